From an optimization exercise on the open Yosys and OpenROAD flow, aimed at small area, a short achievable clock period and few clock cycles per item; shortcuts taken in it are not production practice. RTL that was checked went through simulation tests only; none was proved equivalent to the original. Order is by start time. A run may have started before the one above it ended, and the first run may already hold edits. Not every run is shown, and edits may drop behaviour that the tests do not exercise. No functional check of the RTL was part of runs 1 to 5.

==> design/flow/config.mk <==
export PLATFORM = sky130hd
export DESIGN_NAME = chestnut_cordic
export DESIGN_NICKNAME = chestnut_cordic
export VERILOG_FILES = /design/flow/design.v
export SDC_FILE = /design/flow/constraint.sdc
export NUM_CORES = 4
export LEC_CHECK = 0
export ABC_CLOCK_PERIOD_IN_PS = 4000
export CAP_MARGIN = 20
export CORE_MARGIN = 2
export CORE_UTILIZATION = 40
export PLACE_DENSITY = 0.6
export SLEW_MARGIN = 20
==> design/flow/constraint.sdc <==
create_clock -name core_clock -period 12.0 [get_ports {clk}]
set_input_delay 2.4000 -clock core_clock [delete_from_list [all_inputs] [get_ports {clk}]]
set_output_delay 2.4000 -clock core_clock [all_outputs]
set_load 0.01 [all_outputs]
==> design/flow/design.v <==
module chestnut_cordic (
    input  wire        clk,
    input  wire        rst,
    input  wire        in_valid,
    output wire        in_ready,
    input  wire [23:0] in_re,
    input  wire [23:0] in_im,
    input  wire [3:0]  in_ash,
    output reg         out_valid,
    output reg  [23:0] out_phase,
    output reg  [15:0] out_amp,
    output reg         out_sat
);
    assign in_ready = 1'b1;
    reg        v_in;
    reg [23:0] re_in, im_in;
    reg [3:0]  ash_in;
    always @(posedge clk) begin
        v_in   <= in_valid & ~rst;
        re_in  <= in_re;
        im_in  <= in_im;
        ash_in <= in_ash;
    end
    wire sr = re_in[23], si = im_in[23];
    wire im_z = (im_in == 24'd0);
    wire b0 = sr ? (si | im_z) : ~si;           
    wire nre = b0 ^ sr;
    wire [24:0] x1q = {1'b0, re_in ^ {24{sr}}} + {1'b0, im_in ^ {24{si}}} + sr + si;
    wire [25:0] y1q = {{2{im_in[23] ^ sr}}, im_in ^ {24{sr}}} + {{2{re_in[23] ^ nre}}, re_in ^ {24{nre}}} + sr + nre;
    wire [27:0] s0_i0_x = {x1q, 3'b000};
    wire signed [27:0] s0_i0_y = {y1q[24:0], 3'b000};
    wire s0_i1_d = ~s0_i0_y[27];
    wire s0_i1_ry = s0_i0_y[0] & (s0_i0_y[1]);
    wire [27:0] s0_i1_xn = s0_i0_x + {2'd0, s0_i0_y[26:1] ^ {26{s0_i0_y[27]}}} + (s0_i1_ry ^ s0_i0_y[27]);
    wire s0_i1_rx = s0_i0_x[0] & (s0_i0_x[1]);
    wire [27:0] s0_i1_yn = s0_i0_y[27:0] + ({1'd0, s0_i0_x[27:1]} ^ {28{s0_i1_d}}) + (s0_i1_rx ^ s0_i1_d);
    reg        q0_v;
    reg [3:0]  q0_ash;
    reg [2:0] q0_b;
    reg [27:0] q0_x;
    reg [27:0] q0_y;
    always @(posedge clk) begin
        q0_v   <= v_in & ~rst;
        q0_ash <= ash_in;
        q0_b   <= {s0_i1_d, b0, sr};
        q0_x   <= s0_i1_xn;
        q0_y   <= s0_i1_yn;
    end
    wire s1_i2_d = ~q0_y[27];
    wire s1_i2_ry = q0_y[1] & (q0_y[2] | (|q0_y[0:0]));
    wire [27:0] s1_i2_xn = q0_x + {3'd0, q0_y[26:2] ^ {25{q0_y[27]}}} + (s1_i2_ry ^ q0_y[27]);
    wire s1_i2_rx = q0_x[1] & (q0_x[2] | (|q0_x[0:0]));
    wire [26:0] s1_i2_yn = q0_y[26:0] + ({1'd0, q0_x[27:2]} ^ {27{s1_i2_d}}) + (s1_i2_rx ^ s1_i2_d);
    wire s1_i3_d = ~s1_i2_yn[26];
    wire s1_i3_ry = s1_i2_yn[2] & (s1_i2_yn[3] | (|s1_i2_yn[1:0]));
    wire [27:0] s1_i3_xn = s1_i2_xn + {5'd0, s1_i2_yn[25:3] ^ {23{s1_i2_yn[26]}}} + (s1_i3_ry ^ s1_i2_yn[26]);
    wire s1_i3_rx = s1_i2_xn[2] & (s1_i2_xn[3] | (|s1_i2_xn[1:0]));
    wire [25:0] s1_i3_yn = s1_i2_yn[25:0] + ({1'd0, s1_i2_xn[27:3]} ^ {26{s1_i3_d}}) + (s1_i3_rx ^ s1_i3_d);
    reg        q1_v;
    reg [3:0]  q1_ash;
    reg [4:0] q1_b;
    reg [27:0] q1_x;
    reg [25:0] q1_y;
    always @(posedge clk) begin
        q1_v   <= q0_v & ~rst;
        q1_ash <= q0_ash;
        q1_b   <= {s1_i3_d, s1_i2_d, q0_b};
        q1_x   <= s1_i3_xn;
        q1_y   <= s1_i3_yn;
    end
    wire s2_i4_d = ~q1_y[25];
    wire s2_i4_ry = q1_y[3] & (q1_y[4] | (|q1_y[2:0]));
    wire [27:0] s2_i4_xn = q1_x + {7'd0, q1_y[24:4] ^ {21{q1_y[25]}}} + (s2_i4_ry ^ q1_y[25]);
    wire s2_i4_rx = q1_x[3] & (q1_x[4] | (|q1_x[2:0]));
    wire [24:0] s2_i4_yn = q1_y[24:0] + ({1'd0, q1_x[27:4]} ^ {25{s2_i4_d}}) + (s2_i4_rx ^ s2_i4_d);
    wire s2_i5_d = ~s2_i4_yn[24];
    wire s2_i5_ry = s2_i4_yn[4] & (s2_i4_yn[5] | (|s2_i4_yn[3:0]));
    wire [27:0] s2_i5_xn = s2_i4_xn + {9'd0, s2_i4_yn[23:5] ^ {19{s2_i4_yn[24]}}} + (s2_i5_ry ^ s2_i4_yn[24]);
    wire s2_i5_rx = s2_i4_xn[4] & (s2_i4_xn[5] | (|s2_i4_xn[3:0]));
    wire [23:0] s2_i5_yn = s2_i4_yn[23:0] + ({1'd0, s2_i4_xn[27:5]} ^ {24{s2_i5_d}}) + (s2_i5_rx ^ s2_i5_d);
    reg        q2_v;
    reg [3:0]  q2_ash;
    reg [6:0] q2_b;
    reg [27:0] q2_x;
    reg [23:0] q2_y;
    always @(posedge clk) begin
        q2_v   <= q1_v & ~rst;
        q2_ash <= q1_ash;
        q2_b   <= {s2_i5_d, s2_i4_d, q1_b};
        q2_x   <= s2_i5_xn;
        q2_y   <= s2_i5_yn;
    end
    wire s3_i6_d = ~q2_y[23];
    wire s3_i6_ry = q2_y[5] & (q2_y[6] | (|q2_y[4:0]));
    wire [27:0] s3_i6_xn = q2_x + {11'd0, q2_y[22:6] ^ {17{q2_y[23]}}} + (s3_i6_ry ^ q2_y[23]);
    wire s3_i6_rx = q2_x[5] & (q2_x[6] | (|q2_x[4:0]));
    wire [22:0] s3_i6_yn = q2_y[22:0] + ({1'd0, q2_x[27:6]} ^ {23{s3_i6_d}}) + (s3_i6_rx ^ s3_i6_d);
    wire s3_i7_d = ~s3_i6_yn[22];
    wire s3_i7_ry = s3_i6_yn[6] & (s3_i6_yn[7] | (|s3_i6_yn[5:0]));
    wire [27:0] s3_i7_xn = s3_i6_xn + {13'd0, s3_i6_yn[21:7] ^ {15{s3_i6_yn[22]}}} + (s3_i7_ry ^ s3_i6_yn[22]);
    wire s3_i7_rx = s3_i6_xn[6] & (s3_i6_xn[7] | (|s3_i6_xn[5:0]));
    wire [21:0] s3_i7_yn = s3_i6_yn[21:0] + ({1'd0, s3_i6_xn[27:7]} ^ {22{s3_i7_d}}) + (s3_i7_rx ^ s3_i7_d);
    reg        q3_v;
    reg [3:0]  q3_ash;
    reg [8:0] q3_b;
    reg [27:0] q3_x;
    reg [21:0] q3_y;
    always @(posedge clk) begin
        q3_v   <= q2_v & ~rst;
        q3_ash <= q2_ash;
        q3_b   <= {s3_i7_d, s3_i6_d, q2_b};
        q3_x   <= s3_i7_xn;
        q3_y   <= s3_i7_yn;
    end
    wire s4_i8_d = ~q3_y[21];
    wire s4_i8_ry = q3_y[7] & (q3_y[8] | (|q3_y[6:0]));
    wire [27:0] s4_i8_xn = q3_x + {15'd0, q3_y[20:8] ^ {13{q3_y[21]}}} + (s4_i8_ry ^ q3_y[21]);
    wire s4_i8_rx = q3_x[7] & (q3_x[8] | (|q3_x[6:0]));
    wire [20:0] s4_i8_yn = q3_y[20:0] + ({1'd0, q3_x[27:8]} ^ {21{s4_i8_d}}) + (s4_i8_rx ^ s4_i8_d);
    wire s4_i9_d = ~s4_i8_yn[20];
    wire s4_i9_ry = s4_i8_yn[8] & (s4_i8_yn[9] | (|s4_i8_yn[7:0]));
    wire [27:0] s4_i9_xn = s4_i8_xn + {17'd0, s4_i8_yn[19:9] ^ {11{s4_i8_yn[20]}}} + (s4_i9_ry ^ s4_i8_yn[20]);
    wire s4_i9_rx = s4_i8_xn[8] & (s4_i8_xn[9] | (|s4_i8_xn[7:0]));
    wire [19:0] s4_i9_yn = s4_i8_yn[19:0] + ({1'd0, s4_i8_xn[27:9]} ^ {20{s4_i9_d}}) + (s4_i9_rx ^ s4_i9_d);
    reg        q4_v;
    reg [3:0]  q4_ash;
    reg [10:0] q4_b;
    reg [27:0] q4_x;
    reg [19:0] q4_y;
    always @(posedge clk) begin
        q4_v   <= q3_v & ~rst;
        q4_ash <= q3_ash;
        q4_b   <= {s4_i9_d, s4_i8_d, q3_b};
        q4_x   <= s4_i9_xn;
        q4_y   <= s4_i9_yn;
    end
    wire s5_i10_d = ~q4_y[19];
    wire s5_i10_ry = q4_y[9] & (q4_y[10] | (|q4_y[8:0]));
    wire [27:0] s5_i10_xn = q4_x + {19'd0, q4_y[18:10] ^ {9{q4_y[19]}}} + (s5_i10_ry ^ q4_y[19]);
    wire s5_i10_rx = q4_x[9] & (q4_x[10] | (|q4_x[8:0]));
    wire [18:0] s5_i10_yn = q4_y[18:0] + ({1'd0, q4_x[27:10]} ^ {19{s5_i10_d}}) + (s5_i10_rx ^ s5_i10_d);
    wire s5_i11_d = ~s5_i10_yn[18];
    wire s5_i11_ry = s5_i10_yn[10] & (s5_i10_yn[11] | (|s5_i10_yn[9:0]));
    wire [27:0] s5_i11_xn = s5_i10_xn + {21'd0, s5_i10_yn[17:11] ^ {7{s5_i10_yn[18]}}} + (s5_i11_ry ^ s5_i10_yn[18]);
    wire s5_i11_rx = s5_i10_xn[10] & (s5_i10_xn[11] | (|s5_i10_xn[9:0]));
    wire [17:0] s5_i11_yn = s5_i10_yn[17:0] + ({1'd0, s5_i10_xn[27:11]} ^ {18{s5_i11_d}}) + (s5_i11_rx ^ s5_i11_d);
    reg        q5_v;
    reg [3:0]  q5_ash;
    reg [12:0] q5_b;
    reg [27:0] q5_x;
    reg [17:0] q5_y;
    always @(posedge clk) begin
        q5_v   <= q4_v & ~rst;
        q5_ash <= q4_ash;
        q5_b   <= {s5_i11_d, s5_i10_d, q4_b};
        q5_x   <= s5_i11_xn;
        q5_y   <= s5_i11_yn;
    end
    wire s6_i12_d = ~q5_y[17];
    wire s6_i12_ry = q5_y[11] & (q5_y[12] | (|q5_y[10:0]));
    wire [27:0] s6_i12_xn = q5_x + {23'd0, q5_y[16:12] ^ {5{q5_y[17]}}} + (s6_i12_ry ^ q5_y[17]);
    wire s6_i12_rx = q5_x[11] & (q5_x[12] | (|q5_x[10:0]));
    wire [16:0] s6_i12_yn = q5_y[16:0] + ({1'd0, q5_x[27:12]} ^ {17{s6_i12_d}}) + (s6_i12_rx ^ s6_i12_d);
    wire s6_i13_d = ~s6_i12_yn[16];
    wire s6_i13_ry = s6_i12_yn[12] & (s6_i12_yn[13] | (|s6_i12_yn[11:0]));
    wire [27:0] s6_i13_xn = s6_i12_xn + {25'd0, s6_i12_yn[15:13] ^ {3{s6_i12_yn[16]}}} + (s6_i13_ry ^ s6_i12_yn[16]);
    wire s6_i13_rx = s6_i12_xn[12] & (s6_i12_xn[13] | (|s6_i12_xn[11:0]));
    wire [15:0] s6_i13_yn = s6_i12_yn[15:0] + ({1'd0, s6_i12_xn[27:13]} ^ {16{s6_i13_d}}) + (s6_i13_rx ^ s6_i13_d);
    reg        q6_v;
    reg [3:0]  q6_ash;
    reg [14:0] q6_b;
    reg [27:0] q6_x;
    reg [15:0] q6_y;
    always @(posedge clk) begin
        q6_v   <= q5_v & ~rst;
        q6_ash <= q5_ash;
        q6_b   <= {s6_i13_d, s6_i12_d, q5_b};
        q6_x   <= s6_i13_xn;
        q6_y   <= s6_i13_yn;
    end
    wire s7_i14_d = ~q6_y[15];
    wire s7_i14_ry = q6_y[13] & (q6_y[14] | (|q6_y[12:0]));
    wire [27:0] s7_i14_xn = q6_x + {27'd0, q6_y[14:14] ^ {1{q6_y[15]}}} + (s7_i14_ry ^ q6_y[15]);
    wire s7_i14_rx = q6_x[13] & (q6_x[14] | (|q6_x[12:0]));
    wire [14:0] s7_i14_yn = q6_y[14:0] + ({1'd0, q6_x[27:14]} ^ {15{s7_i14_d}}) + (s7_i14_rx ^ s7_i14_d);
    wire s7_i15_d = ~s7_i14_yn[14];
    wire s7_i15_rx = s7_i14_xn[14] & (s7_i14_xn[15] | (|s7_i14_xn[13:0]));
    wire [13:0] s7_i15_yn = s7_i14_yn[13:0] + ({1'd0, s7_i14_xn[27:15]} ^ {14{s7_i15_d}}) + (s7_i15_rx ^ s7_i15_d);
    reg        q7_v;
    reg [3:0]  q7_ash;
    reg [16:0] q7_b;
    reg [27:0] q7_x;
    reg [13:0] q7_y;
    always @(posedge clk) begin
        q7_v   <= q6_v & ~rst;
        q7_ash <= q6_ash;
        q7_b   <= {s7_i15_d, s7_i14_d, q6_b};
        q7_x   <= s7_i14_xn;
        q7_y   <= s7_i15_yn;
    end
    wire s8_i16_d = ~q7_y[13];
    wire s8_i16_rx = q7_x[15] & (q7_x[16] | (|q7_x[14:0]));
    wire [12:0] s8_i16_yn = q7_y[12:0] + ({1'd0, q7_x[27:16]} ^ {13{s8_i16_d}}) + (s8_i16_rx ^ s8_i16_d);
    wire s8_i17_d = ~s8_i16_yn[12];
    wire s8_i17_rx = q7_x[16] & (q7_x[17] | (|q7_x[15:0]));
    wire [11:0] s8_i17_yn = s8_i16_yn[11:0] + ({1'd0, q7_x[27:17]} ^ {12{s8_i17_d}}) + (s8_i17_rx ^ s8_i17_d);
    reg        q8_v;
    reg [3:0]  q8_ash;
    reg [18:0] q8_b;
    reg [27:0] q8_x;
    reg [11:0] q8_y;
    always @(posedge clk) begin
        q8_v   <= q7_v & ~rst;
        q8_ash <= q7_ash;
        q8_b   <= {s8_i17_d, s8_i16_d, q7_b};
        q8_x   <= q7_x;
        q8_y   <= s8_i17_yn;
    end
    wire s9_i18_d = ~q8_y[11];
    wire s9_i18_rx = q8_x[17] & (q8_x[18] | (|q8_x[16:0]));
    wire [10:0] s9_i18_yn = q8_y[10:0] + ({1'd0, q8_x[27:18]} ^ {11{s9_i18_d}}) + (s9_i18_rx ^ s9_i18_d);
    wire s9_i19_d = ~s9_i18_yn[10];
    wire s9_i19_rx = q8_x[18] & (q8_x[19] | (|q8_x[17:0]));
    wire [9:0] s9_i19_yn = s9_i18_yn[9:0] + ({1'd0, q8_x[27:19]} ^ {10{s9_i19_d}}) + (s9_i19_rx ^ s9_i19_d);
    reg        q9_v;
    reg [3:0]  q9_ash;
    reg [20:0] q9_b;
    reg [27:0] q9_x;
    reg [9:0] q9_y;
    always @(posedge clk) begin
        q9_v   <= q8_v & ~rst;
        q9_ash <= q8_ash;
        q9_b   <= {s9_i19_d, s9_i18_d, q8_b};
        q9_x   <= q8_x;
        q9_y   <= s9_i19_yn;
    end
    wire s10_i20_d = ~q9_y[9];
    wire s10_i20_rx = q9_x[19] & (q9_x[20] | (|q9_x[18:0]));
    wire [8:0] s10_i20_yn = q9_y[8:0] + ({1'd0, q9_x[27:20]} ^ {9{s10_i20_d}}) + (s10_i20_rx ^ s10_i20_d);
    wire s10_i21_d = ~s10_i20_yn[8];
    wire s10_i21_rx = q9_x[20] & (q9_x[21] | (|q9_x[19:0]));
    wire [7:0] s10_i21_yn = s10_i20_yn[7:0] + ({1'd0, q9_x[27:21]} ^ {8{s10_i21_d}}) + (s10_i21_rx ^ s10_i21_d);
    reg        q10_v;
    reg [3:0]  q10_ash;
    reg [22:0] q10_b;
    reg [27:0] q10_x;
    reg [7:0] q10_y;
    always @(posedge clk) begin
        q10_v   <= q9_v & ~rst;
        q10_ash <= q9_ash;
        q10_b   <= {s10_i21_d, s10_i20_d, q9_b};
        q10_x   <= q9_x;
        q10_y   <= s10_i21_yn;
    end
    wire s11_i22_d = ~q10_y[7];
    wire s11_i22_rx = q10_x[21] & (q10_x[22] | (|q10_x[20:0]));
    wire [6:0] s11_i22_yn = q10_y[6:0] + ({1'd0, q10_x[27:22]} ^ {7{s11_i22_d}}) + (s11_i22_rx ^ s11_i22_d);
    wire s11_i23_d = ~s11_i22_yn[6];
    reg        q11_v;
    reg [3:0]  q11_ash;
    reg [24:0] q11_b;
    reg [27:0] q11_x;
    always @(posedge clk) begin
        q11_v   <= q10_v & ~rst;
        q11_ash <= q10_ash;
        q11_b   <= {s11_i23_d, s11_i22_d, q10_b};
        q11_x   <= q10_x;
    end
    reg [27:0] rom0;
    always @(*) begin
        case (q11_b[3:0])
            4'd0: rom0 = 28'd193957324;
            4'd1: rom0 = 28'd59739596;
            4'd2: rom0 = 28'd261066188;
            4'd3: rom0 = 28'd126848460;
            4'd4: rom0 = 28'd233574000;
            4'd5: rom0 = 28'd99356272;
            4'd6: rom0 = 28'd32247408;
            4'd7: rom0 = 28'd166465136;
            4'd8: rom0 = 28'd214889688;
            4'd9: rom0 = 28'd80671960;
            4'd10: rom0 = 28'd13563096;
            4'd11: rom0 = 28'd147780824;
            4'd12: rom0 = 28'd254506364;
            4'd13: rom0 = 28'd120288636;
            4'd14: rom0 = 28'd53179772;
            4'd15: rom0 = 28'd187397500;
            default: rom0 = 28'd0;
        endcase
    end
    reg [24:0] rom1;
    always @(*) begin
        case (q11_b[7:4])
            4'd0: rom1 = 25'd0;
            4'd1: rom1 = 25'd10625594;
            4'd2: rom1 = 25'd5333416;
            4'd3: rom1 = 25'd15959010;
            4'd4: rom1 = 25'd2669308;
            4'd5: rom1 = 25'd13294902;
            4'd6: rom1 = 25'd8002724;
            4'd7: rom1 = 25'd18628318;
            4'd8: rom1 = 25'd1334980;
            4'd9: rom1 = 25'd11960574;
            4'd10: rom1 = 25'd6668396;
            4'd11: rom1 = 25'd17293990;
            4'd12: rom1 = 25'd4004288;
            4'd13: rom1 = 25'd14629882;
            4'd14: rom1 = 25'd9337704;
            4'd15: rom1 = 25'd19963298;
            default: rom1 = 25'd0;
        endcase
    end
    reg [20:0] rom2;
    always @(*) begin
        case (q11_b[11:8])
            4'd0: rom2 = 21'd0;
            4'd1: rom2 = 21'd667530;
            4'd2: rom2 = 21'd333770;
            4'd3: rom2 = 21'd1001300;
            4'd4: rom2 = 21'd166886;
            4'd5: rom2 = 21'd834416;
            4'd6: rom2 = 21'd500656;
            4'd7: rom2 = 21'd1168186;
            4'd8: rom2 = 21'd83444;
            4'd9: rom2 = 21'd750974;
            4'd10: rom2 = 21'd417214;
            4'd11: rom2 = 21'd1084744;
            4'd12: rom2 = 21'd250330;
            4'd13: rom2 = 21'd917860;
            4'd14: rom2 = 21'd584100;
            4'd15: rom2 = 21'd1251630;
            default: rom2 = 21'd0;
        endcase
    end
    reg [16:0] rom3;
    always @(*) begin
        case (q11_b[15:12])
            4'd0: rom3 = 17'd0;
            4'd1: rom3 = 17'd41722;
            4'd2: rom3 = 17'd20860;
            4'd3: rom3 = 17'd62582;
            4'd4: rom3 = 17'd10430;
            4'd5: rom3 = 17'd52152;
            4'd6: rom3 = 17'd31290;
            4'd7: rom3 = 17'd73012;
            4'd8: rom3 = 17'd5216;
            4'd9: rom3 = 17'd46938;
            4'd10: rom3 = 17'd26076;
            4'd11: rom3 = 17'd67798;
            4'd12: rom3 = 17'd15646;
            4'd13: rom3 = 17'd57368;
            4'd14: rom3 = 17'd36506;
            4'd15: rom3 = 17'd78228;
            default: rom3 = 17'd0;
        endcase
    end
    reg [12:0] rom4;
    always @(*) begin
        case (q11_b[19:16])
            4'd0: rom4 = 13'd0;
            4'd1: rom4 = 13'd2608;
            4'd2: rom4 = 13'd1304;
            4'd3: rom4 = 13'd3912;
            4'd4: rom4 = 13'd652;
            4'd5: rom4 = 13'd3260;
            4'd6: rom4 = 13'd1956;
            4'd7: rom4 = 13'd4564;
            4'd8: rom4 = 13'd326;
            4'd9: rom4 = 13'd2934;
            4'd10: rom4 = 13'd1630;
            4'd11: rom4 = 13'd4238;
            4'd12: rom4 = 13'd978;
            4'd13: rom4 = 13'd3586;
            4'd14: rom4 = 13'd2282;
            4'd15: rom4 = 13'd4890;
            default: rom4 = 13'd0;
        endcase
    end
    reg [8:0] rom5;
    always @(*) begin
        case (q11_b[24:20])
            5'd0: rom5 = 9'd0;
            5'd1: rom5 = 9'd162;
            5'd2: rom5 = 9'd82;
            5'd3: rom5 = 9'd244;
            5'd4: rom5 = 9'd40;
            5'd5: rom5 = 9'd202;
            5'd6: rom5 = 9'd122;
            5'd7: rom5 = 9'd284;
            5'd8: rom5 = 9'd20;
            5'd9: rom5 = 9'd182;
            5'd10: rom5 = 9'd102;
            5'd11: rom5 = 9'd264;
            5'd12: rom5 = 9'd60;
            5'd13: rom5 = 9'd222;
            5'd14: rom5 = 9'd142;
            5'd15: rom5 = 9'd304;
            5'd16: rom5 = 9'd10;
            5'd17: rom5 = 9'd172;
            5'd18: rom5 = 9'd92;
            5'd19: rom5 = 9'd254;
            5'd20: rom5 = 9'd50;
            5'd21: rom5 = 9'd212;
            5'd22: rom5 = 9'd132;
            5'd23: rom5 = 9'd294;
            5'd24: rom5 = 9'd30;
            5'd25: rom5 = 9'd192;
            5'd26: rom5 = 9'd112;
            5'd27: rom5 = 9'd274;
            5'd28: rom5 = 9'd70;
            5'd29: rom5 = 9'd232;
            5'd30: rom5 = 9'd152;
            5'd31: rom5 = 9'd314;
            default: rom5 = 9'd0;
        endcase
    end
    reg [27:0] z1a;
    reg [21:0] z1b;
    reg [13:0] z1c;
    reg [27:0] z2;
    reg [27:0] xm;
    reg [42:0] t1;
    reg [38:0] t2;
    reg [3:0]  m1_ash, m2_ash;
    reg        m1_st, m2_st, m1_z, m2_z, m1_v, m2_v;
    reg [24:0] pt;
    wire [42:0] xf = {15'd0, q11_x};
    wire [9:0]  ash_mask = ~(10'h3ff << q11_ash);
    always @(posedge clk) begin
        z1a   <= rom0 + rom1;
        z1b   <= rom2 + rom3;
        z1c   <= rom4 + rom5;
        t1    <= xf + (xf << 2) + (xf << 13) + (xf << 15);
        t2    <= (xf << 4) + (xf << 7) + (xf << 10);
        m1_ash <= q11_ash;
        m1_st <= (|q11_x[17:0]) | (|(q11_x[27:18] & ash_mask));
        m1_z  <= ~(|q11_x);
        m1_v  <= q11_v & ~rst;
    end
    wire [42:0] p = t1 - {4'd0, t2};
    always @(posedge clk) begin
        z2    <= z1a + z1b + z1c;
        pt    <= p[42:18];
        m2_ash <= m1_ash;
        m2_st <= m1_st;
        m2_z  <= m1_z;
        m2_v  <= m1_v & ~rst;
    end
    wire [24:0] vsh = pt >> m2_ash;
    wire        amp_r = vsh[0] & (m2_st | vsh[1]);
    wire [15:0] amp_q = vsh[16:1] + amp_r;
    wire        sat = (|vsh[24:17]) | (&vsh[16:0]);
    wire        ph_r = z2[3] & (z2[4] | (|z2[2:0]));
    wire [23:0] ph = z2[27:4] + ph_r;
    always @(posedge clk) begin
        out_valid <= m2_v & ~rst;
        out_phase <= m2_z ? 24'd0 : ph;
        out_amp   <= sat ? 16'hffff : amp_q;
        out_sat   <= sat;
    end
endmodule
==> design/flow/run.sh <==
#!/bin/bash
# synth_recipe.tcl (not shown) runs the flow's synth.tcl, then flattens the netlist and writes it again
# the make line also repeats each setting of config.mk as NAME=value (left out here)
make -C /OpenROAD-flow-scripts/flow DESIGN_CONFIG=/design/flow/config.mk WORK_HOME=/design/flow/orfs CLKGATE_MAP_FILE= SYNTH_SCRIPT=/design/flow/synth_recipe.tcl finish
==> notes.md, run 1 <==
- The flow ran to the end and the layout has no timing, DRC or antenna violations.
- Setup repair after global routing left no endpoint under its margin.
- Once placement finished, the instance area stood at just under 0.08 mm².
- The final weighted congestion of routability-driven global placement is around 0.90.
- The count of nets left with antenna violations once routing finished came out at 0.
- After synthesis the netlist holds a flip-flop and latch count of approximately 1100.
- The routed design could run at a clock period as short as 8.37 ns.
- Measured against its own limit, the worst slew margin works out to 0.292.
- The number of hold buffers added after CTS was 0.
- After detailed routing, the average wire length per cell comes to 16.9 µm.
- The remaining global-route overflow is 0.
- Final hold analysis gives a worst-case slack of 0.298 ns.
- The aggregate global-route resource usage is 0.188.
- The remaining design rule violation count is 0.
- The area fraction of the dominant cell type after synthesis is 0.304.
- The number of buffer and inverter instances along the worst setup path is 6.
- The final setup violation count is 0.
- STA classifies the critical path endpoint as a flip-flop.
- The die is 434 µm wide.
- The startpoint identified for the worst hold timing path is q5_ash[2].
- For this run, the number of Yosys warnings is 1.
- The port buffer count is 96.
- The post-cts gate resize count is 0.
- For flop-to-flop paths, the worst setup slack is 3.63 ns.
- Data on the critical path is required at its endpoint by 12.64 ns.
- After filler insertion, the fill cell instance count of the layout stands at 17700.
- The clock tree synthesis step divided the H-tree into 3 levels.
- The highest achievable clock rate is ~0.12 GHz.
- In this design, the critical path's most frequently occurring cell is ha_1.
- The initial utilization of the core area, before any placement, comes to 0.403.
- The clock buffer count from CTS is 120.
- STA classifies the critical path startpoint as a flip-flop.
- The library cell used most frequently in the layout, excluding fill and tap cells, is dfxtp_1.
- The count of endpoints failing hold in the final timing report is 0.
- The floorplan step set the die height to ~430 µm.
- The detailed placement HPWL is 145000 µm.
- The number of enable flip-flop cells after synthesis is 0.
- The startpoint of the most critical register-to-register path is im_in[23].
- At the worst endpoint, the arrival time is around 9.0 ns.
- The stage delay of the slowest cell on the critical path is 0.64 ns.
- The number of antenna violations at the first check in global routing is 5.
- The die covers 0.188 mm².
- The sequential area share after synthesis is 0.304.
- Entering global routing, the biggest net connects 52 pins.
- The launch point of the worst path is im_in[23].
- Summing over every cut layer, the via total after detailed routing is 54800.
- The largest driver fanout on the critical path is 31.
- The number of library cell types mapped by synthesis is 120.
- Measured on the finished design, the core utilization comes to 0.447.
- The iteration count of the initial detailed-routing pass is 5.
- The total area inside the core boundary comes to 0.183 mm².
- The gate count after technology mapping is just under 8000.
- The clock passes through at most 3 buffers.
- The number of violations reported at the end of detailed-routing iteration 0 is 3175.
- The number of setup buffers added after CTS is 0.
- In this run the core area contains 157 standard-cell rows.
- Across the run, the number of max-cap violations was 0.
- The path class of the tightest hold or removal check is reg -> reg.
- In the final layout, the share of cells above drive strength 1 is 0.0476.
- From synthesis to final layout, the design area changed by 10.7%.
- The number of global-route vias before repair is about 54000.
- The fraction of synthesis flops using an asynchronous set or reset pin is 0.
- In the final timing run, aggregate negative setup slack is 0 ns.
- In the final layout, the registers with the most flip-flops are t1 x39, t2 x35.
- The cell area after layout is 0.0818 mm².
- The CTS tree is done.
- The register with the most flip-flops in the final layout is t1.
- The max-slew violation count was 0.
- In this run the count of I/O pins placed on the die edge is 98.
- For this run, the post-layout net count is 9078.
- The area used by multi-input combinational logic is 0.0494 mm².
- The clock latency at the later pin of the worst-skew pair is 0.79 ns.
- The post-route clock period utilization is 0.697.
- For this design, the slowest cell found on the critical path is inv_2.
- The kind of critical path is reg -> reg.
- After clock tree synthesis, the clock-pin slew on the worst setup and hold paths is about 0.060 ns.
- The register with the most flip-flops in the layout has 39 of them.
- The family of cells with the greatest summed delay on the critical path is compound AO/OA/AOI/OAI gates.
- Across the whole layout, storage elements account for roughly 0.022 mm².
- The number of clock sinks is 1121.
- The final setup skew is 0.0441 ns.
- In this run the clock root is driven by a clkbuf_16.
- The library cells used most frequently in the layout, excluding fill and tap cells, are dfxtp_1, xnor2_1, ha_1.
- The actual slew at the worst max-slew pin is 1.06 ns.
- The wire length after detailed routing is 179000 µm.
- The summed instance area of the synthesized netlist is 0.0739 mm².
- The leading area contributor after synthesis is dfxtp_1.
- The detail-routed via count per cell is 5.18.
- Sorting the synthesized cells by area gives the leading types as dfxtp_1, ha_1, xnor2_1, xor2_1, a21oi_1.
- The global-route wire length before repair is roughly 290000 µm.
- The synthesized area per cell is between 9 and 10 µm².
- For this run, the leading register cell type out of synthesis is dfxtp_1.
-- cell families after synthesis --
group,after synthesis,share of synthesized area
compound gates,1864,0.164
simple gates,1778,0.119
xor+xnor,1543,0.184
flops,1121,0.304
fa+ha+maj,1018,0.186
buf+inv,538,0.0287
mux,78,0.0152
other cells,1,0.0000507
-- synth_stat cells, drive strengths merged (32+ instances only) --
master	instances
o21bai	98
o21a	128
o21ai	359
a31oi	58
o211ai	53
mux2i	39
nand2b	98
nor2	523
nand2	371
a21oi	581
ha	884
buf	75
nor4	66
nand4	64
dfxtp	1121
or3	46
clkbuf	103
a211oi	52
inv	360
a21o	245
and3	81
fa	133
xnor2	1011
a21boi	32
nor3	126
o31ai	43
and2	35
nand3	123
xor2	529
nor2b	120
-- routing by layer --
layer | track usage | wire length (µm)
met4 | 0.0495 | 4400
met3 | 0.0211 | 6240
met5 | 0 | 0
met1 | 0.254 | 85400
met2 | 0.318 | 83000
-- layout make-up --
| cell class | count | share of cell area |
|---|---|---|
| antenna | 2 | 0.0000612 |
| clock buffer | 155 | 0.0412 |
| clock inverter | 73 | 0.0123 |
| inverter | 360 | 0.0165 |
| multi-input combinational | 6282 | 0.604 |
| sequential | 1121 | 0.274 |
| tap | 2464 | 0.0377 |
| timing repair buffer | 121 | 0.0143 |
-- stage by stage --
| step | worst slack (ns) | cells |
|---|---|---|
| 2_1_floorplan | 4.83 | 7941 |
| 3_3_place_gp | 3.23 | 10300 |
| 3_5_place_dp | 3.13 | 10300 |
| 4_1_cts | 3.11 | 10600 |
| 5_1_grt | 2.94 | 10600 |
| 6_report | 3.63 | 10600 |
-- worst paths after layout --
path	cells after the start	end
worst max-delay path	32	q0_x[27]
worst min-delay path	0	q6_ash[2]
worst max register to register	32	q0_x[27]
worst min register to register	0	q6_ash[2]
Power of run 1 is left out: the tool's default activity adds up to more than one toggle a clock period on the data nets, which glitch-free logic cannot reach.
==> run 2: changes to the inputs <==
==> design/flow/design.v (replaced) <==
module chestnut_cordic (
    input  wire        clk,
    input  wire        rst,
    input  wire        in_valid,
    output wire        in_ready,
    input  wire [23:0] in_re,
    input  wire [23:0] in_im,
    input  wire [3:0]  in_ash,
    output reg         out_valid,
    output reg  [23:0] out_phase,
    output reg  [15:0] out_amp,
    output reg         out_sat
);
    assign in_ready = 1'b1;
    reg        v_in;
    reg [23:0] re_in, im_in;
    reg [3:0]  ash_in;
    always @(posedge clk) begin
        v_in   <= in_valid & ~rst;
        re_in  <= in_re;
        im_in  <= in_im;
        ash_in <= in_ash;
    end
    wire sr = re_in[23], si = im_in[23];
    wire im_z = (im_in == 24'd0);
    wire b0 = sr ? (si | im_z) : ~si;           
    wire nre = b0 ^ sr;
    wire [24:0] x1q = {1'b0, re_in ^ {24{sr}}} + {1'b0, im_in ^ {24{si}}} + sr + si;
    wire [25:0] y1q = {{2{im_in[23] ^ sr}}, im_in ^ {24{sr}}} + {{2{re_in[23] ^ nre}}, re_in ^ {24{nre}}} + sr + nre;
    wire [27:0] s0_i0_x = {x1q, 3'b000};
    wire signed [27:0] s0_i0_y = {y1q[24:0], 3'b000};
    reg        q0_v;
    reg [3:0]  q0_ash;
    reg [1:0] q0_b;
    reg [27:0] q0_x;
    reg [27:0] q0_y;
    always @(posedge clk) begin
        q0_v   <= v_in & ~rst;
        q0_ash <= ash_in;
        q0_b   <= {b0, sr};
        q0_x   <= s0_i0_x;
        q0_y   <= s0_i0_y;
    end
    wire s1_i1_d = ~q0_y[27];
    wire s1_i1_ry = q0_y[0] & (q0_y[1]);
    wire [27:0] s1_i1_xn = q0_x + {2'd0, q0_y[26:1] ^ {26{q0_y[27]}}} + (s1_i1_ry ^ q0_y[27]);
    wire s1_i1_rx = q0_x[0] & (q0_x[1]);
    wire [27:0] s1_i1_yn = q0_y[27:0] + ({1'd0, q0_x[27:1]} ^ {28{s1_i1_d}}) + (s1_i1_rx ^ s1_i1_d);
    reg        q1_v;
    reg [3:0]  q1_ash;
    reg [2:0] q1_b;
    reg [27:0] q1_x;
    reg [27:0] q1_y;
    always @(posedge clk) begin
        q1_v   <= q0_v & ~rst;
        q1_ash <= q0_ash;
        q1_b   <= {s1_i1_d, q0_b};
        q1_x   <= s1_i1_xn;
        q1_y   <= s1_i1_yn;
    end
    wire s2_i2_d = ~q1_y[27];
    wire s2_i2_ry = q1_y[1] & (q1_y[2] | (|q1_y[0:0]));
    wire [27:0] s2_i2_xn = q1_x + {3'd0, q1_y[26:2] ^ {25{q1_y[27]}}} + (s2_i2_ry ^ q1_y[27]);
    wire s2_i2_rx = q1_x[1] & (q1_x[2] | (|q1_x[0:0]));
    wire [26:0] s2_i2_yn = q1_y[26:0] + ({1'd0, q1_x[27:2]} ^ {27{s2_i2_d}}) + (s2_i2_rx ^ s2_i2_d);
    reg        q2_v;
    reg [3:0]  q2_ash;
    reg [3:0] q2_b;
    reg [27:0] q2_x;
    reg [26:0] q2_y;
    always @(posedge clk) begin
        q2_v   <= q1_v & ~rst;
        q2_ash <= q1_ash;
        q2_b   <= {s2_i2_d, q1_b};
        q2_x   <= s2_i2_xn;
        q2_y   <= s2_i2_yn;
    end
    wire s3_i3_d = ~q2_y[26];
    wire s3_i3_ry = q2_y[2] & (q2_y[3] | (|q2_y[1:0]));
    wire [27:0] s3_i3_xn = q2_x + {5'd0, q2_y[25:3] ^ {23{q2_y[26]}}} + (s3_i3_ry ^ q2_y[26]);
    wire s3_i3_rx = q2_x[2] & (q2_x[3] | (|q2_x[1:0]));
    wire [25:0] s3_i3_yn = q2_y[25:0] + ({1'd0, q2_x[27:3]} ^ {26{s3_i3_d}}) + (s3_i3_rx ^ s3_i3_d);
    reg        q3_v;
    reg [3:0]  q3_ash;
    reg [4:0] q3_b;
    reg [27:0] q3_x;
    reg [25:0] q3_y;
    always @(posedge clk) begin
        q3_v   <= q2_v & ~rst;
        q3_ash <= q2_ash;
        q3_b   <= {s3_i3_d, q2_b};
        q3_x   <= s3_i3_xn;
        q3_y   <= s3_i3_yn;
    end
    wire s4_i4_d = ~q3_y[25];
    wire s4_i4_ry = q3_y[3] & (q3_y[4] | (|q3_y[2:0]));
    wire [27:0] s4_i4_xn = q3_x + {7'd0, q3_y[24:4] ^ {21{q3_y[25]}}} + (s4_i4_ry ^ q3_y[25]);
    wire s4_i4_rx = q3_x[3] & (q3_x[4] | (|q3_x[2:0]));
    wire [24:0] s4_i4_yn = q3_y[24:0] + ({1'd0, q3_x[27:4]} ^ {25{s4_i4_d}}) + (s4_i4_rx ^ s4_i4_d);
    reg        q4_v;
    reg [3:0]  q4_ash;
    reg [5:0] q4_b;
    reg [27:0] q4_x;
    reg [24:0] q4_y;
    always @(posedge clk) begin
        q4_v   <= q3_v & ~rst;
        q4_ash <= q3_ash;
        q4_b   <= {s4_i4_d, q3_b};
        q4_x   <= s4_i4_xn;
        q4_y   <= s4_i4_yn;
    end
    wire s5_i5_d = ~q4_y[24];
    wire s5_i5_ry = q4_y[4] & (q4_y[5] | (|q4_y[3:0]));
    wire [27:0] s5_i5_xn = q4_x + {9'd0, q4_y[23:5] ^ {19{q4_y[24]}}} + (s5_i5_ry ^ q4_y[24]);
    wire s5_i5_rx = q4_x[4] & (q4_x[5] | (|q4_x[3:0]));
    wire [23:0] s5_i5_yn = q4_y[23:0] + ({1'd0, q4_x[27:5]} ^ {24{s5_i5_d}}) + (s5_i5_rx ^ s5_i5_d);
    reg        q5_v;
    reg [3:0]  q5_ash;
    reg [6:0] q5_b;
    reg [27:0] q5_x;
    reg [23:0] q5_y;
    always @(posedge clk) begin
        q5_v   <= q4_v & ~rst;
        q5_ash <= q4_ash;
        q5_b   <= {s5_i5_d, q4_b};
        q5_x   <= s5_i5_xn;
        q5_y   <= s5_i5_yn;
    end
    wire s6_i6_d = ~q5_y[23];
    wire s6_i6_ry = q5_y[5] & (q5_y[6] | (|q5_y[4:0]));
    wire [27:0] s6_i6_xn = q5_x + {11'd0, q5_y[22:6] ^ {17{q5_y[23]}}} + (s6_i6_ry ^ q5_y[23]);
    wire s6_i6_rx = q5_x[5] & (q5_x[6] | (|q5_x[4:0]));
    wire [22:0] s6_i6_yn = q5_y[22:0] + ({1'd0, q5_x[27:6]} ^ {23{s6_i6_d}}) + (s6_i6_rx ^ s6_i6_d);
    reg        q6_v;
    reg [3:0]  q6_ash;
    reg [7:0] q6_b;
    reg [27:0] q6_x;
    reg [22:0] q6_y;
    always @(posedge clk) begin
        q6_v   <= q5_v & ~rst;
        q6_ash <= q5_ash;
        q6_b   <= {s6_i6_d, q5_b};
        q6_x   <= s6_i6_xn;
        q6_y   <= s6_i6_yn;
    end
    wire s7_i7_d = ~q6_y[22];
    wire s7_i7_ry = q6_y[6] & (q6_y[7] | (|q6_y[5:0]));
    wire [27:0] s7_i7_xn = q6_x + {13'd0, q6_y[21:7] ^ {15{q6_y[22]}}} + (s7_i7_ry ^ q6_y[22]);
    wire s7_i7_rx = q6_x[6] & (q6_x[7] | (|q6_x[5:0]));
    wire [21:0] s7_i7_yn = q6_y[21:0] + ({1'd0, q6_x[27:7]} ^ {22{s7_i7_d}}) + (s7_i7_rx ^ s7_i7_d);
    reg        q7_v;
    reg [3:0]  q7_ash;
    reg [8:0] q7_b;
    reg [27:0] q7_x;
    reg [21:0] q7_y;
    always @(posedge clk) begin
        q7_v   <= q6_v & ~rst;
        q7_ash <= q6_ash;
        q7_b   <= {s7_i7_d, q6_b};
        q7_x   <= s7_i7_xn;
        q7_y   <= s7_i7_yn;
    end
    wire s8_i8_d = ~q7_y[21];
    wire s8_i8_ry = q7_y[7] & (q7_y[8] | (|q7_y[6:0]));
    wire [27:0] s8_i8_xn = q7_x + {15'd0, q7_y[20:8] ^ {13{q7_y[21]}}} + (s8_i8_ry ^ q7_y[21]);
    wire s8_i8_rx = q7_x[7] & (q7_x[8] | (|q7_x[6:0]));
    wire [20:0] s8_i8_yn = q7_y[20:0] + ({1'd0, q7_x[27:8]} ^ {21{s8_i8_d}}) + (s8_i8_rx ^ s8_i8_d);
    reg        q8_v;
    reg [3:0]  q8_ash;
    reg [9:0] q8_b;
    reg [27:0] q8_x;
    reg [20:0] q8_y;
    always @(posedge clk) begin
        q8_v   <= q7_v & ~rst;
        q8_ash <= q7_ash;
        q8_b   <= {s8_i8_d, q7_b};
        q8_x   <= s8_i8_xn;
        q8_y   <= s8_i8_yn;
    end
    wire s9_i9_d = ~q8_y[20];
    wire s9_i9_ry = q8_y[8] & (q8_y[9] | (|q8_y[7:0]));
    wire [27:0] s9_i9_xn = q8_x + {17'd0, q8_y[19:9] ^ {11{q8_y[20]}}} + (s9_i9_ry ^ q8_y[20]);
    wire s9_i9_rx = q8_x[8] & (q8_x[9] | (|q8_x[7:0]));
    wire [19:0] s9_i9_yn = q8_y[19:0] + ({1'd0, q8_x[27:9]} ^ {20{s9_i9_d}}) + (s9_i9_rx ^ s9_i9_d);
    reg        q9_v;
    reg [3:0]  q9_ash;
    reg [10:0] q9_b;
    reg [27:0] q9_x;
    reg [19:0] q9_y;
    always @(posedge clk) begin
        q9_v   <= q8_v & ~rst;
        q9_ash <= q8_ash;
        q9_b   <= {s9_i9_d, q8_b};
        q9_x   <= s9_i9_xn;
        q9_y   <= s9_i9_yn;
    end
    wire s10_i10_d = ~q9_y[19];
    wire s10_i10_ry = q9_y[9] & (q9_y[10] | (|q9_y[8:0]));
    wire [27:0] s10_i10_xn = q9_x + {19'd0, q9_y[18:10] ^ {9{q9_y[19]}}} + (s10_i10_ry ^ q9_y[19]);
    wire s10_i10_rx = q9_x[9] & (q9_x[10] | (|q9_x[8:0]));
    wire [18:0] s10_i10_yn = q9_y[18:0] + ({1'd0, q9_x[27:10]} ^ {19{s10_i10_d}}) + (s10_i10_rx ^ s10_i10_d);
    reg        q10_v;
    reg [3:0]  q10_ash;
    reg [11:0] q10_b;
    reg [27:0] q10_x;
    reg [18:0] q10_y;
    always @(posedge clk) begin
        q10_v   <= q9_v & ~rst;
        q10_ash <= q9_ash;
        q10_b   <= {s10_i10_d, q9_b};
        q10_x   <= s10_i10_xn;
        q10_y   <= s10_i10_yn;
    end
    wire s11_i11_d = ~q10_y[18];
    wire s11_i11_ry = q10_y[10] & (q10_y[11] | (|q10_y[9:0]));
    wire [27:0] s11_i11_xn = q10_x + {21'd0, q10_y[17:11] ^ {7{q10_y[18]}}} + (s11_i11_ry ^ q10_y[18]);
    wire s11_i11_rx = q10_x[10] & (q10_x[11] | (|q10_x[9:0]));
    wire [17:0] s11_i11_yn = q10_y[17:0] + ({1'd0, q10_x[27:11]} ^ {18{s11_i11_d}}) + (s11_i11_rx ^ s11_i11_d);
    reg        q11_v;
    reg [3:0]  q11_ash;
    reg [12:0] q11_b;
    reg [27:0] q11_x;
    reg [17:0] q11_y;
    always @(posedge clk) begin
        q11_v   <= q10_v & ~rst;
        q11_ash <= q10_ash;
        q11_b   <= {s11_i11_d, q10_b};
        q11_x   <= s11_i11_xn;
        q11_y   <= s11_i11_yn;
    end
    wire s12_i12_d = ~q11_y[17];
    wire s12_i12_ry = q11_y[11] & (q11_y[12] | (|q11_y[10:0]));
    wire [27:0] s12_i12_xn = q11_x + {23'd0, q11_y[16:12] ^ {5{q11_y[17]}}} + (s12_i12_ry ^ q11_y[17]);
    wire s12_i12_rx = q11_x[11] & (q11_x[12] | (|q11_x[10:0]));
    wire [16:0] s12_i12_yn = q11_y[16:0] + ({1'd0, q11_x[27:12]} ^ {17{s12_i12_d}}) + (s12_i12_rx ^ s12_i12_d);
    reg        q12_v;
    reg [3:0]  q12_ash;
    reg [13:0] q12_b;
    reg [27:0] q12_x;
    reg [16:0] q12_y;
    always @(posedge clk) begin
        q12_v   <= q11_v & ~rst;
        q12_ash <= q11_ash;
        q12_b   <= {s12_i12_d, q11_b};
        q12_x   <= s12_i12_xn;
        q12_y   <= s12_i12_yn;
    end
    wire s13_i13_d = ~q12_y[16];
    wire s13_i13_ry = q12_y[12] & (q12_y[13] | (|q12_y[11:0]));
    wire [27:0] s13_i13_xn = q12_x + {25'd0, q12_y[15:13] ^ {3{q12_y[16]}}} + (s13_i13_ry ^ q12_y[16]);
    wire s13_i13_rx = q12_x[12] & (q12_x[13] | (|q12_x[11:0]));
    wire [15:0] s13_i13_yn = q12_y[15:0] + ({1'd0, q12_x[27:13]} ^ {16{s13_i13_d}}) + (s13_i13_rx ^ s13_i13_d);
    reg        q13_v;
    reg [3:0]  q13_ash;
    reg [14:0] q13_b;
    reg [27:0] q13_x;
    reg [15:0] q13_y;
    always @(posedge clk) begin
        q13_v   <= q12_v & ~rst;
        q13_ash <= q12_ash;
        q13_b   <= {s13_i13_d, q12_b};
        q13_x   <= s13_i13_xn;
        q13_y   <= s13_i13_yn;
    end
    wire s14_i14_d = ~q13_y[15];
    wire s14_i14_ry = q13_y[13] & (q13_y[14] | (|q13_y[12:0]));
    wire [27:0] s14_i14_xn = q13_x + {27'd0, q13_y[14:14] ^ {1{q13_y[15]}}} + (s14_i14_ry ^ q13_y[15]);
    wire s14_i14_rx = q13_x[13] & (q13_x[14] | (|q13_x[12:0]));
    wire [14:0] s14_i14_yn = q13_y[14:0] + ({1'd0, q13_x[27:14]} ^ {15{s14_i14_d}}) + (s14_i14_rx ^ s14_i14_d);
    reg        q14_v;
    reg [3:0]  q14_ash;
    reg [15:0] q14_b;
    reg [27:0] q14_x;
    reg [14:0] q14_y;
    always @(posedge clk) begin
        q14_v   <= q13_v & ~rst;
        q14_ash <= q13_ash;
        q14_b   <= {s14_i14_d, q13_b};
        q14_x   <= s14_i14_xn;
        q14_y   <= s14_i14_yn;
    end
    wire s15_i15_d = ~q14_y[14];
    wire s15_i15_rx = q14_x[14] & (q14_x[15] | (|q14_x[13:0]));
    wire [13:0] s15_i15_yn = q14_y[13:0] + ({1'd0, q14_x[27:15]} ^ {14{s15_i15_d}}) + (s15_i15_rx ^ s15_i15_d);
    reg        q15_v;
    reg [3:0]  q15_ash;
    reg [16:0] q15_b;
    reg [27:0] q15_x;
    reg [13:0] q15_y;
    always @(posedge clk) begin
        q15_v   <= q14_v & ~rst;
        q15_ash <= q14_ash;
        q15_b   <= {s15_i15_d, q14_b};
        q15_x   <= q14_x;
        q15_y   <= s15_i15_yn;
    end
    wire s16_i16_d = ~q15_y[13];
    wire s16_i16_rx = q15_x[15] & (q15_x[16] | (|q15_x[14:0]));
    wire [12:0] s16_i16_yn = q15_y[12:0] + ({1'd0, q15_x[27:16]} ^ {13{s16_i16_d}}) + (s16_i16_rx ^ s16_i16_d);
    reg        q16_v;
    reg [3:0]  q16_ash;
    reg [17:0] q16_b;
    reg [27:0] q16_x;
    reg [12:0] q16_y;
    always @(posedge clk) begin
        q16_v   <= q15_v & ~rst;
        q16_ash <= q15_ash;
        q16_b   <= {s16_i16_d, q15_b};
        q16_x   <= q15_x;
        q16_y   <= s16_i16_yn;
    end
    wire s17_i17_d = ~q16_y[12];
    wire s17_i17_rx = q16_x[16] & (q16_x[17] | (|q16_x[15:0]));
    wire [11:0] s17_i17_yn = q16_y[11:0] + ({1'd0, q16_x[27:17]} ^ {12{s17_i17_d}}) + (s17_i17_rx ^ s17_i17_d);
    reg        q17_v;
    reg [3:0]  q17_ash;
    reg [18:0] q17_b;
    reg [27:0] q17_x;
    reg [11:0] q17_y;
    always @(posedge clk) begin
        q17_v   <= q16_v & ~rst;
        q17_ash <= q16_ash;
        q17_b   <= {s17_i17_d, q16_b};
        q17_x   <= q16_x;
        q17_y   <= s17_i17_yn;
    end
    wire s18_i18_d = ~q17_y[11];
    wire s18_i18_rx = q17_x[17] & (q17_x[18] | (|q17_x[16:0]));
    wire [10:0] s18_i18_yn = q17_y[10:0] + ({1'd0, q17_x[27:18]} ^ {11{s18_i18_d}}) + (s18_i18_rx ^ s18_i18_d);
    reg        q18_v;
    reg [3:0]  q18_ash;
    reg [19:0] q18_b;
    reg [27:0] q18_x;
    reg [10:0] q18_y;
    always @(posedge clk) begin
        q18_v   <= q17_v & ~rst;
        q18_ash <= q17_ash;
        q18_b   <= {s18_i18_d, q17_b};
        q18_x   <= q17_x;
        q18_y   <= s18_i18_yn;
    end
    wire s19_i19_d = ~q18_y[10];
    wire s19_i19_rx = q18_x[18] & (q18_x[19] | (|q18_x[17:0]));
    wire [9:0] s19_i19_yn = q18_y[9:0] + ({1'd0, q18_x[27:19]} ^ {10{s19_i19_d}}) + (s19_i19_rx ^ s19_i19_d);
    reg        q19_v;
    reg [3:0]  q19_ash;
    reg [20:0] q19_b;
    reg [27:0] q19_x;
    reg [9:0] q19_y;
    always @(posedge clk) begin
        q19_v   <= q18_v & ~rst;
        q19_ash <= q18_ash;
        q19_b   <= {s19_i19_d, q18_b};
        q19_x   <= q18_x;
        q19_y   <= s19_i19_yn;
    end
    wire s20_i20_d = ~q19_y[9];
    wire s20_i20_rx = q19_x[19] & (q19_x[20] | (|q19_x[18:0]));
    wire [8:0] s20_i20_yn = q19_y[8:0] + ({1'd0, q19_x[27:20]} ^ {9{s20_i20_d}}) + (s20_i20_rx ^ s20_i20_d);
    reg        q20_v;
    reg [3:0]  q20_ash;
    reg [21:0] q20_b;
    reg [27:0] q20_x;
    reg [8:0] q20_y;
    always @(posedge clk) begin
        q20_v   <= q19_v & ~rst;
        q20_ash <= q19_ash;
        q20_b   <= {s20_i20_d, q19_b};
        q20_x   <= q19_x;
        q20_y   <= s20_i20_yn;
    end
    wire s21_i21_d = ~q20_y[8];
    wire s21_i21_rx = q20_x[20] & (q20_x[21] | (|q20_x[19:0]));
    wire [7:0] s21_i21_yn = q20_y[7:0] + ({1'd0, q20_x[27:21]} ^ {8{s21_i21_d}}) + (s21_i21_rx ^ s21_i21_d);
    reg        q21_v;
    reg [3:0]  q21_ash;
    reg [22:0] q21_b;
    reg [27:0] q21_x;
    reg [7:0] q21_y;
    always @(posedge clk) begin
        q21_v   <= q20_v & ~rst;
        q21_ash <= q20_ash;
        q21_b   <= {s21_i21_d, q20_b};
        q21_x   <= q20_x;
        q21_y   <= s21_i21_yn;
    end
    wire s22_i22_d = ~q21_y[7];
    wire s22_i22_rx = q21_x[21] & (q21_x[22] | (|q21_x[20:0]));
    wire [6:0] s22_i22_yn = q21_y[6:0] + ({1'd0, q21_x[27:22]} ^ {7{s22_i22_d}}) + (s22_i22_rx ^ s22_i22_d);
    reg        q22_v;
    reg [3:0]  q22_ash;
    reg [23:0] q22_b;
    reg [27:0] q22_x;
    reg [6:0] q22_y;
    always @(posedge clk) begin
        q22_v   <= q21_v & ~rst;
        q22_ash <= q21_ash;
        q22_b   <= {s22_i22_d, q21_b};
        q22_x   <= q21_x;
        q22_y   <= s22_i22_yn;
    end
    wire s23_i23_d = ~q22_y[6];
    reg        q23_v;
    reg [3:0]  q23_ash;
    reg [24:0] q23_b;
    reg [27:0] q23_x;
    always @(posedge clk) begin
        q23_v   <= q22_v & ~rst;
        q23_ash <= q22_ash;
        q23_b   <= {s23_i23_d, q22_b};
        q23_x   <= q22_x;
    end
    reg [27:0] rom0;
    always @(*) begin
        case (q23_b[3:0])
            4'd0: rom0 = 28'd193957324;
            4'd1: rom0 = 28'd59739596;
            4'd2: rom0 = 28'd261066188;
            4'd3: rom0 = 28'd126848460;
            4'd4: rom0 = 28'd233574000;
            4'd5: rom0 = 28'd99356272;
            4'd6: rom0 = 28'd32247408;
            4'd7: rom0 = 28'd166465136;
            4'd8: rom0 = 28'd214889688;
            4'd9: rom0 = 28'd80671960;
            4'd10: rom0 = 28'd13563096;
            4'd11: rom0 = 28'd147780824;
            4'd12: rom0 = 28'd254506364;
            4'd13: rom0 = 28'd120288636;
            4'd14: rom0 = 28'd53179772;
            4'd15: rom0 = 28'd187397500;
            default: rom0 = 28'd0;
        endcase
    end
    reg [24:0] rom1;
    always @(*) begin
        case (q23_b[7:4])
            4'd0: rom1 = 25'd0;
            4'd1: rom1 = 25'd10625594;
            4'd2: rom1 = 25'd5333416;
            4'd3: rom1 = 25'd15959010;
            4'd4: rom1 = 25'd2669308;
            4'd5: rom1 = 25'd13294902;
            4'd6: rom1 = 25'd8002724;
            4'd7: rom1 = 25'd18628318;
            4'd8: rom1 = 25'd1334980;
            4'd9: rom1 = 25'd11960574;
            4'd10: rom1 = 25'd6668396;
            4'd11: rom1 = 25'd17293990;
            4'd12: rom1 = 25'd4004288;
            4'd13: rom1 = 25'd14629882;
            4'd14: rom1 = 25'd9337704;
            4'd15: rom1 = 25'd19963298;
            default: rom1 = 25'd0;
        endcase
    end
    reg [20:0] rom2;
    always @(*) begin
        case (q23_b[11:8])
            4'd0: rom2 = 21'd0;
            4'd1: rom2 = 21'd667530;
            4'd2: rom2 = 21'd333770;
            4'd3: rom2 = 21'd1001300;
            4'd4: rom2 = 21'd166886;
            4'd5: rom2 = 21'd834416;
            4'd6: rom2 = 21'd500656;
            4'd7: rom2 = 21'd1168186;
            4'd8: rom2 = 21'd83444;
            4'd9: rom2 = 21'd750974;
            4'd10: rom2 = 21'd417214;
            4'd11: rom2 = 21'd1084744;
            4'd12: rom2 = 21'd250330;
            4'd13: rom2 = 21'd917860;
            4'd14: rom2 = 21'd584100;
            4'd15: rom2 = 21'd1251630;
            default: rom2 = 21'd0;
        endcase
    end
    reg [16:0] rom3;
    always @(*) begin
        case (q23_b[15:12])
            4'd0: rom3 = 17'd0;
            4'd1: rom3 = 17'd41722;
            4'd2: rom3 = 17'd20860;
            4'd3: rom3 = 17'd62582;
            4'd4: rom3 = 17'd10430;
            4'd5: rom3 = 17'd52152;
            4'd6: rom3 = 17'd31290;
            4'd7: rom3 = 17'd73012;
            4'd8: rom3 = 17'd5216;
            4'd9: rom3 = 17'd46938;
            4'd10: rom3 = 17'd26076;
            4'd11: rom3 = 17'd67798;
            4'd12: rom3 = 17'd15646;
            4'd13: rom3 = 17'd57368;
            4'd14: rom3 = 17'd36506;
            4'd15: rom3 = 17'd78228;
            default: rom3 = 17'd0;
        endcase
    end
    reg [12:0] rom4;
    always @(*) begin
        case (q23_b[19:16])
            4'd0: rom4 = 13'd0;
            4'd1: rom4 = 13'd2608;
            4'd2: rom4 = 13'd1304;
            4'd3: rom4 = 13'd3912;
            4'd4: rom4 = 13'd652;
            4'd5: rom4 = 13'd3260;
            4'd6: rom4 = 13'd1956;
            4'd7: rom4 = 13'd4564;
            4'd8: rom4 = 13'd326;
            4'd9: rom4 = 13'd2934;
            4'd10: rom4 = 13'd1630;
            4'd11: rom4 = 13'd4238;
            4'd12: rom4 = 13'd978;
            4'd13: rom4 = 13'd3586;
            4'd14: rom4 = 13'd2282;
            4'd15: rom4 = 13'd4890;
            default: rom4 = 13'd0;
        endcase
    end
    reg [8:0] rom5;
    always @(*) begin
        case (q23_b[24:20])
            5'd0: rom5 = 9'd0;
            5'd1: rom5 = 9'd162;
            5'd2: rom5 = 9'd82;
            5'd3: rom5 = 9'd244;
            5'd4: rom5 = 9'd40;
            5'd5: rom5 = 9'd202;
            5'd6: rom5 = 9'd122;
            5'd7: rom5 = 9'd284;
            5'd8: rom5 = 9'd20;
            5'd9: rom5 = 9'd182;
            5'd10: rom5 = 9'd102;
            5'd11: rom5 = 9'd264;
            5'd12: rom5 = 9'd60;
            5'd13: rom5 = 9'd222;
            5'd14: rom5 = 9'd142;
            5'd15: rom5 = 9'd304;
            5'd16: rom5 = 9'd10;
            5'd17: rom5 = 9'd172;
            5'd18: rom5 = 9'd92;
            5'd19: rom5 = 9'd254;
            5'd20: rom5 = 9'd50;
            5'd21: rom5 = 9'd212;
            5'd22: rom5 = 9'd132;
            5'd23: rom5 = 9'd294;
            5'd24: rom5 = 9'd30;
            5'd25: rom5 = 9'd192;
            5'd26: rom5 = 9'd112;
            5'd27: rom5 = 9'd274;
            5'd28: rom5 = 9'd70;
            5'd29: rom5 = 9'd232;
            5'd30: rom5 = 9'd152;
            5'd31: rom5 = 9'd314;
            default: rom5 = 9'd0;
        endcase
    end
    reg [27:0] z1a;
    reg [21:0] z1b;
    reg [13:0] z1c;
    reg [27:0] z2;
    reg [27:0] xm;
    reg [42:0] t1;
    reg [38:0] t2;
    reg [3:0]  m1_ash, m2_ash;
    reg        m1_st, m2_st, m1_z, m2_z, m1_v, m2_v;
    reg [24:0] pt;
    wire [42:0] xf = {15'd0, q23_x};
    wire [9:0]  ash_mask = ~(10'h3ff << q23_ash);
    always @(posedge clk) begin
        z1a   <= rom0 + rom1;
        z1b   <= rom2 + rom3;
        z1c   <= rom4 + rom5;
        t1    <= xf + (xf << 2) + (xf << 13) + (xf << 15);
        t2    <= (xf << 4) + (xf << 7) + (xf << 10);
        m1_ash <= q23_ash;
        m1_st <= (|q23_x[17:0]) | (|(q23_x[27:18] & ash_mask));
        m1_z  <= ~(|q23_x);
        m1_v  <= q23_v & ~rst;
    end
    wire [42:0] p = t1 - {4'd0, t2};
    always @(posedge clk) begin
        z2    <= z1a + z1b + z1c;
        pt    <= p[42:18];
        m2_ash <= m1_ash;
        m2_st <= m1_st;
        m2_z  <= m1_z;
        m2_v  <= m1_v & ~rst;
    end
    wire [24:0] vsh = pt >> m2_ash;
    wire        amp_r = vsh[0] & (m2_st | vsh[1]);
    wire [15:0] amp_q = vsh[16:1] + amp_r;
    wire        sat = (|vsh[24:17]) | (&vsh[16:0]);
    wire        ph_r = z2[3] & (z2[4] | (|z2[2:0]));
    wire [23:0] ph = z2[27:4] + ph_r;
    always @(posedge clk) begin
        out_valid <= m2_v & ~rst;
        out_phase <= m2_z ? 24'd0 : ph;
        out_amp   <= sat ? 16'hffff : amp_q;
        out_sat   <= sat;
    end
endmodule
--- a/design/flow/config.mk
+++ b/design/flow/config.mk
@@ -5,7 +5,7 @@
 export SDC_FILE = /design/flow/constraint.sdc
 export NUM_CORES = 4
 export LEC_CHECK = 0
-export ABC_CLOCK_PERIOD_IN_PS = 4000
+export ABC_CLOCK_PERIOD_IN_PS = 3000
 export CAP_MARGIN = 20
 export CORE_MARGIN = 2
 export CORE_UTILIZATION = 40
==> run 2 against run 1 <==
Clock skew up 0.022 ns. Fmax grew 58%. Largest cell class unchanged. Critical endpoint is now q0_y[27]. Routed wire length rose by 6.3%.
==> notes.md, run 2 <==
- The cell type with the highest occurrence count on the critical path is ha_1 (unchanged).
- The clock latency at the later pin of the worst-skew pair is 0.86 ns (was 0.79 ns).
- The number of clock sinks was 1876 (was 1121).
- The via count is 60800 (was 54800).
- The global-route wire length before repair is 311000 µm (was 288000 µm).
- The count of nets after finishing came to 10100 (was 9078).
- The non-filler instance count after layout is 12200 (was 10600).
- The minimum clock period after layout is 5.29 ns (was 8.37 ns).
- The count of endpoints failing hold in the final timing report is 0 (unchanged).
- The port buffer count is 96 (unchanged).
- The class of the tightest hold or removal check is reg -> reg (unchanged).
- The total area of sequential cells is 0.0376 mm² (was 0.0224 mm²).
- The number of enable flip-flop cells after synthesis came to 0 (unchanged).
- The horizontal die dimension came to 476 µm (was 434 µm).
- The signal on the critical path passes through buf_4 -> inv_1 -> ha_1 -> nor4bb_1 -> nand4_1 -> o21ai_2 -> buf_4 -> xnor2_1 -> ha_1 -> ha_1 -> a2111oi_1 -> o21ai_1 -> nand4_1 -> a41oi_1 -> o211ai_1 -> a31oi_1 -> o41ai_2 -> nor3_1 -> a2111oi_0 -> xor2_1.
- The family of cells with the greatest summed delay on the critical path is compound AO/OA/AOI/OAI gates (unchanged).
- Largest cells by area after synthesis: dfxtp_1, ha_1, xnor2_1, xor2_1, fa_1 (was dfxtp_1, ha_1, xnor2_1, xor2_1, a21oi_1).
- The H-tree level count is 4 (was 3).
- The share of post-route cells with drive strength above 1 came to 0.0528 (was 0.0476).
- Registers with the most flip-flops: t1 x39, t2 x35 (unchanged).
- The setup fix buffers added after clock tree synthesis is 0 (unchanged).
- The final antenna-violating net count is 0 (unchanged).
- The synthesized area per cell is 10.0 µm² (was 9.31 µm²).
- The remaining design rule violation count is 0 (unchanged).
- The largest driver fanout on the critical path is 24 (was 31).
- The die area is 0.227 mm² (was 0.188 mm²).
- The gate count after technology mapping is 8888 (was 7941).
- The number of global-route vias before repair was 60900 (was 53700).
- The actual slew at the worst max-slew pin came to 1.09 ns (was 1.06 ns).
- The number of buffer and inverter instances along the worst setup path came to 3 (was 6).
- The clock buffer count from CTS is 200 (was 120).
- The number of cells on the worst reg-to-reg path was 20 (was 32).
- The most frequent cell after synthesis is dfxtp_1 (unchanged).
- The tightest hold margin is 0.262 ns (was 0.298 ns).
- The warning count from the yosys run was 1 (unchanged).
- The fraction of synthesis flops using an asynchronous set or reset pin came to 0 (unchanged).
- The effective utilization at floorplan came to 0.402 (was 0.403).
- The stage delay of the slowest cell on the critical path is 0.56 ns (was 0.64 ns).
- The synthesized flop and latch total came to 1876 (was 1121).
- The leading area contributor after synthesis is dfxtp_1 (unchanged).
- The register bank with the most flops is t1 (unchanged).
- The startpoint of the most critical register-to-register path is im_in[23] (unchanged).
- The share of the core filled with cells came to 0.454 (was 0.447).
- The cell count after placement is 11800 (was 10300).
- The data required time of the critical path is 12.68 ns (was 12.64 ns).
- The floorplan core area was 0.222 mm² (was 0.183 mm²).
- Top post-synthesis cells by count: dfxtp_1, xnor2_1, ha_1 (unchanged).
- The wire length after detailed routing is 190000 µm (was 179000 µm).
- The kind of start point of the critical path is a flip-flop (unchanged).
- The number of violations reported at the end of detailed-routing iteration 0 is 2796 (was 3175).
- The number of buffers between clock root and the deepest sink is 3 (unchanged).
- The worst hold path depth came to 0 (unchanged).
- The type of element capturing the critical path is a flip-flop (unchanged).
- The CTS tree is done (unchanged).
- The pin count of the biggest net entering global routing was 57 (was 52).
- The iteration count of the initial detailed-routing pass is 6 (was 5).
- The count of max-cap constraint violations was 0 (unchanged).
- The worst slew slack as a fraction of its limit is 0.273 (was 0.292).
- The setup total negative slack was 0 ns (unchanged).
- The post-cts gate resize count is 0 (unchanged).
- The number of fill cells in the layout is 20900 (was 17700).
- The flip-flop count of the largest register, all copies and words added is 39 (unchanged).
- The summed instance area of the synthesized netlist is 0.0892 mm² (was 0.0739 mm²).
- The final weighted congestion of routability-driven global placement came to 0.872 (was 0.895).
- The cell with the largest stage delay on the worst path is a2111oi_0 (was inv_2).
- The number of antenna violations at the first check in global routing was 2 (was 5).
- The standard-cell row count is 173 (was 157).
- The post-route clock period utilization is 0.441 (was 0.697).
- The data arrival time of the critical path is 5.97 ns (was 9.00 ns).
- The detailed placement HPWL is 149000 µm (was 145000 µm).
- The most common cell after layout, fill and taps aside was dfxtp_1 (unchanged).
- Result of the run: no timing/DRC/antenna violations (unchanged).
- The kind of critical path is reg -> reg (unchanged).
- The detail-routed via count per cell is 4.98 (was 5.18).
- The clock transition at the register clock pins on the worst setup and hold paths after CTS is 0.06 ns (about the same).
- The max-slew violation count is 0 (unchanged).
- Setup repair after global routing missed its margin: false (unchanged).
- The final setup skew is 0.0662 ns (was 0.0441 ns).
- The setup slack of the most critical reg-to-reg path was 6.71 ns (was 3.63 ns).
- The sequential area share after synthesis is 0.421 (was 0.304).
- The final routed wire length divided by cell count is 15.6 µm (was 16.9 µm).
- The worst hold path startpoint is q15_b[11] (was q5_ash[2]).
- The clock root buffer master was clkbuf_16 (unchanged).
- The aggregate global-route resource usage is 0.165 (was 0.188).
- The height of the chip is 476 µm (was 434 µm).
- The highest achievable clock rate was 0.189 GHz (was 0.120 GHz).
- The endpoint of the worst-slack reg-to-reg timing path was q0_y[27] (was q0_x[27]).
- The layout-stage area growth over the synthesis result is 12.9% (was 10.7%).
- The remaining global-route overflow was 0 (unchanged).
- The top-level I/O count is 98 (unchanged).
- The post-cts hold buffer count is 0 (unchanged).
- The number of library cell types mapped by synthesis is 91 (was 120).
- The final setup violation count was 0 (unchanged).
- The end point of the worst hold path was q16_b[11] (was q6_ash[2]).
- The main flop type after synthesis is dfxtp_1 (unchanged).
- The area used by multi-input combinational logic is 0.0492 mm² (was 0.0494 mm²).
- The area fraction of the dominant cell type after synthesis came to 0.421 (was 0.304).
- Top library cells by usage in the layout, fill and taps aside: dfxtp_1, xnor2_1, ha_1 (unchanged).
## run 2: changes by cell type after synthesis, sizes merged, moves of 29 or more
| cell | delta |
|---|---|
| dfxtp | +755 |
| nand2b | +29 |
| nand2 | +75 |
| nand3 | +53 |
| buf | -31 |
| nor2b | +34 |
| o21bai | -37 |
| a21boi | +31 |
| a21oi | -111 |
| inv | +125 |
## run 2: worst max-delay path by stage
| stage | slack [ns] | from | depth (start not counted) | end |
|---|---|---|---|---|
| global placement | 6.48 | im_in[23] | 20 | q0_y[27] |
| CTS | 6.71 | im_in[23] | 20 | q0_y[27] |
| finish | 6.71 | im_in[23] | 20 | q0_y[27] |
| detailed placement | 6.74 | im_in[23] | 20 | q0_y[27] |
| global route | 6.31 | im_in[23] | 20 | q0_y[27] |
| floorplan | 7.23 | im_in[23] | 20 | q0_y[27] |
## run 2: cells by family (layout without fill, tap and decap cells)
kind of cell,count (synthesis),in the layout,synth area share
AND/OR/NAND/NOR,2038,2038,0.112
flip-flops,1876,1876,0.421
AO/OA/AOI/OAI,1713,1713,0.123
XOR/XNOR,1517,1517,0.149
adder cells (fa/ha/maj),1018,1018,0.154
buffers and inverters,642,979,0.0275
multiplexers,83,83,0.0129
other,1,4,0.0000420
## run 2: layout make-up
class                   count  area share
repair buffers            118      0.0111
clock inverters           131      0.0185
multi-input cells        6370       0.488
flip-flops and latches   1876       0.373
well taps                2975      0.0369
diodes                      3   0.0000745
inverters                 485      0.0181
clock buffers             245      0.0540
## run 2: per-stage QoR
stage	instance area, µm²	setup slack [ns]
6_report	101000	6.71
5_1_grt	101000	6.31
4_1_cts	101000	6.71
3_5_place_dp	93500	6.74
3_3_place_gp	93500	6.48
2_1_floorplan	89200	7.23
## run 2: metal layers
metal  wire length (µm)  GRT usage  share of wire
met5                  0          0              0
met4               5000     0.0503          0.026
met3               6810     0.0237          0.036
met2              89000      0.280           0.47
met1              89500      0.215           0.47
Power of run 2 is left out for the same reason.
==> run 3: changes to the inputs <==
--- a/design/flow/design.v
+++ b/design/flow/design.v
@@ -13,22 +13,24 @@
 );
     assign in_ready = 1'b1;
     reg        v_in;
-    reg [23:0] re_in, im_in;
+    reg [23:0] ar_in, ai_in;
+    reg        sr_in, sg_in;
     reg [3:0]  ash_in;
+    wire       in_sr = in_re[23], in_si = in_im[23];
     always @(posedge clk) begin
         v_in   <= in_valid & ~rst;
-        re_in  <= in_re;
-        im_in  <= in_im;
+        ar_in  <= (in_re ^ {24{in_sr}}) + in_sr;
+        ai_in  <= (in_im ^ {24{in_si}}) + in_si;
+        sr_in  <= in_sr;                                    
+        sg_in  <= ~(in_sr ^ in_si) | (in_im == 24'd0);      
         ash_in <= in_ash;
     end
-    wire sr = re_in[23], si = im_in[23];
-    wire im_z = (im_in == 24'd0);
-    wire b0 = sr ? (si | im_z) : ~si;           
-    wire nre = b0 ^ sr;
-    wire [24:0] x1q = {1'b0, re_in ^ {24{sr}}} + {1'b0, im_in ^ {24{si}}} + sr + si;
-    wire [25:0] y1q = {{2{im_in[23] ^ sr}}, im_in ^ {24{sr}}} + {{2{re_in[23] ^ nre}}, re_in ^ {24{nre}}} + sr + nre;
+    wire [24:0] x1q;
+    wire [24:0] y1q;
+    assign x1q = ({1'b0, ar_in}) + ({1'b0, ai_in}) + (1'b0);
+    assign y1q = ({1'b0, ai_in} ^ {25{~sg_in}}) + ({1'b0, ar_in} ^ {25{sg_in}}) + (1'b1);
     wire [27:0] s0_i0_x = {x1q, 3'b000};
-    wire signed [27:0] s0_i0_y = {y1q[24:0], 3'b000};
+    wire [27:0] s0_i0_y = {y1q[24:0], 3'b000};
     reg        q0_v;
     reg [3:0]  q0_ash;
     reg [1:0] q0_b;
@@ -37,15 +39,17 @@
     always @(posedge clk) begin
         q0_v   <= v_in & ~rst;
         q0_ash <= ash_in;
-        q0_b   <= {b0, sr};
+        q0_b   <= {sg_in, sr_in};
         q0_x   <= s0_i0_x;
         q0_y   <= s0_i0_y;
     end
     wire s1_i1_d = ~q0_y[27];
     wire s1_i1_ry = q0_y[0] & (q0_y[1]);
-    wire [27:0] s1_i1_xn = q0_x + {2'd0, q0_y[26:1] ^ {26{q0_y[27]}}} + (s1_i1_ry ^ q0_y[27]);
+    wire [27:0] s1_i1_xn;
+    assign s1_i1_xn = (q0_x) + ({2'd0, q0_y[26:1] ^ {26{q0_y[27]}}}) + (s1_i1_ry ^ q0_y[27]);
     wire s1_i1_rx = q0_x[0] & (q0_x[1]);
-    wire [27:0] s1_i1_yn = q0_y[27:0] + ({1'd0, q0_x[27:1]} ^ {28{s1_i1_d}}) + (s1_i1_rx ^ s1_i1_d);
+    wire [27:0] s1_i1_yn;
+    assign s1_i1_yn = (q0_y[27:0]) + ({1'd0, q0_x[27:1]} ^ {28{s1_i1_d}}) + (s1_i1_rx ^ s1_i1_d);
     reg        q1_v;
     reg [3:0]  q1_ash;
     reg [2:0] q1_b;
@@ -60,9 +64,11 @@
     end
     wire s2_i2_d = ~q1_y[27];
     wire s2_i2_ry = q1_y[1] & (q1_y[2] | (|q1_y[0:0]));
-    wire [27:0] s2_i2_xn = q1_x + {3'd0, q1_y[26:2] ^ {25{q1_y[27]}}} + (s2_i2_ry ^ q1_y[27]);
+    wire [27:0] s2_i2_xn;
+    assign s2_i2_xn = (q1_x) + ({3'd0, q1_y[26:2] ^ {25{q1_y[27]}}}) + (s2_i2_ry ^ q1_y[27]);
     wire s2_i2_rx = q1_x[1] & (q1_x[2] | (|q1_x[0:0]));
-    wire [26:0] s2_i2_yn = q1_y[26:0] + ({1'd0, q1_x[27:2]} ^ {27{s2_i2_d}}) + (s2_i2_rx ^ s2_i2_d);
+    wire [26:0] s2_i2_yn;
+    assign s2_i2_yn = (q1_y[26:0]) + ({1'd0, q1_x[27:2]} ^ {27{s2_i2_d}}) + (s2_i2_rx ^ s2_i2_d);
     reg        q2_v;
     reg [3:0]  q2_ash;
     reg [3:0] q2_b;
@@ -77,9 +83,11 @@
     end
     wire s3_i3_d = ~q2_y[26];
     wire s3_i3_ry = q2_y[2] & (q2_y[3] | (|q2_y[1:0]));
-    wire [27:0] s3_i3_xn = q2_x + {5'd0, q2_y[25:3] ^ {23{q2_y[26]}}} + (s3_i3_ry ^ q2_y[26]);
+    wire [27:0] s3_i3_xn;
+    assign s3_i3_xn = (q2_x) + ({5'd0, q2_y[25:3] ^ {23{q2_y[26]}}}) + (s3_i3_ry ^ q2_y[26]);
     wire s3_i3_rx = q2_x[2] & (q2_x[3] | (|q2_x[1:0]));
-    wire [25:0] s3_i3_yn = q2_y[25:0] + ({1'd0, q2_x[27:3]} ^ {26{s3_i3_d}}) + (s3_i3_rx ^ s3_i3_d);
+    wire [25:0] s3_i3_yn;
+    assign s3_i3_yn = (q2_y[25:0]) + ({1'd0, q2_x[27:3]} ^ {26{s3_i3_d}}) + (s3_i3_rx ^ s3_i3_d);
     reg        q3_v;
     reg [3:0]  q3_ash;
     reg [4:0] q3_b;
@@ -94,9 +102,11 @@
     end
     wire s4_i4_d = ~q3_y[25];
     wire s4_i4_ry = q3_y[3] & (q3_y[4] | (|q3_y[2:0]));
-    wire [27:0] s4_i4_xn = q3_x + {7'd0, q3_y[24:4] ^ {21{q3_y[25]}}} + (s4_i4_ry ^ q3_y[25]);
+    wire [27:0] s4_i4_xn;
+    assign s4_i4_xn = (q3_x) + ({7'd0, q3_y[24:4] ^ {21{q3_y[25]}}}) + (s4_i4_ry ^ q3_y[25]);
     wire s4_i4_rx = q3_x[3] & (q3_x[4] | (|q3_x[2:0]));
-    wire [24:0] s4_i4_yn = q3_y[24:0] + ({1'd0, q3_x[27:4]} ^ {25{s4_i4_d}}) + (s4_i4_rx ^ s4_i4_d);
+    wire [24:0] s4_i4_yn;
+    assign s4_i4_yn = (q3_y[24:0]) + ({1'd0, q3_x[27:4]} ^ {25{s4_i4_d}}) + (s4_i4_rx ^ s4_i4_d);
     reg        q4_v;
     reg [3:0]  q4_ash;
     reg [5:0] q4_b;
@@ -111,9 +121,11 @@
     end
     wire s5_i5_d = ~q4_y[24];
     wire s5_i5_ry = q4_y[4] & (q4_y[5] | (|q4_y[3:0]));
-    wire [27:0] s5_i5_xn = q4_x + {9'd0, q4_y[23:5] ^ {19{q4_y[24]}}} + (s5_i5_ry ^ q4_y[24]);
+    wire [27:0] s5_i5_xn;
+    assign s5_i5_xn = (q4_x) + ({9'd0, q4_y[23:5] ^ {19{q4_y[24]}}}) + (s5_i5_ry ^ q4_y[24]);
     wire s5_i5_rx = q4_x[4] & (q4_x[5] | (|q4_x[3:0]));
-    wire [23:0] s5_i5_yn = q4_y[23:0] + ({1'd0, q4_x[27:5]} ^ {24{s5_i5_d}}) + (s5_i5_rx ^ s5_i5_d);
+    wire [23:0] s5_i5_yn;
+    assign s5_i5_yn = (q4_y[23:0]) + ({1'd0, q4_x[27:5]} ^ {24{s5_i5_d}}) + (s5_i5_rx ^ s5_i5_d);
     reg        q5_v;
     reg [3:0]  q5_ash;
     reg [6:0] q5_b;
@@ -128,9 +140,11 @@
     end
     wire s6_i6_d = ~q5_y[23];
     wire s6_i6_ry = q5_y[5] & (q5_y[6] | (|q5_y[4:0]));
-    wire [27:0] s6_i6_xn = q5_x + {11'd0, q5_y[22:6] ^ {17{q5_y[23]}}} + (s6_i6_ry ^ q5_y[23]);
+    wire [27:0] s6_i6_xn;
+    assign s6_i6_xn = (q5_x) + ({11'd0, q5_y[22:6] ^ {17{q5_y[23]}}}) + (s6_i6_ry ^ q5_y[23]);
     wire s6_i6_rx = q5_x[5] & (q5_x[6] | (|q5_x[4:0]));
-    wire [22:0] s6_i6_yn = q5_y[22:0] + ({1'd0, q5_x[27:6]} ^ {23{s6_i6_d}}) + (s6_i6_rx ^ s6_i6_d);
+    wire [22:0] s6_i6_yn;
+    assign s6_i6_yn = (q5_y[22:0]) + ({1'd0, q5_x[27:6]} ^ {23{s6_i6_d}}) + (s6_i6_rx ^ s6_i6_d);
     reg        q6_v;
     reg [3:0]  q6_ash;
     reg [7:0] q6_b;
@@ -145,9 +159,11 @@
     end
     wire s7_i7_d = ~q6_y[22];
     wire s7_i7_ry = q6_y[6] & (q6_y[7] | (|q6_y[5:0]));
-    wire [27:0] s7_i7_xn = q6_x + {13'd0, q6_y[21:7] ^ {15{q6_y[22]}}} + (s7_i7_ry ^ q6_y[22]);
+    wire [27:0] s7_i7_xn;
+    assign s7_i7_xn = (q6_x) + ({13'd0, q6_y[21:7] ^ {15{q6_y[22]}}}) + (s7_i7_ry ^ q6_y[22]);
     wire s7_i7_rx = q6_x[6] & (q6_x[7] | (|q6_x[5:0]));
-    wire [21:0] s7_i7_yn = q6_y[21:0] + ({1'd0, q6_x[27:7]} ^ {22{s7_i7_d}}) + (s7_i7_rx ^ s7_i7_d);
+    wire [21:0] s7_i7_yn;
+    assign s7_i7_yn = (q6_y[21:0]) + ({1'd0, q6_x[27:7]} ^ {22{s7_i7_d}}) + (s7_i7_rx ^ s7_i7_d);
     reg        q7_v;
     reg [3:0]  q7_ash;
     reg [8:0] q7_b;
@@ -162,9 +178,11 @@
     end
     wire s8_i8_d = ~q7_y[21];
     wire s8_i8_ry = q7_y[7] & (q7_y[8] | (|q7_y[6:0]));
-    wire [27:0] s8_i8_xn = q7_x + {15'd0, q7_y[20:8] ^ {13{q7_y[21]}}} + (s8_i8_ry ^ q7_y[21]);
+    wire [27:0] s8_i8_xn;
+    assign s8_i8_xn = (q7_x) + ({15'd0, q7_y[20:8] ^ {13{q7_y[21]}}}) + (s8_i8_ry ^ q7_y[21]);
     wire s8_i8_rx = q7_x[7] & (q7_x[8] | (|q7_x[6:0]));
-    wire [20:0] s8_i8_yn = q7_y[20:0] + ({1'd0, q7_x[27:8]} ^ {21{s8_i8_d}}) + (s8_i8_rx ^ s8_i8_d);
+    wire [20:0] s8_i8_yn;
+    assign s8_i8_yn = (q7_y[20:0]) + ({1'd0, q7_x[27:8]} ^ {21{s8_i8_d}}) + (s8_i8_rx ^ s8_i8_d);
     reg        q8_v;
     reg [3:0]  q8_ash;
     reg [9:0] q8_b;
@@ -179,9 +197,11 @@
     end
     wire s9_i9_d = ~q8_y[20];
     wire s9_i9_ry = q8_y[8] & (q8_y[9] | (|q8_y[7:0]));
-    wire [27:0] s9_i9_xn = q8_x + {17'd0, q8_y[19:9] ^ {11{q8_y[20]}}} + (s9_i9_ry ^ q8_y[20]);
+    wire [27:0] s9_i9_xn;
+    assign s9_i9_xn = (q8_x) + ({17'd0, q8_y[19:9] ^ {11{q8_y[20]}}}) + (s9_i9_ry ^ q8_y[20]);
     wire s9_i9_rx = q8_x[8] & (q8_x[9] | (|q8_x[7:0]));
-    wire [19:0] s9_i9_yn = q8_y[19:0] + ({1'd0, q8_x[27:9]} ^ {20{s9_i9_d}}) + (s9_i9_rx ^ s9_i9_d);
+    wire [19:0] s9_i9_yn;
+    assign s9_i9_yn = (q8_y[19:0]) + ({1'd0, q8_x[27:9]} ^ {20{s9_i9_d}}) + (s9_i9_rx ^ s9_i9_d);
     reg        q9_v;
     reg [3:0]  q9_ash;
     reg [10:0] q9_b;
@@ -196,9 +216,11 @@
     end
     wire s10_i10_d = ~q9_y[19];
     wire s10_i10_ry = q9_y[9] & (q9_y[10] | (|q9_y[8:0]));
-    wire [27:0] s10_i10_xn = q9_x + {19'd0, q9_y[18:10] ^ {9{q9_y[19]}}} + (s10_i10_ry ^ q9_y[19]);
+    wire [27:0] s10_i10_xn;
+    assign s10_i10_xn = (q9_x) + ({19'd0, q9_y[18:10] ^ {9{q9_y[19]}}}) + (s10_i10_ry ^ q9_y[19]);
     wire s10_i10_rx = q9_x[9] & (q9_x[10] | (|q9_x[8:0]));
-    wire [18:0] s10_i10_yn = q9_y[18:0] + ({1'd0, q9_x[27:10]} ^ {19{s10_i10_d}}) + (s10_i10_rx ^ s10_i10_d);
+    wire [18:0] s10_i10_yn;
+    assign s10_i10_yn = (q9_y[18:0]) + ({1'd0, q9_x[27:10]} ^ {19{s10_i10_d}}) + (s10_i10_rx ^ s10_i10_d);
     reg        q10_v;
     reg [3:0]  q10_ash;
     reg [11:0] q10_b;
@@ -213,9 +235,11 @@
     end
     wire s11_i11_d = ~q10_y[18];
     wire s11_i11_ry = q10_y[10] & (q10_y[11] | (|q10_y[9:0]));
-    wire [27:0] s11_i11_xn = q10_x + {21'd0, q10_y[17:11] ^ {7{q10_y[18]}}} + (s11_i11_ry ^ q10_y[18]);
+    wire [27:0] s11_i11_xn;
+    assign s11_i11_xn = (q10_x) + ({21'd0, q10_y[17:11] ^ {7{q10_y[18]}}}) + (s11_i11_ry ^ q10_y[18]);
     wire s11_i11_rx = q10_x[10] & (q10_x[11] | (|q10_x[9:0]));
-    wire [17:0] s11_i11_yn = q10_y[17:0] + ({1'd0, q10_x[27:11]} ^ {18{s11_i11_d}}) + (s11_i11_rx ^ s11_i11_d);
+    wire [17:0] s11_i11_yn;
+    assign s11_i11_yn = (q10_y[17:0]) + ({1'd0, q10_x[27:11]} ^ {18{s11_i11_d}}) + (s11_i11_rx ^ s11_i11_d);
     reg        q11_v;
     reg [3:0]  q11_ash;
     reg [12:0] q11_b;
@@ -230,9 +254,11 @@
     end
     wire s12_i12_d = ~q11_y[17];
     wire s12_i12_ry = q11_y[11] & (q11_y[12] | (|q11_y[10:0]));
-    wire [27:0] s12_i12_xn = q11_x + {23'd0, q11_y[16:12] ^ {5{q11_y[17]}}} + (s12_i12_ry ^ q11_y[17]);
+    wire [27:0] s12_i12_xn;
+    assign s12_i12_xn = (q11_x) + ({23'd0, q11_y[16:12] ^ {5{q11_y[17]}}}) + (s12_i12_ry ^ q11_y[17]);
     wire s12_i12_rx = q11_x[11] & (q11_x[12] | (|q11_x[10:0]));
-    wire [16:0] s12_i12_yn = q11_y[16:0] + ({1'd0, q11_x[27:12]} ^ {17{s12_i12_d}}) + (s12_i12_rx ^ s12_i12_d);
+    wire [16:0] s12_i12_yn;
+    assign s12_i12_yn = (q11_y[16:0]) + ({1'd0, q11_x[27:12]} ^ {17{s12_i12_d}}) + (s12_i12_rx ^ s12_i12_d);
     reg        q12_v;
     reg [3:0]  q12_ash;
     reg [13:0] q12_b;
@@ -247,9 +273,11 @@
     end
     wire s13_i13_d = ~q12_y[16];
     wire s13_i13_ry = q12_y[12] & (q12_y[13] | (|q12_y[11:0]));
-    wire [27:0] s13_i13_xn = q12_x + {25'd0, q12_y[15:13] ^ {3{q12_y[16]}}} + (s13_i13_ry ^ q12_y[16]);
+    wire [27:0] s13_i13_xn;
+    assign s13_i13_xn = (q12_x) + ({25'd0, q12_y[15:13] ^ {3{q12_y[16]}}}) + (s13_i13_ry ^ q12_y[16]);
     wire s13_i13_rx = q12_x[12] & (q12_x[13] | (|q12_x[11:0]));
-    wire [15:0] s13_i13_yn = q12_y[15:0] + ({1'd0, q12_x[27:13]} ^ {16{s13_i13_d}}) + (s13_i13_rx ^ s13_i13_d);
+    wire [15:0] s13_i13_yn;
+    assign s13_i13_yn = (q12_y[15:0]) + ({1'd0, q12_x[27:13]} ^ {16{s13_i13_d}}) + (s13_i13_rx ^ s13_i13_d);
     reg        q13_v;
     reg [3:0]  q13_ash;
     reg [14:0] q13_b;
@@ -264,9 +292,11 @@
     end
     wire s14_i14_d = ~q13_y[15];
     wire s14_i14_ry = q13_y[13] & (q13_y[14] | (|q13_y[12:0]));
-    wire [27:0] s14_i14_xn = q13_x + {27'd0, q13_y[14:14] ^ {1{q13_y[15]}}} + (s14_i14_ry ^ q13_y[15]);
+    wire [27:0] s14_i14_xn;
+    assign s14_i14_xn = (q13_x) + ({27'd0, q13_y[14:14] ^ {1{q13_y[15]}}}) + (s14_i14_ry ^ q13_y[15]);
     wire s14_i14_rx = q13_x[13] & (q13_x[14] | (|q13_x[12:0]));
-    wire [14:0] s14_i14_yn = q13_y[14:0] + ({1'd0, q13_x[27:14]} ^ {15{s14_i14_d}}) + (s14_i14_rx ^ s14_i14_d);
+    wire [14:0] s14_i14_yn;
+    assign s14_i14_yn = (q13_y[14:0]) + ({1'd0, q13_x[27:14]} ^ {15{s14_i14_d}}) + (s14_i14_rx ^ s14_i14_d);
     reg        q14_v;
     reg [3:0]  q14_ash;
     reg [15:0] q14_b;
@@ -281,7 +311,8 @@
     end
     wire s15_i15_d = ~q14_y[14];
     wire s15_i15_rx = q14_x[14] & (q14_x[15] | (|q14_x[13:0]));
-    wire [13:0] s15_i15_yn = q14_y[13:0] + ({1'd0, q14_x[27:15]} ^ {14{s15_i15_d}}) + (s15_i15_rx ^ s15_i15_d);
+    wire [13:0] s15_i15_yn;
+    assign s15_i15_yn = (q14_y[13:0]) + ({1'd0, q14_x[27:15]} ^ {14{s15_i15_d}}) + (s15_i15_rx ^ s15_i15_d);
     reg        q15_v;
     reg [3:0]  q15_ash;
     reg [16:0] q15_b;
@@ -296,7 +327,8 @@
     end
     wire s16_i16_d = ~q15_y[13];
     wire s16_i16_rx = q15_x[15] & (q15_x[16] | (|q15_x[14:0]));
-    wire [12:0] s16_i16_yn = q15_y[12:0] + ({1'd0, q15_x[27:16]} ^ {13{s16_i16_d}}) + (s16_i16_rx ^ s16_i16_d);
+    wire [12:0] s16_i16_yn;
+    assign s16_i16_yn = (q15_y[12:0]) + ({1'd0, q15_x[27:16]} ^ {13{s16_i16_d}}) + (s16_i16_rx ^ s16_i16_d);
     reg        q16_v;
     reg [3:0]  q16_ash;
     reg [17:0] q16_b;
@@ -311,7 +343,8 @@
     end
     wire s17_i17_d = ~q16_y[12];
     wire s17_i17_rx = q16_x[16] & (q16_x[17] | (|q16_x[15:0]));
-    wire [11:0] s17_i17_yn = q16_y[11:0] + ({1'd0, q16_x[27:17]} ^ {12{s17_i17_d}}) + (s17_i17_rx ^ s17_i17_d);
+    wire [11:0] s17_i17_yn;
+    assign s17_i17_yn = (q16_y[11:0]) + ({1'd0, q16_x[27:17]} ^ {12{s17_i17_d}}) + (s17_i17_rx ^ s17_i17_d);
     reg        q17_v;
     reg [3:0]  q17_ash;
     reg [18:0] q17_b;
@@ -326,7 +359,8 @@
     end
     wire s18_i18_d = ~q17_y[11];
     wire s18_i18_rx = q17_x[17] & (q17_x[18] | (|q17_x[16:0]));
-    wire [10:0] s18_i18_yn = q17_y[10:0] + ({1'd0, q17_x[27:18]} ^ {11{s18_i18_d}}) + (s18_i18_rx ^ s18_i18_d);
+    wire [10:0] s18_i18_yn;
+    assign s18_i18_yn = (q17_y[10:0]) + ({1'd0, q17_x[27:18]} ^ {11{s18_i18_d}}) + (s18_i18_rx ^ s18_i18_d);
     reg        q18_v;
     reg [3:0]  q18_ash;
     reg [19:0] q18_b;
@@ -341,7 +375,8 @@
     end
     wire s19_i19_d = ~q18_y[10];
     wire s19_i19_rx = q18_x[18] & (q18_x[19] | (|q18_x[17:0]));
-    wire [9:0] s19_i19_yn = q18_y[9:0] + ({1'd0, q18_x[27:19]} ^ {10{s19_i19_d}}) + (s19_i19_rx ^ s19_i19_d);
+    wire [9:0] s19_i19_yn;
+    assign s19_i19_yn = (q18_y[9:0]) + ({1'd0, q18_x[27:19]} ^ {10{s19_i19_d}}) + (s19_i19_rx ^ s19_i19_d);
     reg        q19_v;
     reg [3:0]  q19_ash;
     reg [20:0] q19_b;
@@ -356,7 +391,8 @@
     end
     wire s20_i20_d = ~q19_y[9];
     wire s20_i20_rx = q19_x[19] & (q19_x[20] | (|q19_x[18:0]));
-    wire [8:0] s20_i20_yn = q19_y[8:0] + ({1'd0, q19_x[27:20]} ^ {9{s20_i20_d}}) + (s20_i20_rx ^ s20_i20_d);
+    wire [8:0] s20_i20_yn;
+    assign s20_i20_yn = (q19_y[8:0]) + ({1'd0, q19_x[27:20]} ^ {9{s20_i20_d}}) + (s20_i20_rx ^ s20_i20_d);
     reg        q20_v;
     reg [3:0]  q20_ash;
     reg [21:0] q20_b;
@@ -371,7 +407,8 @@
     end
     wire s21_i21_d = ~q20_y[8];
     wire s21_i21_rx = q20_x[20] & (q20_x[21] | (|q20_x[19:0]));
-    wire [7:0] s21_i21_yn = q20_y[7:0] + ({1'd0, q20_x[27:21]} ^ {8{s21_i21_d}}) + (s21_i21_rx ^ s21_i21_d);
+    wire [7:0] s21_i21_yn;
+    assign s21_i21_yn = (q20_y[7:0]) + ({1'd0, q20_x[27:21]} ^ {8{s21_i21_d}}) + (s21_i21_rx ^ s21_i21_d);
     reg        q21_v;
     reg [3:0]  q21_ash;
     reg [22:0] q21_b;
@@ -386,7 +423,8 @@
     end
     wire s22_i22_d = ~q21_y[7];
     wire s22_i22_rx = q21_x[21] & (q21_x[22] | (|q21_x[20:0]));
-    wire [6:0] s22_i22_yn = q21_y[6:0] + ({1'd0, q21_x[27:22]} ^ {7{s22_i22_d}}) + (s22_i22_rx ^ s22_i22_d);
+    wire [6:0] s22_i22_yn;
+    assign s22_i22_yn = (q21_y[6:0]) + ({1'd0, q21_x[27:22]} ^ {7{s22_i22_d}}) + (s22_i22_rx ^ s22_i22_d);
     reg        q22_v;
     reg [3:0]  q22_ash;
     reg [23:0] q22_b;
--- a/design/flow/config.mk
+++ b/design/flow/config.mk
@@ -5,7 +5,6 @@
 export SDC_FILE = /design/flow/constraint.sdc
 export NUM_CORES = 4
 export LEC_CHECK = 0
-export ABC_CLOCK_PERIOD_IN_PS = 3000
 export CAP_MARGIN = 20
 export CORE_MARGIN = 2
 export CORE_UTILIZATION = 40
==> run 3 against run 2 <==
Hold slack better by 0.023 ns. Clock-buffer cell count is 3 lower. Synthesized cell count is 0.64% higher. Routed wire length is 0.41% lower. Flip-flop and latch count is 2 higher. Clock skew is 0.0019 ns higher. Final cell count is 0.26% higher. Synthesized area is 0.23% lower. Critical path type unchanged. Critical endpoint is now q8_y[20].
==> notes.md, run 3 <==
- Result of the run: no timing/DRC/antenna violations (unchanged).
- The setup fix buffers added after clock tree synthesis is 0 (unchanged).
- The H-tree level count came to 4 (unchanged).
- The actual slew at the worst max-slew pin is 1.04 ns (was 1.09 ns).
- The top-level I/O count came to 98 (unchanged).
- The sequential area share after synthesis is 0.422 (was 0.421).
- The standard-cell row count is 173 (unchanged).
- The max-slew violation count was 0 (unchanged).
- The synthesized area per cell is 9.95 µm² (was 10.0 µm²).
- The final setup skew is 0.0680 ns (was 0.0662 ns).
- The final antenna-violating net count is 0 (unchanged).
- The via count was 60500 (was 60800).
- The clock root buffer master is clkbuf_16 (unchanged).
- The pin count of the biggest net entering global routing is 56 (was 57).
- Setup repair after global routing missed its margin: false (unchanged).
- The port buffer count is 96 (unchanged).
- The setup slack of the most critical reg-to-reg path is 7.24 ns (was 6.71 ns).
- The count of endpoints failing hold in the final timing report is 0 (unchanged).
- The remaining design rule violation count is 0 (unchanged).
- The cell with the largest stage delay on the worst path is dfxtp_2 (was a2111oi_0).
- The complex-gate fraction of the synthesized area came to 0.132 (was 0.123).
- The detail-routed via count per cell is 4.95 (was 4.98).
- The total inserted antenna cells is 0 (was 3).
- The number of buffer and inverter instances along the worst setup path is 1 (was 3).
- The class of the tightest hold or removal check was reg -> reg (unchanged).
- The wire length after detailed routing came to 190000 µm (about the same).
- The number of cells on the worst reg-to-reg path is 14 (was 20).
- The worst slew slack as a fraction of its limit is 0.304 (was 0.273).
- The aggregate global-route resource usage is 0.166 (was 0.165).
- The number of enable flip-flop cells after synthesis is 0 (unchanged).
- The kind of start point of the critical path is a flip-flop (unchanged).
- The post-cts hold buffer count is 0 (unchanged).
- Cells along the critical path: inv_1 -> xnor2_1 -> fa_1 -> fa_1 -> a21o_1 -> a21oi_1 -> nor2b_1 -> o21ai_0 -> a31o_2 -> o21ai_0 -> or4b_1 -> a31oi_1 -> o21ai_0 -> xnor2_1 (was buf_4 -> inv_1 -> ha_1 -> nor4bb_1 -> nand4_1 -> o21ai_2 -> buf_4 -> xnor2_1 -> ha_1 -> ha_1 -> a2111oi_1 -> o21ai_1 -> nand4_1 -> a41oi_1 -> o211ai_1 -> a31oi_1 -> o41ai_2 -> nor3_1 -> a2111oi_0 -> xor2_1).
- Registers with the most flip-flops: t1 x39, t2 x35 (unchanged).
- The post-cts gate resize count is 0 (unchanged).
- Top post-synthesis cells by count: dfxtp_1, xnor2_1, ha_1 (unchanged).
- The post-route clock period utilization came to 0.397 (was 0.441).
- The highest achievable clock rate is 0.210 GHz (was 0.189 GHz).
- The share of the synthesized netlist area taken by xor and xnor gates is 0.148 (was 0.149).
- The remaining global-route overflow came to 0 (unchanged).
- The flip-flop count of the largest register, all copies and words added was 39 (unchanged).
- The most frequent cell after synthesis is dfxtp_1 (unchanged).
- The layout-stage area growth over the synthesis result is 12.8% (was 12.9%).
- The summed instance area of the synthesized netlist came to 0.0890 mm² (was 0.0892 mm²).
- The number of library cell types mapped by synthesis is 102 (was 91).
- The largest family of logic cells by synthesized area is XOR/XNOR gates (was adder cells).
- The number of buffers between clock root and the deepest sink is 3 (unchanged).
- The family of cells with the greatest summed delay on the critical path is compound AO/OA/AOI/OAI gates (unchanged).
- Largest cells by area after synthesis: dfxtp_1, ha_1, xnor2_1, xor2_1, fa_1 (unchanged).
- The share of post-route cells with drive strength above 1 was 0.0518 (was 0.0528).
- The warning count from the yosys run is 1 (unchanged).
- The kind of critical path was reg -> reg (unchanged).
- The number of clock sinks is 1878 (was 1876).
- The total cell area at the placement stage was 0.0932 mm² (was 0.0935 mm²).
- The most common cell after layout, fill and taps aside is dfxtp_1 (unchanged).
- The clock transition at the register clock pins on the worst setup and hold paths after CTS is 0.06 ns (about the same).
- The clock buffer count from CTS was 196 (was 200).
- The worst hold path depth was 0 (unchanged).
- The synthesized flop and latch total is 1878 (was 1876).
- The detailed placement HPWL is 150000 µm (was 149000 µm).
- The effective utilization at floorplan is 0.402 (about the same).
- The adder-cell area share of the yosys netlist is 0.146 (was 0.154).
- Top library cells by usage in the layout, fill and taps aside: dfxtp_1, xnor2_1, ha_1 (unchanged).
- The floorplan core area came to 0.222 mm² (about the same).
- The startpoint of the most critical register-to-register path is q7_y[21] (was im_in[23]).
- The simple-gate area share of the yosys netlist is 0.113 (was 0.112).
- The clock latency at the later pin of the worst-skew pair is 0.85 ns (was 0.86 ns).
- The final weighted congestion of routability-driven global placement was 0.885 (was 0.872).
- The stage delay of the slowest cell on the critical path came to 0.98 ns (was 0.56 ns).
- The minimum clock period after layout is 4.76 ns (was 5.29 ns).
- The largest driver fanout on the critical path is 34 (was 24).
- The data arrival time of the critical path is 5.44 ns (was 5.97 ns).
- The count of max-cap constraint violations is 0 (unchanged).
- The iteration count of the initial detailed-routing pass is 6 (unchanged).
- The final routed wire length divided by cell count is 15.5 µm (was 15.6 µm).
- The endpoint of the worst-slack reg-to-reg timing path is q8_y[20] (was q0_y[27]).
- The gate count after technology mapping is 8945 (was 8888).
- The number of violations reported at the end of detailed-routing iteration 0 is 3259 (was 2796).
- The type of element capturing the critical path is a flip-flop (unchanged).
- The setup total negative slack is 0 ns (unchanged).
- The CTS tree is done (unchanged).
- The number of global-route vias before repair came to 60300 (was 60900).
- The leading area contributor after synthesis is dfxtp_1 (unchanged).
- The horizontal die dimension is 476 µm (about the same).
- The count of nets after finishing was 10100 (about the same).
- The cell count after placement is 11900 (was 11800).
- The multiplexer fraction of the synthesized cell area is 0.0109 (was 0.0129).
- The main flop type after synthesis is dfxtp_1 (unchanged).
- The final setup violation count was 0 (unchanged).
- The worst hold path startpoint is q13_b[12] (was q15_b[11]).
- The global-route wire length before repair came to 308000 µm (was 311000 µm).
- The cell area after layout is 0.100 mm² (was 0.101 mm²).
- The data required time of the critical path was 12.68 ns (about the same).
- The die area was 0.226 mm² (was 0.227 mm²).
- The non-filler instance count after layout is 12200 (about the same).
- The height of the chip is 476 µm (about the same).
- The register bank with the most flops is t1 (unchanged).
- The area fraction of the dominant cell type after synthesis is 0.422 (was 0.421).
- The cell type with the highest occurrence count on the critical path is o21ai_0 (was ha_1).
- The end point of the worst hold path is q14_b[12] (was q16_b[11]).
- The fraction of synthesis flops using an asynchronous set or reset pin is 0 (unchanged).
- The number of antenna violations at the first check in global routing was 3 (was 2).
==> run 3: cell types whose count changed after synthesis, moves of 19 or more <==
cell	change
nor2_1	+27
o21bai_1	+27
nor3_1	-19
xnor2_1	+55
xor2_1	-68
a21o_1	-28
o22ai_1	+25
a21oi_1	+62
ha_1	-63
==> run 3: cells by family after synthesis <==
logic type,after synthesis
muxes,79
other,1
adders and majority gates,955
AOI/OAI and AO/OA,1830
DFF,1878
and+or+nand+nor,2057
xor gates and xnor gates,1505
buffers and inverters,640
==> run 3: worst max-delay path by stage <==
| stage | depth (start not counted) | endpoint | from | slack, ns |
|---|---|---|---|---|
| CTS | 15 | q3_x[26] | q2_y[26] | 7.24 |
| global route | 14 | q8_x[16] | q7_y[21] | 6.77 |
| floorplan | 13 | ar_in[22] | in_re[23] | 6.60 |
| finish | 14 | q8_y[20] | q7_y[21] | 7.24 |
| detailed placement | 10 | ar_in[22] | in_re[23] | 6.66 |
| global placement | 12 | ai_in[21] | in_im[23] | 6.63 |
==> run 3: layout make-up <==
class / count / area, µm²
clock buffer: 242 / 5360
clock inverter: 117 / 1860
fill: 20900 / 121000
inverter: 478 / 1790
multi-input combinational: 6427 / 49000
sequential: 1878 / 37600
tap: 2975 / 3720
timing repair buffer: 118 / 1120
==> run 3: worst reg2reg max path, delay by kind of cell, from the launching register on <==
kind                     cells  cell delay, ns
AO/OA/AOI/OAI                7            1.60
XOR/XNOR                     2            0.35
adder cells (fa/ha/maj)      2            0.85
buffers and inverters        1            0.26
flip-flops                   1            0.98
AND/OR/NAND/NOR              2            0.61
==> run 3: metal layers <==
| layer | vias up | GRT usage | routed length [µm] |
|---|---|---|---|
| li1 | 31100 | - | - |
| met1 | 28100 | 0.200 | 83700 |
| met2 | 984 | 0.298 | 93100 |
| met3 | 321 | 0.0245 | 6640 |
| met4 | 2 | 0.0587 | 6120 |
| met5 | - | 0 | 18 |
==> run 3: stage by stage <==
step                utilization  hold WS, ns  setup slack (ns)
floorplan                     -        0.310              6.60
global placement          0.421        0.309              6.63
detailed placement        0.421        0.312              6.66
global route              0.453        0.294              6.77
finish                    0.453        0.285              7.24
CTS                       0.453        0.282              7.24
Power of run 3 is left out for the same reason.
==> run 4: changes to the inputs <==
--- a/design/flow/config.mk
+++ b/design/flow/config.mk
@@ -7,6 +7,6 @@
 export LEC_CHECK = 0
 export CAP_MARGIN = 20
 export CORE_MARGIN = 2
-export CORE_UTILIZATION = 40
-export PLACE_DENSITY = 0.6
+export CORE_UTILIZATION = 65
+export PLACE_DENSITY = 0.75
 export SLEW_MARGIN = 20
==> run 4 against run 3 <==
Sequential share of layout area grew 0.96 points. Clock skew shrank 0.031 ns. Die area shrank 38%. Final cell count shrank 10%. Routed wire length grew 0.64%. Synthesized cell count is the same. Highest routed layer unchanged.
==> notes.md, run 4 <==
- Result of the run: no timing/DRC/antenna violations (unchanged).
- The launch point of the worst path is q3_y[25] (was q7_y[21]).
- The final weighted congestion of routability-driven global placement is 0.917 (was 0.885).
- The kind of start point of the critical path was a flip-flop (unchanged).
- The largest family of logic cells by synthesized area is XOR/XNOR gates (unchanged).
- The global-route wire length before repair is 310000 µm (was 308000 µm).
- The flip-flop count of the largest register, all copies and words added is 39 (unchanged).
- The worst slew slack as a fraction of its limit is 0.271 (was 0.304).
- The count of nets after finishing is 10100 (about the same).
- The summed instance area of the synthesized netlist is 0.0890 mm² (unchanged).
- The data arrival time of the critical path was 5.49 ns (was 5.44 ns).
- The total cell area at the placement stage is 0.0917 mm² (was 0.0932 mm²).
- Top post-synthesis cells by count: dfxtp_1, xnor2_1, ha_1 (unchanged).
- The sequential area share after synthesis was 0.422 (unchanged).
- The clock transition at the register clock pins on the worst setup and hold paths after CTS is 0.06 ns (about the same).
- The iteration count of the initial detailed-routing pass came to 6 (unchanged).
- The synthesized area per cell is 9.95 µm² (unchanged).
- The setup fix buffers added after clock tree synthesis is 0 (unchanged).
- The highest achievable clock rate is 0.210 GHz (about the same).
- The number of violations reported at the end of detailed-routing iteration 0 is 3768 (was 3259).
- The H-tree level count is 4 (unchanged).
- The number of library cell types mapped by synthesis is 102 (unchanged).
- The detailed placement HPWL was 147000 µm (was 150000 µm).
- The type of element capturing the critical path is a flip-flop (unchanged).
- The height of the chip was 374 µm (was 476 µm).
- The share of the core filled with cells came to 0.722 (was 0.453).
- The worst slack after detailed placement was 6.66 ns (about the same).
- Registers with the most flip-flops: t1 x39, t2 x35 (unchanged).
- Top library cells by usage in the layout, fill and taps aside: dfxtp_1, xnor2_1, ha_1 (unchanged).
- The effective utilization at floorplan is 0.656 (was 0.402).
- The share of the synthesized netlist area taken by xor and xnor gates is 0.148 (unchanged).
- The top-level I/O count is 98 (unchanged).
- The warning count from the yosys run was 1 (unchanged).
- The die area came to 0.140 mm² (was 0.226 mm²).
- The class of the tightest hold or removal check is reg -> reg (unchanged).
- The gate count after technology mapping was 8945 (unchanged).
- The most frequent cell after synthesis is dfxtp_1 (unchanged).
- The synthesized flop and latch total is 1878 (unchanged).
- The horizontal die dimension was 374 µm (was 476 µm).
- The port buffer count was 96 (unchanged).
- The total inserted antenna cells is 0 (unchanged).
- The actual slew at the worst max-slew pin was 1.08 ns (was 1.04 ns).
- The final routed wire length divided by cell count came to 17.3 µm (was 15.5 µm).
- The count of max-cap constraint violations is 0 (unchanged).
- The most common cell after layout, fill and taps aside was dfxtp_1 (unchanged).
- The minimum clock period after layout came to 4.77 ns (was 4.76 ns).
- The final antenna-violating net count is 0 (unchanged).
- The area fraction of the dominant cell type after synthesis is 0.422 (unchanged).
- The main flop type after synthesis is dfxtp_1 (unchanged).
- The kind of critical path is reg -> reg (unchanged).
- The layout-stage area growth over the synthesis result is 10.0% (was 12.8%).
- The post-cts gate resize count is 0 (unchanged).
- The multiplexer fraction of the synthesized cell area was 0.0109 (unchanged).
- The number of enable flip-flop cells after synthesis is 0 (unchanged).
- The worst hold path startpoint is q15_b[3] (was q13_b[12]).
- The fraction of synthesis flops using an asynchronous set or reset pin came to 0 (unchanged).
- The largest driver fanout on the critical path is 46 (was 34).
- The number of buffers between clock root and the deepest sink is 3 (unchanged).
- The adder-cell area share of the yosys netlist is 0.146 (unchanged).
- The leading area contributor after synthesis is dfxtp_1 (unchanged).
- The pin count of the biggest net entering global routing came to 54 (was 56).
- The remaining global-route overflow is 0 (unchanged).
- The number of clock sinks is 1878 (unchanged).
- The cell area after layout is 0.0979 mm² (was 0.100 mm²).
- The share of post-route cells with drive strength above 1 is 0.0470 (was 0.0518).
- The wire length after detailed routing came to 191000 µm (was 190000 µm).
- The register bank with the most flops is t1 (unchanged).
- The simple-gate area share of the yosys netlist is 0.113 (unchanged).
- The number of global-route vias before repair is 61200 (was 60300).
- The number of antenna violations at the first check in global routing is 2 (was 3).
- The final setup skew is 0.0368 ns (was 0.0680 ns).
- The setup total negative slack came to 0 ns (unchanged).
- The aggregate global-route resource usage is 0.269 (was 0.166).
- The CTS tree is done (unchanged).
- The clock buffer count from CTS is 182 (was 196).
- The count of endpoints failing hold in the final timing report came to 0 (unchanged).
- The data required time of the critical path is 12.72 ns (was 12.68 ns).
- The complex-gate fraction of the synthesized area is 0.132 (unchanged).
- The max-slew violation count is 0 (unchanged).
- The floorplan core area is 0.136 mm² (was 0.222 mm²).
- The startpoint of the most critical register-to-register path is q3_y[25] (was q7_y[21]).
- The final setup violation count is 0 (unchanged).
- The standard-cell row count is 135 (was 173).
- Setup repair after global routing missed its margin: false (unchanged).
- The clock root buffer master is clkbuf_16 (unchanged).
- The via count is 61700 (was 60500).
- Largest cells by area after synthesis: dfxtp_1, ha_1, xnor2_1, xor2_1, fa_1 (unchanged).
- The detail-routed via count per cell came to 5.61 (was 4.95).
- The clock latency at the later pin of the worst-skew pair is 0.81 ns (was 0.85 ns).
- The final worst-path setup slack is 7.23 ns (was 7.24 ns).
- The remaining design rule violation count is 0 (unchanged).
- The post-cts hold buffer count is 0 (unchanged).
- The post-route clock period utilization was 0.398 (was 0.397).
## run 4: cell counts after synthesis
Identical to the previous run, type by type.
## run 4: area by class of cell
class / count / area, µm²
inverters: 478 / 1790
well taps: 1781 / 2230
multi-input cells: 6427 / 49000
clock inverters: 84 / 1050
clock buffers: 249 / 5170
fillers: 10000 / 37700
flip-flops and latches: 1878 / 37600
repair buffers: 114 / 1090
## run 4: critical path, stage by stage, from the launching register on
cell       delay, ns
dfxtp_2         0.31
buf_4           0.56
inv_1           0.22
xnor2_1         0.21
fa_1            0.44
fa_1            0.44
a21o_1          0.19
a21oi_2         0.18
o21bai_1        0.12
a2111oi_2       0.43
nor3_1          0.15
o311a_1         0.45
a221oi_2        0.42
o221ai_1        0.18
a21oi_1         0.19
xor2_1          0.15
## run 4: worst paths after layout
path | end | slack, ns | depth (start not counted)
setup reg to reg | q4_y[24] | 7.23 | 15
setup / recovery | q4_y[24] | 7.23 | 15
hold / removal | q16_b[3] | 0.32 | 0
hold reg to reg | q16_b[3] | 0.32 | 0
## run 4: per-stage QoR
step,hold WS (ns),cells
floorplan,0.310,8945
global placement,0.310,10700
detailed placement,0.312,10700
CTS,0.319,11000
global route,0.322,11000
finish,0.318,11000
## run 4: cells by family after synthesis
kind of cell               Yosys count
DFF                               1878
buffers and inverters              640
other                                1
and+or+nand+nor                   2057
adders and majority gates          955
muxes                               79
AOI/OAI and AO/OA                 1830
xor gates and xnor gates          1505
## run 4: per-layer routing
metal	part of all wire	GRT usage	wire length, µm
met5	0.000068	0	13
met4	0.029	0.0834	5480
met3	0.042	0.0384	7990
met2	0.47	0.463	90500
met1	0.45	0.350	86800
Power of run 4 is left out for the same reason.
==> run 5: changes to the inputs <==
--- a/design/flow/design.v
+++ b/design/flow/design.v
@@ -27,8 +27,8 @@
     end
     wire [24:0] x1q;
     wire [24:0] y1q;
-    assign x1q = ({1'b0, ar_in}) + ({1'b0, ai_in}) + (1'b0);
-    assign y1q = ({1'b0, ai_in} ^ {25{~sg_in}}) + ({1'b0, ar_in} ^ {25{sg_in}}) + (1'b1);
+    sk_add #(.W(25)) u_add1 (.a({1'b0, ar_in}), .b({1'b0, ai_in}), .cin(1'b0), .s(x1q));
+    sk_add #(.W(25)) u_add2 (.a({1'b0, ai_in} ^ {25{~sg_in}}), .b({1'b0, ar_in} ^ {25{sg_in}}), .cin(1'b1), .s(y1q));
     wire [27:0] s0_i0_x = {x1q, 3'b000};
     wire [27:0] s0_i0_y = {y1q[24:0], 3'b000};
     reg        q0_v;
@@ -46,10 +46,10 @@
     wire s1_i1_d = ~q0_y[27];
     wire s1_i1_ry = q0_y[0] & (q0_y[1]);
     wire [27:0] s1_i1_xn;
-    assign s1_i1_xn = (q0_x) + ({2'd0, q0_y[26:1] ^ {26{q0_y[27]}}}) + (s1_i1_ry ^ q0_y[27]);
+    sk_add #(.W(28)) u_add3 (.a(q0_x), .b({2'd0, q0_y[26:1] ^ {26{q0_y[27]}}}), .cin(s1_i1_ry ^ q0_y[27]), .s(s1_i1_xn));
     wire s1_i1_rx = q0_x[0] & (q0_x[1]);
     wire [27:0] s1_i1_yn;
-    assign s1_i1_yn = (q0_y[27:0]) + ({1'd0, q0_x[27:1]} ^ {28{s1_i1_d}}) + (s1_i1_rx ^ s1_i1_d);
+    sk_add #(.W(28)) u_add4 (.a(q0_y[27:0]), .b({1'd0, q0_x[27:1]} ^ {28{s1_i1_d}}), .cin(s1_i1_rx ^ s1_i1_d), .s(s1_i1_yn));
     reg        q1_v;
     reg [3:0]  q1_ash;
     reg [2:0] q1_b;
@@ -65,10 +65,10 @@
     wire s2_i2_d = ~q1_y[27];
     wire s2_i2_ry = q1_y[1] & (q1_y[2] | (|q1_y[0:0]));
     wire [27:0] s2_i2_xn;
-    assign s2_i2_xn = (q1_x) + ({3'd0, q1_y[26:2] ^ {25{q1_y[27]}}}) + (s2_i2_ry ^ q1_y[27]);
+    sk_add #(.W(28)) u_add5 (.a(q1_x), .b({3'd0, q1_y[26:2] ^ {25{q1_y[27]}}}), .cin(s2_i2_ry ^ q1_y[27]), .s(s2_i2_xn));
     wire s2_i2_rx = q1_x[1] & (q1_x[2] | (|q1_x[0:0]));
     wire [26:0] s2_i2_yn;
-    assign s2_i2_yn = (q1_y[26:0]) + ({1'd0, q1_x[27:2]} ^ {27{s2_i2_d}}) + (s2_i2_rx ^ s2_i2_d);
+    sk_add #(.W(27)) u_add6 (.a(q1_y[26:0]), .b({1'd0, q1_x[27:2]} ^ {27{s2_i2_d}}), .cin(s2_i2_rx ^ s2_i2_d), .s(s2_i2_yn));
     reg        q2_v;
     reg [3:0]  q2_ash;
     reg [3:0] q2_b;
@@ -84,10 +84,10 @@
     wire s3_i3_d = ~q2_y[26];
     wire s3_i3_ry = q2_y[2] & (q2_y[3] | (|q2_y[1:0]));
     wire [27:0] s3_i3_xn;
-    assign s3_i3_xn = (q2_x) + ({5'd0, q2_y[25:3] ^ {23{q2_y[26]}}}) + (s3_i3_ry ^ q2_y[26]);
+    sk_add #(.W(28)) u_add7 (.a(q2_x), .b({5'd0, q2_y[25:3] ^ {23{q2_y[26]}}}), .cin(s3_i3_ry ^ q2_y[26]), .s(s3_i3_xn));
     wire s3_i3_rx = q2_x[2] & (q2_x[3] | (|q2_x[1:0]));
     wire [25:0] s3_i3_yn;
-    assign s3_i3_yn = (q2_y[25:0]) + ({1'd0, q2_x[27:3]} ^ {26{s3_i3_d}}) + (s3_i3_rx ^ s3_i3_d);
+    sk_add #(.W(26)) u_add8 (.a(q2_y[25:0]), .b({1'd0, q2_x[27:3]} ^ {26{s3_i3_d}}), .cin(s3_i3_rx ^ s3_i3_d), .s(s3_i3_yn));
     reg        q3_v;
     reg [3:0]  q3_ash;
     reg [4:0] q3_b;
@@ -103,10 +103,10 @@
     wire s4_i4_d = ~q3_y[25];
     wire s4_i4_ry = q3_y[3] & (q3_y[4] | (|q3_y[2:0]));
     wire [27:0] s4_i4_xn;
-    assign s4_i4_xn = (q3_x) + ({7'd0, q3_y[24:4] ^ {21{q3_y[25]}}}) + (s4_i4_ry ^ q3_y[25]);
+    sk_add #(.W(28)) u_add9 (.a(q3_x), .b({7'd0, q3_y[24:4] ^ {21{q3_y[25]}}}), .cin(s4_i4_ry ^ q3_y[25]), .s(s4_i4_xn));
     wire s4_i4_rx = q3_x[3] & (q3_x[4] | (|q3_x[2:0]));
     wire [24:0] s4_i4_yn;
-    assign s4_i4_yn = (q3_y[24:0]) + ({1'd0, q3_x[27:4]} ^ {25{s4_i4_d}}) + (s4_i4_rx ^ s4_i4_d);
+    sk_add #(.W(25)) u_add10 (.a(q3_y[24:0]), .b({1'd0, q3_x[27:4]} ^ {25{s4_i4_d}}), .cin(s4_i4_rx ^ s4_i4_d), .s(s4_i4_yn));
     reg        q4_v;
     reg [3:0]  q4_ash;
     reg [5:0] q4_b;
@@ -122,10 +122,10 @@
     wire s5_i5_d = ~q4_y[24];
     wire s5_i5_ry = q4_y[4] & (q4_y[5] | (|q4_y[3:0]));
     wire [27:0] s5_i5_xn;
-    assign s5_i5_xn = (q4_x) + ({9'd0, q4_y[23:5] ^ {19{q4_y[24]}}}) + (s5_i5_ry ^ q4_y[24]);
+    sk_add #(.W(28)) u_add11 (.a(q4_x), .b({9'd0, q4_y[23:5] ^ {19{q4_y[24]}}}), .cin(s5_i5_ry ^ q4_y[24]), .s(s5_i5_xn));
     wire s5_i5_rx = q4_x[4] & (q4_x[5] | (|q4_x[3:0]));
     wire [23:0] s5_i5_yn;
-    assign s5_i5_yn = (q4_y[23:0]) + ({1'd0, q4_x[27:5]} ^ {24{s5_i5_d}}) + (s5_i5_rx ^ s5_i5_d);
+    sk_add #(.W(24)) u_add12 (.a(q4_y[23:0]), .b({1'd0, q4_x[27:5]} ^ {24{s5_i5_d}}), .cin(s5_i5_rx ^ s5_i5_d), .s(s5_i5_yn));
     reg        q5_v;
     reg [3:0]  q5_ash;
     reg [6:0] q5_b;
@@ -141,10 +141,10 @@
     wire s6_i6_d = ~q5_y[23];
     wire s6_i6_ry = q5_y[5] & (q5_y[6] | (|q5_y[4:0]));
     wire [27:0] s6_i6_xn;
-    assign s6_i6_xn = (q5_x) + ({11'd0, q5_y[22:6] ^ {17{q5_y[23]}}}) + (s6_i6_ry ^ q5_y[23]);
+    sk_add #(.W(28)) u_add13 (.a(q5_x), .b({11'd0, q5_y[22:6] ^ {17{q5_y[23]}}}), .cin(s6_i6_ry ^ q5_y[23]), .s(s6_i6_xn));
     wire s6_i6_rx = q5_x[5] & (q5_x[6] | (|q5_x[4:0]));
     wire [22:0] s6_i6_yn;
-    assign s6_i6_yn = (q5_y[22:0]) + ({1'd0, q5_x[27:6]} ^ {23{s6_i6_d}}) + (s6_i6_rx ^ s6_i6_d);
+    sk_add #(.W(23)) u_add14 (.a(q5_y[22:0]), .b({1'd0, q5_x[27:6]} ^ {23{s6_i6_d}}), .cin(s6_i6_rx ^ s6_i6_d), .s(s6_i6_yn));
     reg        q6_v;
     reg [3:0]  q6_ash;
     reg [7:0] q6_b;
@@ -160,10 +160,10 @@
     wire s7_i7_d = ~q6_y[22];
     wire s7_i7_ry = q6_y[6] & (q6_y[7] | (|q6_y[5:0]));
     wire [27:0] s7_i7_xn;
-    assign s7_i7_xn = (q6_x) + ({13'd0, q6_y[21:7] ^ {15{q6_y[22]}}}) + (s7_i7_ry ^ q6_y[22]);
+    sk_add #(.W(28)) u_add15 (.a(q6_x), .b({13'd0, q6_y[21:7] ^ {15{q6_y[22]}}}), .cin(s7_i7_ry ^ q6_y[22]), .s(s7_i7_xn));
     wire s7_i7_rx = q6_x[6] & (q6_x[7] | (|q6_x[5:0]));
     wire [21:0] s7_i7_yn;
-    assign s7_i7_yn = (q6_y[21:0]) + ({1'd0, q6_x[27:7]} ^ {22{s7_i7_d}}) + (s7_i7_rx ^ s7_i7_d);
+    sk_add #(.W(22)) u_add16 (.a(q6_y[21:0]), .b({1'd0, q6_x[27:7]} ^ {22{s7_i7_d}}), .cin(s7_i7_rx ^ s7_i7_d), .s(s7_i7_yn));
     reg        q7_v;
     reg [3:0]  q7_ash;
     reg [8:0] q7_b;
@@ -179,10 +179,10 @@
     wire s8_i8_d = ~q7_y[21];
     wire s8_i8_ry = q7_y[7] & (q7_y[8] | (|q7_y[6:0]));
     wire [27:0] s8_i8_xn;
-    assign s8_i8_xn = (q7_x) + ({15'd0, q7_y[20:8] ^ {13{q7_y[21]}}}) + (s8_i8_ry ^ q7_y[21]);
+    sk_add #(.W(28)) u_add17 (.a(q7_x), .b({15'd0, q7_y[20:8] ^ {13{q7_y[21]}}}), .cin(s8_i8_ry ^ q7_y[21]), .s(s8_i8_xn));
     wire s8_i8_rx = q7_x[7] & (q7_x[8] | (|q7_x[6:0]));
     wire [20:0] s8_i8_yn;
-    assign s8_i8_yn = (q7_y[20:0]) + ({1'd0, q7_x[27:8]} ^ {21{s8_i8_d}}) + (s8_i8_rx ^ s8_i8_d);
+    sk_add #(.W(21)) u_add18 (.a(q7_y[20:0]), .b({1'd0, q7_x[27:8]} ^ {21{s8_i8_d}}), .cin(s8_i8_rx ^ s8_i8_d), .s(s8_i8_yn));
     reg        q8_v;
     reg [3:0]  q8_ash;
     reg [9:0] q8_b;
@@ -198,10 +198,10 @@
     wire s9_i9_d = ~q8_y[20];
     wire s9_i9_ry = q8_y[8] & (q8_y[9] | (|q8_y[7:0]));
     wire [27:0] s9_i9_xn;
-    assign s9_i9_xn = (q8_x) + ({17'd0, q8_y[19:9] ^ {11{q8_y[20]}}}) + (s9_i9_ry ^ q8_y[20]);
+    sk_add #(.W(28)) u_add19 (.a(q8_x), .b({17'd0, q8_y[19:9] ^ {11{q8_y[20]}}}), .cin(s9_i9_ry ^ q8_y[20]), .s(s9_i9_xn));
     wire s9_i9_rx = q8_x[8] & (q8_x[9] | (|q8_x[7:0]));
     wire [19:0] s9_i9_yn;
-    assign s9_i9_yn = (q8_y[19:0]) + ({1'd0, q8_x[27:9]} ^ {20{s9_i9_d}}) + (s9_i9_rx ^ s9_i9_d);
+    sk_add #(.W(20)) u_add20 (.a(q8_y[19:0]), .b({1'd0, q8_x[27:9]} ^ {20{s9_i9_d}}), .cin(s9_i9_rx ^ s9_i9_d), .s(s9_i9_yn));
     reg        q9_v;
     reg [3:0]  q9_ash;
     reg [10:0] q9_b;
@@ -217,10 +217,10 @@
     wire s10_i10_d = ~q9_y[19];
     wire s10_i10_ry = q9_y[9] & (q9_y[10] | (|q9_y[8:0]));
     wire [27:0] s10_i10_xn;
-    assign s10_i10_xn = (q9_x) + ({19'd0, q9_y[18:10] ^ {9{q9_y[19]}}}) + (s10_i10_ry ^ q9_y[19]);
+    sk_add #(.W(28)) u_add21 (.a(q9_x), .b({19'd0, q9_y[18:10] ^ {9{q9_y[19]}}}), .cin(s10_i10_ry ^ q9_y[19]), .s(s10_i10_xn));
     wire s10_i10_rx = q9_x[9] & (q9_x[10] | (|q9_x[8:0]));
     wire [18:0] s10_i10_yn;
-    assign s10_i10_yn = (q9_y[18:0]) + ({1'd0, q9_x[27:10]} ^ {19{s10_i10_d}}) + (s10_i10_rx ^ s10_i10_d);
+    sk_add #(.W(19)) u_add22 (.a(q9_y[18:0]), .b({1'd0, q9_x[27:10]} ^ {19{s10_i10_d}}), .cin(s10_i10_rx ^ s10_i10_d), .s(s10_i10_yn));
     reg        q10_v;
     reg [3:0]  q10_ash;
     reg [11:0] q10_b;
@@ -236,10 +236,10 @@
     wire s11_i11_d = ~q10_y[18];
     wire s11_i11_ry = q10_y[10] & (q10_y[11] | (|q10_y[9:0]));
     wire [27:0] s11_i11_xn;
-    assign s11_i11_xn = (q10_x) + ({21'd0, q10_y[17:11] ^ {7{q10_y[18]}}}) + (s11_i11_ry ^ q10_y[18]);
+    sk_add #(.W(28)) u_add23 (.a(q10_x), .b({21'd0, q10_y[17:11] ^ {7{q10_y[18]}}}), .cin(s11_i11_ry ^ q10_y[18]), .s(s11_i11_xn));
     wire s11_i11_rx = q10_x[10] & (q10_x[11] | (|q10_x[9:0]));
     wire [17:0] s11_i11_yn;
-    assign s11_i11_yn = (q10_y[17:0]) + ({1'd0, q10_x[27:11]} ^ {18{s11_i11_d}}) + (s11_i11_rx ^ s11_i11_d);
+    sk_add #(.W(18)) u_add24 (.a(q10_y[17:0]), .b({1'd0, q10_x[27:11]} ^ {18{s11_i11_d}}), .cin(s11_i11_rx ^ s11_i11_d), .s(s11_i11_yn));
     reg        q11_v;
     reg [3:0]  q11_ash;
     reg [12:0] q11_b;
@@ -255,10 +255,10 @@
     wire s12_i12_d = ~q11_y[17];
     wire s12_i12_ry = q11_y[11] & (q11_y[12] | (|q11_y[10:0]));
     wire [27:0] s12_i12_xn;
-    assign s12_i12_xn = (q11_x) + ({23'd0, q11_y[16:12] ^ {5{q11_y[17]}}}) + (s12_i12_ry ^ q11_y[17]);
+    sk_add #(.W(28)) u_add25 (.a(q11_x), .b({23'd0, q11_y[16:12] ^ {5{q11_y[17]}}}), .cin(s12_i12_ry ^ q11_y[17]), .s(s12_i12_xn));
     wire s12_i12_rx = q11_x[11] & (q11_x[12] | (|q11_x[10:0]));
     wire [16:0] s12_i12_yn;
-    assign s12_i12_yn = (q11_y[16:0]) + ({1'd0, q11_x[27:12]} ^ {17{s12_i12_d}}) + (s12_i12_rx ^ s12_i12_d);
+    sk_add #(.W(17)) u_add26 (.a(q11_y[16:0]), .b({1'd0, q11_x[27:12]} ^ {17{s12_i12_d}}), .cin(s12_i12_rx ^ s12_i12_d), .s(s12_i12_yn));
     reg        q12_v;
     reg [3:0]  q12_ash;
     reg [13:0] q12_b;
@@ -274,10 +274,10 @@
     wire s13_i13_d = ~q12_y[16];
     wire s13_i13_ry = q12_y[12] & (q12_y[13] | (|q12_y[11:0]));
     wire [27:0] s13_i13_xn;
-    assign s13_i13_xn = (q12_x) + ({25'd0, q12_y[15:13] ^ {3{q12_y[16]}}}) + (s13_i13_ry ^ q12_y[16]);
+    sk_add #(.W(28)) u_add27 (.a(q12_x), .b({25'd0, q12_y[15:13] ^ {3{q12_y[16]}}}), .cin(s13_i13_ry ^ q12_y[16]), .s(s13_i13_xn));
     wire s13_i13_rx = q12_x[12] & (q12_x[13] | (|q12_x[11:0]));
     wire [15:0] s13_i13_yn;
-    assign s13_i13_yn = (q12_y[15:0]) + ({1'd0, q12_x[27:13]} ^ {16{s13_i13_d}}) + (s13_i13_rx ^ s13_i13_d);
+    sk_add #(.W(16)) u_add28 (.a(q12_y[15:0]), .b({1'd0, q12_x[27:13]} ^ {16{s13_i13_d}}), .cin(s13_i13_rx ^ s13_i13_d), .s(s13_i13_yn));
     reg        q13_v;
     reg [3:0]  q13_ash;
     reg [14:0] q13_b;
@@ -293,10 +293,10 @@
     wire s14_i14_d = ~q13_y[15];
     wire s14_i14_ry = q13_y[13] & (q13_y[14] | (|q13_y[12:0]));
     wire [27:0] s14_i14_xn;
-    assign s14_i14_xn = (q13_x) + ({27'd0, q13_y[14:14] ^ {1{q13_y[15]}}}) + (s14_i14_ry ^ q13_y[15]);
+    sk_add #(.W(28)) u_add29 (.a(q13_x), .b({27'd0, q13_y[14:14] ^ {1{q13_y[15]}}}), .cin(s14_i14_ry ^ q13_y[15]), .s(s14_i14_xn));
     wire s14_i14_rx = q13_x[13] & (q13_x[14] | (|q13_x[12:0]));
     wire [14:0] s14_i14_yn;
-    assign s14_i14_yn = (q13_y[14:0]) + ({1'd0, q13_x[27:14]} ^ {15{s14_i14_d}}) + (s14_i14_rx ^ s14_i14_d);
+    sk_add #(.W(15)) u_add30 (.a(q13_y[14:0]), .b({1'd0, q13_x[27:14]} ^ {15{s14_i14_d}}), .cin(s14_i14_rx ^ s14_i14_d), .s(s14_i14_yn));
     reg        q14_v;
     reg [3:0]  q14_ash;
     reg [15:0] q14_b;
@@ -312,142 +312,133 @@
     wire s15_i15_d = ~q14_y[14];
     wire s15_i15_rx = q14_x[14] & (q14_x[15] | (|q14_x[13:0]));
     wire [13:0] s15_i15_yn;
-    assign s15_i15_yn = (q14_y[13:0]) + ({1'd0, q14_x[27:15]} ^ {14{s15_i15_d}}) + (s15_i15_rx ^ s15_i15_d);
+    sk_add #(.W(14)) u_add31 (.a(q14_y[13:0]), .b({1'd0, q14_x[27:15]} ^ {14{s15_i15_d}}), .cin(s15_i15_rx ^ s15_i15_d), .s(s15_i15_yn));
     reg        q15_v;
-    reg [3:0]  q15_ash;
     reg [16:0] q15_b;
-    reg [27:0] q15_x;
+    reg [13:0] q15_xh;
     reg [13:0] q15_y;
     always @(posedge clk) begin
         q15_v   <= q14_v & ~rst;
-        q15_ash <= q14_ash;
         q15_b   <= {s15_i15_d, q14_b};
-        q15_x   <= q14_x;
+        q15_xh  <= {q14_x[27:15], |q14_x[14:0]};
         q15_y   <= s15_i15_yn;
     end
+    wire [27:0] q15_x = {q15_xh, 14'd0};
     wire s16_i16_d = ~q15_y[13];
     wire s16_i16_rx = q15_x[15] & (q15_x[16] | (|q15_x[14:0]));
     wire [12:0] s16_i16_yn;
-    assign s16_i16_yn = (q15_y[12:0]) + ({1'd0, q15_x[27:16]} ^ {13{s16_i16_d}}) + (s16_i16_rx ^ s16_i16_d);
+    sk_add #(.W(13)) u_add32 (.a(q15_y[12:0]), .b({1'd0, q15_x[27:16]} ^ {13{s16_i16_d}}), .cin(s16_i16_rx ^ s16_i16_d), .s(s16_i16_yn));
     reg        q16_v;
-    reg [3:0]  q16_ash;
     reg [17:0] q16_b;
-    reg [27:0] q16_x;
+    reg [12:0] q16_xh;
     reg [12:0] q16_y;
     always @(posedge clk) begin
         q16_v   <= q15_v & ~rst;
-        q16_ash <= q15_ash;
         q16_b   <= {s16_i16_d, q15_b};
-        q16_x   <= q15_x;
+        q16_xh  <= {q15_x[27:16], |q15_x[15:0]};
         q16_y   <= s16_i16_yn;
     end
+    wire [27:0] q16_x = {q16_xh, 15'd0};
     wire s17_i17_d = ~q16_y[12];
     wire s17_i17_rx = q16_x[16] & (q16_x[17] | (|q16_x[15:0]));
     wire [11:0] s17_i17_yn;
-    assign s17_i17_yn = (q16_y[11:0]) + ({1'd0, q16_x[27:17]} ^ {12{s17_i17_d}}) + (s17_i17_rx ^ s17_i17_d);
+    sk_add #(.W(12)) u_add33 (.a(q16_y[11:0]), .b({1'd0, q16_x[27:17]} ^ {12{s17_i17_d}}), .cin(s17_i17_rx ^ s17_i17_d), .s(s17_i17_yn));
     reg        q17_v;
-    reg [3:0]  q17_ash;
     reg [18:0] q17_b;
-    reg [27:0] q17_x;
+    reg [11:0] q17_xh;
     reg [11:0] q17_y;
     always @(posedge clk) begin
         q17_v   <= q16_v & ~rst;
-        q17_ash <= q16_ash;
         q17_b   <= {s17_i17_d, q16_b};
-        q17_x   <= q16_x;
+        q17_xh  <= {q16_x[27:17], |q16_x[16:0]};
         q17_y   <= s17_i17_yn;
     end
+    wire [27:0] q17_x = {q17_xh, 16'd0};
     wire s18_i18_d = ~q17_y[11];
     wire s18_i18_rx = q17_x[17] & (q17_x[18] | (|q17_x[16:0]));
     wire [10:0] s18_i18_yn;
-    assign s18_i18_yn = (q17_y[10:0]) + ({1'd0, q17_x[27:18]} ^ {11{s18_i18_d}}) + (s18_i18_rx ^ s18_i18_d);
+    sk_add #(.W(11)) u_add34 (.a(q17_y[10:0]), .b({1'd0, q17_x[27:18]} ^ {11{s18_i18_d}}), .cin(s18_i18_rx ^ s18_i18_d), .s(s18_i18_yn));
     reg        q18_v;
-    reg [3:0]  q18_ash;
     reg [19:0] q18_b;
-    reg [27:0] q18_x;
+    reg [10:0] q18_xh;
     reg [10:0] q18_y;
     always @(posedge clk) begin
         q18_v   <= q17_v & ~rst;
-        q18_ash <= q17_ash;
         q18_b   <= {s18_i18_d, q17_b};
-        q18_x   <= q17_x;
+        q18_xh  <= {q17_x[27:18], |q17_x[17:0]};
         q18_y   <= s18_i18_yn;
     end
+    wire [27:0] q18_x = {q18_xh, 17'd0};
     wire s19_i19_d = ~q18_y[10];
     wire s19_i19_rx = q18_x[18] & (q18_x[19] | (|q18_x[17:0]));
     wire [9:0] s19_i19_yn;
-    assign s19_i19_yn = (q18_y[9:0]) + ({1'd0, q18_x[27:19]} ^ {10{s19_i19_d}}) + (s19_i19_rx ^ s19_i19_d);
+    sk_add #(.W(10)) u_add35 (.a(q18_y[9:0]), .b({1'd0, q18_x[27:19]} ^ {10{s19_i19_d}}), .cin(s19_i19_rx ^ s19_i19_d), .s(s19_i19_yn));
     reg        q19_v;
-    reg [3:0]  q19_ash;
     reg [20:0] q19_b;
-    reg [27:0] q19_x;
+    reg [9:0] q19_xh;
     reg [9:0] q19_y;
     always @(posedge clk) begin
         q19_v   <= q18_v & ~rst;
-        q19_ash <= q18_ash;
         q19_b   <= {s19_i19_d, q18_b};
-        q19_x   <= q18_x;
+        q19_xh  <= {q18_x[27:19], |q18_x[18:0]};
         q19_y   <= s19_i19_yn;
     end
+    wire [27:0] q19_x = {q19_xh, 18'd0};
     wire s20_i20_d = ~q19_y[9];
     wire s20_i20_rx = q19_x[19] & (q19_x[20] | (|q19_x[18:0]));
     wire [8:0] s20_i20_yn;
-    assign s20_i20_yn = (q19_y[8:0]) + ({1'd0, q19_x[27:20]} ^ {9{s20_i20_d}}) + (s20_i20_rx ^ s20_i20_d);
+    sk_add #(.W(9)) u_add36 (.a(q19_y[8:0]), .b({1'd0, q19_x[27:20]} ^ {9{s20_i20_d}}), .cin(s20_i20_rx ^ s20_i20_d), .s(s20_i20_yn));
     reg        q20_v;
-    reg [3:0]  q20_ash;
     reg [21:0] q20_b;
-    reg [27:0] q20_x;
+    reg [8:0] q20_xh;
     reg [8:0] q20_y;
     always @(posedge clk) begin
         q20_v   <= q19_v & ~rst;
-        q20_ash <= q19_ash;
         q20_b   <= {s20_i20_d, q19_b};
-        q20_x   <= q19_x;
+        q20_xh  <= {q19_x[27:20], |q19_x[19:0]};
         q20_y   <= s20_i20_yn;
     end
+    wire [27:0] q20_x = {q20_xh, 19'd0};
     wire s21_i21_d = ~q20_y[8];
     wire s21_i21_rx = q20_x[20] & (q20_x[21] | (|q20_x[19:0]));
     wire [7:0] s21_i21_yn;
-    assign s21_i21_yn = (q20_y[7:0]) + ({1'd0, q20_x[27:21]} ^ {8{s21_i21_d}}) + (s21_i21_rx ^ s21_i21_d);
+    sk_add #(.W(8)) u_add37 (.a(q20_y[7:0]), .b({1'd0, q20_x[27:21]} ^ {8{s21_i21_d}}), .cin(s21_i21_rx ^ s21_i21_d), .s(s21_i21_yn));
     reg        q21_v;
-    reg [3:0]  q21_ash;
     reg [22:0] q21_b;
-    reg [27:0] q21_x;
+    reg [7:0] q21_xh;
     reg [7:0] q21_y;
     always @(posedge clk) begin
         q21_v   <= q20_v & ~rst;
-        q21_ash <= q20_ash;
         q21_b   <= {s21_i21_d, q20_b};
-        q21_x   <= q20_x;
+        q21_xh  <= {q20_x[27:21], |q20_x[20:0]};
         q21_y   <= s21_i21_yn;
     end
+    wire [27:0] q21_x = {q21_xh, 20'd0};
     wire s22_i22_d = ~q21_y[7];
     wire s22_i22_rx = q21_x[21] & (q21_x[22] | (|q21_x[20:0]));
     wire [6:0] s22_i22_yn;
-    assign s22_i22_yn = (q21_y[6:0]) + ({1'd0, q21_x[27:22]} ^ {7{s22_i22_d}}) + (s22_i22_rx ^ s22_i22_d);
+    sk_add #(.W(7)) u_add38 (.a(q21_y[6:0]), .b({1'd0, q21_x[27:22]} ^ {7{s22_i22_d}}), .cin(s22_i22_rx ^ s22_i22_d), .s(s22_i22_yn));
     reg        q22_v;
-    reg [3:0]  q22_ash;
     reg [23:0] q22_b;
-    reg [27:0] q22_x;
+    reg [6:0] q22_xh;
     reg [6:0] q22_y;
     always @(posedge clk) begin
         q22_v   <= q21_v & ~rst;
-        q22_ash <= q21_ash;
         q22_b   <= {s22_i22_d, q21_b};
-        q22_x   <= q21_x;
+        q22_xh  <= {q21_x[27:22], |q21_x[21:0]};
         q22_y   <= s22_i22_yn;
     end
+    wire [27:0] q22_x = {q22_xh, 21'd0};
     wire s23_i23_d = ~q22_y[6];
     reg        q23_v;
-    reg [3:0]  q23_ash;
     reg [24:0] q23_b;
-    reg [27:0] q23_x;
+    reg [5:0] q23_xh;
     always @(posedge clk) begin
         q23_v   <= q22_v & ~rst;
-        q23_ash <= q22_ash;
         q23_b   <= {s23_i23_d, q22_b};
-        q23_x   <= q22_x;
+        q23_xh  <= {q22_x[27:23], |q22_x[22:0]};
     end
+    wire [27:0] q23_x = {q23_xh, 22'd0};
     reg [27:0] rom0;
     always @(*) begin
         case (q23_b[3:0])
@@ -600,44 +591,120 @@
     reg [21:0] z1b;
     reg [13:0] z1c;
     reg [27:0] z2;
-    reg [27:0] xm;
     reg [42:0] t1;
     reg [38:0] t2;
     reg [3:0]  m1_ash, m2_ash;
-    reg        m1_st, m2_st, m1_z, m2_z, m1_v, m2_v;
+    reg        m1_st, m2_st, m1_z, m2_z, z1_v, z2_v;
     reg [24:0] pt;
-    wire [42:0] xf = {15'd0, q23_x};
-    wire [9:0]  ash_mask = ~(10'h3ff << q23_ash);
+    wire [42:0] xf = {15'd0, q14_x};
+    wire [9:0]  ash_mask = ~(10'h3ff << q14_ash);
     always @(posedge clk) begin
-        z1a   <= rom0 + rom1;
-        z1b   <= rom2 + rom3;
-        z1c   <= rom4 + rom5;
         t1    <= xf + (xf << 2) + (xf << 13) + (xf << 15);
         t2    <= (xf << 4) + (xf << 7) + (xf << 10);
-        m1_ash <= q23_ash;
-        m1_st <= (|q23_x[17:0]) | (|(q23_x[27:18] & ash_mask));
-        m1_z  <= ~(|q23_x);
-        m1_v  <= q23_v & ~rst;
+        m1_ash <= q14_ash;
+        m1_st <= (|xf[17:0]) | (|(xf[27:18] & ash_mask));
+        m1_z  <= ~(|xf);
     end
     wire [42:0] p = t1 - {4'd0, t2};
     always @(posedge clk) begin
-        z2    <= z1a + z1b + z1c;
         pt    <= p[42:18];
         m2_ash <= m1_ash;
         m2_st <= m1_st;
         m2_z  <= m1_z;
-        m2_v  <= m1_v & ~rst;
     end
     wire [24:0] vsh = pt >> m2_ash;
     wire        amp_r = vsh[0] & (m2_st | vsh[1]);
     wire [15:0] amp_q = vsh[16:1] + amp_r;
     wire        sat = (|vsh[24:17]) | (&vsh[16:0]);
+    wire [17:0] a0 = {m2_z, sat, sat ? 16'hffff : amp_q};
+    reg  [17:0] a1;
+    always @(posedge clk) a1 <= a0;
+    reg  [17:0] a2;
+    always @(posedge clk) a2 <= a1;
+    reg  [17:0] a3;
+    always @(posedge clk) a3 <= a2;
+    reg  [17:0] a4;
+    always @(posedge clk) a4 <= a3;
+    reg  [17:0] a5;
+    always @(posedge clk) a5 <= a4;
+    reg  [17:0] a6;
+    always @(posedge clk) a6 <= a5;
+    reg  [17:0] a7;
+    always @(posedge clk) a7 <= a6;
+    reg  [17:0] a8;
+    always @(posedge clk) a8 <= a7;
+    reg  [17:0] a9;
+    always @(posedge clk) a9 <= a8;
+    always @(posedge clk) begin
+        z1a   <= rom0 + rom1;
+        z1b   <= rom2 + rom3;
+        z1c   <= rom4 + rom5;
+        z1_v  <= q23_v & ~rst;
+        z2    <= z1a + z1b + z1c;
+        z2_v  <= z1_v & ~rst;
+    end
     wire        ph_r = z2[3] & (z2[4] | (|z2[2:0]));
     wire [23:0] ph = z2[27:4] + ph_r;
     always @(posedge clk) begin
-        out_valid <= m2_v & ~rst;
-        out_phase <= m2_z ? 24'd0 : ph;
-        out_amp   <= sat ? 16'hffff : amp_q;
-        out_sat   <= sat;
+        out_valid <= z2_v & ~rst;
+        out_phase <= a9[17] ? 24'd0 : ph;
+        out_amp   <= a9[15:0];
+        out_sat   <= a9[16];
     end
 endmodule
+module ks_add #(parameter W = 8) (
+    input  wire [W-1:0] a,
+    input  wire [W-1:0] b,
+    input  wire         cin,
+    output wire [W-1:0] s
+);
+    localparam L = (W <= 1) ? 1 : $clog2(W);
+    wire [W-1:0] g [0:L];
+    wire [W-1:0] p [0:L];
+    wire [W-1:0] p0 = a ^ b;
+    assign g[0] = (a & b) | {{(W-1){1'b0}}, p0[0] & cin};
+    assign p[0] = p0;
+    genvar l, i;
+    generate
+        for (l = 0; l < L; l = l + 1) begin : lv
+            for (i = 0; i < W; i = i + 1) begin : bt
+                if (i >= (1 << l)) begin : c
+                    assign g[l+1][i] = g[l][i] | (p[l][i] & g[l][i - (1 << l)]);
+                    assign p[l+1][i] = p[l][i] & p[l][i - (1 << l)];
+                end else begin : n
+                    assign g[l+1][i] = g[l][i];
+                    assign p[l+1][i] = p[l][i];
+                end
+            end
+        end
+    endgenerate
+    assign s = p0 ^ {g[L][W-2:0], cin};
+endmodule
+module sk_add #(parameter W = 8) (
+    input  wire [W-1:0] a,
+    input  wire [W-1:0] b,
+    input  wire         cin,
+    output wire [W-1:0] s
+);
+    localparam L = (W <= 1) ? 1 : $clog2(W);
+    wire [W-1:0] g [0:L];
+    wire [W-1:0] p [0:L];
+    wire [W-1:0] p0 = a ^ b;
+    assign g[0] = (a & b) | {{(W-1){1'b0}}, p0[0] & cin};
+    assign p[0] = p0;
+    genvar l, i;
+    generate
+        for (l = 0; l < L; l = l + 1) begin : lv
+            for (i = 0; i < W; i = i + 1) begin : bt
+                if ((i >> l) & 1) begin : c
+                    assign g[l+1][i] = g[l][i] | (p[l][i] & g[l][((i >> l) << l) - 1]);
+                    assign p[l+1][i] = p[l][i] & p[l][((i >> l) << l) - 1];
+                end else begin : n
+                    assign g[l+1][i] = g[l][i];
+                    assign p[l+1][i] = p[l][i];
+                end
+            end
+        end
+    endgenerate
+    assign s = p0 ^ {g[L][W-2:0], cin};
+endmodule
==> design/flow/flow/run.sh (new file) <==
#!/bin/bash
set -euo pipefail
MARGIN=8.4
SETUP_SLACK_MARGIN=$MARGIN bash standard.sh SETUP_SLACK_MARGIN=$MARGIN finish > standard_flow.log 2>&1
==> design/flow/standard.sh (new file) <==
#!/bin/bash
# synth_recipe.tcl (not shown) runs the flow's synth.tcl, then flattens the netlist and writes it again
# the make line also repeats each setting of config.mk as NAME=value (left out here)
make -C /OpenROAD-flow-scripts/flow DESIGN_CONFIG=/design/flow/config.mk WORK_HOME=/design/flow/orfs CLKGATE_MAP_FILE= SYNTH_SCRIPT=/design/flow/synth_recipe.tcl "${@:-finish}"
removed: design/flow/run.sh
==> run 5 against run 4 <==
Routed wire length down 5.6%. Fmax is 11% higher. Clock-buffer cell count is 1 higher. Non-clock buffer count is 338 higher. Largest cell class unchanged. Critical path type unchanged. First-iteration DRC count decreased by 23%. Hold slack worse by 0.0047 ns. Clock skew fell by 0.011 ns. Global-route usage shrank 0.73 points. Setup slack better by 0.46 ns. Register-to-register slack better by 0.46 ns. Design area rose by 1.7%.
==> notes.md, run 5 <==
- The actual slew at the worst max-slew pin came to 0.994 ns (was 1.08 ns).
- The aggregate global-route resource usage is 0.262 (was 0.269).
- The clock transition at the register clock pins on the worst setup and hold paths after CTS is 0.06 ns (about the same).
- The non-filler instance count after layout is 10500 (was 11000).
- The CTS tree is done (unchanged).
- Top library cells by usage in the layout, fill and taps aside: dfxtp_1, xnor2_1, ha_1 (unchanged).
- The floorplan core area is 0.129 mm² (was 0.136 mm²).
- The number of enable flip-flop cells after synthesis is 0 (unchanged).
- The share of the core filled with cells is 0.771 (was 0.722).
- The class of the tightest hold or removal check is reg -> reg (unchanged).
- The kind of start point of the critical path is a flip-flop (unchanged).
- The gate count after technology mapping came to 8103 (was 8945).
- The clock root buffer master is clkbuf_16 (unchanged).
- The remaining global-route overflow came to 0 (unchanged).
- The most common cell after layout, fill and taps aside was dfxtp_1 (unchanged).
- The kind of critical path is reg -> reg (unchanged).
- The startpoint of the most critical register-to-register path is q14_x[5] (was q3_y[25]).
- The cell count after placement is 9803 (was 10700).
- The final routed wire length divided by cell count came to 17.2 µm (was 17.3 µm).
- The leading area contributor after synthesis is dfxtp_1 (unchanged).
- The layout-stage area growth over the synthesis result is 18.1% (was 10.0%).
- The highest achievable clock rate was 0.232 GHz (was 0.210 GHz).
- The die area was 0.133 mm² (was 0.140 mm²).
- The warning count from the yosys run was 23 (was 1).
- The area fraction of the dominant cell type after synthesis is 0.434 (was 0.422).
- The final weighted congestion of routability-driven global placement is 0.897 (was 0.917).
- The top-level I/O count was 98 (unchanged).
- The detailed placement HPWL came to 126000 µm (was 147000 µm).
- The number of library cell types mapped by synthesis is 92 (was 102).
- The number of violations reported at the end of detailed-routing iteration 0 was 2893 (was 3768).
- The total cell area at the placement stage is 0.0875 mm² (was 0.0917 mm²).
- The endpoint of the worst-slack reg-to-reg timing path was t1[40] (was q4_y[24]).
- The H-tree level count is 4 (unchanged).
- The worst hold path startpoint is q7_ash[2] (was q15_b[3]).
- The standard-cell row count is 132 (was 135).
- The flip-flop count of the largest register, all copies and words added is 39 (unchanged).
- The worst slew slack as a fraction of its limit is 0.337 (was 0.271).
- The clock buffer count from CTS is 180 (was 182).
- The summed instance area of the synthesized netlist is 0.0843 mm² (was 0.0890 mm²).
- Registers with the most flip-flops: t1 x39, t2 x35 (unchanged).
- The register bank with the most flops is t1 (unchanged).
- The final setup violation count is 0 (unchanged).
- The worst hold path depth is 0 (unchanged).
- The total area of sequential cells came to 0.0368 mm² (was 0.0376 mm²).
- The height of the chip is 364 µm (was 374 µm).
- The synthesized flop and latch total came to 1828 (was 1878).
- The most frequent cell after synthesis is dfxtp_1 (unchanged).
- The clock latency at the later pin of the worst-skew pair is 0.79 ns (was 0.81 ns).
- The data arrival time of the critical path was 5.00 ns (was 5.49 ns).
- The detail-routed via count per cell is 5.46 (was 5.61).
- The setup slack of the most critical reg-to-reg path came to 7.68 ns (was 7.23 ns).
- The setup total negative slack is 0 ns (unchanged).
- The type of element capturing the critical path is a flip-flop (unchanged).
- The largest driver fanout on the critical path is 3 (was 46).
- Result of the run: no timing/DRC/antenna violations (unchanged).
- The synthesized area per cell came to 10.4 µm² (was 9.95 µm²).
- The final setup skew is 0.0257 ns (was 0.0368 ns).
- The number of buffers between clock root and the deepest sink came to 3 (unchanged).
- The via count came to 57100 (was 61700).
- The number of antenna violations at the first check in global routing is 1 (was 2).
- The pin count of the biggest net entering global routing came to 50 (was 54).
- The end point of the worst hold path is q8_ash[2] (was q16_b[3]).
- The final antenna-violating net count is 0 (unchanged).
- The count of nets after finishing is 9686 (was 10100).
- The main flop type after synthesis is dfxtp_1 (unchanged).
- The count of endpoints failing hold in the final timing report came to 0 (unchanged).
- The number of global-route vias before repair is 57600 (was 61200).
- The fraction of synthesis flops using an asynchronous set or reset pin came to 0 (unchanged).
- The sequential area share after synthesis is 0.434 (was 0.422).
- Largest cells by area after synthesis: dfxtp_1, ha_1, xnor2_1, fa_1, xor2_1 (was dfxtp_1, ha_1, xnor2_1, xor2_1, fa_1).
- The remaining design rule violation count came to 0 (unchanged).
- Top post-synthesis cells by count: dfxtp_1, xnor2_1, ha_1 (unchanged).
- The share of post-route cells with drive strength above 1 came to 0.157 (was 0.0470).
- The minimum clock period after layout is 4.32 ns (was 4.77 ns).
- The max-slew violation count is 0 (unchanged).
- The data required time of the critical path came to 12.68 ns (was 12.72 ns).
- The count of max-cap constraint violations is 0 (unchanged).
- The number of clock sinks was 1828 (was 1878).
- The effective utilization at floorplan came to 0.653 (was 0.656).
- The post-route clock period utilization came to 0.360 (was 0.398).
- The number of cells on the worst reg-to-reg path was 15 (unchanged).
- The port buffer count came to 96 (unchanged).
- The cell area after layout is 0.0996 mm² (was 0.0979 mm²).
- The horizontal die dimension came to 364 µm (was 374 µm).
- Setup repair after global routing missed its margin: true (was false).
- The wire length after detailed routing came to 180000 µm (was 191000 µm).
- The area used by multi-input combinational logic is 0.0476 mm² (was 0.0490 mm²).
- The global-route wire length before repair is 283000 µm (was 310000 µm).
- The number of fill cells in the layout is 8453 (was 10000).
- The iteration count of the initial detailed-routing pass is 7 (was 6).
==> run 5: worst max-delay path by stage <==
| stage | from | to | slack [ns] |
|---|---|---|---|
| 4_1_cts | q14_x[4] | t1[40] | 7.74 |
| 6_report | q14_x[5] | t1[40] | 7.68 |
| 2_1_floorplan | in_re[23] | ar_in[22] | 7.69 |
| 3_5_place_dp | in_re[23] | ar_in[21] | 6.77 |
| 5_1_grt | q14_x[4] | t1[40] | 7.52 |
| 3_3_place_gp | in_re[23] | ar_in[21] | 6.80 |
==> run 5: kinds of logic after synthesis <==
family	after synthesis	synth area share
AO/OA/AOI/OAI	1252	0.0958
XOR/XNOR	1380	0.143
adder cells (fa/ha/maj)	1054	0.178
buffers and inverters	892	0.0400
flip-flops	1828	0.434
multiplexers	74	0.0131
other	1	0.0000445
AND/OR/NAND/NOR	1622	0.0953
==> run 5: per-stage QoR <==
step | setup WS, ns | hold WS [ns]
finish | 7.68 | 0.313
global route | 7.52 | 0.316
CTS | 7.74 | 0.309
detailed placement | 6.77 | 0.312
global placement | 6.80 | 0.310
floorplan | 7.69 | 0.310
==> run 5: critical path, cell delays in order, from the launching register on <==
cell and delay, ns:
dfxtp_4 0.36, inv_2 0.06, fa_1 0.47, fa_1 0.54
inv_2 0.05, ha_4 0.21, a222oi_1 0.43, nor4b_4 0.30
or4b_4 0.50, a311oi_4 0.26, o31a_2 0.20, nor3_2 0.05
o22a_4 0.20, a221oi_4 0.30, o21bai_1 0.11, xor2_1 0.14
==> run 5: layer usage <==
| layer | GRT usage | share of wire |
|---|---|---|
| met5 | 0 | 0 |
| met4 | 0.0931 | 0.035 |
| met3 | 0.0370 | 0.039 |
| met2 | 0.478 | 0.51 |
| met1 | 0.314 | 0.42 |
==> run 5: final cells by class <==
type | count | area share
Sequential cell | 1828 | 0.369
Multi-Input combinational cell | 5384 | 0.478
Inverter | 732 | 0.0277
Clock buffer | 250 | 0.0513
Tap cell | 1742 | 0.0219
Clock inverter | 75 | 0.0108
Timing Repair Buffer | 452 | 0.0409
Antenna cell | 1 | 0.0000251
==> run 5: repair_timing <==
item | 4_1_cts | 5_1_grt
setup buffers | 196 | 128
hold buffers | 0 | 0
endpoints found under the setup margin | 386 | 339
gates cloned | 8 | 3
pin swaps | 157 | 213
gates resized for setup | 624 | 396
Power of run 5 is left out for the same reason.
==> run 6: changes to the inputs <==
--- a/design/flow/design.v
+++ b/design/flow/design.v
@@ -658,7 +658,7 @@
     input  wire         cin,
     output wire [W-1:0] s
 );
-    localparam L = (W <= 1) ? 1 : $clog2(W);
+    localparam L = (W <= 2) ? 1 : (W <= 4) ? 2 : (W <= 8) ? 3 : (W <= 16) ? 4 : (W <= 32) ? 5 : 6;
     wire [W-1:0] g [0:L];
     wire [W-1:0] p [0:L];
     wire [W-1:0] p0 = a ^ b;
@@ -686,7 +686,7 @@
     input  wire         cin,
     output wire [W-1:0] s
 );
-    localparam L = (W <= 1) ? 1 : $clog2(W);
+    localparam L = (W <= 2) ? 1 : (W <= 4) ? 2 : (W <= 8) ? 3 : (W <= 16) ? 4 : (W <= 32) ? 5 : 6;
     wire [W-1:0] g [0:L];
     wire [W-1:0] p [0:L];
     wire [W-1:0] p0 = a ^ b;
==> design/flow/flow/run.sh (replaced) <==
#!/bin/bash
set -euo pipefail
MARGIN=7.9
SETUP_SLACK_MARGIN=$MARGIN bash standard.sh SETUP_SLACK_MARGIN=$MARGIN finish > standard_flow.log 2>&1
==> run 6 against run 5 <==
Global-route usage is 0.89 points lower. Synthesized area stayed put. Sequential share of layout area up 1.4 points.
==> notes.md, run 6 <==
- The register bank with the most flops was t1 (unchanged).
- Largest cells by area after synthesis: dfxtp_1, ha_1, xnor2_1, fa_1, xor2_1 (unchanged).
- The H-tree level count is 4 (unchanged).
- The synthesized flop and latch total came to 1828 (unchanged).
- The clock buffer count from CTS is 180 (unchanged).
- The clock latency at the later pin of the worst-skew pair is 0.80 ns (was 0.79 ns).
- Result of the run: no timing/DRC/antenna violations (unchanged).
- The effective utilization at floorplan was 0.653 (unchanged).
- The gate count after technology mapping was 8103 (unchanged).
- The wire length after detailed routing came to 169000 µm (was 180000 µm).
- The kind of start point of the critical path is a flip-flop (unchanged).
- The warning count from the yosys run came to 23 (unchanged).
- The count of endpoints failing hold in the final timing report is 0 (unchanged).
- The global-route wire length before repair is 273000 µm (was 283000 µm).
- The number of global-route vias before repair is 55300 (was 57600).
- The detailed placement HPWL is 126000 µm (about the same).
- The layout-stage area growth over the synthesis result is 13.5% (was 18.1%).
- The data required time of the critical path came to 12.68 ns (about the same).
- The aggregate global-route resource usage is 0.253 (was 0.262).
- The area fraction of the dominant cell type after synthesis came to 0.434 (unchanged).
- The fraction of synthesis flops using an asynchronous set or reset pin came to 0 (unchanged).
- The number of clock sinks is 1828 (unchanged).
- The count of max-cap constraint violations came to 0 (unchanged).
- Setup repair after global routing missed its margin: true (unchanged).
- The standard-cell row count is 132 (unchanged).
- The main flop type after synthesis is dfxtp_1 (unchanged).
- The most common cell after layout, fill and taps aside is dfxtp_1 (unchanged).
- The remaining global-route overflow was 0 (unchanged).
- The die area came to 0.133 mm² (unchanged).
- The minimum clock period after layout is 4.29 ns (was 4.32 ns).
- The summed instance area of the synthesized netlist is 0.0843 mm² (unchanged).
- The clock transition at the register clock pins on the worst setup and hold paths after CTS is 0.06 ns (about the same).
- The data arrival time of the critical path is 4.97 ns (was 5.00 ns).
- The top-level I/O count is 98 (unchanged).
- The cell area after layout was 0.0957 mm² (was 0.0996 mm²).
- The height of the chip is 364 µm (unchanged).
- The leading area contributor after synthesis was dfxtp_1 (unchanged).
- The detail-routed via count per cell came to 5.39 (was 5.46).
- The actual slew at the worst max-slew pin is 0.926 ns (was 0.994 ns).
- The horizontal die dimension is 364 µm (unchanged).
- The cell count after placement is 9805 (was 9803).
- The post-cts hold buffer count is 0 (unchanged).
- The highest achievable clock rate came to 0.233 GHz (was 0.232 GHz).
- The total cell area at the placement stage was 0.0872 mm² (was 0.0875 mm²).
- Top post-synthesis cells by count: dfxtp_1, xnor2_1, ha_1 (unchanged).
- The iteration count of the initial detailed-routing pass is 5 (was 7).
- The post-route clock period utilization was 0.358 (was 0.360).
- The final setup violation count came to 0 (unchanged).
- The type of element capturing the critical path is a flip-flop (unchanged).
- The most frequent cell after synthesis is dfxtp_1 (unchanged).
- The largest driver fanout on the critical path was 3 (unchanged).
- The worst slew slack as a fraction of its limit was 0.382 (was 0.337).
- The final antenna-violating net count came to 0 (unchanged).
- The non-filler instance count after layout is 10200 (was 10500).
- The share of post-route cells with drive strength above 1 was 0.0902 (was 0.157).
- The port buffer count came to 96 (unchanged).
- The sequential area share after synthesis was 0.434 (unchanged).
- The pin count of the biggest net entering global routing is 54 (was 50).
- The number of enable flip-flop cells after synthesis was 0 (unchanged).
- The final setup skew is 0.0317 ns (was 0.0257 ns).
- The CTS tree is done (unchanged).
- The floorplan core area was 0.129 mm² (unchanged).
- Top library cells by usage in the layout, fill and taps aside: dfxtp_1, xnor2_1, ha_1 (unchanged).
- The clock root buffer master is clkbuf_16 (unchanged).
- The setup total negative slack is 0 ns (unchanged).
- The max-slew violation count is 0 (unchanged).
- The number of violations reported at the end of detailed-routing iteration 0 is 2769 (was 2893).
- The synthesized area per cell came to 10.4 µm² (unchanged).
- The class of the tightest hold or removal check is reg -> reg (unchanged).
- The kind of critical path is reg -> reg (unchanged).
- The number of antenna violations at the first check in global routing is 0 (was 1).
- The count of nets after finishing is 9465 (was 9686).
- The number of buffers between clock root and the deepest sink is 3 (unchanged).
- The final weighted congestion of routability-driven global placement is 0.905 (was 0.897).
- The final routed wire length divided by cell count was 16.5 µm (was 17.2 µm).
- The number of library cell types mapped by synthesis came to 92 (unchanged).
- Registers with the most flip-flops: t1 x39, t2 x35 (unchanged).
- The flip-flop count of the largest register, all copies and words added was 39 (unchanged).
- The via count came to 55200 (was 57100).
- The remaining design rule violation count is 0 (unchanged).
-- run 6: routing by layer --
metal / track usage / vias up / part of all wire
met4: 0.105 / 0 / 0.040
met2: 0.452 / 1072 / 0.50
met3: 0.0361 / 390 / 0.036
met1: 0.305 / 26100 / 0.43
li1: - / 27600 / -
met5: 0 / - / 0
-- run 6: path summary, 6_finish.rpt --
check | startpoint | endpoint | slack [ns] | cells past startpoint
max | q14_x[19] | t1[40] | 7.71 | 15
min | q7_b[0] | q8_b[0] | 0.31 | 0
max reg2reg | q14_x[19] | t1[40] | 7.71 | 15
min reg2reg | q7_b[0] | q8_b[0] | 0.31 | 0
-- run 6: stage by stage --
step | hold WS, ns | setup WS, ns | util
floorplan | 0.310 | 7.69 | -
global placement | 0.309 | 6.73 | 0.675
detailed placement | 0.312 | 6.78 | 0.675
CTS | 0.299 | 7.70 | 0.732
global route | 0.306 | 7.55 | 0.741
finish | 0.309 | 7.71 | 0.741
-- run 6: cell type report --
| cell class | instances | area [µm²] |
|---|---|---|
| antenna | 1 | 2.50 |
| inverter | 732 | 2750 |
| sequential | 1828 | 36700 |
| clock inverter | 83 | 1170 |
| tap | 1742 | 2180 |
| multi-input combinational | 5384 | 45500 |
| timing repair buffer | 231 | 2170 |
| clock buffer | 244 | 5210 |
| fill | 9088 | 33500 |
-- run 6: critical path, stage by stage, from the launching register on --
cell and delay, ns:
dfxtp_4 0.38, inv_2 0.04, fa_1 0.50, fa_1 0.51, inv_2 0.05, ha_4 0.21
a222oi_1 0.40, nor4b_4 0.30, or4b_4 0.51, a311oi_4 0.26, o31a_2 0.20, nor3_2 0.05
o22a_4 0.21, a221oi_4 0.31, o21bai_1 0.11, xor2_1 0.14
-- run 6: timing repair --
action	CTS	global route
setup buffers	62	46
endpoints found under the setup margin	181	185
pin swaps	49	97
gates resized for setup	145	193
gates cloned	0	4
-- run 6: cells by family (layout without fill, tap and decap cells) --
kind of cell	count (synthesis)	count (layout)	share of synthesized area
buffers and inverters	892	1290	0.0400
AO/OA/AOI/OAI	1252	1252	0.0958
flip-flops	1828	1828	0.434
multiplexers	74	74	0.0131
adder cells (fa/ha/maj)	1054	1054	0.178
other	1	2	0.0000445
XOR/XNOR	1380	1380	0.143
AND/OR/NAND/NOR	1622	1623	0.0953
Testbench counts for the RTL of run 6, summed over its fixed seeds: cycles 12,224, items 12,000.
Power of run 6 is left out for the same reason.
==> run 7: changes to the inputs <==
--- a/design/flow/design.v
+++ b/design/flow/design.v
@@ -590,27 +590,17 @@
     reg [27:0] z1a;
     reg [21:0] z1b;
     reg [13:0] z1c;
-    reg [27:0] z2;
-    reg [42:0] t1;
-    reg [38:0] t2;
     reg [3:0]  m1_ash, m2_ash;
-    reg        m1_st, m2_st, m1_z, m2_z, z1_v, z2_v;
+    reg        m1_st, m2_st, m1_z, m2_z, z1_v;
     reg [24:0] pt;
     wire [42:0] xf = {15'd0, q14_x};
     wire [9:0]  ash_mask = ~(10'h3ff << q14_ash);
-    always @(posedge clk) begin
-        t1    <= xf + (xf << 2) + (xf << 13) + (xf << 15);
-        t2    <= (xf << 4) + (xf << 7) + (xf << 10);
-        m1_ash <= q14_ash;
-        m1_st <= (|xf[17:0]) | (|(xf[27:18] & ash_mask));
-        m1_z  <= ~(|xf);
-    end
-    wire [42:0] p = t1 - {4'd0, t2};
+    wire [42:0] p = xf + (xf << 2) + (xf << 13) + (xf << 15) - (xf << 4) - (xf << 7) - (xf << 10);
     always @(posedge clk) begin
         pt    <= p[42:18];
-        m2_ash <= m1_ash;
-        m2_st <= m1_st;
-        m2_z  <= m1_z;
+        m2_ash <= q14_ash;
+        m2_st <= (|xf[17:0]) | (|(xf[27:18] & ash_mask));
+        m2_z  <= ~(|xf);
     end
     wire [24:0] vsh = pt >> m2_ash;
     wire        amp_r = vsh[0] & (m2_st | vsh[1]);
@@ -640,13 +630,12 @@
         z1b   <= rom2 + rom3;
         z1c   <= rom4 + rom5;
         z1_v  <= q23_v & ~rst;
-        z2    <= z1a + z1b + z1c;
-        z2_v  <= z1_v & ~rst;
     end
-    wire        ph_r = z2[3] & (z2[4] | (|z2[2:0]));
-    wire [23:0] ph = z2[27:4] + ph_r;
+    wire [4:0]  zlo = z1a[4:0] + z1b[4:0] + z1c[4:0];
+    wire [27:0] zr  = z1a + z1b + z1c + 28'd7 + zlo[4];
+    wire [23:0] ph = zr[27:4];
     always @(posedge clk) begin
-        out_valid <= z2_v & ~rst;
+        out_valid <= z1_v & ~rst;
         out_phase <= a9[17] ? 24'd0 : ph;
         out_amp   <= a9[15:0];
         out_sat   <= a9[16];
==> design/flow/flow/run.sh (replaced) <==
#!/bin/bash
set -euo pipefail
MARGIN=8.3
SETUP_SLACK_MARGIN=$MARGIN bash standard.sh SETUP_SLACK_MARGIN=$MARGIN finish > standard_flow.log 2>&1
==> run 7 against run 6 <==
Critical path depth increased by 2. Fmax decreased by 9.2%. Synthesized cell count decreased by 4.8%. Design area decreased by 1.1%. First-iteration DRC count increased by 3.8%. Synthesized area decreased by 4.0%. Clock skew increased by 0.015 ns. Largest cell class unchanged.
==> notes.md, run 7 <==
- The number of enable flip-flop cells after synthesis was 0 (unchanged).
- The count of max-cap constraint violations is 0 (unchanged).
- The kind of start point of the critical path is a flip-flop (unchanged).
- The area fraction of the dominant cell type after synthesis is 0.425 (was 0.434).
- Top post-synthesis cells by count: dfxtp_1, xnor2_1, inv_1 (was dfxtp_1, xnor2_1, ha_1).
- The data required time of the critical path is 12.68 ns (about the same).
- Result of the run: no timing/DRC/antenna violations (unchanged).
- The non-filler instance count after layout is 9887 (was 10200).
- The max-slew violation count was 0 (unchanged).
- The top-level I/O count is 98 (unchanged).
- The fraction of synthesis flops using an asynchronous set or reset pin came to 0 (unchanged).
- The summed instance area of the synthesized netlist was 0.0810 mm² (was 0.0843 mm²).
- The synthesized flop and latch total is 1720 (was 1828).
- The pin count of the biggest net entering global routing is 54 (unchanged).
- The wire length after detailed routing is 167000 µm (was 169000 µm).
- The class of the tightest hold or removal check is reg -> reg (unchanged).
- The final setup skew is 0.0472 ns (was 0.0317 ns).
- The H-tree level count is 4 (unchanged).
- Setup repair after global routing missed its margin: true (unchanged).
- The clock root buffer master is clkbuf_16 (unchanged).
- The CTS tree was done (unchanged).
- The iteration count of the initial detailed-routing pass is 5 (unchanged).
- The number of library cell types mapped by synthesis is 98 (was 92).
- The sequential area share after synthesis is 0.425 (was 0.434).
- The setup total negative slack came to 0 ns (unchanged).
- The synthesized area per cell is 10.5 µm² (was 10.4 µm²).
- The detailed placement HPWL was 121000 µm (was 126000 µm).
- The height of the chip is 357 µm (was 364 µm).
- The tightest hold margin is 0.289 ns (was 0.309 ns).
- The main flop type after synthesis is dfxtp_1 (unchanged).
- The end point of the worst hold path is q14_b[12] (was q8_b[0]).
- The count of endpoints failing hold in the final timing report is 0 (unchanged).
- The clock buffer count from CTS is 169 (was 180).
- The most frequent cell after synthesis is dfxtp_1 (unchanged).
- The final setup violation count came to 0 (unchanged).
- The number of fill cells in the layout is 8111 (was 9088).
- The setup slack of the most critical reg-to-reg path came to 7.28 ns (was 7.71 ns).
- The kind of critical path is reg -> reg (unchanged).
- The leading area contributor after synthesis was dfxtp_1 (unchanged).
- The aggregate global-route resource usage is 0.257 (was 0.253).
- The floorplan core area came to 0.124 mm² (was 0.129 mm²).
- The endpoint of the worst-slack reg-to-reg timing path is pt[22] (was t1[40]).
- The cell count after placement is 9309 (was 9805).
- The gate count after technology mapping is 7712 (was 8103).
- The data arrival time of the critical path is 5.41 ns (was 4.97 ns).
- Top library cells by usage in the layout, fill and taps aside: dfxtp_1, xnor2_1, inv_1 (was dfxtp_1, xnor2_1, ha_1).
- The number of cells on the worst reg-to-reg path was 17 (was 15).
- The number of antenna violations at the first check in global routing is 0 (unchanged).
- The number of global-route vias before repair was 53200 (was 55300).
- The warning count from the yosys run is 23 (unchanged).
- The worst slew slack as a fraction of its limit is 0.271 (was 0.382).
- The share of the core filled with cells is 0.765 (was 0.741).
- The effective utilization at floorplan was 0.655 (was 0.653).
- The type of element capturing the critical path is a flip-flop (unchanged).
- The actual slew at the worst max-slew pin came to 1.09 ns (was 0.926 ns).
- The post-route clock period utilization was 0.394 (was 0.358).
- The post-cts hold buffer count is 0 (unchanged).
- The clock transition at the register clock pins on the worst setup and hold paths after CTS came to 0.06 ns (about the same).
- The total inserted antenna cells came to 0 (was 1).
- The remaining design rule violation count came to 0 (unchanged).
- The worst hold path startpoint is q13_b[12] (was q7_b[0]).
- The remaining global-route overflow came to 0 (unchanged).
- The final antenna-violating net count came to 0 (unchanged).
- The count of nets after finishing is 9258 (was 9465).
- The number of clock sinks is 1720 (was 1828).
- The final routed wire length divided by cell count is 16.9 µm (was 16.5 µm).
- The layout-stage area growth over the synthesis result is 16.9% (was 13.5%).
- The via count is 52700 (was 55200).
- The minimum clock period after layout is 4.72 ns (was 4.29 ns).
- The number of violations reported at the end of detailed-routing iteration 0 is 2873 (was 2769).
- The number of buffers between clock root and the deepest sink was 3 (unchanged).
- The startpoint of the most critical register-to-register path was q14_x[7] (was q14_x[19]).
- The standard-cell row count is 129 (was 132).
- The highest achievable clock rate is 0.212 GHz (was 0.233 GHz).
- Largest cells by area after synthesis: dfxtp_1, ha_1, xnor2_1, fa_1, xor2_1 (unchanged).
- The most common cell after layout, fill and taps aside is dfxtp_1 (unchanged).
- The die area is 0.127 mm² (was 0.133 mm²).
- The port buffer count came to 96 (unchanged).
- The worst hold path depth is 0 (unchanged).
- The share of post-route cells with drive strength above 1 is 0.148 (was 0.0902).
- The final weighted congestion of routability-driven global placement came to 0.873 (was 0.905).
- The horizontal die dimension was 357 µm (was 364 µm).
- The largest driver fanout on the critical path is 6 (was 3).
- The global-route wire length before repair came to 266000 µm (was 273000 µm).
- The clock latency at the later pin of the worst-skew pair is 0.82 ns (was 0.80 ns).
- The detail-routed via count per cell is 5.33 (was 5.39).
run 7: cell count changes after synthesis, sizes merged, moves of 23 or more:
cell,change
xor2,-41
fa,+60
nand2,-41
nand3,-36
dfxtp,-108
xnor2,-30
inv,+103
ha,-23
a21o,-44
nor2,-44
o21ai,-33
a21oi,-34
run 7: area by class of cell:
class                           count  area (µm²)  share of cell area
Clock buffer                      226        4750              0.0502
Clock inverter                     82        1220              0.0129
Inverter                          834        3170              0.0335
Multi-Input combinational cell   5006       45500               0.480
Sequential cell                  1720       34600               0.366
Tap cell                         1637        2050              0.0216
Timing Repair Buffer              382        3370              0.0356
run 7: stage by stage:
step / instance area, µm² / setup WS, ns
floorplan: 81700 / 7.51
global placement: 84000 / 6.91
detailed placement: 84000 / 6.88
CTS: 92100 / 7.27
global route: 94600 / 7.09
finish: 94600 / 7.28
run 7: logic make-up after synthesis:
logic type | share of synthesized area
multiplexers | 0.0137
adder cells (fa/ha/maj) | 0.197
XOR/XNOR | 0.142
flip-flops | 0.425
buffers and inverters | 0.0465
AND/OR/NAND/NOR | 0.0870
other | 0.0000463
AO/OA/AOI/OAI | 0.0886
run 7: layer usage:
metal	routed length, µm	part of all wire	vias up	GRT usage
met4	4990	0.030	0	0.0866
met3	5680	0.034	353	0.0326
met5	0	0	-	0
met2	83200	0.50	929	0.456
met1	73500	0.44	25200	0.323
li1	-	-	26300	-
run 7: what timing repair did:
| action | 4_1_cts | 5_1_grt |
|---|---|---|
| gates cloned | 3 | 2 |
| setup buffers | 141 | 124 |
| endpoints found under the setup margin | 325 | 281 |
| pin swaps | 137 | 238 |
| gates resized for setup | 471 | 343 |
run 7: critical path, stage by stage (launching register included):
cell and delay, ns:
dfxtp_4 0.40, inv_4 0.07, fa_1 0.54, inv_1 0.05
fa_1 0.48, inv_1 0.05, fa_1 0.52, ha_4 0.21
ha_4 0.28, nand2_2 0.05, or4_4 0.58, nand3_4 0.13
o31ai_4 0.08, o31a_1 0.30, o21a_2 0.24, o31ai_4 0.31
nor4_2 0.06, a311o_1 0.26
run 7: how the worst max path moves through the flow:
stage | from | end | slack (ns) | cells past startpoint
after floorplan | q14_x[7] | pt[22] | 7.51 | 17
after detailed placement | in_re[23] | ar_in[22] | 6.88 | 9
after global placement | in_re[23] | ar_in[22] | 6.91 | 9
after global routing | q14_x[14] | pt[22] | 7.09 | 16
after CTS | q14_x[25] | pt[22] | 7.27 | 16
final | q14_x[7] | pt[22] | 7.28 | 17
Testbench counts for the RTL of run 7, summed over its fixed seeds: cycles 12,216, items 12,000.
Power of run 7 is left out for the same reason.
==> run 8: changes to the inputs <==
==> design/flow/flow/run.sh (replaced) <==
#!/bin/bash
set -euo pipefail
MARGIN=8.0
SETUP_SLACK_MARGIN=$MARGIN bash standard.sh SETUP_SLACK_MARGIN=$MARGIN finish > standard_flow.log 2>&1
==> run 8 against run 7 <==
Still clean on timing, DRC and antenna. Final cell count fell by 1.4%. Fmax decreased by 0.96%. Global-route usage is 0.46 points lower. Die area is the same. First-iteration DRC count is 11% lower. Critical path depth is 2 lower. Synthesized cell count did not move. Sequential share of layout area is 0.85 points higher. Core utilization down 1.9 points.
==> notes.md, run 8 <==
- The via count was 51500 (was 52700).
- Top library cells by usage in the layout, fill and taps aside: dfxtp_1, xnor2_1, inv_1 (unchanged).
- The iteration count of the initial detailed-routing pass came to 7 (was 5).
- The synthesized flop and latch total was 1720 (unchanged).
- The final setup skew is 0.0293 ns (was 0.0472 ns).
- The port buffer count is 96 (unchanged).
- The setup total negative slack is 0 ns (unchanged).
- The number of library cell types mapped by synthesis is 98 (unchanged).
- The pin count of the biggest net entering global routing was 55 (was 54).
- The count of nets after finishing came to 9122 (was 9258).
- The worst hold path startpoint is q18_b[19] (was q13_b[12]).
- The final setup violation count came to 0 (unchanged).
- The floorplan core area came to 0.124 mm² (unchanged).
- The post-cts hold buffer count is 0 (unchanged).
- The final weighted congestion of routability-driven global placement is 0.866 (was 0.873).
- The highest achievable clock rate is 0.210 GHz (was 0.212 GHz).
- The number of clock sinks is 1720 (unchanged).
- The synthesized area per cell is 10.5 µm² (unchanged).
- The endpoint of the worst-slack reg-to-reg timing path is pt[22] (unchanged).
- The data required time of the critical path is 12.66 ns (was 12.68 ns).
- The post-route clock period utilization is 0.398 (was 0.394).
- The total inserted antenna cells is 0 (unchanged).
- The standard-cell row count is 129 (unchanged).
- The data arrival time of the critical path is 5.43 ns (was 5.41 ns).
- Largest cells by area after synthesis: dfxtp_1, ha_1, xnor2_1, fa_1, xor2_1 (unchanged).
- Top post-synthesis cells by count: dfxtp_1, xnor2_1, inv_1 (unchanged).
- The actual slew at the worst max-slew pin is 1.04 ns (was 1.09 ns).
- The number of buffers between clock root and the deepest sink is 3 (unchanged).
- The H-tree level count was 4 (unchanged).
- The clock root buffer master was clkbuf_16 (unchanged).
- The layout-stage area growth over the synthesis result is 14.1% (was 16.9%).
- The detail-routed via count per cell came to 5.28 (was 5.33).
- The clock buffer count from CTS came to 168 (was 169).
- The remaining global-route overflow is 0 (unchanged).
- The minimum clock period after layout is 4.77 ns (was 4.72 ns).
- The aggregate global-route resource usage was 0.253 (was 0.257).
- The summed instance area of the synthesized netlist is 0.0810 mm² (unchanged).
- The startpoint of the most critical register-to-register path is q14_x[12] (was q14_x[7]).
- The number of violations reported at the end of detailed-routing iteration 0 is 2558 (was 2873).
- The gate count after technology mapping came to 7712 (unchanged).
- The clock latency at the later pin of the worst-skew pair is 0.80 ns (was 0.82 ns).
- The count of endpoints failing hold in the final timing report is 0 (unchanged).
- The number of cells on the worst reg-to-reg path is 15 (was 17).
- The most frequent cell after synthesis is dfxtp_1 (unchanged).
- The top-level I/O count is 98 (unchanged).
- The share of post-route cells with drive strength above 1 is 0.102 (was 0.148).
- Setup repair after global routing missed its margin: true (unchanged).
- The area fraction of the dominant cell type after synthesis came to 0.425 (unchanged).
- The leading area contributor after synthesis is dfxtp_1 (unchanged).
- The most common cell after layout, fill and taps aside is dfxtp_1 (unchanged).
- The sequential area share after synthesis is 0.425 (unchanged).
- The worst slew slack as a fraction of its limit is 0.303 (was 0.271).
- The final routed wire length divided by cell count is 16.5 µm (was 16.9 µm).
- Result of the run: no timing/DRC/antenna violations (unchanged).
- The type of element capturing the critical path was a flip-flop (unchanged).
- The horizontal die dimension is 357 µm (unchanged).
- The worst hold path depth was 0 (unchanged).
- The kind of critical path is reg -> reg (unchanged).
- The max-slew violation count is 0 (unchanged).
- The kind of start point of the critical path is a flip-flop (unchanged).
- The effective utilization at floorplan is 0.655 (unchanged).
- The largest driver fanout on the critical path is 6 (unchanged).
- The number of enable flip-flop cells after synthesis came to 0 (unchanged).
- The setup slack of the most critical reg-to-reg path is 7.23 ns (was 7.28 ns).
- The fraction of synthesis flops using an asynchronous set or reset pin is 0 (unchanged).
- The wire length after detailed routing was 161000 µm (was 167000 µm).
- The remaining design rule violation count came to 0 (unchanged).
- The count of max-cap constraint violations was 0 (unchanged).
- The height of the chip is 357 µm (unchanged).
- The warning count from the yosys run came to 23 (unchanged).
- The CTS tree is done (unchanged).
- The final antenna-violating net count is 0 (unchanged).
- The die area is 0.127 mm² (unchanged).
- The class of the tightest hold or removal check is reg -> reg (unchanged).
- The detailed placement HPWL is 121000 µm (about the same).
- The share of the core filled with cells is 0.747 (was 0.765).
- The main flop type after synthesis is dfxtp_1 (unchanged).
- The end point of the worst hold path is q19_b[19] (was q14_b[12]).
- The number of global-route vias before repair was 52600 (was 53200).
- The global-route wire length before repair was 261000 µm (was 266000 µm).
- The clock transition at the register clock pins on the worst setup and hold paths after CTS was 0.06 ns (about the same).
- The number of antenna violations at the first check in global routing is 2 (was 0).
-- run 8: kinds of logic (layout without fill, tap and decap cells) --
family / after synthesis / after routing / share of synthesized area
adder cells (fa/ha/maj): 1091 / 1091 / 0.197
AND/OR/NAND/NOR: 1416 / 1416 / 0.0870
AO/OA/AOI/OAI: 1111 / 1111 / 0.0886
XOR/XNOR: 1309 / 1309 / 0.142
multiplexers: 78 / 78 / 0.0137
flip-flops: 1720 / 1720 / 0.425
other: 1 / 1 / 0.0000463
buffers and inverters: 986 / 1388 / 0.0465
-- run 8: routing by layer --
layer | share of wire | wire, µm | GRT usage | up-vias
met4 | 0.027 | 4400 | 0.0790 | 2
li1 | - | - | - | 26000
met5 | 0.000068 | 11 | 0 | -
met2 | 0.49 | 79600 | 0.450 | 818
met3 | 0.034 | 5470 | 0.0342 | 294
met1 | 0.44 | 71600 | 0.317 | 24400
-- run 8: how the worst max path moves through the flow --
| stage | cells after the start | startpoint | to |
|---|---|---|---|
| floorplan | 17 | q14_x[7] | pt[22] |
| CTS | 17 | q14_x[2] | pt[22] |
| global placement | 9 | in_re[23] | ar_in[22] |
| global route | 16 | q14_x[14] | pt[22] |
| detailed placement | 9 | in_re[23] | ar_in[22] |
| finish | 15 | q14_x[12] | pt[22] |
-- run 8: what timing repair did --
item	CTS	global route
setup buffers	72	63
endpoints found under the setup margin	217	195
pin swaps	76	112
gates cloned	0	1
gates resized for setup	177	189
-- run 8: area by class of cell --
class / instances / area [µm²]
multi-input cells: 5006 / 44300
flip-flops and latches: 1720 / 34600
fillers: 8592 / 31300
clock buffers: 232 / 4870
inverters: 834 / 3160
repair buffers: 247 / 2210
well taps: 1637 / 2050
clock inverters: 75 / 1210
-- run 8: metrics by stage --
stage	area (µm²)	std cells	hold WS (ns)	worst slack [ns]
finish	92300	9751	0.316	7.23
global placement	83900	9308	0.310	6.93
global route	92300	9751	0.321	7.07
floorplan	81500	7712	0.310	7.51
CTS	91100	9687	0.305	7.25
detailed placement	83900	9308	0.312	6.87
-- run 8: worst max-delay path, stage by stage, from the launching register on --
cell and delay (ns):
dfxtp_4 0.39, buf_4 0.15, fa_1 0.49, fa_2 0.59
fa_1 0.45, ha_4 0.24, ha_4 0.29, nand3_4 0.08
or4_4 0.57, nand3_4 0.12, o31ai_4 0.07, o31a_1 0.30
o21a_2 0.24, o31ai_4 0.28, nor4_2 0.08, a311o_1 0.29
Power of run 8 is left out for the same reason.
==> run 9: changes to the inputs <==
==> design/flow/design.v (replaced) <==
module chestnut_cordic (
    input  wire        clk,
    input  wire        rst,
    input  wire        in_valid,
    output wire        in_ready,
    input  wire [23:0] in_re,
    input  wire [23:0] in_im,
    input  wire [3:0]  in_ash,
    output reg         out_valid,
    output reg  [23:0] out_phase,
    output reg  [15:0] out_amp,
    output reg         out_sat
);
    assign in_ready = 1'b1;
    reg        v_in;
    reg [23:0] ar_in, ai_in;
    reg        sr_in, sg_in, si_in;
    reg [3:0]  ash_in;
    wire       in_sr = in_re[23], in_si = in_im[23];
    always @(posedge clk) begin
        v_in   <= in_valid & ~rst;
        ar_in  <= in_re ^ {24{in_sr}};                      
        ai_in  <= in_im ^ {24{in_si}};                      
        si_in  <= in_si;
        sr_in  <= in_sr;                                    
        sg_in  <= ~(in_sr ^ in_si) | (in_im == 24'd0);      
        ash_in <= in_ash;
    end
    wire [24:0] x1q;
    wire [24:0] y1q;
    wire [1:0] cx1 = {sr_in & si_in, sr_in ^ si_in};
    wire [1:0] cy1 = sg_in ? 2'd1 + si_in - sr_in : 2'd1 + sr_in - si_in;
    assign x1q = {1'b0, ar_in} + {1'b0, ai_in} + cx1;
    assign y1q = ({1'b0, ai_in} ^ {25{~sg_in}}) + ({1'b0, ar_in} ^ {25{sg_in}}) + cy1;
    wire [27:0] s0_i0_x = {x1q, 3'b000};
    wire [27:0] s0_i0_y = {y1q[24:0], 3'b000};
    reg        q0_v;
    reg [3:0]  q0_ash;
    reg [1:0] q0_b;
    reg [27:0] q0_x;
    reg [27:0] q0_y;
    always @(posedge clk) begin
        q0_v   <= v_in & ~rst;
        q0_ash <= ash_in;
        q0_b   <= {sg_in, sr_in};
        q0_x   <= s0_i0_x;
        q0_y   <= s0_i0_y;
    end
    wire s1_i1_d = ~q0_y[27];
    wire s1_i1_ry = q0_y[0] & (q0_y[1]);
    wire [27:0] s1_i1_xn;
    sk_add #(.W(28)) u_add1 (.a(q0_x), .b({2'd0, q0_y[26:1] ^ {26{q0_y[27]}}}), .cin(s1_i1_ry ^ q0_y[27]), .s(s1_i1_xn));
    wire s1_i1_rx = q0_x[0] & (q0_x[1]);
    wire [27:0] s1_i1_yn;
    sk_add #(.W(28)) u_add2 (.a(q0_y[27:0]), .b({1'd0, q0_x[27:1]} ^ {28{s1_i1_d}}), .cin(s1_i1_rx ^ s1_i1_d), .s(s1_i1_yn));
    reg        q1_v;
    reg [3:0]  q1_ash;
    reg [2:0] q1_b;
    reg [27:0] q1_x;
    reg [27:0] q1_y;
    always @(posedge clk) begin
        q1_v   <= q0_v & ~rst;
        q1_ash <= q0_ash;
        q1_b   <= {s1_i1_d, q0_b};
        q1_x   <= s1_i1_xn;
        q1_y   <= s1_i1_yn;
    end
    wire s2_i2_d = ~q1_y[27];
    wire s2_i2_ry = q1_y[1] & (q1_y[2] | (|q1_y[0:0]));
    wire [27:0] s2_i2_xn;
    sk_add #(.W(28)) u_add3 (.a(q1_x), .b({3'd0, q1_y[26:2] ^ {25{q1_y[27]}}}), .cin(s2_i2_ry ^ q1_y[27]), .s(s2_i2_xn));
    wire s2_i2_rx = q1_x[1] & (q1_x[2] | (|q1_x[0:0]));
    wire [26:0] s2_i2_yn;
    sk_add #(.W(27)) u_add4 (.a(q1_y[26:0]), .b({1'd0, q1_x[27:2]} ^ {27{s2_i2_d}}), .cin(s2_i2_rx ^ s2_i2_d), .s(s2_i2_yn));
    reg        q2_v;
    reg [3:0]  q2_ash;
    reg [3:0] q2_b;
    reg [27:0] q2_x;
    reg [26:0] q2_y;
    always @(posedge clk) begin
        q2_v   <= q1_v & ~rst;
        q2_ash <= q1_ash;
        q2_b   <= {s2_i2_d, q1_b};
        q2_x   <= s2_i2_xn;
        q2_y   <= s2_i2_yn;
    end
    wire s3_i3_d = ~q2_y[26];
    wire s3_i3_ry = q2_y[2] & (q2_y[3] | (|q2_y[1:0]));
    wire [27:0] s3_i3_xn;
    sk_add #(.W(28)) u_add5 (.a(q2_x), .b({5'd0, q2_y[25:3] ^ {23{q2_y[26]}}}), .cin(s3_i3_ry ^ q2_y[26]), .s(s3_i3_xn));
    wire s3_i3_rx = q2_x[2] & (q2_x[3] | (|q2_x[1:0]));
    wire [25:0] s3_i3_yn;
    sk_add #(.W(26)) u_add6 (.a(q2_y[25:0]), .b({1'd0, q2_x[27:3]} ^ {26{s3_i3_d}}), .cin(s3_i3_rx ^ s3_i3_d), .s(s3_i3_yn));
    reg        q3_v;
    reg [3:0]  q3_ash;
    reg [4:0] q3_b;
    reg [27:0] q3_x;
    reg [25:0] q3_y;
    always @(posedge clk) begin
        q3_v   <= q2_v & ~rst;
        q3_ash <= q2_ash;
        q3_b   <= {s3_i3_d, q2_b};
        q3_x   <= s3_i3_xn;
        q3_y   <= s3_i3_yn;
    end
    wire s4_i4_d = ~q3_y[25];
    wire s4_i4_ry = q3_y[3] & (q3_y[4] | (|q3_y[2:0]));
    wire [27:0] s4_i4_xn;
    sk_add #(.W(28)) u_add7 (.a(q3_x), .b({7'd0, q3_y[24:4] ^ {21{q3_y[25]}}}), .cin(s4_i4_ry ^ q3_y[25]), .s(s4_i4_xn));
    wire s4_i4_rx = q3_x[3] & (q3_x[4] | (|q3_x[2:0]));
    wire [24:0] s4_i4_yn;
    sk_add #(.W(25)) u_add8 (.a(q3_y[24:0]), .b({1'd0, q3_x[27:4]} ^ {25{s4_i4_d}}), .cin(s4_i4_rx ^ s4_i4_d), .s(s4_i4_yn));
    reg        q4_v;
    reg [3:0]  q4_ash;
    reg [5:0] q4_b;
    reg [27:0] q4_x;
    reg [24:0] q4_y;
    always @(posedge clk) begin
        q4_v   <= q3_v & ~rst;
        q4_ash <= q3_ash;
        q4_b   <= {s4_i4_d, q3_b};
        q4_x   <= s4_i4_xn;
        q4_y   <= s4_i4_yn;
    end
    wire s5_i5_d = ~q4_y[24];
    wire s5_i5_ry = q4_y[4] & (q4_y[5] | (|q4_y[3:0]));
    wire [27:0] s5_i5_xn;
    sk_add #(.W(28)) u_add9 (.a(q4_x), .b({9'd0, q4_y[23:5] ^ {19{q4_y[24]}}}), .cin(s5_i5_ry ^ q4_y[24]), .s(s5_i5_xn));
    wire s5_i5_rx = q4_x[4] & (q4_x[5] | (|q4_x[3:0]));
    wire [23:0] s5_i5_yn;
    sk_add #(.W(24)) u_add10 (.a(q4_y[23:0]), .b({1'd0, q4_x[27:5]} ^ {24{s5_i5_d}}), .cin(s5_i5_rx ^ s5_i5_d), .s(s5_i5_yn));
    reg        q5_v;
    reg [3:0]  q5_ash;
    reg [6:0] q5_b;
    reg [27:0] q5_x;
    reg [23:0] q5_y;
    always @(posedge clk) begin
        q5_v   <= q4_v & ~rst;
        q5_ash <= q4_ash;
        q5_b   <= {s5_i5_d, q4_b};
        q5_x   <= s5_i5_xn;
        q5_y   <= s5_i5_yn;
    end
    wire s6_i6_d = ~q5_y[23];
    wire s6_i6_ry = q5_y[5] & (q5_y[6] | (|q5_y[4:0]));
    wire [27:0] s6_i6_xn;
    sk_add #(.W(28)) u_add11 (.a(q5_x), .b({11'd0, q5_y[22:6] ^ {17{q5_y[23]}}}), .cin(s6_i6_ry ^ q5_y[23]), .s(s6_i6_xn));
    wire s6_i6_rx = q5_x[5] & (q5_x[6] | (|q5_x[4:0]));
    wire [22:0] s6_i6_yn;
    sk_add #(.W(23)) u_add12 (.a(q5_y[22:0]), .b({1'd0, q5_x[27:6]} ^ {23{s6_i6_d}}), .cin(s6_i6_rx ^ s6_i6_d), .s(s6_i6_yn));
    reg        q6_v;
    reg [3:0]  q6_ash;
    reg [7:0] q6_b;
    reg [27:0] q6_x;
    reg [22:0] q6_y;
    always @(posedge clk) begin
        q6_v   <= q5_v & ~rst;
        q6_ash <= q5_ash;
        q6_b   <= {s6_i6_d, q5_b};
        q6_x   <= s6_i6_xn;
        q6_y   <= s6_i6_yn;
    end
    wire s7_i7_d = ~q6_y[22];
    wire s7_i7_ry = q6_y[6] & (q6_y[7] | (|q6_y[5:0]));
    wire [27:0] s7_i7_xn;
    sk_add #(.W(28)) u_add13 (.a(q6_x), .b({13'd0, q6_y[21:7] ^ {15{q6_y[22]}}}), .cin(s7_i7_ry ^ q6_y[22]), .s(s7_i7_xn));
    wire s7_i7_rx = q6_x[6] & (q6_x[7] | (|q6_x[5:0]));
    wire [21:0] s7_i7_yn;
    sk_add #(.W(22)) u_add14 (.a(q6_y[21:0]), .b({1'd0, q6_x[27:7]} ^ {22{s7_i7_d}}), .cin(s7_i7_rx ^ s7_i7_d), .s(s7_i7_yn));
    reg        q7_v;
    reg [3:0]  q7_ash;
    reg [8:0] q7_b;
    reg [27:0] q7_x;
    reg [21:0] q7_y;
    always @(posedge clk) begin
        q7_v   <= q6_v & ~rst;
        q7_ash <= q6_ash;
        q7_b   <= {s7_i7_d, q6_b};
        q7_x   <= s7_i7_xn;
        q7_y   <= s7_i7_yn;
    end
    wire s8_i8_d = ~q7_y[21];
    wire s8_i8_ry = q7_y[7] & (q7_y[8] | (|q7_y[6:0]));
    wire [27:0] s8_i8_xn;
    sk_add #(.W(28)) u_add15 (.a(q7_x), .b({15'd0, q7_y[20:8] ^ {13{q7_y[21]}}}), .cin(s8_i8_ry ^ q7_y[21]), .s(s8_i8_xn));
    wire s8_i8_rx = q7_x[7] & (q7_x[8] | (|q7_x[6:0]));
    wire [20:0] s8_i8_yn;
    sk_add #(.W(21)) u_add16 (.a(q7_y[20:0]), .b({1'd0, q7_x[27:8]} ^ {21{s8_i8_d}}), .cin(s8_i8_rx ^ s8_i8_d), .s(s8_i8_yn));
    reg        q8_v;
    reg [3:0]  q8_ash;
    reg [9:0] q8_b;
    reg [27:0] q8_x;
    reg [20:0] q8_y;
    always @(posedge clk) begin
        q8_v   <= q7_v & ~rst;
        q8_ash <= q7_ash;
        q8_b   <= {s8_i8_d, q7_b};
        q8_x   <= s8_i8_xn;
        q8_y   <= s8_i8_yn;
    end
    wire s9_i9_d = ~q8_y[20];
    wire s9_i9_ry = q8_y[8] & (q8_y[9] | (|q8_y[7:0]));
    wire [27:0] s9_i9_xn;
    sk_add #(.W(28)) u_add17 (.a(q8_x), .b({17'd0, q8_y[19:9] ^ {11{q8_y[20]}}}), .cin(s9_i9_ry ^ q8_y[20]), .s(s9_i9_xn));
    wire s9_i9_rx = q8_x[8] & (q8_x[9] | (|q8_x[7:0]));
    wire [19:0] s9_i9_yn;
    sk_add #(.W(20)) u_add18 (.a(q8_y[19:0]), .b({1'd0, q8_x[27:9]} ^ {20{s9_i9_d}}), .cin(s9_i9_rx ^ s9_i9_d), .s(s9_i9_yn));
    reg        q9_v;
    reg [3:0]  q9_ash;
    reg [10:0] q9_b;
    reg [27:0] q9_x;
    reg [19:0] q9_y;
    always @(posedge clk) begin
        q9_v   <= q8_v & ~rst;
        q9_ash <= q8_ash;
        q9_b   <= {s9_i9_d, q8_b};
        q9_x   <= s9_i9_xn;
        q9_y   <= s9_i9_yn;
    end
    wire s10_i10_d = ~q9_y[19];
    wire s10_i10_ry = q9_y[9] & (q9_y[10] | (|q9_y[8:0]));
    wire [27:0] s10_i10_xn;
    sk_add #(.W(28)) u_add19 (.a(q9_x), .b({19'd0, q9_y[18:10] ^ {9{q9_y[19]}}}), .cin(s10_i10_ry ^ q9_y[19]), .s(s10_i10_xn));
    wire s10_i10_rx = q9_x[9] & (q9_x[10] | (|q9_x[8:0]));
    wire [18:0] s10_i10_yn;
    sk_add #(.W(19)) u_add20 (.a(q9_y[18:0]), .b({1'd0, q9_x[27:10]} ^ {19{s10_i10_d}}), .cin(s10_i10_rx ^ s10_i10_d), .s(s10_i10_yn));
    reg        q10_v;
    reg [3:0]  q10_ash;
    reg [11:0] q10_b;
    reg [27:0] q10_x;
    reg [18:0] q10_y;
    always @(posedge clk) begin
        q10_v   <= q9_v & ~rst;
        q10_ash <= q9_ash;
        q10_b   <= {s10_i10_d, q9_b};
        q10_x   <= s10_i10_xn;
        q10_y   <= s10_i10_yn;
    end
    wire s11_i11_d = ~q10_y[18];
    wire s11_i11_ry = q10_y[10] & (q10_y[11] | (|q10_y[9:0]));
    wire [27:0] s11_i11_xn;
    sk_add #(.W(28)) u_add21 (.a(q10_x), .b({21'd0, q10_y[17:11] ^ {7{q10_y[18]}}}), .cin(s11_i11_ry ^ q10_y[18]), .s(s11_i11_xn));
    wire s11_i11_rx = q10_x[10] & (q10_x[11] | (|q10_x[9:0]));
    wire [17:0] s11_i11_yn;
    sk_add #(.W(18)) u_add22 (.a(q10_y[17:0]), .b({1'd0, q10_x[27:11]} ^ {18{s11_i11_d}}), .cin(s11_i11_rx ^ s11_i11_d), .s(s11_i11_yn));
    reg        q11_v;
    reg [3:0]  q11_ash;
    reg [12:0] q11_b;
    reg [27:0] q11_x;
    reg [17:0] q11_y;
    always @(posedge clk) begin
        q11_v   <= q10_v & ~rst;
        q11_ash <= q10_ash;
        q11_b   <= {s11_i11_d, q10_b};
        q11_x   <= s11_i11_xn;
        q11_y   <= s11_i11_yn;
    end
    wire s12_i12_d = ~q11_y[17];
    wire s12_i12_ry = q11_y[11] & (q11_y[12] | (|q11_y[10:0]));
    wire [27:0] s12_i12_xn;
    sk_add #(.W(28)) u_add23 (.a(q11_x), .b({23'd0, q11_y[16:12] ^ {5{q11_y[17]}}}), .cin(s12_i12_ry ^ q11_y[17]), .s(s12_i12_xn));
    wire s12_i12_rx = q11_x[11] & (q11_x[12] | (|q11_x[10:0]));
    wire [16:0] s12_i12_yn;
    sk_add #(.W(17)) u_add24 (.a(q11_y[16:0]), .b({1'd0, q11_x[27:12]} ^ {17{s12_i12_d}}), .cin(s12_i12_rx ^ s12_i12_d), .s(s12_i12_yn));
    reg        q12_v;
    reg [3:0]  q12_ash;
    reg [13:0] q12_b;
    reg [27:0] q12_x;
    reg [16:0] q12_y;
    always @(posedge clk) begin
        q12_v   <= q11_v & ~rst;
        q12_ash <= q11_ash;
        q12_b   <= {s12_i12_d, q11_b};
        q12_x   <= s12_i12_xn;
        q12_y   <= s12_i12_yn;
    end
    wire s13_i13_d = ~q12_y[16];
    wire s13_i13_ry = q12_y[12] & (q12_y[13] | (|q12_y[11:0]));
    wire [27:0] s13_i13_xn;
    sk_add #(.W(28)) u_add25 (.a(q12_x), .b({25'd0, q12_y[15:13] ^ {3{q12_y[16]}}}), .cin(s13_i13_ry ^ q12_y[16]), .s(s13_i13_xn));
    wire s13_i13_rx = q12_x[12] & (q12_x[13] | (|q12_x[11:0]));
    wire [15:0] s13_i13_yn;
    sk_add #(.W(16)) u_add26 (.a(q12_y[15:0]), .b({1'd0, q12_x[27:13]} ^ {16{s13_i13_d}}), .cin(s13_i13_rx ^ s13_i13_d), .s(s13_i13_yn));
    reg        q13_v;
    reg [3:0]  q13_ash;
    reg [14:0] q13_b;
    reg [27:0] q13_x;
    reg [15:0] q13_y;
    always @(posedge clk) begin
        q13_v   <= q12_v & ~rst;
        q13_ash <= q12_ash;
        q13_b   <= {s13_i13_d, q12_b};
        q13_x   <= s13_i13_xn;
        q13_y   <= s13_i13_yn;
    end
    wire s14_i14_d = ~q13_y[15];
    wire s14_i14_ry = q13_y[13] & (q13_y[14] | (|q13_y[12:0]));
    wire [27:0] s14_i14_xn;
    sk_add #(.W(28)) u_add27 (.a(q13_x), .b({27'd0, q13_y[14:14] ^ {1{q13_y[15]}}}), .cin(s14_i14_ry ^ q13_y[15]), .s(s14_i14_xn));
    wire s14_i14_rx = q13_x[13] & (q13_x[14] | (|q13_x[12:0]));
    wire [14:0] s14_i14_yn;
    sk_add #(.W(15)) u_add28 (.a(q13_y[14:0]), .b({1'd0, q13_x[27:14]} ^ {15{s14_i14_d}}), .cin(s14_i14_rx ^ s14_i14_d), .s(s14_i14_yn));
    reg        q14_v;
    reg [3:0]  q14_ash;
    reg [15:0] q14_b;
    reg [27:0] q14_x;
    reg [14:0] q14_y;
    always @(posedge clk) begin
        q14_v   <= q13_v & ~rst;
        q14_ash <= q13_ash;
        q14_b   <= {s14_i14_d, q13_b};
        q14_x   <= s14_i14_xn;
        q14_y   <= s14_i14_yn;
    end
    wire s15_i15_d = ~q14_y[14];
    wire s15_i15_rx = q14_x[14] & (q14_x[15] | (|q14_x[13:0]));
    wire [13:0] s15_i15_yn;
    sk_add #(.W(14)) u_add29 (.a(q14_y[13:0]), .b({1'd0, q14_x[27:15]} ^ {14{s15_i15_d}}), .cin(s15_i15_rx ^ s15_i15_d), .s(s15_i15_yn));
    reg        q15_v;
    reg [16:0] q15_b;
    reg [13:0] q15_xh;
    reg [13:0] q15_y;
    always @(posedge clk) begin
        q15_v   <= q14_v & ~rst;
        q15_b   <= {s15_i15_d, q14_b};
        q15_xh  <= {q14_x[27:15], |q14_x[14:0]};
        q15_y   <= s15_i15_yn;
    end
    wire [27:0] q15_x = {q15_xh, 14'd0};
    wire s16_i16_d = ~q15_y[13];
    wire s16_i16_rx = q15_x[15] & (q15_x[16] | (|q15_x[14:0]));
    wire [12:0] s16_i16_yn;
    sk_add #(.W(13)) u_add30 (.a(q15_y[12:0]), .b({1'd0, q15_x[27:16]} ^ {13{s16_i16_d}}), .cin(s16_i16_rx ^ s16_i16_d), .s(s16_i16_yn));
    reg        q16_v;
    reg [17:0] q16_b;
    reg [12:0] q16_xh;
    reg [12:0] q16_y;
    always @(posedge clk) begin
        q16_v   <= q15_v & ~rst;
        q16_b   <= {s16_i16_d, q15_b};
        q16_xh  <= {q15_x[27:16], |q15_x[15:0]};
        q16_y   <= s16_i16_yn;
    end
    wire [27:0] q16_x = {q16_xh, 15'd0};
    wire s17_i17_d = ~q16_y[12];
    wire s17_i17_rx = q16_x[16] & (q16_x[17] | (|q16_x[15:0]));
    wire [11:0] s17_i17_yn;
    sk_add #(.W(12)) u_add31 (.a(q16_y[11:0]), .b({1'd0, q16_x[27:17]} ^ {12{s17_i17_d}}), .cin(s17_i17_rx ^ s17_i17_d), .s(s17_i17_yn));
    reg        q17_v;
    reg [18:0] q17_b;
    reg [11:0] q17_xh;
    reg [11:0] q17_y;
    always @(posedge clk) begin
        q17_v   <= q16_v & ~rst;
        q17_b   <= {s17_i17_d, q16_b};
        q17_xh  <= {q16_x[27:17], |q16_x[16:0]};
        q17_y   <= s17_i17_yn;
    end
    wire [27:0] q17_x = {q17_xh, 16'd0};
    wire s18_i18_d = ~q17_y[11];
    wire s18_i18_rx = q17_x[17] & (q17_x[18] | (|q17_x[16:0]));
    wire [10:0] s18_i18_yn;
    sk_add #(.W(11)) u_add32 (.a(q17_y[10:0]), .b({1'd0, q17_x[27:18]} ^ {11{s18_i18_d}}), .cin(s18_i18_rx ^ s18_i18_d), .s(s18_i18_yn));
    reg        q18_v;
    reg [19:0] q18_b;
    reg [10:0] q18_xh;
    reg [10:0] q18_y;
    always @(posedge clk) begin
        q18_v   <= q17_v & ~rst;
        q18_b   <= {s18_i18_d, q17_b};
        q18_xh  <= {q17_x[27:18], |q17_x[17:0]};
        q18_y   <= s18_i18_yn;
    end
    wire [27:0] q18_x = {q18_xh, 17'd0};
    wire s19_i19_d = ~q18_y[10];
    wire s19_i19_rx = q18_x[18] & (q18_x[19] | (|q18_x[17:0]));
    wire [9:0] s19_i19_yn;
    sk_add #(.W(10)) u_add33 (.a(q18_y[9:0]), .b({1'd0, q18_x[27:19]} ^ {10{s19_i19_d}}), .cin(s19_i19_rx ^ s19_i19_d), .s(s19_i19_yn));
    reg        q19_v;
    reg [20:0] q19_b;
    reg [9:0] q19_xh;
    reg [9:0] q19_y;
    always @(posedge clk) begin
        q19_v   <= q18_v & ~rst;
        q19_b   <= {s19_i19_d, q18_b};
        q19_xh  <= {q18_x[27:19], |q18_x[18:0]};
        q19_y   <= s19_i19_yn;
    end
    wire [27:0] q19_x = {q19_xh, 18'd0};
    wire s20_i20_d = ~q19_y[9];
    wire s20_i20_rx = q19_x[19] & (q19_x[20] | (|q19_x[18:0]));
    wire [8:0] s20_i20_yn;
    sk_add #(.W(9)) u_add34 (.a(q19_y[8:0]), .b({1'd0, q19_x[27:20]} ^ {9{s20_i20_d}}), .cin(s20_i20_rx ^ s20_i20_d), .s(s20_i20_yn));
    reg        q20_v;
    reg [21:0] q20_b;
    reg [8:0] q20_xh;
    reg [8:0] q20_y;
    always @(posedge clk) begin
        q20_v   <= q19_v & ~rst;
        q20_b   <= {s20_i20_d, q19_b};
        q20_xh  <= {q19_x[27:20], |q19_x[19:0]};
        q20_y   <= s20_i20_yn;
    end
    wire [27:0] q20_x = {q20_xh, 19'd0};
    wire s21_i21_d = ~q20_y[8];
    wire s21_i21_rx = q20_x[20] & (q20_x[21] | (|q20_x[19:0]));
    wire [7:0] s21_i21_yn;
    sk_add #(.W(8)) u_add35 (.a(q20_y[7:0]), .b({1'd0, q20_x[27:21]} ^ {8{s21_i21_d}}), .cin(s21_i21_rx ^ s21_i21_d), .s(s21_i21_yn));
    wire s21_i22_d = ~s21_i21_yn[7];
    wire s21_i22_rx = q20_x[21] & (q20_x[22] | (|q20_x[20:0]));
    wire [6:0] s21_i22_yn;
    sk_add #(.W(7)) u_add36 (.a(s21_i21_yn[6:0]), .b({1'd0, q20_x[27:22]} ^ {7{s21_i22_d}}), .cin(s21_i22_rx ^ s21_i22_d), .s(s21_i22_yn));
    wire s21_i23_d = ~s21_i22_yn[6];
    reg        q21_v;
    reg [24:0] q21_b;
    reg [5:0] q21_xh;
    always @(posedge clk) begin
        q21_v   <= q20_v & ~rst;
        q21_b   <= {s21_i23_d, s21_i22_d, s21_i21_d, q20_b};
        q21_xh  <= {q20_x[27:23], |q20_x[22:0]};
    end
    wire [27:0] q21_x = {q21_xh, 22'd0};
    wire [3:0] ra0 = q21_b[3:0];
    wire [27:0] rom0;
    assign rom0[0] = 1'b0;
    assign rom0[1] = 1'b0;
    assign rom0[2] = (ra0 == 4'd0) | (ra0 == 4'd1) | (ra0 == 4'd2) | (ra0 == 4'd3) | (ra0 == 4'd12) | (ra0 == 4'd13) | (ra0 == 4'd14) | (ra0 == 4'd15);
    assign rom0[3] = (ra0 == 4'd0) | (ra0 == 4'd1) | (ra0 == 4'd2) | (ra0 == 4'd3) | (ra0 == 4'd8) | (ra0 == 4'd9) | (ra0 == 4'd10) | (ra0 == 4'd11) | (ra0 == 4'd12) | (ra0 == 4'd13) | (ra0 == 4'd14) | (ra0 == 4'd15);
    assign rom0[4] = (ra0 == 4'd4) | (ra0 == 4'd5) | (ra0 == 4'd6) | (ra0 == 4'd7) | (ra0 == 4'd8) | (ra0 == 4'd9) | (ra0 == 4'd10) | (ra0 == 4'd11) | (ra0 == 4'd12) | (ra0 == 4'd13) | (ra0 == 4'd14) | (ra0 == 4'd15);
    assign rom0[5] = (ra0 == 4'd4) | (ra0 == 4'd5) | (ra0 == 4'd6) | (ra0 == 4'd7) | (ra0 == 4'd12) | (ra0 == 4'd13) | (ra0 == 4'd14) | (ra0 == 4'd15);
    assign rom0[6] = 1'b1;
    assign rom0[7] = (ra0 == 4'd0) | (ra0 == 4'd1) | (ra0 == 4'd2) | (ra0 == 4'd3) | (ra0 == 4'd8) | (ra0 == 4'd9) | (ra0 == 4'd10) | (ra0 == 4'd11);
    assign rom0[8] = (ra0 == 4'd0) | (ra0 == 4'd1) | (ra0 == 4'd2) | (ra0 == 4'd3) | (ra0 == 4'd12) | (ra0 == 4'd13) | (ra0 == 4'd14) | (ra0 == 4'd15);
    assign rom0[9] = (ra0 == 4'd4) | (ra0 == 4'd5) | (ra0 == 4'd6) | (ra0 == 4'd7);
    assign rom0[10] = 1'b1;
    assign rom0[11] = (ra0 == 4'd0) | (ra0 == 4'd1) | (ra0 == 4'd2) | (ra0 == 4'd3) | (ra0 == 4'd4) | (ra0 == 4'd5) | (ra0 == 4'd6) | (ra0 == 4'd7);
    assign rom0[12] = (ra0 == 4'd8) | (ra0 == 4'd9) | (ra0 == 4'd10) | (ra0 == 4'd11) | (ra0 == 4'd12) | (ra0 == 4'd13) | (ra0 == 4'd14) | (ra0 == 4'd15);
    assign rom0[13] = (ra0 == 4'd8) | (ra0 == 4'd9) | (ra0 == 4'd10) | (ra0 == 4'd11) | (ra0 == 4'd12) | (ra0 == 4'd13) | (ra0 == 4'd14) | (ra0 == 4'd15);
    assign rom0[14] = (ra0 == 4'd8) | (ra0 == 4'd9) | (ra0 == 4'd10) | (ra0 == 4'd11) | (ra0 == 4'd12) | (ra0 == 4'd13) | (ra0 == 4'd14) | (ra0 == 4'd15);
    assign rom0[15] = (ra0 == 4'd0) | (ra0 == 4'd1) | (ra0 == 4'd2) | (ra0 == 4'd3) | (ra0 == 4'd8) | (ra0 == 4'd9) | (ra0 == 4'd10) | (ra0 == 4'd11);
    assign rom0[16] = (ra0 == 4'd0) | (ra0 == 4'd1) | (ra0 == 4'd2) | (ra0 == 4'd3) | (ra0 == 4'd12) | (ra0 == 4'd13) | (ra0 == 4'd14) | (ra0 == 4'd15);
    assign rom0[17] = (ra0 == 4'd0) | (ra0 == 4'd1) | (ra0 == 4'd2) | (ra0 == 4'd3) | (ra0 == 4'd8) | (ra0 == 4'd9) | (ra0 == 4'd10) | (ra0 == 4'd11) | (ra0 == 4'd12) | (ra0 == 4'd13) | (ra0 == 4'd14) | (ra0 == 4'd15);
    assign rom0[18] = (ra0 == 4'd0) | (ra0 == 4'd1) | (ra0 == 4'd2) | (ra0 == 4'd3) | (ra0 == 4'd4) | (ra0 == 4'd5) | (ra0 == 4'd6) | (ra0 == 4'd7) | (ra0 == 4'd8) | (ra0 == 4'd9) | (ra0 == 4'd10) | (ra0 == 4'd11);
    assign rom0[19] = 1'b1;
    assign rom0[20] = 1'b0;
    assign rom0[21] = (ra0 == 4'd4) | (ra0 == 4'd5) | (ra0 == 4'd6) | (ra0 == 4'd7) | (ra0 == 4'd12) | (ra0 == 4'd13) | (ra0 == 4'd14) | (ra0 == 4'd15);
    assign rom0[22] = (ra0 == 4'd4) | (ra0 == 4'd5) | (ra0 == 4'd6) | (ra0 == 4'd7) | (ra0 == 4'd8) | (ra0 == 4'd9) | (ra0 == 4'd10) | (ra0 == 4'd11);
    assign rom0[23] = (ra0 == 4'd0) | (ra0 == 4'd1) | (ra0 == 4'd2) | (ra0 == 4'd3) | (ra0 == 4'd4) | (ra0 == 4'd5) | (ra0 == 4'd6) | (ra0 == 4'd7) | (ra0 == 4'd8) | (ra0 == 4'd9) | (ra0 == 4'd10) | (ra0 == 4'd11);
    assign rom0[24] = (ra0 == 4'd0) | (ra0 == 4'd1) | (ra0 == 4'd2) | (ra0 == 4'd3) | (ra0 == 4'd4) | (ra0 == 4'd5) | (ra0 == 4'd6) | (ra0 == 4'd7) | (ra0 == 4'd12) | (ra0 == 4'd13) | (ra0 == 4'd14) | (ra0 == 4'd15);
    assign rom0[25] = (ra0 == 4'd0) | (ra0 == 4'd1) | (ra0 == 4'd2) | (ra0 == 4'd3) | (ra0 == 4'd12) | (ra0 == 4'd13) | (ra0 == 4'd14) | (ra0 == 4'd15);
    assign rom0[26] = (ra0 == 4'd2) | (ra0 == 4'd3) | (ra0 == 4'd4) | (ra0 == 4'd5) | (ra0 == 4'd8) | (ra0 == 4'd9) | (ra0 == 4'd12) | (ra0 == 4'd13);
    assign rom0[27] = (ra0 == 4'd0) | (ra0 == 4'd2) | (ra0 == 4'd4) | (ra0 == 4'd7) | (ra0 == 4'd8) | (ra0 == 4'd11) | (ra0 == 4'd12) | (ra0 == 4'd15);
    wire [3:0] ra1 = q21_b[7:4];
    wire [24:0] rom1;
    assign rom1[0] = 1'b0;
    assign rom1[1] = (ra1 == 4'd1) | (ra1 == 4'd3) | (ra1 == 4'd5) | (ra1 == 4'd7) | (ra1 == 4'd9) | (ra1 == 4'd11) | (ra1 == 4'd13) | (ra1 == 4'd15);
    assign rom1[2] = (ra1 == 4'd4) | (ra1 == 4'd5) | (ra1 == 4'd6) | (ra1 == 4'd7) | (ra1 == 4'd8) | (ra1 == 4'd9) | (ra1 == 4'd10) | (ra1 == 4'd11);
    assign rom1[3] = (ra1 == 4'd1) | (ra1 == 4'd2) | (ra1 == 4'd4) | (ra1 == 4'd7) | (ra1 == 4'd9) | (ra1 == 4'd10) | (ra1 == 4'd13) | (ra1 == 4'd14);
    assign rom1[4] = (ra1 == 4'd1) | (ra1 == 4'd4) | (ra1 == 4'd5) | (ra1 == 4'd7) | (ra1 == 4'd9) | (ra1 == 4'd13);
    assign rom1[5] = (ra1 == 4'd1) | (ra1 == 4'd2) | (ra1 == 4'd3) | (ra1 == 4'd4) | (ra1 == 4'd5) | (ra1 == 4'd6) | (ra1 == 4'd9) | (ra1 == 4'd10) | (ra1 == 4'd11) | (ra1 == 4'd13) | (ra1 == 4'd14) | (ra1 == 4'd15);
    assign rom1[6] = (ra1 == 4'd3) | (ra1 == 4'd4) | (ra1 == 4'd7) | (ra1 == 4'd8) | (ra1 == 4'd9) | (ra1 == 4'd10) | (ra1 == 4'd12) | (ra1 == 4'd13) | (ra1 == 4'd14);
    assign rom1[7] = (ra1 == 4'd2) | (ra1 == 4'd3) | (ra1 == 4'd4) | (ra1 == 4'd6) | (ra1 == 4'd7) | (ra1 == 4'd8) | (ra1 == 4'd9) | (ra1 == 4'd11) | (ra1 == 4'd12) | (ra1 == 4'd13) | (ra1 == 4'd15);
    assign rom1[8] = (ra1 == 4'd2) | (ra1 == 4'd3) | (ra1 == 4'd5) | (ra1 == 4'd12) | (ra1 == 4'd13) | (ra1 == 4'd14) | (ra1 == 4'd15);
    assign rom1[9] = (ra1 == 4'd1) | (ra1 == 4'd3) | (ra1 == 4'd4) | (ra1 == 4'd7) | (ra1 == 4'd8) | (ra1 == 4'd11) | (ra1 == 4'd13) | (ra1 == 4'd14);
    assign rom1[10] = (ra1 == 4'd5) | (ra1 == 4'd6) | (ra1 == 4'd7) | (ra1 == 4'd8) | (ra1 == 4'd15);
    assign rom1[11] = (ra1 == 4'd4) | (ra1 == 4'd5) | (ra1 == 4'd6) | (ra1 == 4'd7) | (ra1 == 4'd8) | (ra1 == 4'd12) | (ra1 == 4'd13) | (ra1 == 4'd14) | (ra1 == 4'd15);
    assign rom1[12] = (ra1 == 4'd4) | (ra1 == 4'd5) | (ra1 == 4'd6) | (ra1 == 4'd7) | (ra1 == 4'd8) | (ra1 == 4'd12) | (ra1 == 4'd13) | (ra1 == 4'd14) | (ra1 == 4'd15);
    assign rom1[13] = (ra1 == 4'd1) | (ra1 == 4'd2) | (ra1 == 4'd4) | (ra1 == 4'd7) | (ra1 == 4'd11) | (ra1 == 4'd13) | (ra1 == 4'd14);
    assign rom1[14] = (ra1 == 4'd2) | (ra1 == 4'd5) | (ra1 == 4'd8) | (ra1 == 4'd10) | (ra1 == 4'd11) | (ra1 == 4'd14);
    assign rom1[15] = (ra1 == 4'd3) | (ra1 == 4'd4) | (ra1 == 4'd5) | (ra1 == 4'd9) | (ra1 == 4'd10) | (ra1 == 4'd11) | (ra1 == 4'd15);
    assign rom1[16] = (ra1 == 4'd2) | (ra1 == 4'd3) | (ra1 == 4'd10) | (ra1 == 4'd11) | (ra1 == 4'd12) | (ra1 == 4'd13);
    assign rom1[17] = (ra1 == 4'd1) | (ra1 == 4'd3) | (ra1 == 4'd5) | (ra1 == 4'd6) | (ra1 == 4'd9) | (ra1 == 4'd11) | (ra1 == 4'd13) | (ra1 == 4'd14);
    assign rom1[18] = (ra1 == 4'd7) | (ra1 == 4'd8) | (ra1 == 4'd9) | (ra1 == 4'd10) | (ra1 == 4'd11) | (ra1 == 4'd12) | (ra1 == 4'd13) | (ra1 == 4'd14);
    assign rom1[19] = (ra1 == 4'd4) | (ra1 == 4'd5) | (ra1 == 4'd6) | (ra1 == 4'd7) | (ra1 == 4'd12) | (ra1 == 4'd13) | (ra1 == 4'd14);
    assign rom1[20] = (ra1 == 4'd2) | (ra1 == 4'd3) | (ra1 == 4'd6) | (ra1 == 4'd7) | (ra1 == 4'd8) | (ra1 == 4'd9) | (ra1 == 4'd12) | (ra1 == 4'd13) | (ra1 == 4'd15);
    assign rom1[21] = (ra1 == 4'd1) | (ra1 == 4'd3) | (ra1 == 4'd4) | (ra1 == 4'd6) | (ra1 == 4'd9) | (ra1 == 4'd10) | (ra1 == 4'd12) | (ra1 == 4'd15);
    assign rom1[22] = (ra1 == 4'd2) | (ra1 == 4'd3) | (ra1 == 4'd5) | (ra1 == 4'd6) | (ra1 == 4'd10) | (ra1 == 4'd13);
    assign rom1[23] = (ra1 == 4'd1) | (ra1 == 4'd3) | (ra1 == 4'd5) | (ra1 == 4'd9) | (ra1 == 4'd13) | (ra1 == 4'd14);
    assign rom1[24] = (ra1 == 4'd7) | (ra1 == 4'd11) | (ra1 == 4'd15);
    wire [3:0] ra2 = q21_b[11:8];
    wire [20:0] rom2;
    assign rom2[0] = 1'b0;
    assign rom2[1] = (ra2 == 4'd1) | (ra2 == 4'd2) | (ra2 == 4'd4) | (ra2 == 4'd7) | (ra2 == 4'd9) | (ra2 == 4'd10) | (ra2 == 4'd12) | (ra2 == 4'd15);
    assign rom2[2] = (ra2 == 4'd3) | (ra2 == 4'd4) | (ra2 == 4'd8) | (ra2 == 4'd9) | (ra2 == 4'd10) | (ra2 == 4'd13) | (ra2 == 4'd14) | (ra2 == 4'd15);
    assign rom2[3] = (ra2 == 4'd1) | (ra2 == 4'd2) | (ra2 == 4'd7) | (ra2 == 4'd9) | (ra2 == 4'd10) | (ra2 == 4'd11) | (ra2 == 4'd12) | (ra2 == 4'd15);
    assign rom2[4] = (ra2 == 4'd3) | (ra2 == 4'd5) | (ra2 == 4'd6) | (ra2 == 4'd7) | (ra2 == 4'd8) | (ra2 == 4'd9) | (ra2 == 4'd10) | (ra2 == 4'd12);
    assign rom2[5] = (ra2 == 4'd4) | (ra2 == 4'd5) | (ra2 == 4'd6) | (ra2 == 4'd7) | (ra2 == 4'd8) | (ra2 == 4'd9) | (ra2 == 4'd10) | (ra2 == 4'd13) | (ra2 == 4'd14) | (ra2 == 4'd15);
    assign rom2[6] = (ra2 == 4'd2) | (ra2 == 4'd3) | (ra2 == 4'd4) | (ra2 == 4'd5) | (ra2 == 4'd8) | (ra2 == 4'd9) | (ra2 == 4'd11) | (ra2 == 4'd12) | (ra2 == 4'd13);
    assign rom2[7] = (ra2 == 4'd1) | (ra2 == 4'd2) | (ra2 == 4'd4) | (ra2 == 4'd6) | (ra2 == 4'd8) | (ra2 == 4'd10) | (ra2 == 4'd12) | (ra2 == 4'd14);
    assign rom2[8] = (ra2 == 4'd1) | (ra2 == 4'd2) | (ra2 == 4'd3) | (ra2 == 4'd4) | (ra2 == 4'd5) | (ra2 == 4'd6) | (ra2 == 4'd7) | (ra2 == 4'd8) | (ra2 == 4'd9) | (ra2 == 4'd10) | (ra2 == 4'd11) | (ra2 == 4'd12) | (ra2 == 4'd13) | (ra2 == 4'd14) | (ra2 == 4'd15);
    assign rom2[9] = (ra2 == 4'd1) | (ra2 == 4'd2) | (ra2 == 4'd3) | (ra2 == 4'd4) | (ra2 == 4'd5) | (ra2 == 4'd6) | (ra2 == 4'd7);
    assign rom2[10] = (ra2 == 4'd1) | (ra2 == 4'd2) | (ra2 == 4'd3) | (ra2 == 4'd8) | (ra2 == 4'd9) | (ra2 == 4'd10) | (ra2 == 4'd11);
    assign rom2[11] = (ra2 == 4'd1) | (ra2 == 4'd4) | (ra2 == 4'd5) | (ra2 == 4'd10) | (ra2 == 4'd11) | (ra2 == 4'd14) | (ra2 == 4'd15);
    assign rom2[12] = (ra2 == 4'd2) | (ra2 == 4'd5) | (ra2 == 4'd7) | (ra2 == 4'd9) | (ra2 == 4'd10) | (ra2 == 4'd12) | (ra2 == 4'd15);
    assign rom2[13] = (ra2 == 4'd1) | (ra2 == 4'd5) | (ra2 == 4'd6) | (ra2 == 4'd9) | (ra2 == 4'd14);
    assign rom2[14] = (ra2 == 4'd3) | (ra2 == 4'd7) | (ra2 == 4'd8) | (ra2 == 4'd9) | (ra2 == 4'd10) | (ra2 == 4'd12) | (ra2 == 4'd14);
    assign rom2[15] = (ra2 == 4'd4) | (ra2 == 4'd5) | (ra2 == 4'd6) | (ra2 == 4'd7) | (ra2 == 4'd11) | (ra2 == 4'd12) | (ra2 == 4'd14);
    assign rom2[16] = (ra2 == 4'd2) | (ra2 == 4'd3) | (ra2 == 4'd6) | (ra2 == 4'd7) | (ra2 == 4'd8) | (ra2 == 4'd9) | (ra2 == 4'd12) | (ra2 == 4'd15);
    assign rom2[17] = (ra2 == 4'd1) | (ra2 == 4'd3) | (ra2 == 4'd4) | (ra2 == 4'd6) | (ra2 == 4'd9) | (ra2 == 4'd10) | (ra2 == 4'd12) | (ra2 == 4'd13) | (ra2 == 4'd15);
    assign rom2[18] = (ra2 == 4'd2) | (ra2 == 4'd3) | (ra2 == 4'd5) | (ra2 == 4'd6) | (ra2 == 4'd10) | (ra2 == 4'd13);
    assign rom2[19] = (ra2 == 4'd1) | (ra2 == 4'd3) | (ra2 == 4'd5) | (ra2 == 4'd9) | (ra2 == 4'd13) | (ra2 == 4'd14);
    assign rom2[20] = (ra2 == 4'd7) | (ra2 == 4'd11) | (ra2 == 4'd15);
    wire [3:0] ra3 = q21_b[15:12];
    wire [16:0] rom3;
    assign rom3[0] = 1'b0;
    assign rom3[1] = (ra3 == 4'd1) | (ra3 == 4'd3) | (ra3 == 4'd4) | (ra3 == 4'd6) | (ra3 == 4'd9) | (ra3 == 4'd11) | (ra3 == 4'd12) | (ra3 == 4'd14);
    assign rom3[2] = (ra3 == 4'd2) | (ra3 == 4'd3) | (ra3 == 4'd4) | (ra3 == 4'd7) | (ra3 == 4'd10) | (ra3 == 4'd11) | (ra3 == 4'd12) | (ra3 == 4'd15);
    assign rom3[3] = (ra3 == 4'd1) | (ra3 == 4'd2) | (ra3 == 4'd4) | (ra3 == 4'd5) | (ra3 == 4'd6) | (ra3 == 4'd9) | (ra3 == 4'd10) | (ra3 == 4'd12) | (ra3 == 4'd13) | (ra3 == 4'd14);
    assign rom3[4] = (ra3 == 4'd1) | (ra3 == 4'd2) | (ra3 == 4'd3) | (ra3 == 4'd4) | (ra3 == 4'd5) | (ra3 == 4'd6) | (ra3 == 4'd7) | (ra3 == 4'd9) | (ra3 == 4'd10) | (ra3 == 4'd11) | (ra3 == 4'd12) | (ra3 == 4'd13) | (ra3 == 4'd14) | (ra3 == 4'd15);
    assign rom3[5] = (ra3 == 4'd1) | (ra3 == 4'd2) | (ra3 == 4'd3) | (ra3 == 4'd4) | (ra3 == 4'd5) | (ra3 == 4'd6) | (ra3 == 4'd7) | (ra3 == 4'd8);
    assign rom3[6] = (ra3 == 4'd1) | (ra3 == 4'd2) | (ra3 == 4'd3) | (ra3 == 4'd8) | (ra3 == 4'd9) | (ra3 == 4'd10) | (ra3 == 4'd11);
    assign rom3[7] = (ra3 == 4'd1) | (ra3 == 4'd4) | (ra3 == 4'd5) | (ra3 == 4'd10) | (ra3 == 4'd11) | (ra3 == 4'd14) | (ra3 == 4'd15);
    assign rom3[8] = (ra3 == 4'd2) | (ra3 == 4'd5) | (ra3 == 4'd7) | (ra3 == 4'd9) | (ra3 == 4'd10) | (ra3 == 4'd12) | (ra3 == 4'd15);
    assign rom3[9] = (ra3 == 4'd1) | (ra3 == 4'd5) | (ra3 == 4'd6) | (ra3 == 4'd9) | (ra3 == 4'd14);
    assign rom3[10] = (ra3 == 4'd3) | (ra3 == 4'd7) | (ra3 == 4'd8) | (ra3 == 4'd9) | (ra3 == 4'd10) | (ra3 == 4'd12) | (ra3 == 4'd14);
    assign rom3[11] = (ra3 == 4'd4) | (ra3 == 4'd5) | (ra3 == 4'd6) | (ra3 == 4'd7) | (ra3 == 4'd11) | (ra3 == 4'd12) | (ra3 == 4'd14);
    assign rom3[12] = (ra3 == 4'd2) | (ra3 == 4'd3) | (ra3 == 4'd6) | (ra3 == 4'd7) | (ra3 == 4'd8) | (ra3 == 4'd9) | (ra3 == 4'd12) | (ra3 == 4'd15);
    assign rom3[13] = (ra3 == 4'd1) | (ra3 == 4'd3) | (ra3 == 4'd4) | (ra3 == 4'd6) | (ra3 == 4'd9) | (ra3 == 4'd10) | (ra3 == 4'd12) | (ra3 == 4'd13) | (ra3 == 4'd15);
    assign rom3[14] = (ra3 == 4'd2) | (ra3 == 4'd3) | (ra3 == 4'd5) | (ra3 == 4'd6) | (ra3 == 4'd10) | (ra3 == 4'd13);
    assign rom3[15] = (ra3 == 4'd1) | (ra3 == 4'd3) | (ra3 == 4'd5) | (ra3 == 4'd9) | (ra3 == 4'd13) | (ra3 == 4'd14);
    assign rom3[16] = (ra3 == 4'd7) | (ra3 == 4'd11) | (ra3 == 4'd15);
    wire [3:0] ra4 = q21_b[19:16];
    wire [12:0] rom4;
    assign rom4[0] = 1'b0;
    assign rom4[1] = (ra4 == 4'd8) | (ra4 == 4'd9) | (ra4 == 4'd10) | (ra4 == 4'd11) | (ra4 == 4'd12) | (ra4 == 4'd13) | (ra4 == 4'd14) | (ra4 == 4'd15);
    assign rom4[2] = (ra4 == 4'd4) | (ra4 == 4'd5) | (ra4 == 4'd6) | (ra4 == 4'd7) | (ra4 == 4'd8) | (ra4 == 4'd9) | (ra4 == 4'd10) | (ra4 == 4'd11);
    assign rom4[3] = (ra4 == 4'd2) | (ra4 == 4'd3) | (ra4 == 4'd4) | (ra4 == 4'd5) | (ra4 == 4'd10) | (ra4 == 4'd11) | (ra4 == 4'd14) | (ra4 == 4'd15);
    assign rom4[4] = (ra4 == 4'd1) | (ra4 == 4'd2) | (ra4 == 4'd5) | (ra4 == 4'd7) | (ra4 == 4'd9) | (ra4 == 4'd10) | (ra4 == 4'd12) | (ra4 == 4'd15);
    assign rom4[5] = (ra4 == 4'd1) | (ra4 == 4'd5) | (ra4 == 4'd6) | (ra4 == 4'd9) | (ra4 == 4'd14);
    assign rom4[6] = (ra4 == 4'd3) | (ra4 == 4'd7) | (ra4 == 4'd8) | (ra4 == 4'd9) | (ra4 == 4'd10) | (ra4 == 4'd12) | (ra4 == 4'd14);
    assign rom4[7] = (ra4 == 4'd4) | (ra4 == 4'd5) | (ra4 == 4'd6) | (ra4 == 4'd7) | (ra4 == 4'd11) | (ra4 == 4'd12) | (ra4 == 4'd14);
    assign rom4[8] = (ra4 == 4'd2) | (ra4 == 4'd3) | (ra4 == 4'd6) | (ra4 == 4'd7) | (ra4 == 4'd8) | (ra4 == 4'd9) | (ra4 == 4'd12) | (ra4 == 4'd15);
    assign rom4[9] = (ra4 == 4'd1) | (ra4 == 4'd3) | (ra4 == 4'd4) | (ra4 == 4'd6) | (ra4 == 4'd9) | (ra4 == 4'd10) | (ra4 == 4'd12) | (ra4 == 4'd13) | (ra4 == 4'd15);
    assign rom4[10] = (ra4 == 4'd2) | (ra4 == 4'd3) | (ra4 == 4'd5) | (ra4 == 4'd6) | (ra4 == 4'd10) | (ra4 == 4'd13);
    assign rom4[11] = (ra4 == 4'd1) | (ra4 == 4'd3) | (ra4 == 4'd5) | (ra4 == 4'd9) | (ra4 == 4'd13) | (ra4 == 4'd14);
    assign rom4[12] = (ra4 == 4'd7) | (ra4 == 4'd11) | (ra4 == 4'd15);
    wire [4:0] ra5 = q21_b[24:20];
    wire [8:0] rom5;
    assign rom5[0] = 1'b0;
    assign rom5[1] = (ra5 == 5'd1) | (ra5 == 5'd2) | (ra5 == 5'd5) | (ra5 == 5'd6) | (ra5 == 5'd9) | (ra5 == 5'd10) | (ra5 == 5'd13) | (ra5 == 5'd14) | (ra5 == 5'd16) | (ra5 == 5'd19) | (ra5 == 5'd20) | (ra5 == 5'd23) | (ra5 == 5'd24) | (ra5 == 5'd27) | (ra5 == 5'd28) | (ra5 == 5'd31);
    assign rom5[2] = (ra5 == 5'd3) | (ra5 == 5'd7) | (ra5 == 5'd8) | (ra5 == 5'd9) | (ra5 == 5'd10) | (ra5 == 5'd12) | (ra5 == 5'd13) | (ra5 == 5'd14) | (ra5 == 5'd17) | (ra5 == 5'd18) | (ra5 == 5'd19) | (ra5 == 5'd21) | (ra5 == 5'd22) | (ra5 == 5'd23) | (ra5 == 5'd24) | (ra5 == 5'd28);
    assign rom5[3] = (ra5 == 5'd4) | (ra5 == 5'd5) | (ra5 == 5'd6) | (ra5 == 5'd7) | (ra5 == 5'd11) | (ra5 == 5'd12) | (ra5 == 5'd13) | (ra5 == 5'd14) | (ra5 == 5'd16) | (ra5 == 5'd17) | (ra5 == 5'd18) | (ra5 == 5'd19) | (ra5 == 5'd24) | (ra5 == 5'd29) | (ra5 == 5'd30) | (ra5 == 5'd31);
    assign rom5[4] = (ra5 == 5'd2) | (ra5 == 5'd3) | (ra5 == 5'd6) | (ra5 == 5'd7) | (ra5 == 5'd8) | (ra5 == 5'd9) | (ra5 == 5'd12) | (ra5 == 5'd13) | (ra5 == 5'd15) | (ra5 == 5'd18) | (ra5 == 5'd19) | (ra5 == 5'd20) | (ra5 == 5'd21) | (ra5 == 5'd24) | (ra5 == 5'd26) | (ra5 == 5'd27) | (ra5 == 5'd30) | (ra5 == 5'd31);
    assign rom5[5] = (ra5 == 5'd1) | (ra5 == 5'd3) | (ra5 == 5'd4) | (ra5 == 5'd6) | (ra5 == 5'd9) | (ra5 == 5'd10) | (ra5 == 5'd12) | (ra5 == 5'd15) | (ra5 == 5'd17) | (ra5 == 5'd19) | (ra5 == 5'd20) | (ra5 == 5'd23) | (ra5 == 5'd26) | (ra5 == 5'd29) | (ra5 == 5'd31);
    assign rom5[6] = (ra5 == 5'd2) | (ra5 == 5'd3) | (ra5 == 5'd5) | (ra5 == 5'd6) | (ra5 == 5'd10) | (ra5 == 5'd13) | (ra5 == 5'd18) | (ra5 == 5'd19) | (ra5 == 5'd21) | (ra5 == 5'd25) | (ra5 == 5'd26) | (ra5 == 5'd28) | (ra5 == 5'd29);
    assign rom5[7] = (ra5 == 5'd1) | (ra5 == 5'd3) | (ra5 == 5'd5) | (ra5 == 5'd9) | (ra5 == 5'd13) | (ra5 == 5'd14) | (ra5 == 5'd17) | (ra5 == 5'd19) | (ra5 == 5'd21) | (ra5 == 5'd22) | (ra5 == 5'd25) | (ra5 == 5'd29) | (ra5 == 5'd30);
    assign rom5[8] = (ra5 == 5'd7) | (ra5 == 5'd11) | (ra5 == 5'd15) | (ra5 == 5'd23) | (ra5 == 5'd27) | (ra5 == 5'd31);
    reg [27:0] z1a;
    reg [21:0] z1b;
    reg [13:0] z1c;
    reg [3:0]  m1_ash, m2_ash;
    reg        m1_st, m2_st, m1_z, m2_z, z1_v;
    reg [24:0] pt;
    wire [42:0] xf = {15'd0, q14_x};
    wire [9:0]  ash_mask = ~(10'h3ff << q14_ash);
    wire [42:0] mo1 = xf, mo2 = xf << 2, mo3 = xf << 13, mo4 = xf << 15;
    wire [42:0] mo5 = ~(xf << 4), mo6 = ~(xf << 7), mo7 = ~(xf << 10), mo8 = 43'd3;
    wire [42:0] cs1s = mo1 ^ mo2 ^ mo3, cs1c = ((mo1 & mo2) | (mo1 & mo3) | (mo2 & mo3)) << 1;
    wire [42:0] cs2s = mo4 ^ mo5 ^ mo6, cs2c = ((mo4 & mo5) | (mo4 & mo6) | (mo5 & mo6)) << 1;
    wire [42:0] cs3s = cs1s ^ cs1c ^ cs2s, cs3c = ((cs1s & cs1c) | (cs1s & cs2s) | (cs1c & cs2s)) << 1;
    wire [42:0] cs4s = cs2c ^ mo7 ^ mo8, cs4c = ((cs2c & mo7) | (cs2c & mo8) | (mo7 & mo8)) << 1;
    wire [42:0] cs5s = cs3s ^ cs3c ^ cs4s, cs5c = ((cs3s & cs3c) | (cs3s & cs4s) | (cs3c & cs4s)) << 1;
    wire [42:0] cs6s = cs5s ^ cs5c ^ cs4c, cs6c = ((cs5s & cs5c) | (cs5s & cs4c) | (cs5c & cs4c)) << 1;
    wire [18:0] mlo = cs6s[17:0] + cs6c[17:0];
    reg  [24:0] mps, mpc;
    reg         mc18;
    always @(posedge clk) begin
        mps   <= cs6s[42:18];
        mpc   <= cs6c[42:18];
        mc18  <= mlo[18];
        m1_ash <= q14_ash;
        m1_st <= (|xf[17:0]) | (|(xf[27:18] & ash_mask));
        m1_z  <= ~(|xf);
    end
    always @(posedge clk) begin
        pt    <= mps + mpc + mc18;
        m2_ash <= m1_ash;
        m2_st <= m1_st;
        m2_z  <= m1_z;
    end
    wire [24:0] vsh = pt >> m2_ash;
    wire        amp_r = vsh[0] & (m2_st | vsh[1]);
    wire [15:0] amp_q = vsh[16:1] + amp_r;
    wire        sat = (|vsh[24:17]) | (&vsh[16:0]);
    wire [17:0] a0 = {m2_z, sat, sat ? 16'hffff : amp_q};
    reg  [17:0] a1;
    always @(posedge clk) a1 <= a0;
    reg  [17:0] a2;
    always @(posedge clk) a2 <= a1;
    reg  [17:0] a3;
    always @(posedge clk) a3 <= a2;
    reg  [17:0] a4;
    always @(posedge clk) a4 <= a3;
    reg  [17:0] a5;
    always @(posedge clk) a5 <= a4;
    reg  [17:0] a6;
    always @(posedge clk) a6 <= a5;
    always @(posedge clk) begin
        z1a   <= rom0 + rom1;
        z1b   <= rom2 + rom3;
        z1c   <= rom4 + rom5;
        z1_v  <= q21_v & ~rst;
    end
    wire [4:0]  zlo = z1a[4:0] + z1b[4:0] + z1c[4:0];
    wire [27:0] zr  = z1a + z1b + z1c + 28'd7 + zlo[4];
    wire [23:0] ph = zr[27:4];
    always @(posedge clk) begin
        out_valid <= z1_v & ~rst;
        out_phase <= a6[17] ? 24'd0 : ph;
        out_amp   <= a6[15:0];
        out_sat   <= a6[16];
    end
endmodule
module ks_add #(parameter W = 8) (
    input  wire [W-1:0] a,
    input  wire [W-1:0] b,
    input  wire         cin,
    output wire [W-1:0] s
);
    localparam L = (W <= 2) ? 1 : (W <= 4) ? 2 : (W <= 8) ? 3 : (W <= 16) ? 4 : (W <= 32) ? 5 : 6;
    wire [W-1:0] g [0:L];
    wire [W-1:0] p [0:L];
    wire [W-1:0] p0 = a ^ b;
    assign g[0] = (a & b) | {{(W-1){1'b0}}, p0[0] & cin};
    assign p[0] = p0;
    genvar l, i;
    generate
        for (l = 0; l < L; l = l + 1) begin : lv
            for (i = 0; i < W; i = i + 1) begin : bt
                if (i >= (1 << l)) begin : c
                    assign g[l+1][i] = g[l][i] | (p[l][i] & g[l][i - (1 << l)]);
                    assign p[l+1][i] = p[l][i] & p[l][i - (1 << l)];
                end else begin : n
                    assign g[l+1][i] = g[l][i];
                    assign p[l+1][i] = p[l][i];
                end
            end
        end
    endgenerate
    assign s = p0 ^ {g[L][W-2:0], cin};
endmodule
module sk_add #(parameter W = 8) (
    input  wire [W-1:0] a,
    input  wire [W-1:0] b,
    input  wire         cin,
    output wire [W-1:0] s
);
    localparam L = (W <= 2) ? 1 : (W <= 4) ? 2 : (W <= 8) ? 3 : (W <= 16) ? 4 : (W <= 32) ? 5 : 6;
    wire [W-1:0] g [0:L];
    wire [W-1:0] p [0:L];
    wire [W-1:0] p0 = a ^ b;
    assign g[0] = (a & b) | {{(W-1){1'b0}}, p0[0] & cin};
    assign p[0] = p0;
    genvar l, i;
    generate
        for (l = 0; l < L; l = l + 1) begin : lv
            for (i = 0; i < W; i = i + 1) begin : bt
                if ((i >> l) & 1) begin : c
                    assign g[l+1][i] = g[l][i] | (p[l][i] & g[l][((i >> l) << l) - 1]);
                    assign p[l+1][i] = p[l][i] & p[l][((i >> l) << l) - 1];
                end else begin : n
                    assign g[l+1][i] = g[l][i];
                    assign p[l+1][i] = p[l][i];
                end
            end
        end
    endgenerate
    assign s = p0 ^ {g[L][W-2:0], cin};
endmodule
==> run 9 against run 8 <==
Fmax is 11% higher. Synthesized cell count is 3.8% lower. Hold slack worse by 0.00098 ns. Clock skew is 0.0083 ns lower. Global-route usage is 0.53 points lower. Critical path type unchanged. Final cell count is 3.6% lower. Still clean. Register-to-register slack better by 0.46 ns. Critical path depth is 3 higher. Flip-flop and latch count is 130 lower. Sequential share of layout area is 1.5 points lower.
==> notes.md, run 9 <==
- Result of the run: no timing/DRC/antenna violations (unchanged).
- The detail-routed via count per cell came to 5.29 (was 5.28).
- The number of enable flip-flop cells after synthesis is 0 (unchanged).
- The fraction of synthesis flops using an asynchronous set or reset pin is 0 (unchanged).
- The leading area contributor after synthesis is dfxtp_1 (unchanged).
- The kind of start point of the critical path was a flip-flop (unchanged).
- The aggregate global-route resource usage is 0.247 (was 0.253).
- The final routed wire length divided by cell count is 16.2 µm (was 16.5 µm).
- The share of post-route cells with drive strength above 1 was 0.111 (was 0.102).
- The iteration count of the initial detailed-routing pass is 5 (was 7).
- The number of violations reported at the end of detailed-routing iteration 0 is 2270 (was 2558).
- The actual slew at the worst max-slew pin came to 0.899 ns (was 1.04 ns).
- The most used routing layer is met2 (unchanged).
- The max-slew violation count is 0 (unchanged).
- The kind of critical path is reg -> reg (unchanged).
- The data arrival time of the critical path is 4.98 ns (was 5.43 ns).
- The remaining global-route overflow is 0 (unchanged).
- The die area is 0.122 mm² (was 0.127 mm²).
- Largest cells by area after synthesis: dfxtp_1, ha_1, xnor2_1, fa_1, xor2_1 (unchanged).
- The warning count from the yosys run is 23 (unchanged).
- The wire length after detailed routing is 152000 µm (was 161000 µm).
- The detailed placement HPWL was 113000 µm (was 121000 µm).
- The standard-cell row count is 126 (was 129).
- Top post-synthesis cells by count: dfxtp_1, xnor2_1, inv_1 (unchanged).
- The largest driver fanout on the critical path is 2 (was 6).
- The met1 routing resource usage after global routing is 0.313 (was 0.317).
- The type of element capturing the critical path is a flip-flop (unchanged).
- The multiplexer fraction of the synthesized cell area was 0.00803 (was 0.0137).
- The count of nets after finishing was 8900 (was 9122).
- The clock buffer count from CTS came to 161 (was 168).
- The main flop type after synthesis was dfxtp_1 (unchanged).
- The height of the chip is 349 µm (was 357 µm).
- The synthesized flop and latch total is 1590 (was 1720).
- The summed instance area of the synthesized netlist came to 0.0774 mm² (was 0.0810 mm²).
- The complex-gate fraction of the synthesized area is 0.0864 (was 0.0886).
- The most frequent cell after synthesis is dfxtp_1 (unchanged).
- Setup repair after global routing missed its margin: true (unchanged).
- The H-tree level count is 4 (unchanged).
- The setup total negative slack is 0 ns (unchanged).
- The count of endpoints failing hold in the final timing report is 0 (unchanged).
- The via count is 49800 (was 51500).
- The layout-stage area growth over the synthesis result is 14.8% (was 14.1%).
- The adder-cell area share of the yosys netlist was 0.211 (was 0.197).
- The worst slew slack as a fraction of its limit is 0.400 (was 0.303).
- The number of global-route vias before repair is 50400 (was 52600).
- The final setup skew was 0.0209 ns (was 0.0293 ns).
- The total inserted antenna cells is 0 (unchanged).
- The count of max-cap constraint violations is 0 (unchanged).
- The clock transition at the register clock pins on the worst setup and hold paths after CTS is 0.06 ns (about the same).
- The minimum clock period after layout was 4.31 ns (was 4.77 ns).
- The clock latency at the later pin of the worst-skew pair is 0.78 ns (was 0.80 ns).
- The largest family of logic cells by synthesized area is adder cells (unchanged).
- The number of buffers between clock root and the deepest sink is 3 (unchanged).
- The port buffer count is 96 (unchanged).
- The floorplan core area is 0.118 mm² (was 0.124 mm²).
- The number of clock sinks is 1590 (was 1720).
- The pin count of the biggest net entering global routing is 54 (was 55).
- The remaining design rule violation count is 0 (unchanged).
- The area fraction of the dominant cell type after synthesis came to 0.411 (was 0.425).
- The class of the tightest hold or removal check is reg -> reg (unchanged).
- The horizontal die dimension is 349 µm (was 357 µm).
- The highest achievable clock rate came to 0.232 GHz (was 0.210 GHz).
- The number of fill cells in the layout was 8065 (was 8592).
- The final setup violation count was 0 (unchanged).
- The global-route wire length before repair came to 247000 µm (was 261000 µm).
- The top-level I/O count is 98 (unchanged).
- The number of library cell types mapped by synthesis is 96 (was 98).
- The most common cell after layout, fill and taps aside is dfxtp_1 (unchanged).
- The gate count after technology mapping is 7422 (was 7712).
- The total area of sequential cells was 0.0319 mm² (was 0.0346 mm²).
- The final weighted congestion of routability-driven global placement was 0.879 (was 0.866).
- The data required time of the critical path is 12.67 ns (was 12.66 ns).
- The simple-gate area share of the yosys netlist is 0.0903 (was 0.0870).
- The CTS tree is done (unchanged).
- The effective utilization at floorplan is 0.656 (was 0.655).
- The synthesized area per cell came to 10.4 µm² (was 10.5 µm²).
- The clock root buffer master is clkbuf_16 (unchanged).
- The global routing met3 resource utilization came to 0.0367 (was 0.0342).
- Top library cells by usage in the layout, fill and taps aside: dfxtp_1, xnor2_1, inv_1 (unchanged).
- The area used by multi-input combinational logic is 0.0436 mm² (was 0.0443 mm²).
- The number of antenna violations at the first check in global routing is 2 (unchanged).
- The post-route clock period utilization came to 0.359 (was 0.398).
- The final antenna-violating net count came to 0 (unchanged).
- The met2 layer usage reported by global route is 0.433 (was 0.450).
- The share of the synthesized netlist area taken by xor and xnor gates came to 0.146 (was 0.142).
- The sequential area share after synthesis is 0.411 (was 0.425).
[run 9: what timing repair did]
item / CTS / global route
setup buffers: 74 / 99
gates resized for setup: 250 / 283
setup endpoints to repair: 239 / 183
cloned: 3 / 3
pin swaps: 77 / 165
hold buffers: 0 / 0
[run 9: routing by layer]
metal  vias to the layer above  part of all wire
met4                         0             0.028
met1                     23500              0.44
met2                       866              0.49
li1                      25100                 -
met3                       296             0.040
met5                         -                 0
[run 9: per-stage QoR]
stage	utilization	hold slack, ns	area [µm²]	setup WS (ns)	instances
after floorplan	-	0.310	77500	7.83	7423
after global placement	0.677	0.310	79900	7.38	8928
after CTS	0.737	0.308	87000	7.60	9297
after detailed placement	0.677	0.312	79900	7.34	8928
after global routing	0.753	0.313	88900	7.47	9399
final	0.753	0.315	88900	7.69	9399
[run 9: final timing paths]
check                to  slack [ns]  cells past startpoint  startpoint
max           q10_y[16]        7.69                     18     q9_x[3]
min          q13_ash[1]        0.31                      0  q12_ash[1]
max reg2reg   q10_y[16]        7.69                     18     q9_x[3]
min reg2reg  q13_ash[1]        0.31                      0  q12_ash[1]
[run 9: cell families (layout without fill, tap and decap cells)]
family / Yosys count / after routing
flip-flops: 1590 / 1590
AND/OR/NAND/NOR: 1396 / 1396
XOR/XNOR: 1291 / 1291
adder cells (fa/ha/maj): 1115 / 1115
AO/OA/AOI/OAI: 1020 / 1020
buffers and inverters: 962 / 1402
multiplexers: 46 / 46
other: 2 / 3
[run 9: final cells by class]
cell class	count	share of cell area
clock inverter	86	0.0141
tap	1536	0.0216
sequential	1590	0.359
inverter	818	0.0348
timing repair buffer	292	0.0303
clock buffer	206	0.0499
multi-input combinational	4871	0.490
[run 9: critical path, cell delays in order, from the launching register on]
cell and delay (ns):
dfxtp_2 0.32, or4_4 0.54, o41ai_4 0.26, xnor2_1 0.15
fa_2 0.36, fa_2 0.36, nor2b_1 0.12, o21a_1 0.13
o21a_1 0.14, o21ai_2 0.07, a211o_1 0.30, o21ai_2 0.18
nor4_2 0.06, nor4b_2 0.34, o21ai_1 0.10, nand2b_1 0.13
a21oi_2 0.08, fa_2 0.54, inv_1 0.05
Testbench counts for the RTL of run 9, summed over its fixed seeds: cycles 12,200, items 12,000.
Power of run 9 is left out for the same reason.
==> run 10: changes to the inputs <==
--- a/design/flow/config.mk
+++ b/design/flow/config.mk
@@ -8,5 +8,6 @@
 export CAP_MARGIN = 20
 export CORE_MARGIN = 2
 export CORE_UTILIZATION = 65
+export CTS_BUF_LIST = sky130_fd_sc_hd__clkbuf_4 sky130_fd_sc_hd__clkbuf_8
 export PLACE_DENSITY = 0.75
 export SLEW_MARGIN = 20
==> run 10 against run 9 <==
Still clean on timing, DRC and antenna. Setup slack worse by 0.045 ns. Hold slack got worse by 0.021 ns. Critical path depth is the same. Final cell count grew 1.8%. Sequential share of layout area barely moved. Flip-flop and latch count did not move. Die area is the same. Core utilization about the same. Clock skew is 0.033 ns higher. Critical endpoint is now q13_x[23].
==> notes.md, run 10 <==
- Result of the run: no timing/DRC/antenna violations (unchanged).
- The setup slack of the most critical reg-to-reg path is 7.65 ns (was 7.69 ns).
- The height of the chip is 349 µm (unchanged).
- The final setup skew is 0.0538 ns (was 0.0209 ns).
- The effective utilization at floorplan is 0.656 (unchanged).
- The max-slew violation count is 0 (unchanged).
- The number of buffers between clock root and the deepest sink is 3 (unchanged).
- The iteration count of the initial detailed-routing pass is 5 (unchanged).
- The remaining global-route overflow is 0 (unchanged).
- The largest driver fanout on the critical path is 4 (was 2).
- The layout-stage area growth over the synthesis result came to 14.8% (about the same).
- The warning count from the yosys run was 23 (unchanged).
- The data arrival time of the critical path came to 5.20 ns (was 4.98 ns).
- The type of element capturing the critical path is a flip-flop (unchanged).
- The setup total negative slack was 0 ns (unchanged).
- The sequential area share after synthesis is 0.411 (unchanged).
- The detailed placement HPWL is 113000 µm (unchanged).
- The synthesized area per cell is 10.4 µm² (unchanged).
- The data required time of the critical path is 12.85 ns (was 12.67 ns).
- The minimum clock period after layout is 4.35 ns (was 4.31 ns).
- The port buffer count is 96 (unchanged).
- The clock latency at the later pin of the worst-skew pair was 0.96 ns (was 0.78 ns).
- The horizontal die dimension was 349 µm (unchanged).
- The clock buffer count from CTS is 239 (was 161).
- The main flop type after synthesis is dfxtp_1 (unchanged).
- The fraction of synthesis flops using an asynchronous set or reset pin was 0 (unchanged).
- The number of violations reported at the end of detailed-routing iteration 0 is 2370 (was 2270).
- The number of antenna violations at the first check in global routing was 3 (was 2).
- The launch point of the worst path was q12_y[3] (was q9_x[3]).
- Setup repair after global routing missed its margin: true (unchanged).
- The count of max-cap constraint violations is 0 (unchanged).
- The detail-routed via count per cell is 5.26 (was 5.29).
- The standard-cell row count came to 126 (unchanged).
- The final antenna-violating net count is 0 (unchanged).
- The endpoint of the worst-slack reg-to-reg timing path is q13_x[23] (was q10_y[16]).
- The synthesized flop and latch total came to 1590 (unchanged).
- The number of global-route vias before repair is 50800 (was 50400).
- The most common cell after layout, fill and taps aside is dfxtp_1 (unchanged).
- The worst slew slack as a fraction of its limit came to 0.408 (was 0.400).
- The number of cells on the worst reg-to-reg path was 18 (unchanged).
- The floorplan core area came to 0.118 mm² (unchanged).
- The gate count after technology mapping is 7422 (unchanged).
- The actual slew at the worst max-slew pin was 0.887 ns (was 0.899 ns).
- The number of enable flip-flop cells after synthesis is 0 (unchanged).
- The H-tree level count is 4 (unchanged).
- The final weighted congestion of routability-driven global placement was 0.879 (unchanged).
- The clock transition at the register clock pins on the worst setup and hold paths after CTS is 0.06 ns (about the same).
- The capturing instance or port of the critical path is q13_x[23] (was q10_y[16]).
- The final routed wire length divided by cell count is 15.9 µm (was 16.2 µm).
- The count of endpoints failing hold in the final timing report is 0 (unchanged).
- The final setup violation count is 0 (unchanged).
- Top library cells by usage in the layout, fill and taps aside: dfxtp_1, xnor2_1, inv_1 (unchanged).
- The remaining design rule violation count is 0 (unchanged).
- The clock root buffer master is clkbuf_8 (was clkbuf_16).
- The count of nets after finishing is 8998 (was 8900).
- The number of clock sinks came to 1590 (unchanged).
- Largest cells by area after synthesis: dfxtp_1, ha_1, xnor2_1, fa_1, xor2_1 (unchanged).
- The summed instance area of the synthesized netlist was 0.0774 mm² (unchanged).
- The CTS tree is done (unchanged).
- Top post-synthesis cells by count: dfxtp_1, xnor2_1, inv_1 (unchanged).
- The wire length after detailed routing is 152000 µm (about the same).
- The worst hold path depth is 0 (unchanged).
- The aggregate global-route resource usage is 0.246 (was 0.247).
- The most frequent cell after synthesis is dfxtp_1 (unchanged).
- The pin count of the biggest net entering global routing came to 54 (unchanged).
- The class of the tightest hold or removal check is reg -> reg (unchanged).
- The kind of start point of the critical path was a flip-flop (unchanged).
- The highest achievable clock rate was 0.230 GHz (was 0.232 GHz).
- The top-level I/O count is 98 (unchanged).
- The share of post-route cells with drive strength above 1 was 0.131 (was 0.111).
- The area fraction of the dominant cell type after synthesis is 0.411 (unchanged).
- The post-route clock period utilization was 0.363 (was 0.359).
- The number of fill cells in the layout came to 8069 (was 8065).
- The kind of critical path is reg -> reg (unchanged).
- The global-route wire length before repair is 246000 µm (was 247000 µm).
- The via count is 50400 (was 49800).
- The leading area contributor after synthesis is dfxtp_1 (unchanged).
- The die area is 0.122 mm² (unchanged).
- The startpoint of the most critical register-to-register path is q12_y[3] (was q9_x[3]).
- The number of library cell types mapped by synthesis is 96 (unchanged).
==> run 10: cell counts after synthesis <==
No cell type changed its count.
==> run 10: cell families after synthesis <==
group | count (synthesis) | share of synthesized area
flip-flops | 1590 | 0.411
AND/OR/NAND/NOR | 1396 | 0.0903
XOR/XNOR | 1291 | 0.146
adder cells (fa/ha/maj) | 1115 | 0.211
AO/OA/AOI/OAI | 1020 | 0.0864
buffers and inverters | 962 | 0.0470
multiplexers | 46 | 0.00803
other | 2 | 0.0000970
==> run 10: layout make-up <==
cell class / instances / area (µm²) / area share
Timing Repair Buffer: 312 / 2920 / 0.0328
Clock inverter: 76 / 747 / 0.00841
Tap cell: 1536 / 1920 / 0.0216
Inverter: 818 / 3100 / 0.0348
Multi-Input combinational cell: 4871 / 43600 / 0.491
Antenna cell: 3 / 7.51 / 0.0000845
Clock buffer: 360 / 4620 / 0.0520
Sequential cell: 1590 / 31900 / 0.359
==> run 10: what timing repair did <==
item / 4_1_cts / 5_1_grt
setup buffers: 90 / 103
endpoints found under the hold margin: 0 / 0
cloned: 3 / 3
pin swaps: 81 / 169
setup endpoints to repair: 232 / 194
hold buffers: 0 / 0
resized for setup: 260 / 300
==> run 10: through the flow <==
| stage | instances | util | cell area [µm²] | setup WS, ns | hold WS [ns] |
|---|---|---|---|---|---|
| 6_report | 9566 | 0.752 | 88800 | 7.65 | 0.294 |
| 5_1_grt | 9566 | 0.752 | 88800 | 7.46 | 0.275 |
| 4_1_cts | 9457 | 0.735 | 86800 | 7.68 | 0.277 |
| 3_5_place_dp | 8928 | 0.677 | 79900 | 7.34 | 0.312 |
| 3_3_place_gp | 8928 | 0.677 | 79900 | 7.38 | 0.310 |
| 2_1_floorplan | 7423 | - | 77500 | 7.83 | 0.310 |
==> run 10: worst min path at each step <==
stage,start,end,slack [ns]
after floorplan,m2_z,a1[17],0.31
after global placement,q3_b[0],q4_b[0],0.31
after detailed placement,a3[11],a4[11],0.31
after global routing,a6[13],out_amp[13],0.27
final,a6[13],out_amp[13],0.29
after CTS,q12_ash[1],q13_ash[1],0.28
==> run 10: worst max-delay path, cell delays in order, from the launching register on <==
cell,delay (ns)
dfxtp_2,0.32
or4_4,0.53
nor4_4,0.15
nand4_1,0.15
nand2_2,0.16
xnor2_4,0.08
fa_2,0.40
fa_2,0.38
nor2b_4,0.16
o2111ai_4,0.13
nor2_2,0.16
buf_4,0.13
and3_4,0.18
and4_4,0.22
and4_1,0.22
and3_4,0.23
and3_4,0.24
nand4_1,0.15
xnor2_1,0.24
==> run 10: metal layers <==
| layer | part of all wire | global-route usage | vias to the layer above |
|---|---|---|---|
| li1 | - | - | 25300 |
| met1 | 0.45 | 0.311 | 23800 |
| met2 | 0.49 | 0.427 | 930 |
| met3 | 0.039 | 0.0389 | 319 |
| met4 | 0.027 | 0.0815 | 0 |
| met5 | 0 | 0 | - |
Power of run 10 is left out for the same reason.
==> run 11: changes to the inputs <==
==> design/flow/flow/run.sh (replaced) <==
#!/bin/bash
set -euo pipefail
MARGIN=8.0
SETUP_SLACK_MARGIN=$MARGIN MATCH_CELL_FOOTPRINT=0 bash standard.sh SETUP_SLACK_MARGIN=$MARGIN MATCH_CELL_FOOTPRINT=0 finish > standard_flow.log 2>&1
--- a/design/flow/config.mk
+++ b/design/flow/config.mk
@@ -8,6 +8,7 @@
 export CAP_MARGIN = 20
 export CORE_MARGIN = 2
 export CORE_UTILIZATION = 65
-export CTS_BUF_LIST = sky130_fd_sc_hd__clkbuf_4 sky130_fd_sc_hd__clkbuf_8
+export CTS_CLUSTER_DIAMETER = 80
+export CTS_CLUSTER_SIZE = 30
 export PLACE_DENSITY = 0.75
 export SLEW_MARGIN = 20
==> run 11 against run 10 <==
Highest routed layer unchanged. Register-to-register slack got worse by 0.08 ns. Clock-buffer cell count decreased by 282. Setup slack got worse by 0.084 ns. Critical path type unchanged. Clock skew decreased by 0.023 ns.
==> notes.md, run 11 <==
- The number of enable flip-flop cells after synthesis came to 0 (unchanged).
- Result of the run: no timing/DRC/antenna violations (unchanged).
- The stage delay of the slowest cell on the critical path is 0.53 ns (about the same).
- The global-route wire length before repair is 242000 µm (was 246000 µm).
- The iteration count of the initial detailed-routing pass is 5 (unchanged).
- The top-level I/O count came to 98 (unchanged).
- The max-slew violation count was 0 (unchanged).
- The final worst-path setup slack is 7.56 ns (was 7.65 ns).
- The count of max-cap constraint violations is 0 (unchanged).
- The height of the chip was 349 µm (unchanged).
- The clock root buffer master is clkbuf_16 (was clkbuf_8).
- Top library cells by usage in the layout, fill and taps aside: dfxtp_1, xnor2_1, inv_1 (unchanged).
- The wire length after detailed routing was 148000 µm (was 152000 µm).
- The cell type with the highest occurrence count on the critical path is fa_2 (was and3_4).
- The detail-routed via count per cell is 5.34 (was 5.26).
- The highest achievable clock rate is 0.225 GHz (was 0.230 GHz).
- The final routed wire length divided by cell count is 16.0 µm (was 15.9 µm).
- The post-route clock period utilization is 0.370 (was 0.363).
- Cells along the critical path: or4_4 -> o41ai_4 -> xnor2_2 -> fa_2 -> fa_2 -> nor2b_1 -> o21a_1 -> o21a_1 -> o21ai_2 -> a211o_1 -> o21ai_2 -> nor4_2 -> nor4b_2 -> o21ai_1 -> nand2b_1 -> a21oi_2 -> fa_2 -> inv_1 (was or4_4 -> nor4_4 -> nand4_1 -> nand2_2 -> xnor2_4 -> fa_2 -> fa_2 -> nor2b_4 -> o2111ai_4 -> nor2_2 -> buf_4 -> and3_4 -> and4_4 -> and4_1 -> and3_4 -> and3_4 -> nand4_1 -> xnor2_1).
- The worst slew slack as a fraction of its limit is 0.412 (was 0.408).
- The synthesized area per cell is 10.4 µm² (unchanged).
- The post-cts hold buffer count is 0 (unchanged).
- The number of violations reported at the end of detailed-routing iteration 0 was 2581 (was 2370).
- The count of nets after finishing came to 8819 (was 8998).
- The fraction of synthesis flops using an asynchronous set or reset pin came to 0 (unchanged).
- The number of clock sinks was 1590 (unchanged).
- The total inserted antenna cells is 0 (was 3).
- The final antenna-violating net count is 0 (unchanged).
- The share of the core filled with cells was 0.728 (was 0.752).
- The summed instance area of the synthesized netlist came to 0.0774 mm² (unchanged).
- The kind of start point of the critical path was a flip-flop (unchanged).
- The actual slew at the worst max-slew pin is 0.881 ns (was 0.887 ns).
- The final weighted congestion of routability-driven global placement is 0.878 (was 0.879).
- The cell with the largest stage delay on the worst path is or4_4 (unchanged).
- The setup total negative slack is 0 ns (unchanged).
- The remaining global-route overflow came to 0 (unchanged).
- The pin count of the biggest net entering global routing came to 54 (unchanged).
- The warning count from the yosys run is 23 (unchanged).
- The data required time of the critical path is 12.61 ns (was 12.85 ns).
- The standard-cell row count was 126 (unchanged).
- The final setup skew is 0.0305 ns (was 0.0538 ns).
- The minimum clock period after layout was 4.44 ns (was 4.35 ns).
- The CTS tree is done (unchanged).
- The main flop type after synthesis is dfxtp_1 (unchanged).
- The gate count after technology mapping is 7422 (unchanged).
- The worst slack after detailed placement is 7.37 ns (was 7.34 ns).
- The most frequent cell after synthesis was dfxtp_1 (unchanged).
- The via count is 49200 (was 50400).
- Top post-synthesis cells by count: dfxtp_1, xnor2_1, inv_1 (unchanged).
- The largest driver fanout on the critical path is 3 (was 4).
- The most common cell after layout, fill and taps aside is dfxtp_1 (unchanged).
- The number of buffer and inverter instances along the worst setup path is 1 (unchanged).
- The number of antenna violations at the first check in global routing is 1 (was 3).
- The share of post-route cells with drive strength above 1 was 0.0970 (was 0.131).
- The number of global-route vias before repair is 49300 (was 50800).
- The class of the tightest hold or removal check is reg -> reg (unchanged).
- The leading area contributor after synthesis is dfxtp_1 (unchanged).
- The count of endpoints failing hold in the final timing report is 0 (unchanged).
- The detailed placement HPWL is 113000 µm (about the same).
- The sequential area share after synthesis came to 0.411 (unchanged).
- The data arrival time of the critical path was 5.05 ns (was 5.20 ns).
- The port buffer count is 96 (unchanged).
- The number of library cell types mapped by synthesis is 96 (unchanged).
- The clock transition at the register clock pins on the worst setup and hold paths after CTS is 0.11 ns (was 0.06 ns).
- The floorplan core area came to 0.118 mm² (unchanged).
- The type of element capturing the critical path is a flip-flop (unchanged).
- Largest cells by area after synthesis: dfxtp_1, ha_1, xnor2_1, fa_1, xor2_1 (unchanged).
- The family of cells with the greatest summed delay on the critical path is compound AO/OA/AOI/OAI gates (was simple AND/OR/NAND/NOR gates).
- The H-tree level count was 3 (was 4).
- The aggregate global-route resource usage is 0.241 (was 0.246).
- The horizontal die dimension is 349 µm (unchanged).
- The number of buffers between clock root and the deepest sink is 3 (unchanged).
- The clock buffer count from CTS came to 71 (was 239).
- The die area is 0.122 mm² (unchanged).
- Setup repair after global routing missed its margin: true (unchanged).
- The synthesized flop and latch total is 1590 (unchanged).
- The clock latency at the later pin of the worst-skew pair is 0.70 ns (was 0.96 ns).
- The effective utilization at floorplan is 0.656 (unchanged).
- The remaining design rule violation count is 0 (unchanged).
- The layout-stage area growth over the synthesis result was 11.1% (was 14.8%).
- The kind of critical path is reg -> reg (unchanged).
- The area fraction of the dominant cell type after synthesis is 0.411 (unchanged).
- The final setup violation count came to 0 (unchanged).
-- run 11: cell types whose count changed in the layout (fill, tap and decap cells not counted), sizes merged, moves of 4 or more --
cell / previous run / this run
buf: 208 / 195
clkdlybuf4s50: 54 / 72
clkbuf: 365 / 87
clkdlybuf4s15: 15 / 0
bufinv: 8 / 4
clkinv: 49 / 8
dlymetal6s2s: 0 / 24
dlygate4sd2: 27 / 0
-- run 11: final timing paths --
| check | start | end | slack, ns | cells past startpoint |
|---|---|---|---|---|
| hold / removal | q16_b[11] | q17_b[11] | 0.32 | 0 |
| setup / recovery | q9_x[3] | q10_y[16] | 7.56 | 18 |
| hold reg to reg | q16_b[11] | q17_b[11] | 0.32 | 0 |
| setup reg to reg | q9_x[3] | q10_y[16] | 7.56 | 18 |
-- run 11: through the flow --
step,hold WS (ns),area (µm²),std cells
after global routing,0.309,86000,9223
after detailed placement,0.312,79900,8928
after global placement,0.310,79900,8928
after floorplan,0.310,77500,7423
after CTS,0.319,83600,9104
final,0.317,86000,9223
-- run 11: layer usage --
| layer | track usage | routed length [µm] | share of wire | up-vias |
|---|---|---|---|---|
| li1 | - | - | - | 24800 |
| met1 | 0.318 | 67200 | 0.45 | 23400 |
| met2 | 0.420 | 71800 | 0.49 | 756 |
| met3 | 0.0255 | 5110 | 0.035 | 216 |
| met4 | 0.0669 | 3500 | 0.024 | 0 |
| met5 | 0 | 0 | 0 | - |
-- run 11: logic make-up (layout without fill, tap and decap cells) --
| kind of cell | count (synthesis) | count (layout) | synth area share |
|---|---|---|---|
| AOI/OAI and AO/OA | 1020 | 1020 | 0.0864 |
| xor gates and xnor gates | 1291 | 1291 | 0.146 |
| adders and majority gates | 1115 | 1115 | 0.211 |
| buffers and inverters | 962 | 1225 | 0.0470 |
| DFF | 1590 | 1590 | 0.411 |
| muxes | 46 | 46 | 0.00803 |
| other | 2 | 3 | 0.0000970 |
| and+or+nand+nor | 1396 | 1397 | 0.0903 |
-- run 11: final cells by class --
type                            instances  area [µm²]
Timing Repair Buffer                  300        2870
Clock inverter                         29         442
Tap cell                             1536        1920
Clock buffer                           78        1910
Multi-Input combinational cell       4872       43800
Sequential cell                      1590       32000
Inverter                              818        3100
Fill cell                            8386       32100
-- run 11: what timing repair did --
action,4_1_cts,5_1_grt
setup buffers,66,115
gates cloned,3,4
gates resized for setup,217,345
endpoints found under the setup margin,216,205
pin swaps,65,191
endpoints found under the hold margin,0,0
Power of run 11 is left out for the same reason.
==> run 12: changes to the inputs <==
--- a/design/flow/config.mk
+++ b/design/flow/config.mk
@@ -8,7 +8,5 @@
 export CAP_MARGIN = 20
 export CORE_MARGIN = 2
 export CORE_UTILIZATION = 65
-export CTS_CLUSTER_DIAMETER = 80
-export CTS_CLUSTER_SIZE = 30
 export PLACE_DENSITY = 0.75
 export SLEW_MARGIN = 20
==> run 12 against run 11 <==
Hold slack gained 0.0046 ns. Setup slack improved by 0.036 ns. Critical path depth unchanged. Clock-buffer cell count up 121. Design area grew 3.9%. First-iteration DRC count decreased by 3.3%. Fmax rose by 0.83%. Global-route usage increased by 0.88 points. Critical path type unchanged. Flip-flop and latch count is the same. Clock skew decreased by 0.0083 ns. Die area is the same. Synthesized area unchanged.
==> notes.md, run 12 <==
- Result of the run: no timing/DRC/antenna violations (unchanged).
- The number of clock sinks was 1590 (unchanged).
- The die area came to 0.122 mm² (unchanged).
- The aggregate global-route resource usage is 0.250 (was 0.241).
- The total cell area at the placement stage is 0.0799 mm² (unchanged).
- The number of fill cells in the layout was 7893 (was 8386).
- The number of antenna violations at the first check in global routing is 3 (was 1).
- The wire length after detailed routing is 153000 µm (was 148000 µm).
- The top-level I/O count was 98 (unchanged).
- The minimum clock period after layout came to 4.40 ns (was 4.44 ns).
- The floorplan core area was 0.118 mm² (unchanged).
- The data required time of the critical path came to 12.68 ns (was 12.61 ns).
- The area fraction of the dominant cell type after synthesis is 0.411 (unchanged).
- The clock transition at the register clock pins on the worst setup and hold paths after CTS is 0.06 ns (was 0.11 ns).
- The actual slew at the worst max-slew pin is 0.887 ns (was 0.881 ns).
- The via count was 50000 (was 49200).
- The final antenna-violating net count is 0 (unchanged).
- The share of post-route cells with drive strength above 1 is 0.113 (was 0.0970).
- The startpoint of the most critical register-to-register path is q9_x[3] (unchanged).
- The sequential area share after synthesis was 0.411 (unchanged).
- The warning count from the yosys run came to 23 (unchanged).
- The highest achievable clock rate is 0.227 GHz (was 0.225 GHz).
- The post-route clock period utilization is 0.367 (was 0.370).
- The clock latency at the later pin of the worst-skew pair was 0.78 ns (was 0.70 ns).
- The horizontal die dimension is 349 µm (unchanged).
- The gate count after technology mapping is 7422 (unchanged).
- The most frequent cell after synthesis is dfxtp_1 (unchanged).
- The met2 layer usage reported by global route is 0.439 (was 0.420).
- The clock buffer count from CTS is 158 (was 71).
- The final routed wire length divided by cell count is 16.3 µm (was 16.0 µm).
- The effective utilization at floorplan is 0.656 (unchanged).
- Largest cells by area after synthesis: dfxtp_1, ha_1, xnor2_1, fa_1, xor2_1 (unchanged).
- The remaining global-route overflow is 0 (unchanged).
- The clock root buffer master is clkbuf_16 (unchanged).
- The number of global-route vias before repair is 50700 (was 49300).
- The most used routing layer is met2 (unchanged).
- The data arrival time of the critical path is 5.08 ns (was 5.05 ns).
- The tightest hold margin came to 0.321 ns (was 0.317 ns).
- The kind of start point of the critical path is a flip-flop (unchanged).
- The class of the tightest hold or removal check is reg -> reg (unchanged).
- The summed instance area of the synthesized netlist was 0.0774 mm² (unchanged).
- Top library cells by usage in the layout, fill and taps aside: dfxtp_1, xnor2_1, inv_1 (unchanged).
- The standard-cell row count is 126 (unchanged).
- The synthesized flop and latch total is 1590 (unchanged).
- The number of enable flip-flop cells after synthesis is 0 (unchanged).
- The worst hold path startpoint is q20_b[6] (was q16_b[11]).
- The global routing met3 resource utilization was 0.0342 (was 0.0255).
- The H-tree level count is 4 (was 3).
- Setup repair after global routing missed its margin: true (unchanged).
- The final setup violation count was 0 (unchanged).
- The area used by multi-input combinational logic is 0.0437 mm² (was 0.0438 mm²).
- The type of element capturing the critical path is a flip-flop (unchanged).
- The fraction of synthesis flops using an asynchronous set or reset pin was 0 (unchanged).
- The final setup skew is 0.0223 ns (was 0.0305 ns).
- The port buffer count is 96 (unchanged).
- The height of the chip is 349 µm (unchanged).
- The CTS tree is done (unchanged).
- The iteration count of the initial detailed-routing pass is 6 (was 5).
- The cell area after layout is 0.0893 mm² (was 0.0860 mm²).
- The detailed placement HPWL is 113000 µm (unchanged).
- The count of nets after finishing is 8903 (was 8819).
- The number of library cell types mapped by synthesis was 96 (unchanged).
- The count of endpoints failing hold in the final timing report came to 0 (unchanged).
- The detail-routed via count per cell is 5.32 (was 5.34).
- The remaining design rule violation count is 0 (unchanged).
- The layout-stage area growth over the synthesis result is 15.4% (was 11.1%).
- The share of the core filled with cells is 0.757 (was 0.728).
- The pin count of the biggest net entering global routing came to 54 (unchanged).
- The worst slew slack as a fraction of its limit is 0.408 (was 0.412).
- The final weighted congestion of routability-driven global placement came to 0.878 (unchanged).
- The worst hold path depth is 0 (unchanged).
- The number of buffers between clock root and the deepest sink is 3 (unchanged).
- The synthesized area per cell is 10.4 µm² (unchanged).
- The number of violations reported at the end of detailed-routing iteration 0 is 2496 (was 2581).
- The launch point of the worst path is q9_x[3] (unchanged).
- The total area of sequential cells came to 0.0319 mm² (was 0.0320 mm²).
- The met1 routing resource usage after global routing came to 0.321 (was 0.318).
- The total inserted antenna cells is 0 (unchanged).
- The global-route wire length before repair is 250000 µm (was 242000 µm).
- Top post-synthesis cells by count: dfxtp_1, xnor2_1, inv_1 (unchanged).
- The number of cells on the worst reg-to-reg path is 18 (unchanged).
- The kind of critical path is reg -> reg (unchanged).
- The max-slew violation count came to 0 (unchanged).
- The setup total negative slack is 0 ns (unchanged).
- The leading area contributor after synthesis is dfxtp_1 (unchanged).
- The largest driver fanout on the critical path was 3 (unchanged).
- The main flop type after synthesis is dfxtp_1 (unchanged).
- The count of max-cap constraint violations is 0 (unchanged).
- The most common cell after layout, fill and taps aside is dfxtp_1 (unchanged).
[run 12: cell counts after synthesis]
Identical to the previous run, type by type.
[run 12: worst paths after layout]
check	slack, ns	endpoint
max	7.60	q10_y[16]
min	0.32	q21_b[6]
max reg2reg	7.60	q10_y[16]
min reg2reg	0.32	q21_b[6]
[run 12: logic make-up after synthesis]
family,Yosys count,share of synthesized area
DFF,1590,0.411
and+or+nand+nor,1396,0.0903
xor gates and xnor gates,1291,0.146
adders and majority gates,1115,0.211
AOI/OAI and AO/OA,1020,0.0864
buffers and inverters,962,0.0470
muxes,46,0.00803
other,2,0.0000970
[run 12: worst max-delay path, cell delays in order, from the launching register on]
cell      delay [ns]
dfxtp_2         0.32
or4_4           0.54
o41ai_4         0.27
xnor2_2         0.13
fa_2            0.37
fa_2            0.34
nor2b_1         0.12
o21a_1          0.15
o21a_1          0.13
o21ai_2         0.06
a211o_1         0.37
o21ai_4         0.21
nor4_4          0.06
nor4b_2         0.31
o21ai_1         0.12
nand2b_1        0.15
a21oi_2         0.09
fa_2            0.54
inv_2           0.03
[run 12: what timing repair did]
| item | in CTS | in global routing |
|---|---|---|
| hold buffers | 0 | 0 |
| pin swaps | 59 | 160 |
| gates resized for setup | 237 | 323 |
| endpoints found under the setup margin | 239 | 195 |
| cloned | 3 | 4 |
| setup buffers | 76 | 102 |
| hold endpoints to repair | 0 | 0 |
[run 12: metal layers]
layer,vias up,wire [µm]
li1,25100,-
met1,23800,68000
met2,885,75400
met3,264,5880
met4,0,3830
met5,-,0
[run 12: area by class of cell]
cell class	count	area share
inverter	818	0.0347
multi-input combinational	4872	0.489
timing repair buffer	297	0.0327
tap	1536	0.0215
clock inverter	92	0.0152
sequential	1590	0.358
clock buffer	199	0.0491
[run 12: through the flow]
stage | std cells | worst slack (ns)
after CTS | 9298 | 7.64
after floorplan | 7423 | 7.83
after global routing | 9404 | 7.42
after detailed placement | 8928 | 7.37
after global placement | 8928 | 7.36
final | 9404 | 7.60
Power of run 12 is left out for the same reason.
==> run 13: changes to the inputs <==
--- a/design/flow/config.mk
+++ b/design/flow/config.mk
@@ -5,8 +5,11 @@
 export SDC_FILE = /design/flow/constraint.sdc
 export NUM_CORES = 4
 export LEC_CHECK = 0
+export ABC_AREA = 1
 export CAP_MARGIN = 20
 export CORE_MARGIN = 2
 export CORE_UTILIZATION = 65
+export CTS_CLUSTER_DIAMETER = 80
+export CTS_CLUSTER_SIZE = 30
 export PLACE_DENSITY = 0.75
 export SLEW_MARGIN = 20
==> run 13 against run 12 <==
Register-to-register slack improved by 0.65 ns. Clock skew rose by 0.0029 ns. Still clean. Fmax rose by 12%. Die area rose by 4.3%. Highest routed layer unchanged. Synthesized area rose by 4.4%. Setup slack improved by 0.46 ns. Clock-buffer cell count fell by 118. Non-clock buffer count fell by 180. First-iteration DRC count rose by 33%. Flip-flop and latch count did not move. Sequential share of layout area rose by 1.2 points. Routed wire length rose by 6.4%.
==> notes.md, run 13 <==
- Result of the run: no timing/DRC/antenna violations (unchanged).
- The most frequent cell after synthesis is dfxtp_1 (unchanged).
- The fraction of synthesis flops using an asynchronous set or reset pin is 0 (unchanged).
- The effective utilization at floorplan is 0.655 (was 0.656).
- The remaining global-route overflow came to 0 (unchanged).
- The number of fill cells in the layout is 9791 (was 7893).
- The summed instance area of the synthesized netlist is 0.0808 mm² (was 0.0774 mm²).
- The type of element capturing the critical path is a primary output (was flip-flop).
- The total inserted antenna cells came to 0 (unchanged).
- The layout-stage area growth over the synthesis result is 6.66% (was 15.4%).
- The number of buffer and inverter instances along the worst setup path is 1 (unchanged).
- The detail-routed via count per cell is 5.23 (was 5.32).
- The gate count after technology mapping is 8954 (was 7422).
- The synthesized flop and latch total is 1590 (unchanged).
- The top-level I/O count is 98 (unchanged).
- The complex-gate fraction of the synthesized area came to 0.0688 (was 0.0864).
- The height of the chip came to 357 µm (was 349 µm).
- The startpoint of the most critical register-to-register path was q6_y[2] (was q9_x[3]).
- Top library cells by usage in the layout, fill and taps aside: dfxtp_1, inv_1, nand2_1 (was dfxtp_1, xnor2_1, inv_1).
- The tightest hold margin is 0.314 ns (was 0.321 ns).
- The minimum clock period after layout is 3.94 ns (was 4.40 ns).
- The simple-gate area share of the yosys netlist is 0.136 (was 0.0903).
- The worst slew slack as a fraction of its limit is 0.316 (was 0.408).
- The leading area contributor after synthesis is dfxtp_1 (unchanged).
- The setup slack of the most critical reg-to-reg path is 8.25 ns (was 7.60 ns).
- Cells along the critical path: clkdlybuf4s50_1 (was or4_4 -> o41ai_4 -> xnor2_2 -> fa_2 -> fa_2 -> nor2b_1 -> o21a_1 -> o21a_1 -> o21ai_2 -> a211o_1 -> o21ai_4 -> nor4_4 -> nor4b_2 -> o21ai_1 -> nand2b_1 -> a21oi_2 -> fa_2 -> inv_2).
- The share of the synthesized netlist area taken by xor and xnor gates came to 0.128 (was 0.146).
- The adder-cell area share of the yosys netlist is 0.202 (was 0.211).
- The number of antenna violations at the first check in global routing is 0 (was 3).
- The cell with the largest stage delay on the worst path is clkdlybuf4s50_1 (was or4_4).
- The clock root buffer master is clkbuf_16 (unchanged).
- The number of clock sinks was 1590 (unchanged).
- The clock transition at the register clock pins on the worst setup and hold paths after CTS is 0.10 ns (was 0.06 ns).
- The count of endpoints failing hold in the final timing report came to 0 (unchanged).
- The largest driver fanout on the critical path was 1 (was 3).
- The final antenna-violating net count is 0 (unchanged).
- The final setup violation count is 0 (unchanged).
- The number of buffers between clock root and the deepest sink is 3 (unchanged).
- The setup total negative slack is 0 ns (unchanged).
- The detailed placement HPWL is 131000 µm (was 113000 µm).
- The floorplan core area came to 0.123 mm² (was 0.118 mm²).
- The final weighted congestion of routability-driven global placement is 0.916 (was 0.878).
- The aggregate global-route resource usage is 0.258 (was 0.250).
- The count of nets after finishing is 10200 (was 8903).
- The H-tree level count is 3 (was 4).
- The sequential area share after synthesis is 0.394 (was 0.411).
- The number of cells on the worst reg-to-reg path is 21 (was 18).
- The final routed wire length divided by cell count is 15.2 µm (was 16.3 µm).
- The number of enable flip-flop cells after synthesis came to 0 (unchanged).
- The number of library cell types mapped by synthesis came to 65 (was 96).
- The post-route clock period utilization is 0.328 (was 0.367).
- The count of max-cap constraint violations came to 0 (unchanged).
- The kind of start point of the critical path was a flip-flop (unchanged).
- The end point of the worst hold path is m2_ash[2] (was q21_b[6]).
- The horizontal die dimension was 357 µm (was 349 µm).
- The number of violations reported at the end of detailed-routing iteration 0 is 3319 (was 2496).
- The actual slew at the worst max-slew pin is 1.01 ns (was 0.887 ns).
- The stage delay of the slowest cell on the critical path is 0.52 ns (was 0.54 ns).
- The synthesized area per cell is 9.03 µm² (was 10.4 µm²).
- The global-route wire length before repair is 270000 µm (was 250000 µm).
- Largest cells by area after synthesis: dfxtp_1, ha_1, fa_1, xor2_1, inv_1 (was dfxtp_1, ha_1, xnor2_1, fa_1, xor2_1).
- The warning count from the yosys run is 23 (unchanged).
- The via count is 55900 (was 50000).
- Top post-synthesis cells by count: dfxtp_1, inv_1, nand2_1 (was dfxtp_1, xnor2_1, inv_1).
- The family of cells with the greatest summed delay on the critical path was buffers and inverters (was compound AO/OA/AOI/OAI gates).
- Setup repair after global routing missed its margin: false (was true).
- The endpoint of the worst-slack reg-to-reg timing path was q7_x[26] (was q10_y[16]).
- The kind of critical path is reg -> out (was reg -> reg).
- The iteration count of the initial detailed-routing pass is 6 (unchanged).
- The pin count of the biggest net entering global routing is 54 (unchanged).
- The CTS tree was done (unchanged).
- The clock latency at the later pin of the worst-skew pair is 0.70 ns (was 0.78 ns).
- The clock buffer count from CTS came to 75 (was 158).
- The worst hold path depth is 0 (unchanged).
- The multiplexer fraction of the synthesized cell area came to 0 (was 0.00803).
- The wire length after detailed routing came to 163000 µm (was 153000 µm).
- The final setup skew is 0.0252 ns (was 0.0223 ns).
- The data arrival time of the critical path is 1.54 ns (was 5.08 ns).
- The class of the tightest hold or removal check is reg -> reg (unchanged).
- The data required time of the critical path is 9.60 ns (was 12.68 ns).
- The worst hold path startpoint is m1_ash[2] (was q20_b[6]).
- The most common cell after layout, fill and taps aside is dfxtp_1 (unchanged).
- The number of global-route vias before repair is 55300 (was 50700).
- The main flop type after synthesis is dfxtp_1 (unchanged).
- The highest achievable clock rate came to 0.254 GHz (was 0.227 GHz).
- The die area is 0.127 mm² (was 0.122 mm²).
- The largest family of logic cells by synthesized area is adder cells (unchanged).
- The max-slew violation count was 0 (unchanged).
- The remaining design rule violation count was 0 (unchanged).
- The area fraction of the dominant cell type after synthesis is 0.394 (was 0.411).
- The share of post-route cells with drive strength above 1 is 0.0307 (was 0.113).
- The port buffer count is 96 (unchanged).
- The standard-cell row count came to 129 (was 126).
- The post-cts hold buffer count is 0 (unchanged).
==> run 13: cell count changes after synthesis, moves of 228 or more <==
cell     previous run  this run
xnor2_1           860       543
nand3_1            96       421
inv_1             816      1365
nand2_1           258      1245
nor2_1            388       622
a21oi_1           262       490
==> run 13: worst max-delay path by stage <==
stage	cells after the start	slack [ns]	to	from
2_1_floorplan	17	8.18	q13_x[17]	q12_y[16]
4_1_cts	1	8.00	out_amp[12]	out_amp[12]
3_3_place_gp	15	7.97	q8_x[22]	q7_y[21]
3_5_place_dp	15	7.86	q8_x[22]	q7_y[21]
6_report	1	8.06	out_phase[21]	out_phase[21]
5_1_grt	21	7.99	q7_x[26]	q6_y[2]
==> run 13: what timing repair did <==
item,4_1_cts,5_1_grt
pin swaps,0,2
resized for setup,34,59
setup buffers,0,4
endpoints found under the setup margin,44,103
==> run 13: worst reg2reg max path, cell delays in order, from the launching register on <==
cell	delay, ns
dfxtp_1	0.36
inv_1	0.11
nand4_1	0.11
o41ai_1	0.32
xor2_1	0.14
fa_1	0.40
fa_1	0.42
inv_1	0.08
nand3_1	0.06
nand2_1	0.09
nand3_1	0.07
nand2_1	0.12
nand3_1	0.08
nand2_1	0.10
a21oi_1	0.12
o21ai_0	0.31
nand2_1	0.22
clkinvlp_4	0.24
buf_4	0.15
nand2_1	0.04
nand2_1	0.06
nand2_1	0.05
==> run 13: kinds of logic after synthesis <==
family                   count (synthesis)
adder cells (fa/ha/maj)               1111
buffers and inverters                 1505
other                                    2
AO/OA/AOI/OAI                          979
AND/OR/NAND/NOR                       2583
flip-flops                            1590
XOR/XNOR                              1184
==> run 13: area by class of cell <==
class                      instances  area (µm²)  area share
tap                             1637        2050      0.0238
inverter                        1377        5180      0.0601
clock inverter                    39         523     0.00607
clock buffer                      81        1960      0.0228
timing repair buffer             117        1230      0.0143
sequential                      1590       31800       0.369
multi-input combinational       5860       43400       0.504
==> run 13: metal layers <==
layer,vias up,global-route usage,part of all wire
met5,-,0,0
met3,227,0.0228,0.034
met4,0,0.0700,0.023
li1,28500,-,-
met1,26300,0.335,0.45
met2,928,0.459,0.49
==> run 13: per-stage QoR <==
stage	cells	util	setup slack (ns)	instance area, µm²
finish	10700	0.698	8.06	86200
global route	10700	0.698	7.99	86200
CTS	10700	0.696	8.00	86000
detailed placement	10600	0.676	7.86	83400
global placement	10600	0.676	7.97	83400
floorplan	8955	-	8.18	80800
Power of run 13 is left out for the same reason.
==> run 14: changes to the inputs <==
==> design/flow/flow/run.sh (replaced) <==
#!/bin/bash
set -euo pipefail
MARGIN=8.4
SETUP_SLACK_MARGIN=$MARGIN bash standard.sh SETUP_SLACK_MARGIN=$MARGIN finish > standard_flow.log 2>&1
==> run 14 against run 13 <==
Routed wire length rose by 3.1%. Clock-buffer cell count rose by 2. Via count rose by 0.97%. Die area did not move. Setup slack improved by 0.31 ns. Critical path type is now reg -> reg. Flip-flop and latch count did not move. Core utilization rose by 1.5 points. Critical path depth rose by 16. First-iteration DRC count fell by 0.30%.
==> notes.md, run 14 <==
- Result of the run: no timing/DRC/antenna violations (unchanged).
- The warning count from the yosys run was 23 (unchanged).
- The gate count after technology mapping is 8954 (unchanged).
- The leading area contributor after synthesis is dfxtp_1 (unchanged).
- The post-cts hold buffer count is 0 (unchanged).
- The height of the chip is 357 µm (unchanged).
- The final weighted congestion of routability-driven global placement was 0.910 (was 0.916).
- The standard-cell row count came to 129 (unchanged).
- The synthesized flop and latch total is 1590 (unchanged).
- The most frequent cell after synthesis was dfxtp_1 (unchanged).
- The top-level I/O count was 98 (unchanged).
- The number of buffers between clock root and the deepest sink is 3 (unchanged).
- The share of the core filled with cells is 0.713 (was 0.698).
- The via count came to 56500 (was 55900).
- The largest driver fanout on the critical path is 3 (was 1).
- The floorplan core area came to 0.123 mm² (unchanged).
- The CTS tree was done (unchanged).
- The data required time of the critical path came to 12.61 ns (was 9.60 ns).
- The post-route clock period utilization came to 0.303 (was 0.328).
- The detail-routed via count per cell is 5.23 (about the same).
- The max-slew violation count was 0 (unchanged).
- The area used by multi-input combinational logic is 0.0444 mm² (was 0.0434 mm²).
- The final setup skew is 0.0443 ns (was 0.0252 ns).
- The startpoint of the most critical register-to-register path is q10_x[7] (was q6_y[2]).
- The share of post-route cells with drive strength above 1 is 0.0710 (was 0.0307).
- The number of library cell types mapped by synthesis came to 65 (unchanged).
- The cell with the largest stage delay on the worst path is fa_2 (was clkdlybuf4s50_1).
- The kind of start point of the critical path is a flip-flop (unchanged).
- The setup total negative slack is 0 ns (unchanged).
- The final routed wire length divided by cell count was 15.6 µm (was 15.2 µm).
- The clock latency at the later pin of the worst-skew pair was 0.71 ns (was 0.70 ns).
- The layout-stage area growth over the synthesis result is 8.93% (was 6.66%).
- The number of buffer and inverter instances along the worst setup path was 1 (unchanged).
- The number of global-route vias before repair is 56500 (was 55300).
- The die area is 0.127 mm² (unchanged).
- Largest cells by area after synthesis: dfxtp_1, ha_1, fa_1, xor2_1, inv_1 (unchanged).
- The tightest hold margin is 0.314 ns (about the same).
- The detailed placement HPWL is 132000 µm (was 131000 µm).
- The worst hold path depth is 0 (unchanged).
- Top post-synthesis cells by count: dfxtp_1, inv_1, nand2_1 (unchanged).
- The sequential area share after synthesis came to 0.394 (unchanged).
- The setup slack of the most critical reg-to-reg path came to 8.37 ns (was 8.25 ns).
- The stage delay of the slowest cell on the critical path is 0.53 ns (was 0.52 ns).
- The synthesized area per cell is 9.03 µm² (unchanged).
- The worst slack after detailed placement is 7.81 ns (was 7.86 ns).
- The minimum clock period after layout is 3.63 ns (was 3.94 ns).
- Setup repair after global routing missed its margin: true (was false).
- The clock root buffer master is clkbuf_16 (unchanged).
- The count of nets after finishing came to 10300 (was 10200).
- The number of fill cells in the layout is 9509 (was 9791).
- The pin count of the biggest net entering global routing is 54 (unchanged).
- Cells along the critical path: nor4_4 -> nand2_1 -> o41ai_2 -> xor2_1 -> fa_2 -> fa_2 -> nor2_2 -> a211oi_2 -> o21ai_1 -> nand2_1 -> nand2_2 -> a21o_1 -> nand3_2 -> nand2_2 -> a21oi_2 -> fa_2 -> inv_2 (was clkdlybuf4s50_1).
- The number of enable flip-flop cells after synthesis is 0 (unchanged).
- The fraction of synthesis flops using an asynchronous set or reset pin came to 0 (unchanged).
- The horizontal die dimension came to 357 µm (unchanged).
- The summed instance area of the synthesized netlist is 0.0808 mm² (unchanged).
- The final worst-path setup slack is 8.37 ns (was 8.06 ns).
- The number of antenna violations at the first check in global routing is 0 (unchanged).
- The wire length after detailed routing is 168000 µm (was 163000 µm).
- The count of endpoints failing hold in the final timing report came to 0 (unchanged).
- The kind of critical path is reg -> reg (was reg -> out).
- The cell type with the highest occurrence count on the critical path is fa_2.
- The family of cells with the greatest summed delay on the critical path is adder cells (was buffers and inverters).
- The main flop type after synthesis is dfxtp_1 (unchanged).
- The iteration count of the initial detailed-routing pass was 6 (unchanged).
- The total inserted antenna cells is 0 (unchanged).
- The number of cells on the worst reg-to-reg path came to 17 (was 21).
- The endpoint of the worst-slack reg-to-reg timing path is q11_y[16] (was q7_x[26]).
- The port buffer count was 96 (unchanged).
- The highest achievable clock rate is 0.275 GHz (was 0.254 GHz).
- The area fraction of the dominant cell type after synthesis came to 0.394 (unchanged).
- The clock buffer count from CTS is 74 (was 75).
- The total area of sequential cells was 0.0320 mm² (was 0.0318 mm²).
- The worst slew slack as a fraction of its limit came to 0.376 (was 0.316).
- The effective utilization at floorplan is 0.655 (unchanged).
- The count of max-cap constraint violations is 0 (unchanged).
- The class of the tightest hold or removal check is reg -> reg (unchanged).
- The global-route wire length before repair was 275000 µm (was 270000 µm).
- The end point of the worst hold path was q9_ash[2] (was m2_ash[2]).
- The clock transition at the register clock pins on the worst setup and hold paths after CTS came to 0.10 ns (about the same).
- The number of violations reported at the end of detailed-routing iteration 0 is 3309 (was 3319).
- The final setup violation count is 0 (unchanged).
- The actual slew at the worst max-slew pin is 0.927 ns (was 1.01 ns).
- The most common cell after layout, fill and taps aside is dfxtp_1 (unchanged).
- Top library cells by usage in the layout, fill and taps aside: dfxtp_1, inv_1, nand2_1 (unchanged).
- The remaining global-route overflow is 0 (unchanged).
- The data arrival time of the critical path is 4.24 ns (was 1.54 ns).
- The final antenna-violating net count came to 0 (unchanged).
- The aggregate global-route resource usage was 0.262 (was 0.258).
- The H-tree level count is 3 (unchanged).
- The remaining design rule violation count is 0 (unchanged).
- The number of clock sinks is 1590 (unchanged).
- The type of element capturing the critical path is a flip-flop (was primary output).
- The worst hold path startpoint is q8_ash[2] (was m1_ash[2]).
run 14: area by class of cell:
| type | count | area share |
|---|---|---|
| Clock buffer | 83 | 0.0230 |
| Timing Repair Buffer | 214 | 0.0221 |
| Clock inverter | 32 | 0.00526 |
| Multi-Input combinational cell | 5860 | 0.504 |
| Sequential cell | 1590 | 0.363 |
| Tap cell | 1637 | 0.0233 |
| Inverter | 1377 | 0.0593 |
run 14: what timing repair did:
| item | CTS | global route |
|---|---|---|
| setup endpoints to repair | 251 | 274 |
| gates resized for setup | 302 | 277 |
| cloned | 0 | 6 |
| pin swaps | 11 | 99 |
| setup buffers | 17 | 80 |
run 14: cell families (layout without fill, tap and decap cells):
| family | Yosys count | in the layout | synth area share |
|---|---|---|---|
| DFF | 1590 | 1590 | 0.394 |
| AOI/OAI and AO/OA | 979 | 979 | 0.0688 |
| and+or+nand+nor | 2583 | 2583 | 0.136 |
| xor gates and xnor gates | 1184 | 1184 | 0.128 |
| buffers and inverters | 1505 | 1706 | 0.0709 |
| other | 2 | 3 | 0.0000929 |
| adders and majority gates | 1111 | 1111 | 0.202 |
run 14: per-stage QoR:
step,instances,instance area (µm²)
floorplan,8955,80800
global placement,10600,83400
detailed placement,10600,83400
CTS,10700,86200
global route,10800,88000
finish,10800,88000
run 14: layer usage:
metal / wire, µm / GRT usage / vias to the layer above / share of wire
li1: - / - / 28600 / -
met1: 75500 / 0.338 / 26600 / 0.45
met2: 81900 / 0.464 / 947 / 0.49
met3: 5570 / 0.0249 / 285 / 0.033
met4: 4900 / 0.0821 / 0 / 0.029
met5: 0 / 0 / - / 0
run 14: how the worst max path moves through the flow:
stage	from	to	slack [ns]	cells past startpoint
3_5_place_dp	q7_y[21]	q8_x[22]	7.81	15
4_1_cts	q14_x[17]	mc18	8.38	10
2_1_floorplan	q6_y[22]	q7_y[17]	8.40	17
5_1_grt	q10_x[7]	q11_y[16]	8.17	17
6_report	q10_x[7]	q11_y[16]	8.37	17
3_3_place_gp	q7_y[21]	q8_x[22]	7.99	15
Power of run 14 is left out for the same reason.
==> run 15: changes to the inputs <==
==> design/flow/flow/run.sh (replaced) <==
#!/bin/bash
set -euo pipefail
MARGIN=8.4
SETUP_SLACK_MARGIN=$MARGIN MATCH_CELL_FOOTPRINT=0 bash standard.sh SETUP_SLACK_MARGIN=$MARGIN MATCH_CELL_FOOTPRINT=0 finish > standard_flow.log 2>&1
==> run 15 against run 14 <==
Final cell count barely moved. Setup slack gained 0.071 ns. Synthesized area is the same. Critical path depth down 16. Die area did not move. Global-route usage down 0.50 points. Register-to-register slack gained 0.11 ns.
==> notes.md, run 15 <==
- The number of global-route vias before repair is 56400 (was 56500).
- The detail-routed via count per cell is 5.24 (was 5.23).
- The port buffer count came to 96 (unchanged).
- The wire length after detailed routing is 165000 µm (was 168000 µm).
- The startpoint of the most critical register-to-register path is q8_x[1] (was q10_x[7]).
- The uppermost signal routing layer after detailed routing is met4 (unchanged).
- The leading area contributor after synthesis is dfxtp_1 (unchanged).
- The most frequent cell after synthesis is dfxtp_1 (unchanged).
- The most common cell after layout, fill and taps aside is dfxtp_1 (unchanged).
- The kind of start point of the critical path is a flip-flop (unchanged).
- The area fraction of the dominant cell type after synthesis is 0.394 (unchanged).
- The final weighted congestion of routability-driven global placement is 0.895 (was 0.910).
- The number of antenna violations at the first check in global routing came to 0 (unchanged).
- The final setup skew is 0.0397 ns (was 0.0443 ns).
- The via count is 56600 (was 56500).
- The worst hold path depth was 0 (unchanged).
- The actual slew at the worst max-slew pin came to 0.961 ns (was 0.927 ns).
- The total area of sequential cells is 0.0320 mm² (about the same).
- The standard-cell row count was 129 (unchanged).
- The worst slack after detailed placement came to 8.00 ns (was 7.81 ns).
- The type of element capturing the critical path is a primary output (was flip-flop).
- The setup total negative slack is 0 ns (unchanged).
- The number of clock sinks came to 1590 (unchanged).
- The stage delay of the slowest cell on the critical path came to 0.35 ns (was 0.53 ns).
- Top post-synthesis cells by count: dfxtp_1, inv_1, nand2_1 (unchanged).
- The number of fill cells in the layout is 9498 (was 9509).
- The endpoint of the worst-slack reg-to-reg timing path is q9_y[17] (was q11_y[16]).
- The remaining design rule violation count is 0 (unchanged).
- The family of cells with the greatest summed delay on the critical path is flip-flops (was adder cells).
- The pin count of the biggest net entering global routing is 54 (unchanged).
- The sequential area share after synthesis was 0.394 (unchanged).
- The global-route wire length before repair was 270000 µm (was 275000 µm).
- The kind of critical path is reg -> out (was reg -> reg).
- The cell with the largest stage delay on the worst path is dfxtp_2 (was fa_2).
- Largest cells by area after synthesis: dfxtp_1, ha_1, fa_1, xor2_1, inv_1 (unchanged).
- The clock transition at the register clock pins on the worst setup and hold paths after CTS is 0.11 ns (was 0.10 ns).
- The synthesized flop and latch total is 1590 (unchanged).
- The gate count after technology mapping came to 8954 (unchanged).
- The final setup violation count is 0 (unchanged).
- The floorplan core area is 0.123 mm² (unchanged).
- The routed length on met3 was 5690 µm (was 5570 µm).
- The effective utilization at floorplan is 0.655 (unchanged).
- The count of endpoints failing hold in the final timing report is 0 (unchanged).
- The remaining global-route overflow is 0 (unchanged).
- The number of buffers between clock root and the deepest sink is 3 (unchanged).
- The data arrival time of the critical path is 1.16 ns (was 4.24 ns).
- The setup slack of the most critical reg-to-reg path was 8.48 ns (was 8.37 ns).
- The H-tree level count is 3 (unchanged).
- The clock buffer count from CTS is 74 (unchanged).
- The final worst-path setup slack came to 8.44 ns (was 8.37 ns).
- The number of violations reported at the end of detailed-routing iteration 0 is 3494 (was 3309).
- Top library cells by usage in the layout, fill and taps aside: dfxtp_1, inv_1, nand2_1 (unchanged).
- The fraction of synthesis flops using an asynchronous set or reset pin is 0 (unchanged).
- The amount of wire on met2 after detailed routing is 81700 µm (was 81900 µm).
- The largest driver fanout on the critical path is 1 (was 3).
- The iteration count of the initial detailed-routing pass is 8 (was 6).
- Setup repair after global routing missed its margin: true (unchanged).
- The warning count from the yosys run was 23 (unchanged).
- The number of enable flip-flop cells after synthesis is 0 (unchanged).
- The minimum clock period after layout is 3.56 ns (was 3.63 ns).
- The main flop type after synthesis is dfxtp_1 (unchanged).
- The count of max-cap constraint violations is 0 (unchanged).
- The final antenna-violating net count is 0 (unchanged).
- The clock root buffer master is clkbuf_16 (unchanged).
- The max-slew violation count is 0 (unchanged).
- The worst hold path startpoint is q15_b[5] (was q8_ash[2]).
- The die area is 0.127 mm² (unchanged).
- The CTS tree is done (unchanged).
- The end point of the worst hold path was q16_b[5] (was q9_ash[2]).
- The synthesized area per cell came to 9.03 µm² (unchanged).
- The number of cells on the worst reg-to-reg path is 18 (was 17).
- The aggregate global-route resource usage is 0.257 (was 0.262).
- The area used by multi-input combinational logic is 0.0443 mm² (was 0.0444 mm²).
- The height of the chip came to 357 µm (unchanged).
- The number of buffer and inverter instances along the worst setup path is 1 (unchanged).
- The data required time of the critical path is 9.60 ns (was 12.61 ns).
- The post-route clock period utilization came to 0.297 (was 0.303).
- The routed length on met1 is 73200 µm (was 75500 µm).
- Result of the run: no timing/DRC/antenna violations (unchanged).
- The worst slew slack as a fraction of its limit came to 0.354 (was 0.376).
- The count of nets after finishing came to 10300 (about the same).
- The layout-stage area growth over the synthesis result came to 8.86% (was 8.93%).
- The clock latency at the later pin of the worst-skew pair is 0.71 ns (about the same).
- The highest achievable clock rate is 0.281 GHz (was 0.275 GHz).
- The detailed placement HPWL came to 130000 µm (was 132000 µm).
- The class of the tightest hold or removal check is reg -> reg (unchanged).
- The horizontal die dimension is 357 µm (unchanged).
- The final routed wire length divided by cell count is 15.3 µm (was 15.6 µm).
- The total inserted antenna cells came to 0 (unchanged).
- The number of library cell types mapped by synthesis is 65 (unchanged).
- Cells along the critical path: buf_6 (was nor4_4 -> nand2_1 -> o41ai_2 -> xor2_1 -> fa_2 -> fa_2 -> nor2_2 -> a211oi_2 -> o21ai_1 -> nand2_1 -> nand2_2 -> a21o_1 -> nand3_2 -> nand2_2 -> a21oi_2 -> fa_2 -> inv_2).
- The share of post-route cells with drive strength above 1 was 0.0702 (was 0.0710).
- The summed instance area of the synthesized netlist came to 0.0808 mm² (unchanged).
- The top-level I/O count came to 98 (unchanged).
## run 15: cell counts after synthesis
No cell type changed its count.
## run 15: logic make-up after synthesis
logic type | share of synthesized area
compound gates | 0.0688
xor+xnor | 0.128
fa+ha+maj | 0.202
buf+inv | 0.0709
flops | 0.394
other cells | 0.0000929
simple gates | 0.136
## run 15: how the worst max path moves through the flow
stage                   from            end  cells after the start
6_report       out_phase[19]  out_phase[19]                      1
5_1_grt             q12_y[6]      q13_x[17]                     18
4_1_cts         out_phase[2]   out_phase[2]                      1
3_5_place_dp        q2_y[26]       q3_y[17]                     17
3_3_place_gp        q14_x[2]       q15_y[8]                     20
2_1_floorplan      in_im[23]          sg_in                      6
## run 15: cell type report
class | instances | area share
Timing Repair inverter | 2 | 0.000142
Tap cell | 1637 | 0.0233
Clock buffer | 82 | 0.0227
Multi-Input combinational cell | 5860 | 0.504
Clock inverter | 37 | 0.00559
Inverter | 1377 | 0.0593
Timing Repair Buffer | 214 | 0.0220
Sequential cell | 1590 | 0.363
## run 15: routing by layer
metal,vias to the layer above,GRT usage
li1,28600,-
met1,26700,0.326
met2,1043,0.463
met3,268,0.0234
met4,0,0.0784
met5,-,0
## run 15: stage by stage
stage                     hold slack (ns)  instance area, µm²  instances   util
final                               0.323               88000      10800  0.712
after global routing                0.330               88000      10800  0.712
after CTS                           0.315               86300      10700  0.699
after detailed placement            0.312               83400      10600  0.675
after global placement              0.310               83400      10600  0.675
after floorplan                     0.310               80800       8955      -
## run 15: repair_timing
action | in CTS | in global routing
pin swaps | 16 | 87
cloned | 1 | 7
setup buffers | 19 | 77
setup endpoints to repair | 236 | 216
resized for setup | 243 | 265
hold buffers | 0 | 0
Power of run 15 is left out for the same reason.
==> run 16: changes to the inputs <==
==> design/flow/flow/run.sh (replaced) <==
#!/bin/bash
set -euo pipefail
MARGIN=8.8
SETUP_SLACK_MARGIN=$MARGIN MATCH_CELL_FOOTPRINT=0 bash standard.sh SETUP_SLACK_MARGIN=$MARGIN MATCH_CELL_FOOTPRINT=0 finish > standard_flow.log 2>&1
==> run 16 against run 15 <==
Still clean. Die area is the same. Sequential share of layout area shrank 1.6 points. Flip-flop and latch count did not move. Clock-buffer cell count grew 4. Global-route usage increased by 1.1 points. Critical path depth grew 19. Hold slack got worse by 0.011 ns. First-iteration DRC count shrank 5.9%. Critical path type is now reg -> reg.
==> notes.md, run 16 <==
- The final routed wire length divided by cell count is 16.3 µm (was 15.3 µm).
- The number of buffer and inverter instances along the worst setup path is 10 (was 1).
- The clock buffer count from CTS came to 77 (was 74).
- The post-cts hold buffer count came to 0 (unchanged).
- The floorplan core area is 0.123 mm² (unchanged).
- The port buffer count is 96 (unchanged).
- The end point of the worst hold path is q4_ash[0] (was q16_b[5]).
- The max-slew violation count is 0 (unchanged).
- The final weighted congestion of routability-driven global placement is 0.916 (was 0.895).
- The die area was 0.127 mm² (unchanged).
- Top library cells by usage in the layout, fill and taps aside: dfxtp_1, inv_1, nand2_1 (unchanged).
- The detailed placement HPWL is 130000 µm (about the same).
- The H-tree level count is 3 (unchanged).
- The synthesized flop and latch total is 1590 (unchanged).
- The startpoint of the most critical register-to-register path is q10_x[1] (was q8_x[1]).
- The final antenna-violating net count was 0 (unchanged).
- The top-level I/O count is 98 (unchanged).
- The number of antenna violations at the first check in global routing is 0 (unchanged).
- The cell type with the highest occurrence count on the critical path is buf_6.
- The setup slack of the most critical reg-to-reg path is 8.32 ns (was 8.48 ns).
- The number of fill cells in the layout is 8536 (was 9498).
- The share of post-route cells with drive strength above 1 came to 0.143 (was 0.0702).
- The warning count from the yosys run is 23 (unchanged).
- The detail-routed via count per cell is 5.32 (was 5.24).
- Setup repair after global routing missed its margin: true (unchanged).
- The post-route clock period utilization is 0.307 (was 0.297).
- The kind of critical path is reg -> reg (was reg -> out).
- The count of nets after finishing is 10500 (was 10300).
- The synthesized area per cell is 9.03 µm² (unchanged).
- The total cell area at the placement stage is 0.0835 mm² (was 0.0834 mm²).
- The setup total negative slack is 0 ns (unchanged).
- The clock transition at the register clock pins on the worst setup and hold paths after CTS is 0.11 ns (about the same).
- The aggregate global-route resource usage came to 0.269 (was 0.257).
- The clock root buffer master is clkbuf_16 (unchanged).
- The iteration count of the initial detailed-routing pass came to 6 (was 8).
- The effective utilization at floorplan is 0.655 (unchanged).
- The worst slew slack as a fraction of its limit is 0.182 (was 0.354).
- The final setup skew is 0.0268 ns (was 0.0397 ns).
- The number of clock sinks is 1590 (unchanged).
- The most common cell after layout, fill and taps aside is dfxtp_1 (unchanged).
- The fraction of synthesis flops using an asynchronous set or reset pin is 0 (unchanged).
- The final setup violation count was 0 (unchanged).
- The summed instance area of the synthesized netlist is 0.0808 mm² (unchanged).
- The pin count of the biggest net entering global routing is 38 (was 54).
- The endpoint of the worst-slack reg-to-reg timing path is q11_y[6] (was q9_y[17]).
- The remaining design rule violation count came to 0 (unchanged).
- The data required time of the critical path was 12.60 ns (was 9.60 ns).
- The remaining global-route overflow came to 0 (unchanged).
- The final worst-path setup slack was 8.32 ns (was 8.44 ns).
- The wire length after detailed routing was 180000 µm (was 165000 µm).
- The clock latency at the later pin of the worst-skew pair is 0.70 ns (was 0.71 ns).
- The count of max-cap constraint violations came to 0 (unchanged).
- The worst hold path depth is 0 (unchanged).
- The stage delay of the slowest cell on the critical path is 0.37 ns (was 0.35 ns).
- The highest achievable clock rate came to 0.272 GHz (was 0.281 GHz).
- The cell with the largest stage delay on the worst path is dfxtp_4 (was dfxtp_2).
- Largest cells by area after synthesis: dfxtp_1, ha_1, fa_1, xor2_1, inv_1 (unchanged).
- The number of global-route vias before repair came to 57400 (was 56400).
- The number of cells on the worst reg-to-reg path is 20 (was 18).
- Result of the run: no timing/DRC/antenna violations (unchanged).
- The actual slew at the worst max-slew pin is 1.22 ns (was 0.961 ns).
- The gate count after technology mapping was 8954 (unchanged).
- Cells along the critical path: nor4_4 -> nand2_2 -> o41ai_4 -> xor2_1 -> fa_2 -> fa_2 -> nor2_2 -> a211oi_2 -> o21ai_2 -> buf_4 -> buf_6 -> buf_6 -> buf_6 -> buf_6 -> buf_6 -> buf_6 -> buf_6 -> buf_6 -> buf_6 -> xor2_4 (was buf_6).
- The number of enable flip-flop cells after synthesis is 0 (unchanged).
- The horizontal die dimension is 357 µm (unchanged).
- The standard-cell row count is 129 (unchanged).
- The count of endpoints failing hold in the final timing report came to 0 (unchanged).
- The number of library cell types mapped by synthesis is 65 (unchanged).
- The minimum clock period after layout is 3.68 ns (was 3.56 ns).
- The data arrival time of the critical path is 4.28 ns (was 1.16 ns).
- The height of the chip is 357 µm (unchanged).
- The global-route wire length before repair came to 281000 µm (was 270000 µm).
- The area fraction of the dominant cell type after synthesis came to 0.394 (unchanged).
- The CTS tree is done (unchanged).
- The sequential area share after synthesis is 0.394 (unchanged).
- The number of violations reported at the end of detailed-routing iteration 0 is 3289 (was 3494).
- The number of buffers between clock root and the deepest sink is 3 (unchanged).
- The largest driver fanout on the critical path is 2 (was 1).
- The type of element capturing the critical path is a flip-flop (was primary output).
- The kind of start point of the critical path is a flip-flop (unchanged).
- The most frequent cell after synthesis is dfxtp_1 (unchanged).
- The cell area after layout is 0.0926 mm² (was 0.0880 mm²).
- The leading area contributor after synthesis was dfxtp_1 (unchanged).
- The total area of sequential cells was 0.0321 mm² (was 0.0320 mm²).
- The worst hold path startpoint is q3_ash[0] (was q15_b[5]).
- Top post-synthesis cells by count: dfxtp_1, inv_1, nand2_1 (unchanged).
- The tightest hold margin is 0.311 ns (was 0.323 ns).
- The main flop type after synthesis is dfxtp_1 (unchanged).
- The worst slack after detailed placement was 7.83 ns (was 8.00 ns).
- The family of cells with the greatest summed delay on the critical path is buffers and inverters (was flip-flops).
- The area used by multi-input combinational logic is 0.0462 mm² (was 0.0443 mm²).
- The class of the tightest hold or removal check is reg -> reg (unchanged).
- The layout-stage area growth over the synthesis result is 14.6% (was 8.86%).
- The via count is 58800 (was 56600).
[run 16: cell counts after synthesis]
Identical to the previous run, type by type.
[run 16: what timing repair did]
| item | 4_1_cts | 5_1_grt |
|---|---|---|
| setup buffers | 208 | 133 |
| resized for setup | 616 | 565 |
| pin swaps | 170 | 256 |
| endpoints found under the setup margin | 526 | 450 |
| cloned | 9 | 4 |
[run 16: cells by family (layout without fill, tap and decap cells)]
| family | after synthesis | after routing | synth area share |
|---|---|---|---|
| AO/OA/AOI/OAI | 979 | 980 | 0.0688 |
| XOR/XNOR | 1184 | 1184 | 0.128 |
| adder cells (fa/ha/maj) | 1111 | 1111 | 0.202 |
| buffers and inverters | 1505 | 1962 | 0.0709 |
| flip-flops | 1590 | 1590 | 0.394 |
| other | 2 | 4 | 0.0000929 |
| AND/OR/NAND/NOR | 2583 | 2585 | 0.136 |
[run 16: final cells by class]
cell class,count,share of cell area
multi-input combinational,5863,0.499
sequential,1590,0.347
inverter,1377,0.0567
timing repair buffer,459,0.0462
clock buffer,86,0.0224
tap,1637,0.0221
clock inverter,39,0.00677
timing repair inverter,1,0.0000540
antenna,1,0.0000270
[run 16: how the worst max path moves through the flow]
stage          cells after the start   endpoint       from  slack [ns]
2_1_floorplan                      3  ar_in[12]  in_re[23]        8.66
3_3_place_gp                      15   q8_x[22]   q7_y[21]        7.89
3_5_place_dp                      15   q8_x[22]   q7_y[21]        7.83
4_1_cts                            1    out_sat    out_sat        8.40
5_1_grt                           20   q11_y[6]   q10_x[1]        8.27
6_report                          20   q11_y[6]   q10_x[1]        8.32
[run 16: routing by layer]
metal | wire [µm] | share of wire | vias up | GRT usage
met5 | 0 | 0 | - | 0
met4 | 6280 | 0.035 | 0 | 0.0849
met3 | 6800 | 0.038 | 396 | 0.0250
met2 | 89000 | 0.49 | 1327 | 0.477
met1 | 78200 | 0.43 | 27900 | 0.345
li1 | - | - | 29200 | -
[run 16: per-stage QoR]
| step | cells | util |
|---|---|---|
| 5_1_grt | 11100 | 0.750 |
| 3_5_place_dp | 10600 | 0.676 |
| 3_3_place_gp | 10600 | 0.676 |
| 6_report | 11100 | 0.750 |
| 4_1_cts | 10900 | 0.725 |
| 2_1_floorplan | 8955 | - |
Power of run 16 is left out for the same reason.
==> run 17: changes to the inputs <==
==> design/flow/flow/run.sh (replaced) <==
#!/bin/bash
set -euo pipefail
MARGIN=9.2
SETUP_SLACK_MARGIN=$MARGIN MATCH_CELL_FOOTPRINT=0 bash standard.sh SETUP_SLACK_MARGIN=$MARGIN MATCH_CELL_FOOTPRINT=0 finish > standard_flow.log 2>&1
==> run 17 against run 16 <==
Flip-flop and latch count did not move. Clock-buffer cell count rose by 4. First-iteration DRC count rose by 31%. Final cell count rose by 2.9%. Setup slack got worse by 0.027 ns. Largest cell class unchanged. Non-clock buffer count rose by 310. Clock skew rose by 0.00062 ns. Critical path depth fell by 2. Fmax fell by 0.72%. Now fails the layout checks on max-capacitance violations, max-slew violations. Critical endpoint is now q13_x[17]. Routed wire length rose by 14%. Sequential share of layout area fell by 2.3 points.
==> notes.md, run 17 <==
- The total cell area at the placement stage came to 0.0842 mm² (was 0.0835 mm²).
- The clock buffer count from CTS is 79 (was 77).
- The kind of start point of the critical path is a flip-flop (unchanged).
- The die area was 0.127 mm² (unchanged).
- The stage delay of the slowest cell on the critical path is 0.39 ns (was 0.37 ns).
- The height of the chip was 357 µm (unchanged).
- The gate count after technology mapping is 8954 (unchanged).
- The number of global-route vias before repair came to 61300 (was 57400).
- The final setup skew is 0.0274 ns (was 0.0268 ns).
- The clock transition at the register clock pins on the worst setup and hold paths after CTS is 0.12 ns (was 0.11 ns).
- The number of library cell types mapped by synthesis is 65 (unchanged).
- The worst hold path startpoint is q20_b[15] (was q3_ash[0]).
- The setup total negative slack is 0 ns (unchanged).
- The cell count after placement came to 10600 (about the same).
- Top post-synthesis cells by count: dfxtp_1, inv_1, nand2_1 (unchanged).
- The clock root buffer master was clkbuf_16 (unchanged).
- The actual slew at the worst max-slew pin is 1.58 ns (was 1.22 ns).
- The final setup violation count came to 0 (unchanged).
- Setup repair after global routing missed its margin: true (unchanged).
- The number of clock sinks is 1590 (unchanged).
- The cell with the largest stage delay on the worst path was fa_2 (was dfxtp_4).
- Cells along the critical path: nor4_4 -> nand3_2 -> o21ai_4 -> xor2_1 -> fa_2 -> fa_2 -> o21ai_4 -> nand3_4 -> nor2_4 -> nand2_4 -> nor2_4 -> nand2_4 -> nor2_4 -> and3_4 -> nand2_4 -> nor2_4 -> ha_4 -> xor2_1 (was nor4_4 -> nand2_2 -> o41ai_4 -> xor2_1 -> fa_2 -> fa_2 -> nor2_2 -> a211oi_2 -> o21ai_2 -> buf_4 -> buf_6 -> buf_6 -> buf_6 -> buf_6 -> buf_6 -> buf_6 -> buf_6 -> buf_6 -> buf_6 -> xor2_4).
- The H-tree level count is 3 (unchanged).
- The endpoint of the worst-slack reg-to-reg timing path is q13_x[17] (was q11_y[6]).
- The number of buffers between clock root and the deepest sink is 3 (unchanged).
- The iteration count of the initial detailed-routing pass was 7 (was 6).
- The data required time of the critical path is 12.63 ns (was 12.60 ns).
- The total inserted antenna cells is 0 (was 1).
- The final routed wire length divided by cell count is 18.0 µm (was 16.3 µm).
- Result of the run: finished with violations (was no timing/DRC/antenna violations).
- The number of enable flip-flop cells after synthesis is 0 (unchanged).
- The remaining global-route overflow is 0 (unchanged).
- The final antenna-violating net count came to 0 (unchanged).
- Top library cells by usage in the layout, fill and taps aside: dfxtp_1, inv_1, nand2_1 (unchanged).
- The main flop type after synthesis is dfxtp_1 (unchanged).
- The floorplan core area is 0.123 mm² (unchanged).
- The max-slew violation count came to 5 (was 0).
- The data arrival time of the critical path is 4.34 ns (was 4.28 ns).
- The checks that failed: max-capacitance violations, max-slew violations.
- The CTS tree was done (unchanged).
- The number of fill cells in the layout is 7379 (was 8536).
- The clock latency at the later pin of the worst-skew pair is 0.73 ns (was 0.70 ns).
- The most frequent cell after synthesis is dfxtp_1 (unchanged).
- The count of nets after finishing is 10800 (was 10500).
- The startpoint of the most critical register-to-register path is q12_y[8] (was q10_x[1]).
- The most common cell after layout, fill and taps aside was dfxtp_1 (unchanged).
- The leading area contributor after synthesis was dfxtp_1 (unchanged).
- The cell type with the highest occurrence count on the critical path was nor2_4 (was buf_6).
- The cell area after layout was 0.0994 mm² (was 0.0926 mm²).
- The final weighted congestion of routability-driven global placement is 0.909 (was 0.916).
- The pin count of the biggest net entering global routing is 39 (was 38).
- The aggregate global-route resource usage is 0.289 (was 0.269).
- The port buffer count is 96 (unchanged).
- The post-route clock period utilization is 0.309 (was 0.307).
- The number of antenna violations at the first check in global routing came to 4 (was 0).
- Largest cells by area after synthesis: dfxtp_1, ha_1, fa_1, xor2_1, inv_1 (unchanged).
- The area used by multi-input combinational logic is 0.0495 mm² (was 0.0462 mm²).
- The count of max-cap constraint violations was 1 (was 0).
- The total area of sequential cells was 0.0322 mm² (was 0.0321 mm²).
- The largest driver fanout on the critical path is 2 (unchanged).
- The wire length after detailed routing is 205000 µm (was 180000 µm).
- The fraction of synthesis flops using an asynchronous set or reset pin is 0 (unchanged).
- The type of element capturing the critical path is a flip-flop (unchanged).
- The remaining design rule violation count came to 0 (unchanged).
- The via count is 62000 (was 58800).
- The detail-routed via count per cell was 5.45 (was 5.32).
- The standard-cell row count came to 129 (unchanged).
- The layout-stage area growth over the synthesis result is 22.9% (was 14.6%).
- The non-filler instance count after layout came to 11400 (was 11100).
- The number of violations reported at the end of detailed-routing iteration 0 is 4313 (was 3289).
- The sequential area share after synthesis is 0.394 (unchanged).
- The count of endpoints failing hold in the final timing report is 0 (unchanged).
- The synthesized area per cell is 9.03 µm² (unchanged).
- The area fraction of the dominant cell type after synthesis was 0.394 (unchanged).
- The worst hold path depth was 0 (unchanged).
- The class of the tightest hold or removal check is reg -> reg (unchanged).
- The share of the core filled with cells came to 0.805 (was 0.750).
- The global-route wire length before repair is 301000 µm (was 281000 µm).
- The synthesized flop and latch total was 1590 (unchanged).
- The end point of the worst hold path was q21_b[15] (was q4_ash[0]).
- The detailed placement HPWL is 132000 µm (was 130000 µm).
- The kind of critical path was reg -> reg (unchanged).
- The summed instance area of the synthesized netlist is 0.0808 mm² (unchanged).
- The top-level I/O count was 98 (unchanged).
- The number of cells on the worst reg-to-reg path came to 18 (was 20).
- The effective utilization at floorplan is 0.655 (unchanged).
- The horizontal die dimension is 357 µm (unchanged).
- The warning count from the yosys run was 23 (unchanged).
- The share of post-route cells with drive strength above 1 is 0.241 (was 0.143).
- The worst slew slack as a fraction of its limit is -0.0628 (was 0.182).
- The highest achievable clock rate was 0.270 GHz (was 0.272 GHz).
- The minimum clock period after layout was 3.71 ns (was 3.68 ns).
- The setup slack of the most critical reg-to-reg path is 8.29 ns (was 8.32 ns).
[run 17: cell counts after synthesis]
Identical to the previous run, type by type.
[run 17: worst max path at each step]
stage | startpoint | to | slack, ns | cells past startpoint
3_3_place_gp | sg_in | q0_y[21] | 8.13 | 17
4_1_cts | out_amp[0] | out_amp[0] | 8.36 | 1
5_1_grt | q12_y[8] | q13_x[17] | 8.20 | 18
2_1_floorplan | q10_x[4] | q11_y[16] | 8.74 | 17
3_5_place_dp | sg_in | q0_y[21] | 8.05 | 17
6_report | q12_y[8] | q13_x[17] | 8.29 | 18
[run 17: worst max-delay path: cells and delay by family (launching register included)]
family,cells,cell delay [ns]
flops,1,0.38
fa+ha+maj,3,0.92
xor+xnor,2,0.31
simple gates,11,1.60
compound gates,2,0.38
[run 17: logic make-up after synthesis]
logic type | synth area share
AND/OR/NAND/NOR | 0.136
flip-flops | 0.394
buffers and inverters | 0.0709
XOR/XNOR | 0.128
adder cells (fa/ha/maj) | 0.202
AO/OA/AOI/OAI | 0.0688
other | 0.0000929
[run 17: repair_timing]
item	in CTS	in global routing
resized for setup	1088	1014
hold buffers	0	0
setup buffers	423	220
cloned	17	4
endpoints found under the setup margin	750	656
pin swaps	358	432
[run 17: cell type report]
type | count | area share
repair inverters | 4 | 0.000277
clock inverters | 45 | 0.00640
multi-input cells | 5862 | 0.498
repair buffers | 769 | 0.0752
well taps | 1637 | 0.0206
clock buffers | 90 | 0.0214
inverters | 1377 | 0.0540
flip-flops and latches | 1590 | 0.324
[run 17: per-stage QoR]
step	setup slack, ns	hold WS (ns)
6_report	8.29	0.317
3_3_place_gp	8.13	0.310
5_1_grt	8.20	0.317
4_1_cts	8.36	0.312
2_1_floorplan	8.74	0.310
3_5_place_dp	8.05	0.312
[run 17: routing by layer]
metal / track usage / wire (µm)
met1: 0.367 / 84800
met5: 0 / 29
met3: 0.0285 / 9150
met4: 0.102 / 9050
met2: 0.511 / 102000
Power of run 17 is left out for the same reason.
==> run 18: changes to the inputs <==
==> design/flow/flow/run.sh (replaced) <==
#!/bin/bash
set -euo pipefail
MARGIN=8.6
SETUP_SLACK_MARGIN=$MARGIN MATCH_CELL_FOOTPRINT=0 bash standard.sh SETUP_SLACK_MARGIN=$MARGIN MATCH_CELL_FOOTPRINT=0 finish > standard_flow.log 2>&1
==> run 18 against run 17 <==
Now clean on timing, DRC and antenna. Core utilization decreased by 7.4 points. Clock-buffer cell count decreased by 10. First-iteration DRC count decreased by 18%.
==> notes.md, run 18 <==
- The clock buffer count from CTS is 74 (was 79).
- The actual slew at the worst max-slew pin is 1.14 ns (was 1.58 ns).
- The iteration count of the initial detailed-routing pass is 9 (was 7).
- The minimum clock period after layout is 3.58 ns (was 3.71 ns).
- Top post-synthesis cells by count: dfxtp_1, inv_1, nand2_1 (unchanged).
- Result of the run: no timing/DRC/antenna violations (was finished with violations).
- The global-route wire length before repair is 279000 µm (was 301000 µm).
- The sequential area share after synthesis is 0.394 (unchanged).
- The largest driver fanout on the critical path is 1 (was 2).
- The number of cells on the worst reg-to-reg path is 16 (was 18).
- The post-cts hold buffer count was 0 (unchanged).
- The share of post-route cells with drive strength above 1 is 0.107 (was 0.241).
- The standard-cell row count was 129 (unchanged).
- The total area of sequential cells was 0.0320 mm² (was 0.0322 mm²).
- The area used by multi-input combinational logic is 0.0453 mm² (was 0.0495 mm²).
- The most used routing layer is met2 (unchanged).
- Setup repair after global routing missed its margin: true (unchanged).
- The stage delay of the slowest cell on the critical path was 0.37 ns (was 0.39 ns).
- The final setup skew is 0.0299 ns (was 0.0274 ns).
- The main flop type after synthesis is dfxtp_1 (unchanged).
- The gate count after technology mapping is 8954 (unchanged).
- The remaining global-route overflow was 0 (unchanged).
- The final weighted congestion of routability-driven global placement is 0.913 (was 0.909).
- The worst slew slack as a fraction of its limit is 0.235 (was -0.0628).
- The floorplan core area came to 0.123 mm² (unchanged).
- The summed instance area of the synthesized netlist is 0.0808 mm² (unchanged).
- The number of violations reported at the end of detailed-routing iteration 0 is 3556 (was 4313).
- The final setup violation count is 0 (unchanged).
- The warning count from the yosys run is 23 (unchanged).
- The number of buffers between clock root and the deepest sink is 3 (unchanged).
- The number of antenna violations at the first check in global routing is 1 (was 4).
- The H-tree level count is 3 (unchanged).
- Top library cells by usage in the layout, fill and taps aside: dfxtp_1, inv_1, nand2_1 (unchanged).
- The fraction of synthesis flops using an asynchronous set or reset pin is 0 (unchanged).
- Largest cells by area after synthesis: dfxtp_1, ha_1, fa_1, xor2_1, inv_1 (unchanged).
- The horizontal die dimension came to 357 µm (unchanged).
- The max-slew violation count is 0 (was 5).
- The detail-routed via count per cell is 5.27 (was 5.45).
- The kind of start point of the critical path is a flip-flop (unchanged).
- The count of endpoints failing hold in the final timing report is 0 (unchanged).
- The number of fill cells in the layout is 9251 (was 7379).
- The type of element capturing the critical path is a primary output (was flip-flop).
- The detailed placement HPWL is 132000 µm (about the same).
- The most common cell after layout, fill and taps aside is dfxtp_1 (unchanged).
- The height of the chip came to 357 µm (unchanged).
- The post-route clock period utilization is 0.298 (was 0.309).
- The number of enable flip-flop cells after synthesis is 0 (unchanged).
- The cell with the largest stage delay on the worst path is dfxtp_2 (was fa_2).
- The kind of critical path is reg -> out (was reg -> reg).
- The die area was 0.127 mm² (unchanged).
- The setup total negative slack is 0 ns (unchanged).
- The highest achievable clock rate is 0.279 GHz (was 0.270 GHz).
- The number of buffer and inverter instances along the worst setup path came to 1 (was 0).
- The leading area contributor after synthesis is dfxtp_1 (unchanged).
- The layout-stage area growth over the synthesis result is 11.6% (was 22.9%).
- The final antenna-violating net count is 0 (unchanged).
- The number of library cell types mapped by synthesis is 65 (unchanged).
- The global routing met3 resource utilization is 0.0265 (was 0.0285).
- The met1 routing resource usage after global routing is 0.339 (was 0.367).
- The via count is 57500 (was 62000).
- The clock latency at the later pin of the worst-skew pair was 0.70 ns (was 0.73 ns).
- The synthesized area per cell was 9.03 µm² (unchanged).
- The port buffer count is 96 (unchanged).
- The total stage count of the critical path is 1 (was 18).
- The data arrival time of the critical path was 1.18 ns (was 4.34 ns).
- The synthesized flop and latch total is 1590 (unchanged).
- The clock root buffer master is clkbuf_16 (unchanged).
- The worst hold path depth is 0 (unchanged).
- The top-level I/O count came to 98 (unchanged).
- The effective utilization at floorplan is 0.655 (unchanged).
- The count of max-cap constraint violations was 0 (was 1).
- The met2 layer usage reported by global route is 0.477 (was 0.511).
- The area fraction of the dominant cell type after synthesis is 0.394 (unchanged).
- The most frequent cell after synthesis is dfxtp_1 (unchanged).
- The total inserted antenna cells is 0 (unchanged).
- The wire length after detailed routing is 175000 µm (was 205000 µm).
- The number of clock sinks is 1590 (unchanged).
- Cells along the critical path: buf_6 (was nor4_4 -> nand3_2 -> o21ai_4 -> xor2_1 -> fa_2 -> fa_2 -> o21ai_4 -> nand3_4 -> nor2_4 -> nand2_4 -> nor2_4 -> nand2_4 -> nor2_4 -> and3_4 -> nand2_4 -> nor2_4 -> ha_4 -> xor2_1).
- The number of global-route vias before repair is 57200 (was 61300).
- The final routed wire length divided by cell count was 16.0 µm (was 18.0 µm).
- The aggregate global-route resource usage is 0.267 (was 0.289).
- The clock transition at the register clock pins on the worst setup and hold paths after CTS is 0.10 ns (was 0.12 ns).
- The family of cells with the greatest summed delay on the critical path is flip-flops (was simple AND/OR/NAND/NOR gates).
- The pin count of the biggest net entering global routing is 39 (unchanged).
- The data required time of the critical path was 9.60 ns (was 12.63 ns).
- The remaining design rule violation count is 0 (unchanged).
- The count of nets after finishing is 10400 (was 10800).
- The class of the tightest hold or removal check is reg -> reg (unchanged).
- The CTS tree is done (unchanged).
==> run 18: cell counts after synthesis <==
Identical to the previous run, type by type.
==> run 18: layout make-up <==
class | count | area share
clock buffers | 80 | 0.0217
multi-input cells | 5863 | 0.502
inverters | 1377 | 0.0581
well taps | 1637 | 0.0227
clock inverters | 34 | 0.00599
flip-flops and latches | 1590 | 0.355
repair buffers | 344 | 0.0347
repair inverters | 1 | 0.0000555
==> run 18: metrics by stage <==
| step | utilization | hold WS (ns) | setup WS [ns] | area [µm²] | instances |
|---|---|---|---|---|---|
| 2_1_floorplan | - | 0.310 | 8.60 | 80900 | 8955 |
| 3_3_place_gp | 0.675 | 0.310 | 7.91 | 83400 | 10600 |
| 3_5_place_dp | 0.675 | 0.312 | 7.87 | 83400 | 10600 |
| 4_1_cts | 0.711 | 0.323 | 8.38 | 87800 | 10800 |
| 5_1_grt | 0.731 | 0.316 | 8.33 | 90200 | 10900 |
| 6_report | 0.731 | 0.317 | 8.42 | 90200 | 10900 |
==> run 18: final timing paths <==
| kind | startpoint | end | slack, ns |
|---|---|---|---|
| setup reg to reg | q13_x[4] | q14_y[8] | 8.43 |
| hold reg to reg | q10_ash[2] | q11_ash[2] | 0.32 |
| setup / recovery | out_amp[4] | out_amp[4] | 8.42 |
| hold / removal | q10_ash[2] | q11_ash[2] | 0.32 |
==> run 18: layer usage <==
layer	part of all wire	wire length (µm)
met1	0.44	76700
met2	0.50	86900
met3	0.038	6740
met4	0.028	4820
met5	0.000074	13
==> run 18: cells by family (layout without fill, tap and decap cells) <==
group / after synthesis / after routing / synth area share
compound gates: 979 / 980 / 0.0688
other cells: 2 / 3 / 0.0000929
flops: 1590 / 1590 / 0.394
simple gates: 2583 / 2585 / 0.136
xor+xnor: 1184 / 1184 / 0.128
buf+inv: 1505 / 1836 / 0.0709
fa+ha+maj: 1111 / 1111 / 0.202
==> run 18: what timing repair did <==
item	4_1_cts	5_1_grt
gates resized for setup	453	401
pin swaps	93	183
setup buffers	107	117
setup endpoints to repair	408	339
gates cloned	5	8
Power of run 18 is left out for the same reason.
==> run 19: changes to the inputs <==
==> design/flow/flow/run.sh (replaced) <==
#!/bin/bash
set -euo pipefail
MARGIN=8.4
SETUP_SLACK_MARGIN=$MARGIN MATCH_CELL_FOOTPRINT=0 bash standard.sh SETUP_SLACK_MARGIN=$MARGIN MATCH_CELL_FOOTPRINT=0 finish > standard_flow.log 2>&1
--- a/design/flow/config.mk
+++ b/design/flow/config.mk
@@ -8,8 +8,8 @@
 export ABC_AREA = 1
 export CAP_MARGIN = 20
 export CORE_MARGIN = 2
-export CORE_UTILIZATION = 65
+export CORE_UTILIZATION = 75
 export CTS_CLUSTER_DIAMETER = 80
 export CTS_CLUSTER_SIZE = 30
-export PLACE_DENSITY = 0.75
+export PLACE_DENSITY = 0.85
 export SLEW_MARGIN = 20
==> run 19 against run 18 <==
Synthesized area stayed put. Critical endpoint is now q15_y[8]. First-iteration DRC count increased by 14%. Clock skew shrank 0.0012 ns. Core utilization rose by 9.0 points. Still clean on timing, DRC and antenna. Fmax fell by 6.2%.
==> notes.md, run 19 <==
- The simple-gate area share of the yosys netlist came to 0.136 (unchanged).
- The count of endpoints failing hold in the final timing report is 0 (unchanged).
- The total inserted antenna cells is 0 (unchanged).
- The number of violations reported at the end of detailed-routing iteration 0 is 4055 (was 3556).
- The count of nets after finishing is 10300 (was 10400).
- The summed instance area of the synthesized netlist is 0.0808 mm² (unchanged).
- The number of fill cells in the layout is 6318 (was 9251).
- The wire length after detailed routing came to 180000 µm (was 175000 µm).
- Result of the run: no timing/DRC/antenna violations (unchanged).
- The worst slew slack as a fraction of its limit came to 0.319 (was 0.235).
- Setup repair after global routing missed its margin: true (unchanged).
- The number of antenna violations at the first check in global routing is 0 (was 1).
- The iteration count of the initial detailed-routing pass was 8 (was 9).
- The final antenna-violating net count came to 0 (unchanged).
- The type of element capturing the critical path is a flip-flop (was primary output).
- The multiplexer fraction of the synthesized cell area is 0 (unchanged).
- The pin count of the biggest net entering global routing is 54 (was 39).
- The count of max-cap constraint violations came to 0 (unchanged).
- The share of post-route cells with drive strength above 1 is 0.0716 (was 0.107).
- The class of the tightest hold or removal check is reg -> reg (unchanged).
- The area fraction of the dominant cell type after synthesis was 0.394 (unchanged).
- The floorplan core area was 0.107 mm² (was 0.123 mm²).
- The main flop type after synthesis is dfxtp_1 (unchanged).
- The aggregate global-route resource usage is 0.308 (was 0.267).
- The final routed wire length divided by cell count is 17.1 µm (was 16.0 µm).
- The most frequent cell after synthesis is dfxtp_1 (unchanged).
- Top post-synthesis cells by count: dfxtp_1, inv_1, nand2_1 (unchanged).
- The post-cts hold buffer count is 0 (unchanged).
- The layout-stage area growth over the synthesis result came to 8.53% (was 11.6%).
- The remaining design rule violation count was 0 (unchanged).
- The most common cell after layout, fill and taps aside is dfxtp_1 (unchanged).
- The die area is 0.110 mm² (was 0.127 mm²).
- The clock transition at the register clock pins on the worst setup and hold paths after CTS is 0.11 ns (was 0.10 ns).
- The detailed placement HPWL was 132000 µm (about the same).
- The sequential area share after synthesis came to 0.394 (unchanged).
- The data arrival time of the critical path is 4.41 ns (was 1.18 ns).
- The remaining global-route overflow is 0 (unchanged).
- The horizontal die dimension was 332 µm (was 357 µm).
- The gate count after technology mapping is 8954 (unchanged).
- The number of buffers between clock root and the deepest sink is 3 (unchanged).
- The top-level I/O count was 98 (unchanged).
- The height of the chip came to 332 µm (was 357 µm).
- The kind of critical path is reg -> reg (was reg -> out).
- The detail-routed via count per cell is 5.56 (was 5.27).
- The number of library cell types mapped by synthesis was 65 (unchanged).
- The data required time of the critical path is 12.60 ns (was 9.60 ns).
- Largest cells by area after synthesis: dfxtp_1, ha_1, fa_1, xor2_1, inv_1 (unchanged).
- The clock latency at the later pin of the worst-skew pair is 0.68 ns (was 0.70 ns).
- The largest driver fanout on the critical path is 4 (was 1).
- The leading area contributor after synthesis is dfxtp_1 (unchanged).
- The CTS tree is done (unchanged).
- The largest family of logic cells by synthesized area is adder cells (unchanged).
- The clock buffer count from CTS was 69 (was 74).
- The actual slew at the worst max-slew pin is 1.02 ns (was 1.14 ns).
- The via count was 58700 (was 57500).
- The fraction of synthesis flops using an asynchronous set or reset pin was 0 (unchanged).
- The effective utilization at floorplan was 0.756 (was 0.655).
- The setup total negative slack came to 0 ns (unchanged).
- Top library cells by usage in the layout, fill and taps aside: dfxtp_1, inv_1, nand2_1 (unchanged).
- The share of the synthesized netlist area taken by xor and xnor gates is 0.128 (unchanged).
- The post-route clock period utilization was 0.318 (was 0.298).
- The max-slew violation count was 0 (unchanged).
- The global-route wire length before repair is 281000 µm (was 279000 µm).
- The warning count from the yosys run came to 23 (unchanged).
- The total area of sequential cells came to 0.0320 mm² (about the same).
- The number of global-route vias before repair is 58600 (was 57200).
- The adder-cell area share of the yosys netlist is 0.202 (unchanged).
- The highest achievable clock rate was 0.262 GHz (was 0.279 GHz).
- The number of enable flip-flop cells after synthesis is 0 (unchanged).
- The final weighted congestion of routability-driven global placement was 0.915 (was 0.913).
- The final setup skew was 0.0287 ns (was 0.0299 ns).
- The synthesized area per cell was 9.03 µm² (unchanged).
- The port buffer count is 96 (unchanged).
- The area used by multi-input combinational logic was 0.0446 mm² (was 0.0453 mm²).
- The clock root buffer master was clkbuf_16 (unchanged).
- The synthesized flop and latch total is 1590 (unchanged).
- The complex-gate fraction of the synthesized area came to 0.0688 (unchanged).
- The final setup violation count is 0 (unchanged).
- The number of clock sinks is 1590 (unchanged).
- The H-tree level count came to 3 (unchanged).
- The kind of start point of the critical path is a flip-flop (unchanged).
- The standard-cell row count is 120 (was 129).
- The minimum clock period after layout came to 3.82 ns (was 3.58 ns).
==> run 19: cell type report <==
cell class,count,share of cell area
Inverter,1377,0.0595
Clock buffer,78,0.0209
Sequential cell,1590,0.364
Timing Repair Buffer,215,0.0224
Tap cell,1403,0.0200
Clock inverter,27,0.00452
Multi-Input combinational cell,5860,0.508
Timing Repair inverter,1,0.0000571
==> run 19: cell families after synthesis <==
family                   after synthesis
adder cells (fa/ha/maj)             1111
other                                  2
XOR/XNOR                            1184
AND/OR/NAND/NOR                     2583
buffers and inverters               1505
AO/OA/AOI/OAI                        979
flip-flops                          1590
==> run 19: path summary, 6_finish.rpt <==
kind,start,endpoint,cells past startpoint,slack (ns)
worst min register to register,q6_b[7],q7_b[7],0,0.32
worst max-delay path,q14_x[10],q15_y[8],19,8.18
worst min-delay path,q6_b[7],q7_b[7],0,0.32
worst max register to register,q14_x[10],q15_y[8],19,8.18
==> run 19: timing repair <==
item	in CTS	in global routing
setup endpoints to repair	303	213
gates resized for setup	209	306
setup buffers	10	89
pin swaps	19	129
cloned	2	5
==> run 19: metal layers <==
layer / track usage / up-vias / part of all wire
met5: 0 / - / 0
met4: 0.109 / 0 / 0.038
met3: 0.0318 / 499 / 0.046
met2: 0.562 / 1746 / 0.51
met1: 0.376 / 27800 / 0.41
li1: - / 28600 / -
==> run 19: per-stage QoR <==
step / cell area (µm²) / instances / hold slack (ns) / setup slack [ns] / utilization
after floorplan: 80800 / 8955 / 0.310 / 8.40 / -
after global placement: 83100 / 10300 / 0.310 / 8.00 / 0.777
after detailed placement: 83100 / 10300 / 0.312 / 7.90 / 0.777
after CTS: 86000 / 10500 / 0.325 / 8.34 / 0.804
after global routing: 87700 / 10600 / 0.326 / 8.13 / 0.820
final: 87700 / 10600 / 0.321 / 8.18 / 0.820
==> run 19: critical path, cell delays in order (launching register included) <==
cell	delay, ns
dfxtp_4	0.38
buf_4	0.14
nor4_1	0.43
nand3_1	0.18
nor2_1	0.15
inv_1	0.08
nand2_2	0.09
xor2_2	0.09
fa_2	0.41
fa_2	0.43
nor2_2	0.13
a211oi_2	0.08
o21ai_2	0.20
a21oi_2	0.09
inv_1	0.06
nand2_1	0.07
nand2_2	0.09
inv_2	0.05
fa_2	0.56
inv_1	0.04
Power of run 19 is left out for the same reason.
==> run 20: changes to the inputs <==
--- a/design/flow/config.mk
+++ b/design/flow/config.mk
@@ -8,8 +8,6 @@
 export ABC_AREA = 1
 export CAP_MARGIN = 20
 export CORE_MARGIN = 2
-export CORE_UTILIZATION = 75
-export CTS_CLUSTER_DIAMETER = 80
-export CTS_CLUSTER_SIZE = 30
-export PLACE_DENSITY = 0.85
+export CORE_UTILIZATION = 65
+export PLACE_DENSITY = 0.75
 export SLEW_MARGIN = 20
==> run 20 against run 19 <==
First-iteration DRC count down 15%. Largest cell class unchanged. Still clean. Critical path depth is 2 higher. Synthesized cell count unchanged. Sequential share of layout area is 1.3 points lower. Final cell count increased by 3.7%. Global-route usage is 4.1 points lower. Clock-buffer cell count rose by 143. Fmax rose by 5.0%. Via count decreased by 1.9%. Routed wire length fell by 5.0%. Critical path type unchanged. Highest routed layer unchanged.
==> notes.md, run 20 <==
- Result of the run: no timing/DRC/antenna violations (unchanged).
- The number of clock sinks was 1590 (unchanged).
- The top-level I/O count came to 98 (unchanged).
- The setup slack of the most critical reg-to-reg path was 8.37 ns (was 8.18 ns).
- Largest cells by area after synthesis: dfxtp_1, ha_1, fa_1, xor2_1, inv_1 (unchanged).
- The clock buffer count from CTS is 160 (was 69).
- The standard-cell row count is 129 (was 120).
- The final setup violation count is 0 (unchanged).
- The highest achievable clock rate is 0.275 GHz (was 0.262 GHz).
- The number of buffer and inverter instances along the worst setup path is 1 (was 5).
- Cells along the critical path: nor4_4 -> nand3_2 -> o31ai_4 -> xor2_2 -> fa_2 -> inv_2 -> ha_4 -> nand3_4 -> nor2_4 -> nand2_2 -> nor2_4 -> nand2_4 -> nor2_4 -> nand2_2 -> nor2_4 -> nand2_2 -> nor2_4 -> nand2_4 -> nor2_4 -> nand2_1 -> xor2_1 (was buf_4 -> nor4_1 -> nand3_1 -> nor2_1 -> inv_1 -> nand2_2 -> xor2_2 -> fa_2 -> fa_2 -> nor2_2 -> a211oi_2 -> o21ai_2 -> a21oi_2 -> inv_1 -> nand2_1 -> nand2_2 -> inv_2 -> fa_2 -> inv_1).
- The count of nets after finishing was 10300 (about the same).
- The total area of sequential cells is 0.0319 mm² (was 0.0320 mm²).
- The synthesized flop and latch total is 1590 (unchanged).
- The stage delay of the slowest cell on the critical path came to 0.45 ns (was 0.56 ns).
- Setup repair after global routing missed its margin: true (unchanged).
- The minimum clock period after layout is 3.63 ns (was 3.82 ns).
- The worst hold path startpoint is q18_b[9] (was q6_b[7]).
- The final routed wire length divided by cell count is 15.6 µm (was 17.1 µm).
- The post-cts hold buffer count was 0 (unchanged).
- The iteration count of the initial detailed-routing pass is 7 (was 8).
- The main flop type after synthesis is dfxtp_1 (unchanged).
- The clock root buffer master was clkbuf_16 (unchanged).
- The number of enable flip-flop cells after synthesis is 0 (unchanged).
- The warning count from the yosys run was 23 (unchanged).
- The number of buffers between clock root and the deepest sink came to 3 (unchanged).
- The port buffer count is 96 (unchanged).
- The number of library cell types mapped by synthesis is 65 (unchanged).
- The detail-routed via count per cell is 5.26 (was 5.56).
- The horizontal die dimension is 357 µm (was 332 µm).
- The number of antenna violations at the first check in global routing was 1 (was 0).
- The startpoint of the most critical register-to-register path is q13_y[8] (was q14_x[10]).
- The final antenna-violating net count was 0 (unchanged).
- The worst slew slack as a fraction of its limit is 0.343 (was 0.319).
- The share of post-route cells with drive strength above 1 is 0.0833 (was 0.0716).
- The clock transition at the register clock pins on the worst setup and hold paths after CTS is 0.06 ns (was 0.11 ns).
- The remaining global-route overflow was 0 (unchanged).
- The worst hold path depth was 0 (unchanged).
- The class of the tightest hold or removal check was reg -> reg (unchanged).
- The CTS tree is done (unchanged).
- The count of endpoints failing hold in the final timing report is 0 (unchanged).
- The count of max-cap constraint violations is 0 (unchanged).
- The aggregate global-route resource usage is 0.267 (was 0.308).
- The layout-stage area growth over the synthesis result is 12.6% (was 8.53%).
- The type of element capturing the critical path is a flip-flop (unchanged).
- The actual slew at the worst max-slew pin is 0.972 ns (was 1.02 ns).
- The kind of start point of the critical path was a flip-flop (unchanged).
- The pin count of the biggest net entering global routing is 54 (unchanged).
- The final setup skew is 0.0250 ns (was 0.0287 ns).
- The gate count after technology mapping was 8954 (unchanged).
- The height of the chip was 357 µm (was 332 µm).
- By instance count, the cell type seen most on the critical path is nor2_4.
- The via count is 57600 (was 58700).
- The H-tree level count is 4 (was 3).
- The summed instance area of the synthesized netlist is 0.0808 mm² (unchanged).
- The most common cell after layout, fill and taps aside is dfxtp_1 (unchanged).
- The leading area contributor after synthesis is dfxtp_1 (unchanged).
- The post-route clock period utilization is 0.303 (was 0.318).
- The die area was 0.127 mm² (was 0.110 mm²).
- The fraction of synthesis flops using an asynchronous set or reset pin is 0 (unchanged).
- The cell with the largest stage delay on the worst path is fa_2 (unchanged).
- The met2 layer usage reported by global route is 0.479 (was 0.562).
- The remaining design rule violation count came to 0 (unchanged).
- The global routing met3 resource utilization is 0.0340 (was 0.0318).
- The wire length after detailed routing is 171000 µm (was 180000 µm).
- The setup total negative slack was 0 ns (unchanged).
- The max-slew violation count came to 0 (unchanged).
- The endpoint of the worst-slack reg-to-reg timing path is q14_x[22] (was q15_y[8]).
- The area fraction of the dominant cell type after synthesis came to 0.394 (unchanged).
- The end point of the worst hold path is q19_b[9] (was q7_b[7]).
- The effective utilization at floorplan is 0.655 (was 0.756).
- The kind of critical path is reg -> reg (unchanged).
- The sequential area share after synthesis is 0.394 (unchanged).
- The most frequent cell after synthesis is dfxtp_1 (unchanged).
- The number of violations reported at the end of detailed-routing iteration 0 is 3447 (was 4055).
- Top post-synthesis cells by count: dfxtp_1, inv_1, nand2_1 (unchanged).
- The detailed placement HPWL came to 130000 µm (was 132000 µm).
- The floorplan core area is 0.123 mm² (was 0.107 mm²).
- The global-route wire length before repair is 279000 µm (was 281000 µm).
- The clock latency at the later pin of the worst-skew pair is 0.79 ns (was 0.68 ns).
- The most used routing layer is met2 (unchanged).
- The largest driver fanout on the critical path was 4 (unchanged).
- The number of cells on the worst reg-to-reg path came to 21 (was 19).
- The data arrival time of the critical path is 4.32 ns (was 4.41 ns).
- The synthesized area per cell is 9.03 µm² (unchanged).
- The family of cells with the greatest summed delay on the critical path is simple AND/OR/NAND/NOR gates (was adder cells).
- The data required time of the critical path is 12.68 ns (was 12.60 ns).
- The number of global-route vias before repair came to 57900 (was 58600).
- Top library cells by usage in the layout, fill and taps aside: dfxtp_1, inv_1, nand2_1 (unchanged).
- The met1 routing resource usage after global routing was 0.330 (was 0.376).
- The area used by multi-input combinational logic is 0.0444 mm² (was 0.0446 mm²).
- The final weighted congestion of routability-driven global placement was 0.895 (was 0.915).
- The number of fill cells in the layout is 8989 (was 6318).
run 20: cell count changes in the layout (fill, tap and decap cells not counted), moves of 19 or more:
cell,previous run,this run
clkbuf_2,26,0
clkinv_2,3,27
clkbuf_8,5,36
buf_4,99,72
clkbuf_1,4,23
buf_2,2,24
clkbuf_16,78,170
run 20: worst register-to-register path: stages, from the launching register on:
cell,delay (ns)
dfxtp_2,0.36
nor4_4,0.32
nand3_2,0.13
o31ai_4,0.27
xor2_2,0.14
fa_2,0.45
inv_2,0.08
ha_4,0.14
nand3_4,0.09
nor2_4,0.16
nand2_2,0.10
nor2_4,0.17
nand2_4,0.08
nor2_4,0.15
nand2_2,0.09
nor2_4,0.15
nand2_2,0.10
nor2_4,0.15
nand2_4,0.09
nor2_4,0.10
nand2_1,0.06
xor2_1,0.14
run 20: metal layers:
metal | vias up | routed length [µm]
li1 | 28900 | -
met1 | 27200 | 74500
met2 | 1147 | 85000
met3 | 365 | 6290
met4 | 0 | 5400
met5 | - | 0
run 20: worst max-delay path by stage:
stage               cells after the start            end           from
detailed placement                     17       q3_y[17]       q2_y[26]
global placement                       20       q15_y[8]       q14_x[2]
floorplan                               6          sg_in      in_im[23]
CTS                                     1  out_phase[20]  out_phase[20]
global route                           21      q14_x[22]       q13_y[8]
finish                                 21      q14_x[22]       q13_y[8]
run 20: through the flow:
| step | area, µm² | hold slack [ns] | std cells | util | setup WS [ns] |
|---|---|---|---|---|---|
| finish | 91000 | 0.316 | 10900 | 0.737 | 8.37 |
| global route | 91000 | 0.326 | 10900 | 0.737 | 8.14 |
| floorplan | 80800 | 0.310 | 8955 | - | 8.40 |
| detailed placement | 83400 | 0.312 | 10600 | 0.675 | 8.00 |
| global placement | 83400 | 0.310 | 10600 | 0.675 | 8.03 |
| CTS | 89400 | 0.311 | 10900 | 0.724 | 8.33 |
run 20: final cells by class:
cell class | instances | share of cell area
Antenna cell | 1 | 0.0000275
Clock buffer | 221 | 0.0512
Clock inverter | 72 | 0.0106
Inverter | 1377 | 0.0572
Multi-Input combinational cell | 5860 | 0.488
Sequential cell | 1590 | 0.351
Tap cell | 1637 | 0.0225
Timing Repair Buffer | 186 | 0.0193
Timing Repair inverter | 1 | 0.0000825
run 20: kinds of logic (layout without fill, tap and decap cells):
logic type	Yosys count	after routing	synth area share
compound gates	979	979	0.0688
xor+xnor	1184	1184	0.128
fa+ha+maj	1111	1111	0.202
buf+inv	1505	1857	0.0709
flops	1590	1590	0.394
other cells	2	4	0.0000929
simple gates	2583	2583	0.136
run 20: timing repair:
action / 4_1_cts / 5_1_grt
setup endpoints to repair: 240 / 252
pin swaps: 14 / 85
resized for setup: 266 / 272
cloned: 3 / 5
setup buffers: 15 / 52
Power of run 20 is left out for the same reason.
==> run 21: changes to the inputs <==
==> design/flow/flow/run.sh (replaced) <==
#!/bin/bash
set -euo pipefail
MARGIN=8.3
SETUP_SLACK_MARGIN=$MARGIN MATCH_CELL_FOOTPRINT=0 bash standard.sh SETUP_SLACK_MARGIN=$MARGIN MATCH_CELL_FOOTPRINT=0 finish > standard_flow.log 2>&1
--- a/design/flow/config.mk
+++ b/design/flow/config.mk
@@ -9,5 +9,7 @@
 export CAP_MARGIN = 20
 export CORE_MARGIN = 2
 export CORE_UTILIZATION = 65
+export CTS_CLUSTER_DIAMETER = 80
+export CTS_CLUSTER_SIZE = 30
 export PLACE_DENSITY = 0.75
 export SLEW_MARGIN = 20
==> run 21 against run 20 <==
Fmax is 1.2% higher. Largest cell class unchanged. Final cell count fell by 1.6%. First-iteration DRC count shrank 4.0%. Critical endpoint is now out_phase[0]. Routed wire length fell by 2.7%. Still clean.
==> notes.md, run 21 <==
- The class of the tightest hold or removal check is reg -> reg (unchanged).
- The number of clock sinks came to 1590 (unchanged).
- The effective utilization at floorplan is 0.655 (unchanged).
- The kind of critical path was reg -> out (was reg -> reg).
- The detail-routed via count per cell is 5.23 (was 5.26).
- The CTS tree is done (unchanged).
- The H-tree level count is 3 (was 4).
- The max-slew violation count came to 0 (unchanged).
- The area fraction of the dominant cell type after synthesis is 0.394 (unchanged).
- The main flop type after synthesis was dfxtp_1 (unchanged).
- The worst slew slack as a fraction of its limit is 0.342 (was 0.343).
- The amount of wire on met2 after detailed routing is 81700 µm (was 85000 µm).
- The final routed wire length divided by cell count is 15.5 µm (was 15.6 µm).
- The layout-stage area growth over the synthesis result is 8.37% (was 12.6%).
- The routed length on met3 is 5650 µm (was 6290 µm).
- The launch point of the worst path is out_phase[0] (was q13_y[8]).
- The data required time of the critical path is 9.60 ns (was 12.68 ns).
- The number of buffer and inverter instances along the worst setup path is 1 (unchanged).
- The sequential area share after synthesis came to 0.394 (unchanged).
- The number of library cell types mapped by synthesis is 65 (unchanged).
- The setup total negative slack is 0 ns (unchanged).
- Top library cells by usage in the layout, fill and taps aside: dfxtp_1, inv_1, nand2_1 (unchanged).
- The standard-cell row count was 129 (unchanged).
- The iteration count of the initial detailed-routing pass was 6 (was 7).
- The via count is 56300 (was 57600).
- The height of the chip is 357 µm (unchanged).
- The aggregate global-route resource usage was 0.261 (was 0.267).
- The type of element capturing the critical path is a primary output (was flip-flop).
- The horizontal die dimension is 357 µm (unchanged).
- The clock root buffer master is clkbuf_16 (unchanged).
- Result of the run: no timing/DRC/antenna violations (unchanged).
- The routed length on met1 is 74500 µm (about the same).
- The count of endpoints failing hold in the final timing report is 0 (unchanged).
- The wire length after detailed routing was 167000 µm (was 171000 µm).
- The cell area after layout is 0.0876 mm² (was 0.0910 mm²).
- The final setup violation count is 0 (unchanged).
- The kind of start point of the critical path is a flip-flop (unchanged).
- The number of buffers between clock root and the deepest sink came to 3 (unchanged).
- Setup repair after global routing missed its margin: true (unchanged).
- The global-route wire length before repair is 273000 µm (was 279000 µm).
- Cells along the critical path: dlymetal6s2s_1 (was nor4_4 -> nand3_2 -> o31ai_4 -> xor2_2 -> fa_2 -> inv_2 -> ha_4 -> nand3_4 -> nor2_4 -> nand2_2 -> nor2_4 -> nand2_4 -> nor2_4 -> nand2_2 -> nor2_4 -> nand2_2 -> nor2_4 -> nand2_4 -> nor2_4 -> nand2_1 -> xor2_1).
- The final weighted congestion of routability-driven global placement was 0.898 (was 0.895).
- The startpoint of the most critical register-to-register path is q12_y[11] (was q13_y[8]).
- The final antenna-violating net count is 0 (unchanged).
- The most frequent cell after synthesis is dfxtp_1 (unchanged).
- The number of fill cells in the layout is 9648 (was 8989).
- The cell with the largest stage delay on the worst path is dfxtp_1 (was fa_2).
- The total inserted antenna cells is 0 (was 1).
- The most common cell after layout, fill and taps aside is dfxtp_1 (unchanged).
- The summed instance area of the synthesized netlist came to 0.0808 mm² (unchanged).
- The number of antenna violations at the first check in global routing was 0 (was 1).
- The warning count from the yosys run was 23 (unchanged).
- The die area is 0.127 mm² (unchanged).
- The clock buffer count from CTS is 76 (was 160).
- The fraction of synthesis flops using an asynchronous set or reset pin was 0 (unchanged).
- Largest cells by area after synthesis: dfxtp_1, ha_1, fa_1, xor2_1, inv_1 (unchanged).
- The pin count of the biggest net entering global routing is 54 (unchanged).
- The synthesized flop and latch total is 1590 (unchanged).
- The clock transition at the register clock pins on the worst setup and hold paths after CTS came to 0.10 ns (was 0.06 ns).
- The minimum clock period after layout is 3.59 ns (was 3.63 ns).
- The synthesized area per cell is 9.03 µm² (unchanged).
- The count of nets after finishing was 10300 (about the same).
- The worst hold path startpoint is q19_b[14] (was q18_b[9]).
- The post-cts hold buffer count came to 0 (unchanged).
- The remaining global-route overflow is 0 (unchanged).
- The stage delay of the slowest cell on the critical path was 0.32 ns (was 0.45 ns).
- The top-level I/O count came to 98 (unchanged).
- The count of max-cap constraint violations is 0 (unchanged).
- The post-route clock period utilization is 0.299 (was 0.303).
- The leading area contributor after synthesis is dfxtp_1 (unchanged).
- The family of cells with the greatest summed delay on the critical path is flip-flops (was simple AND/OR/NAND/NOR gates).
- The uppermost signal routing layer after detailed routing is met4 (unchanged).
- The total cell area at the placement stage is 0.0834 mm² (about the same).
- The floorplan core area is 0.123 mm² (unchanged).
- The clock latency at the later pin of the worst-skew pair is 0.71 ns (was 0.79 ns).
- The number of violations reported at the end of detailed-routing iteration 0 came to 3310 (was 3447).
- The number of enable flip-flop cells after synthesis was 0 (unchanged).
- The number of global-route vias before repair is 56000 (was 57900).
- The remaining design rule violation count came to 0 (unchanged).
- Top post-synthesis cells by count: dfxtp_1, inv_1, nand2_1 (unchanged).
- The data arrival time of the critical path is 1.19 ns (was 4.32 ns).
- The detailed placement HPWL is 132000 µm (was 130000 µm).
- The port buffer count is 96 (unchanged).
- The gate count after technology mapping was 8954 (unchanged).
- The final setup skew is 0.0300 ns (was 0.0250 ns).
- The actual slew at the worst max-slew pin came to 0.986 ns (was 0.972 ns).
- The highest achievable clock rate is 0.279 GHz (was 0.275 GHz).
- The share of post-route cells with drive strength above 1 was 0.0538 (was 0.0833).
- The largest driver fanout on the critical path was 1 (was 4).
[run 21: cells by family after synthesis]
| group | count (synthesis) | share of synthesized area |
|---|---|---|
| AOI/OAI and AO/OA | 979 | 0.0688 |
| xor gates and xnor gates | 1184 | 0.128 |
| adders and majority gates | 1111 | 0.202 |
| buffers and inverters | 1505 | 0.0709 |
| DFF | 1590 | 0.394 |
| other | 2 | 0.0000929 |
| and+or+nand+nor | 2583 | 0.136 |
[run 21: final timing paths]
check                                     to  slack (ns)  cells past startpoint
worst max register to register     q13_x[16]        8.42                     17
worst min register to register     q20_b[14]        0.33                      0
worst min-delay path               q20_b[14]        0.33                      0
worst max-delay path            out_phase[0]        8.41                      1
[run 21: per-layer routing]
metal | global-route usage | up-vias
li1 | - | 28600
met1 | 0.333 | 26500
met2 | 0.466 | 943
met3 | 0.0257 | 259
met4 | 0.0781 | 0
met5 | 0 | -
[run 21: timing repair]
action                                  4_1_cts  5_1_grt
cloned                                        0        3
pin swaps                                     7       67
gates resized for setup                     108      207
setup buffers                                10       56
endpoints found under the setup margin      174      210
[run 21: layout make-up]
class | instances | area (µm²) | area share
clock inverter | 40 | 578 | 0.00660
clock buffer | 81 | 1950 | 0.0223
tap | 1637 | 2050 | 0.0234
multi-input combinational | 5860 | 44100 | 0.503
inverter | 1377 | 5220 | 0.0595
timing repair buffer | 180 | 1830 | 0.0209
sequential | 1590 | 31900 | 0.364
[run 21: worst register-to-register path: stages, from the launching register on]
cell and delay [ns]:
dfxtp_2 0.35, nor4_4 0.29, nand3_2 0.16, o21ai_4 0.20
xor2_2 0.10, fa_2 0.43, fa_2 0.42, o21ai_2 0.16
nand3_2 0.10, nor2_2 0.16, nand2_2 0.10, nor2_4 0.12
nand2_2 0.09, nor2_4 0.12, and3_4 0.20, nand2_1 0.08
nor2_1 0.14, ha_2 0.28
[run 21: metrics by stage]
step	util	std cells	hold WS, ns	setup WS, ns
after floorplan	-	8955	0.310	8.30
after global placement	0.675	10600	0.310	7.99
after detailed placement	0.675	10600	0.312	7.89
after CTS	0.699	10700	0.328	8.30
after global routing	0.709	10800	0.334	8.19
final	0.709	10800	0.328	8.41
Power of run 21 is left out for the same reason.

## afterwards: timing with drivers on the ports
Ports are ideal in the flow. The routed layouts listed here were re-timed in OpenROAD. Step 1 sets driving cells, clkbuf_16 on the clock port and buf_2 on the other inputs (assumed; they add their load-dependent delay and slew). Step 2 moves the port delays by t, midway between the first and last clock arrival at a register: inputs arrive t later, outputs are due t later. That takes back most of the time a late clock gives input paths. Slacks: ideal ports / drivers / drivers and shift; pairs: ideal ports / drivers.
run	shift t [ns]	setup WS [ns]	cell pins on the clock port's net
run 1	0.840	3.635 / 3.635 / 3.635	1
run 2	0.916	6.710 / 6.710 / 6.710	1
run 3	0.895	7.240 / 7.240 / 6.659	1
run 4	0.877	7.228 / 7.228 / 6.673	1
run 5	0.867	7.684 / 7.684 / 7.546	1
run 6	0.869	7.708 / 7.708 / 7.167	1
run 7	0.879	7.275 / 7.275 / 7.275	1
run 8	0.871	7.229 / 7.229 / 7.229	1
run 9	0.839	7.690 / 7.690 / 7.690	1
run 10	0.999	7.645 / 7.645 / 7.645	1
run 11	0.760	7.561 / 7.561 / 7.561	1
run 12	0.841	7.598 / 7.598 / 7.598	1
run 13	0.758	8.060 / 7.990 / 8.094	1
run 14	0.758	8.370 / 8.370 / 8.111	1
run 15	0.766	8.440 / 8.367 / 8.146	1
run 16	0.770	8.321 / 8.321 / 8.213	1
run 17	0.784	8.295 / 8.295 / 8.295	1
run 18	0.776	8.422 / 8.343 / 8.202	1
run 19	0.746	8.185 / 8.185 / 8.182	1
run 20	0.852	8.366 / 8.306 / 8.094	1
run 21	0.767	8.411 / 8.335 / 8.151	1
The setup slack of run 3, which loses most, moves by 0.000 ns with the drivers and by -0.581 ns with both steps.
